From an optimization exercise on the open Yosys and OpenROAD flow, aimed at small area, a short achievable clock period and few clock cycles; shortcuts taken in it are not production practice. At most, simulation tests tie the RTL to the original design; equivalence was not proved. Order is by start time. A run may have started before the one above it ended, and the first run may already hold edits. Some runs may be left out. An edit can pass the tests and still lose a function that they never use. For runs 2, 3, 5, 7 to 16, 18 to 21, 24, 33, 38 and 47, only the layout was checked, not whether the RTL still works. Power and IR drop assume default switching activity.

[design/flow/constraint.sdc]
create_clock -name core_clock -period 10.0 [get_ports {clk}]
set_input_delay 2.0000 -clock core_clock [delete_from_list [all_inputs] [get_ports {clk}]]
set_output_delay 2.0000 -clock core_clock [all_outputs]
set_load 0.01 [all_outputs]
[design/flow/config.mk]
export PLATFORM = sky130hd
export DESIGN_NAME = vbc_block_decoder
export DESIGN_NICKNAME = vbc_block_decoder
export VERILOG_FILES = /design/flow/design.v
export SDC_FILE = /design/flow/constraint.sdc
export NUM_CORES = 4
export LEC_CHECK = 0
export CAP_MARGIN = 20
export CORE_MARGIN = 2
export CORE_UTILIZATION = 40
export SLEW_MARGIN = 20
[design/flow/design.v]
module vbc_block_decoder (
    input  wire        clk,
    input  wire        rst,           
    input  wire        in_valid,
    output wire        in_ready,
    input  wire [31:0] in_data,       
    input  wire [4:0]  in_w,          
    output reg         out_valid,
    output reg  [15:0] out_sample,    
    output reg         out_last       
);
    localparam S_HDR   = 3'd0;
    localparam S_UNARY = 3'd1;
    localparam S_REM   = 3'd2;
    localparam S_ESC   = 3'd3;
    localparam S_RAW   = 3'd4;
    localparam S_PAD   = 3'd5;
    reg [63:0] bitbuf;
    reg [6:0]  nbits;
    reg [4:0]  pos;           
    reg [4:0]  wq0, wq1;      
    reg [2:0]  state;
    reg [4:0]  w;
    reg [1:0]  pred;
    reg [3:0]  k;
    reg [19:0] a;
    reg [4:0]  q;
    reg [7:0]  idx;
    reg [15:0] hist [0:15];   
    assign in_ready = (nbits <= 7'd32);
    wire accept = in_valid && in_ready;
    reg  [5:0]  take;         
    reg         produce;      
    reg  [19:0] u;
    reg  [2:0]  state_n;
    wire [15:0] wmask = (16'hFFFF >> (5'd16 - w));
    wire [15:0] kmask = (16'hFFFF >> (5'd16 - {1'b0, k})) & {16{k != 4'd0}};
    wire [5:0]  pad   = (6'd32 - {1'b0, pos}) & 6'd31;
    always @(*) begin
        take    = 6'd0;
        produce = 1'b0;
        u       = 20'd0;
        state_n = state;
        case (state)
            S_HDR: if (nbits >= 7'd32) begin
                take    = 6'd32;
                state_n = bitbuf[6] ? S_RAW : S_UNARY;
            end
            S_UNARY: if (nbits >= 7'd1) begin
                take = 6'd1;
                if (!bitbuf[0])       state_n = S_REM;
                else if (q == 5'd15)  state_n = S_ESC;
            end
            S_REM: if (nbits >= {3'b000, k}) begin
                take    = {2'b00, k};
                u       = ({15'd0, q} << k) | {4'd0, bitbuf[15:0] & kmask};
                produce = 1'b1;
            end
            S_ESC: if (nbits >= {2'b00, w}) begin
                take    = {1'b0, w};
                u       = {4'd0, bitbuf[15:0] & wmask};
                produce = 1'b1;
            end
            S_RAW: if (nbits >= {2'b00, w}) begin
                take    = {1'b0, w};
                u       = {4'd0, bitbuf[15:0] & wmask};
                produce = 1'b1;
            end
            S_PAD: if (nbits >= {1'b0, pad}) begin
                take    = pad;
                state_n = S_HDR;
            end
            default: state_n = S_HDR;
        endcase
        if (produce)
            state_n = (idx == 8'd255) ? S_PAD : (state == S_RAW ? S_RAW : S_UNARY);
    end
    wire [3:0]  x = idx[3:0];
    wire [3:0]  y = idx[7:4];
    reg  [15:0] p;
    always @(*) begin
        if (idx == 8'd0 || pred == 2'd0) p = 16'd0;
        else if (pred == 2'd1)           p = (x != 4'd0) ? hist[0] : hist[15];
        else                             p = (y != 4'd0) ? hist[15] : hist[0];
    end
    wire signed [20:0] r = u[0] ? -$signed({1'b0, u + 20'd1} >> 1) : $signed({1'b0, u} >> 1);
    wire [15:0] s_coded = (p + r[15:0]) & wmask;
    wire [15:0] s_out   = (state == S_RAW) ? u[15:0] : s_coded;
    wire [19:0] a_n = a - (a >> 2) + u;
    reg  [3:0]  k_n;
    integer     j;
    always @(*) begin
        k_n = 4'd0;
        for (j = 1; j < 16; j = j + 1)
            if (j < w && (20'd4 << j) <= a_n) k_n = j;
    end
    integer     h;
    wire [63:0] shifted  = bitbuf >> take;
    wire [6:0]  left     = nbits - {1'b0, take};
    wire        pop      = ({1'b0, pos} + take) >= 6'd32;
    always @(posedge clk) begin
        if (rst) begin
            bitbuf    <= 64'd0;       
            nbits     <= 7'd0;
            pos       <= 5'd0;
            state     <= S_HDR;
            out_valid <= 1'b0;
        end else begin
            bitbuf <= accept ? (shifted | ({32'd0, in_data} << left)) : shifted;
            nbits  <= left + (accept ? 7'd32 : 7'd0);
            pos    <= pos + take[4:0];
            if (pop) begin
                wq0 <= (accept && left == 7'd0) ? in_w : wq1;
                if (accept) wq1 <= in_w;
            end else if (accept) begin
                if (nbits == 7'd0) wq0 <= in_w;
                else               wq1 <= in_w;
            end
            state     <= state_n;
            out_valid <= produce;
            out_sample <= s_out;
            out_last  <= (idx == 8'd255);
            case (state)
                S_HDR: if (take != 6'd0) begin
                    w    <= wq0;
                    pred <= bitbuf[1:0];
                    k    <= bitbuf[5:2];
                    a    <= 20'd4 << bitbuf[5:2];
                    q    <= 5'd0;
                    idx  <= 8'd0;
                end
                S_UNARY: if (take != 6'd0 && bitbuf[0]) q <= q + 5'd1;
                default: ;
            endcase
            if (produce) begin
                idx <= idx + 8'd1;
                q   <= 5'd0;
                if (state != S_RAW) begin
                    a <= a_n;
                    k <= k_n;
                end
                hist[0] <= s_out;
                for (h = 1; h < 16; h = h + 1) hist[h] <= hist[h-1];
            end
        end
    end
endmodule
[design/flow/run.sh]
#!/bin/bash
# synth_recipe.tcl (not shown) runs the flow's synth.tcl, then flattens the netlist and writes it again
# the make line also repeats each setting of config.mk as NAME=value (left out here)
make -C /OpenROAD-flow-scripts/flow DESIGN_CONFIG=/design/flow/config.mk WORK_HOME=/design/flow/orfs CLKGATE_MAP_FILE= SYNTH_SCRIPT=/design/flow/synth_recipe.tcl finish
==> impl_metrics.ini, run 1 <==
[drt]
detail_route.first_pass.iterations = 5
route.detailed.drc = 0
first_iter_violations = 1728
detailroute.wirelength.met3_um = 4260
drtAntennaViolNets = 0
dr_total_vias = 20153
m1WireLength_um = 33200
highest-signal-layer = met4
vias_cell = 5.96
postRouteWirelength_um = 78600
length_of_routed_met2_wiring_um = 36900
avgRoutedWirePerCell_um = 23.2

[timing]
slew_headroom = 0.229
setup_viol = 0
setup-tns-final_ns = 0
timing.final.crit_share = 0.793
finClkSkew_ns = 0.0501
drv_slew = 0
highest_clock_rate_mhz = 126
final_period_minus_worst_setup_slack_ns = 7.93
setup_repair_after_global_routing_missed_its_margin = false
tightestPinTransition_ns = 1.16
hold_viol_final = 0

[worst_setup_path]
largest_incremental_delay_on_the_critical_path_ns = 0.89
required_ns = 10.31
setup.reg_to_reg.worst_slack_ns = 2.07
setup.worst_path.class = reg -> reg
cp.arrival_ns = 8.24
worstSetupEndpointType = flop
crit_path_start = w[2]
crit_path_max_fanout = 23
r2r_end = wq0[0]
worstRegToRegCells = 22
crit_path_top_delay_cell = nor2_1
r2r_start = w[2]
worstPathCellList = clkinv_1 -> ha_1 -> a21o_1 -> a31oi_1 -> o21ai_2 -> nand2_2 -> o21ai_2 -> nor2_4 -> inv_2 -> ha_1 -> inv_1 -> fa_2 -> a21o_1 -> a21oi_1 -> o21bai_1 -> a21oi_1 -> xor2_1 -> nor2_1 -> nand2_1 -> nor2_1 -> a31o_2 -> mux2_2
worstSetupStartpointType = flop

[yosys]
ys_async_sr_fraction = 0
synthesis.area_per_instance_um2 = 10.1
synthCells = 2512
synth-seq-area-share = 0.450
synth_ff_type = edfxtp_1
post_synth_instance_area_um2 = 25400
synth.net_count = 2648
yosys_warnings = 2
synth.ff_latch_count = 407
synth_edf_count = 327
count_of_cell_types_in_the_netlist = 109

[global_routing]
grt_first_pass_wirelength_um = 120000
grt_antenna_before_repair = 1
grt_max_degree = 183
groute.usage.overall = 0.235
global_route.overflow_total = 0
number_of_global_route_vias_before_repair = 19888

[hold_path]
hold_path_depth = 0
min-delay-path-class = reg -> reg
hold_end = hist[6][5]
hold_path_startpoint = hist[5][5]

[floorplan]
die_height_um = 256
top_level_ports = 59
core.rowCount = 92
coreArea_um2 = 63000
floorplan.die_area_um2 = 65500
die_w_um = 256
starting_density_of_the_core = 0.403

[place]
dpl.cell_count = 3298
io_buffers = 58
gp_congestion = 1.01
place_hpwl_um = 57600

[cts]
numClockSinks = 407
clock_tree.buffer_depth = 3
clkSlewWorstSetupHoldPaths_ns = 0.06
clk_root_buffer_cell = clkbuf_16
cts_buffers = 46
post_cts_resized = 0
clk-insertion-delay-late_ns = 0.61
cts_tree = done
clock_tree.htree_level_count = 2
post-cts-setup-buffers = 0
holdBufCountCts = 0

[final_layout]
combined_area_of_the_multi_input_logic_cells_um2 = 13000
mostFrequentLayoutCells = edfxtp_1, mux2i_1, nand2_1, nor2_1, a21oi_1
area_of_all_sequential_standard_cells_um2 = 11400
utilization = 0.450
num-nets-final = 2636
final_common_cell = edfxtp_1
ant_diodes = 0
fillcell_total = 5994
instances_no_fill = 3382
layout-drive-gt1-share = 0.0848
syn2layout_area_growth_pct = 11.5

[job]
maxcap_viol_count = 0

[run_status]
result_of_the_run = no timing/DRC/antenna violations
flip-flops by register name (all words and copies together), names as in the netlist, 7 cells and up:
| signal | flops |
|---|---|
| hist | 256 |
| bitbuf | 64 |
| a | 20 |
| out_sample | 16 |
| idx | 8 |
| nbits | 7 |
logic make-up (layout without fill, tap and decap cells):
kind of cell | Yosys count | count (layout) | synth area share
AND/OR/NAND/NOR | 738 | 738 | 0.135
multiplexers | 290 | 290 | 0.124
AO/OA/AOI/OAI | 639 | 639 | 0.168
flip-flops | 407 | 407 | 0.450
buffers and inverters | 263 | 287 | 0.0423
XOR/XNOR | 79 | 79 | 0.0275
adder cells (fa/ha/maj) | 96 | 96 | 0.0535
per-layer routing:
| metal | up-vias | track usage |
|---|---|---|
| met3 | 205 | 0.0313 |
| met5 | - | 0 |
| li1 | 9340 | - |
| met1 | 9869 | 0.305 |
| met2 | 739 | 0.384 |
| met4 | 0 | 0.119 |
Yosys cell counts (7+ instances only):
master | count | area share
a211o_1 | 7 | 0.0024
a211oi_1 | 22 | 0.0065
a21boi_0 | 11 | 0.0033
a21o_1 | 20 | 0.0059
a21oi_1 | 167 | 0.033
a221oi_1 | 9 | 0.0031
a22o_1 | 19 | 0.0066
a22oi_1 | 44 | 0.013
a31oi_1 | 28 | 0.0069
a32oi_1 | 12 | 0.0041
and2_1 | 12 | 0.0030
and3_1 | 16 | 0.0039
buf_1 | 18 | 0.0027
buf_2 | 21 | 0.0041
buf_4 | 9 | 0.0027
clkbuf_1 | 96 | 0.014
dfxtp_1 | 80 | 0.063
edfxtp_1 | 327 | 0.39
fa_1 | 21 | 0.017
ha_1 | 75 | 0.037
inv_1 | 107 | 0.016
mux2_2 | 28 | 0.012
mux2i_1 | 245 | 0.097
mux4_2 | 17 | 0.015
nand2_1 | 242 | 0.036
nand2b_1 | 15 | 0.0037
nand3_1 | 69 | 0.014
nand4_1 | 15 | 0.0037
nor2_1 | 223 | 0.033
nor2b_1 | 22 | 0.0054
nor3_1 | 48 | 0.0095
nor4_1 | 15 | 0.0037
o211ai_1 | 21 | 0.0062
o21a_1 | 12 | 0.0035
o21ai_0 | 127 | 0.025
o21bai_1 | 10 | 0.0030
o221ai_1 | 8 | 0.0028
o22ai_1 | 28 | 0.0069
o31a_1 | 9 | 0.0031
o31ai_1 | 7 | 0.0021
or2_2 | 7 | 0.0017
or3_1 | 9 | 0.0022
xnor2_1 | 54 | 0.019
xor2_1 | 24 | 0.0083
worst max-delay path by stage:
stage	endpoint	cells after the start
after floorplan	hist[0][0]	4
after global placement	wq0[4]	22
after detailed placement	wq0[4]	22
after CTS	wq0[0]	22
after global routing	k[1]	26
final	wq0[0]	22
cell type report:
class	instances	share of cell area
Multi-Input combinational cell	1842	0.460
Sequential cell	407	0.403
Clock buffer	55	0.0429
Tap cell	846	0.0374
Timing Repair Buffer	87	0.0284
Inverter	116	0.0155
Clock inverter	29	0.0124
critical path: cells and delay by family (launching register included):
family | cells | cell delay [ns]
multiplexers | 1 | 0.36
flip-flops | 1 | 0.85
AO/OA/AOI/OAI | 9 | 2.34
adder cells (fa/ha/maj) | 3 | 1.09
AND/OR/NAND/NOR | 5 | 2.06
buffers and inverters | 3 | 0.79
XOR/XNOR | 1 | 0.16
through the flow:
stage	cell area, um^2	hold WS (ns)	setup slack, ns
after floorplan	25400	0.400	0.275
after global placement	26700	0.401	2.39
after detailed placement	26700	0.405	2.21
after CTS	28300	0.400	2.18
after global routing	28300	0.420	1.50
final	28300	0.400	2.07
Testbench counts, summed over its fixed seeds: cycles 203,148.
Power of run 1 is left out: the tool's default activity adds up to more than one toggle a clock period on the data nets, which glitch-free logic cannot reach.
==> inputs of run 2 (changes only) <==
==> design/flow/design.v (replaced) <==
module vbc_block_decoder (
    input  wire        clk,
    input  wire        rst,           
    input  wire        in_valid,
    output wire        in_ready,
    input  wire [31:0] in_data,       
    input  wire [4:0]  in_w,          
    output reg         out_valid,
    output wire [15:0] out_sample,    
    output reg         out_last       
);
    reg [31:0] wd0, wd1;
    reg        wv0, wv1;
    reg [4:0]  ptr;
    reg [4:0]  w_in;          
    assign in_ready = !wv1;
    wire accept = in_valid && !wv1;
    reg        hdr;           
    reg        raw;
    reg [1:0]  pred;
    reg [4:0]  w;
    reg [17:0] a;
    reg [7:0]  idx;           
    reg [15:0] u2;
    reg        v2;
    reg [15:0] hist [0:15];   
    assign out_sample = hist[0];
    wire [15:0] wmask = 16'hFFFF >> (5'd16 - w);
    reg [3:0] k;
    integer j;
    always @(*) begin
        k = 4'd0;
        for (j = 1; j < 16; j = j + 1)
            if (j < w && (a >> (j + 2)) != 18'd0) k = j;
    end
    wire [15:0] kmask = ~(16'hFFFF << k);
    wire [63:0] win = {wd1, wd0};
    wire [31:0] S   = win >> ptr;
    reg  [4:0]  q;
    integer m;
    always @(*) begin
        q = 5'd16;
        for (m = 15; m >= 0; m = m - 1)
            if (!S[m]) q = m;
    end
    wire esc = q[4];
    wire [31:0] Sr = S >> (q[3:0] + 5'd1);
    reg  [15:0] u;
    reg  [5:0]  need;
    always @(*) begin
        if (raw) begin
            u    = S[15:0] & wmask;
            need = {1'b0, w};
        end else if (esc) begin
            u    = S[31:16] & wmask;
            need = 6'd16 + {1'b0, w};
        end else begin
            u    = ({12'd0, q[3:0]} << k) | (Sr[15:0] & kmask);
            need = {2'b0, q[3:0]} + 6'd1 + {2'b0, k};
        end
    end
    wire [5:0]  end_pos = {1'b0, ptr} + need;
    wire        strad   = end_pos > 6'd32;
    wire        go      = !hdr && wv0 && (wv1 || !strad);
    wire        last    = (idx == 8'd255);
    wire        pop1    = hdr ? wv0 : (go && (end_pos[5] || last));
    wire        pop2    = go && last && strad;
    wire [17:0] a_n     = a - {2'b0, a[17:2]} + {2'b0, u};
    always @(posedge clk) begin
        if (rst) begin
            wv0 <= 1'b0;
            wv1 <= 1'b0;
            ptr <= 5'd0;
            hdr <= 1'b1;
            idx <= 8'd0;
            v2  <= 1'b0;
            out_valid <= 1'b0;
        end else begin
            if (pop2) begin
                wv0 <= 1'b0;
                wv1 <= 1'b0;
            end else if (pop1) begin
                wd0 <= wv1 ? wd1 : in_data;
                wv0 <= wv1 | accept;
                wv1 <= 1'b0;
            end else if (accept) begin
                if (wv0) begin
                    wd1 <= in_data;
                    wv1 <= 1'b1;
                end else begin
                    wd0 <= in_data;
                    wv0 <= 1'b1;
                end
            end
            if (accept) w_in <= in_w;
            if (hdr) begin
                if (wv0) begin
                    hdr  <= 1'b0;
                    w    <= w_in;
                    pred <= wd0[1:0];
                    raw  <= wd0[6];
                    a    <= 18'd4 << wd0[5:2];
                end
            end else if (go) begin
                ptr <= last ? 5'd0 : end_pos[4:0];
                idx <= idx + 8'd1;
                if (last) hdr <= 1'b1;
                if (!raw) a <= a_n;
            end
            u2 <= u;
            v2 <= go;
            out_valid <= v2;
            out_last  <= (idx == 8'd0);
        end
    end
    wire        first = (idx == 8'd1);
    wire        x0    = (idx[3:0] == 4'd1);
    wire        y0    = (idx[7:4] == 4'd0 && idx[3:0] != 4'd0) || (idx == 8'd16);
    reg  [15:0] p;
    always @(*) begin
        if (first || pred == 2'd0 || raw) p = 16'd0;
        else if (pred == 2'd1)            p = x0 ? hist[15] : hist[0];
        else                              p = y0 ? hist[0] : hist[15];
    end
    wire [15:0] r = raw ? u2 : ({1'b0, u2[15:1]} ^ {16{u2[0]}});
    wire [15:0] s = (p + r) & wmask;
    integer h;
    always @(posedge clk) begin
        if (v2) begin
            hist[0] <= s;
            for (h = 1; h < 16; h = h + 1) hist[h] <= hist[h-1];
        end
    end
endmodule
==> run 2 against run 1 <==
Against the previous run: still clean; synthesized cell count is 24% lower; die area is 9.7% lower; register-to-register slack worse by 1.0 ns; sequential share of layout area is 4.4 points higher; critical endpoint is now a[13].
==> impl_metrics.ini, run 2 <==
[run_status]
result_of_the_run = no timing/DRC/antenna violations

[worst_setup_path]
worstSetupEndpointType = flop
worstRegToRegCells = 26
r2r_start = ptr[1]
largest_incremental_delay_on_the_critical_path_ns = 1.03
r2r_end = a[13]
worstSetupStartpointType = flop
crit_path_top_delay_cell = dfxtp_4
setup.reg_to_reg.worst_slack_ns = 1.06
timing.critical_path.mode_cell = a21oi_1
crit_path_max_fanout = 67
setup.worst_path.class = reg -> reg
required_ns = 10.31
cp.arrival_ns = 9.26

[yosys]
synth.net_count = 2008
synth.ff_latch_count = 386
synth_ff_type = edfxtp_1
netlist.top_cell.by_area = edfxtp_1
synthesis.area_per_instance_um2 = 12.1
netlist_top_cells_count = edfxtp_1, nand2_1, nor2_1, mux2i_1, o21ai_0
yosys_warnings = 2
count_of_cell_types_in_the_netlist = 103
ys_async_sr_fraction = 0
post_synth_instance_area_um2 = 22900
synthCells = 1898
synth_edf_count = 368
biggest_area_contributors_in_the_synthesized_netlist = edfxtp_1, mux4_2, mux2i_1
proportion_of_netlist_area_held_by_the_largest_area_contributor = 0.483
synth_most_common_cell = edfxtp_1
synth-seq-area-share = 0.498

[timing]
highest_clock_rate_mhz = 112
timing.final.crit_share = 0.894
drv_slew = 0
setup_viol = 0
finClkSkew_ns = 0.0256
worst_slack_ns = 1.06
setup-tns-final_ns = 0
slew_headroom = 0.245
final_period_minus_worst_setup_slack_ns = 8.94
tightestPinTransition_ns = 1.13
setup_repair_after_global_routing_missed_its_margin = false
hold_viol_final = 0

[floorplan]
starting_density_of_the_core = 0.405
coreArea_um2 = 56500
top_level_ports = 59
core.rowCount = 87
die_w_um = 243
floorplan.die_area_um2 = 59200
die_height_um = 243

[drt]
avgRoutedWirePerCell_um = 25.2
detail_route.first_pass.iterations = 5
dr_total_vias = 16435
route.detailed.drc = 0
drtAntennaViolNets = 0
postRouteWirelength_um = 68600
first_iter_violations = 1893
vias_cell = 6.04

[final_layout]
syn2layout_area_growth_pct = 11.7
num-nets-final = 2041
reg.largest.list = hist: 256 flops, wd0: 32 flops, wd1: 32 flops
ant_diodes = 0
final_common_cell = edfxtp_1
utilization = 0.453
mostFrequentLayoutCells = edfxtp_1, nand2_1, nor2_1, mux2i_1, o21ai_0
flip_flop_count_of_the_largest_register_all_copies_and_words_added = 256
layout-drive-gt1-share = 0.152
fillcell_total = 5132
registers.top_by_ff_count = hist

[hold_path]
hold_path_startpoint = hist[12][13]
min-delay-path-class = reg -> reg
hold_end = hist[13][13]
hold_path_depth = 0

[cts]
post-cts-setup-buffers = 0
clock_tree.htree_level_count = 2
clk-insertion-delay-late_ns = 0.58
clkSlewWorstSetupHoldPaths_ns = 0.06
clk_root_buffer_cell = clkbuf_16
post_cts_resized = 0
cts_tree = done
numClockSinks = 386
clock_tree.buffer_depth = 3
holdBufCountCts = 0
cts_buffers = 43

[pwr]
static-leakage-power_nw = 8.97
ir_drop_mv = 0.145
power.density_nw_per_um2 = 176

[global_routing]
global_route.overflow_total = 0
grt_first_pass_wirelength_um = 103000
grt_antenna_before_repair = 0
number_of_global_route_vias_before_repair = 15959
groute.usage.overall = 0.230
grt_max_degree = 93

[place]
io_buffers = 58
place_hpwl_um = 49900
gp_congestion = 0.973
placement.setup.worst_slack_ns = 1.23

[job]
maxcap_viol_count = 0
==> run 2: worst max path at each step <==
stage,from,end,slack [ns],cells after the start
2_1_floorplan,ptr[1],wd1[0],1.79,26
3_3_place_gp,ptr[1],a[14],1.37,27
3_5_place_dp,ptr[1],a[14],1.23,26
4_1_cts,ptr[1],a[14],1.21,26
5_1_grt,ptr[1],a[14],0.56,26
6_report,ptr[1],a[13],1.06,26
==> run 2: worst max-delay path, delay by kind of cell (launching register included) <==
kind / cells / cell delay [ns]
simple gates: 2 / 0.66
mux: 4 / 1.71
xor+xnor: 1 / 0.15
fa+ha+maj: 2 / 0.86
compound gates: 15 / 3.35
flops: 1 / 1.03
buf+inv: 2 / 0.80
==> run 2: cell type report <==
| type | instances | area, um^2 | share of cell area |
|---|---|---|---|
| Sequential cell | 386 | 11400 | 0.447 |
| Multi-Input combinational cell | 1319 | 10600 | 0.413 |
| Clock buffer | 50 | 1130 | 0.0443 |
| Tap cell | 756 | 946 | 0.0370 |
| Timing Repair Buffer | 95 | 862 | 0.0337 |
| Inverter | 86 | 324 | 0.0127 |
| Clock inverter | 30 | 323 | 0.0126 |
==> run 2: metal layers <==
layer / vias to the layer above / track usage / routed length (um)
li1: 7386 / - / -
met1: 8193 / 0.336 / 30800
met2: 722 / 0.339 / 30000
met3: 134 / 0.0469 / 5540
met4: 0 / 0.0810 / 2320
met5: - / 0 / 0
==> run 2: cells by family after synthesis <==
| family | Yosys count | synth area share |
|---|---|---|
| AND/OR/NAND/NOR | 506 | 0.108 |
| AO/OA/AOI/OAI | 435 | 0.133 |
| flip-flops | 386 | 0.498 |
| multiplexers | 255 | 0.155 |
| buffers and inverters | 193 | 0.0414 |
| adder cells (fa/ha/maj) | 70 | 0.0445 |
| XOR/XNOR | 53 | 0.0203 |
==> run 2: power breakdown <==
part | total [mW] | internal, mW | switching [mW]
Clock | 1.60 | 0.949 | 0.655
Combinational | 1.01 | 0.401 | 0.613
Sequential | 1.88 | 1.82 | 0.0610
Total | 4.50 | 3.17 | 1.33
==> run 2: stage by stage <==
step,area [um^2],total power [mW],std cells,hold WS [ns]
floorplan,22900,2.62,1898,0.400
finish,25600,4.50,2722,0.394
global placement,24100,2.91,2642,0.402
detailed placement,24100,2.90,2642,0.405
global route,25600,4.71,2722,0.398
CTS,25600,4.53,2722,0.400
==> inputs of run 3 (changes only) <==
--- a/design/flow/design.v
+++ b/design/flow/design.v
@@ -19,13 +19,16 @@
     reg        raw;
     reg [1:0]  pred;
     reg [4:0]  w;
-    reg [17:0] a;
+    reg [17:0] ab;            
+    reg        ua;
     reg [7:0]  idx;           
-    reg [15:0] u2;
+    reg [3:0]  idle;          
+    reg [16:0] u2;            
     reg        v2;
-    reg [15:0] hist [0:15];   
+    reg [15:0] hist [0:15];
     assign out_sample = hist[0];
     wire [15:0] wmask = 16'hFFFF >> (5'd16 - w);
+    wire [17:0] a = ab + (ua ? {2'b0, u2[15:0]} : 18'd0);
     reg [3:0] k;
     integer j;
     always @(*) begin
@@ -45,27 +48,28 @@
     end
     wire esc = q[4];
     wire [31:0] Sr = S >> (q[3:0] + 5'd1);
-    reg  [15:0] u;
+    reg  [16:0] u;
     reg  [5:0]  need;
     always @(*) begin
         if (raw) begin
-            u    = S[15:0] & wmask;
+            u    = {S[15:0] & wmask, 1'b0};
             need = {1'b0, w};
         end else if (esc) begin
-            u    = S[31:16] & wmask;
+            u    = {1'b0, S[31:16] & wmask};
             need = 6'd16 + {1'b0, w};
         end else begin
-            u    = ({12'd0, q[3:0]} << k) | (Sr[15:0] & kmask);
+            u    = ({13'd0, q[3:0]} << k) | {1'b0, Sr[15:0] & kmask};
             need = {2'b0, q[3:0]} + 6'd1 + {2'b0, k};
         end
     end
     wire [5:0]  end_pos = {1'b0, ptr} + need;
     wire        strad   = end_pos > 6'd32;
-    wire        go      = !hdr && wv0 && (wv1 || !strad);
+    wire        go      = !hdr && wv0 && (wv1 || !strad) && (idx == 8'd0 || idle == 4'd0);
     wire        last    = (idx == 8'd255);
     wire        pop1    = hdr ? wv0 : (go && (end_pos[5] || last));
     wire        pop2    = go && last && strad;
-    wire [17:0] a_n     = a - {2'b0, a[17:2]} + {2'b0, u};
+    wire        upd     = go && !raw;
+    wire [17:0] ab_n    = a - (upd ? {2'b0, a[17:2]} : 18'd0);
     always @(posedge clk) begin
         if (rst) begin
             wv0 <= 1'b0;
@@ -92,26 +96,32 @@
                     wv0 <= 1'b1;
                 end
             end
-            if (accept) w_in <= in_w;
             if (hdr) begin
                 if (wv0) begin
                     hdr  <= 1'b0;
                     w    <= w_in;
                     pred <= wd0[1:0];
                     raw  <= wd0[6];
-                    a    <= 18'd4 << wd0[5:2];
                 end
             end else if (go) begin
                 ptr <= last ? 5'd0 : end_pos[4:0];
                 idx <= idx + 8'd1;
                 if (last) hdr <= 1'b1;
-                if (!raw) a <= a_n;
             end
-            u2 <= u;
             v2 <= go;
             out_valid <= v2;
-            out_last  <= (idx == 8'd0);
         end
+        if (accept) w_in <= in_w;
+        if (hdr) begin
+            ab <= 18'd4 << wd0[5:2];
+            ua <= 1'b0;
+        end else begin
+            ab <= ab_n;
+            ua <= upd;
+        end
+        idle     <= go ? 4'd0 : idle + 4'd1;
+        u2       <= u;
+        out_last <= (idx == 8'd0);
     end
     wire        first = (idx == 8'd1);
     wire        x0    = (idx[3:0] == 4'd1);
@@ -122,13 +132,11 @@
         else if (pred == 2'd1)            p = x0 ? hist[15] : hist[0];
         else                              p = y0 ? hist[0] : hist[15];
     end
-    wire [15:0] r = raw ? u2 : ({1'b0, u2[15:1]} ^ {16{u2[0]}});
+    wire [15:0] r = u2[16:1] ^ {16{u2[0]}};
     wire [15:0] s = (p + r) & wmask;
     integer h;
     always @(posedge clk) begin
-        if (v2) begin
-            hist[0] <= s;
-            for (h = 1; h < 16; h = h + 1) hist[h] <= hist[h-1];
-        end
+        hist[0] <= v2 ? s : hist[15];
+        for (h = 1; h < 16; h = h + 1) hist[h] <= hist[h-1];
     end
 endmodule
==> run 3 against run 2 <==
Against the previous run: still clean on timing, DRC and antenna; global-route usage is 1.2 points lower; total power grew 14%; largest cell class is now multi-input combinational cells; highest routed layer unchanged; design area is 7.9% lower.
==> impl_metrics.ini, run 3 <==
[job]
maxcap_viol_count = 0

[global_routing]
grt_antenna_before_repair = 1
grt_first_pass_wirelength_um = 91800
grt_max_degree = 69
groute.usage.overall = 0.218
number_of_global_route_vias_before_repair = 15610
global_route.overflow_total = 0

[final_layout]
flip_flop_count_of_the_largest_register_all_copies_and_words_added = 256
syn2layout_area_growth_pct = 13.4
fillcell_total = 4828
ant_diodes = 0
layout-drive-gt1-share = 0.162
registers.top_by_ff_count = hist
mostFrequentLayoutCells = dfxtp_1, nand2_1, nor2_1, mux2i_1, o21ai_0
reg.largest.list = hist: 256 flops, wd0: 32 flops, wd1: 32 flops
num-nets-final = 2143
area_of_all_sequential_standard_cells_um2 = 8630
combined_area_of_the_multi_input_logic_cells_um2 = 11400
final_common_cell = dfxtp_1
instances_no_fill = 2743

[yosys]
synthesis.area_per_instance_um2 = 10.4
post_synth_instance_area_um2 = 20800
synth.ff_latch_count = 392
synthCells = 1998
proportion_of_netlist_area_held_by_the_largest_area_contributor = 0.304
yosys_warnings = 2
synth_edf_count = 77
synth_most_common_cell = dfxtp_1
biggest_area_contributors_in_the_synthesized_netlist = dfxtp_1, edfxtp_1, mux4_2
count_of_cell_types_in_the_netlist = 105
synth-seq-area-share = 0.415
netlist_top_cells_count = dfxtp_1, nand2_1, nor2_1, mux2i_1, o21ai_0
synth.net_count = 2109
netlist.top_cell.by_area = dfxtp_1
synth_ff_type = dfxtp_1
ys_async_sr_fraction = 0

[pwr]
static-leakage-power_nw = 9.10
report.power.total_mw = 5.13
ir_drop_mv = 0.124
power.density_nw_per_um2 = 218

[timing]
drv_slew = 0
final_period_minus_worst_setup_slack_ns = 9.39
setup_repair_after_global_routing_missed_its_margin = false
finClkSkew_ns = 0.0237
hold_viol_final = 0
tightestPinTransition_ns = 0.973
setup_viol = 0
setup-tns-final_ns = 0
highest_clock_rate_mhz = 106
timing.final.crit_share = 0.939
slew_headroom = 0.350

[place]
place_hpwl_um = 44000
dpl.cell_count = 2667
gp_congestion = 0.959
io_buffers = 58

[cts]
clkSlewWorstSetupHoldPaths_ns = 0.07
cts_tree = done
numClockSinks = 392
clk-insertion-delay-late_ns = 0.59
clock_tree.buffer_depth = 3
cts_buffers = 40
clk_root_buffer_cell = clkbuf_16
clock_tree.htree_level_count = 2

[worst_setup_path]
crit_path_max_fanout = 9
worstSetupStartpointType = flop
setup.worst_path.class = reg -> reg
cp.arrival_ns = 9.85
crit_path_top_delay_cell = fa_1
largest_incremental_delay_on_the_critical_path_ns = 0.48
required_ns = 10.45
worstSetupEndpointType = flop
setup.reg_to_reg.worst_slack_ns = 0.61
timing.critical_path.mode_cell = a21o_1

[drt]
vias_cell = 5.85
dr_total_vias = 16047
first_iter_violations = 1432
route.detailed.drc = 0
avgRoutedWirePerCell_um = 21.5
postRouteWirelength_um = 59100
drtAntennaViolNets = 0
detail_route.first_pass.iterations = 6

[floorplan]
floorplan.die_area_um2 = 53800
die_height_um = 232
core.rowCount = 83
starting_density_of_the_core = 0.405
coreArea_um2 = 51300
top_level_ports = 59
die_w_um = 232

[hold_path]
min-delay-path-class = reg -> reg

[run_status]
result_of_the_run = no timing/DRC/antenna violations
run 3: through the flow:
stage | cell area [um^2] | hold WS [ns] | setup WS (ns) | util
final | 23600 | 0.319 | 0.606 | 0.459
after global routing | 23600 | 0.321 | 0.00411 | 0.459
after CTS | 23400 | 0.317 | 0.0803 | 0.457
after detailed placement | 22000 | 0.312 | 0.0759 | 0.429
after global placement | 22000 | 0.310 | 0.234 | 0.429
after floorplan | 20800 | 0.310 | 0.0911 | -
run 3: report_power, final:
part | total [mW] | internal, mW | switching (mW)
combinational | 1.73 | 0.717 | 1.01
sequential | 1.83 | 1.73 | 0.103
clock | 1.57 | 0.921 | 0.653
total | 5.13 | 3.36 | 1.77
run 3: worst max-delay path: cells and delay by family (launching register included):
kind / cells / cell delay, ns
compound gates: 23 / 4.34
xor+xnor: 1 / 0.10
fa+ha+maj: 6 / 2.08
buf+inv: 3 / 0.30
flops: 1 / 0.35
mux: 1 / 0.36
simple gates: 8 / 1.75
run 3: final timing paths:
check                    from     endpoint  cells after the start
setup reg to reg           ua       ab[16]                     42
setup / recovery           ua       ab[16]                     42
hold reg to reg   hist[14][3]  hist[15][3]                      0
hold / removal    hist[14][3]  hist[15][3]                      0
run 3: cell families after synthesis:
group	count (synthesis)	synth area share
flops	392	0.415
simple gates	561	0.131
buf+inv	189	0.0432
fa+ha+maj	71	0.0446
xor+xnor	72	0.0304
compound gates	443	0.146
mux	270	0.190
run 3: layout make-up:
class / count / share of cell area
flip-flops and latches: 392 / 0.366
inverters: 66 / 0.0106
multi-input cells: 1418 / 0.483
repair buffers: 114 / 0.0430
clock inverters: 22 / 0.0123
clock buffers: 51 / 0.0482
well taps: 680 / 0.0361
run 3: metal layers:
metal | track usage | vias up | routed length, um | share of wire
li1 | - | 7469 | - | -
met1 | 0.286 | 7845 | 25500 | 0.43
met2 | 0.357 | 597 | 27600 | 0.47
met3 | 0.0316 | 136 | 3490 | 0.059
met4 | 0.0984 | 0 | 2560 | 0.043
met5 | 0 | - | 0 | 0
run 3: what timing repair did:
item / CTS / global route
setup endpoints to repair: 1 / 9
hold endpoints to repair: 0 / 0
cloned: 0 / 1
hold buffers: 0 / 0
pin swaps: 0 / 4
resized for setup: 1 / 21
setup buffers: 0 / 2
==> inputs of run 4 (changes only) <==
--- a/design/flow/design.v
+++ b/design/flow/design.v
@@ -69,7 +69,8 @@
     wire        pop1    = hdr ? wv0 : (go && (end_pos[5] || last));
     wire        pop2    = go && last && strad;
     wire        upd     = go && !raw;
-    wire [17:0] ab_n    = a - (upd ? {2'b0, a[17:2]} : 18'd0);
+    wire [17:0] a_dec   = a - {2'b0, a[17:2]};
+    wire [17:0] ab_n    = upd ? a_dec : a;
     always @(posedge clk) begin
         if (rst) begin
             wv0 <= 1'b0;
==> run 4 against run 3 <==
Against the previous run: hold slack lost 0.014 ns; synthesized cell count shrank 2.1%; non-clock buffer count shrank 31; count of clock-buffer cells in the layout grew 6; core utilization shrank 0.14 points; clock skew grew 0.020 ns; design area shrank 5.3%; sequential cell count is the same; sequential share of layout area grew 2.0 points.
==> impl_metrics.ini, run 4 <==
[run_status]
result_of_the_run = no timing/DRC/antenna violations

[drt]
avgRoutedWirePerCell_um = 21.1
vias_cell = 5.70
postRouteWirelength_um = 56400
first_iter_violations = 1211
dr_total_vias = 15253
drtAntennaViolNets = 0
detail_route.first_pass.iterations = 7
route.detailed.drc = 0

[final_layout]
num-nets-final = 2090
final_common_cell = dfxtp_1
ant_diodes = 0
mostFrequentLayoutCells = dfxtp_1, nand2_1, mux2i_1, nor2_1, a21oi_1
area_of_all_sequential_standard_cells_um2 = 8630
flip_flop_count_of_the_largest_register_all_copies_and_words_added = 256
registers.top_by_ff_count = hist
layout-drive-gt1-share = 0.104
reg.largest.list = hist: 256 flops, wd0: 32 flops, wd1: 32 flops
utilization = 0.458
syn2layout_area_growth_pct = 13.2
combined_area_of_the_multi_input_logic_cells_um2 = 10300
fillcell_total = 4567

[timing]
slew_headroom = 0.333
highest_clock_rate_mhz = 117
drv_slew = 0
setup-tns-final_ns = 0
setup_viol = 0
hold_viol_final = 0
final_period_minus_worst_setup_slack_ns = 8.51
timing.final.crit_share = 0.851
hold_ws_ns = 0.304
setup_repair_after_global_routing_missed_its_margin = false
finClkSkew_ns = 0.0436
tightestPinTransition_ns = 0.997
worst_slack_ns = 1.49

[global_routing]
groute.usage.overall = 0.220
grt_first_pass_wirelength_um = 87300
grt_max_degree = 70
global_route.overflow_total = 0
number_of_global_route_vias_before_repair = 15022
grt_antenna_before_repair = 1

[place]
place_hpwl_um = 42200
gp_congestion = 0.992
placement.setup.worst_slack_ns = 1.64
io_buffers = 58

[yosys]
synth.net_count = 2067
post_synth_instance_area_um2 = 19700
count_of_cell_types_in_the_netlist = 89
synthesis.area_per_instance_um2 = 10.1
netlist_top_cells_count = dfxtp_1, nand2_1, mux2i_1, nor2_1, a21oi_1
synth.ff_latch_count = 392
yosys_warnings = 2
proportion_of_netlist_area_held_by_the_largest_area_contributor = 0.320
biggest_area_contributors_in_the_synthesized_netlist = dfxtp_1, edfxtp_1, mux2i_1
synth_most_common_cell = dfxtp_1
synthCells = 1956
netlist.top_cell.by_area = dfxtp_1
ys_async_sr_fraction = 0
synth_edf_count = 77
synth-seq-area-share = 0.437
synth_ff_type = dfxtp_1

[floorplan]
die_w_um = 226
top_level_ports = 59
starting_density_of_the_core = 0.404
core.rowCount = 81
floorplan.die_area_um2 = 51100
coreArea_um2 = 48700
die_height_um = 226

[cts]
post_cts_resized = 0
clk-insertion-delay-late_ns = 0.61
clock_tree.buffer_depth = 3
cts_buffers = 42
post-cts-setup-buffers = 0
clkSlewWorstSetupHoldPaths_ns = 0.06
holdBufCountCts = 0
cts_tree = done
clk_root_buffer_cell = clkbuf_16
clock_tree.htree_level_count = 2
numClockSinks = 392

[hold_path]
min-delay-path-class = reg -> reg

[pwr]
combPwrFrac = 0.227
swShare = 0.303
p_sw_mw = 1.32
p_seq_frac = 0.408
power.density_nw_per_um2 = 196
clkPwrFrac = 0.366
internal_power_mw = 3.05
report.power.total_mw = 4.37
ir_drop_mv = 0.133
static-leakage-power_nw = 8.88

[job]
maxcap_viol_count = 0

[worst_setup_path]
cp.arrival_ns = 8.73
worstSetupStartpointType = flop
required_ns = 10.22
worstSetupEndpointType = flop
setup.worst_path.class = reg -> reg
crit_path_max_fanout = 32
==> run 4: cell types whose count changed in the layout (fill, tap and decap cells not counted), moves of 11 or more <==
| cell | previous run | this run |
|---|---|---|
| o21ai_1 | 5 | 21 |
| mux2_2 | 63 | 32 |
| inv_1 | 61 | 74 |
| mux4_2 | 89 | 50 |
| mux2i_1 | 111 | 141 |
| mux2_1 | 3 | 37 |
| or3_1 | 5 | 18 |
| o211ai_1 | 16 | 27 |
| buf_4 | 55 | 25 |
| o21ai_0 | 98 | 86 |
| nand2_1 | 180 | 165 |
==> run 4: final cells by class <==
cell class	instances	share of cell area
clock inverter	20	0.0114
inverter	83	0.0140
clock buffer	57	0.0538
sequential	392	0.386
multi-input combinational	1377	0.463
tap	664	0.0372
timing repair buffer	83	0.0344
==> run 4: routing by layer <==
layer / track usage / share of wire
met4: 0.103 / 0.047
met3: 0.0314 / 0.053
met5: 0 / 0.00021
met2: 0.366 / 0.47
met1: 0.283 / 0.43
==> run 4: path summary, 6_finish.rpt <==
| check | to | from | cells after the start | slack (ns) |
|---|---|---|---|---|
| setup / recovery | wd0[27] | ua | 26 | 1.49 |
| hold / removal | hist[10][4] | hist[9][4] | 0 | 0.30 |
| setup reg to reg | wd0[27] | ua | 26 | 1.49 |
| hold reg to reg | hist[10][4] | hist[9][4] | 0 | 0.30 |
==> run 4: power groups by stage <==
stage	clock (mW)	combinational, mW	sequential (mW)
floorplan	0	0.716	1.78
detailed placement	0	0.968	1.82
CTS	1.64	0.974	1.78
global route	1.71	1.07	1.79
global placement	0	0.963	1.81
finish	1.60	0.990	1.78
==> run 4: cell families after synthesis <==
family                     after synthesis  synth area share
muxes                                  260             0.168
DFF                                    392             0.437
adders and majority gates               71            0.0470
xor gates and xnor gates                69            0.0307
buffers and inverters                  187            0.0402
AOI/OAI and AO/OA                      432             0.145
and+or+nand+nor                        545             0.132
==> run 4: stage by stage <==
stage / instances / cell area (um^2)
detailed placement: 2599 / 20900
floorplan: 1956 / 19700
global placement: 2599 / 20900
global route: 2676 / 22300
CTS: 2676 / 22300
finish: 2676 / 22300
==> run 4: critical path: stages, from the launching register on <==
cell and delay, ns:
dfxtp_1 0.59, and2_1 0.20, ha_1 0.18, inv_1 0.06, fa_1 0.39, nand2b_1 0.18
a21oi_1 0.32, nor2_1 0.11, xor2_1 0.42, nand2_1 0.14, or4_1 0.58, o31ai_4 0.42
a32oi_1 0.32, or2_1 0.49, inv_2 0.23, fa_1 0.41, nand2_1 0.06, o21ai_0 0.20
fa_1 0.51, xor2_1 0.17, or3_1 0.30, or3_1 0.43, a31o_2 0.36, o21ai_1 0.25
a21oi_1 0.11, a211oi_4 0.23, buf_4 0.43
Testbench counts for the RTL of run 4, summed over its fixed seeds: cycles 98,969.
==> inputs of run 5 (changes only) <==
--- a/design/flow/design.v
+++ b/design/flow/design.v
@@ -9,12 +9,13 @@
     output wire [15:0] out_sample,    
     output reg         out_last       
 );
-    reg [31:0] wd0, wd1;
-    reg        wv0, wv1;
-    reg [4:0]  ptr;
+    reg [31:0] slot0, slot1;
+    reg        wp;            
+    reg [1:0]  cnt;           
+    reg [5:0]  ptr;
     reg [4:0]  w_in;          
-    assign in_ready = !wv1;
-    wire accept = in_valid && !wv1;
+    assign in_ready = !cnt[1];
+    wire accept = in_valid && !cnt[1];
     reg        hdr;           
     reg        raw;
     reg [1:0]  pred;
@@ -37,8 +38,10 @@
             if (j < w && (a >> (j + 2)) != 18'd0) k = j;
     end
     wire [15:0] kmask = ~(16'hFFFF << k);
+    wire [31:0] wd0 = ptr[5] ? slot1 : slot0;
+    wire [31:0] wd1 = ptr[5] ? slot0 : slot1;
     wire [63:0] win = {wd1, wd0};
-    wire [31:0] S   = win >> ptr;
+    wire [31:0] S   = win >> ptr[4:0];
     reg  [4:0]  q;
     integer m;
     always @(*) begin
@@ -62,50 +65,39 @@
             need = {2'b0, q[3:0]} + 6'd1 + {2'b0, k};
         end
     end
-    wire [5:0]  end_pos = {1'b0, ptr} + need;
+    wire [5:0]  end_pos = {1'b0, ptr[4:0]} + need;
     wire        strad   = end_pos > 6'd32;
-    wire        go      = !hdr && wv0 && (wv1 || !strad) && (idx == 8'd0 || idle == 4'd0);
+    wire        go      = !hdr && cnt != 2'd0 && (cnt[1] || !strad) && (idx == 8'd0 || idle == 4'd0);
     wire        last    = (idx == 8'd255);
-    wire        pop1    = hdr ? wv0 : (go && (end_pos[5] || last));
-    wire        pop2    = go && last && strad;
+    wire        hgo     = hdr && cnt != 2'd0;
+    wire [1:0]  npop    = hgo ? 2'd1 : !go ? 2'd0 : last ? {strad, !strad} : {1'b0, end_pos[5]};
     wire        upd     = go && !raw;
     wire [17:0] a_dec   = a - {2'b0, a[17:2]};
     wire [17:0] ab_n    = upd ? a_dec : a;
     always @(posedge clk) begin
         if (rst) begin
-            wv0 <= 1'b0;
-            wv1 <= 1'b0;
-            ptr <= 5'd0;
+            cnt <= 2'd0;
+            wp  <= 1'b0;
+            ptr <= 6'd0;
             hdr <= 1'b1;
             idx <= 8'd0;
             v2  <= 1'b0;
             out_valid <= 1'b0;
         end else begin
-            if (pop2) begin
-                wv0 <= 1'b0;
-                wv1 <= 1'b0;
-            end else if (pop1) begin
-                wd0 <= wv1 ? wd1 : in_data;
-                wv0 <= wv1 | accept;
-                wv1 <= 1'b0;
-            end else if (accept) begin
-                if (wv0) begin
-                    wd1 <= in_data;
-                    wv1 <= 1'b1;
-                end else begin
-                    wd0 <= in_data;
-                    wv0 <= 1'b1;
-                end
-            end
+            cnt <= cnt + {1'b0, accept} - npop;
+            wp  <= wp ^ accept;
+            if (hgo || (go && last))
+                ptr <= {ptr[5] ^ npop[0], 5'd0};
+            else if (go)
+                ptr <= ptr + {1'b0, need};
             if (hdr) begin
-                if (wv0) begin
+                if (cnt != 2'd0) begin
                     hdr  <= 1'b0;
                     w    <= w_in;
                     pred <= wd0[1:0];
                     raw  <= wd0[6];
                 end
             end else if (go) begin
-                ptr <= last ? 5'd0 : end_pos[4:0];
                 idx <= idx + 8'd1;
                 if (last) hdr <= 1'b1;
             end
@@ -113,6 +105,8 @@
             out_valid <= v2;
         end
         if (accept) w_in <= in_w;
+        if (accept && !wp) slot0 <= in_data;
+        if (accept &&  wp) slot1 <= in_data;
         if (hdr) begin
             ab <= 18'd4 << wd0[5:2];
             ua <= 1'b0;
==> run 5 against run 4 <==
Against the previous run: still clean on timing, DRC and antenna; clock skew shrank 0.019 ns; setup slack worse by 0.68 ns; sequential cell count up 2; routed wire length grew 12%; maximum frequency down 7.4%; global-route usage grew 0.90 points; count of clock-buffer cells in the layout down 7; cell count rose by 3.3%; register-to-register slack got worse by 0.68 ns; area after synthesis is 6.5% higher.
==> impl_metrics.ini, run 5 <==
[final_layout]
ant_diodes = 0
mostFrequentLayoutCells = dfxtp_1, nand2_1, nor2_1, mux2i_1, inv_1
num-nets-final = 2169
final_common_cell = dfxtp_1
registers.top_by_ff_count = hist
combined_area_of_the_multi_input_logic_cells_um2 = 11400
layout-drive-gt1-share = 0.136
reg.largest.list = hist: 256 flops, slot0: 32 flops, slot1: 32 flops
fillcell_total = 4823
area_of_all_sequential_standard_cells_um2 = 8670
flip_flop_count_of_the_largest_register_all_copies_and_words_added = 256
syn2layout_area_growth_pct = 12.3

[drt]
route.detailed.drc = 0
drtAntennaViolNets = 0
vias_cell = 5.96
postRouteWirelength_um = 63400
detail_route.first_pass.iterations = 6
avgRoutedWirePerCell_um = 22.9
first_iter_violations = 1630
dr_total_vias = 16492

[global_routing]
groute.usage.overall = 0.229
grt_antenna_before_repair = 0
number_of_global_route_vias_before_repair = 15651
grt_first_pass_wirelength_um = 95500
grt_max_degree = 72
global_route.overflow_total = 0

[floorplan]
top_level_ports = 59
starting_density_of_the_core = 0.407
floorplan.die_area_um2 = 54400
die_height_um = 233
coreArea_um2 = 51600
die_w_um = 233
core.rowCount = 83

[worst_setup_path]
r2r_start = ua
setup.worst_path.class = reg -> reg
largest_incremental_delay_on_the_critical_path_ns = 0.60
r2r_end = cnt[1]
setup.reg_to_reg.worst_slack_ns = 0.81
required_ns = 10.42
crit_path_top_delay_cell = or4_1
crit_path_max_fanout = 19
worstSetupEndpointType = flop
worstSetupStartpointType = flop
cp.arrival_ns = 9.62
worstRegToRegCells = 38

[timing]
highest_clock_rate_mhz = 109
hold_viol_final = 0
setup-tns-final_ns = 0
setup_viol = 0
drv_slew = 0
setup_repair_after_global_routing_missed_its_margin = false
finClkSkew_ns = 0.0251
slew_headroom = 0.283
timing.final.crit_share = 0.919
tightestPinTransition_ns = 1.07
final_period_minus_worst_setup_slack_ns = 9.19

[cts]
post-cts-setup-buffers = 0
post_cts_resized = 0
cts_buffers = 40
clk-insertion-delay-late_ns = 0.57
clkSlewWorstSetupHoldPaths_ns = 0.08
clock_tree.htree_level_count = 2
cts_tree = done
holdBufCountCts = 0
numClockSinks = 394
clock_tree.buffer_depth = 3
clk_root_buffer_cell = clkbuf_16

[yosys]
synth_most_common_cell = dfxtp_1
count_of_cell_types_in_the_netlist = 106
post_synth_instance_area_um2 = 21000
synthesis.area_per_instance_um2 = 10.3
proportion_of_netlist_area_held_by_the_largest_area_contributor = 0.302
synth_ff_type = dfxtp_1
synth_edf_count = 77
biggest_area_contributors_in_the_synthesized_netlist = dfxtp_1, edfxtp_1, mux4_2
yosys_warnings = 2
synthCells = 2041
synth-seq-area-share = 0.412
synth.net_count = 2156
synth.ff_latch_count = 394
netlist.top_cell.by_area = dfxtp_1
netlist_top_cells_count = dfxtp_1, nand2_1, nor2_1, mux2i_1, inv_1
ys_async_sr_fraction = 0

[hold_path]
min-delay-path-class = reg -> reg
hold_end = hist[13][11]
hold_path_depth = 0
hold_path_startpoint = hist[12][11]

[place]
io_buffers = 58
place_hpwl_um = 47900
gp_congestion = 0.966

[job]
maxcap_viol_count = 0

[run_status]
result_of_the_run = no timing/DRC/antenna violations
## run 5: layout make-up
class	instances	share of cell area
Clock buffer	50	0.0466
Timing Repair Buffer	85	0.0337
Clock inverter	23	0.0163
Inverter	100	0.0159
Sequential cell	394	0.368
Tap cell	680	0.0361
Multi-Input combinational cell	1433	0.484
## run 5: worst max-delay path by stage
stage / slack (ns) / to / from
after floorplan: 2.08 / cnt[1] / u2[0]
after global placement: 1.13 / cnt[1] / u2[0]
after detailed placement: 0.98 / cnt[1] / ua
after CTS: 0.91 / cnt[1] / ua
after global routing: 0.18 / cnt[1] / ua
final: 0.81 / cnt[1] / ua
## run 5: layer usage
metal  up-vias  part of all wire  global-route usage
met1      8073              0.43               0.308
met3       147             0.063              0.0313
met4         0             0.039              0.0854
met2       676              0.46               0.376
li1       7596                 -                   -
met5         -                 0                   0
## run 5: kinds of logic after synthesis
kind of cell,after synthesis,share of synthesized area
mux,271,0.185
fa+ha+maj,75,0.0465
buf+inv,214,0.0453
flops,394,0.412
simple gates,569,0.131
xor+xnor,68,0.0287
compound gates,450,0.151
## run 5: metrics by stage
step | cell area, um^2 | setup WS [ns] | std cells | util | hold slack (ns)
CTS | 23600 | 0.914 | 2765 | 0.457 | 0.325
global placement | 22100 | 1.13 | 2692 | 0.428 | 0.310
floorplan | 21000 | 2.08 | 2041 | - | 0.310
finish | 23600 | 0.805 | 2765 | 0.457 | 0.323
global route | 23600 | 0.180 | 2765 | 0.457 | 0.327
detailed placement | 22100 | 0.983 | 2692 | 0.428 | 0.312
## run 5: critical path: cells and delay by family, from the launching register on
family                     cells  cell delay, ns
AOI/OAI and AO/OA             11            2.29
xor gates and xnor gates       5            0.88
buffers and inverters          6            0.76
muxes                          1            0.30
and+or+nand+nor                8            2.17
adders and majority gates      7            2.07
DFF                            1            0.55
Power of run 5 is not shown: the default activity estimate is doubtful for this run.
==> inputs of run 6 (changes only) <==
==> design/flow/design.v: back to that of run 4 <==
--- a/design/flow/config.mk
+++ b/design/flow/config.mk
@@ -5,6 +5,7 @@
 export SDC_FILE = /design/flow/constraint.sdc
 export NUM_CORES = 4
 export LEC_CHECK = 0
+export ABC_AREA = 1
 export CAP_MARGIN = 20
 export CORE_MARGIN = 2
 export CORE_UTILIZATION = 40
==> run 6 against run 5 <==
Against the previous run: routed wire length is 5.7% lower; register-to-register slack better by 0.98 ns; via count is 3.8% higher; hold slack worse by 0.0054 ns; die area is 7.3% lower; critical path depth is 10 higher; non-clock buffer count is 5 lower; maximum frequency is 12% higher; synthesized cell count is 26% higher; critical endpoint is now wd0[14].
==> impl_metrics.ini, run 6 <==
[job]
maxcap_viol_count = 0

[global_routing]
grt_first_pass_wirelength_um = 92100
grt_max_degree = 93
groute.usage.overall = 0.236
global_route.overflow_total = 0
grt_antenna_before_repair = 2
number_of_global_route_vias_before_repair = 16393

[worst_setup_path]
setup.worst_path.class = reg -> reg
crit_path_max_fanout = 51
worstSetupStartpointType = flop
cp.arrival_ns = 8.51
crit_path_top_delay_cell = dfxtp_1
worstSetupEndpointType = flop
largest_incremental_delay_on_the_critical_path_ns = 0.66
required_ns = 10.29
timing.critical_path.mode_cell = nand2_1

[cts]
clk_root_buffer_cell = clkbuf_16
clock_tree.htree_level_count = 2
post-cts-setup-buffers = 0
cts_tree = done
holdBufCountCts = 0
cts_buffers = 40
numClockSinks = 392
clock_tree.buffer_depth = 3
clkSlewWorstSetupHoldPaths_ns = 0.06
post_cts_resized = 0
clk-insertion-delay-late_ns = 0.58

[final_layout]
final_common_cell = nand2_1
syn2layout_area_growth_pct = 11.9
num-nets-final = 2697
layout-drive-gt1-share = 0.0600
mostFrequentLayoutCells = nand2_1, nand3_1, dfxtp_1, inv_1, o21ai_0
instances_no_fill = 3233
reg.largest.list = hist: 256 flops, wd0: 32 flops, wd1: 32 flops
area_of_all_sequential_standard_cells_um2 = 8620
flip_flop_count_of_the_largest_register_all_copies_and_words_added = 256
registers.top_by_ff_count = hist
combined_area_of_the_multi_input_logic_cells_um2 = 9300
fillcell_total = 4820

[hold_path]
min-delay-path-class = reg -> reg

[yosys]
synth_most_common_cell = nand2_1
proportion_of_netlist_area_held_by_the_largest_area_contributor = 0.324
synth-seq-area-share = 0.443
biggest_area_contributors_in_the_synthesized_netlist = dfxtp_1, nand2_1, edfxtp_1
synth_ff_type = dfxtp_1
synthCells = 2575
yosys_warnings = 2
synth.net_count = 2686
ys_async_sr_fraction = 0
count_of_cell_types_in_the_netlist = 61
post_synth_instance_area_um2 = 19400
netlist_top_cells_count = nand2_1, nand3_1, dfxtp_1, inv_1, o21ai_0
synth_edf_count = 77
synth.ff_latch_count = 392
synthesis.area_per_instance_um2 = 7.55
netlist.top_cell.by_area = dfxtp_1

[pwr]
power.density_nw_per_um2 = 214
report.power.total_mw = 4.67
ir_drop_mv = 0.134
static-leakage-power_nw = 10.1

[floorplan]
coreArea_um2 = 47800
die_w_um = 224
floorplan.die_area_um2 = 50400
starting_density_of_the_core = 0.406
die_height_um = 224
top_level_ports = 59
core.rowCount = 80

[timing]
timing.final.crit_share = 0.822
setup-tns-final_ns = 0
final_period_minus_worst_setup_slack_ns = 8.22
slew_headroom = 0.280
highest_clock_rate_mhz = 122
setup_repair_after_global_routing_missed_its_margin = false
finClkSkew_ns = 0.0188
tightestPinTransition_ns = 1.07
drv_slew = 0
hold_viol_final = 0
setup_viol = 0

[run_status]
result_of_the_run = no timing/DRC/antenna violations

[drt]
postRouteWirelength_um = 59700
drtAntennaViolNets = 0
dr_total_vias = 17112
vias_cell = 5.29
detail_route.first_pass.iterations = 6
first_iter_violations = 1508
avgRoutedWirePerCell_um = 18.5
route.detailed.drc = 0

[place]
dpl.cell_count = 3159
gp_congestion = 1.02
io_buffers = 58
place_hpwl_um = 45900
-- run 6: cell types whose count changed after synthesis, moves of 23 or more --
cell | before | now
nand2_1 | 164 | 698
nand3_1 | 61 | 353
inv_1 | 95 | 248
mux2i_1 | 120 | 7
o21ai_0 | 83 | 182
mux4_2 | 87 | 0
mux2_2 | 58 | 0
o21ai_1 | 6 | 50
nor2_1 | 146 | 111
a21oi_1 | 89 | 116
xnor2_1 | 36 | 11
nor3_1 | 35 | 12
-- run 6: power by group --
group	switching, mW	internal, mW
Combinational	0.912	0.435
Sequential	0.0804	1.75
Clock	0.643	0.844
Total	1.64	3.03
-- run 6: path summary, 6_finish.rpt --
path / start / end / slack [ns] / cells past startpoint
worst max register to register: ua / wd0[14] / 1.78 / 48
worst max-delay path: ua / wd0[14] / 1.78 / 48
worst min-delay path: hist[13][4] / hist[14][4] / 0.32 / 0
worst min register to register: hist[13][4] / hist[14][4] / 0.32 / 0
-- run 6: metrics by stage --
stage | util | setup WS, ns | instance area (um^2) | hold slack [ns]
after floorplan | - | 0.839 | 19400 | 0.310
after global placement | 0.427 | 2.03 | 20400 | 0.310
after detailed placement | 0.427 | 1.81 | 20400 | 0.312
after CTS | 0.455 | 1.78 | 21800 | 0.320
after global routing | 0.455 | 0.868 | 21800 | 0.326
final | 0.455 | 1.78 | 21800 | 0.318
-- run 6: cells by family (layout without fill, tap and decap cells) --
| group | Yosys count | count (layout) | synth area share |
|---|---|---|---|
| mux | 7 | 7 | 0.00360 |
| flops | 392 | 392 | 0.443 |
| buf+inv | 376 | 418 | 0.0792 |
| fa+ha+maj | 71 | 71 | 0.0476 |
| xor+xnor | 48 | 48 | 0.0216 |
| other cells | 0 | 1 | 0 |
| simple gates | 1216 | 1216 | 0.267 |
| compound gates | 465 | 465 | 0.138 |
-- run 6: area by class of cell --
type / instances / share of cell area
clock inverter: 22 / 0.0107
timing repair buffer: 80 / 0.0343
antenna: 1 / 0.000115
multi-input combinational: 1807 / 0.427
clock buffer: 51 / 0.0503
inverter: 265 / 0.0458
tap: 615 / 0.0354
sequential: 392 / 0.396
-- run 6: per-layer routing --
layer	track usage	vias up	wire length, um
met4	0.0981	0	2510
met3	0.0329	119	2990
met5	0	-	0
li1	-	8550	-
met1	0.304	7895	26200
met2	0.397	548	28000
-- run 6: worst max-delay path: cells and delay by family, from the launching register on --
| family | cells | cell delay [ns] |
|---|---|---|
| buffers and inverters | 7 | 0.95 |
| AO/OA/AOI/OAI | 7 | 1.32 |
| AND/OR/NAND/NOR | 27 | 3.11 |
| adder cells (fa/ha/maj) | 5 | 1.49 |
| XOR/XNOR | 2 | 0.36 |
| flip-flops | 1 | 0.66 |
Testbench counts for the RTL of run 6, summed over its fixed seeds: cycles 98,969.
==> inputs of run 7 (changes only) <==
==> design/flow/design.v (replaced) <==
module vbc_block_decoder (
    input  wire        clk,
    input  wire        rst,           
    input  wire        in_valid,
    output wire        in_ready,
    input  wire [31:0] in_data,       
    input  wire [4:0]  in_w,          
    output reg         out_valid,
    output wire [15:0] out_sample,    
    output reg         out_last       
);
    reg [31:0] slot0, slot1;
    reg        wp;            
    reg [1:0]  cnt;           
    reg [5:0]  ptr;
    reg [4:0]  w_in;          
    assign in_ready = !cnt[1];
    wire accept = in_valid && !cnt[1];
    reg        hdr;           
    reg        raw;
    reg [1:0]  pred;
    reg [4:0]  w;
    reg [17:0] ab;            
    reg        ua;
    reg [7:0]  idx;           
    reg [3:0]  idle;          
    reg [16:0] u2;            
    reg        v2;
    reg [15:0] hist [0:15];
    assign out_sample = hist[0];
    wire [15:0] wmask = 16'hFFFF >> (5'd16 - w);
    wire [17:0] a = ab + (ua ? {2'b0, u2[15:0]} : 18'd0);
    reg [3:0] k;
    integer j;
    always @(*) begin
        k = 4'd0;
        for (j = 1; j < 16; j = j + 1)
            if (j < w && (a >> (j + 2)) != 18'd0) k = j;
    end
    wire [15:0] kmask = ~(16'hFFFF << k);
    wire [31:0] wd0 = ptr[5] ? slot1 : slot0;
    wire [31:0] wd1 = ptr[5] ? slot0 : slot1;
    wire [63:0] win = {wd1, wd0};
    wire [31:0] S   = win >> ptr[4:0];
    reg  [4:0]  q;
    integer m;
    always @(*) begin
        q = 5'd16;
        for (m = 15; m >= 0; m = m - 1)
            if (!S[m]) q = m;
    end
    wire esc = q[4];
    wire [31:0] Sr = S >> (q[3:0] + 5'd1);
    reg  [16:0] u;
    always @(*) begin
        if (raw)      u = {S[15:0] & wmask, 1'b0};
        else if (esc) u = {1'b0, S[31:16] & wmask};
        else          u = ({13'd0, q[3:0]} << k) | {1'b0, Sr[15:0] & kmask};
    end
    wire [5:0]  pos_raw = {1'b0, ptr[4:0]} + {1'b0, w};
    wire [5:0]  pos_esc = pos_raw + 6'd16;
    wire [5:0]  pos_k   = {1'b0, ptr[4:0]} + {2'b0, k} + 6'd1;
    wire [5:0]  pos_cod = pos_k + {2'b0, q[3:0]};
    wire [5:0]  end_pos = raw ? pos_raw : esc ? pos_esc : pos_cod;
    wire        strad   = end_pos > 6'd32;
    wire        go      = !hdr && cnt != 2'd0 && (cnt[1] || !strad) && (idx == 8'd0 || idle == 4'd0);
    wire        last    = (idx == 8'd255);
    wire        hgo     = hdr && cnt != 2'd0;
    wire [1:0]  npop    = hgo ? 2'd1 : !go ? 2'd0 : last ? {strad, !strad} : {1'b0, end_pos[5]};
    wire [1:0]  cnt_a   = cnt + {1'b0, accept};
    wire [1:0]  cnt_a1  = cnt_a - 2'd1;
    wire [1:0]  cnt_n   = npop[1] ? 2'd0 : npop[0] ? cnt_a1 : cnt_a;
    wire        upd     = go && !raw;
    wire [17:0] a_dec   = a - {2'b0, a[17:2]};
    wire [17:0] ab_n    = upd ? a_dec : a;
    always @(posedge clk) begin
        if (rst) begin
            cnt <= 2'd0;
            wp  <= 1'b0;
            ptr <= 6'd0;
            hdr <= 1'b1;
            idx <= 8'd0;
            v2  <= 1'b0;
            out_valid <= 1'b0;
        end else begin
            cnt <= cnt_n;
            wp  <= wp ^ accept;
            if (hgo || (go && last))
                ptr <= {ptr[5] ^ npop[0], 5'd0};
            else if (go)
                ptr <= {ptr[5] ^ end_pos[5], end_pos[4:0]};
            if (hdr) begin
                if (cnt != 2'd0) begin
                    hdr  <= 1'b0;
                    w    <= w_in;
                    pred <= wd0[1:0];
                    raw  <= wd0[6];
                end
            end else if (go) begin
                idx <= idx + 8'd1;
                if (last) hdr <= 1'b1;
            end
            v2 <= go;
            out_valid <= v2;
        end
        if (accept) w_in <= in_w;
        if (accept && !wp) slot0 <= in_data;
        if (accept &&  wp) slot1 <= in_data;
        if (hdr) begin
            ab <= 18'd4 << wd0[5:2];
            ua <= 1'b0;
        end else begin
            ab <= ab_n;
            ua <= upd;
        end
        idle     <= go ? 4'd0 : idle + 4'd1;
        u2       <= u;
        out_last <= (idx == 8'd0);
    end
    wire        first = (idx == 8'd1);
    wire        x0    = (idx[3:0] == 4'd1);
    wire        y0    = (idx[7:4] == 4'd0 && idx[3:0] != 4'd0) || (idx == 8'd16);
    reg  [15:0] p;
    always @(*) begin
        if (first || pred == 2'd0 || raw) p = 16'd0;
        else if (pred == 2'd1)            p = x0 ? hist[15] : hist[0];
        else                              p = y0 ? hist[0] : hist[15];
    end
    wire [15:0] r = u2[16:1] ^ {16{u2[0]}};
    wire [15:0] s = (p + r) & wmask;
    integer h;
    always @(posedge clk) begin
        hist[0] <= v2 ? s : hist[15];
        for (h = 1; h < 16; h = h + 1) hist[h] <= hist[h-1];
    end
endmodule
==> run 7 against run 6 <==
Against the previous run: via count up 4.6%; setup slack better by 0.58 ns; critical path depth down 9; still clean on timing, DRC and antenna; highest routed layer unchanged; clock skew up 0.016 ns; maximum frequency up 7.6%; hold slack better by 0.0052 ns.
==> impl_metrics.ini, run 7 <==
[worst_setup_path]
required_ns = 10.48
cp.arrival_ns = 8.12
worstSetupEndpointType = flop
setup.worst_path.class = reg -> reg
critical_path_buf_inv_count = 7
crit_path_max_fanout = 20
cpLargestDelayFamily = simple AND/OR/NAND/NOR gates
largest_incremental_delay_on_the_critical_path_ns = 0.64
r2r_start = ua
crit_path_start = ua
timing.critical_path.mode_cell = nand2_1
crit_path_top_delay_cell = dfxtp_1
worstSetupStartpointType = flop

[floorplan]
top_level_ports = 59
starting_density_of_the_core = 0.402
core.rowCount = 82
die_w_um = 228
die_height_um = 228
floorplan.die_area_um2 = 52000
coreArea_um2 = 49900

[final_layout]
flip_flop_count_of_the_largest_register_all_copies_and_words_added = 256
reg.largest.list = hist: 256 flops, slot0: 32 flops, slot1: 32 flops
registers.top_by_ff_count = hist
layout-drive-gt1-share = 0.0573
final_common_cell = nand2_1
num-nets-final = 2830
syn2layout_area_growth_pct = 12.1
mostFrequentLayoutCells = nand2_1, nand3_1, dfxtp_1, inv_1, o21ai_0
fillcell_total = 5074
ant_diodes = 0

[yosys]
netlist_top_cells_count = nand2_1, nand3_1, dfxtp_1, inv_1, o21ai_0
synth_most_common_cell = nand2_1
ys_async_sr_fraction = 0
yosys_warnings = 2
biggest_area_contributors_in_the_synthesized_netlist = dfxtp_1, nand2_1, edfxtp_1
post_synth_instance_area_um2 = 20100
synthCells = 2708
count_of_cell_types_in_the_netlist = 55
synth.net_count = 2826
netlist.top_cell.by_area = dfxtp_1
synth_ff_type = dfxtp_1
synth_edf_count = 77
proportion_of_netlist_area_held_by_the_largest_area_contributor = 0.316
synthesis.area_per_instance_um2 = 7.41
synth-seq-area-share = 0.432
synth.ff_latch_count = 394

[global_routing]
global_route.overflow_total = 0
number_of_global_route_vias_before_repair = 16869
met3_usage = 0.0311
use_met2 = 0.385
grt_max_degree = 66
grt_first_pass_wirelength_um = 94600
groute.usage.overall = 0.231
grt_most_used_layer = met2
grt_antenna_before_repair = 2
gr-usage-met1 = 0.299

[timing]
timing.final.crit_share = 0.763
setup_viol = 0
slew_headroom = 0.228
worst_slack_ns = 2.37
highest_clock_rate_mhz = 131
tightestPinTransition_ns = 1.15
setup_repair_after_global_routing_missed_its_margin = false
hold_viol_final = 0
setup-tns-final_ns = 0
final_period_minus_worst_setup_slack_ns = 7.63
finClkSkew_ns = 0.0351
drv_slew = 0

[run_status]
result_of_the_run = no timing/DRC/antenna violations

[cts]
clock_tree.htree_level_count = 2
holdBufCountCts = 0
cts_buffers = 41
clk_root_buffer_cell = clkbuf_16
clkSlewWorstSetupHoldPaths_ns = 0.06
post-cts-setup-buffers = 0
clock_tree.buffer_depth = 3
numClockSinks = 394
clk-insertion-delay-late_ns = 0.57
cts_tree = done
post_cts_resized = 0

[place]
place_hpwl_um = 47100
placement.setup.worst_slack_ns = 2.49
io_buffers = 58
gp_congestion = 0.969

[hold_path]
min-delay-path-class = reg -> reg
hold_path_startpoint = hist[7][5]

[drt]
first_iter_violations = 1693
avgRoutedWirePerCell_um = 17.8
vias_cell = 5.24
drtAntennaViolNets = 0
route.detailed.drc = 0
dr_total_vias = 17895
postRouteWirelength_um = 60600
detail_route.first_pass.iterations = 9

[job]
maxcap_viol_count = 0
[run 7: layout make-up]
cell class / count / area, um^2 / area share
Multi-Input combinational cell: 1920 / 9760 / 0.434
Sequential cell: 394 / 8660 / 0.385
Clock buffer: 51 / 1160 / 0.0514
Inverter: 275 / 1040 / 0.0461
Tap cell: 672 / 841 / 0.0374
Timing Repair Buffer: 80 / 746 / 0.0332
Clock inverter: 22 / 274 / 0.0122
[run 7: metal layers]
layer  wire length (um)  vias to the layer above
met5                  0                        -
met4               2530                        0
met3               3320                      110
met2              28200                      569
met1              26600                     8283
li1                   -                     8933
[run 7: worst register-to-register path: cells and delay by family (launching register included)]
kind,cells,cell delay (ns)
AO/OA/AOI/OAI,9,1.79
AND/OR/NAND/NOR,19,2.53
adder cells (fa/ha/maj),4,1.47
buffers and inverters,7,1.14
flip-flops,1,0.64
[run 7: cells by family after synthesis]
logic type | synth area share
flops | 0.432
simple gates | 0.295
xor+xnor | 0.0218
fa+ha+maj | 0.0516
mux | 0.00249
buf+inv | 0.0818
compound gates | 0.116
[run 7: final timing paths]
kind | endpoint | slack (ns) | depth (start not counted)
worst max register to register | ab[3] | 2.37 | 39
worst max-delay path | ab[3] | 2.37 | 39
worst min-delay path | hist[8][5] | 0.32 | 0
worst min register to register | hist[8][5] | 0.32 | 0
[run 7: per-stage QoR]
stage,hold WS [ns],area (um^2),instances,util
final,0.323,22500,3414,0.451
after global routing,0.328,22500,3414,0.451
after CTS,0.326,22500,3414,0.451
after detailed placement,0.312,21100,3341,0.422
after global placement,0.310,21100,3341,0.422
after floorplan,0.310,20100,2708,-
Power of run 7 is not shown: the default activity estimate is doubtful for this run.
==> inputs of run 8 (changes only) <==
--- a/design/flow/design.v
+++ b/design/flow/design.v
@@ -29,15 +29,42 @@
     reg [15:0] hist [0:15];
     assign out_sample = hist[0];
     wire [15:0] wmask = 16'hFFFF >> (5'd16 - w);
-    wire [17:0] a = ab + (ua ? {2'b0, u2[15:0]} : 18'd0);
-    reg [3:0] k;
+    wire [17:0] ub = ua ? {2'b0, u2[15:0]} : 18'd0;
+    wire [17:0] cg [0:5];     
+    wire [17:0] cp [0:5];
+    assign cg[0] = ab & ub;
+    assign cp[0] = ab ^ ub;
+    genvar gl, gi;
+    generate
+        for (gl = 0; gl < 5; gl = gl + 1) begin : pfx
+            for (gi = 0; gi < 18; gi = gi + 1) begin : bit_
+                if (gi >= (1 << gl)) begin : comb
+                    assign cg[gl+1][gi] = cg[gl][gi] | (cp[gl][gi] & cg[gl][gi - (1 << gl)]);
+                    assign cp[gl+1][gi] = cp[gl][gi] & cp[gl][gi - (1 << gl)];
+                end else begin : pass
+                    assign cg[gl+1][gi] = cg[gl][gi];
+                    assign cp[gl+1][gi] = cp[gl][gi];
+                end
+            end
+        end
+    endgenerate
+    wire [17:0] carry = {cg[5][16:0], 1'b0};      
+    wire [17:0] a     = cp[0] ^ carry;
+    wire [17:0] hi    = ab | ub;
+    reg  [15:0] kt;
     integer j;
+    always @(*) begin
+        kt[0] = 1'b1;
+        for (j = 1; j < 16; j = j + 1)
+            kt[j] = (j < w) && (((hi >> (j + 2)) != 18'd0) || carry[j + 2]);
+    end
+    reg  [3:0] k;
     always @(*) begin
         k = 4'd0;
         for (j = 1; j < 16; j = j + 1)
-            if (j < w && (a >> (j + 2)) != 18'd0) k = j;
+            if (kt[j]) k = j;
     end
-    wire [15:0] kmask = ~(16'hFFFF << k);
+    wire [15:0] kmask = {1'b0, kt[15:1]};
     wire [31:0] wd0 = ptr[5] ? slot1 : slot0;
     wire [31:0] wd1 = ptr[5] ? slot0 : slot1;
     wire [63:0] win = {wd1, wd0};
==> run 8 against run 7 <==
Against the previous run: still clean on timing, DRC and antenna; first-iteration DRC count decreased by 16%; sequential share of layout area rose by 0.11 points; maximum frequency rose by 5.9%; routed wire length is 2.0% higher; core utilization fell by 0.12 points.
==> impl_metrics.ini, run 8 <==
[timing]
finClkSkew_ns = 0.0328
final_period_minus_worst_setup_slack_ns = 7.21
highest_clock_rate_mhz = 139
setup-tns-final_ns = 0
hold_viol_final = 0
setup_repair_after_global_routing_missed_its_margin = false
timing.final.crit_share = 0.721
tightestPinTransition_ns = 1.06
drv_slew = 0
setup_viol = 0
slew_headroom = 0.294

[final_layout]
num-nets-final = 2775
fillcell_total = 5066
mostFrequentLayoutCells = nand2_1, nand3_1, dfxtp_1, inv_1, o21ai_0
ant_diodes = 0
final_common_cell = nand2_1
flip_flop_count_of_the_largest_register_all_copies_and_words_added = 256
registers.top_by_ff_count = hist
layout-drive-gt1-share = 0.0607
reg.largest.list = hist: 256 flops, slot0: 32 flops, slot1: 32 flops
syn2layout_area_growth_pct = 11.7

[floorplan]
floorplan.die_area_um2 = 52000
top_level_ports = 59
starting_density_of_the_core = 0.403
core.rowCount = 82
die_height_um = 228
coreArea_um2 = 49900
die_w_um = 228

[cts]
cts_tree = done
holdBufCountCts = 0
cts_buffers = 41
clkSlewWorstSetupHoldPaths_ns = 0.06
clock_tree.htree_level_count = 2
numClockSinks = 394
post-cts-setup-buffers = 0
clock_tree.buffer_depth = 3
post_cts_resized = 0
clk-insertion-delay-late_ns = 0.58
clk_root_buffer_cell = clkbuf_16

[yosys]
synth.ff_latch_count = 394
netlist_top_cells_count = nand2_1, nand3_1, dfxtp_1, inv_1, o21ai_0
synth-compound-area-share = 0.111
synth_simple_gate_area_frac = 0.288
synth_xor_area_frac = 0.0266
synthCells = 2633
yosys_warnings = 2
biggest_area_contributors_in_the_synthesized_netlist = dfxtp_1, nand2_1, edfxtp_1
post_synth_instance_area_um2 = 20100
synthesis.area_per_instance_um2 = 7.62
synth_ff_type = dfxtp_1
synth-seq-area-share = 0.431
synthMuxAreaShare = 0.00399
netlist.top_cell.by_area = dfxtp_1
synthAdderAreaFrac = 0.0603
synth_edf_count = 77
synth.net_count = 2765
synth_comb_area_leader = simple AND/OR/NAND/NOR gates
proportion_of_netlist_area_held_by_the_largest_area_contributor = 0.316
ys_async_sr_fraction = 0
count_of_cell_types_in_the_netlist = 67
synth_most_common_cell = nand2_1

[worst_setup_path]
largest_incremental_delay_on_the_critical_path_ns = 0.61
worstSetupEndpointType = flop
required_ns = 10.46
worstRegToRegCells = 33
cp.arrival_ns = 7.67
critical_path_buf_inv_count = 5
worstSetupStartpointType = flop
r2r_start = ptr[2]
setup.reg_to_reg.worst_slack_ns = 2.79
r2r_end = ab[13]
crit_path_max_fanout = 61
setup.worst_path.class = reg -> reg
crit_path_top_delay_cell = inv_1
cpLargestDelayFamily = simple AND/OR/NAND/NOR gates
timing.critical_path.mode_cell = nand2_1

[place]
place_hpwl_um = 48200
io_buffers = 58
gp_congestion = 0.971

[hold_path]
hold_end = hist[4][11]
hold_path_depth = 0
min-delay-path-class = reg -> reg
hold_path_startpoint = hist[3][11]

[drt]
detail_route.first_pass.iterations = 6
first_iter_violations = 1427
vias_cell = 5.28
avgRoutedWirePerCell_um = 18.5
dr_total_vias = 17655
drtAntennaViolNets = 0
route.detailed.drc = 0
postRouteWirelength_um = 61900

[global_routing]
number_of_global_route_vias_before_repair = 17027
groute.usage.overall = 0.236
grt_antenna_before_repair = 1
grt_first_pass_wirelength_um = 96500
grt_max_degree = 67
global_route.overflow_total = 0

[run_status]
result_of_the_run = no timing/DRC/antenna violations

[job]
maxcap_viol_count = 0
-- run 8: cell types whose count changed in the layout (fill, tap and decap cells not counted), moves of 7 or more --
cell,previous run,this run
o21ai_1,71,44
nand2_2,11,22
nor2_1,126,119
nand2_1,748,649
o211ai_1,20,31
a31oi_1,5,16
xor2_1,39,50
inv_1,254,235
nand3_1,425,454
ha_1,70,84
o21ai_0,148,137
-- run 8: area by class of cell --
| class | count | area, um^2 | share of cell area |
|---|---|---|---|
| Sequential cell | 394 | 8660 | 0.386 |
| Timing Repair Buffer | 82 | 761 | 0.0339 |
| Tap cell | 672 | 841 | 0.0375 |
| Clock buffer | 51 | 1140 | 0.0507 |
| Multi-Input combinational cell | 1868 | 9850 | 0.440 |
| Clock inverter | 20 | 190 | 0.00848 |
| Inverter | 256 | 973 | 0.0434 |
-- run 8: worst register-to-register path, delay by kind of cell, from the launching register on --
family          cells  cell delay [ns]
fa+ha+maj           2             0.90
compound gates      4             0.78
xor+xnor            1             0.12
buf+inv             5             2.30
flops               1             0.31
simple gates       21             2.70
-- run 8: cells by family after synthesis --
group                    count (synthesis)
XOR/XNOR                                61
AO/OA/AOI/OAI                          395
flip-flops                             394
AND/OR/NAND/NOR                       1312
adder cells (fa/ha/maj)                 92
buffers and inverters                  371
multiplexers                             8
-- run 8: how the worst max path moves through the flow --
stage                     cells past startpoint   start     end
after floorplan                              39   u2[0]  idx[4]
after global placement                       33  ptr[2]  ab[12]
after detailed placement                     33  ptr[2]  ab[12]
after CTS                                    33  ptr[2]  ab[12]
after global routing                         40  ptr[2]  ab[13]
final                                        33  ptr[2]  ab[13]
-- run 8: metrics by stage --
| step | instances | hold WS (ns) | util | setup slack [ns] | cell area, um^2 |
|---|---|---|---|---|---|
| finish | 3343 | 0.304 | 0.450 | 2.79 | 22400 |
| global route | 3343 | 0.308 | 0.450 | 2.17 | 22400 |
| CTS | 3343 | 0.303 | 0.450 | 2.87 | 22400 |
| detailed placement | 3272 | 0.312 | 0.423 | 2.89 | 21100 |
| global placement | 3272 | 0.310 | 0.423 | 2.96 | 21100 |
| floorplan | 2633 | 0.310 | - | 4.06 | 20100 |
-- run 8: per-layer routing --
metal	track usage	up-vias	part of all wire
met5	0	-	0.00019
met4	0.105	2	0.044
met3	0.0323	126	0.043
met2	0.408	464	0.48
met1	0.293	8263	0.43
li1	-	8800	-
Power of run 8 is not shown: the default activity estimate is doubtful for this run.
==> inputs of run 9 (changes only) <==
--- a/design/flow/design.v
+++ b/design/flow/design.v
@@ -29,42 +29,15 @@
     reg [15:0] hist [0:15];
     assign out_sample = hist[0];
     wire [15:0] wmask = 16'hFFFF >> (5'd16 - w);
-    wire [17:0] ub = ua ? {2'b0, u2[15:0]} : 18'd0;
-    wire [17:0] cg [0:5];     
-    wire [17:0] cp [0:5];
-    assign cg[0] = ab & ub;
-    assign cp[0] = ab ^ ub;
-    genvar gl, gi;
-    generate
-        for (gl = 0; gl < 5; gl = gl + 1) begin : pfx
-            for (gi = 0; gi < 18; gi = gi + 1) begin : bit_
-                if (gi >= (1 << gl)) begin : comb
-                    assign cg[gl+1][gi] = cg[gl][gi] | (cp[gl][gi] & cg[gl][gi - (1 << gl)]);
-                    assign cp[gl+1][gi] = cp[gl][gi] & cp[gl][gi - (1 << gl)];
-                end else begin : pass
-                    assign cg[gl+1][gi] = cg[gl][gi];
-                    assign cp[gl+1][gi] = cp[gl][gi];
-                end
-            end
-        end
-    endgenerate
-    wire [17:0] carry = {cg[5][16:0], 1'b0};      
-    wire [17:0] a     = cp[0] ^ carry;
-    wire [17:0] hi    = ab | ub;
-    reg  [15:0] kt;
+    wire [17:0] a = ab + (ua ? {2'b0, u2[15:0]} : 18'd0);
+    reg [3:0] k;
     integer j;
-    always @(*) begin
-        kt[0] = 1'b1;
-        for (j = 1; j < 16; j = j + 1)
-            kt[j] = (j < w) && (((hi >> (j + 2)) != 18'd0) || carry[j + 2]);
-    end
-    reg  [3:0] k;
     always @(*) begin
         k = 4'd0;
         for (j = 1; j < 16; j = j + 1)
-            if (kt[j]) k = j;
+            if (j < w && (a >> (j + 2)) != 18'd0) k = j;
     end
-    wire [15:0] kmask = {1'b0, kt[15:1]};
+    wire [15:0] kmask = ~(16'hFFFF << k);
     wire [31:0] wd0 = ptr[5] ? slot1 : slot0;
     wire [31:0] wd1 = ptr[5] ? slot0 : slot1;
     wire [63:0] win = {wd1, wd0};
--- a/design/flow/config.mk
+++ b/design/flow/config.mk
@@ -8,5 +8,6 @@
 export ABC_AREA = 1
 export CAP_MARGIN = 20
 export CORE_MARGIN = 2
-export CORE_UTILIZATION = 40
+export CORE_UTILIZATION = 52
+export PLACE_DENSITY = 0.65
 export SLEW_MARGIN = 20
==> run 9 against run 8 <==
Against the previous run: critical path depth up 3; first-iteration DRC count up 10%; register-to-register slack worse by 0.49 ns; critical endpoint is now ab[15]; non-clock buffer count down 3; sequential share of layout area up 0.51 points; area after synthesis about the same; hold slack better by 0.013 ns; design area down 1.3%; largest cell class unchanged; clock skew down 0.0012 ns; global-route usage up 5.6 points.
==> impl_metrics.ini, run 9 <==
[cts]
post-cts-setup-buffers = 0
clock_tree.buffer_depth = 3
holdBufCountCts = 0
clk-insertion-delay-late_ns = 0.57
clkSlewWorstSetupHoldPaths_ns = 0.07
post_cts_resized = 0
numClockSinks = 394
cts_buffers = 40
clk_root_buffer_cell = clkbuf_16
clock_tree.htree_level_count = 2
cts_tree = done

[yosys]
synth_most_common_cell = nand2_1
synth-seq-area-share = 0.432
post_synth_instance_area_um2 = 20100
synth_edf_count = 77
count_of_cell_types_in_the_netlist = 55
synth_ff_type = dfxtp_1
ys_async_sr_fraction = 0
netlist.top_cell.by_area = dfxtp_1
synth.net_count = 2826
proportion_of_netlist_area_held_by_the_largest_area_contributor = 0.316
netlist_top_cells_count = nand2_1, nand3_1, dfxtp_1, inv_1, o21ai_0
biggest_area_contributors_in_the_synthesized_netlist = dfxtp_1, nand2_1, edfxtp_1
synthesis.area_per_instance_um2 = 7.41
synthCells = 2708
yosys_warnings = 2
synth.ff_latch_count = 394

[final_layout]
flip_flop_count_of_the_largest_register_all_copies_and_words_added = 256
num-nets-final = 2828
final_common_cell = nand2_1
final_area_um2 = 22100
instances_no_fill = 3252
registers.top_by_ff_count = hist
ant_diodes = 0
mostFrequentLayoutCells = nand2_1, nand3_1, dfxtp_1, inv_1, o21ai_0
utilization = 0.585
layout-drive-gt1-share = 0.0565
syn2layout_area_growth_pct = 10.3
reg.largest.list = hist: 256 flops, slot0: 32 flops, slot1: 32 flops

[run_status]
result_of_the_run = no timing/DRC/antenna violations

[worst_setup_path]
crit_path_start = ptr[5]
setup.worst_path.class = reg -> reg
cp.arrival_ns = 8.19
r2r_end = ab[15]
worstSetupEndpointType = flop
r2r_start = ptr[5]
crit_path_max_fanout = 33
required_ns = 10.49
worstSetupStartpointType = flop
end_point_of_the_critical_path = ab[15]
setup.reg_to_reg.worst_slack_ns = 2.30
timing.critical_path.mode_cell = nand2_1
crit_path_top_delay_cell = nand2_1
worstRegToRegCells = 36
largest_incremental_delay_on_the_critical_path_ns = 0.65

[timing]
final_period_minus_worst_setup_slack_ns = 7.70
setup_repair_after_global_routing_missed_its_margin = false
timing.final.crit_share = 0.770
highest_clock_rate_mhz = 130
slew_headroom = 0.302
finClkSkew_ns = 0.0316
setup-tns-final_ns = 0
drv_slew = 0
tightestPinTransition_ns = 1.04
setup_viol = 0
hold_viol_final = 0

[drt]
postRouteWirelength_um = 59700
first_iter_violations = 1573
route.detailed.drc = 0
avgRoutedWirePerCell_um = 18.4
drtAntennaViolNets = 0
dr_total_vias = 18240
detail_route.first_pass.iterations = 8
vias_cell = 5.61

[place]
io_buffers = 58
place_hpwl_um = 45800
gp_congestion = 1.01
dpl_cell_area_um2 = 20800
dpl.cell_count = 3179

[global_routing]
groute.usage.overall = 0.292
number_of_global_route_vias_before_repair = 16902
grt_max_degree = 66
grt_first_pass_wirelength_um = 92900
global_route.overflow_total = 0
grt_antenna_before_repair = 2

[floorplan]
top_level_ports = 59
core.rowCount = 71
die_w_um = 200
coreArea_um2 = 37800
die_height_um = 200
starting_density_of_the_core = 0.530
floorplan.die_area_um2 = 40200

[hold_path]
min-delay-path-class = reg -> reg

[job]
maxcap_viol_count = 0
## run 9: area by class of cell
| type | instances | area (um^2) |
|---|---|---|
| Sequential cell | 394 | 8660 |
| Clock buffer | 55 | 1140 |
| Fill cell | 3565 | 15700 |
| Multi-Input combinational cell | 1920 | 9760 |
| Tap cell | 511 | 639 |
| Inverter | 275 | 1040 |
| Timing Repair Buffer | 79 | 738 |
| Clock inverter | 18 | 148 |
## run 9: cells by family (layout without fill, tap and decap cells)
logic type      after synthesis  in the layout  share of synthesized area
fa+ha+maj                    78             78                     0.0516
simple gates               1374           1374                      0.295
mux                           5              5                    0.00249
xor+xnor                     50             50                     0.0218
compound gates              413            413                      0.116
buf+inv                     394            427                     0.0818
flops                       394            394                      0.432
## run 9: worst min path at each step
stage / end / slack [ns] / cells past startpoint / startpoint
after floorplan: hist[10][0] / 0.31 / 0 / hist[9][0]
after global placement: hist[10][1] / 0.31 / 0 / hist[9][1]
after detailed placement: hist[11][4] / 0.31 / 0 / hist[10][4]
after CTS: hist[14][3] / 0.32 / 0 / hist[13][3]
after global routing: hist[14][3] / 0.33 / 0 / hist[13][3]
final: hist[14][3] / 0.32 / 0 / hist[13][3]
## run 9: per-layer routing
metal | vias to the layer above | GRT usage | share of wire
met4 | 0 | 0.125 | 0.042
met5 | - | 0 | 0
li1 | 8942 | - | -
met2 | 642 | 0.487 | 0.47
met3 | 124 | 0.0344 | 0.060
met1 | 8532 | 0.384 | 0.43
## run 9: metrics by stage
stage | hold slack, ns | setup slack [ns]
2_1_floorplan | 0.310 | 3.84
3_3_place_gp | 0.310 | 2.67
3_5_place_dp | 0.312 | 2.53
4_1_cts | 0.322 | 2.47
5_1_grt | 0.327 | 1.75
6_report | 0.317 | 2.30
## run 9: worst max-delay path: cells and delay by family, from the launching register on
kind	cells	cell delay, ns
adders and majority gates	2	0.87
buffers and inverters	6	1.52
and+or+nand+nor	20	3.36
AOI/OAI and AO/OA	8	1.23
DFF	1	0.60
Power of run 9 is not shown: the default activity estimate is doubtful for this run.
==> inputs of run 10 (changes only) <==
--- a/design/flow/design.v
+++ b/design/flow/design.v
@@ -29,15 +29,42 @@
     reg [15:0] hist [0:15];
     assign out_sample = hist[0];
     wire [15:0] wmask = 16'hFFFF >> (5'd16 - w);
-    wire [17:0] a = ab + (ua ? {2'b0, u2[15:0]} : 18'd0);
-    reg [3:0] k;
+    wire [17:0] ub = ua ? {2'b0, u2[15:0]} : 18'd0;
+    wire [17:0] cg [0:5];     
+    wire [17:0] cp [0:5];
+    assign cg[0] = ab & ub;
+    assign cp[0] = ab ^ ub;
+    genvar gl, gi;
+    generate
+        for (gl = 0; gl < 5; gl = gl + 1) begin : pfx
+            for (gi = 0; gi < 18; gi = gi + 1) begin : bit_
+                if (gi >= (1 << gl)) begin : comb
+                    assign cg[gl+1][gi] = cg[gl][gi] | (cp[gl][gi] & cg[gl][gi - (1 << gl)]);
+                    assign cp[gl+1][gi] = cp[gl][gi] & cp[gl][gi - (1 << gl)];
+                end else begin : pass
+                    assign cg[gl+1][gi] = cg[gl][gi];
+                    assign cp[gl+1][gi] = cp[gl][gi];
+                end
+            end
+        end
+    endgenerate
+    wire [17:0] carry = {cg[5][16:0], 1'b0};      
+    wire [17:0] a     = cp[0] ^ carry;
+    wire [17:0] hi    = ab | ub;
+    reg  [15:0] kt;
     integer j;
+    always @(*) begin
+        kt[0] = 1'b1;
+        for (j = 1; j < 16; j = j + 1)
+            kt[j] = (j < w) && (((hi >> (j + 2)) != 18'd0) || carry[j + 2]);
+    end
+    reg  [3:0] k;
     always @(*) begin
         k = 4'd0;
         for (j = 1; j < 16; j = j + 1)
-            if (j < w && (a >> (j + 2)) != 18'd0) k = j;
+            if (kt[j]) k = j;
     end
-    wire [15:0] kmask = ~(16'hFFFF << k);
+    wire [15:0] kmask = {1'b0, kt[15:1]};
     wire [31:0] wd0 = ptr[5] ? slot1 : slot0;
     wire [31:0] wd1 = ptr[5] ? slot0 : slot1;
     wire [63:0] win = {wd1, wd0};
--- a/design/flow/config.mk
+++ b/design/flow/config.mk
@@ -8,6 +8,6 @@
 export ABC_AREA = 1
 export CAP_MARGIN = 20
 export CORE_MARGIN = 2
-export CORE_UTILIZATION = 52
-export PLACE_DENSITY = 0.65
+export CORE_UTILIZATION = 40
+export SETUP_SLACK_MARGIN = 3.0
 export SLEW_MARGIN = 20
==> run 10 against run 9 <==
Against the previous run: highest routed layer is now met5; non-clock buffer count increased by 8; synthesized cell count decreased by 2.8%; die area increased by 29%; core utilization decreased by 13 points.
==> impl_metrics.ini, run 10 <==
[worst_setup_path]
required_ns = 10.47
cp.arrival_ns = 6.93
end_point_of_the_critical_path = ab[13]
r2r_start = ptr[2]
worstSetupEndpointType = flop
setup.worst_path.class = reg -> reg
largest_incremental_delay_on_the_critical_path_ns = 0.52
crit_path_start = ptr[2]
crit_path_max_fanout = 61
worstRegToRegCells = 30
crit_path_top_delay_cell = fa_1
setup.reg_to_reg.worst_slack_ns = 3.54
timing.critical_path.mode_cell = nand2_1
worstSetupStartpointType = flop
r2r_end = ab[13]

[timing]
final_period_minus_worst_setup_slack_ns = 6.46
setup_repair_after_global_routing_missed_its_margin = false
highest_clock_rate_mhz = 155
setup_viol = 0
slew_headroom = 0.341
tightestPinTransition_ns = 0.978
hold_viol_final = 0
finClkSkew_ns = 0.0338
drv_slew = 0
timing.final.crit_share = 0.646
setup-tns-final_ns = 0

[yosys]
ys_async_sr_fraction = 0
synthCells = 2633
synth-seq-area-share = 0.431
synth_most_common_cell = nand2_1
synth.ff_latch_count = 394
biggest_area_contributors_in_the_synthesized_netlist = dfxtp_1, nand2_1, edfxtp_1
count_of_cell_types_in_the_netlist = 67
proportion_of_netlist_area_held_by_the_largest_area_contributor = 0.316
synthesis.area_per_instance_um2 = 7.62
yosys_warnings = 2
netlist_top_cells_count = nand2_1, nand3_1, dfxtp_1, inv_1, o21ai_0
netlist.top_cell.by_area = dfxtp_1
synth.net_count = 2765
synth_edf_count = 77
synth_ff_type = dfxtp_1
post_synth_instance_area_um2 = 20100

[final_layout]
reg.largest.list = hist: 256 flops, slot0: 32 flops, slot1: 32 flops
flip_flop_count_of_the_largest_register_all_copies_and_words_added = 256
area_of_all_sequential_standard_cells_um2 = 8670
layout-drive-gt1-share = 0.0650
ant_diodes = 0
syn2layout_area_growth_pct = 12.3
registers.top_by_ff_count = hist
num-nets-final = 2782
combined_area_of_the_multi_input_logic_cells_um2 = 9870
final_common_cell = nand2_1
fillcell_total = 5061
mostFrequentLayoutCells = nand2_1, nand3_1, dfxtp_1, inv_1, o21ai_0

[drt]
postRouteWirelength_um = 62600
avgRoutedWirePerCell_um = 18.7
first_iter_violations = 1381
drtAntennaViolNets = 0
route.detailed.drc = 0
detail_route.first_pass.iterations = 5
dr_total_vias = 17673
vias_cell = 5.28

[cts]
numClockSinks = 394
clkSlewWorstSetupHoldPaths_ns = 0.06
clk_root_buffer_cell = clkbuf_16
clock_tree.htree_level_count = 2
cts_buffers = 41
clk-insertion-delay-late_ns = 0.59
cts_tree = done
clock_tree.buffer_depth = 3
holdBufCountCts = 0

[floorplan]
die_height_um = 228
floorplan.die_area_um2 = 52000
starting_density_of_the_core = 0.403
die_w_um = 228
coreArea_um2 = 49900
core.rowCount = 82
top_level_ports = 59

[global_routing]
number_of_global_route_vias_before_repair = 17024
groute.usage.overall = 0.236
global_route.overflow_total = 0
grt_max_degree = 67
grt_antenna_before_repair = 1
grt_first_pass_wirelength_um = 96500

[place]
io_buffers = 58
gp_congestion = 0.971
place_hpwl_um = 48200

[job]
maxcap_viol_count = 0

[hold_path]
min-delay-path-class = reg -> reg

[run_status]
result_of_the_run = no timing/DRC/antenna violations
## run 10: cell count changes after synthesis, sizes merged, moves of 5 or more
cell / change
nand3: +29
o21ai: -41
nand2: -89
o211ai: +5
ha: +14
nand4: -6
xor2: +11
nor2: -6
a31oi: +12
inv: -20
nor3: +7
## run 10: logic make-up (layout without fill, tap and decap cells)
| kind of cell | Yosys count | count (layout) | synth area share |
|---|---|---|---|
| buffers and inverters | 371 | 415 | 0.0780 |
| adders and majority gates | 92 | 92 | 0.0603 |
| AOI/OAI and AO/OA | 395 | 395 | 0.111 |
| xor gates and xnor gates | 61 | 61 | 0.0266 |
| DFF | 394 | 394 | 0.431 |
| and+or+nand+nor | 1312 | 1313 | 0.288 |
| muxes | 8 | 8 | 0.00399 |
## run 10: what timing repair did
action	4_1_cts	5_1_grt
hold endpoints to repair	0	0
gates resized for setup	2	14
setup endpoints to repair	18	38
setup buffers	0	5
pin swaps	0	2
gates cloned	0	2
## run 10: cell type report
| class | count | area share |
|---|---|---|
| multi-input combinational | 1869 | 0.438 |
| sequential | 394 | 0.385 |
| clock buffer | 51 | 0.0505 |
| inverter | 256 | 0.0438 |
| tap | 672 | 0.0373 |
| timing repair buffer | 87 | 0.0371 |
| clock inverter | 20 | 0.00844 |
| timing repair inverter | 1 | 0.000222 |
## run 10: worst max-delay path, delay by kind of cell, from the launching register on
kind | cells | cell delay (ns)
and+or+nand+nor | 16 | 2.30
buffers and inverters | 6 | 1.74
AOI/OAI and AO/OA | 5 | 0.94
DFF | 1 | 0.32
xor gates and xnor gates | 1 | 0.12
adders and majority gates | 2 | 0.88
## run 10: stage by stage
stage                     area [um^2]   util  hold slack, ns  setup slack, ns  instances
after CTS                       22400  0.450           0.303             3.05       3343
after detailed placement        21100  0.423           0.312             2.89       3272
after floorplan                 20100      -           0.310             4.06       2633
after global routing            22500  0.452           0.308             3.05       3350
after global placement          21100  0.423           0.310             2.96       3272
final                           22500  0.452           0.302             3.54       3350
## run 10: routing by layer
layer  routed length, um  track usage
met2               29900        0.408
met4                3080        0.105
met5                  12            0
met1               26900        0.293
met3                2720       0.0323
## run 10: worst min path at each step
stage | start | end | slack (ns) | cells after the start
after floorplan | hist[9][0] | hist[10][0] | 0.31 | 0
after global placement | hist[5][12] | hist[6][12] | 0.31 | 0
after detailed placement | hist[9][5] | hist[10][5] | 0.31 | 0
after CTS | hist[3][11] | hist[4][11] | 0.30 | 0
after global routing | hist[3][11] | hist[4][11] | 0.31 | 0
final | hist[3][11] | hist[4][11] | 0.30 | 0
Power of run 10 is not shown: the default activity estimate is doubtful for this run.
==> inputs of run 11 (changes only) <==
--- a/design/flow/design.v
+++ b/design/flow/design.v
@@ -13,6 +13,7 @@
     reg        wp;            
     reg [1:0]  cnt;           
     reg [5:0]  ptr;
+    reg [5:0]  ptr_sn;        
     reg [4:0]  w_in;          
     assign in_ready = !cnt[1];
     wire accept = in_valid && !cnt[1];
@@ -65,10 +66,11 @@
             if (kt[j]) k = j;
     end
     wire [15:0] kmask = {1'b0, kt[15:1]};
-    wire [31:0] wd0 = ptr[5] ? slot1 : slot0;
-    wire [31:0] wd1 = ptr[5] ? slot0 : slot1;
+    wire [5:0]  ps  = ~ptr_sn;
+    wire [31:0] wd0 = ps[5] ? slot1 : slot0;
+    wire [31:0] wd1 = ps[5] ? slot0 : slot1;
     wire [63:0] win = {wd1, wd0};
-    wire [31:0] S   = win >> ptr[4:0];
+    wire [31:0] S   = win >> ps[4:0];
     reg  [4:0]  q;
     integer m;
     always @(*) begin
@@ -89,14 +91,29 @@
     wire [5:0]  pos_k   = {1'b0, ptr[4:0]} + {2'b0, k} + 6'd1;
     wire [5:0]  pos_cod = pos_k + {2'b0, q[3:0]};
     wire [5:0]  end_pos = raw ? pos_raw : esc ? pos_esc : pos_cod;
-    wire        strad   = end_pos > 6'd32;
+    reg  [15:0] z;
+    reg  [15:0] gt_k, ge_k;
+    integer n;
+    always @(*) begin
+        for (n = 0; n < 16; n = n + 1) begin
+            z[n]    = !S[n] && ((S[15:0] | (16'hFFFF << n)) == 16'hFFFF);
+            gt_k[n] = pos_k > 6'd32 - n;
+            ge_k[n] = pos_k >= 6'd32 - n;
+        end
+    end
+    wire        strad_c = |(z & gt_k);
+    wire        end5_c  = |(z & ge_k);
+    wire        strad   = raw ? pos_raw > 6'd32 : esc ? pos_esc > 6'd32 : strad_c;
+    wire        end5    = raw ? pos_raw[5]      : esc ? pos_esc[5]      : end5_c;
     wire        go      = !hdr && cnt != 2'd0 && (cnt[1] || !strad) && (idx == 8'd0 || idle == 4'd0);
     wire        last    = (idx == 8'd255);
     wire        hgo     = hdr && cnt != 2'd0;
-    wire [1:0]  npop    = hgo ? 2'd1 : !go ? 2'd0 : last ? {strad, !strad} : {1'b0, end_pos[5]};
+    wire [1:0]  npop    = hgo ? 2'd1 : !go ? 2'd0 : last ? {strad, !strad} : {1'b0, end5};
     wire [1:0]  cnt_a   = cnt + {1'b0, accept};
     wire [1:0]  cnt_a1  = cnt_a - 2'd1;
     wire [1:0]  cnt_n   = npop[1] ? 2'd0 : npop[0] ? cnt_a1 : cnt_a;
+    wire [5:0]  ptr_n   = (hgo || (go && last)) ? {ptr[5] ^ npop[0], 5'd0} :
+                          go ? {ptr[5] ^ end_pos[5], end_pos[4:0]} : ptr;
     wire        upd     = go && !raw;
     wire [17:0] a_dec   = a - {2'b0, a[17:2]};
     wire [17:0] ab_n    = upd ? a_dec : a;
@@ -104,7 +121,8 @@
         if (rst) begin
             cnt <= 2'd0;
             wp  <= 1'b0;
-            ptr <= 6'd0;
+            ptr    <= 6'd0;
+            ptr_sn <= 6'h3F;
             hdr <= 1'b1;
             idx <= 8'd0;
             v2  <= 1'b0;
@@ -112,10 +130,8 @@
         end else begin
             cnt <= cnt_n;
             wp  <= wp ^ accept;
-            if (hgo || (go && last))
-                ptr <= {ptr[5] ^ npop[0], 5'd0};
-            else if (go)
-                ptr <= {ptr[5] ^ end_pos[5], end_pos[4:0]};
+            ptr    <= ptr_n;
+            ptr_sn <= ~ptr_n;
             if (hdr) begin
                 if (cnt != 2'd0) begin
                     hdr  <= 1'b0;
--- a/design/flow/config.mk
+++ b/design/flow/config.mk
@@ -9,5 +9,4 @@
 export CAP_MARGIN = 20
 export CORE_MARGIN = 2
 export CORE_UTILIZATION = 40
-export SETUP_SLACK_MARGIN = 3.0
 export SLEW_MARGIN = 20
==> run 11 against run 10 <==
Against the previous run: still clean on timing, DRC and antenna; critical path depth is 9 higher; cell count is 7.0% higher; setup slack worse by 1.1 ns; synthesized cell count is 8.4% higher; sequential cell count is 6 higher; first-iteration DRC count is 39% higher; area after synthesis is 5.9% higher; critical endpoint is now ab[16]; highest routed layer is now met4.
==> impl_metrics.ini, run 11 <==
[run_status]
result_of_the_run = no timing/DRC/antenna violations

[drt]
vias_cell = 5.43
drtAntennaViolNets = 0
route.detailed.drc = 0
dr_total_vias = 19454
avgRoutedWirePerCell_um = 18.9
first_iter_violations = 1918
detail_route.first_pass.iterations = 9
postRouteWirelength_um = 67800

[timing]
hold_viol_final = 0
highest_clock_rate_mhz = 133
tightestPinTransition_ns = 1.01
finClkSkew_ns = 0.0361
worst_slack_ns = 2.46
final_period_minus_worst_setup_slack_ns = 7.54
drv_slew = 0
setup_viol = 0
setup-tns-final_ns = 0
slew_headroom = 0.316
setup_repair_after_global_routing_missed_its_margin = false
timing.final.crit_share = 0.754

[place]
io_buffers = 58
place_hpwl_um = 52800
gp_congestion = 0.975
placement.setup.worst_slack_ns = 2.53

[worst_setup_path]
setup.worst_path.class = reg -> reg
largest_incremental_delay_on_the_critical_path_ns = 0.88
r2r_start = u2[0]
crit_path_start = u2[0]
timing.critical_path.mode_cell = nand2_1
worstRegToRegCells = 39
r2r_end = ab[16]
cp.arrival_ns = 8.00
worstSetupStartpointType = flop
crit_path_max_fanout = 37
worstSetupEndpointType = flop
crit_path_top_delay_cell = dfxtp_1
required_ns = 10.45
setup.reg_to_reg.worst_slack_ns = 2.46

[yosys]
synth-seq-area-share = 0.413
synthesis.area_per_instance_um2 = 7.45
post_synth_instance_area_um2 = 21300
synth_edf_count = 77
synth.net_count = 2987
biggest_area_contributors_in_the_synthesized_netlist = dfxtp_1, nand3_1, nand2_1
proportion_of_netlist_area_held_by_the_largest_area_contributor = 0.304
count_of_cell_types_in_the_netlist = 64
netlist.top_cell.by_area = dfxtp_1
synth_most_common_cell = nand2_1
ys_async_sr_fraction = 0
synth_ff_type = dfxtp_1
synth.ff_latch_count = 400
netlist_top_cells_count = nand2_1, nand3_1, dfxtp_1, inv_1, o21ai_0
yosys_warnings = 2
synthCells = 2853

[global_routing]
groute.usage.overall = 0.247
grt_antenna_before_repair = 1
number_of_global_route_vias_before_repair = 18250
grt_max_degree = 66
grt_first_pass_wirelength_um = 104000
global_route.overflow_total = 0

[cts]
cts_tree = done
clk-insertion-delay-late_ns = 0.60
cts_buffers = 42
clock_tree.buffer_depth = 3
holdBufCountCts = 0
post-cts-setup-buffers = 0
clk_root_buffer_cell = clkbuf_16
clock_tree.htree_level_count = 2
clkSlewWorstSetupHoldPaths_ns = 0.06
post_cts_resized = 0
numClockSinks = 400

[final_layout]
final_common_cell = nand2_1
syn2layout_area_growth_pct = 11.2
num-nets-final = 2997
ant_diodes = 0
reg.largest.list = hist: 256 flops, slot0: 32 flops, slot1: 32 flops
registers.top_by_ff_count = hist
layout-drive-gt1-share = 0.0590
flip_flop_count_of_the_largest_register_all_copies_and_words_added = 256
mostFrequentLayoutCells = nand2_1, nand3_1, dfxtp_1, inv_1, o21ai_0

[job]
maxcap_viol_count = 0

[floorplan]
coreArea_um2 = 52600
top_level_ports = 59
floorplan.die_area_um2 = 55000
core.rowCount = 84
die_w_um = 235
starting_density_of_the_core = 0.405
die_height_um = 235

[hold_path]
min-delay-path-class = reg -> reg
hold_path_depth = 0
hold_path_startpoint = hist[4][12]
hold_end = hist[5][12]
==> run 11: cell types whose count changed after synthesis, moves of 7 or more <==
cell,delta
inv_1,+9
nand3_2,+8
buf_4,+7
o21ai_0,+21
buf_1,-8
clkbuf_1,-7
nand3_1,+78
o21ai_1,-24
nand2_1,+42
nand4_1,+12
nor2_1,+37
buf_2,+9
==> run 11: worst max path at each step <==
stage | end | slack [ns] | cells past startpoint
finish | ab[16] | 2.46 | 39
global route | ptr[5] | 1.73 | 38
CTS | ptr_sn[5] | 2.50 | 37
detailed placement | ptr_sn[5] | 2.53 | 37
global placement | ptr[5] | 2.81 | 38
floorplan | ab[15] | 3.69 | 42
==> run 11: critical path: cells and delay by family (launching register included) <==
kind	cells	cell delay [ns]
xor gates and xnor gates	1	0.49
and+or+nand+nor	23	3.01
DFF	1	0.88
buffers and inverters	5	0.46
adders and majority gates	3	1.02
AOI/OAI and AO/OA	7	1.49
==> run 11: metrics by stage <==
step / util / hold WS, ns / cells / area (um^2)
global placement: 0.423 / 0.310 / 3507 / 22300
detailed placement: 0.423 / 0.312 / 3507 / 22300
floorplan: - / 0.310 / 2853 / 21300
finish: 0.450 / 0.320 / 3584 / 23600
global route: 0.450 / 0.324 / 3584 / 23600
CTS: 0.450 / 0.322 / 3584 / 23600
==> run 11: cell type report <==
| type | count | area, um^2 |
|---|---|---|
| inverters | 263 | 991 |
| flip-flops and latches | 400 | 8780 |
| repair buffers | 80 | 746 |
| well taps | 688 | 861 |
| clock inverters | 24 | 248 |
| multi-input cells | 2076 | 10900 |
| fillers | 5389 | 28900 |
| clock buffers | 53 | 1130 |
==> run 11: cell families after synthesis <==
family,after synthesis,synth area share
xor gates and xnor gates,60,0.0247
muxes,7,0.00330
AOI/OAI and AO/OA,413,0.111
adders and majority gates,94,0.0574
DFF,400,0.413
and+or+nand+nor,1502,0.315
buffers and inverters,377,0.0759
==> run 11: layer usage <==
layer | share of wire | global-route usage | vias to the layer above
met4 | 0.029 | 0.0800 | 0
li1 | - | - | 9641
met2 | 0.44 | 0.384 | 602
met5 | 0 | 0 | -
met1 | 0.46 | 0.342 | 9109
met3 | 0.070 | 0.0486 | 102
Power of run 11 is not shown: default switching activity piles up to over one toggle a cycle in this logic, so the estimate is an artifact.
==> inputs of run 12 (changes only) <==
==> design/flow/design.v: back to that of run 8 <==
--- a/design/flow/config.mk
+++ b/design/flow/config.mk
@@ -9,4 +9,5 @@
 export CAP_MARGIN = 20
 export CORE_MARGIN = 2
 export CORE_UTILIZATION = 40
+export SETUP_SLACK_MARGIN = 5.0
 export SLEW_MARGIN = 20
==> run 12 against run 11 <==
Against the previous run: global-route usage grew 1.0 points; highest routed layer unchanged; clock skew fell by 0.0072 ns; die area fell by 5.5%.
==> impl_metrics.ini, run 12 <==
[cts]
clkSlewWorstSetupHoldPaths_ns = 0.07
clk-insertion-delay-late_ns = 0.58
numClockSinks = 394
holdBufCountCts = 0
cts_tree = done
cts_buffers = 42
clk_root_buffer_cell = clkbuf_16
clock_tree.buffer_depth = 3
clock_tree.htree_level_count = 2

[yosys]
synth_most_common_cell = nand2_1
synth_ff_type = dfxtp_1
netlist.top_cell.by_area = dfxtp_1
synthMuxAreaShare = 0.00399
proportion_of_netlist_area_held_by_the_largest_area_contributor = 0.316
synth-seq-area-share = 0.431
synth_edf_count = 77
post_synth_instance_area_um2 = 20100
synthCells = 2633
synth.ff_latch_count = 394
netlist_top_cells_count = nand2_1, nand3_1, dfxtp_1, inv_1, o21ai_0
ys_async_sr_fraction = 0
biggest_area_contributors_in_the_synthesized_netlist = dfxtp_1, nand2_1, edfxtp_1
synthesis.area_per_instance_um2 = 7.62
synth_simple_gate_area_frac = 0.288
count_of_cell_types_in_the_netlist = 67
synth.net_count = 2765
synthAdderAreaFrac = 0.0603
yosys_warnings = 2
synth_xor_area_frac = 0.0266
synth-compound-area-share = 0.111
synth_comb_area_leader = simple AND/OR/NAND/NOR gates

[drt]
drtAntennaViolNets = 0
postRouteWirelength_um = 69600
highest-signal-layer = met4
detail_route.first_pass.iterations = 6
detailroute.wirelength.met3_um = 3590
length_of_routed_met2_wiring_um = 33400
vias_cell = 5.39
m1WireLength_um = 28900
avgRoutedWirePerCell_um = 20.0
dr_total_vias = 18730
route.detailed.drc = 0
first_iter_violations = 1484

[final_layout]
flip_flop_count_of_the_largest_register_all_copies_and_words_added = 256
layout-drive-gt1-share = 0.157
ant_diodes = 0
combined_area_of_the_multi_input_logic_cells_um2 = 10700
reg.largest.list = hist: 256 flops, slot0: 32 flops, slot1: 32 flops
fillcell_total = 4833
final_common_cell = nand2_1
area_of_all_sequential_standard_cells_um2 = 8680
mostFrequentLayoutCells = nand2_1, nand3_1, dfxtp_1, inv_1, o21ai_0
num-nets-final = 2904
syn2layout_area_growth_pct = 24.2
registers.top_by_ff_count = hist

[worst_setup_path]
required_ns = 10.47
crit_path_max_fanout = 7
worstSetupStartpointType = flop
worstSetupEndpointType = flop
largest_incremental_delay_on_the_critical_path_ns = 0.54
cp.arrival_ns = 6.03
setup.reg_to_reg.worst_slack_ns = 4.44
cpLargestDelayFamily = buffers and inverters
timing.critical_path.mode_cell = buf_6
critical_path_buf_inv_count = 15
setup.worst_path.class = reg -> reg
crit_path_top_delay_cell = fa_1

[global_routing]
grt_antenna_before_repair = 0
number_of_global_route_vias_before_repair = 18153
grt_first_pass_wirelength_um = 104000
grt_max_degree = 67
groute.usage.overall = 0.256
global_route.overflow_total = 0

[timing]
timing.final.crit_share = 0.556
setup_viol = 0
tightestPinTransition_ns = 1.12
setup-tns-final_ns = 0
finClkSkew_ns = 0.0289
slew_headroom = 0.245
hold_ws_ns = 0.324
setup_repair_after_global_routing_missed_its_margin = true
hold_viol_final = 0
worst_slack_ns = 4.44
highest_clock_rate_mhz = 180
drv_slew = 0
final_period_minus_worst_setup_slack_ns = 5.56

[floorplan]
die_height_um = 228
top_level_ports = 59
die_w_um = 228
coreArea_um2 = 49900
starting_density_of_the_core = 0.403
floorplan.die_area_um2 = 52000
core.rowCount = 82

[hold_path]
min-delay-path-class = reg -> reg

[place]
gp_congestion = 1.01
io_buffers = 58
place_hpwl_um = 49200
placement.setup.worst_slack_ns = 2.93

[run_status]
result_of_the_run = no timing/DRC/antenna violations

[job]
maxcap_viol_count = 0
run 12: layout make-up:
type | count | area share
clock buffers | 61 | 0.0498
clock inverters | 15 | 0.00663
inverters | 256 | 0.0415
multi-input cells | 1871 | 0.430
flip-flops and latches | 394 | 0.348
well taps | 672 | 0.0337
repair buffers | 202 | 0.0878
repair inverters | 5 | 0.00251
run 12: worst paths after layout:
| kind | start | end | cells after the start |
|---|---|---|---|
| min | hist[3][12] | hist[4][12] | 0 |
| max reg2reg | ua | ptr[3] | 35 |
| max | ua | ptr[3] | 35 |
| min reg2reg | hist[3][12] | hist[4][12] | 0 |
run 12: kinds of logic (layout without fill, tap and decap cells):
logic type / count (synthesis) / in the layout
adders and majority gates: 92 / 92
xor gates and xnor gates: 61 / 61
AOI/OAI and AO/OA: 395 / 395
DFF: 394 / 394
buffers and inverters: 371 / 539
muxes: 8 / 8
and+or+nand+nor: 1312 / 1315
run 12: per-layer routing:
metal	up-vias	GRT usage
li1	9092	-
met1	8861	0.315
met2	620	0.445
met3	157	0.0366
met4	0	0.118
met5	-	0
run 12: worst reg2reg max path, delay by kind of cell (launching register included):
kind                     cells  cell delay [ns]
flip-flops                   1             0.37
buffers and inverters       15             1.72
XOR/XNOR                     1             0.09
adder cells (fa/ha/maj)      4             1.20
AO/OA/AOI/OAI                7             1.23
AND/OR/NAND/NOR              8             0.84
run 12: what timing repair did:
action,4_1_cts,5_1_grt
setup endpoints to repair,50,44
setup buffers,74,40
gates cloned,12,6
pin swaps,48,53
gates resized for setup,166,110
run 12: through the flow:
| step | instance area (um^2) | instances | utilization |
|---|---|---|---|
| after floorplan | 20200 | 2633 | - |
| after global placement | 21100 | 3268 | 0.424 |
| after detailed placement | 21100 | 3268 | 0.424 |
| after CTS | 24100 | 3430 | 0.482 |
| after global routing | 24900 | 3476 | 0.500 |
| final | 24900 | 3476 | 0.500 |
Power of run 12 is not shown: the default activity estimate is doubtful for this run.
==> inputs of run 13 (changes only) <==
--- a/design/flow/config.mk
+++ b/design/flow/config.mk
@@ -9,5 +9,5 @@
 export CAP_MARGIN = 20
 export CORE_MARGIN = 2
 export CORE_UTILIZATION = 40
-export SETUP_SLACK_MARGIN = 5.0
+export SETUP_SLACK_MARGIN = 4.0
 export SLEW_MARGIN = 20
==> run 13 against run 12 <==
Against the previous run: critical path depth rose by 3; non-clock buffer count decreased by 94; maximum frequency shrank 3.0%; hold slack lost 0.020 ns.
==> impl_metrics.ini, run 13 <==
[global_routing]
grt_first_pass_wirelength_um = 98100
use_met2 = 0.418
global_route.overflow_total = 0
gr-usage-met1 = 0.297
number_of_global_route_vias_before_repair = 17183
grt_antenna_before_repair = 1
groute.usage.overall = 0.240
grt_max_degree = 67
grt_most_used_layer = met2
met3_usage = 0.0309

[drt]
vias_cell = 5.30
first_iter_violations = 1604
dr_total_vias = 17884
avgRoutedWirePerCell_um = 19.0
drtAntennaViolNets = 0
detail_route.first_pass.iterations = 6
route.detailed.drc = 0
postRouteWirelength_um = 64000

[timing]
timing.final.crit_share = 0.573
setup_viol = 0
final_period_minus_worst_setup_slack_ns = 5.73
hold_ws_ns = 0.304
hold_viol_final = 0
drv_slew = 0
tightestPinTransition_ns = 1.21
finClkSkew_ns = 0.0340
slew_headroom = 0.188
setup_repair_after_global_routing_missed_its_margin = false
highest_clock_rate_mhz = 175
setup-tns-final_ns = 0

[worst_setup_path]
worstSetupStartpointType = flop
worstSetupEndpointType = flop
crit_path_start = u2[0]
r2r_start = u2[0]
largest_incremental_delay_on_the_critical_path_ns = 0.56
timing.critical_path.mode_cell = nand2_1
setup.worst_path.class = reg -> reg
cpLargestDelayFamily = simple AND/OR/NAND/NOR gates
setup.reg_to_reg.worst_slack_ns = 4.27
cp.arrival_ns = 6.20
crit_path_top_delay_cell = fa_1
r2r_end = ab[13]
crit_path_max_fanout = 17
critical_path_buf_inv_count = 4
required_ns = 10.47
worstRegToRegCells = 38

[yosys]
synthesis.area_per_instance_um2 = 7.62
synth-seq-area-share = 0.431
netlist.top_cell.by_area = dfxtp_1
synth_edf_count = 77
synth_ff_type = dfxtp_1
post_synth_instance_area_um2 = 20100
biggest_area_contributors_in_the_synthesized_netlist = dfxtp_1, nand2_1, edfxtp_1
synth_most_common_cell = nand2_1
netlist_top_cells_count = nand2_1, nand3_1, dfxtp_1, inv_1, o21ai_0
proportion_of_netlist_area_held_by_the_largest_area_contributor = 0.316
synthCells = 2633
count_of_cell_types_in_the_netlist = 67
synth.net_count = 2765
yosys_warnings = 2
ys_async_sr_fraction = 0
synth.ff_latch_count = 394

[hold_path]
hold_end = hist[4][11]
min-delay-path-class = reg -> reg
hold_path_depth = 0
hold_path_startpoint = hist[3][11]

[final_layout]
registers.top_by_ff_count = hist
final_area_um2 = 23100
mostFrequentLayoutCells = nand2_1, nand3_1, dfxtp_1, inv_1, o21ai_0
reg.largest.list = hist: 256 flops, slot0: 32 flops, slot1: 32 flops
instances_no_fill = 3373
fillcell_total = 5004
ant_diodes = 0
flip_flop_count_of_the_largest_register_all_copies_and_words_added = 256
layout-drive-gt1-share = 0.0866
final_common_cell = nand2_1
area_of_all_sequential_standard_cells_um2 = 8670
num-nets-final = 2805
syn2layout_area_growth_pct = 14.8
combined_area_of_the_multi_input_logic_cells_um2 = 10100

[cts]
clock_tree.buffer_depth = 3
clkSlewWorstSetupHoldPaths_ns = 0.06
clk_root_buffer_cell = clkbuf_16
clk-insertion-delay-late_ns = 0.59
numClockSinks = 394
cts_tree = done
clock_tree.htree_level_count = 2
cts_buffers = 41

[run_status]
result_of_the_run = no timing/DRC/antenna violations

[floorplan]
starting_density_of_the_core = 0.403
die_height_um = 228
core.rowCount = 82
top_level_ports = 59
floorplan.die_area_um2 = 52000
die_w_um = 228
coreArea_um2 = 49900

[place]
dpl_cell_area_um2 = 21100
dpl.cell_count = 3272
place_hpwl_um = 48200
gp_congestion = 0.971
io_buffers = 58

[job]
maxcap_viol_count = 0
## run 13: cell counts after synthesis
Identical to the previous run, type by type.
## run 13: layout make-up
cell class | count | area share
multi-input combinational | 1870 | 0.437
sequential | 394 | 0.376
clock buffer | 51 | 0.0493
timing repair buffer | 108 | 0.0478
inverter | 256 | 0.0441
clock inverter | 20 | 0.00825
timing repair inverter | 2 | 0.000597
tap | 672 | 0.0365
## run 13: cells by family (layout without fill, tap and decap cells)
group / Yosys count / in the layout / synth area share
AO/OA/AOI/OAI: 395 / 395 / 0.111
multiplexers: 8 / 8 / 0.00399
AND/OR/NAND/NOR: 1312 / 1314 / 0.288
adder cells (fa/ha/maj): 92 / 92 / 0.0603
XOR/XNOR: 61 / 61 / 0.0266
flip-flops: 394 / 394 / 0.431
buffers and inverters: 371 / 437 / 0.0780
## run 13: per-stage QoR
stage	utilization	setup slack, ns
final	0.462	4.27
after floorplan	-	4.06
after CTS	0.454	4.00
after global placement	0.423	2.96
after detailed placement	0.423	2.89
after global routing	0.462	3.97
## run 13: how the worst max path moves through the flow
| stage | slack, ns | to | depth (start not counted) |
|---|---|---|---|
| after global placement | 2.96 | ab[12] | 33 |
| final | 4.27 | ab[13] | 38 |
| after global routing | 3.97 | ab[13] | 38 |
| after CTS | 4.00 | ab[12] | 31 |
| after floorplan | 4.06 | idx[4] | 39 |
| after detailed placement | 2.89 | ab[12] | 33 |
## run 13: worst register-to-register path: cells and delay by family (launching register included)
family	cells	cell delay (ns)
XOR/XNOR	1	0.11
adder cells (fa/ha/maj)	4	1.35
AND/OR/NAND/NOR	24	2.69
buffers and inverters	4	0.47
AO/OA/AOI/OAI	5	0.62
flip-flops	1	0.35
## run 13: metal layers
layer,vias up,part of all wire
met5,-,0.00019
met4,2,0.048
met3,139,0.043
met2,489,0.48
met1,8366,0.43
li1,8888,-
## run 13: repair_timing
| action | in CTS | in global routing |
|---|---|---|
| setup endpoints to repair | 41 | 41 |
| resized for setup | 39 | 55 |
| hold buffers | 0 | 0 |
| gates cloned | 2 | 3 |
| pin swaps | 4 | 9 |
| setup buffers | 9 | 16 |
Power of run 13 is not shown: the default activity estimate is doubtful for this run.
==> inputs of run 14 (changes only) <==
--- a/design/flow/config.mk
+++ b/design/flow/config.mk
@@ -9,5 +9,6 @@
 export CAP_MARGIN = 20
 export CORE_MARGIN = 2
 export CORE_UTILIZATION = 40
-export SETUP_SLACK_MARGIN = 4.0
+export SETUP_SLACK_MARGIN = 5.0
 export SLEW_MARGIN = 20
+export TNS_END_PERCENT = 0
==> run 14 against run 13 <==
Against the previous run: highest routed layer is now met4; cell count is 2.2% higher; register-to-register slack better by 0.13 ns; die area stayed put; critical endpoint is now ab[4]; count of clock-buffer cells in the layout is 10 higher; non-clock buffer count is 68 higher; routed wire length is 6.6% higher; maximum frequency is 2.4% higher; still clean.
==> impl_metrics.ini, run 14 <==
[worst_setup_path]
worstSetupStartpointType = flop
worstSetupEndpointType = flop
crit_path_max_fanout = 9
cp.arrival_ns = 6.05
largest_incremental_delay_on_the_critical_path_ns = 0.53
worstRegToRegCells = 33
crit_path_top_delay_cell = fa_1
setup.worst_path.class = reg -> reg
setup.reg_to_reg.worst_slack_ns = 4.40
r2r_end = ab[4]
required_ns = 10.45
r2r_start = ua

[floorplan]
floorplan.die_area_um2 = 52000
top_level_ports = 59
die_w_um = 228
core.rowCount = 82
starting_density_of_the_core = 0.403
die_height_um = 228
coreArea_um2 = 49900

[timing]
setup_repair_after_global_routing_missed_its_margin = true
timing.final.crit_share = 0.560
setup_viol = 0
final_period_minus_worst_setup_slack_ns = 5.60
setup-tns-final_ns = 0
worst_slack_ns = 4.40
finClkSkew_ns = 0.0280
hold_viol_final = 0
slew_headroom = 0.249
drv_slew = 0
highest_clock_rate_mhz = 179
tightestPinTransition_ns = 1.11

[drt]
first_iter_violations = 1491
route.detailed.drc = 0
detail_route.first_pass.iterations = 8
dr_total_vias = 18552
drtAntennaViolNets = 0
postRouteWirelength_um = 68300
vias_cell = 5.38
avgRoutedWirePerCell_um = 19.8

[yosys]
ys_async_sr_fraction = 0
synth.net_count = 2765
count_of_cell_types_in_the_netlist = 67
synth_xor_area_frac = 0.0266
synthesis.area_per_instance_um2 = 7.62
post_synth_instance_area_um2 = 20100
synth-seq-area-share = 0.431
synth.ff_latch_count = 394
synthMuxAreaShare = 0.00399
synthAdderAreaFrac = 0.0603
synth_comb_area_leader = simple AND/OR/NAND/NOR gates
synthCells = 2633
yosys_warnings = 2
synth_simple_gate_area_frac = 0.288
synth_ff_type = dfxtp_1
synth_edf_count = 77
proportion_of_netlist_area_held_by_the_largest_area_contributor = 0.316
synth_most_common_cell = nand2_1
netlist.top_cell.by_area = dfxtp_1
synth-compound-area-share = 0.111
biggest_area_contributors_in_the_synthesized_netlist = dfxtp_1, nand2_1, edfxtp_1
netlist_top_cells_count = nand2_1, nand3_1, dfxtp_1, inv_1, o21ai_0

[global_routing]
groute.usage.overall = 0.254
grt_max_degree = 67
number_of_global_route_vias_before_repair = 18008
grt_first_pass_wirelength_um = 104000
global_route.overflow_total = 0
grt_antenna_before_repair = 0

[final_layout]
syn2layout_area_growth_pct = 21.1
final_common_cell = nand2_1
ant_diodes = 0
layout-drive-gt1-share = 0.134
flip_flop_count_of_the_largest_register_all_copies_and_words_added = 256
num-nets-final = 2876
mostFrequentLayoutCells = nand2_1, nand3_1, dfxtp_1, inv_1, o21ai_0
reg.largest.list = hist: 256 flops, slot0: 32 flops, slot1: 32 flops
registers.top_by_ff_count = hist
final_area_um2 = 24300
fillcell_total = 4890

[cts]
cts_tree = done
clock_tree.htree_level_count = 2
numClockSinks = 394
clock_tree.buffer_depth = 3
clk_root_buffer_cell = clkbuf_16
clk-insertion-delay-late_ns = 0.58
cts_buffers = 42
clkSlewWorstSetupHoldPaths_ns = 0.07

[hold_path]
hold_path_depth = 0
hold_path_startpoint = hist[3][12]
hold_end = hist[4][12]
min-delay-path-class = reg -> reg

[place]
placement.setup.worst_slack_ns = 2.93
place_hpwl_um = 49200
dpl_cell_area_um2 = 21100
io_buffers = 58
gp_congestion = 1.01

[job]
maxcap_viol_count = 0

[run_status]
result_of_the_run = no timing/DRC/antenna violations
## run 14: cell count changes in the layout (fill, tap and decap cells not counted), sizes merged
cell / previous run / this run
buf: 48 / 115
bufbuf: 0 / 2
clkbuf: 53 / 62
clkinv: 18 / 17
clkinvlp: 4 / 3
inv: 254 / 252
nand2: 675 / 676
## run 14: metrics by stage
stage / hold WS (ns) / instances / util
after floorplan: 0.310 / 2633 / -
after global placement: 0.310 / 3268 / 0.424
after detailed placement: 0.312 / 3268 / 0.424
after CTS: 0.317 / 3415 / 0.477
after global routing: 0.329 / 3448 / 0.488
final: 0.323 / 3448 / 0.488
## run 14: worst max-delay path: cells and delay by family (launching register included)
family	cells	cell delay, ns
fa+ha+maj	4	1.31
simple gates	16	1.55
compound gates	6	1.17
xor+xnor	1	0.16
buf+inv	6	0.86
flops	1	0.41
## run 14: cell families (layout without fill, tap and decap cells)
logic type	count (synthesis)	in the layout
AND/OR/NAND/NOR	1312	1315
flip-flops	394	394
AO/OA/AOI/OAI	395	395
XOR/XNOR	61	61
multiplexers	8	8
buffers and inverters	371	511
adder cells (fa/ha/maj)	92	92
## run 14: cell type report
type	instances	area, um^2	area share
inverter	256	1030	0.0423
clock inverter	15	165	0.00679
multi-input combinational	1871	10500	0.430
tap	672	841	0.0346
sequential	394	8680	0.357
timing repair buffer	176	1870	0.0767
timing repair inverter	3	30.0	0.00124
clock buffer	61	1240	0.0511
## run 14: per-layer routing
layer	share of wire	vias to the layer above	track usage
met5	0	-	0
met4	0.050	0	0.117
met3	0.053	151	0.0366
met2	0.48	623	0.440
met1	0.42	8749	0.313
li1	-	9029	-
## run 14: worst max-delay path by stage
stage,start,end,slack (ns),cells past startpoint
floorplan,u2[0],idx[4],4.99,39
global placement,ptr[1],ab[12],3.04,33
detailed placement,ptr[1],ab[13],2.93,33
CTS,u2[0],ab[4],4.41,41
global route,ua,ab[7],4.11,39
finish,ua,ab[4],4.40,33
## run 14: what timing repair did
action | 4_1_cts | 5_1_grt
setup buffers | 61 | 29
cloned | 10 | 4
pin swaps | 39 | 36
gates resized for setup | 125 | 65
setup endpoints to repair | 50 | 44
hold buffers | 0 | 0
Power of run 14 is not shown: the default activity estimate is doubtful for this run.
==> inputs of run 15 (changes only) <==
--- a/design/flow/design.v
+++ b/design/flow/design.v
@@ -89,11 +89,25 @@
     wire [5:0]  pos_k   = {1'b0, ptr[4:0]} + {2'b0, k} + 6'd1;
     wire [5:0]  pos_cod = pos_k + {2'b0, q[3:0]};
     wire [5:0]  end_pos = raw ? pos_raw : esc ? pos_esc : pos_cod;
-    wire        strad   = end_pos > 6'd32;
+    wire [5:0]  x_cod   = {1'b0, ptr[4:0]} + {2'b0, q[3:0]} + 6'd1;
+    reg         strad_c, end5_c;
+    integer n;
+    always @(*) begin
+        strad_c = x_cod >= 6'd33;
+        end5_c  = x_cod >= 6'd32;
+        for (n = 17; n < 32; n = n + 1)
+            if (x_cod == n) begin
+                end5_c = kt[32 - n];
+                if (n >= 18) strad_c = kt[33 - n];
+            end
+        if (x_cod == 6'd32) strad_c = kt[1];
+    end
+    wire        strad   = raw ? pos_raw > 6'd32 : esc ? pos_esc > 6'd32 : strad_c;
+    wire        end5    = raw ? pos_raw[5]      : esc ? pos_esc[5]      : end5_c;
     wire        go      = !hdr && cnt != 2'd0 && (cnt[1] || !strad) && (idx == 8'd0 || idle == 4'd0);
     wire        last    = (idx == 8'd255);
     wire        hgo     = hdr && cnt != 2'd0;
-    wire [1:0]  npop    = hgo ? 2'd1 : !go ? 2'd0 : last ? {strad, !strad} : {1'b0, end_pos[5]};
+    wire [1:0]  npop    = hgo ? 2'd1 : !go ? 2'd0 : last ? {strad, !strad} : {1'b0, end5};
     wire [1:0]  cnt_a   = cnt + {1'b0, accept};
     wire [1:0]  cnt_a1  = cnt_a - 2'd1;
     wire [1:0]  cnt_n   = npop[1] ? 2'd0 : npop[0] ? cnt_a1 : cnt_a;
--- a/design/flow/config.mk
+++ b/design/flow/config.mk
@@ -9,6 +9,5 @@
 export CAP_MARGIN = 20
 export CORE_MARGIN = 2
 export CORE_UTILIZATION = 40
-export SETUP_SLACK_MARGIN = 5.0
+export SETUP_SLACK_MARGIN = 4.0
 export SLEW_MARGIN = 20
-export TNS_END_PERCENT = 0
==> run 15 against run 14 <==
Against the previous run: core utilization is 0.18 points lower; non-clock buffer count decreased by 20; routed wire length is 1.5% lower; cell count decreased by 0.73%; synthesized cell count is essentially flat; design area fell by 0.16%.
==> impl_metrics.ini, run 15 <==
[yosys]
synth_most_common_cell = nand2_1
synth-seq-area-share = 0.429
synth.ff_latch_count = 394
count_of_cell_types_in_the_netlist = 63
synth.net_count = 2770
proportion_of_netlist_area_held_by_the_largest_area_contributor = 0.314
synthesis.area_per_instance_um2 = 7.67
synth_ff_type = dfxtp_1
ys_async_sr_fraction = 0
synth_edf_count = 77
synthCells = 2634
yosys_warnings = 2
post_synth_instance_area_um2 = 20200
netlist.top_cell.by_area = dfxtp_1
biggest_area_contributors_in_the_synthesized_netlist = dfxtp_1, edfxtp_1, nand2_1
netlist_top_cells_count = nand2_1, nand3_1, dfxtp_1, inv_1, o21ai_0

[timing]
setup_repair_after_global_routing_missed_its_margin = true
worst_slack_ns = 4.35
slew_headroom = 0.285
highest_clock_rate_mhz = 177
finClkSkew_ns = 0.0513
setup_viol = 0
setup-tns-final_ns = 0
final_period_minus_worst_setup_slack_ns = 5.65
drv_slew = 0
hold_viol_final = 0
tightestPinTransition_ns = 1.06
timing.final.crit_share = 0.565
hold_ws_ns = 0.289

[place]
placement.setup.worst_slack_ns = 2.73
io_buffers = 58
place_hpwl_um = 49900
gp_congestion = 0.974

[run_status]
result_of_the_run = no timing/DRC/antenna violations

[final_layout]
flip_flop_count_of_the_largest_register_all_copies_and_words_added = 256
reg.largest.list = hist: 256 flops, slot0: 32 flops, slot1: 32 flops
registers.top_by_ff_count = hist
ant_diodes = 0
num-nets-final = 2857
final_common_cell = nand2_1
layout-drive-gt1-share = 0.140
mostFrequentLayoutCells = nand2_1, nand3_1, dfxtp_1, inv_1, o21ai_0
utilization = 0.486
syn2layout_area_growth_pct = 20.2

[floorplan]
top_level_ports = 59
die_height_um = 229
core.rowCount = 82
die_w_um = 229
floorplan.die_area_um2 = 52300
coreArea_um2 = 50000
starting_density_of_the_core = 0.404

[cts]
clk_root_buffer_cell = clkbuf_16
clock_tree.htree_level_count = 2
clkSlewWorstSetupHoldPaths_ns = 0.07
cts_buffers = 41
cts_tree = done
clock_tree.buffer_depth = 3
clk-insertion-delay-late_ns = 0.60
numClockSinks = 394

[global_routing]
grt_first_pass_wirelength_um = 101000
grt_antenna_before_repair = 0
grt_max_degree = 68
groute.usage.overall = 0.248
number_of_global_route_vias_before_repair = 17589
global_route.overflow_total = 0

[hold_path]
min-delay-path-class = reg -> reg

[worst_setup_path]
worstSetupEndpointType = flop
cp.arrival_ns = 6.11
required_ns = 10.46
timing.critical_path.mode_cell = nand2_1
largest_incremental_delay_on_the_critical_path_ns = 0.38
setup.worst_path.class = reg -> reg
worstSetupStartpointType = flop
crit_path_max_fanout = 15
crit_path_top_delay_cell = dfxtp_4

[drt]
postRouteWirelength_um = 67300
drtAntennaViolNets = 0
avgRoutedWirePerCell_um = 19.7
first_iter_violations = 1636
vias_cell = 5.45
dr_total_vias = 18664
route.detailed.drc = 0
detail_route.first_pass.iterations = 6

[job]
maxcap_viol_count = 0
run 15: changes by cell type after synthesis, moves of 12 or more:
cell	previous run	this run
o21ai_0	137	206
nand2_1	649	595
nand3_1	454	408
inv_1	235	258
a21oi_1	112	124
nand2_2	22	10
run 15: what timing repair did:
action,in CTS,in global routing
pin swaps,8,44
hold endpoints to repair,0,0
gates cloned,1,6
resized for setup,69,169
hold buffers,0,0
endpoints found under the setup margin,49,49
setup buffers,18,51
run 15: final timing paths:
kind | cells after the start | slack (ns) | startpoint | end
max | 47 | 4.35 | ptr[5] | ab[17]
min | 0 | 0.29 | hist[1][6] | hist[2][6]
max reg2reg | 47 | 4.35 | ptr[5] | ab[17]
min reg2reg | 0 | 0.29 | hist[1][6] | hist[2][6]
run 15: area by class of cell:
type                            count  area (um^2)
Clock inverter                     12          143
Timing Repair Buffer              156         1490
Timing Repair inverter              1         16.3
Fill cell                        4915        25700
Sequential cell                   394         8670
Inverter                          274         1090
Multi-Input combinational cell   1853        10800
Tap cell                          672          841
Clock buffer                       61         1240
run 15: through the flow:
stage          instance area, um^2  std cells
3_3_place_gp                 21300       3274
2_1_floorplan                20200       2634
5_1_grt                      24300       3423
6_report                     24300       3423
4_1_cts                      23000       3366
3_5_place_dp                 21300       3274
run 15: per-layer routing:
layer  GRT usage  up-vias  routed length [um]
met5           0        -                   0
met4       0.113        0                3190
met3      0.0304      145                3390
met2       0.428      602               32600
met1       0.309     8872               28100
li1            -     9045                   -
run 15: kinds of logic after synthesis:
logic type,after synthesis,synth area share
AND/OR/NAND/NOR,1190,0.258
AO/OA/AOI/OAI,492,0.139
flip-flops,394,0.429
buffers and inverters,390,0.0786
adder cells (fa/ha/maj),96,0.0625
XOR/XNOR,60,0.0270
multiplexers,12,0.00595
run 15: worst max-delay path: cells and delay by family, from the launching register on:
family                   cells  cell delay, ns
adder cells (fa/ha/maj)      1            0.22
AND/OR/NAND/NOR             33            3.26
flip-flops                   1            0.38
AO/OA/AOI/OAI                4            0.43
buffers and inverters        9            1.20
Power of run 15 is not shown: the default activity estimate is doubtful for this run.
==> inputs of run 16 (changes only) <==
--- a/design/flow/design.v
+++ b/design/flow/design.v
@@ -28,7 +28,11 @@
     reg        v2;
     reg [15:0] hist [0:15];
     assign out_sample = hist[0];
-    wire [15:0] wmask = 16'hFFFF >> (5'd16 - w);
+    reg  [15:0] wmask;        
+    integer wi;
+    always @(*)
+        for (wi = 0; wi < 16; wi = wi + 1)
+            wmask[wi] = w > wi;
     wire [17:0] ub = ua ? {2'b0, u2[15:0]} : 18'd0;
     wire [17:0] cg [0:5];     
     wire [17:0] cp [0:5];
@@ -56,7 +60,7 @@
     always @(*) begin
         kt[0] = 1'b1;
         for (j = 1; j < 16; j = j + 1)
-            kt[j] = (j < w) && (((hi >> (j + 2)) != 18'd0) || carry[j + 2]);
+            kt[j] = wmask[j] && (((hi >> (j + 2)) != 18'd0) || carry[j + 2]);
     end
     reg  [3:0] k;
     always @(*) begin
@@ -66,9 +70,12 @@
     end
     wire [15:0] kmask = {1'b0, kt[15:1]};
     wire [31:0] wd0 = ptr[5] ? slot1 : slot0;
-    wire [31:0] wd1 = ptr[5] ? slot0 : slot1;
-    wire [63:0] win = {wd1, wd0};
-    wire [31:0] S   = win >> ptr[4:0];
+    wire [62:0] sh0 = ptr[5] ? {slot0[30:0], slot1} : {slot1[30:0], slot0};
+    wire [46:0] sh1 = ptr[4] ? sh0[62:16] : sh0[46:0];
+    wire [38:0] sh2 = ptr[3] ? sh1[46:8]  : sh1[38:0];
+    wire [34:0] sh3 = ptr[2] ? sh2[38:4]  : sh2[34:0];
+    wire [32:0] sh4 = ptr[1] ? sh3[34:2]  : sh3[32:0];
+    wire [31:0] S   = ptr[0] ? sh4[32:1]  : sh4[31:0];
     reg  [4:0]  q;
     integer m;
     always @(*) begin
@@ -77,19 +84,25 @@
             if (!S[m]) q = m;
     end
     wire esc = q[4];
-    wire [31:0] Sr = S >> (q[3:0] + 5'd1);
+    wire [23:0] r1  = q[3] ? {1'b0, S[31:9]} : S[24:1];
+    wire [19:0] r2  = q[2] ? r1[23:4]  : r1[19:0];
+    wire [17:0] r3  = q[1] ? r2[19:2]  : r2[17:0];
+    wire [15:0] rem = q[0] ? r3[16:1]  : r3[15:0];
+    wire [4:0]  qk1 = k[0] ? {q[3:0], 1'b0} : {1'b0, q[3:0]};
+    wire [6:0]  qk2 = k[1] ? {qk1, 2'b0}    : {2'b0, qk1};
+    wire [10:0] qk3 = k[2] ? {qk2, 4'b0}    : {4'b0, qk2};
+    wire [15:0] qk  = k[3] ? {qk3[7:0], 8'b0} : {5'b0, qk3};
     reg  [16:0] u;
     always @(*) begin
         if (raw)      u = {S[15:0] & wmask, 1'b0};
         else if (esc) u = {1'b0, S[31:16] & wmask};
-        else          u = ({13'd0, q[3:0]} << k) | {1'b0, Sr[15:0] & kmask};
+        else          u = {1'b0, qk | (rem & kmask)};
     end
     wire [5:0]  pos_raw = {1'b0, ptr[4:0]} + {1'b0, w};
     wire [5:0]  pos_esc = pos_raw + 6'd16;
-    wire [5:0]  pos_k   = {1'b0, ptr[4:0]} + {2'b0, k} + 6'd1;
-    wire [5:0]  pos_cod = pos_k + {2'b0, q[3:0]};
+    wire [5:0]  x_cod   = {1'b0, ptr[4:0]} + {2'b0, q[3:0]} + 6'd1;
+    wire [5:0]  pos_cod = x_cod + {2'b0, k};
     wire [5:0]  end_pos = raw ? pos_raw : esc ? pos_esc : pos_cod;
-    wire [5:0]  x_cod   = {1'b0, ptr[4:0]} + {2'b0, q[3:0]} + 6'd1;
     reg         strad_c, end5_c;
     integer n;
     always @(*) begin
@@ -161,12 +174,10 @@
     wire        first = (idx == 8'd1);
     wire        x0    = (idx[3:0] == 4'd1);
     wire        y0    = (idx[7:4] == 4'd0 && idx[3:0] != 4'd0) || (idx == 8'd16);
-    reg  [15:0] p;
-    always @(*) begin
-        if (first || pred == 2'd0 || raw) p = 16'd0;
-        else if (pred == 2'd1)            p = x0 ? hist[15] : hist[0];
-        else                              p = y0 ? hist[0] : hist[15];
-    end
+    wire        coded = !first && !raw;
+    wire        use0  = coded && (pred == 2'd1 ? !x0 : pred == 2'd2 &&  y0);
+    wire        use15 = coded && (pred == 2'd1 ?  x0 : pred == 2'd2 && !y0);
+    wire [15:0] p     = (hist[0] & {16{use0}}) | (hist[15] & {16{use15}});
     wire [15:0] r = u2[16:1] ^ {16{u2[0]}};
     wire [15:0] s = (p + r) & wmask;
     integer h;
==> run 16 against run 15 <==
Against the previous run: area after synthesis fell by 7.4%; first-iteration DRC count is 7.5% lower; sequential share of layout area is 3.0 points higher; non-clock buffer count down 31; largest cell class unchanged.
==> impl_metrics.ini, run 16 <==
[worst_setup_path]
crit_path_max_fanout = 27
worstSetupStartpointType = flop
worstSetupEndpointType = flop
setup.reg_to_reg.worst_slack_ns = 4.27
crit_path_top_delay_cell = dfxtp_4
setup.worst_path.class = reg -> reg
required_ns = 10.50
cp.arrival_ns = 6.24
worstRegToRegCells = 37
largest_incremental_delay_on_the_critical_path_ns = 0.41
timing.critical_path.mode_cell = nand2_1

[floorplan]
core.rowCount = 79
coreArea_um2 = 46400
die_w_um = 220
die_height_um = 220
starting_density_of_the_core = 0.403
floorplan.die_area_um2 = 48500
top_level_ports = 59

[timing]
drv_slew = 0
final_period_minus_worst_setup_slack_ns = 5.73
setup-tns-final_ns = 0
highest_clock_rate_mhz = 174
timing.final.crit_share = 0.573
tightestPinTransition_ns = 1.01
setup_repair_after_global_routing_missed_its_margin = true
hold_ws_ns = 0.302
hold_viol_final = 0
slew_headroom = 0.321
finClkSkew_ns = 0.0399
setup_viol = 0

[yosys]
yosys_warnings = 2
synthesis.area_per_instance_um2 = 7.83
synth-seq-area-share = 0.463
count_of_cell_types_in_the_netlist = 49
biggest_area_contributors_in_the_synthesized_netlist = dfxtp_1, nand2_1, edfxtp_1
synth_ff_type = dfxtp_1
netlist.top_cell.by_area = dfxtp_1
synth_most_common_cell = nand2_1
synthCells = 2388
proportion_of_netlist_area_held_by_the_largest_area_contributor = 0.339
ys_async_sr_fraction = 0
synth_edf_count = 77
netlist_top_cells_count = nand2_1, dfxtp_1, nand3_1, inv_1, nor2_1
synth.net_count = 2518
post_synth_instance_area_um2 = 18700
synth.ff_latch_count = 394

[drt]
detail_route.first_pass.iterations = 6
dr_total_vias = 16444
vias_cell = 5.28
route.detailed.drc = 0
avgRoutedWirePerCell_um = 18.4
postRouteWirelength_um = 57300
drtAntennaViolNets = 0
first_iter_violations = 1514

[final_layout]
final_common_cell = nand2_1
combined_area_of_the_multi_input_logic_cells_um2 = 9350
mostFrequentLayoutCells = nand2_1, dfxtp_1, nand3_1, inv_1, nor2_1
registers.top_by_ff_count = hist
reg.largest.list = hist: 256 flops, slot0: 32 flops, slot1: 32 flops
fillcell_total = 4489
ant_diodes = 0
syn2layout_area_growth_pct = 19.7
layout-drive-gt1-share = 0.119
num-nets-final = 2605
flip_flop_count_of_the_largest_register_all_copies_and_words_added = 256
instances_no_fill = 3113
area_of_all_sequential_standard_cells_um2 = 8670

[cts]
numClockSinks = 394
clk-insertion-delay-late_ns = 0.60
clkSlewWorstSetupHoldPaths_ns = 0.07
cts_tree = done
clk_root_buffer_cell = clkbuf_16
holdBufCountCts = 0
clock_tree.htree_level_count = 2
cts_buffers = 40
clock_tree.buffer_depth = 3

[global_routing]
grt_max_degree = 62
global_route.overflow_total = 0
grt_antenna_before_repair = 0
groute.usage.overall = 0.228
number_of_global_route_vias_before_repair = 15204
grt_first_pass_wirelength_um = 85400

[place]
gp_congestion = 0.947
dpl.cell_count = 2985
place_hpwl_um = 41600
io_buffers = 58

[hold_path]
hold_path_depth = 0
min-delay-path-class = reg -> reg

[run_status]
result_of_the_run = no timing/DRC/antenna violations

[job]
maxcap_viol_count = 0
[run 16: cell count changes after synthesis, moves of 8 or more]
cell      previous run  this run
nand2_1            595       651
nor2_1             122       134
o32ai_1              9         0
nor3_1              13        21
clkbuf_1            62        35
o22ai_1              8        26
inv_1              258       220
nand3_1            408       293
buf_1               17         7
o21ai_0            206       112
mux2i_1             12         2
a31oi_1             16        26
a21oi_1            124       106
a21oi_2             10         1
[run 16: layer usage]
| layer | vias up | part of all wire | global-route usage |
|---|---|---|---|
| li1 | 8080 | - | - |
| met1 | 7653 | 0.45 | 0.312 |
| met2 | 579 | 0.44 | 0.360 |
| met3 | 132 | 0.060 | 0.0334 |
| met4 | 0 | 0.046 | 0.0980 |
| met5 | - | 0 | 0 |
[run 16: worst max-delay path, delay by kind of cell, from the launching register on]
kind,cells,cell delay (ns)
AO/OA/AOI/OAI,6,1.02
XOR/XNOR,1,0.18
adder cells (fa/ha/maj),1,0.30
buffers and inverters,6,0.86
flip-flops,1,0.41
AND/OR/NAND/NOR,23,2.81
[run 16: worst paths after layout]
| kind | startpoint | end |
|---|---|---|
| setup / recovery | ptr[5] | ab[1] |
| hold / removal | hist[1][5] | hist[2][5] |
| setup reg to reg | ptr[5] | ab[1] |
| hold reg to reg | hist[1][5] | hist[2][5] |
[run 16: kinds of logic after synthesis]
family                     share of synthesized area
muxes                                        0.00107
buffers and inverters                         0.0719
and+or+nand+nor                                0.265
AOI/OAI and AO/OA                              0.109
xor gates and xnor gates                      0.0267
DFF                                            0.463
adders and majority gates                     0.0626
[run 16: final cells by class]
class | count | area share
multi-input combinational | 1673 | 0.418
clock buffer | 50 | 0.0491
sequential | 394 | 0.387
tap | 607 | 0.0339
timing repair buffer | 125 | 0.0567
clock inverter | 23 | 0.0103
inverter | 237 | 0.0432
timing repair inverter | 4 | 0.00179
[run 16: metrics by stage]
stage               cell area, um^2  worst slack [ns]   util
floorplan                     18700              4.93      -
global placement              19700              3.48  0.426
detailed placement            19700              3.36  0.426
CTS                           21200              4.02  0.457
global route                  22400              3.86  0.483
finish                        22400              4.27  0.483
[run 16: what timing repair did]
item	CTS	global route
setup endpoints to repair	41	41
cloned	2	9
pin swaps	0	53
resized for setup	20	178
setup buffers	5	39
Power of run 16 is not shown: the default activity estimate is doubtful for this run.
==> inputs of run 17 (changes only) <==
--- a/design/flow/design.v
+++ b/design/flow/design.v
@@ -100,9 +100,10 @@
     end
     wire [5:0]  pos_raw = {1'b0, ptr[4:0]} + {1'b0, w};
     wire [5:0]  pos_esc = pos_raw + 6'd16;
+    wire [5:0]  pos_k   = {1'b0, ptr[4:0]} + {2'b0, k} + 6'd1;
+    wire [5:0]  pos_cod = pos_k + {2'b0, q[3:0]};
+    wire [5:0]  end_pos = raw ? pos_raw : esc ? pos_esc : pos_cod;
     wire [5:0]  x_cod   = {1'b0, ptr[4:0]} + {2'b0, q[3:0]} + 6'd1;
-    wire [5:0]  pos_cod = x_cod + {2'b0, k};
-    wire [5:0]  end_pos = raw ? pos_raw : esc ? pos_esc : pos_cod;
     reg         strad_c, end5_c;
     integer n;
     always @(*) begin
@@ -174,10 +175,12 @@
     wire        first = (idx == 8'd1);
     wire        x0    = (idx[3:0] == 4'd1);
     wire        y0    = (idx[7:4] == 4'd0 && idx[3:0] != 4'd0) || (idx == 8'd16);
-    wire        coded = !first && !raw;
-    wire        use0  = coded && (pred == 2'd1 ? !x0 : pred == 2'd2 &&  y0);
-    wire        use15 = coded && (pred == 2'd1 ?  x0 : pred == 2'd2 && !y0);
-    wire [15:0] p     = (hist[0] & {16{use0}}) | (hist[15] & {16{use15}});
+    reg  [15:0] p;
+    always @(*) begin
+        if (first || pred == 2'd0 || raw) p = 16'd0;
+        else if (pred == 2'd1)            p = x0 ? hist[15] : hist[0];
+        else                              p = y0 ? hist[0] : hist[15];
+    end
     wire [15:0] r = u2[16:1] ^ {16{u2[0]}};
     wire [15:0] s = (p + r) & wmask;
     integer h;
==> run 17 against run 16 <==
Against the previous run: still clean; sequential cell count unchanged; clock skew shrank 0.0038 ns; critical path depth decreased by 6; setup slack better by 0.14 ns; design area increased by 1.3%; register-to-register slack better by 0.14 ns; synthesized cell count increased by 3.8%; non-clock buffer count is 2 lower; maximum frequency rose by 2.4%; critical path type unchanged.
==> impl_metrics.ini, run 17 <==
[yosys]
proportion_of_netlist_area_held_by_the_largest_area_contributor = 0.329
ys_async_sr_fraction = 0
synthesis.area_per_instance_um2 = 7.78
synthCells = 2479
netlist.top_cell.by_area = dfxtp_1
synth.net_count = 2614
yosys_warnings = 2
synth_most_common_cell = nand2_1
biggest_area_contributors_in_the_synthesized_netlist = dfxtp_1, nand2_1, edfxtp_1
post_synth_instance_area_um2 = 19300
count_of_cell_types_in_the_netlist = 64
synth.ff_latch_count = 394
synth_edf_count = 77
synth-seq-area-share = 0.449
netlist_top_cells_count = nand2_1, dfxtp_1, nand3_1, inv_1, nor2_1
synth_ff_type = dfxtp_1

[floorplan]
floorplan.die_area_um2 = 50000
top_level_ports = 59
die_w_um = 224
core.rowCount = 80
starting_density_of_the_core = 0.405
die_height_um = 224
coreArea_um2 = 47600

[cts]
holdBufCountCts = 0
clkSlewWorstSetupHoldPaths_ns = 0.06
cts_buffers = 41
cts_tree = done
clock_tree.htree_level_count = 2
clock_tree.buffer_depth = 3
clk_root_buffer_cell = clkbuf_16
numClockSinks = 394
clk-insertion-delay-late_ns = 0.57

[worst_setup_path]
worstSetupStartpointType = flop
cp.arrival_ns = 6.08
setup.worst_path.class = reg -> reg
r2r_start = u2[0]
largest_incremental_delay_on_the_critical_path_ns = 0.49
timing.critical_path.mode_cell = nand2_1
setup.reg_to_reg.worst_slack_ns = 4.40
worstSetupEndpointType = flop
required_ns = 10.48
worstRegToRegCells = 31
crit_path_max_fanout = 17
crit_path_top_delay_cell = fa_1
r2r_end = ptr[5]

[final_layout]
final_area_um2 = 22700
flip_flop_count_of_the_largest_register_all_copies_and_words_added = 256
registers.top_by_ff_count = hist
syn2layout_area_growth_pct = 17.5
ant_diodes = 0
num-nets-final = 2692
layout-drive-gt1-share = 0.111
mostFrequentLayoutCells = nand2_1, dfxtp_1, nand3_1, inv_1, nor2_1
utilization = 0.476
reg.largest.list = hist: 256 flops, slot0: 32 flops, slot1: 32 flops
final_common_cell = nand2_1

[place]
io_buffers = 58
place_hpwl_um = 43300
gp_congestion = 0.933
dpl_cell_area_um2 = 20300

[hold_path]
hold_path_depth = 0
min-delay-path-class = reg -> reg
hold_end = hist[4][6]
hold_path_startpoint = hist[3][6]

[job]
maxcap_viol_count = 0

[run_status]
result_of_the_run = no timing/DRC/antenna violations

[drt]
vias_cell = 5.28
detail_route.first_pass.iterations = 7
dr_total_vias = 16921
postRouteWirelength_um = 58600
avgRoutedWirePerCell_um = 18.3
first_iter_violations = 1339
drtAntennaViolNets = 0
route.detailed.drc = 0

[timing]
slew_headroom = 0.321
highest_clock_rate_mhz = 179
hold_viol_final = 0
timing.final.crit_share = 0.560
setup_repair_after_global_routing_missed_its_margin = false
setup_viol = 0
final_period_minus_worst_setup_slack_ns = 5.60
setup-tns-final_ns = 0
finClkSkew_ns = 0.0361
tightestPinTransition_ns = 1.02
drv_slew = 0

[global_routing]
global_route.overflow_total = 0
grt_first_pass_wirelength_um = 89900
number_of_global_route_vias_before_repair = 16157
groute.usage.overall = 0.230
grt_max_degree = 63
grt_antenna_before_repair = 0
## run 17: changes by cell type in the layout (fill, tap and decap cells not counted), moves of 5 or more
cell        change
clkbuf_8        +8
o211ai_2        +5
nand3_2        -23
a21oi_1        +24
nor2_4          +6
o22ai_1        -15
nand3_4         -5
nor2_1          +6
o21ai_0        +21
inv_4           +5
clkinvlp_4      -8
inv_1          -11
nand2_1        +74
a31oi_1         -6
## run 17: stage by stage
step	cells	hold WS [ns]	setup slack, ns
2_1_floorplan	2479	0.310	4.89
3_3_place_gp	3076	0.310	2.86
3_5_place_dp	3076	0.312	2.69
4_1_cts	3163	0.311	4.00
5_1_grt	3205	0.319	3.94
6_report	3205	0.311	4.40
## run 17: logic make-up (layout without fill, tap and decap cells)
family / count (synthesis) / in the layout / synth area share
adders and majority gates: 95 / 95 / 0.0651
buffers and inverters: 321 / 428 / 0.0708
AOI/OAI and AO/OA: 410 / 410 / 0.124
xor gates and xnor gates: 56 / 56 / 0.0254
DFF: 394 / 394 / 0.449
and+or+nand+nor: 1200 / 1204 / 0.265
muxes: 3 / 3 / 0.00156
## run 17: cell type report
type,count,area (um^2)
flip-flops and latches,394,8660
clock buffers,62,1220
fillers,4675,25000
repair buffers,123,1250
repair inverters,2,31.3
clock inverters,14,151
well taps,615,769
inverters,227,900
multi-input cells,1768,9690
## run 17: critical path, delay by kind of cell (launching register included)
| kind | cells | cell delay (ns) |
|---|---|---|
| compound gates | 10 | 1.95 |
| fa+ha+maj | 4 | 1.48 |
| buf+inv | 4 | 0.27 |
| flops | 1 | 0.47 |
| simple gates | 13 | 1.37 |
## run 17: repair_timing
action                                  CTS  global route
gates cloned                              2             6
pin swaps                                 2            21
resized for setup                        27            98
endpoints found under the setup margin   41            40
setup buffers                             9            36
## run 17: how the worst max path moves through the flow
stage          endpoint  slack, ns    from
2_1_floorplan    ptr[5]       4.89   u2[0]
3_3_place_gp      ab[3]       2.86  ptr[5]
3_5_place_dp      ab[6]       2.69  ptr[5]
4_1_cts           ab[6]       4.00  ptr[4]
5_1_grt          ab[17]       3.94  ptr[5]
6_report         ptr[5]       4.40   u2[0]
## run 17: per-layer routing
metal,wire length [um],GRT usage,vias to the layer above
li1,-,-,8356
met1,25100,0.289,7909
met2,28100,0.403,517
met3,2920,0.0292,139
met4,2510,0.0852,0
met5,0,0,-
Testbench counts for the RTL of run 17, summed over its fixed seeds: cycles 98,969.
Power of run 17 is not shown: the default activity estimate is doubtful for this run.
==> inputs of run 18 (changes only) <==
--- a/design/flow/design.v
+++ b/design/flow/design.v
@@ -100,10 +100,9 @@
     end
     wire [5:0]  pos_raw = {1'b0, ptr[4:0]} + {1'b0, w};
     wire [5:0]  pos_esc = pos_raw + 6'd16;
-    wire [5:0]  pos_k   = {1'b0, ptr[4:0]} + {2'b0, k} + 6'd1;
-    wire [5:0]  pos_cod = pos_k + {2'b0, q[3:0]};
+    wire [5:0]  x_cod   = {1'b0, ptr[4:0]} + {2'b0, q[3:0]} + 6'd1;
+    wire [5:0]  pos_cod = x_cod + {2'b0, k};
     wire [5:0]  end_pos = raw ? pos_raw : esc ? pos_esc : pos_cod;
-    wire [5:0]  x_cod   = {1'b0, ptr[4:0]} + {2'b0, q[3:0]} + 6'd1;
     reg         strad_c, end5_c;
     integer n;
     always @(*) begin
@@ -143,7 +142,7 @@
             if (hgo || (go && last))
                 ptr <= {ptr[5] ^ npop[0], 5'd0};
             else if (go)
-                ptr <= {ptr[5] ^ end_pos[5], end_pos[4:0]};
+                ptr <= {ptr[5] ^ end5, end_pos[4:0]};
             if (hdr) begin
                 if (cnt != 2'd0) begin
                     hdr  <= 1'b0;
@@ -175,12 +174,10 @@
     wire        first = (idx == 8'd1);
     wire        x0    = (idx[3:0] == 4'd1);
     wire        y0    = (idx[7:4] == 4'd0 && idx[3:0] != 4'd0) || (idx == 8'd16);
-    reg  [15:0] p;
-    always @(*) begin
-        if (first || pred == 2'd0 || raw) p = 16'd0;
-        else if (pred == 2'd1)            p = x0 ? hist[15] : hist[0];
-        else                              p = y0 ? hist[0] : hist[15];
-    end
+    wire        coded = !first && !raw;
+    wire        use0  = coded && (pred == 2'd1 ? !x0 : pred == 2'd2 &&  y0);
+    wire        use15 = coded && (pred == 2'd1 ?  x0 : pred == 2'd2 && !y0);
+    wire [15:0] p     = (hist[0] & {16{use0}}) | (hist[15] & {16{use15}});
     wire [15:0] r = u2[16:1] ^ {16{u2[0]}};
     wire [15:0] s = (p + r) & wmask;
     integer h;
--- a/design/flow/config.mk
+++ b/design/flow/config.mk
@@ -9,5 +9,7 @@
 export CAP_MARGIN = 20
 export CORE_MARGIN = 2
 export CORE_UTILIZATION = 40
+export CTS_BUF_LIST = sky130_fd_sc_hd__clkbuf_4 sky130_fd_sc_hd__clkbuf_8
+export CTS_CLUSTER_SIZE = 30
 export SETUP_SLACK_MARGIN = 4.0
 export SLEW_MARGIN = 20
==> run 18 against run 17 <==
Against the previous run: clock skew rose by 0.018 ns; maximum frequency barely moved; design area down 3.6%; sequential cell count unchanged; synthesized cell count fell by 2.9%; sequential share of layout area rose by 1.4 points.
==> impl_metrics.ini, run 18 <==
[cts]
clock_tree.buffer_depth = 3
clkSlewWorstSetupHoldPaths_ns = 0.06
cts_buffers = 61
numClockSinks = 394
holdBufCountCts = 0
cts_tree = done
clk-insertion-delay-late_ns = 0.69
clock_tree.htree_level_count = 2
clk_root_buffer_cell = clkbuf_8

[timing]
hold_viol_final = 0
tightestPinTransition_ns = 1.15
setup-tns-final_ns = 0
final_period_minus_worst_setup_slack_ns = 5.60
drv_slew = 0
setup_repair_after_global_routing_missed_its_margin = false
timing.final.crit_share = 0.560
setup_viol = 0
slew_headroom = 0.230
finClkSkew_ns = 0.0537
highest_clock_rate_mhz = 179

[worst_setup_path]
worstRegToRegCells = 36
setup.reg_to_reg.worst_slack_ns = 4.40
setup.worst_path.class = reg -> reg
cpLargestDelayFamily = simple AND/OR/NAND/NOR gates
largest_incremental_delay_on_the_critical_path_ns = 0.42
critical_path_buf_inv_count = 7
r2r_start = ptr[5]
worstSetupEndpointType = flop
crit_path_top_delay_cell = fa_2
r2r_end = ptr[5]
crit_path_max_fanout = 19
required_ns = 10.57
worstSetupStartpointType = flop
cp.arrival_ns = 6.17
timing.critical_path.mode_cell = nand2_1

[final_layout]
ant_diodes = 0
mostFrequentLayoutCells = nand2_1, dfxtp_1, nand3_1, inv_1, nor2_1
registers.top_by_ff_count = hist
final_common_cell = nand2_1
utilization = 0.470
syn2layout_area_growth_pct = 16.2
area_of_all_sequential_standard_cells_um2 = 8660
combined_area_of_the_multi_input_logic_cells_um2 = 8940
num-nets-final = 2621
layout-drive-gt1-share = 0.0971
reg.largest.list = hist: 256 flops, slot0: 32 flops, slot1: 32 flops
fillcell_total = 4612
flip_flop_count_of_the_largest_register_all_copies_and_words_added = 256

[yosys]
post_synth_instance_area_um2 = 18800
synth_most_common_cell = nand2_1
proportion_of_netlist_area_held_by_the_largest_area_contributor = 0.337
synth_edf_count = 77
netlist_top_cells_count = nand2_1, dfxtp_1, nand3_1, inv_1, nor2_1
yosys_warnings = 2
ys_async_sr_fraction = 0
synth.ff_latch_count = 394
synth_xor_area_frac = 0.0293
synth_ff_type = dfxtp_1
netlist.top_cell.by_area = dfxtp_1
biggest_area_contributors_in_the_synthesized_netlist = dfxtp_1, nand2_1, edfxtp_1
synthAdderAreaFrac = 0.0623
synth-seq-area-share = 0.460
synth_simple_gate_area_frac = 0.270
synthesis.area_per_instance_um2 = 7.81
synthMuxAreaShare = 0.00213
count_of_cell_types_in_the_netlist = 57
synth_comb_area_leader = simple AND/OR/NAND/NOR gates
synthCells = 2407
synth-compound-area-share = 0.0989
synth.net_count = 2537

[run_status]
result_of_the_run = no timing/DRC/antenna violations

[global_routing]
groute.usage.overall = 0.214
grt_max_degree = 60
grt_antenna_before_repair = 1
number_of_global_route_vias_before_repair = 15506
global_route.overflow_total = 0
grt_first_pass_wirelength_um = 84000

[place]
io_buffers = 58
place_hpwl_um = 39900
gp_congestion = 0.963

[drt]
route.detailed.drc = 0
avgRoutedWirePerCell_um = 17.1
postRouteWirelength_um = 53900
dr_total_vias = 16301
detail_route.first_pass.iterations = 6
first_iter_violations = 1365
vias_cell = 5.17
drtAntennaViolNets = 0

[floorplan]
floorplan.die_area_um2 = 48800
top_level_ports = 59
starting_density_of_the_core = 0.405
die_height_um = 221
die_w_um = 221
core.rowCount = 79
coreArea_um2 = 46500

[job]
maxcap_viol_count = 0

[hold_path]
hold_end = hist[13][13]
hold_path_depth = 0
min-delay-path-class = reg -> reg
hold_path_startpoint = hist[12][13]
==> run 18: cells by family after synthesis <==
logic type | after synthesis
xor+xnor | 63
flops | 394
buf+inv | 339
fa+ha+maj | 90
simple gates | 1192
mux | 4
compound gates | 325
==> run 18: area by class of cell <==
type | instances | share of cell area
tap | 607 | 0.0348
sequential | 394 | 0.396
timing repair inverter | 3 | 0.00132
clock buffer | 91 | 0.0533
multi-input combinational | 1677 | 0.409
inverter | 253 | 0.0465
timing repair buffer | 101 | 0.0470
clock inverter | 24 | 0.0115
==> run 18: what timing repair did <==
item | in CTS | in global routing
pin swaps | 0 | 8
resized for setup | 23 | 66
gates cloned | 3 | 6
setup buffers | 6 | 17
endpoints found under the setup margin | 41 | 41
==> run 18: worst max path at each step <==
stage          slack [ns]  depth (start not counted)  startpoint      to
2_1_floorplan        4.98                         47      ptr[4]  ab[11]
3_3_place_gp         2.97                         42      ptr[2]  ab[16]
3_5_place_dp         2.91                         36      ptr[5]  ab[10]
4_1_cts              4.00                         41      ptr[3]  cnt[1]
5_1_grt              3.96                         39      ptr[5]   ab[2]
6_report             4.40                         36      ptr[5]  ptr[5]
==> run 18: metrics by stage <==
step           hold WS (ns)  worst slack [ns]  area (um^2)  instances
3_3_place_gp          0.310              2.97        19800       3002
2_1_floorplan         0.310              4.98        18800       2407
5_1_grt               0.318              3.96        21900       3150
3_5_place_dp          0.312              2.91        19800       3002
4_1_cts               0.304              4.00        21400       3126
6_report              0.315              4.40        21900       3150
==> run 18: layer usage <==
metal / part of all wire / GRT usage / routed length, um
met5: 0 / 0 / 0
met1: 0.45 / 0.286 / 24400
met2: 0.46 / 0.354 / 24900
met4: 0.029 / 0.0684 / 1570
met3: 0.056 / 0.0347 / 3010
Power of run 18 is not shown: the default activity estimate is doubtful for this run.
==> inputs of run 19 (changes only) <==
--- a/design/flow/config.mk
+++ b/design/flow/config.mk
@@ -9,7 +9,5 @@
 export CAP_MARGIN = 20
 export CORE_MARGIN = 2
 export CORE_UTILIZATION = 40
-export CTS_BUF_LIST = sky130_fd_sc_hd__clkbuf_4 sky130_fd_sc_hd__clkbuf_8
-export CTS_CLUSTER_SIZE = 30
 export SETUP_SLACK_MARGIN = 4.0
 export SLEW_MARGIN = 20
==> run 19 against run 18 <==
Against the previous run: still clean; maximum frequency up 1.1%; clock skew down 0.016 ns; design area about the same; die area unchanged; core utilization about the same; non-clock buffer count up 2; count of clock-buffer cells in the layout down 32; global-route usage about the same; synthesized cell count unchanged; sequential cell count unchanged; critical path type unchanged; critical endpoint is now ab[0].
==> impl_metrics.ini, run 19 <==
[job]
maxcap_viol_count = 0

[timing]
drv_slew = 0
setup_repair_after_global_routing_missed_its_margin = false
timing.final.crit_share = 0.554
setup-tns-final_ns = 0
highest_clock_rate_mhz = 180
tightestPinTransition_ns = 1.07
setup_viol = 0
final_period_minus_worst_setup_slack_ns = 5.54
slew_headroom = 0.286
finClkSkew_ns = 0.0376
hold_viol_final = 0

[yosys]
synth.net_count = 2537
post_synth_instance_area_um2 = 18800
synth_edf_count = 77
yosys_warnings = 2
synth.ff_latch_count = 394
synth_most_common_cell = nand2_1
ys_async_sr_fraction = 0
synthesis.area_per_instance_um2 = 7.81
netlist.top_cell.by_area = dfxtp_1
biggest_area_contributors_in_the_synthesized_netlist = dfxtp_1, nand2_1, edfxtp_1
netlist_top_cells_count = nand2_1, dfxtp_1, nand3_1, inv_1, nor2_1
synthCells = 2407
count_of_cell_types_in_the_netlist = 57
proportion_of_netlist_area_held_by_the_largest_area_contributor = 0.337
synth-seq-area-share = 0.460
synth_ff_type = dfxtp_1

[drt]
detail_route.first_pass.iterations = 5
postRouteWirelength_um = 54600
dr_total_vias = 16294
vias_cell = 5.24
avgRoutedWirePerCell_um = 17.5
first_iter_violations = 1475
route.detailed.drc = 0
drtAntennaViolNets = 0

[cts]
cts_tree = done
holdBufCountCts = 0
clock_tree.htree_level_count = 2
numClockSinks = 394
cts_buffers = 40
clk-insertion-delay-late_ns = 0.60
clk_root_buffer_cell = clkbuf_16
clock_tree.buffer_depth = 3
clkSlewWorstSetupHoldPaths_ns = 0.06

[global_routing]
met3_usage = 0.0320
grt_max_degree = 60
groute.usage.overall = 0.214
grt_first_pass_wirelength_um = 83900
gr-usage-met1 = 0.288
number_of_global_route_vias_before_repair = 15327
global_route.overflow_total = 0
use_met2 = 0.354
grt_most_used_layer = met2
grt_antenna_before_repair = 1

[final_layout]
fillcell_total = 4607
reg.largest.list = hist: 256 flops, slot0: 32 flops, slot1: 32 flops
combined_area_of_the_multi_input_logic_cells_um2 = 8930
flip_flop_count_of_the_largest_register_all_copies_and_words_added = 256
layout-drive-gt1-share = 0.0790
area_of_all_sequential_standard_cells_um2 = 8670
mostFrequentLayoutCells = nand2_1, dfxtp_1, nand3_1, inv_1, nor2_1
num-nets-final = 2606
ant_diodes = 0
utilization = 0.470
syn2layout_area_growth_pct = 16.2
final_common_cell = nand2_1
registers.top_by_ff_count = hist

[floorplan]
floorplan.die_area_um2 = 48800
starting_density_of_the_core = 0.405
die_height_um = 221
coreArea_um2 = 46500
die_w_um = 221
core.rowCount = 79
top_level_ports = 59

[hold_path]
hold_path_startpoint = hist[2][5]
min-delay-path-class = reg -> reg
hold_end = hist[3][5]
hold_path_depth = 0

[place]
place_hpwl_um = 39900
gp_congestion = 0.963
io_buffers = 58

[worst_setup_path]
crit_path_start = ptr[5]
r2r_end = ab[0]
setup.worst_path.class = reg -> reg
crit_path_top_delay_cell = dfxtp_4
worstSetupEndpointType = flop
required_ns = 10.49
largest_incremental_delay_on_the_critical_path_ns = 0.36
r2r_start = ptr[5]
timing.critical_path.mode_cell = nand2_1
cp.arrival_ns = 6.04
setup.reg_to_reg.worst_slack_ns = 4.46
crit_path_max_fanout = 24
worstSetupStartpointType = flop
worstRegToRegCells = 36

[run_status]
result_of_the_run = no timing/DRC/antenna violations
run 19: cell type report:
| class | count | area share |
|---|---|---|
| multi-input combinational | 1677 | 0.409 |
| sequential | 394 | 0.397 |
| clock buffer | 59 | 0.0532 |
| timing repair buffer | 103 | 0.0486 |
| inverter | 253 | 0.0467 |
| tap | 607 | 0.0348 |
| clock inverter | 12 | 0.00887 |
| timing repair inverter | 7 | 0.00275 |
run 19: per-layer routing:
metal,vias up,share of wire,wire length [um]
met5,-,0,0
met4,0,0.032,1760
met3,103,0.059,3200
met2,542,0.46,25300
met1,7601,0.45,24400
li1,8048,-,-
run 19: worst max-delay path by stage:
stage	to	slack, ns	depth (start not counted)
after floorplan	ab[11]	4.98	47
after global placement	ab[16]	2.97	42
after CTS	cnt[1]	4.00	41
after global routing	idx[5]	3.96	37
final	ab[0]	4.46	36
after detailed placement	ab[10]	2.91	36
run 19: critical path: cells and delay by family (launching register included):
kind | cells | cell delay (ns)
AO/OA/AOI/OAI | 6 | 0.97
flip-flops | 1 | 0.36
buffers and inverters | 6 | 0.89
XOR/XNOR | 1 | 0.17
AND/OR/NAND/NOR | 22 | 2.73
adder cells (fa/ha/maj) | 1 | 0.30
run 19: what timing repair did:
action / CTS / global route
gates cloned: 5 / 9
pin swaps: 0 / 7
gates resized for setup: 24 / 63
setup endpoints to repair: 41 / 42
setup buffers: 6 / 18
run 19: kinds of logic after synthesis:
logic type / count (synthesis) / synth area share
multiplexers: 4 / 0.00213
AND/OR/NAND/NOR: 1192 / 0.270
buffers and inverters: 339 / 0.0768
adder cells (fa/ha/maj): 90 / 0.0623
flip-flops: 394 / 0.460
XOR/XNOR: 63 / 0.0293
AO/OA/AOI/OAI: 325 / 0.0989
run 19: through the flow:
stage	std cells	hold WS [ns]	setup WS (ns)	instance area [um^2]
floorplan	2407	0.310	4.98	18800
global placement	3002	0.310	2.97	19800
detailed placement	3002	0.312	2.91	19800
CTS	3084	0.321	4.00	21300
global route	3112	0.323	3.96	21900
finish	3112	0.322	4.46	21900
Power of run 19 is not shown: the default activity estimate is doubtful for this run.
==> inputs of run 20 (changes only) <==
--- a/design/flow/config.mk
+++ b/design/flow/config.mk
@@ -9,5 +9,7 @@
 export CAP_MARGIN = 20
 export CORE_MARGIN = 2
 export CORE_UTILIZATION = 40
+export CTS_CLUSTER_DIAMETER = 80
+export CTS_CLUSTER_SIZE = 36
 export SETUP_SLACK_MARGIN = 4.0
 export SLEW_MARGIN = 20
==> run 20 against run 19 <==
Against the previous run: still clean; clock skew shrank 0.0023 ns; sequential share of layout area increased by 0.67 points; critical path depth grew 4; synthesized cell count is the same; maximum frequency fell by 0.24%; register-to-register slack about the same; via count decreased by 1.5%; critical path type unchanged.
==> impl_metrics.ini, run 20 <==
[run_status]
result_of_the_run = no timing/DRC/antenna violations

[floorplan]
die_w_um = 221
floorplan.die_area_um2 = 48800
core.rowCount = 79
starting_density_of_the_core = 0.405
die_height_um = 221
top_level_ports = 59
coreArea_um2 = 46500

[timing]
drv_slew = 0
setup_viol = 0
finClkSkew_ns = 0.0353
timing.final.crit_share = 0.555
setup_repair_after_global_routing_missed_its_margin = false
hold_ws_ns = 0.291
tightestPinTransition_ns = 1.11
final_period_minus_worst_setup_slack_ns = 5.55
worst_slack_ns = 4.45
setup-tns-final_ns = 0
hold_viol_final = 0
slew_headroom = 0.258
highest_clock_rate_mhz = 180

[place]
io_buffers = 58
gp_congestion = 0.963
placement.setup.worst_slack_ns = 2.91
place_hpwl_um = 39900

[yosys]
proportion_of_netlist_area_held_by_the_largest_area_contributor = 0.337
count_of_cell_types_in_the_netlist = 57
post_synth_instance_area_um2 = 18800
synthesis.area_per_instance_um2 = 7.81
synthCells = 2407
synth.net_count = 2537
synth_most_common_cell = nand2_1
netlist_top_cells_count = nand2_1, dfxtp_1, nand3_1, inv_1, nor2_1
synth_ff_type = dfxtp_1
synth_edf_count = 77
synth.ff_latch_count = 394
biggest_area_contributors_in_the_synthesized_netlist = dfxtp_1, nand2_1, edfxtp_1
synth-seq-area-share = 0.460
ys_async_sr_fraction = 0
netlist.top_cell.by_area = dfxtp_1
yosys_warnings = 2

[final_layout]
layout-drive-gt1-share = 0.0770
ant_diodes = 0
syn2layout_area_growth_pct = 14.2
flip_flop_count_of_the_largest_register_all_copies_and_words_added = 256
reg.largest.list = hist: 256 flops, slot0: 32 flops, slot1: 32 flops
registers.top_by_ff_count = hist
final_common_cell = nand2_1
mostFrequentLayoutCells = nand2_1, dfxtp_1, nand3_1, inv_1, nor2_1
utilization = 0.462
fillcell_total = 4605
num-nets-final = 2584

[hold_path]
min-delay-path-class = reg -> reg
hold_path_startpoint = hist[3][15]

[drt]
drtAntennaViolNets = 0
detail_route.first_pass.iterations = 5
route.detailed.drc = 0
postRouteWirelength_um = 53300
vias_cell = 5.22
dr_total_vias = 16045
avgRoutedWirePerCell_um = 17.3
first_iter_violations = 1422

[cts]
clk_root_buffer_cell = clkbuf_16
cts_buffers = 22
clk-insertion-delay-late_ns = 0.59
holdBufCountCts = 0
cts_tree = done
numClockSinks = 394
clock_tree.buffer_depth = 3
clkSlewWorstSetupHoldPaths_ns = 0.11
clock_tree.htree_level_count = 1

[worst_setup_path]
required_ns = 10.47
timing.critical_path.mode_cell = nand2_1
cp.arrival_ns = 6.02
setup.worst_path.class = reg -> reg
crit_path_start = ptr[5]
worstSetupEndpointType = flop
largest_incremental_delay_on_the_critical_path_ns = 0.37
r2r_start = ptr[5]
worstSetupStartpointType = flop
crit_path_top_delay_cell = dfxtp_4
crit_path_max_fanout = 16

[job]
maxcap_viol_count = 0

[global_routing]
global_route.overflow_total = 0
grt_max_degree = 60
grt_antenna_before_repair = 1
number_of_global_route_vias_before_repair = 14978
groute.usage.overall = 0.210
grt_first_pass_wirelength_um = 82800
-- run 20: cell counts after synthesis --
No cell type changed its count.
-- run 20: critical path, delay by kind of cell, from the launching register on --
kind                       cells  cell delay [ns]
DFF                            1             0.37
AOI/OAI and AO/OA              7             1.27
buffers and inverters          6             0.95
adders and majority gates      1             0.30
and+or+nand+nor               26             2.51
-- run 20: per-layer routing --
metal	vias to the layer above	track usage	part of all wire
met5	-	0	0
met4	0	0.0541	0.030
met3	81	0.0250	0.051
met2	475	0.348	0.46
met1	7504	0.289	0.46
li1	7985	-	-
-- run 20: metrics by stage --
stage          instance area [um^2]  instances
2_1_floorplan                 18800       2407
3_3_place_gp                  19800       3002
3_5_place_dp                  19800       3002
4_1_cts                       20900       3049
5_1_grt                       21500       3075
6_report                      21500       3075
-- run 20: area by class of cell --
cell class	instances	area (um^2)	area share
multi-input cells	1677	9030	0.420
flip-flops and latches	394	8660	0.403
repair buffers	103	1060	0.0493
inverters	253	1010	0.0472
well taps	607	759	0.0354
clock buffers	22	551	0.0256
clock inverters	16	377	0.0175
repair inverters	3	28.8	0.00134
-- run 20: path summary, 6_finish.rpt --
| path | end | slack, ns | cells after the start |
|---|---|---|---|
| hold reg to reg | hist[4][15] | 0.29 | 0 |
| hold / removal | hist[4][15] | 0.29 | 0 |
| setup reg to reg | ab[2] | 4.45 | 40 |
| setup / recovery | ab[2] | 4.45 | 40 |
-- run 20: logic make-up after synthesis --
logic type / synth area share
compound gates: 0.0989
xor+xnor: 0.0293
fa+ha+maj: 0.0623
buf+inv: 0.0768
flops: 0.460
mux: 0.00213
simple gates: 0.270
-- run 20: what timing repair did --
| action | 4_1_cts | 5_1_grt |
|---|---|---|
| setup buffers | 5 | 19 |
| pin swaps | 0 | 11 |
| endpoints found under the setup margin | 41 | 41 |
| cloned | 4 | 6 |
| resized for setup | 19 | 88 |
Power of run 20 is not shown: default switching activity piles up to over one toggle a cycle in this logic, so the estimate is an artifact.
==> inputs of run 21 (changes only) <==
--- a/design/flow/config.mk
+++ b/design/flow/config.mk
@@ -9,7 +9,7 @@
 export CAP_MARGIN = 20
 export CORE_MARGIN = 2
 export CORE_UTILIZATION = 40
-export CTS_CLUSTER_DIAMETER = 80
-export CTS_CLUSTER_SIZE = 36
+export CTS_CLUSTER_DIAMETER = 100
+export CTS_CLUSTER_SIZE = 30
 export SETUP_SLACK_MARGIN = 4.0
 export SLEW_MARGIN = 20
==> run 21 against run 20 <==
Against the previous run: still clean on timing, DRC and antenna; hold slack gained 0.032 ns; non-clock buffer count grew 6; area after synthesis is the same; synthesized cell count is the same; count of clock-buffer cells in the layout shrank 1; cell count shrank 0.23%; sequential cell count is the same; maximum frequency shrank 0.55%; setup slack lost 0.031 ns.
==> impl_metrics.ini, run 21 <==
[final_layout]
combined_area_of_the_multi_input_logic_cells_um2 = 9010
num-nets-final = 2586
syn2layout_area_growth_pct = 12.4
final_common_cell = nand2_1
reg.largest.list = hist: 256 flops, slot0: 32 flops, slot1: 32 flops
area_of_all_sequential_standard_cells_um2 = 8660
fillcell_total = 4642
registers.top_by_ff_count = hist
ant_diodes = 0
mostFrequentLayoutCells = nand2_1, dfxtp_1, nand3_1, inv_1, nor2_1
final_area_um2 = 21100
flip_flop_count_of_the_largest_register_all_copies_and_words_added = 256
layout-drive-gt1-share = 0.0715

[worst_setup_path]
timing.critical_path.mode_cell = nand2_1
worstSetupStartpointType = flop
largest_incremental_delay_on_the_critical_path_ns = 0.39
crit_path_max_fanout = 29
worstSetupEndpointType = flop
cp.arrival_ns = 6.03
crit_path_top_delay_cell = dfxtp_4
cpLargestDelayFamily = simple AND/OR/NAND/NOR gates
critical_path_buf_inv_count = 5
setup.worst_path.class = reg -> reg
required_ns = 10.45

[cts]
clk-insertion-delay-late_ns = 0.57
cts_tree = done
clock_tree.htree_level_count = 1
clock_tree.buffer_depth = 3
holdBufCountCts = 0
numClockSinks = 394
clk_root_buffer_cell = clkbuf_16
cts_buffers = 18
clkSlewWorstSetupHoldPaths_ns = 0.11

[floorplan]
floorplan.die_area_um2 = 48800
die_w_um = 221
coreArea_um2 = 46500
top_level_ports = 59
starting_density_of_the_core = 0.405
core.rowCount = 79
die_height_um = 221

[timing]
timing.final.crit_share = 0.559
setup-tns-final_ns = 0
finClkSkew_ns = 0.0296
slew_headroom = 0.251
tightestPinTransition_ns = 1.12
setup_repair_after_global_routing_missed_its_margin = false
setup_viol = 0
hold_viol_final = 0
final_period_minus_worst_setup_slack_ns = 5.59
highest_clock_rate_mhz = 179
drv_slew = 0

[drt]
drtAntennaViolNets = 0
postRouteWirelength_um = 53700
dr_total_vias = 16163
vias_cell = 5.27
route.detailed.drc = 0
first_iter_violations = 1404
avgRoutedWirePerCell_um = 17.5
detail_route.first_pass.iterations = 5

[place]
gp_congestion = 0.963
place_hpwl_um = 39900
dpl_cell_area_um2 = 19800
io_buffers = 58

[yosys]
synthesis.area_per_instance_um2 = 7.81
yosys_warnings = 2
synth.net_count = 2537
ys_async_sr_fraction = 0
netlist.top_cell.by_area = dfxtp_1
post_synth_instance_area_um2 = 18800
synthCells = 2407
synth_most_common_cell = nand2_1
count_of_cell_types_in_the_netlist = 57
netlist_top_cells_count = nand2_1, dfxtp_1, nand3_1, inv_1, nor2_1
synth_ff_type = dfxtp_1
synth-seq-area-share = 0.460
synth_edf_count = 77
biggest_area_contributors_in_the_synthesized_netlist = dfxtp_1, nand2_1, edfxtp_1
synth.ff_latch_count = 394
proportion_of_netlist_area_held_by_the_largest_area_contributor = 0.337

[global_routing]
global_route.overflow_total = 0
grt_first_pass_wirelength_um = 82500
number_of_global_route_vias_before_repair = 14988
groute.usage.overall = 0.210
grt_antenna_before_repair = 1
grt_max_degree = 60

[hold_path]
min-delay-path-class = reg -> reg

[job]
maxcap_viol_count = 0

[run_status]
result_of_the_run = no timing/DRC/antenna violations
-- run 21: cell types whose count changed in the layout (fill, tap and decap cells not counted), sizes merged --
cell | previous run | this run
buf | 40 | 47
inv | 254 | 250
clkinv | 13 | 6
bufinv | 1 | 0
clkbuf | 27 | 25
-- run 21: layout make-up --
type | instances | share of cell area
Timing Repair inverter | 3 | 0.00136
Inverter | 253 | 0.0481
Timing Repair Buffer | 109 | 0.0523
Sequential cell | 394 | 0.410
Clock inverter | 4 | 0.00367
Clock buffer | 21 | 0.0228
Tap cell | 607 | 0.0359
Multi-Input combinational cell | 1677 | 0.426
-- run 21: final timing paths --
| check | startpoint | end | slack, ns | depth (start not counted) |
|---|---|---|---|---|
| max | ptr[5] | ab[2] | 4.41 | 40 |
| min | hist[12][0] | hist[13][0] | 0.32 | 0 |
| max reg2reg | ptr[5] | ab[2] | 4.41 | 40 |
| min reg2reg | hist[12][0] | hist[13][0] | 0.32 | 0 |
-- run 21: stage by stage --
stage / instances / util / hold WS (ns) / setup WS, ns
6_report: 3068 / 0.455 / 0.323 / 4.41
5_1_grt: 3068 / 0.455 / 0.334 / 3.99
4_1_cts: 3037 / 0.441 / 0.326 / 4.00
3_5_place_dp: 3002 / 0.426 / 0.312 / 2.91
3_3_place_gp: 3002 / 0.426 / 0.310 / 2.97
2_1_floorplan: 2407 / - / 0.310 / 4.98
-- run 21: logic make-up after synthesis --
kind of cell,after synthesis,synth area share
buf+inv,339,0.0768
xor+xnor,63,0.0293
mux,4,0.00213
compound gates,325,0.0989
fa+ha+maj,90,0.0623
flops,394,0.460
simple gates,1192,0.270
-- run 21: repair_timing --
| item | CTS | global route |
|---|---|---|
| gates cloned | 4 | 6 |
| hold endpoints to repair | 0 | 0 |
| pin swaps | 0 | 15 |
| setup endpoints to repair | 41 | 41 |
| gates resized for setup | 22 | 80 |
| setup buffers | 6 | 24 |
-- run 21: routing by layer --
layer | track usage | vias to the layer above | routed length, um
met5 | 0 | - | 0
met1 | 0.287 | 7606 | 24400
met2 | 0.348 | 479 | 24700
li1 | - | 7979 | -
met3 | 0.0246 | 99 | 2690
met4 | 0.0600 | 0 | 1770
Power of run 21 is left out for the same reason.
==> inputs of run 22 (changes only) <==
--- a/design/flow/design.v
+++ b/design/flow/design.v
@@ -100,21 +100,17 @@
     end
     wire [5:0]  pos_raw = {1'b0, ptr[4:0]} + {1'b0, w};
     wire [5:0]  pos_esc = pos_raw + 6'd16;
-    wire [5:0]  x_cod   = {1'b0, ptr[4:0]} + {2'b0, q[3:0]} + 6'd1;
-    wire [5:0]  pos_cod = x_cod + {2'b0, k};
+    wire [5:0]  xq      = {1'b0, ptr[4:0]} + {2'b0, q[3:0]};
+    wire [5:0]  pos_cod = xq + {2'b0, k} + 6'd1;
     wire [5:0]  end_pos = raw ? pos_raw : esc ? pos_esc : pos_cod;
-    reg         strad_c, end5_c;
+    reg  [47:0] W;
     integer n;
-    always @(*) begin
-        strad_c = x_cod >= 6'd33;
-        end5_c  = x_cod >= 6'd32;
-        for (n = 17; n < 32; n = n + 1)
-            if (x_cod == n) begin
-                end5_c = kt[32 - n];
-                if (n >= 18) strad_c = kt[33 - n];
-            end
-        if (x_cod == 6'd32) strad_c = kt[1];
-    end
+    always @(*)
+        for (n = 0; n < 48; n = n + 1)
+            W[n] = (n >= 32) ? 1'b1 : (n >= 17) ? kt[(32 - n) & 15] : 1'b0;
+    wire [47:0] Wp      = {1'b1, W[47:1]};
+    wire        strad_c = W[xq];
+    wire        end5_c  = Wp[xq];
     wire        strad   = raw ? pos_raw > 6'd32 : esc ? pos_esc > 6'd32 : strad_c;
     wire        end5    = raw ? pos_raw[5]      : esc ? pos_esc[5]      : end5_c;
     wire        go      = !hdr && cnt != 2'd0 && (cnt[1] || !strad) && (idx == 8'd0 || idle == 4'd0);
==> run 22 against run 21 <==
Against the previous run: die area fell by 1.2%; maximum frequency fell by 0.49%; first-iteration DRC count fell by 3.8%; largest cell class unchanged; critical endpoint is now cnt[1]; critical path depth rose by 3; highest routed layer is now met5.
==> impl_metrics.ini, run 22 <==
[yosys]
biggest_area_contributors_in_the_synthesized_netlist = dfxtp_1, nand2_1, edfxtp_1
netlist_top_cells_count = nand2_1, dfxtp_1, nand3_1, inv_1, nor2_1
synth-seq-area-share = 0.466
post_synth_instance_area_um2 = 18600
synth.net_count = 2497
yosys_warnings = 2
synth.ff_latch_count = 394
synth_most_common_cell = nand2_1
synthesis.area_per_instance_um2 = 7.84
synth_ff_type = dfxtp_1
netlist.top_cell.by_area = dfxtp_1
proportion_of_netlist_area_held_by_the_largest_area_contributor = 0.342
count_of_cell_types_in_the_netlist = 56
ys_async_sr_fraction = 0
synthCells = 2367
synth_edf_count = 77

[drt]
postRouteWirelength_um = 53100
vias_cell = 5.25
avgRoutedWirePerCell_um = 17.7
first_iter_violations = 1351
route.detailed.drc = 0
dr_total_vias = 15763
drtAntennaViolNets = 0
detail_route.first_pass.iterations = 6

[cts]
clkSlewWorstSetupHoldPaths_ns = 0.10
cts_tree = done
clk_root_buffer_cell = clkbuf_16
clk-insertion-delay-late_ns = 0.57
cts_buffers = 19
numClockSinks = 394
holdBufCountCts = 0
clock_tree.buffer_depth = 3
clock_tree.htree_level_count = 1

[timing]
setup_viol = 0
tightestPinTransition_ns = 0.961
hold_ws_ns = 0.331
drv_slew = 0
setup-tns-final_ns = 0
timing.final.crit_share = 0.561
finClkSkew_ns = 0.0291
slew_headroom = 0.352
highest_clock_rate_mhz = 178
hold_viol_final = 0
setup_repair_after_global_routing_missed_its_margin = true
final_period_minus_worst_setup_slack_ns = 5.61

[floorplan]
coreArea_um2 = 45600
die_height_um = 219
floorplan.die_area_um2 = 48200
core.rowCount = 78
die_w_um = 219
top_level_ports = 59
starting_density_of_the_core = 0.407

[worst_setup_path]
required_ns = 10.47
worstSetupEndpointType = flop
cp.arrival_ns = 6.09
largest_incremental_delay_on_the_critical_path_ns = 0.58
crit_path_max_fanout = 19
setup.worst_path.class = reg -> reg
crit_path_top_delay_cell = fa_2
worstSetupStartpointType = flop
timing.critical_path.mode_cell = nand2_1

[place]
io_buffers = 58
dpl.cell_count = 2953
gp_congestion = 0.990
place_hpwl_um = 39500

[run_status]
result_of_the_run = no timing/DRC/antenna violations

[global_routing]
use_met2 = 0.351
met3_usage = 0.0359
groute.usage.overall = 0.216
gr-usage-met1 = 0.285
grt_max_degree = 62
grt_first_pass_wirelength_um = 81400
global_route.overflow_total = 0
grt_most_used_layer = met2
grt_antenna_before_repair = 2
number_of_global_route_vias_before_repair = 14800

[final_layout]
syn2layout_area_growth_pct = 10.9
ant_diodes = 0
num-nets-final = 2527
fillcell_total = 4507
registers.top_by_ff_count = hist
final_common_cell = nand2_1
reg.largest.list = hist: 256 flops, slot0: 32 flops, slot1: 32 flops
flip_flop_count_of_the_largest_register_all_copies_and_words_added = 256
mostFrequentLayoutCells = nand2_1, dfxtp_1, nand3_1, inv_1, nor2_1
instances_no_fill = 3004
layout-drive-gt1-share = 0.0503

[job]
maxcap_viol_count = 0

[hold_path]
min-delay-path-class = reg -> reg
-- run 22: cell count changes in the layout (fill, tap and decap cells not counted), moves of 5 or more --
cell and delta:
nand3_1 +7, nor2_1 -6, nand3b_1 -5, buf_4 -9, o21ai_1 -7, nand2_1 +7, nand3_2 -18, o211ai_1 +25
a21oi_1 -11, inv_2 -7, inv_1 -6
-- run 22: final timing paths --
kind | slack (ns) | cells past startpoint | end | start
min | 0.33 | 0 | hist[2][6] | hist[1][6]
max reg2reg | 4.39 | 43 | cnt[1] | ptr[5]
max | 4.39 | 43 | cnt[1] | ptr[5]
min reg2reg | 0.33 | 0 | hist[2][6] | hist[1][6]
-- run 22: worst max-delay path: cells and delay by family, from the launching register on --
family	cells	cell delay [ns]
AO/OA/AOI/OAI	7	1.25
adder cells (fa/ha/maj)	2	0.74
flip-flops	1	0.37
AND/OR/NAND/NOR	28	2.23
buffers and inverters	6	0.92
-- run 22: final cells by class --
| class | instances | area [um^2] | area share |
|---|---|---|---|
| tap | 600 | 751 | 0.0364 |
| inverter | 239 | 950 | 0.0461 |
| timing repair buffer | 93 | 936 | 0.0454 |
| sequential | 394 | 8660 | 0.421 |
| multi-input combinational | 1648 | 8690 | 0.422 |
| timing repair inverter | 2 | 16.3 | 0.000790 |
| clock inverter | 7 | 113 | 0.00547 |
| clock buffer | 21 | 483 | 0.0234 |
-- run 22: through the flow --
step / cell area [um^2] / utilization / setup slack (ns)
finish: 20600 / 0.452 / 4.39
floorplan: 18600 / - / 5.08
global placement: 19600 / 0.430 / 2.92
global route: 20600 / 0.452 / 3.95
CTS: 20300 / 0.445 / 4.03
detailed placement: 19600 / 0.430 / 2.83
-- run 22: logic make-up after synthesis --
group	count (synthesis)	synth area share
flops	394	0.466
mux	1	0.000539
xor+xnor	57	0.0269
buf+inv	326	0.0719
simple gates	1160	0.263
compound gates	339	0.109
fa+ha+maj	90	0.0631
-- run 22: repair_timing --
action                                 4_1_cts  5_1_grt
pin swaps                                    0        4
setup endpoints to repair                   41       42
cloned                                       0        5
endpoints found under the hold margin        0        0
setup buffers                                3       15
resized for setup                           16       36
-- run 22: routing by layer --
layer	vias up	wire (um)
li1	7870	-
met1	7281	23500
met2	484	24200
met3	124	2940
met4	4	2410
met5	-	32
Testbench counts for the RTL of run 22, summed over its fixed seeds: cycles 98,969.
Power of run 22 is not shown: the default activity estimate is doubtful for this run.
==> inputs of run 23 (changes only) <==
--- a/design/flow/config.mk
+++ b/design/flow/config.mk
@@ -10,6 +10,6 @@
 export CORE_MARGIN = 2
 export CORE_UTILIZATION = 40
 export CTS_CLUSTER_DIAMETER = 100
-export CTS_CLUSTER_SIZE = 30
+export CTS_CLUSTER_SIZE = 25
 export SETUP_SLACK_MARGIN = 4.0
 export SLEW_MARGIN = 20
==> run 23 against run 22 <==
Against the previous run: global-route usage about the same; still clean on timing, DRC and antenna; largest cell class unchanged; register-to-register slack gained 0.05 ns; routed wire length increased by 0.14%.
==> impl_metrics.ini, run 23 <==
[run_status]
result_of_the_run = no timing/DRC/antenna violations

[cts]
cts_buffers = 21
numClockSinks = 394
clk_root_buffer_cell = clkbuf_16
cts_tree = done
clock_tree.htree_level_count = 1
clock_tree.buffer_depth = 3
clk-insertion-delay-late_ns = 0.56
holdBufCountCts = 0
clkSlewWorstSetupHoldPaths_ns = 0.10

[global_routing]
grt_max_degree = 62
number_of_global_route_vias_before_repair = 14817
groute.usage.overall = 0.216
grt_antenna_before_repair = 2
grt_first_pass_wirelength_um = 81300
global_route.overflow_total = 0

[yosys]
synthCells = 2367
count_of_cell_types_in_the_netlist = 56
synth_ff_type = dfxtp_1
synthesis.area_per_instance_um2 = 7.84
netlist_top_cells_count = nand2_1, dfxtp_1, nand3_1, inv_1, nor2_1
synth.ff_latch_count = 394
biggest_area_contributors_in_the_synthesized_netlist = dfxtp_1, nand2_1, edfxtp_1
proportion_of_netlist_area_held_by_the_largest_area_contributor = 0.342
synth_most_common_cell = nand2_1
synth.net_count = 2497
synth_edf_count = 77
post_synth_instance_area_um2 = 18600
yosys_warnings = 2
synth-seq-area-share = 0.466
netlist.top_cell.by_area = dfxtp_1
ys_async_sr_fraction = 0

[worst_setup_path]
largest_incremental_delay_on_the_critical_path_ns = 0.61
worstSetupStartpointType = flop
crit_path_max_fanout = 8
worstSetupEndpointType = flop
worstPathCellList = nor2_1 -> buf_4 -> inv_1 -> nor2_1 -> inv_1 -> nor2_1 -> inv_1 -> o21ai_0 -> inv_1 -> o21ai_0 -> a21oi_1 -> or2_2 -> a21oi_2 -> inv_1 -> fa_1 -> nand2_1 -> nand2_1 -> a21oi_1 -> xor2_1 -> o221ai_1 -> nand2_1 -> o21ai_1 -> nor2_1
setup.reg_to_reg.worst_slack_ns = 4.44
timing.critical_path.mode_cell = inv_1
cp.arrival_ns = 6.06
required_ns = 10.50
setup.worst_path.class = reg -> reg
crit_path_top_delay_cell = edfxtp_1

[timing]
tightestPinTransition_ns = 0.964
hold_ws_ns = 0.327
setup_viol = 0
drv_slew = 0
final_period_minus_worst_setup_slack_ns = 5.56
worst_slack_ns = 4.44
slew_headroom = 0.351
setup-tns-final_ns = 0
timing.final.crit_share = 0.556
highest_clock_rate_mhz = 180
setup_repair_after_global_routing_missed_its_margin = false
hold_viol_final = 0
finClkSkew_ns = 0.0256

[hold_path]
min-delay-path-class = reg -> reg

[final_layout]
ant_diodes = 0
registers.top_by_ff_count = hist
mostFrequentLayoutCells = nand2_1, dfxtp_1, nand3_1, inv_1, nor2_1
reg.largest.list = hist: 256 flops, slot0: 32 flops, slot1: 32 flops
layout-drive-gt1-share = 0.0544
fillcell_total = 4510
num-nets-final = 2533
syn2layout_area_growth_pct = 11.4
instances_no_fill = 3010
final_common_cell = nand2_1
combined_area_of_the_multi_input_logic_cells_um2 = 8710
flip_flop_count_of_the_largest_register_all_copies_and_words_added = 256
area_of_all_sequential_standard_cells_um2 = 8660

[place]
io_buffers = 58
dpl.cell_count = 2953
place_hpwl_um = 39500
gp_congestion = 0.990
placement.setup.worst_slack_ns = 2.83

[floorplan]
die_w_um = 219
die_height_um = 219
core.rowCount = 78
floorplan.die_area_um2 = 48200
coreArea_um2 = 45600
starting_density_of_the_core = 0.407
top_level_ports = 59

[drt]
vias_cell = 5.23
detail_route.first_pass.iterations = 6
dr_total_vias = 15754
first_iter_violations = 1355
avgRoutedWirePerCell_um = 17.6
route.detailed.drc = 0
drtAntennaViolNets = 0
postRouteWirelength_um = 53100

[job]
maxcap_viol_count = 0
run 23: routing by layer:
metal	wire length, um	global-route usage	up-vias
met5	69	0	-
li1	-	-	7874
met4	2430	0.0921	4
met3	3150	0.0363	131
met2	24000	0.350	474
met1	23500	0.284	7271
run 23: through the flow:
step / utilization / area [um^2]
2_1_floorplan: - / 18600
3_3_place_gp: 0.430 / 19600
3_5_place_dp: 0.430 / 19600
4_1_cts: 0.445 / 20300
5_1_grt: 0.454 / 20700
6_report: 0.454 / 20700
run 23: final cells by class:
type / instances / share of cell area
Multi-Input combinational cell: 1648 / 0.421
Sequential cell: 394 / 0.419
Timing Repair Buffer: 97 / 0.0473
Inverter: 239 / 0.0460
Tap cell: 600 / 0.0363
Clock buffer: 24 / 0.0259
Clock inverter: 6 / 0.00369
Timing Repair inverter: 2 / 0.00103
run 23: final timing paths:
kind | startpoint | endpoint | cells after the start
max | w[4] | ptr[4] | 23
min reg2reg | hist[4][0] | hist[5][0] | 0
max reg2reg | w[4] | ptr[4] | 23
min | hist[4][0] | hist[5][0] | 0
run 23: cells by family (layout without fill, tap and decap cells):
logic type                 after synthesis  count (layout)  synth area share
xor gates and xnor gates                57              57            0.0269
DFF                                    394             394             0.466
adders and majority gates               90              90            0.0631
buffers and inverters                  326             368            0.0719
and+or+nand+nor                       1160            1161             0.263
muxes                                    1               1          0.000539
AOI/OAI and AO/OA                      339             339             0.109
run 23: worst max-delay path: cells and delay by family, from the launching register on:
family / cells / cell delay, ns
fa+ha+maj: 1 / 0.48
compound gates: 7 / 1.22
buf+inv: 6 / 1.26
xor+xnor: 1 / 0.18
flops: 1 / 0.61
simple gates: 8 / 1.73
run 23: timing repair:
item	in CTS	in global routing
gates resized for setup	16	43
endpoints found under the setup margin	41	42
endpoints found under the hold margin	0	0
setup buffers	3	19
cloned	0	5
pin swaps	0	5
Power of run 23 is not shown: the default activity estimate is doubtful for this run.
==> inputs of run 24 (changes only) <==
--- a/design/flow/design.v
+++ b/design/flow/design.v
@@ -29,10 +29,18 @@
     reg [15:0] hist [0:15];
     assign out_sample = hist[0];
     reg  [15:0] wmask;        
-    integer wi;
+    integer wi, wb;
+    reg     w_gt, w_eq;
     always @(*)
-        for (wi = 0; wi < 16; wi = wi + 1)
-            wmask[wi] = w > wi;
+        for (wi = 0; wi < 16; wi = wi + 1) begin
+            w_gt = 1'b0;
+            w_eq = 1'b1;
+            for (wb = 3; wb >= 0; wb = wb - 1) begin
+                if (((wi >> wb) & 1) == 0) w_gt = w_gt | (w_eq & w[wb]);
+                w_eq = w_eq & (w[wb] == ((wi >> wb) & 1));
+            end
+            wmask[wi] = w[4] | w_gt;
+        end
     wire [17:0] ub = ua ? {2'b0, u2[15:0]} : 18'd0;
     wire [17:0] cg [0:5];     
     wire [17:0] cp [0:5];
@@ -54,13 +62,18 @@
     endgenerate
     wire [17:0] carry = {cg[5][16:0], 1'b0};      
     wire [17:0] a     = cp[0] ^ carry;
-    wire [17:0] hi    = ab | ub;
+    wire [17:0] hs0 = ab | ub;
+    wire [17:0] hs1 = hs0 | {1'b0,  hs0[17:1]};
+    wire [17:0] hs2 = hs1 | {2'b0,  hs1[17:2]};
+    wire [17:0] hs3 = hs2 | {4'b0,  hs2[17:4]};
+    wire [17:0] hs  = hs3 | {8'b0,  hs3[17:8]};
+    wire [17:0] hs4 = hs  | {16'b0, hs[17:16]};
     reg  [15:0] kt;
     integer j;
     always @(*) begin
         kt[0] = 1'b1;
         for (j = 1; j < 16; j = j + 1)
-            kt[j] = wmask[j] && (((hi >> (j + 2)) != 18'd0) || carry[j + 2]);
+            kt[j] = wmask[j] && (hs4[j + 2] || carry[j + 2]);
     end
     reg  [3:0] k;
     always @(*) begin
==> run 24 against run 23 <==
Against the previous run: critical path depth rose by 8; die area grew 1.1%; sequential share of layout area is 0.56 points lower; synthesized cell count grew 1.5%; cell count grew 1.7%; clock skew grew 0.032 ns; hold slack got worse by 0.012 ns; core utilization is 0.23 points lower; count of clock-buffer cells in the layout increased by 1; first-iteration DRC count fell by 13%; non-clock buffer count increased by 6; critical path type unchanged; critical endpoint is now ab[2].
==> impl_metrics.ini, run 24 <==
[run_status]
result_of_the_run = no timing/DRC/antenna violations

[worst_setup_path]
worstSetupEndpointType = flop
required_ns = 10.50
largest_incremental_delay_on_the_critical_path_ns = 0.68
crit_path_max_fanout = 10
timing.critical_path.mode_cell = nand2_1
setup.worst_path.class = reg -> reg
cp.arrival_ns = 6.17
cpLargestDelayFamily = compound AO/OA/AOI/OAI gates
worstSetupStartpointType = flop
critical_path_buf_inv_count = 5
crit_path_top_delay_cell = fa_2

[timing]
slew_headroom = 0.232
tightestPinTransition_ns = 1.14
finClkSkew_ns = 0.0573
final_period_minus_worst_setup_slack_ns = 5.67
highest_clock_rate_mhz = 176
worst_slack_ns = 4.33
setup_repair_after_global_routing_missed_its_margin = true
timing.final.crit_share = 0.567
hold_viol_final = 0
setup_viol = 0
drv_slew = 0
setup-tns-final_ns = 0

[cts]
clock_tree.htree_level_count = 1
clk_root_buffer_cell = clkbuf_16
clock_tree.buffer_depth = 3
clkSlewWorstSetupHoldPaths_ns = 0.09
clk-insertion-delay-late_ns = 0.60
holdBufCountCts = 0
cts_tree = done
cts_buffers = 21
numClockSinks = 394

[floorplan]
coreArea_um2 = 46500
top_level_ports = 59
die_w_um = 221
starting_density_of_the_core = 0.404
core.rowCount = 79
floorplan.die_area_um2 = 48700
die_height_um = 221

[yosys]
ys_async_sr_fraction = 0
post_synth_instance_area_um2 = 18800
synth_edf_count = 77
netlist_top_cells_count = nand2_1, nand3_1, dfxtp_1, inv_1, nor2_1
synthesis.area_per_instance_um2 = 7.81
synth_most_common_cell = nand2_1
yosys_warnings = 2
netlist.top_cell.by_area = dfxtp_1
proportion_of_netlist_area_held_by_the_largest_area_contributor = 0.338
synth.ff_latch_count = 394
synth_ff_type = dfxtp_1
biggest_area_contributors_in_the_synthesized_netlist = dfxtp_1, nand2_1, edfxtp_1
count_of_cell_types_in_the_netlist = 57
synth.net_count = 2533
synthCells = 2403
synth-seq-area-share = 0.461

[final_layout]
num-nets-final = 2578
registers.top_by_ff_count = hist
syn2layout_area_growth_pct = 11.8
area_of_all_sequential_standard_cells_um2 = 8670
reg.largest.list = hist: 256 flops, slot0: 32 flops, slot1: 32 flops
combined_area_of_the_multi_input_logic_cells_um2 = 8890
mostFrequentLayoutCells = nand2_1, nand3_1, dfxtp_1, inv_1, nor2_1
fillcell_total = 4702
layout-drive-gt1-share = 0.0603
flip_flop_count_of_the_largest_register_all_copies_and_words_added = 256
ant_diodes = 0
final_common_cell = nand2_1

[place]
place_hpwl_um = 42300
placement.setup.worst_slack_ns = 2.57
gp_congestion = 0.999
io_buffers = 58

[drt]
first_iter_violations = 1175
postRouteWirelength_um = 55300
detail_route.first_pass.iterations = 5
avgRoutedWirePerCell_um = 18.1
route.detailed.drc = 0
dr_total_vias = 16045
drtAntennaViolNets = 0
vias_cell = 5.24

[global_routing]
global_route.overflow_total = 0
number_of_global_route_vias_before_repair = 15082
grt_max_degree = 60
groute.usage.overall = 0.222
grt_antenna_before_repair = 0
grt_first_pass_wirelength_um = 84000

[job]
maxcap_viol_count = 0

[hold_path]
min-delay-path-class = reg -> reg
==> run 24: cell types whose count changed in the layout (fill, tap and decap cells not counted), moves of 10 or more <==
cell      previous run  this run
a21oi_1             78        90
o21ai_1             23        36
inv_1              226       236
o21ai_0             98       109
nand3_1            291       317
o211ai_1            31        12
nor2_1             129       115
==> run 24: through the flow <==
stage	util	hold WS (ns)	std cells	cell area, um^2
after floorplan	-	0.310	2403	18800
after global placement	0.425	0.311	2996	19800
after detailed placement	0.425	0.312	2996	19800
after CTS	0.442	0.322	3029	20500
after global routing	0.452	0.328	3061	21000
final	0.452	0.315	3061	21000
==> run 24: cell families after synthesis <==
family | count (synthesis) | share of synthesized area
XOR/XNOR | 62 | 0.0289
flip-flops | 394 | 0.461
adder cells (fa/ha/maj) | 90 | 0.0624
buffers and inverters | 340 | 0.0762
AO/OA/AOI/OAI | 333 | 0.100
multiplexers | 5 | 0.00267
AND/OR/NAND/NOR | 1179 | 0.268
==> run 24: repair_timing <==
item / in CTS / in global routing
setup buffers: 2 / 26
setup endpoints to repair: 41 / 41
gates cloned: 2 / 6
pin swaps: 1 / 7
gates resized for setup: 28 / 40
==> run 24: layout make-up <==
class | instances | area share
multi-input combinational | 1674 | 0.424
timing repair inverter | 1 | 0.000537
sequential | 394 | 0.413
tap | 607 | 0.0362
timing repair buffer | 103 | 0.0473
inverter | 253 | 0.0486
clock inverter | 4 | 0.00310
clock buffer | 25 | 0.0272
==> run 24: final timing paths <==
path	start	end	slack, ns	depth (start not counted)
max	ptr[5]	ab[2]	4.33	31
min	hist[4][1]	hist[5][1]	0.32	0
max reg2reg	ptr[5]	ab[2]	4.33	31
min reg2reg	hist[4][1]	hist[5][1]	0.32	0
==> run 24: metal layers <==
layer,GRT usage,share of wire,up-vias
met1,0.289,0.44,7500
met5,0,0,-
met4,0.104,0.055,0
li1,-,-,7968
met3,0.0261,0.043,130
met2,0.368,0.46,447
Power of run 24 is not shown: the default activity estimate is doubtful for this run.
==> inputs of run 25 (changes only) <==
--- a/design/flow/design.v
+++ b/design/flow/design.v
@@ -29,18 +29,10 @@
     reg [15:0] hist [0:15];
     assign out_sample = hist[0];
     reg  [15:0] wmask;        
-    integer wi, wb;
-    reg     w_gt, w_eq;
+    integer wi;
     always @(*)
-        for (wi = 0; wi < 16; wi = wi + 1) begin
-            w_gt = 1'b0;
-            w_eq = 1'b1;
-            for (wb = 3; wb >= 0; wb = wb - 1) begin
-                if (((wi >> wb) & 1) == 0) w_gt = w_gt | (w_eq & w[wb]);
-                w_eq = w_eq & (w[wb] == ((wi >> wb) & 1));
-            end
-            wmask[wi] = w[4] | w_gt;
-        end
+        for (wi = 0; wi < 16; wi = wi + 1)
+            wmask[wi] = w > wi;
     wire [17:0] ub = ua ? {2'b0, u2[15:0]} : 18'd0;
     wire [17:0] cg [0:5];     
     wire [17:0] cp [0:5];
@@ -62,18 +54,13 @@
     endgenerate
     wire [17:0] carry = {cg[5][16:0], 1'b0};      
     wire [17:0] a     = cp[0] ^ carry;
-    wire [17:0] hs0 = ab | ub;
-    wire [17:0] hs1 = hs0 | {1'b0,  hs0[17:1]};
-    wire [17:0] hs2 = hs1 | {2'b0,  hs1[17:2]};
-    wire [17:0] hs3 = hs2 | {4'b0,  hs2[17:4]};
-    wire [17:0] hs  = hs3 | {8'b0,  hs3[17:8]};
-    wire [17:0] hs4 = hs  | {16'b0, hs[17:16]};
+    wire [17:0] hi    = ab | ub;
     reg  [15:0] kt;
     integer j;
     always @(*) begin
         kt[0] = 1'b1;
         for (j = 1; j < 16; j = j + 1)
-            kt[j] = wmask[j] && (hs4[j + 2] || carry[j + 2]);
+            kt[j] = wmask[j] && (((hi >> (j + 2)) != 18'd0) || carry[j + 2]);
     end
     reg  [3:0] k;
     always @(*) begin
--- a/design/flow/config.mk
+++ b/design/flow/config.mk
@@ -8,8 +8,9 @@
 export ABC_AREA = 1
 export CAP_MARGIN = 20
 export CORE_MARGIN = 2
-export CORE_UTILIZATION = 40
+export CORE_UTILIZATION = 55
 export CTS_CLUSTER_DIAMETER = 100
 export CTS_CLUSTER_SIZE = 25
+export PLACE_DENSITY = 0.7
 export SETUP_SLACK_MARGIN = 4.0
 export SLEW_MARGIN = 20
==> run 25 against run 24 <==
Against the previous run: first-iteration DRC count is 19% higher; sequential cell count unchanged; critical path depth up 5; setup slack gained 0.031 ns; critical endpoint is now ab[12]; core utilization rose by 16 points.
==> impl_metrics.ini, run 25 <==
[cts]
cts_tree = done
clock_tree.htree_level_count = 1
cts_buffers = 19
clkSlewWorstSetupHoldPaths_ns = 0.10
numClockSinks = 394
clk_root_buffer_cell = clkbuf_16
clk-insertion-delay-late_ns = 0.56
clock_tree.buffer_depth = 3

[floorplan]
coreArea_um2 = 33400
die_w_um = 188
die_height_um = 188
floorplan.die_area_um2 = 35200
starting_density_of_the_core = 0.557
core.rowCount = 67
top_level_ports = 59

[place]
io_buffers = 58
gp_congestion = 1.02
place_hpwl_um = 38200
placement.setup.worst_slack_ns = 2.68

[timing]
final_period_minus_worst_setup_slack_ns = 5.64
worst_slack_ns = 4.36
drv_slew = 0
slew_headroom = 0.273
hold_viol_final = 0
tightestPinTransition_ns = 1.08
timing.final.crit_share = 0.564
setup_repair_after_global_routing_missed_its_margin = true
setup_viol = 0
hold_ws_ns = 0.305
setup-tns-final_ns = 0
highest_clock_rate_mhz = 177
finClkSkew_ns = 0.0350

[final_layout]
ant_diodes = 0
flip_flop_count_of_the_largest_register_all_copies_and_words_added = 256
layout-drive-gt1-share = 0.0585
final_common_cell = nand2_1
utilization = 0.615
syn2layout_area_growth_pct = 10.6
registers.top_by_ff_count = hist
reg.largest.list = hist: 256 flops, slot0: 32 flops, slot1: 32 flops
num-nets-final = 2536
fillcell_total = 2957
mostFrequentLayoutCells = nand2_1, dfxtp_1, nand3_1, inv_1, nor2_1

[yosys]
synth_ff_type = dfxtp_1
synth.ff_latch_count = 394
synthAdderAreaFrac = 0.0631
synthMuxAreaShare = 0.000539
netlist.top_cell.by_area = dfxtp_1
synth_edf_count = 77
synth-seq-area-share = 0.466
synthCells = 2367
synth_most_common_cell = nand2_1
count_of_cell_types_in_the_netlist = 56
yosys_warnings = 2
netlist_top_cells_count = nand2_1, dfxtp_1, nand3_1, inv_1, nor2_1
synth-compound-area-share = 0.109
ys_async_sr_fraction = 0
biggest_area_contributors_in_the_synthesized_netlist = dfxtp_1, nand2_1, edfxtp_1
proportion_of_netlist_area_held_by_the_largest_area_contributor = 0.342
post_synth_instance_area_um2 = 18600
synth.net_count = 2497
synth_xor_area_frac = 0.0269
synth_comb_area_leader = simple AND/OR/NAND/NOR gates
synth_simple_gate_area_frac = 0.263
synthesis.area_per_instance_um2 = 7.84

[drt]
avgRoutedWirePerCell_um = 18.2
route.detailed.drc = 0
postRouteWirelength_um = 52000
first_iter_violations = 1398
dr_total_vias = 15987
vias_cell = 5.59
detail_route.first_pass.iterations = 6
drtAntennaViolNets = 0

[worst_setup_path]
cpLargestDelayFamily = simple AND/OR/NAND/NOR gates
crit_path_max_fanout = 45
worstSetupEndpointType = flop
critical_path_buf_inv_count = 6
cp.arrival_ns = 6.07
worstSetupStartpointType = flop
required_ns = 10.43
setup.worst_path.class = reg -> reg
timing.critical_path.mode_cell = nand2_1
largest_incremental_delay_on_the_critical_path_ns = 0.50
crit_path_top_delay_cell = dfxtp_1

[job]
maxcap_viol_count = 0

[hold_path]
min-delay-path-class = reg -> reg

[global_routing]
global_route.overflow_total = 0
grt_first_pass_wirelength_um = 80700
grt_max_degree = 62
groute.usage.overall = 0.288
grt_antenna_before_repair = 1
number_of_global_route_vias_before_repair = 15051

[run_status]
result_of_the_run = no timing/DRC/antenna violations
run 25: cell count changes in the layout (fill, tap and decap cells not counted), sizes merged, moves of 5 or more:
| cell | delta |
|---|---|
| a21oi | -10 |
| a31oi | +8 |
| inv | -18 |
| nand2 | +5 |
| nand3 | -25 |
| nor2 | +10 |
| o211ai | +19 |
| o21ai | -23 |
run 25: final cells by class:
cell class	count	area, um^2	area share
clock inverters	3	31.3	0.00152
clock buffers	23	500	0.0244
inverters	239	961	0.0468
repair inverters	1	16.3	0.000792
repair buffers	102	991	0.0483
flip-flops and latches	394	8660	0.422
multi-input cells	1649	8810	0.429
well taps	448	561	0.0273
run 25: cells by family (layout without fill, tap and decap cells):
group / Yosys count / after routing
flip-flops: 394 / 394
multiplexers: 1 / 1
AO/OA/AOI/OAI: 339 / 339
XOR/XNOR: 57 / 57
buffers and inverters: 326 / 368
AND/OR/NAND/NOR: 1160 / 1162
adder cells (fa/ha/maj): 90 / 90
run 25: worst register-to-register path: cells and delay by family (launching register included):
kind,cells,cell delay [ns]
AO/OA/AOI/OAI,4,0.78
buffers and inverters,6,0.99
adder cells (fa/ha/maj),1,0.38
flip-flops,1,0.50
AND/OR/NAND/NOR,25,2.89
run 25: worst paths after layout:
kind	startpoint	endpoint	slack [ns]	cells past startpoint
max	ptr[4]	ab[12]	4.36	36
min	hist[12][11]	hist[13][11]	0.31	0
max reg2reg	ptr[4]	ab[12]	4.36	36
min reg2reg	hist[12][11]	hist[13][11]	0.31	0
run 25: per-layer routing:
metal,routed length (um),GRT usage,up-vias
met3,3100,0.0352,106
met1,23300,0.394,7461
met2,23500,0.472,552
met5,0,0,-
met4,2110,0.101,0
li1,-,-,7868
run 25: metrics by stage:
| stage | instance area, um^2 | std cells |
|---|---|---|
| 2_1_floorplan | 18600 | 2367 |
| 3_3_place_gp | 19400 | 2804 |
| 3_5_place_dp | 19400 | 2804 |
| 4_1_cts | 20000 | 2832 |
| 5_1_grt | 20500 | 2859 |
| 6_report | 20500 | 2859 |
run 25: timing repair:
action / CTS / global route
endpoints found under the setup margin: 41 / 42
setup buffers: 2 / 23
cloned: 0 / 4
endpoints found under the hold margin: 0 / 0
pin swaps: 0 / 11
hold buffers: 0 / 0
gates resized for setup: 13 / 72
Testbench counts for the RTL of run 25, summed over its fixed seeds: cycles 98,969.
Power of run 25 is not shown: the default activity estimate is doubtful for this run.
==> inputs of run 26 (changes only) <==
==> design/flow/config.mk (replaced) <==
export PLATFORM = sky130hd
export DESIGN_NAME = vbc_block_decoder
export DESIGN_NICKNAME = vbc_block_decoder
export VERILOG_FILES = /design/flow/design.v
export SDC_FILE = /design/flow/constraint.sdc
export NUM_CORES = 4
export LEC_CHECK = 0
export ABC_AREA = 0
export CAP_MARGIN = 20
export CORE_MARGIN = 2
export CORE_UTILIZATION = 40
export CTS_CLUSTER_DIAMETER = 100
export CTS_CLUSTER_SIZE = 25
export SETUP_SLACK_MARGIN = 4.0
export SLEW_MARGIN = 20
==> run 26 against run 25 <==
Against the previous run: routed wire length increased by 5.0%; largest cell class unchanged; via count decreased by 8.8%; count of clock-buffer cells in the layout unchanged; maximum frequency decreased by 9.4%; register-to-register slack got worse by 0.58 ns; sequential cell count unchanged; non-clock buffer count increased by 28; critical path depth decreased by 10; global-route usage decreased by 7.3 points; design area increased by 7.2%; core utilization decreased by 16 points.
==> impl_metrics.ini, run 26 <==
[run_status]
result_of_the_run = no timing/DRC/antenna violations

[yosys]
netlist.top_cell.by_area = dfxtp_1
synth_most_common_cell = dfxtp_1
ys_async_sr_fraction = 0
biggest_area_contributors_in_the_synthesized_netlist = dfxtp_1, edfxtp_1, mux4_2
synth-seq-area-share = 0.446
synth.net_count = 1932
yosys_warnings = 2
netlist_top_cells_count = dfxtp_1, nand2_1, nor2_1, inv_1, a21oi_1
proportion_of_netlist_area_held_by_the_largest_area_contributor = 0.327
synth.ff_latch_count = 394
synth_ff_type = dfxtp_1
post_synth_instance_area_um2 = 19400
synth_edf_count = 77
synthCells = 1802
count_of_cell_types_in_the_netlist = 105
synthesis.area_per_instance_um2 = 10.8

[drt]
dr_total_vias = 14580
route.detailed.drc = 0
drtAntennaViolNets = 0
postRouteWirelength_um = 54700
vias_cell = 5.84
detail_route.first_pass.iterations = 6
first_iter_violations = 1093
avgRoutedWirePerCell_um = 21.9

[floorplan]
top_level_ports = 59
die_height_um = 224
starting_density_of_the_core = 0.406
floorplan.die_area_um2 = 50300
die_w_um = 224
coreArea_um2 = 47800
core.rowCount = 80

[place]
place_hpwl_um = 40000
io_buffers = 58
gp_congestion = 0.905
dpl.cell_count = 2414

[timing]
tightestPinTransition_ns = 0.990
setup_viol = 0
timing.final.crit_share = 0.623
hold_viol_final = 0
setup-tns-final_ns = 0
drv_slew = 0
final_period_minus_worst_setup_slack_ns = 6.23
setup_repair_after_global_routing_missed_its_margin = true
highest_clock_rate_mhz = 161
slew_headroom = 0.335
finClkSkew_ns = 0.0268

[global_routing]
number_of_global_route_vias_before_repair = 14259
gr-usage-met1 = 0.296
grt_max_degree = 51
met3_usage = 0.0242
groute.usage.overall = 0.215
global_route.overflow_total = 0
grt_most_used_layer = met2
grt_first_pass_wirelength_um = 84600
use_met2 = 0.355
grt_antenna_before_repair = 0

[worst_setup_path]
worstSetupEndpointType = flop
cp.arrival_ns = 6.75
crit_path_max_fanout = 8
required_ns = 10.52
timing.critical_path.mode_cell = mux4_2
worstSetupStartpointType = flop
setup.worst_path.class = reg -> reg
largest_incremental_delay_on_the_critical_path_ns = 0.60
crit_path_top_delay_cell = fa_2

[final_layout]
layout-drive-gt1-share = 0.164
fillcell_total = 4423
instances_no_fill = 2497
final_common_cell = dfxtp_1
reg.largest.list = hist: 256 flops, slot0: 32 flops, slot1: 32 flops
registers.top_by_ff_count = hist
num-nets-final = 2007
ant_diodes = 0
mostFrequentLayoutCells = dfxtp_1, nand2_1, nor2_1, inv_1, a21oi_1
flip_flop_count_of_the_largest_register_all_copies_and_words_added = 256
syn2layout_area_growth_pct = 13.3

[hold_path]
min-delay-path-class = reg -> reg

[cts]
cts_tree = done
clk_root_buffer_cell = clkbuf_16
clock_tree.buffer_depth = 3
clock_tree.htree_level_count = 1
cts_buffers = 20
holdBufCountCts = 0
clkSlewWorstSetupHoldPaths_ns = 0.11
clk-insertion-delay-late_ns = 0.58
numClockSinks = 394

[job]
maxcap_viol_count = 0
## run 26: cell count changes after synthesis, sizes merged, moves of 32 or more
cell | before | now
mux2 | 0 | 40
mux4 | 0 | 76
nor2 | 137 | 105
nand3 | 295 | 31
mux2i | 1 | 72
o21ai | 126 | 83
nand2 | 682 | 134
inv | 235 | 103
## run 26: logic make-up after synthesis
| family | count (synthesis) | share of synthesized area |
|---|---|---|
| compound gates | 449 | 0.162 |
| simple gates | 424 | 0.107 |
| flops | 394 | 0.446 |
| mux | 188 | 0.150 |
| buf+inv | 185 | 0.0430 |
| fa+ha+maj | 90 | 0.0603 |
| xor+xnor | 72 | 0.0325 |
## run 26: area by class of cell
class	instances	area (um^2)	share of cell area
multi-input combinational	1224	10200	0.464
sequential	394	8670	0.394
timing repair buffer	130	1310	0.0594
tap	615	769	0.0350
clock buffer	23	533	0.0242
inverter	104	424	0.0193
clock inverter	4	48.8	0.00222
timing repair inverter	3	33.8	0.00154
## run 26: final timing paths
check	from	end	slack [ns]	depth (start not counted)
setup / recovery	ptr[5]	ab[4]	3.77	26
hold / removal	hist[1][4]	hist[2][4]	0.31	0
setup reg to reg	ptr[5]	ab[4]	3.77	26
hold reg to reg	hist[1][4]	hist[2][4]	0.31	0
## run 26: routing by layer
metal | up-vias | part of all wire
met1 | 7115 | 0.44
met3 | 102 | 0.059
li1 | 6818 | -
met2 | 545 | 0.46
met4 | 0 | 0.035
met5 | - | 0
## run 26: worst max-delay path, delay by kind of cell (launching register included)
| family | cells | cell delay [ns] |
|---|---|---|
| muxes | 4 | 1.89 |
| and+or+nand+nor | 6 | 1.47 |
| AOI/OAI and AO/OA | 7 | 0.97 |
| adders and majority gates | 2 | 0.72 |
| buffers and inverters | 7 | 0.63 |
| DFF | 1 | 0.47 |
## run 26: repair_timing
action	in CTS	in global routing
setup buffers	44	6
endpoints found under the setup margin	41	41
hold endpoints to repair	0	0
gates cloned	5	1
pin swaps	16	5
gates resized for setup	57	27
## run 26: metrics by stage
stage	setup WS (ns)	area [um^2]	hold WS (ns)	utilization
after floorplan	4.01	19400	0.310	-
final	3.77	22000	0.314	0.460
after CTS	3.86	21800	0.315	0.456
after global routing	3.58	22000	0.328	0.460
after global placement	2.43	20500	0.312	0.429
after detailed placement	2.25	20500	0.312	0.429
Power of run 26 is not shown: the default activity estimate is doubtful for this run.
==> inputs of run 27 (changes only) <==
==> design/flow/flow/run.sh (new file) <==
#!/bin/bash
# The standard layout (standard.sh), with one change: ABC's area script
# (ABC_AREA 1) maps the logic with a stronger script (fraig, scorr, dc2,
# dch -f and the &nf mapper) in place of ORFS's dch and map -B 0.9.
# Everything else is ORFS's own scripts, through a folder of links to them.
set -e
here=$(pwd)
mkdir -p "$here/scripts"
for f in "$FLOW_HOME"/scripts/*; do
    ln -sf "$f" "$here/scripts/$(basename "$f")"
done
rm -f "$here/scripts/abc_area.script"
cp "$here/flow/abc_area.script" "$here/scripts/abc_area.script"
export SCRIPTS_DIR="$here/scripts"
bash standard.sh > "$here/standard.log" 2>&1
==> design/flow/flow/abc_area.script (new file) <==
strash
&get -n
&fraig -x
&put
dc2
strash
&get -n
&dch -f
&nf
&put
buffer -c
topo
stime -c
upsize -c
dnsize -c
==> design/flow/standard.sh (new file) <==
#!/bin/bash
# synth_recipe.tcl (not shown) runs the flow's synth.tcl, then flattens the netlist and writes it again
# the make line also repeats each setting of config.mk as NAME=value (left out here)
make -C /OpenROAD-flow-scripts/flow DESIGN_CONFIG=/design/flow/config.mk WORK_HOME=/design/flow/orfs CLKGATE_MAP_FILE= SYNTH_SCRIPT=/design/flow/synth_recipe.tcl "${@:-finish}"
--- a/design/flow/config.mk
+++ b/design/flow/config.mk
@@ -5,7 +5,7 @@
 export SDC_FILE = /design/flow/constraint.sdc
 export NUM_CORES = 4
 export LEC_CHECK = 0
-export ABC_AREA = 0
+export ABC_AREA = 1
 export CAP_MARGIN = 20
 export CORE_MARGIN = 2
 export CORE_UTILIZATION = 40
removed: design/flow/run.sh
==> run 27 against run 26 <==
Against the previous run: design area decreased by 4.5%; via count fell by 8.4%; non-clock buffer count grew 33; register-to-register slack worse by 0.31 ns; routed wire length fell by 13%; sequential cell count stayed put; count of clock-buffer cells in the layout up 1; hold slack is essentially flat; critical path type unchanged; largest cell class unchanged; highest routed layer unchanged.
==> impl_metrics.ini, run 27 <==
[run_status]
result_of_the_run = no timing/DRC/antenna violations

[yosys]
synth-compound-area-share = 0.159
synth_edf_count = 77
synth_xor_area_frac = 0.0317
netlist_top_cells_count = dfxtp_1, nor2_1, nand2_1, a21oi_1, mux2i_1
synthCells = 1778
synthAdderAreaFrac = 0.0662
synth.net_count = 1908
synth_ff_type = dfxtp_1
synthMuxAreaShare = 0.102
synth_most_common_cell = dfxtp_1
synthesis.area_per_instance_um2 = 9.95
biggest_area_contributors_in_the_synthesized_netlist = dfxtp_1, edfxtp_1, mux2i_1
yosys_warnings = 2
synth-seq-area-share = 0.489
post_synth_instance_area_um2 = 17700
ys_async_sr_fraction = 0
netlist.top_cell.by_area = dfxtp_1
proportion_of_netlist_area_held_by_the_largest_area_contributor = 0.359
synth_comb_area_leader = compound AO/OA/AOI/OAI gates
synth.ff_latch_count = 394
count_of_cell_types_in_the_netlist = 74
synth_simple_gate_area_frac = 0.113

[final_layout]
fillcell_total = 4088
layout-drive-gt1-share = 0.171
mostFrequentLayoutCells = dfxtp_1, nand2_1, nor2_1, a21oi_1, mux2i_1
final_common_cell = dfxtp_1
registers.top_by_ff_count = hist
reg.largest.list = hist: 256 flops, slot0: 32 flops, slot1: 32 flops
num-nets-final = 2016
combined_area_of_the_multi_input_logic_cells_um2 = 8980
area_of_all_sequential_standard_cells_um2 = 8680
flip_flop_count_of_the_largest_register_all_copies_and_words_added = 256
syn2layout_area_growth_pct = 18.7
ant_diodes = 0

[worst_setup_path]
largest_incremental_delay_on_the_critical_path_ns = 0.51
required_ns = 10.46
worstSetupEndpointType = flop
cpLargestDelayFamily = compound AO/OA/AOI/OAI gates
worstSetupStartpointType = flop
crit_path_max_fanout = 8
crit_path_top_delay_cell = fa_2
critical_path_buf_inv_count = 8
cp.arrival_ns = 6.99
setup.worst_path.class = reg -> reg

[floorplan]
floorplan.die_area_um2 = 45900
top_level_ports = 59
starting_density_of_the_core = 0.403
core.rowCount = 77
coreArea_um2 = 43900
die_w_um = 214
die_height_um = 214

[global_routing]
use_met2 = 0.331
grt_max_degree = 64
grt_antenna_before_repair = 1
grt_most_used_layer = met2
met3_usage = 0.0237
gr-usage-met1 = 0.275
global_route.overflow_total = 0
grt_first_pass_wirelength_um = 73100
groute.usage.overall = 0.201
number_of_global_route_vias_before_repair = 12914

[timing]
drv_slew = 0
highest_clock_rate_mhz = 153
slew_headroom = 0.293
tightestPinTransition_ns = 1.06
final_period_minus_worst_setup_slack_ns = 6.54
setup_viol = 0
hold_viol_final = 0
setup-tns-final_ns = 0
setup_repair_after_global_routing_missed_its_margin = true
finClkSkew_ns = 0.0249
timing.final.crit_share = 0.654

[cts]
clock_tree.buffer_depth = 3
clock_tree.htree_level_count = 1
cts_buffers = 20
clkSlewWorstSetupHoldPaths_ns = 0.11
numClockSinks = 394
clk-insertion-delay-late_ns = 0.57
holdBufCountCts = 0
cts_tree = done
clk_root_buffer_cell = clkbuf_16

[drt]
drtAntennaViolNets = 0
dr_total_vias = 13360
avgRoutedWirePerCell_um = 19.2
postRouteWirelength_um = 47700
detail_route.first_pass.iterations = 6
first_iter_violations = 1238
route.detailed.drc = 0
vias_cell = 5.38

[hold_path]
min-delay-path-class = reg -> reg

[place]
io_buffers = 58
place_hpwl_um = 34600
gp_congestion = 0.993

[job]
maxcap_viol_count = 0
## run 27: through the flow
stage	std cells	util	hold WS [ns]	setup slack, ns	instance area (um^2)
floorplan	1778	-	0.310	3.70	17900
global placement	2368	0.431	0.310	2.11	18900
detailed placement	2368	0.431	0.312	1.89	18900
CTS	2451	0.465	0.306	3.52	20400
global route	2484	0.478	0.320	3.17	21000
finish	2484	0.478	0.314	3.46	21000
## run 27: logic make-up after synthesis
kind of cell,count (synthesis)
AO/OA/AOI/OAI,440
AND/OR/NAND/NOR,451
adder cells (fa/ha/maj),90
multiplexers,164
buffers and inverters,175
flip-flops,394
XOR/XNOR,64
## run 27: what timing repair did
item                       4_1_cts  5_1_grt
setup endpoints to repair       56       57
setup buffers                   51       29
pin swaps                       28       33
gates cloned                     4        4
gates resized for setup        106       78
## run 27: final cells by class
type | instances | area share
Multi-Input combinational cell | 1209 | 0.428
Inverter | 95 | 0.0187
Clock inverter | 4 | 0.00262
Timing Repair inverter | 3 | 0.00232
Clock buffer | 24 | 0.0245
Timing Repair Buffer | 163 | 0.0760
Tap cell | 592 | 0.0353
Sequential cell | 394 | 0.413
## run 27: worst paths after layout
path	cells after the start	end	startpoint	slack [ns]
min	0	hist[2][3]	hist[1][3]	0.31
max	35	ab[17]	ptr[5]	3.46
min reg2reg	0	hist[2][3]	hist[1][3]	0.31
max reg2reg	35	ab[17]	ptr[5]	3.46
## run 27: worst reg2reg max path, delay by kind of cell, from the launching register on
kind	cells	cell delay, ns
adders and majority gates	2	0.70
AOI/OAI and AO/OA	17	3.03
and+or+nand+nor	5	0.44
muxes	3	0.79
DFF	1	0.39
buffers and inverters	8	1.11
## run 27: layer usage
metal  vias up  share of wire
met1      6350           0.45
li1       6499              -
met4         0          0.035
met3       100          0.050
met2       411           0.46
met5         -              0
Power of run 27 is not shown: the default activity estimate is doubtful for this run.
==> inputs of run 28 (changes only) <==
==> design/flow/run.sh (new file) <==
#!/bin/bash
# synth_recipe.tcl (not shown) runs the flow's synth.tcl, then flattens the netlist and writes it again
# the make line also repeats each setting of config.mk as NAME=value (left out here)
make -C /OpenROAD-flow-scripts/flow DESIGN_CONFIG=/design/flow/config.mk WORK_HOME=/design/flow/orfs CLKGATE_MAP_FILE= SYNTH_SCRIPT=/design/flow/synth_recipe.tcl finish
--- a/design/flow/config.mk
+++ b/design/flow/config.mk
@@ -11,5 +11,5 @@
 export CORE_UTILIZATION = 40
 export CTS_CLUSTER_DIAMETER = 100
 export CTS_CLUSTER_SIZE = 25
-export SETUP_SLACK_MARGIN = 4.0
+export SETUP_SLACK_MARGIN = 4.5
 export SLEW_MARGIN = 20
removed: design/flow/flow/run.sh
removed: design/flow/flow/abc_area.script
removed: design/flow/standard.sh
==> run 28 against run 27 <==
Against the previous run: still clean; design area is 2.9% higher; die area rose by 4.8%; cell count increased by 23%; clock skew rose by 0.0018 ns; area after synthesis increased by 4.9%; sequential share of layout area fell by 1.2 points; first-iteration DRC count about the same; core utilization shrank 0.40 points; non-clock buffer count fell by 33.
==> impl_metrics.ini, run 28 <==
[drt]
detailroute.wirelength.met3_um = 3290
m1WireLength_um = 23900
dr_total_vias = 16055
drtAntennaViolNets = 0
postRouteWirelength_um = 54800
vias_cell = 5.27
route.detailed.drc = 0
detail_route.first_pass.iterations = 6
length_of_routed_met2_wiring_um = 24900
avgRoutedWirePerCell_um = 18.0
highest-signal-layer = met5
first_iter_violations = 1237

[yosys]
synth.net_count = 2497
synth_simple_gate_area_frac = 0.263
synthCells = 2367
synth-compound-area-share = 0.109
synth_xor_area_frac = 0.0269
synthesis.area_per_instance_um2 = 7.84
netlist.top_cell.by_area = dfxtp_1
count_of_cell_types_in_the_netlist = 56
synth-seq-area-share = 0.466
yosys_warnings = 2
synthAdderAreaFrac = 0.0631
netlist_top_cells_count = nand2_1, dfxtp_1, nand3_1, inv_1, nor2_1
synth_comb_area_leader = simple AND/OR/NAND/NOR gates
synthMuxAreaShare = 0.000539
ys_async_sr_fraction = 0
proportion_of_netlist_area_held_by_the_largest_area_contributor = 0.342
synth.ff_latch_count = 394
synth_edf_count = 77
biggest_area_contributors_in_the_synthesized_netlist = dfxtp_1, nand2_1, edfxtp_1
synth_most_common_cell = nand2_1
synth_ff_type = dfxtp_1
post_synth_instance_area_um2 = 18600

[floorplan]
core.rowCount = 78
floorplan.die_area_um2 = 48200
coreArea_um2 = 45600
top_level_ports = 59
die_height_um = 219
die_w_um = 219
starting_density_of_the_core = 0.407

[worst_setup_path]
r2r_end = ab[11]
largest_incremental_delay_on_the_critical_path_ns = 0.70
timing.critical_path.mode_cell = nand2_1
r2r_start = ptr[5]
cp.arrival_ns = 5.77
worstSetupEndpointType = flop
crit_path_top_delay_cell = fa_2
setup.reg_to_reg.worst_slack_ns = 4.67
worstRegToRegCells = 46
worstSetupStartpointType = flop
crit_path_max_fanout = 18
setup.worst_path.class = reg -> reg
required_ns = 10.44

[timing]
highest_clock_rate_mhz = 187
setup_repair_after_global_routing_missed_its_margin = true
hold_viol_final = 0
timing.final.crit_share = 0.533
setup_viol = 0
finClkSkew_ns = 0.0267
tightestPinTransition_ns = 0.965
setup-tns-final_ns = 0
final_period_minus_worst_setup_slack_ns = 5.33
slew_headroom = 0.350
hold_ws_ns = 0.327
worst_slack_ns = 4.67
drv_slew = 0

[cts]
clk-insertion-delay-late_ns = 0.57
clock_tree.buffer_depth = 3
cts_buffers = 21
clk_root_buffer_cell = clkbuf_16
clock_tree.htree_level_count = 1
clkSlewWorstSetupHoldPaths_ns = 0.10
numClockSinks = 394
cts_tree = done

[global_routing]
groute.usage.overall = 0.218
grt_first_pass_wirelength_um = 82000
global_route.overflow_total = 0
grt_max_degree = 62
number_of_global_route_vias_before_repair = 14921
grt_antenna_before_repair = 1

[final_layout]
num-nets-final = 2570
syn2layout_area_growth_pct = 16.4
reg.largest.list = hist: 256 flops, slot0: 32 flops, slot1: 32 flops
layout-drive-gt1-share = 0.107
ant_diodes = 0
final_common_cell = nand2_1
flip_flop_count_of_the_largest_register_all_copies_and_words_added = 256
mostFrequentLayoutCells = nand2_1, dfxtp_1, nand3_1, inv_1, nor2_1
instances_no_fill = 3047
registers.top_by_ff_count = hist

[place]
dpl.cell_count = 2953
gp_congestion = 0.990
placement.setup.worst_slack_ns = 2.83
io_buffers = 58
place_hpwl_um = 39500

[hold_path]
hold_path_depth = 0
min-delay-path-class = reg -> reg
hold_path_startpoint = hist[4][0]
hold_end = hist[5][0]

[job]
maxcap_viol_count = 0

[run_status]
result_of_the_run = no timing/DRC/antenna violations
==> run 28: changes by cell type in the layout (fill, tap and decap cells not counted), moves of 38 or more <==
cell | before | now
nand3_2 | 0 | 48
nand3_1 | 17 | 241
a21oi_1 | 116 | 78
nand2_1 | 145 | 646
mux2i_1 | 100 | 1
inv_1 | 87 | 222
==> run 28: worst max-delay path: cells and delay by family (launching register included) <==
kind	cells	cell delay [ns]
AO/OA/AOI/OAI	4	0.71
adder cells (fa/ha/maj)	2	0.81
buffers and inverters	7	0.75
flip-flops	1	0.38
AND/OR/NAND/NOR	33	2.50
==> run 28: worst max path at each step <==
stage	end	slack (ns)	start
after floorplan	ab[11]	5.08	ptr[3]
after global placement	ptr[5]	2.92	ptr[5]
after detailed placement	ptr[5]	2.83	ptr[5]
after CTS	ab[9]	4.44	ptr[5]
after global routing	ab[11]	4.26	ptr[5]
final	ab[11]	4.67	ptr[5]
==> run 28: through the flow <==
stage          instance area [um^2]   util
6_report                      21600  0.474
5_1_grt                       21600  0.474
4_1_cts                       20500  0.449
3_5_place_dp                  19600  0.430
3_3_place_gp                  19600  0.430
2_1_floorplan                 18600      -
==> run 28: kinds of logic (layout without fill, tap and decap cells) <==
family / Yosys count / in the layout
flops: 394 / 394
fa+ha+maj: 90 / 90
buf+inv: 326 / 403
mux: 1 / 1
compound gates: 339 / 339
xor+xnor: 57 / 57
simple gates: 1160 / 1163
==> run 28: cell type report <==
type	count	area [um^2]
clock buffers	24	537
clock inverters	6	76.3
fillers	4440	24000
inverters	239	968
multi-input cells	1650	9240
flip-flops and latches	394	8670
well taps	600	751
repair buffers	130	1320
repair inverters	4	55.1
==> run 28: repair_timing <==
item | 4_1_cts | 5_1_grt
pin swaps | 5 | 26
gates resized for setup | 48 | 155
setup endpoints to repair | 42 | 42
hold buffers | 0 | 0
cloned | 2 | 9
setup buffers | 8 | 45
==> run 28: layer usage <==
metal / up-vias / GRT usage
li1: 7949 / -
met1: 7418 / 0.285
met2: 542 / 0.352
met3: 144 / 0.0377
met4: 2 / 0.100
met5: - / 0
Power of run 28 is not shown: the default activity estimate is doubtful for this run.
==> inputs of run 29 (changes only) <==
--- a/design/flow/config.mk
+++ b/design/flow/config.mk
@@ -11,5 +11,5 @@
 export CORE_UTILIZATION = 40
 export CTS_CLUSTER_DIAMETER = 100
 export CTS_CLUSTER_SIZE = 25
-export SETUP_SLACK_MARGIN = 4.5
+export SETUP_SLACK_MARGIN = 3.5
 export SLEW_MARGIN = 20
==> run 29 against run 28 <==
Against the previous run: routed wire length shrank 4.5%; largest cell class is now registers; area after synthesis is the same; global-route usage shrank 0.29 points; via count shrank 2.1%; critical path depth shrank 19; sequential cell count is the same; hold slack is essentially flat; die area is the same; clock skew shrank 0.0028 ns; non-clock buffer count shrank 49; still clean on timing, DRC and antenna.
==> impl_metrics.ini, run 29 <==
[run_status]
result_of_the_run = no timing/DRC/antenna violations

[timing]
timing.final.crit_share = 0.592
final_period_minus_worst_setup_slack_ns = 5.92
highest_clock_rate_mhz = 169
setup-tns-final_ns = 0
finClkSkew_ns = 0.0239
hold_viol_final = 0
tightestPinTransition_ns = 1.03
slew_headroom = 0.307
setup_repair_after_global_routing_missed_its_margin = false
drv_slew = 0
setup_viol = 0

[yosys]
synthesis.area_per_instance_um2 = 7.84
synth.ff_latch_count = 394
netlist.top_cell.by_area = dfxtp_1
netlist_top_cells_count = nand2_1, dfxtp_1, nand3_1, inv_1, nor2_1
count_of_cell_types_in_the_netlist = 56
ys_async_sr_fraction = 0
yosys_warnings = 2
synth_edf_count = 77
post_synth_instance_area_um2 = 18600
synthCells = 2367
proportion_of_netlist_area_held_by_the_largest_area_contributor = 0.342
synth_most_common_cell = nand2_1
synth_ff_type = dfxtp_1
synth-seq-area-share = 0.466
synth.net_count = 2497
biggest_area_contributors_in_the_synthesized_netlist = dfxtp_1, nand2_1, edfxtp_1

[global_routing]
grt_antenna_before_repair = 2
groute.usage.overall = 0.215
global_route.overflow_total = 0
number_of_global_route_vias_before_repair = 14770
grt_first_pass_wirelength_um = 81000
grt_max_degree = 62

[floorplan]
core.rowCount = 78
die_w_um = 219
coreArea_um2 = 45600
die_height_um = 219
top_level_ports = 59
starting_density_of_the_core = 0.407
floorplan.die_area_um2 = 48200

[cts]
clk-insertion-delay-late_ns = 0.56
clkSlewWorstSetupHoldPaths_ns = 0.10
clk_root_buffer_cell = clkbuf_16
cts_tree = done
numClockSinks = 394
holdBufCountCts = 0
clock_tree.htree_level_count = 1
clock_tree.buffer_depth = 3
cts_buffers = 21

[worst_setup_path]
r2r_end = hist[0][14]
worstSetupEndpointType = flop
largest_incremental_delay_on_the_critical_path_ns = 1.01
crit_path_start = raw
worstSetupStartpointType = flop
r2r_start = raw
critical_path_buf_inv_count = 2
setup.worst_path.class = reg -> reg
crit_path_top_delay_cell = edfxtp_1
worstRegToRegCells = 27
setup.reg_to_reg.worst_slack_ns = 4.08
cp.arrival_ns = 6.35
cpLargestDelayFamily = compound AO/OA/AOI/OAI gates
required_ns = 10.43
crit_path_max_fanout = 19
timing.critical_path.mode_cell = nand2_1

[hold_path]
hold_path_depth = 0
hold_end = hist[5][0]
min-delay-path-class = reg -> reg
hold_path_startpoint = hist[4][0]

[drt]
drtAntennaViolNets = 0
first_iter_violations = 1292
route.detailed.drc = 0
vias_cell = 5.25
avgRoutedWirePerCell_um = 17.5
dr_total_vias = 15716
postRouteWirelength_um = 52400
detail_route.first_pass.iterations = 7

[final_layout]
final_common_cell = nand2_1
syn2layout_area_growth_pct = 9.79
ant_diodes = 0
flip_flop_count_of_the_largest_register_all_copies_and_words_added = 256
registers.top_by_ff_count = hist
layout-drive-gt1-share = 0.0384
reg.largest.list = hist: 256 flops, slot0: 32 flops, slot1: 32 flops
mostFrequentLayoutCells = nand2_1, dfxtp_1, nand3_1, inv_1, nor2_1
fillcell_total = 4537
num-nets-final = 2516

[job]
maxcap_viol_count = 0

[place]
place_hpwl_um = 39500
io_buffers = 58
gp_congestion = 0.990
-- run 29: cells by family after synthesis --
| logic type | Yosys count | synth area share |
|---|---|---|
| and+or+nand+nor | 1160 | 0.263 |
| DFF | 394 | 0.466 |
| AOI/OAI and AO/OA | 339 | 0.109 |
| buffers and inverters | 326 | 0.0719 |
| adders and majority gates | 90 | 0.0631 |
| xor gates and xnor gates | 57 | 0.0269 |
| muxes | 1 | 0.000539 |
-- run 29: worst max-delay path by stage --
| stage | depth (start not counted) | slack (ns) | to |
|---|---|---|---|
| final | 27 | 4.08 | hist[0][14] |
| after global routing | 46 | 3.50 | ptr[1] |
| after CTS | 41 | 3.51 | cnt[0] |
| after detailed placement | 45 | 2.83 | ptr[5] |
| after global placement | 43 | 2.92 | ptr[5] |
| after floorplan | 45 | 5.08 | ab[11] |
-- run 29: area by class of cell --
cell class	count	area [um^2]	area share
sequential	394	8660	0.425
timing repair buffer	81	798	0.0392
clock buffer	24	537	0.0263
tap	600	751	0.0368
multi-input combinational	1648	8630	0.423
inverter	239	931	0.0457
timing repair inverter	1	5.00	0.000245
clock inverter	6	76.3	0.00374
-- run 29: repair_timing --
action | CTS | global route
cloned | 0 | 2
pin swaps | 0 | 3
resized for setup | 6 | 18
endpoints found under the setup margin | 41 | 41
setup buffers | 0 | 8
-- run 29: layer usage --
layer	routed length, um	global-route usage
met5	32	0
met4	2400	0.0914
met3	3170	0.0359
met2	23700	0.349
met1	23100	0.283
-- run 29: stage by stage --
stage | instance area, um^2 | worst slack, ns | std cells | hold WS, ns | utilization
after global placement | 19600 | 2.92 | 2953 | 0.310 | 0.430
after CTS | 20200 | 3.51 | 2983 | 0.327 | 0.443
after floorplan | 18600 | 5.08 | 2367 | 0.310 | -
after detailed placement | 19600 | 2.83 | 2953 | 0.312 | 0.430
after global routing | 20400 | 3.50 | 2993 | 0.327 | 0.447
final | 20400 | 4.08 | 2993 | 0.327 | 0.447
Power of run 29 is not shown: the default activity estimate is doubtful for this run.
==> inputs of run 30 (changes only) <==
--- a/design/flow/config.mk
+++ b/design/flow/config.mk
@@ -10,6 +10,6 @@
 export CORE_MARGIN = 2
 export CORE_UTILIZATION = 40
 export CTS_CLUSTER_DIAMETER = 100
-export CTS_CLUSTER_SIZE = 25
-export SETUP_SLACK_MARGIN = 3.5
+export CTS_CLUSTER_SIZE = 20
+export SETUP_SLACK_MARGIN = 4.0
 export SLEW_MARGIN = 20
==> run 30 against run 29 <==
Against the previous run: count of clock-buffer cells in the layout increased by 5; critical path depth decreased by 4; setup slack better by 0.33 ns; register-to-register slack improved by 0.33 ns; via count rose by 0.51%; maximum frequency rose by 5.9%; design area rose by 1.9%; area after synthesis is the same; routed wire length rose by 1.5%; global-route usage about the same; synthesized cell count is the same.
==> impl_metrics.ini, run 30 <==
[run_status]
result_of_the_run = no timing/DRC/antenna violations

[yosys]
synthCells = 2367
ys_async_sr_fraction = 0
synthesis.area_per_instance_um2 = 7.84
synth_edf_count = 77
proportion_of_netlist_area_held_by_the_largest_area_contributor = 0.342
yosys_warnings = 2
count_of_cell_types_in_the_netlist = 56
synth.ff_latch_count = 394
synth.net_count = 2497
netlist_top_cells_count = nand2_1, dfxtp_1, nand3_1, inv_1, nor2_1
synth_most_common_cell = nand2_1
post_synth_instance_area_um2 = 18600
synth_ff_type = dfxtp_1
netlist.top_cell.by_area = dfxtp_1
synth-seq-area-share = 0.466
biggest_area_contributors_in_the_synthesized_netlist = dfxtp_1, nand2_1, edfxtp_1

[cts]
clk-insertion-delay-late_ns = 0.58
cts_buffers = 24
clock_tree.buffer_depth = 3
clk_root_buffer_cell = clkbuf_16
clkSlewWorstSetupHoldPaths_ns = 0.09
cts_tree = done
clock_tree.htree_level_count = 1
holdBufCountCts = 0
numClockSinks = 394

[timing]
final_period_minus_worst_setup_slack_ns = 5.59
hold_viol_final = 0
drv_slew = 0
setup_repair_after_global_routing_missed_its_margin = false
timing.final.crit_share = 0.559
tightestPinTransition_ns = 0.971
setup-tns-final_ns = 0
worst_slack_ns = 4.41
slew_headroom = 0.346
setup_viol = 0
highest_clock_rate_mhz = 179
finClkSkew_ns = 0.0291

[worst_setup_path]
required_ns = 10.51
cp.arrival_ns = 6.10
setup.worst_path.class = reg -> reg
worstSetupEndpointType = flop
setup.reg_to_reg.worst_slack_ns = 4.41
worstRegToRegCells = 23
worstSetupStartpointType = flop
r2r_start = w[4]
r2r_end = ptr[4]
crit_path_max_fanout = 8

[drt]
postRouteWirelength_um = 53100
drtAntennaViolNets = 0
avgRoutedWirePerCell_um = 17.6
first_iter_violations = 1274
route.detailed.drc = 0
detail_route.first_pass.iterations = 7
dr_total_vias = 15796
vias_cell = 5.24

[floorplan]
core.rowCount = 78
die_height_um = 219
top_level_ports = 59
starting_density_of_the_core = 0.407
coreArea_um2 = 45600
die_w_um = 219
floorplan.die_area_um2 = 48200

[global_routing]
number_of_global_route_vias_before_repair = 14873
grt_first_pass_wirelength_um = 81300
grt_max_degree = 62
groute.usage.overall = 0.216
global_route.overflow_total = 0
grt_antenna_before_repair = 2

[hold_path]
hold_path_startpoint = hist[4][12]
hold_end = hist[5][12]
min-delay-path-class = reg -> reg
hold_path_depth = 0

[final_layout]
fillcell_total = 4501
final_common_cell = nand2_1
mostFrequentLayoutCells = nand2_1, dfxtp_1, nand3_1, inv_1, nor2_1
ant_diodes = 0
final_area_um2 = 20800
syn2layout_area_growth_pct = 11.9
flip_flop_count_of_the_largest_register_all_copies_and_words_added = 256
num-nets-final = 2538
registers.top_by_ff_count = hist
layout-drive-gt1-share = 0.0547
reg.largest.list = hist: 256 flops, slot0: 32 flops, slot1: 32 flops

[place]
gp_congestion = 0.990
dpl_cell_area_um2 = 19600
io_buffers = 58
placement.setup.worst_slack_ns = 2.83
place_hpwl_um = 39500

[job]
maxcap_viol_count = 0
[run 30: kinds of logic after synthesis]
kind of cell	Yosys count	synth area share
buf+inv	326	0.0719
xor+xnor	57	0.0269
flops	394	0.466
mux	1	0.000539
compound gates	339	0.109
simple gates	1160	0.263
fa+ha+maj	90	0.0631
[run 30: stage by stage]
stage	hold WS (ns)	util	cells
floorplan	0.310	-	2367
global placement	0.310	0.430	2953
detailed placement	0.312	0.430	2953
CTS	0.324	0.446	2989
global route	0.332	0.456	3015
finish	0.327	0.456	3015
[run 30: per-layer routing]
layer | vias up | GRT usage | routed length, um
li1 | 7892 | - | -
met1 | 7268 | 0.282 | 23400
met2 | 493 | 0.350 | 24100
met3 | 137 | 0.0378 | 3080
met4 | 6 | 0.0912 | 2490
met5 | - | 0.00833 | 90
[run 30: worst max path at each step]
stage,startpoint,to,slack [ns]
4_1_cts,ptr[5],cnt[0],4.04
6_report,w[4],ptr[4],4.41
5_1_grt,ptr[5],ab[2],3.96
3_5_place_dp,ptr[5],ptr[5],2.83
3_3_place_gp,ptr[5],ptr[5],2.92
2_1_floorplan,ptr[3],ab[11],5.08
[run 30: repair_timing]
action | in CTS | in global routing
endpoints found under the hold margin | 0 | 0
gates cloned | 0 | 5
setup buffers | 3 | 21
resized for setup | 16 | 42
pin swaps | 0 | 6
endpoints found under the setup margin | 41 | 42
[run 30: cell type report]
class | count | area (um^2) | share of cell area
flip-flops and latches | 394 | 8660 | 0.417
repair inverters | 2 | 21.3 | 0.00102
repair buffers | 99 | 993 | 0.0478
multi-input cells | 1648 | 8720 | 0.420
clock buffers | 29 | 629 | 0.0303
clock inverters | 4 | 45.0 | 0.00217
well taps | 600 | 751 | 0.0361
inverters | 239 | 952 | 0.0458
[run 30: worst max-delay path, cell delays in order (launching register included)]
cell      delay [ns]
edfxtp_1        0.61
nor2_1          0.17
buf_4           0.23
inv_1           0.12
nor2_1          0.44
inv_1           0.27
nor2_1          0.49
inv_1           0.23
o21ai_0         0.24
inv_1           0.16
o21ai_0         0.21
a21oi_1         0.08
or2_2           0.28
a21oi_2         0.35
inv_1           0.26
fa_1            0.48
nand2_1         0.10
nand2_1         0.06
a21oi_1         0.15
xor2_1          0.18
o221ai_1        0.14
nand2_1         0.08
o21ai_1         0.06
nor2_1          0.10
Power of run 30 is not shown: the default activity estimate is doubtful for this run.
==> inputs of run 31 (changes only) <==
--- a/design/flow/config.mk
+++ b/design/flow/config.mk
@@ -10,6 +10,7 @@
 export CORE_MARGIN = 2
 export CORE_UTILIZATION = 40
 export CTS_CLUSTER_DIAMETER = 100
-export CTS_CLUSTER_SIZE = 20
+export CTS_CLUSTER_SIZE = 25
 export SETUP_SLACK_MARGIN = 4.0
 export SLEW_MARGIN = 20
+export TNS_END_PERCENT = 50
==> run 31 against run 30 <==
Against the previous run: critical path depth unchanged; area after synthesis stayed put; critical endpoint unchanged; clock skew shrank 0.0036 ns; global-route usage barely moved; routed wire length is essentially flat; highest routed layer unchanged.
==> impl_metrics.ini, run 31 <==
[timing]
setup_viol = 0
setup-tns-final_ns = 0
finClkSkew_ns = 0.0256
timing.final.crit_share = 0.556
highest_clock_rate_mhz = 180
drv_slew = 0
slew_headroom = 0.351
hold_viol_final = 0
final_period_minus_worst_setup_slack_ns = 5.56
tightestPinTransition_ns = 0.964
setup_repair_after_global_routing_missed_its_margin = false

[final_layout]
flip_flop_count_of_the_largest_register_all_copies_and_words_added = 256
mostFrequentLayoutCells = nand2_1, dfxtp_1, nand3_1, inv_1, nor2_1
instances_no_fill = 3010
registers.top_by_ff_count = hist
area_of_all_sequential_standard_cells_um2 = 8660
num-nets-final = 2533
ant_diodes = 0
fillcell_total = 4510
combined_area_of_the_multi_input_logic_cells_um2 = 8710
syn2layout_area_growth_pct = 11.4
reg.largest.list = hist: 256 flops, slot0: 32 flops, slot1: 32 flops
utilization = 0.454
layout-drive-gt1-share = 0.0544
final_common_cell = nand2_1

[floorplan]
core.rowCount = 78
coreArea_um2 = 45600
starting_density_of_the_core = 0.407
die_w_um = 219
top_level_ports = 59
die_height_um = 219
floorplan.die_area_um2 = 48200

[yosys]
synth-compound-area-share = 0.109
synth_simple_gate_area_frac = 0.263
synth-seq-area-share = 0.466
synth_ff_type = dfxtp_1
ys_async_sr_fraction = 0
synth.net_count = 2497
yosys_warnings = 2
synthAdderAreaFrac = 0.0631
synthMuxAreaShare = 0.000539
synth.ff_latch_count = 394
synth_most_common_cell = nand2_1
synth_xor_area_frac = 0.0269
synth_edf_count = 77
synth_comb_area_leader = simple AND/OR/NAND/NOR gates
biggest_area_contributors_in_the_synthesized_netlist = dfxtp_1, nand2_1, edfxtp_1
synthesis.area_per_instance_um2 = 7.84
proportion_of_netlist_area_held_by_the_largest_area_contributor = 0.342
count_of_cell_types_in_the_netlist = 56
post_synth_instance_area_um2 = 18600
netlist_top_cells_count = nand2_1, dfxtp_1, nand3_1, inv_1, nor2_1
netlist.top_cell.by_area = dfxtp_1
synthCells = 2367

[drt]
avgRoutedWirePerCell_um = 17.6
postRouteWirelength_um = 53100
vias_cell = 5.23
drtAntennaViolNets = 0
route.detailed.drc = 0
first_iter_violations = 1355
detail_route.first_pass.iterations = 6
dr_total_vias = 15754

[worst_setup_path]
r2r_start = w[4]
crit_path_max_fanout = 8
worstPathCellList = nor2_1 -> buf_4 -> inv_1 -> nor2_1 -> inv_1 -> nor2_1 -> inv_1 -> o21ai_0 -> inv_1 -> o21ai_0 -> a21oi_1 -> or2_2 -> a21oi_2 -> inv_1 -> fa_1 -> nand2_1 -> nand2_1 -> a21oi_1 -> xor2_1 -> o221ai_1 -> nand2_1 -> o21ai_1 -> nor2_1
timing.critical_path.mode_cell = inv_1
largest_incremental_delay_on_the_critical_path_ns = 0.61
worstRegToRegCells = 23
critical_path_buf_inv_count = 6
worstSetupEndpointType = flop
cpLargestDelayFamily = simple AND/OR/NAND/NOR gates
crit_path_top_delay_cell = edfxtp_1
required_ns = 10.50
cp.arrival_ns = 6.06
setup.worst_path.class = reg -> reg
r2r_end = ptr[4]
setup.reg_to_reg.worst_slack_ns = 4.44
worstSetupStartpointType = flop

[hold_path]
hold_end = hist[5][0]
hold_path_startpoint = hist[4][0]
hold_path_depth = 0
min-delay-path-class = reg -> reg

[place]
place_hpwl_um = 39500
gp_congestion = 0.990
dpl.cell_count = 2953
io_buffers = 58

[global_routing]
grt_antenna_before_repair = 2
met3_usage = 0.0363
grt_most_used_layer = met2
gr-usage-met1 = 0.284
use_met2 = 0.350
grt_first_pass_wirelength_um = 81300
grt_max_degree = 62
number_of_global_route_vias_before_repair = 14817
global_route.overflow_total = 0
groute.usage.overall = 0.216

[cts]
cts_tree = done
clkSlewWorstSetupHoldPaths_ns = 0.10
holdBufCountCts = 0
clock_tree.buffer_depth = 3
clk-insertion-delay-late_ns = 0.56
clock_tree.htree_level_count = 1
cts_buffers = 21
numClockSinks = 394
clk_root_buffer_cell = clkbuf_16

[run_status]
result_of_the_run = no timing/DRC/antenna violations

[job]
maxcap_viol_count = 0
run 31: repair_timing:
action,in CTS,in global routing
gates resized for setup,16,43
setup buffers,3,19
hold endpoints to repair,0,0
pin swaps,0,5
gates cloned,0,5
setup endpoints to repair,41,42
run 31: worst register-to-register path: stages, from the launching register on:
cell      delay (ns)
edfxtp_1        0.61
nor2_1          0.18
buf_4           0.22
inv_1           0.11
nor2_1          0.44
inv_1           0.27
nor2_1          0.49
inv_1           0.23
o21ai_0         0.23
inv_1           0.16
o21ai_0         0.21
a21oi_1         0.08
or2_2           0.28
a21oi_2         0.36
inv_1           0.27
fa_1            0.49
nand2_1         0.10
nand2_1         0.06
a21oi_1         0.15
xor2_1          0.18
o221ai_1        0.14
nand2_1         0.09
o21ai_1         0.06
nor2_1          0.11
run 31: how the worst max path moves through the flow:
stage	from	endpoint	slack, ns	cells after the start
after floorplan	ptr[3]	ab[11]	5.08	45
after global placement	ptr[5]	ptr[5]	2.92	43
after detailed placement	ptr[5]	ptr[5]	2.83	45
after CTS	ptr[5]	cnt[0]	4.03	35
after global routing	ptr[5]	ab[11]	3.96	48
final	w[4]	ptr[4]	4.44	23
run 31: kinds of logic (layout without fill, tap and decap cells):
group                    count (synthesis)  count (layout)
buffers and inverters                  326             368
AND/OR/NAND/NOR                       1160            1161
multiplexers                             1               1
flip-flops                             394             394
XOR/XNOR                                57              57
AO/OA/AOI/OAI                          339             339
adder cells (fa/ha/maj)                 90              90
run 31: layout make-up:
class	count	share of cell area
inverter	239	0.0460
tap	600	0.0363
clock buffer	24	0.0259
sequential	394	0.419
multi-input combinational	1648	0.421
timing repair inverter	2	0.00103
clock inverter	6	0.00369
timing repair buffer	97	0.0473
run 31: metrics by stage:
| stage | setup WS (ns) | area [um^2] | hold slack, ns |
|---|---|---|---|
| finish | 4.44 | 20700 | 0.327 |
| detailed placement | 2.83 | 19600 | 0.312 |
| global placement | 2.92 | 19600 | 0.310 |
| global route | 3.96 | 20700 | 0.327 |
| CTS | 4.03 | 20300 | 0.327 |
| floorplan | 5.08 | 18600 | 0.310 |
run 31: per-layer routing:
metal	vias up	wire, um
met5	-	69
met4	4	2430
met3	131	3150
met2	474	24000
met1	7271	23500
li1	7874	-
Power of run 31 is not shown: the default activity estimate is doubtful for this run.
==> inputs of run 32 (changes only) <==
--- a/design/flow/config.mk
+++ b/design/flow/config.mk
@@ -11,6 +11,6 @@
 export CORE_UTILIZATION = 40
 export CTS_CLUSTER_DIAMETER = 100
 export CTS_CLUSTER_SIZE = 25
+export PLACE_DENSITY = 0.5
 export SETUP_SLACK_MARGIN = 4.0
 export SLEW_MARGIN = 20
-export TNS_END_PERCENT = 50
==> run 32 against run 31 <==
Against the previous run: design area increased by 0.45%; non-clock buffer count increased by 10; via count decreased by 0.10%; routed wire length increased by 1.3%; register-to-register slack got worse by 0.27 ns; core utilization increased by 0.21 points.
==> impl_metrics.ini, run 32 <==
[place]
placement.setup.worst_slack_ns = 2.58
gp_congestion = 0.927
dpl_cell_area_um2 = 19600
place_hpwl_um = 40700
io_buffers = 58

[run_status]
result_of_the_run = no timing/DRC/antenna violations

[hold_path]
hold_path_depth = 0
hold_path_startpoint = hist[7][7]
hold_end = hist[8][7]
min-delay-path-class = reg -> reg

[yosys]
netlist_top_cells_count = nand2_1, dfxtp_1, nand3_1, inv_1, nor2_1
ys_async_sr_fraction = 0
yosys_warnings = 2
synthMuxAreaShare = 0.000539
synth.ff_latch_count = 394
post_synth_instance_area_um2 = 18600
synth_comb_area_leader = simple AND/OR/NAND/NOR gates
netlist.top_cell.by_area = dfxtp_1
proportion_of_netlist_area_held_by_the_largest_area_contributor = 0.342
synth_most_common_cell = nand2_1
synth-compound-area-share = 0.109
biggest_area_contributors_in_the_synthesized_netlist = dfxtp_1, nand2_1, edfxtp_1
synthCells = 2367
synthAdderAreaFrac = 0.0631
synth.net_count = 2497
synth_edf_count = 77
synth_xor_area_frac = 0.0269
synth_simple_gate_area_frac = 0.263
synth-seq-area-share = 0.466
synthesis.area_per_instance_um2 = 7.84
synth_ff_type = dfxtp_1
count_of_cell_types_in_the_netlist = 56

[worst_setup_path]
setup.reg_to_reg.worst_slack_ns = 4.17
r2r_end = ptr[4]
worstRegToRegCells = 22
cp.arrival_ns = 6.35
worstSetupStartpointType = flop
r2r_start = w[4]
required_ns = 10.51
worstSetupEndpointType = flop
setup.worst_path.class = reg -> reg
crit_path_max_fanout = 8

[drt]
route.detailed.drc = 0
first_iter_violations = 1323
vias_cell = 5.21
dr_total_vias = 15738
detail_route.first_pass.iterations = 8
avgRoutedWirePerCell_um = 17.8
postRouteWirelength_um = 53800
drtAntennaViolNets = 0

[timing]
final_period_minus_worst_setup_slack_ns = 5.83
finClkSkew_ns = 0.0290
worst_slack_ns = 4.17
hold_ws_ns = 0.310
setup-tns-final_ns = 0
tightestPinTransition_ns = 0.930
drv_slew = 0
highest_clock_rate_mhz = 171
setup_viol = 0
setup_repair_after_global_routing_missed_its_margin = true
timing.final.crit_share = 0.583
hold_viol_final = 0
slew_headroom = 0.380

[global_routing]
gr-usage-met1 = 0.306
grt_first_pass_wirelength_um = 81400
use_met2 = 0.343
groute.usage.overall = 0.217
global_route.overflow_total = 0
grt_max_degree = 62
grt_most_used_layer = met2
number_of_global_route_vias_before_repair = 14351
grt_antenna_before_repair = 0
met3_usage = 0.0300

[job]
maxcap_viol_count = 0

[final_layout]
final_common_cell = nand2_1
num-nets-final = 2543
ant_diodes = 0
registers.top_by_ff_count = hist
mostFrequentLayoutCells = nand2_1, dfxtp_1, nand3_1, inv_1, nor2_1
layout-drive-gt1-share = 0.0587
final_area_um2 = 20800
syn2layout_area_growth_pct = 11.9
reg.largest.list = hist: 256 flops, slot0: 32 flops, slot1: 32 flops
flip_flop_count_of_the_largest_register_all_copies_and_words_added = 256

[cts]
clock_tree.htree_level_count = 1
clk_root_buffer_cell = clkbuf_16
numClockSinks = 394
clkSlewWorstSetupHoldPaths_ns = 0.10
clock_tree.buffer_depth = 3
cts_buffers = 20
cts_tree = done
clk-insertion-delay-late_ns = 0.58

[floorplan]
coreArea_um2 = 45600
floorplan.die_area_um2 = 48200
die_height_um = 219
core.rowCount = 78
starting_density_of_the_core = 0.407
top_level_ports = 59
die_w_um = 219
==> run 32: cell counts after synthesis <==
No cell type changed its count.
==> run 32: worst max path at each step <==
stage            from  endpoint  cells after the start  slack [ns]
6_report         w[4]    ptr[4]                     22        4.17
5_1_grt        ptr[5]     ab[6]                     47        3.94
4_1_cts        ptr[4]    ptr[5]                     45        4.00
3_5_place_dp   ptr[5]    ptr[5]                     47        2.58
3_3_place_gp   ptr[5]    ptr[5]                     46        2.72
2_1_floorplan  ptr[3]    ab[11]                     45        5.08
==> run 32: area by class of cell <==
class                   instances  area [um^2]
clock buffers                  23          512
well taps                     600          751
fillers                      4548        24800
repair inverters                1         16.3
inverters                     239          957
flip-flops and latches        394         8660
clock inverters                 5         53.8
multi-input cells            1650         8770
repair buffers                107         1060
==> run 32: per-layer routing <==
| layer | wire length, um | vias up | share of wire |
|---|---|---|---|
| met5 | 0 | - | 0 |
| met2 | 23500 | 424 | 0.44 |
| met3 | 3020 | 78 | 0.056 |
| li1 | - | 7897 | - |
| met4 | 1860 | 0 | 0.035 |
| met1 | 25400 | 7339 | 0.47 |
==> run 32: kinds of logic after synthesis <==
logic type	after synthesis
AOI/OAI and AO/OA	339
xor gates and xnor gates	57
adders and majority gates	90
buffers and inverters	326
DFF	394
muxes	1
and+or+nand+nor	1160
==> run 32: critical path, stage by stage, from the launching register on <==
cell and delay [ns]:
edfxtp_1 0.66, nor2_2 0.49, inv_1 0.16, nor2_1 0.46, inv_1 0.24, nor2_1 0.53, inv_1 0.14, o21ai_0 0.21
inv_1 0.19, o21ai_0 0.19, a21oi_1 0.08, or2_2 0.28, a21oi_2 0.39, inv_1 0.35, fa_1 0.51, nand2_1 0.09
nand2_1 0.05, a21oi_1 0.16, xor2_1 0.18, o221ai_1 0.15, nand2_1 0.09, o21ai_1 0.06, nor2_1 0.09
==> run 32: what timing repair did <==
item	in CTS	in global routing
gates cloned	1	6
setup endpoints to repair	42	42
hold buffers	0	0
gates resized for setup	19	56
setup buffers	1	27
pin swaps	0	16
==> run 32: through the flow <==
step | util | std cells
floorplan | - | 2367
global placement | 0.430 | 2955
detailed placement | 0.430 | 2955
finish | 0.456 | 3019
global route | 0.456 | 3019
CTS | 0.445 | 2985
Power of run 32 is not shown: the default activity estimate is doubtful for this run.
==> inputs of run 33 (changes only) <==
--- a/design/flow/design.v
+++ b/design/flow/design.v
@@ -100,17 +100,24 @@
     end
     wire [5:0]  pos_raw = {1'b0, ptr[4:0]} + {1'b0, w};
     wire [5:0]  pos_esc = pos_raw + 6'd16;
-    wire [5:0]  xq      = {1'b0, ptr[4:0]} + {2'b0, q[3:0]};
-    wire [5:0]  pos_cod = xq + {2'b0, k} + 6'd1;
+    wire [5:0]  kp1     = {1'b0, ptr[4:0]} + {2'b0, k} + 6'd1;
+    wire [5:0]  pos_cod = kp1 + {2'b0, q[3:0]};
     wire [5:0]  end_pos = raw ? pos_raw : esc ? pos_esc : pos_cod;
-    reg  [47:0] W;
-    integer n;
+    reg  [17:0] tm;
+    integer n, nb;
+    reg     c_lt, c_eq;
     always @(*)
-        for (n = 0; n < 48; n = n + 1)
-            W[n] = (n >= 32) ? 1'b1 : (n >= 17) ? kt[(32 - n) & 15] : 1'b0;
-    wire [47:0] Wp      = {1'b1, W[47:1]};
-    wire        strad_c = W[xq];
-    wire        end5_c  = Wp[xq];
+        for (n = 0; n < 18; n = n + 1) begin
+            c_lt = 1'b0;
+            c_eq = 1'b1;
+            for (nb = 5; nb >= 0; nb = nb - 1) begin
+                if ((((33 - n) >> nb) & 1) == 1) c_lt = c_lt | (c_eq & !kp1[nb]);
+                c_eq = c_eq & (kp1[nb] == (((33 - n) >> nb) & 1));
+            end
+            tm[n] = c_lt;
+        end
+    wire        strad_c = !tm[16] && &(S[15:0] | ~tm[15:0]);
+    wire        end5_c  = !tm[17] && &(S[15:0] | ~tm[16:1]);
     wire        strad   = raw ? pos_raw > 6'd32 : esc ? pos_esc > 6'd32 : strad_c;
     wire        end5    = raw ? pos_raw[5]      : esc ? pos_esc[5]      : end5_c;
     wire        go      = !hdr && cnt != 2'd0 && (cnt[1] || !strad) && (idx == 8'd0 || idle == 4'd0);
--- a/design/flow/config.mk
+++ b/design/flow/config.mk
@@ -11,6 +11,5 @@
 export CORE_UTILIZATION = 40
 export CTS_CLUSTER_DIAMETER = 100
 export CTS_CLUSTER_SIZE = 25
-export PLACE_DENSITY = 0.5
 export SETUP_SLACK_MARGIN = 4.0
 export SLEW_MARGIN = 20
==> run 33 against run 32 <==
Against the previous run: synthesized cell count is 1.2% higher; first-iteration DRC count is 8.5% lower; setup slack worse by 0.081 ns; critical path type unchanged; non-clock buffer count rose by 40; count of clock-buffer cells in the layout stayed put; still clean on timing, DRC and antenna; critical endpoint is now ab[2]; clock skew is 0.0068 ns lower.
==> impl_metrics.ini, run 33 <==
[worst_setup_path]
crit_path_max_fanout = 5
setup.worst_path.class = reg -> reg
required_ns = 10.46
r2r_end = ab[2]
cp.arrival_ns = 6.38
cpLargestDelayFamily = simple AND/OR/NAND/NOR gates
crit_path_top_delay_cell = dfxtp_4
end_point_of_the_critical_path = ab[2]
critical_path_buf_inv_count = 6
timing.critical_path.mode_cell = nand2_2
worstSetupStartpointType = flop
setup.reg_to_reg.worst_slack_ns = 4.08
crit_path_start = ua
worstSetupEndpointType = flop
largest_incremental_delay_on_the_critical_path_ns = 0.40
worstRegToRegCells = 45
path_depth = 45
r2r_start = ua

[global_routing]
grt_max_degree = 71
number_of_global_route_vias_before_repair = 14999
global_route.overflow_total = 0
grt_antenna_before_repair = 0
groute.usage.overall = 0.212
grt_first_pass_wirelength_um = 83200

[place]
gp_congestion = 0.941
io_buffers = 58
place_hpwl_um = 39700

[hold_path]
min-delay-path-class = reg -> reg

[final_layout]
num-nets-final = 2611
combined_area_of_the_multi_input_logic_cells_um2 = 9420
fillcell_total = 4517
area_of_all_sequential_standard_cells_um2 = 8670
mostFrequentLayoutCells = nand2_1, dfxtp_1, nand3_1, inv_1, nor2_1
flip_flop_count_of_the_largest_register_all_copies_and_words_added = 256
layout-drive-gt1-share = 0.120
reg.largest.list = hist: 256 flops, slot0: 32 flops, slot1: 32 flops
registers.top_by_ff_count = hist
utilization = 0.466
final_common_cell = nand2_1
syn2layout_area_growth_pct = 15.0

[drt]
avgRoutedWirePerCell_um = 17.5
route.detailed.drc = 0
drtAntennaViolNets = 0
dr_total_vias = 16076
detail_route.first_pass.iterations = 6
postRouteWirelength_um = 54000
first_iter_violations = 1210
vias_cell = 5.19

[timing]
final_period_minus_worst_setup_slack_ns = 5.92
hold_viol_final = 0
setup_viol = 0
drv_slew = 0
timing.final.crit_share = 0.592
finClkSkew_ns = 0.0221
highest_clock_rate_mhz = 169
setup-tns-final_ns = 0
setup_repair_after_global_routing_missed_its_margin = true
slew_headroom = 0.374
tightestPinTransition_ns = 0.938

[cts]
clkSlewWorstSetupHoldPaths_ns = 0.10
clk-insertion-delay-late_ns = 0.56
clock_tree.buffer_depth = 3
clock_tree.htree_level_count = 1
cts_tree = done
holdBufCountCts = 0
numClockSinks = 394
cts_buffers = 21
clk_root_buffer_cell = clkbuf_16

[job]
maxcap_viol_count = 0

[floorplan]
die_w_um = 221
floorplan.die_area_um2 = 49000
core.rowCount = 79
die_height_um = 221
starting_density_of_the_core = 0.406
coreArea_um2 = 46600
top_level_ports = 59

[yosys]
biggest_area_contributors_in_the_synthesized_netlist = dfxtp_1, nand2_1, edfxtp_1
synth.net_count = 2526
synth_ff_type = dfxtp_1
synth-seq-area-share = 0.459
count_of_cell_types_in_the_netlist = 61
synth.ff_latch_count = 394
proportion_of_netlist_area_held_by_the_largest_area_contributor = 0.336
ys_async_sr_fraction = 0
netlist.top_cell.by_area = dfxtp_1
post_synth_instance_area_um2 = 18900
synthCells = 2396
yosys_warnings = 2
synth_most_common_cell = nand2_1
netlist_top_cells_count = nand2_1, dfxtp_1, nand3_1, inv_1, nor2_1
synthesis.area_per_instance_um2 = 7.88
synth_edf_count = 77

[run_status]
result_of_the_run = no timing/DRC/antenna violations
-- run 33: worst min-delay path by stage --
stage	startpoint	to	slack, ns	depth (start not counted)
2_1_floorplan	hist[9][0]	hist[10][0]	0.31	0
5_1_grt	hist[10][14]	hist[11][14]	0.33	0
4_1_cts	hist[1][4]	hist[2][4]	0.32	0
3_3_place_gp	hist[8][13]	hist[9][13]	0.31	0
3_5_place_dp	hist[11][1]	hist[12][1]	0.31	0
6_report	hist[1][4]	hist[2][4]	0.32	0
-- run 33: kinds of logic (layout without fill, tap and decap cells) --
family,Yosys count,in the layout,synth area share
XOR/XNOR,60,60,0.0278
buffers and inverters,332,422,0.0768
flip-flops,394,394,0.459
adder cells (fa/ha/maj),90,90,0.0620
other,0,1,0
AO/OA/AOI/OAI,336,336,0.104
AND/OR/NAND/NOR,1179,1181,0.268
multiplexers,5,5,0.00265
-- run 33: stage by stage --
stage	cells	area, um^2	hold WS (ns)	setup WS (ns)
3_3_place_gp	2997	19900	0.309	2.57
2_1_floorplan	2396	18900	0.310	4.00
6_report	3096	21700	0.319	4.08
5_1_grt	3095	21700	0.332	3.74
4_1_cts	3070	21100	0.325	3.96
3_5_place_dp	2997	19900	0.312	2.33
-- run 33: timing repair --
action	CTS	global route
setup buffers	40	25
gates cloned	3	0
setup endpoints to repair	41	41
gates resized for setup	76	97
pin swaps	28	45
-- run 33: final cells by class --
| class | count | share of cell area |
|---|---|---|
| Antenna cell | 1 | 0.000115 |
| Clock buffer | 23 | 0.0245 |
| Clock inverter | 7 | 0.00351 |
| Inverter | 245 | 0.0434 |
| Multi-Input combinational cell | 1672 | 0.434 |
| Sequential cell | 394 | 0.399 |
| Tap cell | 607 | 0.0350 |
| Timing Repair Buffer | 147 | 0.0604 |
-- run 33: metal layers --
layer	vias up	global-route usage	wire, um	share of wire
li1	8034	-	-	-
met1	7524	0.290	24600	0.46
met2	430	0.356	25100	0.46
met3	88	0.0195	2520	0.047
met4	0	0.0632	1800	0.033
met5	-	0	0	0
Power of run 33 is left out: the tool's default activity adds up to more than one toggle a clock period on the data nets, which glitch-free logic cannot reach.
==> inputs of run 34 (changes only) <==
--- a/design/flow/design.v
+++ b/design/flow/design.v
@@ -100,24 +100,17 @@
     end
     wire [5:0]  pos_raw = {1'b0, ptr[4:0]} + {1'b0, w};
     wire [5:0]  pos_esc = pos_raw + 6'd16;
-    wire [5:0]  kp1     = {1'b0, ptr[4:0]} + {2'b0, k} + 6'd1;
-    wire [5:0]  pos_cod = kp1 + {2'b0, q[3:0]};
+    wire [5:0]  xq      = {1'b0, ptr[4:0]} + {2'b0, q[3:0]};
+    wire [5:0]  pos_cod = xq + {2'b0, k} + 6'd1;
     wire [5:0]  end_pos = raw ? pos_raw : esc ? pos_esc : pos_cod;
-    reg  [17:0] tm;
-    integer n, nb;
-    reg     c_lt, c_eq;
+    reg  [47:0] W;
+    integer n;
     always @(*)
-        for (n = 0; n < 18; n = n + 1) begin
-            c_lt = 1'b0;
-            c_eq = 1'b1;
-            for (nb = 5; nb >= 0; nb = nb - 1) begin
-                if ((((33 - n) >> nb) & 1) == 1) c_lt = c_lt | (c_eq & !kp1[nb]);
-                c_eq = c_eq & (kp1[nb] == (((33 - n) >> nb) & 1));
-            end
-            tm[n] = c_lt;
-        end
-    wire        strad_c = !tm[16] && &(S[15:0] | ~tm[15:0]);
-    wire        end5_c  = !tm[17] && &(S[15:0] | ~tm[16:1]);
+        for (n = 0; n < 48; n = n + 1)
+            W[n] = (n >= 32) ? 1'b1 : (n >= 17) ? kt[(32 - n) & 15] : 1'b0;
+    wire [47:0] Wp      = {1'b1, W[47:1]};
+    wire        strad_c = W[xq];
+    wire        end5_c  = Wp[xq];
     wire        strad   = raw ? pos_raw > 6'd32 : esc ? pos_esc > 6'd32 : strad_c;
     wire        end5    = raw ? pos_raw[5]      : esc ? pos_esc[5]      : end5_c;
     wire        go      = !hdr && cnt != 2'd0 && (cnt[1] || !strad) && (idx == 8'd0 || idle == 4'd0);
--- a/design/flow/config.mk
+++ b/design/flow/config.mk
@@ -11,5 +11,6 @@
 export CORE_UTILIZATION = 40
 export CTS_CLUSTER_DIAMETER = 100
 export CTS_CLUSTER_SIZE = 25
+export GPL_ROUTABILITY_DRIVEN = 0
 export SETUP_SLACK_MARGIN = 4.0
 export SLEW_MARGIN = 20
==> run 34 against run 33 <==
Against the previous run: routed wire length is 9.3% lower; synthesized cell count is 1.2% lower; maximum frequency is 5.4% higher; via count is 1.6% lower; sequential cell count stayed put; largest cell class unchanged; die area is 1.6% lower; critical path depth is 23 lower; sequential share of layout area is 2.5 points higher; area after synthesis is 1.6% lower.
==> impl_metrics.ini, run 34 <==
[run_status]
result_of_the_run = no timing/DRC/antenna violations

[floorplan]
starting_density_of_the_core = 0.407
die_w_um = 219
floorplan.die_area_um2 = 48200
core.rowCount = 78
coreArea_um2 = 45600
die_height_um = 219
top_level_ports = 59

[yosys]
synth.ff_latch_count = 394
yosys_warnings = 2
ys_async_sr_fraction = 0
netlist.top_cell.by_area = dfxtp_1
synth_edf_count = 77
synthCells = 2367
biggest_area_contributors_in_the_synthesized_netlist = dfxtp_1, nand2_1, edfxtp_1
synth_ff_type = dfxtp_1
post_synth_instance_area_um2 = 18600
synth-seq-area-share = 0.466
synth_most_common_cell = nand2_1
netlist_top_cells_count = nand2_1, dfxtp_1, nand3_1, inv_1, nor2_1
synth.net_count = 2497
count_of_cell_types_in_the_netlist = 56
synthesis.area_per_instance_um2 = 7.84
proportion_of_netlist_area_held_by_the_largest_area_contributor = 0.342

[cts]
clock_tree.htree_level_count = 1
cts_buffers = 19
cts_tree = done
numClockSinks = 394
clkSlewWorstSetupHoldPaths_ns = 0.11
clock_tree.buffer_depth = 3
holdBufCountCts = 0
clk_root_buffer_cell = clkbuf_16
clk-insertion-delay-late_ns = 0.56

[timing]
hold_viol_final = 0
setup_repair_after_global_routing_missed_its_margin = true
highest_clock_rate_mhz = 178
slew_headroom = 0.315
tightestPinTransition_ns = 1.02
final_period_minus_worst_setup_slack_ns = 5.61
setup-tns-final_ns = 0
timing.final.crit_share = 0.561
setup_viol = 0
finClkSkew_ns = 0.0349
drv_slew = 0

[drt]
detail_route.first_pass.iterations = 6
route.detailed.drc = 0
avgRoutedWirePerCell_um = 16.3
vias_cell = 5.28
drtAntennaViolNets = 0
dr_total_vias = 15813
first_iter_violations = 1650
postRouteWirelength_um = 49000

[hold_path]
min-delay-path-class = reg -> reg

[global_routing]
grt_max_degree = 62
grt_antenna_before_repair = 0
groute.usage.overall = 0.200
grt_first_pass_wirelength_um = 76900
global_route.overflow_total = 0
number_of_global_route_vias_before_repair = 14686

[final_layout]
syn2layout_area_growth_pct = 10.0
num-nets-final = 2523
fillcell_total = 4516
area_of_all_sequential_standard_cells_um2 = 8660
mostFrequentLayoutCells = nand2_1, dfxtp_1, nand3_1, inv_1, nor2_1
ant_diodes = 0
registers.top_by_ff_count = hist
reg.largest.list = hist: 256 flops, slot0: 32 flops, slot1: 32 flops
flip_flop_count_of_the_largest_register_all_copies_and_words_added = 256
combined_area_of_the_multi_input_logic_cells_um2 = 8690
layout-drive-gt1-share = 0.0463
final_common_cell = nand2_1

[worst_setup_path]
cp.arrival_ns = 6.10
worstSetupEndpointType = flop
worstSetupStartpointType = flop
required_ns = 10.49
setup.reg_to_reg.worst_slack_ns = 4.39
setup.worst_path.class = reg -> reg
crit_path_max_fanout = 8

[place]
io_buffers = 58
place_hpwl_um = 36500

[job]
maxcap_viol_count = 0
run 34: cell types whose count changed after synthesis, sizes merged, moves of 5 or more:
cell    change
inv         -7
nand2      -17
nor2        +8
nor3       -12
o211ai     +19
o21a        +5
o21ai      -17
run 34: critical path, cell delays in order (launching register included):
cell and delay, ns:
edfxtp_1 0.61, nor2_2 0.56, inv_1 0.19, nor2_1 0.44, inv_1 0.26, nor2_1 0.40, inv_1 0.18, o21ai_0 0.21
inv_1 0.16, o21ai_0 0.19, a21oi_1 0.08, or2_2 0.28, a21oi_2 0.33, inv_1 0.26, fa_1 0.48, nand2_1 0.09
nand2_1 0.05, a21oi_1 0.15, xor2_1 0.21, o221ai_1 0.17, nand2_1 0.10, o21ai_1 0.06, nor2_1 0.10
run 34: final timing paths:
path,startpoint,endpoint,cells after the start
setup reg to reg,w[4],ptr[4],22
hold / removal,hist[13][11],hist[14][11],0
setup / recovery,w[4],ptr[4],22
hold reg to reg,hist[13][11],hist[14][11],0
run 34: layout make-up:
cell class	instances	area share
clock inverters	2	0.000858
well taps	600	0.0368
repair inverters	1	0.000245
multi-input cells	1648	0.425
clock buffers	23	0.0240
repair buffers	90	0.0426
inverters	239	0.0461
flip-flops and latches	394	0.424
run 34: repair_timing:
item                       CTS  global route
pin swaps                    0             5
gates cloned                 0             2
setup buffers                2            14
resized for setup           15            44
setup endpoints to repair   41            42
run 34: stage by stage:
stage                     area (um^2)  hold WS (ns)  utilization  instances  worst slack (ns)
after floorplan                 18600         0.310            -       2367              5.08
after global placement          19600         0.311        0.430       2954              3.26
after detailed placement        19600         0.312        0.430       2954              2.93
after CTS                       20200         0.315        0.442       2981              4.02
after global routing            20400         0.329        0.448       2997              3.97
final                           20400         0.316        0.448       2997              4.39
run 34: routing by layer:
metal	track usage	wire (um)	vias to the layer above
met5	0	0	-
met4	0.0685	1970	0
met3	0.0355	3650	123
met2	0.328	21900	595
met1	0.264	21500	7257
li1	-	-	7838
run 34: cell families after synthesis:
| family | synth area share |
|---|---|
| XOR/XNOR | 0.0269 |
| AND/OR/NAND/NOR | 0.263 |
| buffers and inverters | 0.0719 |
| AO/OA/AOI/OAI | 0.109 |
| flip-flops | 0.466 |
| adder cells (fa/ha/maj) | 0.0631 |
| multiplexers | 0.000539 |
Testbench counts for the RTL of run 34, summed over its fixed seeds: cycles 98,969.
Power of run 34 is not shown: the default activity estimate is doubtful for this run.
==> inputs of run 35 (changes only) <==
--- a/design/flow/config.mk
+++ b/design/flow/config.mk
@@ -11,6 +11,5 @@
 export CORE_UTILIZATION = 40
 export CTS_CLUSTER_DIAMETER = 100
 export CTS_CLUSTER_SIZE = 25
-export GPL_ROUTABILITY_DRIVEN = 0
-export SETUP_SLACK_MARGIN = 4.0
+export SETUP_SLACK_MARGIN = 4.75
 export SLEW_MARGIN = 20
==> run 35 against run 34 <==
Against the previous run: first-iteration DRC count down 23%; hold slack better by 0.011 ns; count of clock-buffer cells in the layout up 1; non-clock buffer count up 35; register-to-register slack better by 0.33 ns; sequential cell count unchanged; highest routed layer is now met5.
==> impl_metrics.ini, run 35 <==
[final_layout]
reg.largest.list = hist: 256 flops, slot0: 32 flops, slot1: 32 flops
layout-drive-gt1-share = 0.113
registers.top_by_ff_count = hist
ant_diodes = 0
syn2layout_area_growth_pct = 16.4
final_area_um2 = 21600
flip_flop_count_of_the_largest_register_all_copies_and_words_added = 256
mostFrequentLayoutCells = nand2_1, dfxtp_1, nand3_1, inv_1, nor2_1
num-nets-final = 2563
final_common_cell = nand2_1

[drt]
dr_total_vias = 15976
drtAntennaViolNets = 0
avgRoutedWirePerCell_um = 17.9
detail_route.first_pass.iterations = 6
postRouteWirelength_um = 54600
vias_cell = 5.26
route.detailed.drc = 0
first_iter_violations = 1277

[yosys]
synth.net_count = 2497
biggest_area_contributors_in_the_synthesized_netlist = dfxtp_1, nand2_1, edfxtp_1
synth_edf_count = 77
post_synth_instance_area_um2 = 18600
synth_ff_type = dfxtp_1
ys_async_sr_fraction = 0
synth.ff_latch_count = 394
synth_most_common_cell = nand2_1
synth-seq-area-share = 0.466
netlist_top_cells_count = nand2_1, dfxtp_1, nand3_1, inv_1, nor2_1
netlist.top_cell.by_area = dfxtp_1
synthCells = 2367
count_of_cell_types_in_the_netlist = 56
synthesis.area_per_instance_um2 = 7.84
yosys_warnings = 2
proportion_of_netlist_area_held_by_the_largest_area_contributor = 0.342

[cts]
clk-insertion-delay-late_ns = 0.57
cts_buffers = 21
clkSlewWorstSetupHoldPaths_ns = 0.10
numClockSinks = 394
clock_tree.htree_level_count = 1
clock_tree.buffer_depth = 3
clk_root_buffer_cell = clkbuf_16
cts_tree = done

[worst_setup_path]
worstSetupStartpointType = flop
worstSetupEndpointType = flop
setup.worst_path.class = reg -> reg
crit_path_top_delay_cell = dfxtp_4
required_ns = 10.45
crit_path_max_fanout = 24
setup.reg_to_reg.worst_slack_ns = 4.72
r2r_end = idx[4]
r2r_start = ptr[5]
timing.critical_path.mode_cell = nand2_1
worstRegToRegCells = 34
largest_incremental_delay_on_the_critical_path_ns = 0.55
cp.arrival_ns = 5.73

[timing]
tightestPinTransition_ns = 0.977
highest_clock_rate_mhz = 189
timing.final.crit_share = 0.528
finClkSkew_ns = 0.0279
setup_viol = 0
hold_viol_final = 0
drv_slew = 0
setup-tns-final_ns = 0
setup_repair_after_global_routing_missed_its_margin = true
final_period_minus_worst_setup_slack_ns = 5.28
slew_headroom = 0.342

[place]
dpl_cell_area_um2 = 19600
io_buffers = 58
place_hpwl_um = 39500
gp_congestion = 0.990

[floorplan]
starting_density_of_the_core = 0.407
floorplan.die_area_um2 = 48200
top_level_ports = 59
die_w_um = 219
coreArea_um2 = 45600
core.rowCount = 78
die_height_um = 219

[hold_path]
hold_end = hist[5][0]
hold_path_startpoint = hist[4][0]
hold_path_depth = 0
min-delay-path-class = reg -> reg

[global_routing]
grt_first_pass_wirelength_um = 83100
groute.usage.overall = 0.221
number_of_global_route_vias_before_repair = 15051
grt_max_degree = 62
grt_antenna_before_repair = 1
global_route.overflow_total = 0

[job]
maxcap_viol_count = 0

[run_status]
result_of_the_run = no timing/DRC/antenna violations
run 35: per-layer routing:
layer	vias up	track usage	part of all wire	routed length (um)
met4	2	0.0923	0.048	2590
met2	478	0.362	0.46	25200
li1	7935	-	-	-
met1	7430	0.290	0.44	23900
met3	131	0.0341	0.052	2820
met5	-	0	0.00016	9
run 35: layout make-up:
cell class,count,area [um^2]
sequential,394,8670
multi-input combinational,1648,9300
tap,600,751
inverter,239,973
timing repair inverter,4,36.3
clock buffer,24,537
clock inverter,6,76.3
fill,4452,24000
timing repair buffer,125,1280
run 35: what timing repair did:
| action | in CTS | in global routing |
|---|---|---|
| gates cloned | 3 | 7 |
| resized for setup | 86 | 135 |
| endpoints found under the hold margin | 0 | 0 |
| endpoints found under the setup margin | 44 | 42 |
| setup buffers | 26 | 21 |
| pin swaps | 22 | 62 |
| hold buffers | 0 | 0 |
run 35: critical path, delay by kind of cell (launching register included):
family          cells  cell delay (ns)
compound gates      6             0.98
simple gates       17             1.60
flops               1             0.55
fa+ha+maj           1             0.35
buf+inv             9             1.34
xor+xnor            1             0.30
run 35: per-stage QoR:
step	hold slack [ns]	instances	utilization	setup slack, ns
2_1_floorplan	0.310	2367	-	5.08
3_3_place_gp	0.310	2953	0.430	2.92
6_report	0.328	3040	0.474	4.72
5_1_grt	0.327	3040	0.474	4.35
3_5_place_dp	0.312	2953	0.430	2.83
4_1_cts	0.327	3012	0.455	4.74
run 35: worst max-delay path by stage:
| stage | from | endpoint | slack (ns) | depth (start not counted) |
|---|---|---|---|---|
| CTS | ptr[5] | ptr[2] | 4.74 | 43 |
| finish | ptr[5] | idx[4] | 4.72 | 34 |
| detailed placement | ptr[5] | ptr[5] | 2.83 | 45 |
| global placement | ptr[5] | ptr[5] | 2.92 | 43 |
| floorplan | ptr[3] | ab[11] | 5.08 | 45 |
| global route | ptr[5] | ab[11] | 4.35 | 47 |
run 35: logic make-up (layout without fill, tap and decap cells):
kind of cell	after synthesis	after routing	share of synthesized area
flip-flops	394	394	0.466
AO/OA/AOI/OAI	339	339	0.109
buffers and inverters	326	398	0.0719
AND/OR/NAND/NOR	1160	1161	0.263
XOR/XNOR	57	57	0.0269
adder cells (fa/ha/maj)	90	90	0.0631
multiplexers	1	1	0.000539
Power of run 35 is not shown: the default activity estimate is doubtful for this run.
==> inputs of run 36 (changes only) <==
--- a/design/flow/config.mk
+++ b/design/flow/config.mk
@@ -11,5 +11,6 @@
 export CORE_UTILIZATION = 40
 export CTS_CLUSTER_DIAMETER = 100
 export CTS_CLUSTER_SIZE = 25
-export SETUP_SLACK_MARGIN = 4.75
+export GPL_ROUTABILITY_DRIVEN = 0
+export SETUP_SLACK_MARGIN = 4.25
 export SLEW_MARGIN = 20
==> run 36 against run 35 <==
Against the previous run: register-to-register slack worse by 0.25 ns; design area shrank 1.8%; cell count about the same; maximum frequency shrank 4.4%; area after synthesis stayed put; critical path depth increased by 9; non-clock buffer count grew 4; global-route usage shrank 2.0 points; count of clock-buffer cells in the layout fell by 1.
==> impl_metrics.ini, run 36 <==
[yosys]
synth.ff_latch_count = 394
netlist_top_cells_count = nand2_1, dfxtp_1, nand3_1, inv_1, nor2_1
yosys_warnings = 2
synthCells = 2367
count_of_cell_types_in_the_netlist = 56
ys_async_sr_fraction = 0
synth_ff_type = dfxtp_1
synth_most_common_cell = nand2_1
synth.net_count = 2497
synth_edf_count = 77
biggest_area_contributors_in_the_synthesized_netlist = dfxtp_1, nand2_1, edfxtp_1
synthesis.area_per_instance_um2 = 7.84
synth-seq-area-share = 0.466
netlist.top_cell.by_area = dfxtp_1
post_synth_instance_area_um2 = 18600
proportion_of_netlist_area_held_by_the_largest_area_contributor = 0.342

[final_layout]
final_area_um2 = 21200
flip_flop_count_of_the_largest_register_all_copies_and_words_added = 256
syn2layout_area_growth_pct = 14.3
reg.largest.list = hist: 256 flops, slot0: 32 flops, slot1: 32 flops
final_common_cell = nand2_1
registers.top_by_ff_count = hist
mostFrequentLayoutCells = nand2_1, dfxtp_1, nand3_1, inv_1, nor2_1
num-nets-final = 2565
layout-drive-gt1-share = 0.0939

[drt]
length_of_routed_met2_wiring_um = 22700
vias_cell = 5.30
m1WireLength_um = 21500
detailroute.wirelength.met3_um = 4010
avgRoutedWirePerCell_um = 16.6
dr_total_vias = 16127
first_iter_violations = 1662
route.detailed.drc = 0
highest-signal-layer = met4
postRouteWirelength_um = 50500
detail_route.first_pass.iterations = 6
drtAntennaViolNets = 0

[worst_setup_path]
r2r_end = cnt[1]
r2r_start = ptr[5]
crit_path_top_delay_cell = dfxtp_4
setup.worst_path.class = reg -> reg
worstSetupEndpointType = flop
end_point_of_the_critical_path = cnt[1]
crit_path_max_fanout = 17
crit_path_start = ptr[5]
setup.reg_to_reg.worst_slack_ns = 4.47
worstRegToRegCells = 43
required_ns = 10.48
cp.arrival_ns = 6.01
largest_incremental_delay_on_the_critical_path_ns = 0.42
timing.critical_path.mode_cell = nand2_1
worstSetupStartpointType = flop

[place]
io_buffers = 58
dpl_cell_area_um2 = 19600
place_hpwl_um = 36500

[timing]
tightestPinTransition_ns = 1.05
setup_viol = 0
drv_slew = 0
hold_ws_ns = 0.316
setup_repair_after_global_routing_missed_its_margin = true
highest_clock_rate_mhz = 181
finClkSkew_ns = 0.0328
hold_viol_final = 0
slew_headroom = 0.292
timing.final.crit_share = 0.553
setup-tns-final_ns = 0
final_period_minus_worst_setup_slack_ns = 5.53

[cts]
cts_tree = done
clock_tree.htree_level_count = 1
clock_tree.buffer_depth = 3
clk-insertion-delay-late_ns = 0.56
holdBufCountCts = 0
numClockSinks = 394
cts_buffers = 19
clkSlewWorstSetupHoldPaths_ns = 0.10
clk_root_buffer_cell = clkbuf_16

[floorplan]
coreArea_um2 = 45600
top_level_ports = 59
die_height_um = 219
die_w_um = 219
core.rowCount = 78
floorplan.die_area_um2 = 48200
starting_density_of_the_core = 0.407

[global_routing]
global_route.overflow_total = 0
grt_max_degree = 62
groute.usage.overall = 0.200
grt_antenna_before_repair = 0
number_of_global_route_vias_before_repair = 14725
grt_first_pass_wirelength_um = 77100

[run_status]
result_of_the_run = no timing/DRC/antenna violations

[job]
maxcap_viol_count = 0

[hold_path]
min-delay-path-class = reg -> reg
hold_path_depth = 0
## run 36: cell types whose count changed in the layout (fill, tap and decap cells not counted), moves of 4 or more
| cell | delta |
|---|---|
| nand3_1 | +23 |
| nand3_2 | -23 |
| buf_4 | +13 |
| nand2_1 | +9 |
| buf_6 | -6 |
| nand2_2 | -5 |
| o21ai_0 | +5 |
| o21ai_1 | -5 |
| clkbuf_16 | -4 |
## run 36: cell type report
type | instances | area, um^2
sequential | 394 | 8660
multi-input combinational | 1649 | 9060
clock buffer | 23 | 490
timing repair buffer | 129 | 1240
tap | 600 | 751
inverter | 239 | 966
fill | 4453 | 24300
timing repair inverter | 3 | 37.5
antenna | 2 | 5.00
clock inverter | 2 | 17.5
## run 36: critical path, delay by kind of cell (launching register included)
family                   cells  cell delay, ns
AO/OA/AOI/OAI                5            0.86
adder cells (fa/ha/maj)      1            0.36
buffers and inverters       11            1.32
flip-flops                   1            0.42
AND/OR/NAND/NOR             26            2.48
## run 36: what timing repair did
item / CTS / global route
pin swaps: 1 / 19
setup endpoints to repair: 41 / 42
setup buffers: 4 / 50
gates cloned: 1 / 5
resized for setup: 23 / 135
## run 36: layer usage
metal,GRT usage,vias to the layer above
met5,0,-
met4,0.0705,0
met3,0.0378,152
met2,0.329,630
met1,0.263,7406
li1,-,7939
## run 36: logic make-up after synthesis
| group | share of synthesized area |
|---|---|
| muxes | 0.000539 |
| xor gates and xnor gates | 0.0269 |
| DFF | 0.466 |
| AOI/OAI and AO/OA | 0.109 |
| adders and majority gates | 0.0631 |
| and+or+nand+nor | 0.263 |
| buffers and inverters | 0.0719 |
## run 36: worst min-delay path by stage
stage | startpoint | end | slack (ns)
after CTS | hist[13][11] | hist[14][11] | 0.31
final | hist[13][11] | hist[14][11] | 0.32
after floorplan | hist[9][0] | hist[10][0] | 0.31
after global routing | hist[13][11] | hist[14][11] | 0.33
after global placement | hist[6][9] | hist[7][9] | 0.31
after detailed placement | hist[12][5] | hist[13][5] | 0.31
## run 36: stage by stage
step / utilization / std cells / setup WS, ns
final: 0.466 / 3041 / 4.47
after global routing: 0.466 / 3039 / 4.06
after CTS: 0.443 / 2984 / 4.28
after detailed placement: 0.430 / 2954 / 2.93
after global placement: 0.430 / 2954 / 3.26
after floorplan: - / 2367 / 5.08
Power of run 36 is not shown: the default activity estimate is doubtful for this run.
==> inputs of run 37 (changes only) <==
--- a/design/flow/config.mk
+++ b/design/flow/config.mk
@@ -11,6 +11,5 @@
 export CORE_UTILIZATION = 40
 export CTS_CLUSTER_DIAMETER = 100
 export CTS_CLUSTER_SIZE = 25
-export GPL_ROUTABILITY_DRIVEN = 0
 export SETUP_SLACK_MARGIN = 4.25
 export SLEW_MARGIN = 20
==> run 37 against run 36 <==
Against the previous run: via count is 1.4% lower; register-to-register slack better by 0.13 ns; still clean on timing, DRC and antenna; sequential share of layout area is 0.65 points higher; cell count is 0.79% lower; maximum frequency is 2.5% higher; first-iteration DRC count is 25% lower; critical path type unchanged; core utilization is 0.72 points lower; area after synthesis stayed put; routed wire length is 5.9% higher; setup slack better by 0.13 ns; sequential cell count stayed put; clock skew is 0.0064 ns lower.
==> impl_metrics.ini, run 37 <==
[run_status]
result_of_the_run = no timing/DRC/antenna violations

[drt]
detail_route.first_pass.iterations = 6
postRouteWirelength_um = 53400
dr_total_vias = 15896
m1WireLength_um = 23300
route.detailed.drc = 0
avgRoutedWirePerCell_um = 17.7
detailroute.wirelength.met3_um = 3240
length_of_routed_met2_wiring_um = 24400
first_iter_violations = 1249
drtAntennaViolNets = 0
highest-signal-layer = met5
vias_cell = 5.27

[final_layout]
mostFrequentLayoutCells = nand2_1, dfxtp_1, nand3_1, inv_1, nor2_1
reg.largest.list = hist: 256 flops, slot0: 32 flops, slot1: 32 flops
registers.top_by_ff_count = hist
final_common_cell = nand2_1
layout-drive-gt1-share = 0.0670
num-nets-final = 2540
syn2layout_area_growth_pct = 12.6
flip_flop_count_of_the_largest_register_all_copies_and_words_added = 256
ant_diodes = 0

[cts]
clock_tree.buffer_depth = 3
holdBufCountCts = 0
clk_root_buffer_cell = clkbuf_16
numClockSinks = 394
cts_tree = done
clk-insertion-delay-late_ns = 0.56
cts_buffers = 21
clock_tree.htree_level_count = 1
clkSlewWorstSetupHoldPaths_ns = 0.10

[worst_setup_path]
required_ns = 10.43
r2r_start = ptr[5]
r2r_end = ab[9]
worstSetupEndpointType = flop
timing.critical_path.mode_cell = nand2_1
crit_path_top_delay_cell = fa_2
worstSetupStartpointType = flop
largest_incremental_delay_on_the_critical_path_ns = 0.66
worstRegToRegCells = 45
crit_path_max_fanout = 19
cp.arrival_ns = 5.83
setup.reg_to_reg.worst_slack_ns = 4.61
setup.worst_path.class = reg -> reg

[hold_path]
min-delay-path-class = reg -> reg
hold_end = hist[5][0]
hold_path_depth = 0
hold_path_startpoint = hist[4][0]

[place]
gp_congestion = 0.990
io_buffers = 58
place_hpwl_um = 39500

[timing]
final_period_minus_worst_setup_slack_ns = 5.39
tightestPinTransition_ns = 0.999
setup_repair_after_global_routing_missed_its_margin = true
setup_viol = 0
hold_viol_final = 0
drv_slew = 0
highest_clock_rate_mhz = 186
setup-tns-final_ns = 0
slew_headroom = 0.327
finClkSkew_ns = 0.0263
timing.final.crit_share = 0.539

[global_routing]
grt_antenna_before_repair = 2
grt_max_degree = 62
groute.usage.overall = 0.217
grt_first_pass_wirelength_um = 81400
number_of_global_route_vias_before_repair = 14848
global_route.overflow_total = 0

[yosys]
synth_comb_area_leader = simple AND/OR/NAND/NOR gates
synth-seq-area-share = 0.466
count_of_cell_types_in_the_netlist = 56
netlist.top_cell.by_area = dfxtp_1
synthCells = 2367
synthesis.area_per_instance_um2 = 7.84
synth_edf_count = 77
proportion_of_netlist_area_held_by_the_largest_area_contributor = 0.342
synthMuxAreaShare = 0.000539
synth-compound-area-share = 0.109
post_synth_instance_area_um2 = 18600
netlist_top_cells_count = nand2_1, dfxtp_1, nand3_1, inv_1, nor2_1
synthAdderAreaFrac = 0.0631
synth_ff_type = dfxtp_1
ys_async_sr_fraction = 0
synth_simple_gate_area_frac = 0.263
synth_most_common_cell = nand2_1
biggest_area_contributors_in_the_synthesized_netlist = dfxtp_1, nand2_1, edfxtp_1
synth.ff_latch_count = 394
yosys_warnings = 2
synth.net_count = 2497
synth_xor_area_frac = 0.0269

[floorplan]
top_level_ports = 59
core.rowCount = 78
die_w_um = 219
floorplan.die_area_um2 = 48200
starting_density_of_the_core = 0.407
coreArea_um2 = 45600
die_height_um = 219

[job]
maxcap_viol_count = 0
run 37: routing by layer:
| metal | GRT usage | vias to the layer above |
|---|---|---|
| met5 | 0 | - |
| met4 | 0.0937 | 4 |
| met3 | 0.0363 | 125 |
| met2 | 0.351 | 521 |
| met1 | 0.285 | 7347 |
| li1 | - | 7899 |
run 37: layout make-up:
type / count / area [um^2]
well taps: 600 / 751
repair buffers: 104 / 1030
inverters: 239 / 962
clock inverters: 6 / 76.3
flip-flops and latches: 394 / 8670
multi-input cells: 1648 / 8850
fillers: 4496 / 24700
repair inverters: 2 / 25.0
clock buffers: 24 / 537
run 37: critical path, delay by kind of cell, from the launching register on:
kind / cells / cell delay (ns)
AND/OR/NAND/NOR: 32 / 2.66
adder cells (fa/ha/maj): 2 / 0.80
buffers and inverters: 5 / 0.58
flip-flops: 1 / 0.37
AO/OA/AOI/OAI: 6 / 0.78
run 37: cell families after synthesis:
| family | after synthesis |
|---|---|
| compound gates | 339 |
| mux | 1 |
| buf+inv | 326 |
| fa+ha+maj | 90 |
| flops | 394 |
| simple gates | 1160 |
| xor+xnor | 57 |
run 37: worst max-delay path by stage:
stage                 from      to  slack [ns]  cells after the start
finish              ptr[5]   ab[9]        4.61                     45
detailed placement  ptr[5]  ptr[5]        2.83                     45
global placement    ptr[5]  ptr[5]        2.92                     43
floorplan           ptr[3]  ab[11]        5.08                     45
CTS                 ptr[5]  cnt[0]        4.29                     33
global route        ptr[5]  cnt[0]        4.19                     47
run 37: what timing repair did:
action,4_1_cts,5_1_grt
pin swaps,2,6
resized for setup,24,79
cloned,1,5
endpoints found under the setup margin,42,42
setup buffers,6,22
run 37: per-stage QoR:
| step | instance area, um^2 | hold WS [ns] | utilization | std cells | setup WS [ns] |
|---|---|---|---|---|---|
| 6_report | 20900 | 0.327 | 0.459 | 3017 | 4.61 |
| 3_5_place_dp | 19600 | 0.312 | 0.430 | 2953 | 2.83 |
| 2_1_floorplan | 18600 | 0.310 | - | 2367 | 5.08 |
| 5_1_grt | 20900 | 0.327 | 0.459 | 3017 | 4.19 |
| 4_1_cts | 20300 | 0.327 | 0.446 | 2990 | 4.29 |
| 3_3_place_gp | 19600 | 0.310 | 0.430 | 2953 | 2.92 |
Power of run 37 is not shown: the default activity estimate is doubtful for this run.
==> inputs of run 38 (changes only) <==
--- a/design/flow/design.v
+++ b/design/flow/design.v
@@ -9,10 +9,9 @@
     output wire [15:0] out_sample,    
     output reg         out_last       
 );
-    reg [31:0] slot0, slot1;
-    reg        wp;            
+    reg [31:0] wd0, wd1;
     reg [1:0]  cnt;           
-    reg [5:0]  ptr;
+    reg [4:0]  ptr;
     reg [4:0]  w_in;          
     assign in_ready = !cnt[1];
     wire accept = in_valid && !cnt[1];
@@ -69,8 +68,7 @@
             if (kt[j]) k = j;
     end
     wire [15:0] kmask = {1'b0, kt[15:1]};
-    wire [31:0] wd0 = ptr[5] ? slot1 : slot0;
-    wire [62:0] sh0 = ptr[5] ? {slot0[30:0], slot1} : {slot1[30:0], slot0};
+    wire [62:0] sh0 = {wd1[30:0], wd0};
     wire [46:0] sh1 = ptr[4] ? sh0[62:16] : sh0[46:0];
     wire [38:0] sh2 = ptr[3] ? sh1[46:8]  : sh1[38:0];
     wire [34:0] sh3 = ptr[2] ? sh2[38:4]  : sh2[34:0];
@@ -126,19 +124,17 @@
     always @(posedge clk) begin
         if (rst) begin
             cnt <= 2'd0;
-            wp  <= 1'b0;
-            ptr <= 6'd0;
+            ptr <= 5'd0;
             hdr <= 1'b1;
             idx <= 8'd0;
             v2  <= 1'b0;
             out_valid <= 1'b0;
         end else begin
             cnt <= cnt_n;
-            wp  <= wp ^ accept;
             if (hgo || (go && last))
-                ptr <= {ptr[5] ^ npop[0], 5'd0};
+                ptr <= 5'd0;
             else if (go)
-                ptr <= {ptr[5] ^ end5, end_pos[4:0]};
+                ptr <= end_pos[4:0];
             if (hdr) begin
                 if (cnt != 2'd0) begin
                     hdr  <= 1'b0;
@@ -154,8 +150,12 @@
             out_valid <= v2;
         end
         if (accept) w_in <= in_w;
-        if (accept && !wp) slot0 <= in_data;
-        if (accept &&  wp) slot1 <= in_data;
+        if (npop == 2'd1)
+            wd0 <= cnt[1] ? wd1 : in_data;
+        else if (accept && cnt == 2'd0)
+            wd0 <= in_data;
+        if (accept && cnt == 2'd1 && npop == 2'd0)
+            wd1 <= in_data;
         if (hdr) begin
             ab <= 18'd4 << wd0[5:2];
             ua <= 1'b0;
==> run 38 against run 37 <==
Against the previous run: still clean; register-to-register slack worse by 0.13 ns; synthesized cell count is 1.0% lower; via count is 0.43% lower; non-clock buffer count is 11 higher; design area is 0.13% higher; die area is 0.70% lower; clock skew is 0.034 ns higher; routed wire length is 3.2% higher; cell count is 0.17% lower; sequential cell count is 2 lower; highest routed layer is now met4.
==> impl_metrics.ini, run 38 <==
[hold_path]
hold_path_depth = 0
min-delay-path-class = reg -> reg
hold_end = hist[12][9]
hold_path_startpoint = hist[11][9]

[worst_setup_path]
setup.worst_path.class = reg -> reg
r2r_start = ptr[4]
cp.arrival_ns = 5.83
timing.critical_path.mode_cell = nand2_1
crit_path_max_fanout = 17
crit_path_top_delay_cell = fa_2
largest_incremental_delay_on_the_critical_path_ns = 0.70
worstSetupStartpointType = flop
critical_path_buf_inv_count = 8
crit_path_start = ptr[4]
required_ns = 10.31
setup.reg_to_reg.worst_slack_ns = 4.48
cpLargestDelayFamily = buffers and inverters
worstRegToRegCells = 30
worstSetupEndpointType = flop
r2r_end = wd0[11]

[yosys]
synth_ff_type = dfxtp_1
synthCells = 2343
netlist_top_cells_count = nand2_1, dfxtp_1, nand3_1, inv_1, o21ai_0
synth.net_count = 2472
ys_async_sr_fraction = 0
synth_most_common_cell = nand2_1
synthesis.area_per_instance_um2 = 7.87
yosys_warnings = 2
proportion_of_netlist_area_held_by_the_largest_area_contributor = 0.342
count_of_cell_types_in_the_netlist = 52
synth-seq-area-share = 0.467
post_synth_instance_area_um2 = 18400
synth_edf_count = 77
synth.ff_latch_count = 392
biggest_area_contributors_in_the_synthesized_netlist = dfxtp_1, nand2_1, edfxtp_1
netlist.top_cell.by_area = dfxtp_1

[cts]
cts_tree = done
clock_tree.buffer_depth = 3
holdBufCountCts = 0
clk_root_buffer_cell = clkbuf_16
clk-insertion-delay-late_ns = 0.60
clock_tree.htree_level_count = 1
numClockSinks = 392
clkSlewWorstSetupHoldPaths_ns = 0.11
cts_buffers = 21

[final_layout]
mostFrequentLayoutCells = nand2_1, dfxtp_1, nand3_1, inv_1, o21ai_0
final_common_cell = nand2_1
area_of_all_sequential_standard_cells_um2 = 8630
combined_area_of_the_multi_input_logic_cells_um2 = 8790
flip_flop_count_of_the_largest_register_all_copies_and_words_added = 256
num-nets-final = 2534
syn2layout_area_growth_pct = 13.5
layout-drive-gt1-share = 0.0746
registers.top_by_ff_count = hist
fillcell_total = 4564
ant_diodes = 0
reg.largest.list = hist: 256 flops, wd0: 32 flops, wd1: 32 flops
utilization = 0.460

[timing]
slew_headroom = 0.323
setup_viol = 0
hold_viol_final = 0
timing.final.crit_share = 0.552
finClkSkew_ns = 0.0600
final_period_minus_worst_setup_slack_ns = 5.52
highest_clock_rate_mhz = 181
setup-tns-final_ns = 0
tightestPinTransition_ns = 1.02
setup_repair_after_global_routing_missed_its_margin = false
drv_slew = 0

[floorplan]
starting_density_of_the_core = 0.405
core.rowCount = 78
die_w_um = 219
floorplan.die_area_um2 = 47800
top_level_ports = 59
coreArea_um2 = 45500
die_height_um = 219

[drt]
detailroute.wirelength.met3_um = 3200
dr_total_vias = 15827
length_of_routed_met2_wiring_um = 24700
first_iter_violations = 1446
detail_route.first_pass.iterations = 8
avgRoutedWirePerCell_um = 18.3
m1WireLength_um = 25400
drtAntennaViolNets = 0
highest-signal-layer = met4
vias_cell = 5.25
postRouteWirelength_um = 55100
route.detailed.drc = 0

[place]
gp_congestion = 0.976
place_hpwl_um = 40900
io_buffers = 58

[global_routing]
global_route.overflow_total = 0
groute.usage.overall = 0.222
grt_antenna_before_repair = 1
grt_first_pass_wirelength_um = 83000
grt_max_degree = 53
number_of_global_route_vias_before_repair = 14713

[job]
maxcap_viol_count = 0

[run_status]
result_of_the_run = no timing/DRC/antenna violations
run 38: cell types whose count changed in the layout (fill, tap and decap cells not counted), sizes merged, moves of 8 or more:
cell,before,now
o21a,15,4
buf,44,52
clkinvlp,2,10
o21ai,126,176
o22ai,27,14
o211ai,31,22
nor2,138,120
a31oi,22,11
o31ai,1,10
inv,240,225
nand3,295,275
a32o,8,0
run 38: through the flow:
step	area (um^2)	std cells	hold WS, ns	setup slack [ns]
final	20900	3012	0.300	4.48
after global routing	20900	3012	0.323	4.18
after floorplan	18400	2343	0.310	4.29
after CTS	20400	2978	0.301	4.30
after global placement	19500	2932	0.311	2.69
after detailed placement	19500	2932	0.312	2.67
run 38: layout make-up:
| class | count | area share |
|---|---|---|
| clock buffer | 24 | 0.0256 |
| timing repair inverter | 5 | 0.00155 |
| inverter | 230 | 0.0438 |
| sequential | 392 | 0.412 |
| multi-input combinational | 1640 | 0.420 |
| timing repair buffer | 115 | 0.0573 |
| tap | 600 | 0.0359 |
| clock inverter | 6 | 0.00353 |
run 38: what timing repair did:
action	4_1_cts	5_1_grt
resized for setup	43	54
pin swaps	4	10
setup buffers	12	23
gates cloned	4	11
endpoints found under the setup margin	136	125
run 38: worst register-to-register path: cells and delay by family, from the launching register on:
family	cells	cell delay (ns)
and+or+nand+nor	14	1.27
adders and majority gates	1	0.70
DFF	1	0.49
buffers and inverters	8	1.46
AOI/OAI and AO/OA	7	1.33
run 38: routing by layer:
layer  GRT usage  vias to the layer above
met3      0.0267                       96
met5           0                        -
met2       0.354                      522
li1            -                     7810
met1       0.313                     7399
met4      0.0694                        0
run 38: cells by family (layout without fill, tap and decap cells):
group                      count (synthesis)  after routing  share of synthesized area
adders and majority gates                 89             89                     0.0628
xor gates and xnor gates                  60             60                     0.0285
DFF                                      392            392                      0.467
AOI/OAI and AO/OA                        346            346                      0.104
and+or+nand+nor                         1134           1138                      0.262
muxes                                      7              7                    0.00380
buffers and inverters                    315            380                     0.0709
run 38: how the worst max path moves through the flow:
| stage | to | slack [ns] | cells after the start |
|---|---|---|---|
| after floorplan | wd0[0] | 4.29 | 45 |
| after global placement | wd1[26] | 2.69 | 42 |
| after detailed placement | wd1[26] | 2.67 | 42 |
| after CTS | wd0[14] | 4.30 | 39 |
| after global routing | wd0[11] | 4.18 | 39 |
| final | wd0[11] | 4.48 | 30 |
Power of run 38 is not shown: the default activity estimate is doubtful for this run.
==> inputs of run 39 (changes only) <==
--- a/design/flow/design.v
+++ b/design/flow/design.v
@@ -9,9 +9,10 @@
     output wire [15:0] out_sample,    
     output reg         out_last       
 );
-    reg [31:0] wd0, wd1;
+    reg [31:0] slot0, slot1;
+    reg        wp;            
     reg [1:0]  cnt;           
-    reg [4:0]  ptr;
+    reg [5:0]  ptr;
     reg [4:0]  w_in;          
     assign in_ready = !cnt[1];
     wire accept = in_valid && !cnt[1];
@@ -68,7 +69,8 @@
             if (kt[j]) k = j;
     end
     wire [15:0] kmask = {1'b0, kt[15:1]};
-    wire [62:0] sh0 = {wd1[30:0], wd0};
+    wire [31:0] wd0 = ptr[5] ? slot1 : slot0;
+    wire [62:0] sh0 = ptr[5] ? {slot0[30:0], slot1} : {slot1[30:0], slot0};
     wire [46:0] sh1 = ptr[4] ? sh0[62:16] : sh0[46:0];
     wire [38:0] sh2 = ptr[3] ? sh1[46:8]  : sh1[38:0];
     wire [34:0] sh3 = ptr[2] ? sh2[38:4]  : sh2[34:0];
@@ -124,17 +126,19 @@
     always @(posedge clk) begin
         if (rst) begin
             cnt <= 2'd0;
-            ptr <= 5'd0;
+            wp  <= 1'b0;
+            ptr <= 6'd0;
             hdr <= 1'b1;
             idx <= 8'd0;
             v2  <= 1'b0;
             out_valid <= 1'b0;
         end else begin
             cnt <= cnt_n;
+            wp  <= wp ^ accept;
             if (hgo || (go && last))
-                ptr <= 5'd0;
+                ptr <= {ptr[5] ^ npop[0], 5'd0};
             else if (go)
-                ptr <= end_pos[4:0];
+                ptr <= {ptr[5] ^ end5, end_pos[4:0]};
             if (hdr) begin
                 if (cnt != 2'd0) begin
                     hdr  <= 1'b0;
@@ -150,12 +154,8 @@
             out_valid <= v2;
         end
         if (accept) w_in <= in_w;
-        if (npop == 2'd1)
-            wd0 <= cnt[1] ? wd1 : in_data;
-        else if (accept && cnt == 2'd0)
-            wd0 <= in_data;
-        if (accept && cnt == 2'd1 && npop == 2'd0)
-            wd1 <= in_data;
+        if (accept && !wp) slot0 <= in_data;
+        if (accept &&  wp) slot1 <= in_data;
         if (hdr) begin
             ab <= 18'd4 << wd0[5:2];
             ua <= 1'b0;
--- a/design/flow/config.mk
+++ b/design/flow/config.mk
@@ -11,5 +11,5 @@
 export CORE_UTILIZATION = 40
 export CTS_CLUSTER_DIAMETER = 100
 export CTS_CLUSTER_SIZE = 25
-export SETUP_SLACK_MARGIN = 4.25
+export SETUP_SLACK_MARGIN = 4.4
 export SLEW_MARGIN = 20
==> run 39 against run 38 <==
Against the previous run: design area grew 1.7%; register-to-register slack better by 0.099 ns; routed wire length shrank 1.9%; first-iteration DRC count fell by 23%; die area up 0.70%; maximum frequency rose by 1.8%; largest cell class unchanged.
==> impl_metrics.ini, run 39 <==
[drt]
route.detailed.drc = 0
vias_cell = 5.25
first_iter_violations = 1114
dr_total_vias = 15924
avgRoutedWirePerCell_um = 17.8
detail_route.first_pass.iterations = 6
postRouteWirelength_um = 54100
drtAntennaViolNets = 0

[run_status]
result_of_the_run = no timing/DRC/antenna violations

[worst_setup_path]
cp.arrival_ns = 5.86
largest_incremental_delay_on_the_critical_path_ns = 0.78
r2r_end = ab[13]
crit_path_max_fanout = 19
timing.critical_path.mode_cell = nand2_1
worstSetupStartpointType = flop
critical_path_buf_inv_count = 5
r2r_start = ptr[5]
worstSetupEndpointType = flop
setup.worst_path.class = reg -> reg
cpLargestDelayFamily = simple AND/OR/NAND/NOR gates
crit_path_top_delay_cell = fa_2
setup.reg_to_reg.worst_slack_ns = 4.58
worstRegToRegCells = 34
required_ns = 10.44

[hold_path]
hold_path_depth = 0
hold_path_startpoint = hist[4][0]
hold_end = hist[5][0]
min-delay-path-class = reg -> reg

[yosys]
biggest_area_contributors_in_the_synthesized_netlist = dfxtp_1, nand2_1, edfxtp_1
synth.net_count = 2497
synth-seq-area-share = 0.466
count_of_cell_types_in_the_netlist = 56
synth_ff_type = dfxtp_1
synth.ff_latch_count = 394
ys_async_sr_fraction = 0
synth_most_common_cell = nand2_1
netlist.top_cell.by_area = dfxtp_1
yosys_warnings = 2
proportion_of_netlist_area_held_by_the_largest_area_contributor = 0.342
synthCells = 2367
synth_edf_count = 77
post_synth_instance_area_um2 = 18600
netlist_top_cells_count = nand2_1, dfxtp_1, nand3_1, inv_1, nor2_1
synthesis.area_per_instance_um2 = 7.84

[global_routing]
global_route.overflow_total = 0
grt_antenna_before_repair = 2
grt_max_degree = 62
groute.usage.overall = 0.217
grt_first_pass_wirelength_um = 81500
number_of_global_route_vias_before_repair = 14872

[final_layout]
flip_flop_count_of_the_largest_register_all_copies_and_words_added = 256
layout-drive-gt1-share = 0.0912
final_area_um2 = 21300
reg.largest.list = hist: 256 flops, slot0: 32 flops, slot1: 32 flops
registers.top_by_ff_count = hist
fillcell_total = 4485
final_common_cell = nand2_1
combined_area_of_the_multi_input_logic_cells_um2 = 9060
area_of_all_sequential_standard_cells_um2 = 8670
mostFrequentLayoutCells = nand2_1, dfxtp_1, nand3_1, inv_1, nor2_1
num-nets-final = 2558
syn2layout_area_growth_pct = 14.6

[floorplan]
die_height_um = 219
floorplan.die_area_um2 = 48200
core.rowCount = 78
starting_density_of_the_core = 0.407
die_w_um = 219
top_level_ports = 59
coreArea_um2 = 45600

[timing]
hold_viol_final = 0
timing.final.crit_share = 0.542
drv_slew = 0
setup_repair_after_global_routing_missed_its_margin = true
hold_ws_ns = 0.327
final_period_minus_worst_setup_slack_ns = 5.42
finClkSkew_ns = 0.0270
highest_clock_rate_mhz = 184
setup-tns-final_ns = 0
tightestPinTransition_ns = 0.988
setup_viol = 0
slew_headroom = 0.334

[cts]
clk_root_buffer_cell = clkbuf_16
clk-insertion-delay-late_ns = 0.57
cts_tree = done
holdBufCountCts = 0
clkSlewWorstSetupHoldPaths_ns = 0.10
clock_tree.buffer_depth = 3
clock_tree.htree_level_count = 1
cts_buffers = 21
numClockSinks = 394

[job]
maxcap_viol_count = 0

[place]
io_buffers = 58
dpl_cell_area_um2 = 19600
gp_congestion = 0.990
place_hpwl_um = 39500
## run 39: cell count changes in the layout (fill, tap and decap cells not counted), moves of 7 or more
cell / change
a32o_1: +8
nand3_1: -9
a21oi_1: -9
nand3_2: +28
o21ai_1: +10
a31oi_1: +13
o31ai_1: -8
o22ai_1: +12
o21ai_0: -62
inv_1: +8
o211ai_1: +9
nand2_2: +7
nor2_1: +18
o21a_1: +8
## run 39: how the worst max path moves through the flow
stage                     endpoint  cells past startpoint  startpoint  slack, ns
after CTS                    ab[9]                     44      ptr[5]       4.42
after detailed placement    ptr[5]                     45      ptr[5]       2.83
after global placement      ptr[5]                     43      ptr[5]       2.92
after global routing        ab[14]                     48      ptr[5]       4.20
after floorplan             ab[11]                     45      ptr[3]       5.08
final                       ab[13]                     34      ptr[5]       4.58
## run 39: logic make-up (layout without fill, tap and decap cells)
group | Yosys count | in the layout | share of synthesized area
muxes | 1 | 1 | 0.000539
other | 0 | 1 | 0
xor gates and xnor gates | 57 | 57 | 0.0269
adders and majority gates | 90 | 90 | 0.0631
buffers and inverters | 326 | 391 | 0.0719
AOI/OAI and AO/OA | 339 | 339 | 0.109
and+or+nand+nor | 1160 | 1163 | 0.263
DFF | 394 | 394 | 0.466
## run 39: stage by stage
step	setup slack (ns)	util	instances
finish	4.58	0.467	3036
global route	4.20	0.467	3035
CTS	4.42	0.447	2991
detailed placement	2.83	0.430	2953
global placement	2.92	0.430	2953
floorplan	5.08	-	2367
## run 39: per-layer routing
metal | wire [um] | vias to the layer above | global-route usage
li1 | - | 7944 | -
met1 | 23500 | 7335 | 0.284
met2 | 24600 | 501 | 0.349
met3 | 3300 | 140 | 0.0375
met4 | 2580 | 4 | 0.0982
met5 | 104 | - | 0
## run 39: cell type report
class | count | share of cell area
sequential | 394 | 0.407
clock buffer | 24 | 0.0252
multi-input combinational | 1650 | 0.426
antenna | 1 | 0.000118
tap | 600 | 0.0353
timing repair inverter | 3 | 0.00206
inverter | 239 | 0.0452
timing repair buffer | 119 | 0.0555
clock inverter | 6 | 0.00359
## run 39: what timing repair did
action,4_1_cts,5_1_grt
pin swaps,2,21
endpoints found under the setup margin,42,42
cloned,1,7
resized for setup,31,118
endpoints found under the hold margin,0,0
setup buffers,7,37
Testbench counts for the RTL of run 39, summed over its fixed seeds: cycles 98,969.
Power of run 39 is not shown: the default activity estimate is doubtful for this run.
==> inputs of run 40 (changes only) <==
--- a/design/flow/config.mk
+++ b/design/flow/config.mk
@@ -10,6 +10,6 @@
 export CORE_MARGIN = 2
 export CORE_UTILIZATION = 40
 export CTS_CLUSTER_DIAMETER = 100
-export CTS_CLUSTER_SIZE = 25
-export SETUP_SLACK_MARGIN = 4.4
+export CTS_CLUSTER_SIZE = 30
+export SETUP_SLACK_MARGIN = 4.25
 export SLEW_MARGIN = 20
==> run 40 against run 39 <==
Against the previous run: via count shrank 0.36%; die area is the same; synthesized cell count is the same; core utilization shrank 1.1 points; first-iteration DRC count grew 21%; design area shrank 2.4%; largest cell class unchanged.
==> impl_metrics.ini, run 40 <==
[timing]
slew_headroom = 0.330
drv_slew = 0
finClkSkew_ns = 0.0338
setup-tns-final_ns = 0
final_period_minus_worst_setup_slack_ns = 5.49
setup_viol = 0
tightestPinTransition_ns = 0.994
highest_clock_rate_mhz = 182
hold_viol_final = 0
timing.final.crit_share = 0.549
setup_repair_after_global_routing_missed_its_margin = true
hold_ws_ns = 0.331

[yosys]
synth_most_common_cell = nand2_1
post_synth_instance_area_um2 = 18600
synth.net_count = 2497
synth_ff_type = dfxtp_1
synthCells = 2367
synth.ff_latch_count = 394
biggest_area_contributors_in_the_synthesized_netlist = dfxtp_1, nand2_1, edfxtp_1
synth_edf_count = 77
synth-seq-area-share = 0.466
yosys_warnings = 2
ys_async_sr_fraction = 0
proportion_of_netlist_area_held_by_the_largest_area_contributor = 0.342
netlist.top_cell.by_area = dfxtp_1
synthesis.area_per_instance_um2 = 7.84
count_of_cell_types_in_the_netlist = 56
netlist_top_cells_count = nand2_1, dfxtp_1, nand3_1, inv_1, nor2_1

[worst_setup_path]
worstSetupEndpointType = flop
worstPathCellList = nor2_1 -> buf_4 -> inv_1 -> nor2_1 -> inv_1 -> nor2_2 -> inv_1 -> o21ai_0 -> inv_1 -> o21ai_0 -> a21oi_1 -> or2_2 -> a21oi_2 -> inv_1 -> fa_1 -> nand2_1 -> nand2_1 -> a21oi_1 -> xor2_1 -> o221ai_1 -> nand2_1 -> o21ai_1 -> nor2_2
critical_path_buf_inv_count = 6
crit_path_top_delay_cell = edfxtp_1
cp.arrival_ns = 6.00
largest_incremental_delay_on_the_critical_path_ns = 0.62
cpLargestDelayFamily = simple AND/OR/NAND/NOR gates
worstRegToRegCells = 23
required_ns = 10.52
timing.critical_path.mode_cell = inv_1
setup.worst_path.class = reg -> reg
worstSetupStartpointType = flop
crit_path_max_fanout = 8
path_depth = 23

[cts]
clock_tree.htree_level_count = 1
cts_tree = done
clk-insertion-delay-late_ns = 0.57
cts_buffers = 19
clkSlewWorstSetupHoldPaths_ns = 0.12
clock_tree.buffer_depth = 3
clk_root_buffer_cell = clkbuf_16
numClockSinks = 394

[place]
gp_congestion = 0.990
dpl_cell_area_um2 = 19600
io_buffers = 58
place_hpwl_um = 39500

[floorplan]
coreArea_um2 = 45600
die_w_um = 219
starting_density_of_the_core = 0.407
die_height_um = 219
top_level_ports = 59
floorplan.die_area_um2 = 48200
core.rowCount = 78

[drt]
detail_route.first_pass.iterations = 6
avgRoutedWirePerCell_um = 18.0
route.detailed.drc = 0
vias_cell = 5.27
detailroute.wirelength.met3_um = 3340
length_of_routed_met2_wiring_um = 24700
dr_total_vias = 15867
drtAntennaViolNets = 0
postRouteWirelength_um = 54200
first_iter_violations = 1353
highest-signal-layer = met5
m1WireLength_um = 23600

[final_layout]
mostFrequentLayoutCells = nand2_1, dfxtp_1, nand3_1, inv_1, nor2_1
reg.largest.list = hist: 256 flops, slot0: 32 flops, slot1: 32 flops
flip_flop_count_of_the_largest_register_all_copies_and_words_added = 256
registers.top_by_ff_count = hist
syn2layout_area_growth_pct = 11.8
ant_diodes = 0
layout-drive-gt1-share = 0.0593
num-nets-final = 2533
final_area_um2 = 20800
final_common_cell = nand2_1

[job]
maxcap_viol_count = 0

[hold_path]
hold_path_depth = 0
min-delay-path-class = reg -> reg

[global_routing]
grt_first_pass_wirelength_um = 81500
number_of_global_route_vias_before_repair = 14820
groute.usage.overall = 0.217
grt_antenna_before_repair = 2
global_route.overflow_total = 0
grt_max_degree = 62

[run_status]
result_of_the_run = no timing/DRC/antenna violations
## run 40: worst paths after layout
kind	from	end	slack, ns
worst min register to register	hist[1][6]	hist[2][6]	0.33
worst max-delay path	w[4]	ptr[4]	4.51
worst max register to register	w[4]	ptr[4]	4.51
worst min-delay path	hist[1][6]	hist[2][6]	0.33
## run 40: what timing repair did
item                                    4_1_cts  5_1_grt
gates resized for setup                      25       53
pin swaps                                     2        6
hold buffers                                  0        0
endpoints found under the setup margin       42       42
setup buffers                                 6       15
gates cloned                                  1        7
## run 40: through the flow
step / setup slack (ns) / std cells / util
after floorplan: 5.08 / 2367 / -
after global placement: 2.92 / 2953 / 0.430
after detailed placement: 2.83 / 2953 / 0.430
after CTS: 4.30 / 2988 / 0.446
after global routing: 4.11 / 3010 / 0.455
final: 4.51 / 3010 / 0.455
## run 40: metal layers
metal,track usage,vias up
met5,0,-
met3,0.0377,135
li1,-,7865
met4,0.0923,4
met2,0.352,508
met1,0.284,7355
## run 40: logic make-up (layout without fill, tap and decap cells)
group,Yosys count,count (layout),share of synthesized area
adders and majority gates,90,90,0.0631
xor gates and xnor gates,57,57,0.0269
muxes,1,1,0.000539
DFF,394,394,0.466
AOI/OAI and AO/OA,339,339,0.109
buffers and inverters,326,368,0.0719
and+or+nand+nor,1160,1161,0.263
## run 40: layout make-up
| class | count | area, um^2 |
|---|---|---|
| multi-input combinational | 1648 | 8760 |
| fill | 4490 | 24800 |
| timing repair inverter | 3 | 25.0 |
| timing repair buffer | 98 | 998 |
| clock buffer | 21 | 483 |
| inverter | 239 | 962 |
| sequential | 394 | 8670 |
| clock inverter | 7 | 113 |
| tap | 600 | 751 |
Power of run 40 is not shown: the default activity estimate is doubtful for this run.
==> inputs of run 41 (changes only) <==
--- a/design/flow/config.mk
+++ b/design/flow/config.mk
@@ -10,6 +10,6 @@
 export CORE_MARGIN = 2
 export CORE_UTILIZATION = 40
 export CTS_CLUSTER_DIAMETER = 100
-export CTS_CLUSTER_SIZE = 30
-export SETUP_SLACK_MARGIN = 4.25
+export CTS_CLUSTER_SIZE = 25
+export SETUP_SLACK_MARGIN = 4.1
 export SLEW_MARGIN = 20
==> run 41 against run 40 <==
Against the previous run: highest routed layer unchanged; count of clock-buffer cells in the layout grew 3; synthesized cell count is the same; maximum frequency shrank 1.8%; sequential cell count is the same; largest cell class unchanged; critical path type unchanged; core utilization grew 0.59 points; routed wire length shrank 0.53%.
==> impl_metrics.ini, run 41 <==
[run_status]
result_of_the_run = no timing/DRC/antenna violations

[yosys]
yosys_warnings = 2
netlist.top_cell.by_area = dfxtp_1
count_of_cell_types_in_the_netlist = 56
post_synth_instance_area_um2 = 18600
synth-compound-area-share = 0.109
synth_xor_area_frac = 0.0269
synth_simple_gate_area_frac = 0.263
synthMuxAreaShare = 0.000539
synth.ff_latch_count = 394
biggest_area_contributors_in_the_synthesized_netlist = dfxtp_1, nand2_1, edfxtp_1
synthesis.area_per_instance_um2 = 7.84
ys_async_sr_fraction = 0
proportion_of_netlist_area_held_by_the_largest_area_contributor = 0.342
synth.net_count = 2497
netlist_top_cells_count = nand2_1, dfxtp_1, nand3_1, inv_1, nor2_1
synth_comb_area_leader = simple AND/OR/NAND/NOR gates
synthCells = 2367
synth_edf_count = 77
synth-seq-area-share = 0.466
synth_most_common_cell = nand2_1
synth_ff_type = dfxtp_1
synthAdderAreaFrac = 0.0631

[drt]
first_iter_violations = 1330
postRouteWirelength_um = 53900
vias_cell = 5.24
avgRoutedWirePerCell_um = 17.8
route.detailed.drc = 0
drtAntennaViolNets = 0
dr_total_vias = 15855
detail_route.first_pass.iterations = 8

[global_routing]
grt_max_degree = 62
grt_most_used_layer = met2
met3_usage = 0.0363
grt_antenna_before_repair = 2
groute.usage.overall = 0.216
grt_first_pass_wirelength_um = 81400
use_met2 = 0.351
global_route.overflow_total = 0
gr-usage-met1 = 0.285
number_of_global_route_vias_before_repair = 14851

[floorplan]
die_w_um = 219
floorplan.die_area_um2 = 48200
top_level_ports = 59
starting_density_of_the_core = 0.407
coreArea_um2 = 45600
core.rowCount = 78
die_height_um = 219

[final_layout]
combined_area_of_the_multi_input_logic_cells_um2 = 8870
num-nets-final = 2550
area_of_all_sequential_standard_cells_um2 = 8660
syn2layout_area_growth_pct = 13.2
final_area_um2 = 21000
ant_diodes = 0
mostFrequentLayoutCells = nand2_1, dfxtp_1, nand3_1, inv_1, nor2_1
layout-drive-gt1-share = 0.0721
registers.top_by_ff_count = hist
reg.largest.list = hist: 256 flops, slot0: 32 flops, slot1: 32 flops
final_common_cell = nand2_1
flip_flop_count_of_the_largest_register_all_copies_and_words_added = 256
fillcell_total = 4487

[worst_setup_path]
required_ns = 10.50
timing.critical_path.mode_cell = inv_1
cp.arrival_ns = 6.08
critical_path_buf_inv_count = 6
largest_incremental_delay_on_the_critical_path_ns = 0.61
setup.worst_path.class = reg -> reg
cpLargestDelayFamily = simple AND/OR/NAND/NOR gates
crit_path_top_delay_cell = edfxtp_1
crit_path_max_fanout = 8
worstSetupStartpointType = flop
worstPathCellList = nor2_1 -> buf_4 -> inv_1 -> nor2_1 -> inv_1 -> nor2_1 -> inv_1 -> o21ai_0 -> inv_1 -> o21ai_0 -> a21oi_1 -> or2_2 -> a21oi_2 -> inv_1 -> fa_1 -> nand2_1 -> nand2_1 -> a21oi_1 -> xor2_1 -> o221ai_1 -> nand2_1 -> o21ai_1 -> nor2_1
worstSetupEndpointType = flop

[timing]
drv_slew = 0
tightestPinTransition_ns = 1.03
final_period_minus_worst_setup_slack_ns = 5.58
highest_clock_rate_mhz = 179
setup-tns-final_ns = 0
finClkSkew_ns = 0.0242
slew_headroom = 0.307
setup_repair_after_global_routing_missed_its_margin = false
hold_viol_final = 0
timing.final.crit_share = 0.558
setup_viol = 0

[cts]
clock_tree.htree_level_count = 1
clk_root_buffer_cell = clkbuf_16
cts_tree = done
numClockSinks = 394
clock_tree.buffer_depth = 3
cts_buffers = 21
clkSlewWorstSetupHoldPaths_ns = 0.10
holdBufCountCts = 0
clk-insertion-delay-late_ns = 0.56

[place]
io_buffers = 58
gp_congestion = 0.990
place_hpwl_um = 39500
dpl_cell_area_um2 = 19600

[hold_path]
min-delay-path-class = reg -> reg

[job]
maxcap_viol_count = 0
run 41: worst register-to-register path: stages, from the launching register on:
cell and delay (ns):
edfxtp_1 0.61, nor2_1 0.18, buf_4 0.23, inv_1 0.12
nor2_1 0.42, inv_1 0.27, nor2_1 0.49, inv_1 0.22
o21ai_0 0.24, inv_1 0.16, o21ai_0 0.20, a21oi_1 0.09
or2_2 0.28, a21oi_2 0.35, inv_1 0.27, fa_1 0.49
nand2_1 0.11, nand2_1 0.07, a21oi_1 0.15, xor2_1 0.18
o221ai_1 0.14, nand2_1 0.08, o21ai_1 0.06, nor2_1 0.10
run 41: area by class of cell:
cell class,instances,share of cell area
multi-input combinational,1650,0.422
sequential,394,0.412
timing repair buffer,112,0.0538
inverter,239,0.0456
tap,600,0.0357
clock buffer,24,0.0255
clock inverter,6,0.00363
timing repair inverter,2,0.00167
run 41: per-layer routing:
layer / wire length (um) / up-vias
li1: - / 7908
met1: 23700 / 7322
met2: 24600 / 493
met3: 3130 / 128
met4: 2430 / 4
met5: 73 / -
run 41: cell families (layout without fill, tap and decap cells):
logic type / count (synthesis) / in the layout
and+or+nand+nor: 1160 / 1163
DFF: 394 / 394
AOI/OAI and AO/OA: 339 / 339
buffers and inverters: 326 / 383
adders and majority gates: 90 / 90
xor gates and xnor gates: 57 / 57
muxes: 1 / 1
run 41: final timing paths:
| kind | cells past startpoint | end | slack (ns) | from |
|---|---|---|---|---|
| worst min register to register | 0 | hist[5][0] | 0.33 | hist[4][0] |
| worst max register to register | 23 | ptr[4] | 4.42 | w[4] |
| worst min-delay path | 0 | hist[5][0] | 0.33 | hist[4][0] |
| worst max-delay path | 23 | ptr[4] | 4.42 | w[4] |
run 41: timing repair:
item                       in CTS  in global routing
setup buffers                   5                 31
cloned                          1                  7
setup endpoints to repair      41                 42
resized for setup              23                 76
pin swaps                       1                 18
run 41: stage by stage:
stage          worst slack, ns  cells  hold slack [ns]  utilization
2_1_floorplan             5.08   2367            0.310            -
3_3_place_gp              2.92   2953            0.310        0.430
3_5_place_dp              2.83   2953            0.312        0.430
4_1_cts                   4.21   2989            0.327        0.446
5_1_grt                   4.04   3027            0.327        0.461
6_report                  4.42   3027            0.327        0.461
Power of run 41 is not shown: the default activity estimate is doubtful for this run.
==> inputs of run 42 (changes only) <==
--- a/design/flow/config.mk
+++ b/design/flow/config.mk
@@ -11,5 +11,6 @@
 export CORE_UTILIZATION = 40
 export CTS_CLUSTER_DIAMETER = 100
 export CTS_CLUSTER_SIZE = 25
-export SETUP_SLACK_MARGIN = 4.1
+export PLACE_DENSITY = 0.65
+export SETUP_SLACK_MARGIN = 4.25
 export SLEW_MARGIN = 20
==> run 42 against run 41 <==
Against the previous run: still clean; sequential cell count is the same; non-clock buffer count grew 2; synthesized cell count is the same; hold slack lost 0.010 ns; global-route usage shrank 0.63 points; count of clock-buffer cells in the layout is the same; critical path depth grew 22; highest routed layer is now met4.
==> impl_metrics.ini, run 42 <==
[place]
dpl.cell_count = 2955
io_buffers = 58
gp_congestion = 0.966
place_hpwl_um = 38600

[drt]
highest-signal-layer = met4
detail_route.first_pass.iterations = 8
drtAntennaViolNets = 0
first_iter_violations = 1327
avgRoutedWirePerCell_um = 17.4
length_of_routed_met2_wiring_um = 23500
dr_total_vias = 16165
postRouteWirelength_um = 52700
route.detailed.drc = 0
vias_cell = 5.33
m1WireLength_um = 23900
detailroute.wirelength.met3_um = 3030

[final_layout]
layout-drive-gt1-share = 0.0704
mostFrequentLayoutCells = nand2_1, dfxtp_1, nand3_1, inv_1, nor2_1
flip_flop_count_of_the_largest_register_all_copies_and_words_added = 256
num-nets-final = 2554
area_of_all_sequential_standard_cells_um2 = 8670
registers.top_by_ff_count = hist
final_common_cell = nand2_1
combined_area_of_the_multi_input_logic_cells_um2 = 8880
utilization = 0.461
syn2layout_area_growth_pct = 13.1
reg.largest.list = hist: 256 flops, slot0: 32 flops, slot1: 32 flops
fillcell_total = 4465
instances_no_fill = 3030

[worst_setup_path]
required_ns = 10.43
crit_path_top_delay_cell = fa_2
setup.reg_to_reg.worst_slack_ns = 4.54
r2r_start = ptr[5]
crit_path_max_fanout = 19
timing.critical_path.mode_cell = nand2_1
cp.arrival_ns = 5.89
worstRegToRegCells = 45
end_point_of_the_critical_path = ab[9]
r2r_end = ab[9]
crit_path_start = ptr[5]
largest_incremental_delay_on_the_critical_path_ns = 0.49
setup.worst_path.class = reg -> reg
worstSetupStartpointType = flop
worstSetupEndpointType = flop

[yosys]
synthesis.area_per_instance_um2 = 7.84
synth_most_common_cell = nand2_1
netlist_top_cells_count = nand2_1, dfxtp_1, nand3_1, inv_1, nor2_1
post_synth_instance_area_um2 = 18600
synth-seq-area-share = 0.466
synth_edf_count = 77
synth.ff_latch_count = 394
synth.net_count = 2497
biggest_area_contributors_in_the_synthesized_netlist = dfxtp_1, nand2_1, edfxtp_1
synthCells = 2367
proportion_of_netlist_area_held_by_the_largest_area_contributor = 0.342
netlist.top_cell.by_area = dfxtp_1
count_of_cell_types_in_the_netlist = 56
ys_async_sr_fraction = 0
yosys_warnings = 2
synth_ff_type = dfxtp_1

[floorplan]
die_w_um = 219
coreArea_um2 = 45600
floorplan.die_area_um2 = 48200
top_level_ports = 59
die_height_um = 219
starting_density_of_the_core = 0.407
core.rowCount = 78

[timing]
setup-tns-final_ns = 0
setup_repair_after_global_routing_missed_its_margin = true
timing.final.crit_share = 0.546
setup_viol = 0
slew_headroom = 0.397
finClkSkew_ns = 0.0346
tightestPinTransition_ns = 0.904
drv_slew = 0
hold_viol_final = 0
highest_clock_rate_mhz = 183
final_period_minus_worst_setup_slack_ns = 5.46

[global_routing]
grt_antenna_before_repair = 1
number_of_global_route_vias_before_repair = 14817
global_route.overflow_total = 0
grt_max_degree = 62
grt_first_pass_wirelength_um = 80000
groute.usage.overall = 0.210

[job]
maxcap_viol_count = 0

[cts]
clk-insertion-delay-late_ns = 0.57
cts_buffers = 20
clk_root_buffer_cell = clkbuf_16
clkSlewWorstSetupHoldPaths_ns = 0.11
clock_tree.htree_level_count = 1
clock_tree.buffer_depth = 3
numClockSinks = 394
holdBufCountCts = 0
cts_tree = done

[run_status]
result_of_the_run = no timing/DRC/antenna violations

[hold_path]
min-delay-path-class = reg -> reg
-- run 42: cell counts after synthesis --
No cell type changed its count.
-- run 42: how the worst min path moves through the flow --
stage            startpoint      endpoint  slack (ns)  cells past startpoint
5_1_grt          hist[2][7]    hist[3][7]        0.33                      0
3_3_place_gp   hist[13][13]  hist[14][13]        0.31                      0
4_1_cts          hist[2][7]    hist[3][7]        0.32                      0
3_5_place_dp    hist[13][3]   hist[14][3]        0.31                      0
2_1_floorplan    hist[9][0]   hist[10][0]        0.31                      0
6_report         hist[2][7]    hist[3][7]        0.32                      0
-- run 42: cell families after synthesis --
| kind of cell | count (synthesis) | synth area share |
|---|---|---|
| AOI/OAI and AO/OA | 339 | 0.109 |
| and+or+nand+nor | 1160 | 0.263 |
| xor gates and xnor gates | 57 | 0.0269 |
| muxes | 1 | 0.000539 |
| buffers and inverters | 326 | 0.0719 |
| DFF | 394 | 0.466 |
| adders and majority gates | 90 | 0.0631 |
-- run 42: final cells by class --
type,count,area share
Sequential cell,394,0.413
Timing Repair Buffer,114,0.0538
Antenna cell,1,0.000119
Clock buffer,24,0.0246
Inverter,239,0.0458
Tap cell,600,0.0358
Multi-Input combinational cell,1651,0.423
Timing Repair inverter,4,0.00197
Clock inverter,3,0.00250
-- run 42: worst max-delay path, delay by kind of cell, from the launching register on --
family          cells  cell delay [ns]
fa+ha+maj           2             0.68
buf+inv             8             0.95
simple gates       30             2.45
compound gates      5             0.76
flops               1             0.44
-- run 42: stage by stage --
| stage | hold slack [ns] | setup slack [ns] | cell area (um^2) |
|---|---|---|---|
| floorplan | 0.310 | 5.08 | 18600 |
| global placement | 0.310 | 2.98 | 19600 |
| detailed placement | 0.312 | 2.83 | 19600 |
| CTS | 0.322 | 4.27 | 20300 |
| global route | 0.329 | 4.14 | 21000 |
| finish | 0.317 | 4.54 | 21000 |
-- run 42: repair_timing --
item                                   in CTS  in global routing
cloned                                      1                  9
setup buffers                               6                 31
endpoints found under the hold margin       0                  0
setup endpoints to repair                  41                 42
pin swaps                                   1                 15
resized for setup                          20                 82
-- run 42: per-layer routing --
layer | GRT usage | vias up
li1 | - | 7921
met1 | 0.287 | 7521
met2 | 0.342 | 611
met3 | 0.0248 | 112
met4 | 0.0779 | 0
met5 | 0 | -
Power of run 42 is not shown: the default activity estimate is doubtful for this run.
==> inputs of run 43 (changes only) <==
--- a/design/flow/config.mk
+++ b/design/flow/config.mk
@@ -8,7 +8,7 @@
 export ABC_AREA = 1
 export CAP_MARGIN = 20
 export CORE_MARGIN = 2
-export CORE_UTILIZATION = 40
+export CORE_UTILIZATION = 48
 export CTS_CLUSTER_DIAMETER = 100
 export CTS_CLUSTER_SIZE = 25
 export PLACE_DENSITY = 0.65
==> run 43 against run 42 <==
Against the previous run: sequential cell count did not move; sequential share of layout area rose by 0.064 points; largest cell class unchanged; critical path type unchanged; highest routed layer unchanged; maximum frequency up 0.48%; hold slack worse by 0.013 ns; area after synthesis unchanged; design area shrank 0.18%; still clean.
==> impl_metrics.ini, run 43 <==
[run_status]
result_of_the_run = no timing/DRC/antenna violations

[yosys]
synthCells = 2367
synth.net_count = 2497
synth-seq-area-share = 0.466
netlist.top_cell.by_area = dfxtp_1
netlist_top_cells_count = nand2_1, dfxtp_1, nand3_1, inv_1, nor2_1
synth.ff_latch_count = 394
synthesis.area_per_instance_um2 = 7.84
count_of_cell_types_in_the_netlist = 56
biggest_area_contributors_in_the_synthesized_netlist = dfxtp_1, nand2_1, edfxtp_1
proportion_of_netlist_area_held_by_the_largest_area_contributor = 0.342
synth_most_common_cell = nand2_1
synth_edf_count = 77
ys_async_sr_fraction = 0
yosys_warnings = 2
post_synth_instance_area_um2 = 18600
synth_ff_type = dfxtp_1

[final_layout]
final_common_cell = nand2_1
flip_flop_count_of_the_largest_register_all_copies_and_words_added = 256
final_area_um2 = 21000
layout-drive-gt1-share = 0.0775
ant_diodes = 0
num-nets-final = 2551
mostFrequentLayoutCells = nand2_1, dfxtp_1, nand3_1, inv_1, nor2_1
registers.top_by_ff_count = hist
syn2layout_area_growth_pct = 12.9
fillcell_total = 3686
reg.largest.list = hist: 256 flops, slot0: 32 flops, slot1: 32 flops

[drt]
avgRoutedWirePerCell_um = 17.6
detail_route.first_pass.iterations = 7
route.detailed.drc = 0
postRouteWirelength_um = 51900
dr_total_vias = 15875
vias_cell = 5.39
drtAntennaViolNets = 0
first_iter_violations = 1270

[timing]
hold_viol_final = 0
finClkSkew_ns = 0.0365
final_period_minus_worst_setup_slack_ns = 5.43
tightestPinTransition_ns = 1.04
timing.final.crit_share = 0.543
setup_viol = 0
setup_repair_after_global_routing_missed_its_margin = true
worst_slack_ns = 4.57
drv_slew = 0
slew_headroom = 0.299
hold_ws_ns = 0.304
highest_clock_rate_mhz = 184
setup-tns-final_ns = 0

[worst_setup_path]
cp.arrival_ns = 5.92
setup.worst_path.class = reg -> reg
crit_path_max_fanout = 17
critical_path_buf_inv_count = 7
largest_incremental_delay_on_the_critical_path_ns = 0.71
worstSetupEndpointType = flop
cpLargestDelayFamily = simple AND/OR/NAND/NOR gates
path_depth = 36
timing.critical_path.mode_cell = nand2_1
worstSetupStartpointType = flop
crit_path_top_delay_cell = fa_2
worstRegToRegCells = 36
required_ns = 10.49

[floorplan]
starting_density_of_the_core = 0.484
core.rowCount = 72
top_level_ports = 59
die_w_um = 201
floorplan.die_area_um2 = 40300
coreArea_um2 = 38400
die_height_um = 201

[global_routing]
groute.usage.overall = 0.245
grt_first_pass_wirelength_um = 79400
global_route.overflow_total = 0
grt_max_degree = 62
grt_antenna_before_repair = 0
number_of_global_route_vias_before_repair = 14584

[cts]
clock_tree.htree_level_count = 1
numClockSinks = 394
clk_root_buffer_cell = clkbuf_16
clk-insertion-delay-late_ns = 0.57
cts_buffers = 20
holdBufCountCts = 0
cts_tree = done
clock_tree.buffer_depth = 3
clkSlewWorstSetupHoldPaths_ns = 0.10

[hold_path]
min-delay-path-class = reg -> reg
hold_path_depth = 0

[place]
placement.setup.worst_slack_ns = 3.16
gp_congestion = 0.998
place_hpwl_um = 38100
io_buffers = 58
dpl_cell_area_um2 = 19500

[job]
maxcap_viol_count = 0
-- run 43: cell types whose count changed in the layout (fill, tap and decap cells not counted), sizes merged --
cell,before,now
nor2,141,139
buf,54,55
diode,1,0
clkinvlp,3,0
clkinv,6,8
-- run 43: per-layer routing --
metal,vias to the layer above,wire length (um),GRT usage
met2,480,23500,0.399
met4,0,2010,0.0844
met5,-,0,0
met1,7397,23400,0.341
li1,7908,-,-
met3,90,2950,0.0282
-- run 43: worst paths after layout --
check | end | slack, ns | start
hold reg to reg | hist[5][1] | 0.30 | hist[4][1]
setup / recovery | cnt[0] | 4.57 | ptr[5]
setup reg to reg | cnt[0] | 4.57 | ptr[5]
hold / removal | hist[5][1] | 0.30 | hist[4][1]
-- run 43: area by class of cell --
class | instances | area [um^2] | area share
inverters | 239 | 957 | 0.0457
clock inverters | 4 | 52.6 | 0.00251
flip-flops and latches | 394 | 8660 | 0.413
multi-input cells | 1649 | 8960 | 0.427
clock buffers | 24 | 537 | 0.0256
repair buffers | 115 | 1120 | 0.0534
repair inverters | 2 | 22.5 | 0.00107
well taps | 518 | 648 | 0.0309
-- run 43: timing repair --
item                                    4_1_cts  5_1_grt
pin swaps                                     1       25
setup buffers                                 2       33
gates cloned                                  1        7
resized for setup                            20      102
endpoints found under the setup margin       42       42
-- run 43: metrics by stage --
| step | instances | utilization |
|---|---|---|
| global route | 2945 | 0.546 |
| detailed placement | 2874 | 0.508 |
| floorplan | 2367 | - |
| CTS | 2905 | 0.526 |
| global placement | 2874 | 0.508 |
| finish | 2945 | 0.546 |
-- run 43: worst reg2reg max path: cells and delay by family (launching register included) --
kind                     cells  cell delay [ns]
AO/OA/AOI/OAI                8             1.51
adder cells (fa/ha/maj)      2             0.86
buffers and inverters        7             0.76
flip-flops                   1             0.57
AND/OR/NAND/NOR             19             1.67
-- run 43: cell families after synthesis --
group | after synthesis | share of synthesized area
mux | 1 | 0.000539
xor+xnor | 57 | 0.0269
flops | 394 | 0.466
fa+ha+maj | 90 | 0.0631
buf+inv | 326 | 0.0719
simple gates | 1160 | 0.263
compound gates | 339 | 0.109
Power of run 43 is not shown: the default activity estimate is doubtful for this run.
==> inputs of run 44 (changes only) <==
--- a/design/flow/config.mk
+++ b/design/flow/config.mk
@@ -8,9 +8,8 @@
 export ABC_AREA = 1
 export CAP_MARGIN = 20
 export CORE_MARGIN = 2
-export CORE_UTILIZATION = 48
+export CORE_UTILIZATION = 35
 export CTS_CLUSTER_DIAMETER = 100
 export CTS_CLUSTER_SIZE = 25
-export PLACE_DENSITY = 0.65
 export SETUP_SLACK_MARGIN = 4.25
 export SLEW_MARGIN = 20
==> run 44 against run 43 <==
Against the previous run: first-iteration DRC count up 17%; via count increased by 1.5%; maximum frequency shrank 2.1%; critical path type unchanged; critical path depth grew 8; core utilization decreased by 14 points; global-route usage fell by 5.4 points; non-clock buffer count is 1 higher; routed wire length rose by 5.6%; design area is 1.5% higher; sequential cell count stayed put.
==> impl_metrics.ini, run 44 <==
[timing]
final_period_minus_worst_setup_slack_ns = 5.55
finClkSkew_ns = 0.0354
timing.final.crit_share = 0.555
setup_viol = 0
hold_viol_final = 0
setup_repair_after_global_routing_missed_its_margin = true
tightestPinTransition_ns = 0.916
hold_ws_ns = 0.317
drv_slew = 0
slew_headroom = 0.389
setup-tns-final_ns = 0
highest_clock_rate_mhz = 180

[floorplan]
coreArea_um2 = 52600
starting_density_of_the_core = 0.353
die_height_um = 234
top_level_ports = 59
floorplan.die_area_um2 = 54900
core.rowCount = 84
die_w_um = 234

[drt]
detail_route.first_pass.iterations = 6
vias_cell = 5.17
avgRoutedWirePerCell_um = 17.6
dr_total_vias = 16114
drtAntennaViolNets = 0
first_iter_violations = 1487
postRouteWirelength_um = 54800
route.detailed.drc = 0

[place]
gp_congestion = 0.943
dpl.cell_count = 3044
io_buffers = 58
place_hpwl_um = 40100

[final_layout]
instances_no_fill = 3118
ant_diodes = 0
flip_flop_count_of_the_largest_register_all_copies_and_words_added = 256
mostFrequentLayoutCells = nand2_1, dfxtp_1, nand3_1, inv_1, nor2_1
layout-drive-gt1-share = 0.0815
combined_area_of_the_multi_input_logic_cells_um2 = 8990
syn2layout_area_growth_pct = 14.5
registers.top_by_ff_count = hist
num-nets-final = 2555
area_of_all_sequential_standard_cells_um2 = 8660
reg.largest.list = hist: 256 flops, slot0: 32 flops, slot1: 32 flops
fillcell_total = 5400
final_common_cell = nand2_1

[yosys]
biggest_area_contributors_in_the_synthesized_netlist = dfxtp_1, nand2_1, edfxtp_1
netlist_top_cells_count = nand2_1, dfxtp_1, nand3_1, inv_1, nor2_1
synthCells = 2367
synth_edf_count = 77
synthesis.area_per_instance_um2 = 7.84
netlist.top_cell.by_area = dfxtp_1
post_synth_instance_area_um2 = 18600
synth.ff_latch_count = 394
ys_async_sr_fraction = 0
yosys_warnings = 2
proportion_of_netlist_area_held_by_the_largest_area_contributor = 0.342
synth.net_count = 2497
synth-seq-area-share = 0.466
count_of_cell_types_in_the_netlist = 56
synth_most_common_cell = nand2_1
synth_ff_type = dfxtp_1

[worst_setup_path]
required_ns = 10.49
cp.arrival_ns = 6.04
cpLargestDelayFamily = simple AND/OR/NAND/NOR gates
crit_path_max_fanout = 18
worstSetupStartpointType = flop
critical_path_buf_inv_count = 9
worstSetupEndpointType = flop
setup.worst_path.class = reg -> reg
crit_path_top_delay_cell = fa_2
largest_incremental_delay_on_the_critical_path_ns = 0.54
timing.critical_path.mode_cell = nand2_1

[cts]
holdBufCountCts = 0
clk-insertion-delay-late_ns = 0.58
clock_tree.buffer_depth = 3
cts_buffers = 20
clk_root_buffer_cell = clkbuf_16
numClockSinks = 394
cts_tree = done
clkSlewWorstSetupHoldPaths_ns = 0.10
clock_tree.htree_level_count = 1

[global_routing]
groute.usage.overall = 0.192
grt_max_degree = 62
number_of_global_route_vias_before_repair = 15044
grt_antenna_before_repair = 1
global_route.overflow_total = 0
grt_first_pass_wirelength_um = 83300

[run_status]
result_of_the_run = no timing/DRC/antenna violations

[hold_path]
min-delay-path-class = reg -> reg

[job]
maxcap_viol_count = 0
[run 44: cell counts after synthesis]
Identical to the previous run, type by type.
[run 44: layout make-up]
cell class	instances	share of cell area
sequential	394	0.407
inverter	239	0.0452
timing repair inverter	4	0.00271
clock buffer	23	0.0241
tap	688	0.0405
timing repair buffer	116	0.0550
clock inverter	4	0.00241
multi-input combinational	1650	0.423
[run 44: metrics by stage]
stage                     worst slack, ns   util  area (um^2)
after floorplan                      5.08      -        18600
after global placement               2.87  0.375        19700
after detailed placement             2.76  0.375        19700
after CTS                            4.26  0.388        20400
after global routing                 4.10  0.405        21300
final                                4.45  0.405        21300
[run 44: final timing paths]
path	from	to	slack (ns)	depth (start not counted)
min reg2reg	hist[6][3]	hist[7][3]	0.32	0
max	ptr[5]	ab[1]	4.45	44
min	hist[6][3]	hist[7][3]	0.32	0
max reg2reg	ptr[5]	ab[1]	4.45	44
[run 44: cell families (layout without fill, tap and decap cells)]
group,after synthesis,after routing,share of synthesized area
AND/OR/NAND/NOR,1160,1163,0.263
adder cells (fa/ha/maj),90,90,0.0631
XOR/XNOR,57,57,0.0269
multiplexers,1,1,0.000539
flip-flops,394,394,0.466
buffers and inverters,326,386,0.0719
AO/OA/AOI/OAI,339,339,0.109
[run 44: metal layers]
| metal | share of wire | global-route usage | routed length (um) | up-vias |
|---|---|---|---|---|
| met1 | 0.45 | 0.259 | 24700 | 7537 |
| li1 | - | - | - | 7903 |
| met4 | 0.036 | 0.0645 | 1960 | 2 |
| met2 | 0.46 | 0.315 | 25000 | 554 |
| met5 | 0.00022 | 0 | 12 | - |
| met3 | 0.055 | 0.0260 | 3030 | 118 |
[run 44: timing repair]
| action | 4_1_cts | 5_1_grt |
|---|---|---|
| gates cloned | 1 | 8 |
| gates resized for setup | 23 | 112 |
| pin swaps | 1 | 10 |
| setup buffers | 6 | 32 |
| setup endpoints to repair | 42 | 42 |
Power of run 44 is not shown: the default activity estimate is doubtful for this run.
==> inputs of run 45 (changes only) <==
--- a/design/flow/config.mk
+++ b/design/flow/config.mk
@@ -6,10 +6,10 @@
 export NUM_CORES = 4
 export LEC_CHECK = 0
 export ABC_AREA = 1
-export CAP_MARGIN = 20
+export CAP_MARGIN = 5
 export CORE_MARGIN = 2
-export CORE_UTILIZATION = 35
+export CORE_UTILIZATION = 40
 export CTS_CLUSTER_DIAMETER = 100
 export CTS_CLUSTER_SIZE = 25
 export SETUP_SLACK_MARGIN = 4.25
-export SLEW_MARGIN = 20
+export SLEW_MARGIN = 5
==> run 45 against run 44 <==
Against the previous run: still clean on timing, DRC and antenna; non-clock buffer count is 15 lower; design area down 1.9%; maximum frequency grew 0.76%; routed wire length decreased by 1.9%; global-route usage grew 2.5 points; die area down 12%; area after synthesis is the same; cell count down 3.3%; critical path depth shrank 7; critical path type unchanged.
==> impl_metrics.ini, run 45 <==
[global_routing]
number_of_global_route_vias_before_repair = 14848
grt_max_degree = 62
groute.usage.overall = 0.217
global_route.overflow_total = 0
grt_first_pass_wirelength_um = 81400
grt_antenna_before_repair = 2

[yosys]
synth_xor_area_frac = 0.0269
synth.ff_latch_count = 394
synth_comb_area_leader = simple AND/OR/NAND/NOR gates
synthesis.area_per_instance_um2 = 7.84
synth.net_count = 2497
proportion_of_netlist_area_held_by_the_largest_area_contributor = 0.342
synth-seq-area-share = 0.466
yosys_warnings = 2
netlist.top_cell.by_area = dfxtp_1
synthMuxAreaShare = 0.000539
synthAdderAreaFrac = 0.0631
synth_ff_type = dfxtp_1
synth_edf_count = 77
biggest_area_contributors_in_the_synthesized_netlist = dfxtp_1, nand2_1, edfxtp_1
netlist_top_cells_count = nand2_1, dfxtp_1, nand3_1, inv_1, nor2_1
synth-compound-area-share = 0.109
post_synth_instance_area_um2 = 18600
synth_most_common_cell = nand2_1
synth_simple_gate_area_frac = 0.263
count_of_cell_types_in_the_netlist = 56
ys_async_sr_fraction = 0
synthCells = 2367

[floorplan]
top_level_ports = 59
starting_density_of_the_core = 0.407
coreArea_um2 = 45600
die_height_um = 219
die_w_um = 219
floorplan.die_area_um2 = 48200
core.rowCount = 78

[cts]
numClockSinks = 394
clock_tree.buffer_depth = 3
clk-insertion-delay-late_ns = 0.56
clk_root_buffer_cell = clkbuf_16
cts_tree = done
cts_buffers = 21
clock_tree.htree_level_count = 1
clkSlewWorstSetupHoldPaths_ns = 0.10

[drt]
drtAntennaViolNets = 0
avgRoutedWirePerCell_um = 17.8
dr_total_vias = 15873
route.detailed.drc = 0
detail_route.first_pass.iterations = 6
first_iter_violations = 1361
vias_cell = 5.26
postRouteWirelength_um = 53700

[worst_setup_path]
end_point_of_the_critical_path = ab[13]
required_ns = 10.44
crit_path_max_fanout = 18
worstSetupStartpointType = flop
worstSetupEndpointType = flop
setup.reg_to_reg.worst_slack_ns = 4.49
crit_path_top_delay_cell = ha_1
crit_path_start = ptr[5]
worstRegToRegCells = 37
timing.critical_path.mode_cell = nand2_1
cp.arrival_ns = 5.94
setup.worst_path.class = reg -> reg
largest_incremental_delay_on_the_critical_path_ns = 0.41
r2r_start = ptr[5]
r2r_end = ab[13]

[final_layout]
utilization = 0.458
syn2layout_area_growth_pct = 12.4
layout-drive-gt1-share = 0.0650
ant_diodes = 0
num-nets-final = 2539
flip_flop_count_of_the_largest_register_all_copies_and_words_added = 256
registers.top_by_ff_count = hist
mostFrequentLayoutCells = nand2_1, dfxtp_1, nand3_1, inv_1, nor2_1
final_common_cell = nand2_1
reg.largest.list = hist: 256 flops, slot0: 32 flops, slot1: 32 flops
instances_no_fill = 3016

[timing]
final_period_minus_worst_setup_slack_ns = 5.51
setup_viol = 0
timing.final.crit_share = 0.551
tightestPinTransition_ns = 1.18
slew_headroom = 0.210
setup-tns-final_ns = 0
finClkSkew_ns = 0.0251
setup_repair_after_global_routing_missed_its_margin = true
highest_clock_rate_mhz = 182
drv_slew = 0
hold_viol_final = 0

[run_status]
result_of_the_run = no timing/DRC/antenna violations

[job]
maxcap_viol_count = 0

[place]
io_buffers = 58
dpl.cell_count = 2953
gp_congestion = 0.990
place_hpwl_um = 39500

[hold_path]
min-delay-path-class = reg -> reg
==> run 45: cell counts after synthesis <==
No cell type changed its count.
==> run 45: worst min path at each step <==
stage / start / endpoint / slack, ns / cells after the start
3_5_place_dp: hist[11][12] / hist[12][12] / 0.31 / 0
5_1_grt: hist[11][13] / hist[12][13] / 0.33 / 0
4_1_cts: hist[5][12] / hist[6][12] / 0.33 / 0
6_report: hist[4][0] / hist[5][0] / 0.33 / 0
2_1_floorplan: hist[9][0] / hist[10][0] / 0.31 / 0
3_3_place_gp: hist[4][14] / hist[5][14] / 0.31 / 0
==> run 45: layout make-up <==
| type | count | area [um^2] |
|---|---|---|
| Clock buffer | 24 | 537 |
| Inverter | 239 | 957 |
| Timing Repair inverter | 2 | 21.3 |
| Timing Repair Buffer | 101 | 1010 |
| Multi-Input combinational cell | 1650 | 8860 |
| Tap cell | 600 | 751 |
| Sequential cell | 394 | 8660 |
| Fill cell | 4498 | 24700 |
| Clock inverter | 6 | 76.3 |
==> run 45: logic make-up (layout without fill, tap and decap cells) <==
kind of cell,count (synthesis),after routing
and+or+nand+nor,1160,1163
buffers and inverters,326,372
xor gates and xnor gates,57,57
muxes,1,1
adders and majority gates,90,90
DFF,394,394
AOI/OAI and AO/OA,339,339
==> run 45: per-stage QoR <==
stage	instance area [um^2]	worst slack [ns]	hold WS, ns
floorplan	18600	5.08	0.310
global placement	19600	2.92	0.310
detailed placement	19600	2.83	0.312
CTS	20300	4.29	0.327
global route	20900	4.07	0.327
finish	20900	4.49	0.327
==> run 45: per-layer routing <==
layer	GRT usage	vias to the layer above	wire (um)	share of wire
met4	0.0937	4	2510	0.047
met3	0.0363	134	3170	0.059
li1	-	7890	-	-
met2	0.351	476	24300	0.45
met5	0	-	32	0.00060
met1	0.285	7369	23700	0.44
==> run 45: critical path: cells and delay by family (launching register included) <==
kind	cells	cell delay, ns
AND/OR/NAND/NOR	21	2.16
XOR/XNOR	1	0.35
buffers and inverters	8	1.21
flip-flops	1	0.37
AO/OA/AOI/OAI	6	0.83
adder cells (fa/ha/maj)	1	0.41
==> run 45: repair_timing <==
action / in CTS / in global routing
gates cloned: 1 / 6
hold buffers: 0 / 0
endpoints found under the setup margin: 42 / 42
hold endpoints to repair: 0 / 0
pin swaps: 2 / 9
gates resized for setup: 24 / 69
setup buffers: 6 / 20
Power of run 45 is not shown: the default activity estimate is doubtful for this run.
==> inputs of run 46 (changes only) <==
--- a/design/flow/config.mk
+++ b/design/flow/config.mk
@@ -6,10 +6,11 @@
 export NUM_CORES = 4
 export LEC_CHECK = 0
 export ABC_AREA = 1
-export CAP_MARGIN = 5
+export CAP_MARGIN = 20
 export CORE_MARGIN = 2
 export CORE_UTILIZATION = 40
 export CTS_CLUSTER_DIAMETER = 100
 export CTS_CLUSTER_SIZE = 25
+export GPL_TIMING_DRIVEN = 0
 export SETUP_SLACK_MARGIN = 4.25
-export SLEW_MARGIN = 5
+export SLEW_MARGIN = 20
==> run 46 against run 45 <==
Against the previous run: clock skew down 0.0025 ns; critical endpoint is now ab[7]; largest cell class unchanged; highest routed layer is now met4; global-route usage grew 2.6 points; core utilization grew 1.7 points; still clean.
==> impl_metrics.ini, run 46 <==
[yosys]
netlist_top_cells_count = nand2_1, dfxtp_1, nand3_1, inv_1, nor2_1
synthMuxAreaShare = 0.000539
synthesis.area_per_instance_um2 = 7.84
synth_ff_type = dfxtp_1
netlist.top_cell.by_area = dfxtp_1
ys_async_sr_fraction = 0
biggest_area_contributors_in_the_synthesized_netlist = dfxtp_1, nand2_1, edfxtp_1
count_of_cell_types_in_the_netlist = 56
synth_comb_area_leader = simple AND/OR/NAND/NOR gates
synth_edf_count = 77
synth_xor_area_frac = 0.0269
synth.net_count = 2497
synthCells = 2367
synth-compound-area-share = 0.109
yosys_warnings = 2
synth_simple_gate_area_frac = 0.263
synthAdderAreaFrac = 0.0631
synth_most_common_cell = nand2_1
synth-seq-area-share = 0.466
synth.ff_latch_count = 394
post_synth_instance_area_um2 = 18600
proportion_of_netlist_area_held_by_the_largest_area_contributor = 0.342

[drt]
vias_cell = 5.24
dr_total_vias = 16208
drtAntennaViolNets = 0
avgRoutedWirePerCell_um = 19.3
first_iter_violations = 1042
postRouteWirelength_um = 59600
detail_route.first_pass.iterations = 6
route.detailed.drc = 0

[hold_path]
hold_end = hist[14][14]
hold_path_depth = 0
min-delay-path-class = reg -> reg
hold_path_startpoint = hist[13][14]

[worst_setup_path]
r2r_end = ab[7]
required_ns = 10.46
setup.worst_path.class = reg -> reg
worstSetupStartpointType = flop
crit_path_top_delay_cell = fa_2
r2r_start = ptr[5]
largest_incremental_delay_on_the_critical_path_ns = 0.58
worstSetupEndpointType = flop
setup.reg_to_reg.worst_slack_ns = 4.51
timing.critical_path.mode_cell = nand2_1
crit_path_max_fanout = 9
worstRegToRegCells = 49
cp.arrival_ns = 5.96

[floorplan]
floorplan.die_area_um2 = 48200
die_w_um = 219
core.rowCount = 78
top_level_ports = 59
die_height_um = 219
starting_density_of_the_core = 0.407
coreArea_um2 = 45600

[final_layout]
registers.top_by_ff_count = hist
reg.largest.list = hist: 256 flops, slot0: 32 flops, slot1: 32 flops
final_common_cell = nand2_1
syn2layout_area_growth_pct = 16.7
flip_flop_count_of_the_largest_register_all_copies_and_words_added = 256
combined_area_of_the_multi_input_logic_cells_um2 = 9130
utilization = 0.475
ant_diodes = 0
mostFrequentLayoutCells = nand2_1, dfxtp_1, nand3_1, inv_1, nor2_1
final_area_um2 = 21700
area_of_all_sequential_standard_cells_um2 = 8660
layout-drive-gt1-share = 0.108
fillcell_total = 4455
num-nets-final = 2614

[timing]
timing.final.crit_share = 0.549
drv_slew = 0
highest_clock_rate_mhz = 182
slew_headroom = 0.367
setup_repair_after_global_routing_missed_its_margin = true
worst_slack_ns = 4.51
tightestPinTransition_ns = 0.939
setup-tns-final_ns = 0
finClkSkew_ns = 0.0226
setup_viol = 0
hold_viol_final = 0
final_period_minus_worst_setup_slack_ns = 5.49

[cts]
clk-insertion-delay-late_ns = 0.57
numClockSinks = 394
clock_tree.htree_level_count = 1
cts_buffers = 21
clk_root_buffer_cell = clkbuf_16
clkSlewWorstSetupHoldPaths_ns = 0.10
clock_tree.buffer_depth = 3
cts_tree = done

[place]
dpl_cell_area_um2 = 19900
placement.setup.worst_slack_ns = 3.27
io_buffers = 57
gp_congestion = 0.978
place_hpwl_um = 46800

[global_routing]
groute.usage.overall = 0.242
grt_first_pass_wirelength_um = 89200
grt_max_degree = 31
global_route.overflow_total = 0
grt_antenna_before_repair = 1
number_of_global_route_vias_before_repair = 15403

[run_status]
result_of_the_run = no timing/DRC/antenna violations

[job]
maxcap_viol_count = 0
==> run 46: worst max-delay path, delay by kind of cell (launching register included) <==
kind	cells	cell delay, ns
DFF	1	0.34
adders and majority gates	2	0.75
and+or+nand+nor	32	2.48
buffers and inverters	9	1.02
AOI/OAI and AO/OA	6	0.82
==> run 46: layout make-up <==
| type | count | area share |
|---|---|---|
| sequential | 394 | 0.400 |
| tap | 600 | 0.0347 |
| inverter | 239 | 0.0431 |
| clock buffer | 25 | 0.0264 |
| timing repair buffer | 93 | 0.0429 |
| clock inverter | 7 | 0.00375 |
| buffer | 87 | 0.0280 |
| multi-input combinational | 1648 | 0.421 |
==> run 46: metal layers <==
layer | routed length [um] | GRT usage | up-vias
li1 | - | - | 8045
met1 | 26100 | 0.305 | 7554
met2 | 27900 | 0.417 | 476
met3 | 2610 | 0.0290 | 133
met4 | 3050 | 0.108 | 0
met5 | 0 | 0 | -
==> run 46: stage by stage <==
step                cells  hold slack (ns)
finish               3093            0.322
global route         3093            0.330
CTS                  3061            0.321
detailed placement   3026            0.312
global placement     3024            0.310
floorplan            2367            0.310
==> run 46: cell families (layout without fill, tap and decap cells) <==
| family | Yosys count | after routing |
|---|---|---|
| xor+xnor | 57 | 57 |
| mux | 1 | 1 |
| flops | 394 | 394 |
| fa+ha+maj | 90 | 90 |
| simple gates | 1160 | 1161 |
| buf+inv | 326 | 451 |
| compound gates | 339 | 339 |
==> run 46: how the worst max path moves through the flow <==
| stage | startpoint | end | slack [ns] | cells after the start |
|---|---|---|---|---|
| finish | ptr[5] | ab[7] | 4.51 | 49 |
| global placement | ptr[3] | ptr[5] | 3.25 | 47 |
| floorplan | ptr[3] | ab[11] | 5.08 | 45 |
| CTS | w[4] | ptr[4] | 4.25 | 22 |
| global route | ptr[5] | ab[12] | 4.16 | 48 |
| detailed placement | ptr[3] | ptr[0] | 3.27 | 46 |
==> run 46: repair_timing <==
item / 4_1_cts / 5_1_grt
pin swaps: 4 / 32
gates resized for setup: 53 / 159
endpoints found under the setup margin: 41 / 42
hold buffers: 0 / 0
gates cloned: 0 / 6
setup buffers: 3 / 26
Power of run 46 is not shown: the default activity estimate is doubtful for this run.
==> inputs of run 47 (changes only) <==
--- a/design/flow/design.v
+++ b/design/flow/design.v
@@ -29,10 +29,18 @@
     reg [15:0] hist [0:15];
     assign out_sample = hist[0];
     reg  [15:0] wmask;        
-    integer wi;
+    integer wi, wb;
+    reg     w_gt, w_eq;
     always @(*)
-        for (wi = 0; wi < 16; wi = wi + 1)
-            wmask[wi] = w > wi;
+        for (wi = 0; wi < 16; wi = wi + 1) begin
+            w_gt = 1'b0;
+            w_eq = 1'b1;
+            for (wb = 3; wb >= 0; wb = wb - 1) begin
+                if (((wi >> wb) & 1) == 0) w_gt = w_gt | (w_eq & w[wb]);
+                w_eq = w_eq & (w[wb] == ((wi >> wb) & 1));
+            end
+            wmask[wi] = w[4] | w_gt;
+        end
     wire [17:0] ub = ua ? {2'b0, u2[15:0]} : 18'd0;
     wire [17:0] cg [0:5];     
     wire [17:0] cp [0:5];
@@ -54,13 +62,18 @@
     endgenerate
     wire [17:0] carry = {cg[5][16:0], 1'b0};      
     wire [17:0] a     = cp[0] ^ carry;
-    wire [17:0] hi    = ab | ub;
+    wire [17:0] hs0 = ab | ub;
+    wire [17:0] hs1 = hs0 | {1'b0,  hs0[17:1]};
+    wire [17:0] hs2 = hs1 | {2'b0,  hs1[17:2]};
+    wire [17:0] hs3 = hs2 | {4'b0,  hs2[17:4]};
+    wire [17:0] hs  = hs3 | {8'b0,  hs3[17:8]};
+    wire [17:0] hs4 = hs  | {16'b0, hs[17:16]};
     reg  [15:0] kt;
     integer j;
     always @(*) begin
         kt[0] = 1'b1;
         for (j = 1; j < 16; j = j + 1)
-            kt[j] = wmask[j] && (((hi >> (j + 2)) != 18'd0) || carry[j + 2]);
+            kt[j] = wmask[j] && (hs4[j + 2] || carry[j + 2]);
     end
     reg  [3:0] k;
     always @(*) begin
--- a/design/flow/config.mk
+++ b/design/flow/config.mk
@@ -11,6 +11,5 @@
 export CORE_UTILIZATION = 40
 export CTS_CLUSTER_DIAMETER = 100
 export CTS_CLUSTER_SIZE = 25
-export GPL_TIMING_DRIVEN = 0
 export SETUP_SLACK_MARGIN = 4.25
 export SLEW_MARGIN = 20
==> run 47 against run 46 <==
Against the previous run: sequential cell count unchanged; core utilization shrank 1.9 points; area after synthesis up 1.1%; hold slack worse by 0.0075 ns; cell count fell by 0.84%; maximum frequency fell by 0.26%; critical endpoint is now ab[12]; highest routed layer unchanged.
==> impl_metrics.ini, run 47 <==
[drt]
postRouteWirelength_um = 55800
drtAntennaViolNets = 0
dr_total_vias = 16038
vias_cell = 5.23
avgRoutedWirePerCell_um = 18.2
route.detailed.drc = 0
first_iter_violations = 1251
detail_route.first_pass.iterations = 5

[final_layout]
final_common_cell = nand2_1
ant_diodes = 0
reg.largest.list = hist: 256 flops, slot0: 32 flops, slot1: 32 flops
utilization = 0.456
num-nets-final = 2584
registers.top_by_ff_count = hist
flip_flop_count_of_the_largest_register_all_copies_and_words_added = 256
layout-drive-gt1-share = 0.0728
fillcell_total = 4678
mostFrequentLayoutCells = nand2_1, dfxtp_1, nand3_1, inv_1, nor2_1
syn2layout_area_growth_pct = 12.9

[worst_setup_path]
timing.critical_path.mode_cell = nand2_1
crit_path_max_fanout = 10
cp.arrival_ns = 5.95
setup.worst_path.class = reg -> reg
largest_incremental_delay_on_the_critical_path_ns = 0.39
required_ns = 10.44
worstSetupStartpointType = flop
crit_path_top_delay_cell = dfxtp_4
worstSetupEndpointType = flop

[floorplan]
core.rowCount = 79
top_level_ports = 59
starting_density_of_the_core = 0.404
die_w_um = 221
floorplan.die_area_um2 = 48700
coreArea_um2 = 46500
die_height_um = 221

[yosys]
synth_ff_type = dfxtp_1
biggest_area_contributors_in_the_synthesized_netlist = dfxtp_1, nand2_1, edfxtp_1
netlist_top_cells_count = nand2_1, nand3_1, dfxtp_1, inv_1, nor2_1
synth.net_count = 2533
netlist.top_cell.by_area = dfxtp_1
count_of_cell_types_in_the_netlist = 57
ys_async_sr_fraction = 0
synthMuxAreaShare = 0.00267
synth_comb_area_leader = simple AND/OR/NAND/NOR gates
proportion_of_netlist_area_held_by_the_largest_area_contributor = 0.338
synth-compound-area-share = 0.100
synth.ff_latch_count = 394
post_synth_instance_area_um2 = 18800
synthesis.area_per_instance_um2 = 7.81
yosys_warnings = 2
synth_simple_gate_area_frac = 0.268
synthCells = 2403
synth_edf_count = 77
synth_most_common_cell = nand2_1
synthAdderAreaFrac = 0.0624
synth_xor_area_frac = 0.0289
synth-seq-area-share = 0.461

[place]
placement.setup.worst_slack_ns = 2.57
gp_congestion = 0.999
io_buffers = 58
place_hpwl_um = 42300

[timing]
worst_slack_ns = 4.49
setup-tns-final_ns = 0
highest_clock_rate_mhz = 182
tightestPinTransition_ns = 1.19
setup_viol = 0
slew_headroom = 0.197
timing.final.crit_share = 0.551
hold_viol_final = 0
hold_ws_ns = 0.314
drv_slew = 0
setup_repair_after_global_routing_missed_its_margin = false
final_period_minus_worst_setup_slack_ns = 5.51
finClkSkew_ns = 0.0543

[global_routing]
grt_max_degree = 60
grt_first_pass_wirelength_um = 84500
groute.usage.overall = 0.223
global_route.overflow_total = 0
number_of_global_route_vias_before_repair = 15177
grt_antenna_before_repair = 0

[cts]
clk-insertion-delay-late_ns = 0.59
holdBufCountCts = 0
clock_tree.buffer_depth = 3
clock_tree.htree_level_count = 1
numClockSinks = 394
clk_root_buffer_cell = clkbuf_16
cts_buffers = 21
clkSlewWorstSetupHoldPaths_ns = 0.09
cts_tree = done

[hold_path]
min-delay-path-class = reg -> reg

[job]
maxcap_viol_count = 0

[run_status]
result_of_the_run = no timing/DRC/antenna violations
run 47: changes by cell type in the layout (fill, tap and decap cells not counted), moves of 8 or more:
cell      before  now
buf_2         19    1
a21oi_1       80   89
buf_1          8    0
inv_1        223  233
o211ai_1      31   12
o21ai_1       22   32
o21ai_0       94  108
clkbuf_1      26    2
a31oi_1       19   11
buf_6         12    2
nor2_1       127  115
nand3_2       58    9
nand2_2       20   12
nand3_1      237  310
run 47: worst max-delay path, delay by kind of cell (launching register included):
kind | cells | cell delay (ns)
DFF | 1 | 0.39
and+or+nand+nor | 21 | 2.29
adders and majority gates | 1 | 0.29
buffers and inverters | 8 | 1.05
AOI/OAI and AO/OA | 7 | 1.32
run 47: kinds of logic after synthesis:
group / after synthesis
flip-flops: 394
AND/OR/NAND/NOR: 1179
AO/OA/AOI/OAI: 333
adder cells (fa/ha/maj): 90
multiplexers: 5
XOR/XNOR: 62
buffers and inverters: 340
run 47: final cells by class:
type	instances	area [um^2]	area share
well taps	607	759	0.0358
repair inverters	2	20.0	0.000944
flip-flops and latches	394	8670	0.409
clock buffers	25	572	0.0270
multi-input cells	1676	9030	0.426
inverters	253	1030	0.0486
clock inverters	4	65.1	0.00307
repair buffers	106	1050	0.0493
run 47: final timing paths:
path	from	to	slack, ns	cells after the start
worst max-delay path	ptr[5]	ab[12]	4.49	37
worst min-delay path	hist[4][1]	hist[5][1]	0.31	0
worst max register to register	ptr[5]	ab[12]	4.49	37
worst min register to register	hist[4][1]	hist[5][1]	0.31	0
run 47: metrics by stage:
stage | std cells | instance area (um^2)
2_1_floorplan | 2403 | 18800
5_1_grt | 3067 | 21200
3_3_place_gp | 2996 | 19800
3_5_place_dp | 2996 | 19800
4_1_cts | 3034 | 20600
6_report | 3067 | 21200
run 47: layer usage:
layer,routed length [um],global-route usage
met4,2930,0.108
met2,25500,0.369
met3,2410,0.0274
met5,0,0
met1,24900,0.290
run 47: timing repair:
| item | CTS | global route |
|---|---|---|
| gates cloned | 3 | 9 |
| endpoints found under the hold margin | 0 | 0 |
| setup endpoints to repair | 41 | 41 |
| gates resized for setup | 40 | 62 |
| setup buffers | 6 | 24 |
| pin swaps | 2 | 15 |
Power of run 47 is not shown: the default activity estimate is doubtful for this run.
==> inputs of run 48 (changes only) <==
--- a/design/flow/design.v
+++ b/design/flow/design.v
@@ -29,18 +29,10 @@
     reg [15:0] hist [0:15];
     assign out_sample = hist[0];
     reg  [15:0] wmask;        
-    integer wi, wb;
-    reg     w_gt, w_eq;
+    integer wi;
     always @(*)
-        for (wi = 0; wi < 16; wi = wi + 1) begin
-            w_gt = 1'b0;
-            w_eq = 1'b1;
-            for (wb = 3; wb >= 0; wb = wb - 1) begin
-                if (((wi >> wb) & 1) == 0) w_gt = w_gt | (w_eq & w[wb]);
-                w_eq = w_eq & (w[wb] == ((wi >> wb) & 1));
-            end
-            wmask[wi] = w[4] | w_gt;
-        end
+        for (wi = 0; wi < 16; wi = wi + 1)
+            wmask[wi] = w > wi;
     wire [17:0] ub = ua ? {2'b0, u2[15:0]} : 18'd0;
     wire [17:0] cg [0:5];     
     wire [17:0] cp [0:5];
@@ -62,18 +54,13 @@
     endgenerate
     wire [17:0] carry = {cg[5][16:0], 1'b0};      
     wire [17:0] a     = cp[0] ^ carry;
-    wire [17:0] hs0 = ab | ub;
-    wire [17:0] hs1 = hs0 | {1'b0,  hs0[17:1]};
-    wire [17:0] hs2 = hs1 | {2'b0,  hs1[17:2]};
-    wire [17:0] hs3 = hs2 | {4'b0,  hs2[17:4]};
-    wire [17:0] hs  = hs3 | {8'b0,  hs3[17:8]};
-    wire [17:0] hs4 = hs  | {16'b0, hs[17:16]};
+    wire [17:0] hi    = ab | ub;
     reg  [15:0] kt;
     integer j;
     always @(*) begin
         kt[0] = 1'b1;
         for (j = 1; j < 16; j = j + 1)
-            kt[j] = wmask[j] && (hs4[j + 2] || carry[j + 2]);
+            kt[j] = wmask[j] && (((hi >> (j + 2)) != 18'd0) || carry[j + 2]);
     end
     reg  [3:0] k;
     always @(*) begin
--- a/design/flow/config.mk
+++ b/design/flow/config.mk
@@ -9,6 +9,7 @@
 export CAP_MARGIN = 20
 export CORE_MARGIN = 2
 export CORE_UTILIZATION = 40
+export CTS_BUF_LIST = sky130_fd_sc_hd__clkbuf_8 sky130_fd_sc_hd__clkbuf_16
 export CTS_CLUSTER_DIAMETER = 100
 export CTS_CLUSTER_SIZE = 25
 export SETUP_SLACK_MARGIN = 4.25
==> run 48 against run 47 <==
Against the previous run: via count fell by 0.98%; count of clock-buffer cells in the layout fell by 4; global-route usage shrank 0.69 points; register-to-register slack better by 0.12 ns; sequential share of layout area is 0.55 points higher; clock skew fell by 0.028 ns; critical path depth is 8 higher; sequential cell count unchanged; core utilization increased by 0.24 points; area after synthesis down 1.1%; critical endpoint is now ab[9].
==> impl_metrics.ini, run 48 <==
[drt]
route.detailed.drc = 0
first_iter_violations = 1249
avgRoutedWirePerCell_um = 17.7
drtAntennaViolNets = 0
vias_cell = 5.26
postRouteWirelength_um = 53400
detail_route.first_pass.iterations = 6
dr_total_vias = 15881

[global_routing]
grt_first_pass_wirelength_um = 81400
grt_max_degree = 62
groute.usage.overall = 0.217
global_route.overflow_total = 0
number_of_global_route_vias_before_repair = 14848
grt_antenna_before_repair = 2

[worst_setup_path]
cpLargestDelayFamily = simple AND/OR/NAND/NOR gates
worstSetupEndpointType = flop
path_depth = 45
timing.critical_path.mode_cell = nand2_1
crit_path_start = ptr[5]
setup.worst_path.class = reg -> reg
cp.arrival_ns = 5.82
critical_path_buf_inv_count = 5
worstRegToRegCells = 45
r2r_start = ptr[5]
crit_path_top_delay_cell = fa_2
worstSetupStartpointType = flop
largest_incremental_delay_on_the_critical_path_ns = 0.66
r2r_end = ab[9]
end_point_of_the_critical_path = ab[9]
crit_path_max_fanout = 19
setup.reg_to_reg.worst_slack_ns = 4.61
required_ns = 10.43

[final_layout]
reg.largest.list = hist: 256 flops, slot0: 32 flops, slot1: 32 flops
registers.top_by_ff_count = hist
num-nets-final = 2540
layout-drive-gt1-share = 0.0670
syn2layout_area_growth_pct = 12.6
mostFrequentLayoutCells = nand2_1, dfxtp_1, nand3_1, inv_1, nor2_1
final_common_cell = nand2_1
ant_diodes = 0
flip_flop_count_of_the_largest_register_all_copies_and_words_added = 256

[yosys]
yosys_warnings = 2
synth-seq-area-share = 0.466
netlist.top_cell.by_area = dfxtp_1
synthesis.area_per_instance_um2 = 7.84
synth_edf_count = 77
biggest_area_contributors_in_the_synthesized_netlist = dfxtp_1, nand2_1, edfxtp_1
synth.net_count = 2497
synth_most_common_cell = nand2_1
ys_async_sr_fraction = 0
proportion_of_netlist_area_held_by_the_largest_area_contributor = 0.342
synth.ff_latch_count = 394
count_of_cell_types_in_the_netlist = 56
synth_ff_type = dfxtp_1
netlist_top_cells_count = nand2_1, dfxtp_1, nand3_1, inv_1, nor2_1
synthCells = 2367
post_synth_instance_area_um2 = 18600

[place]
placement.setup.worst_slack_ns = 2.83
gp_congestion = 0.990
io_buffers = 58
place_hpwl_um = 39500

[timing]
tightestPinTransition_ns = 1.00
worst_slack_ns = 4.61
setup_viol = 0
drv_slew = 0
setup-tns-final_ns = 0
highest_clock_rate_mhz = 186
timing.final.crit_share = 0.539
slew_headroom = 0.325
final_period_minus_worst_setup_slack_ns = 5.39
hold_viol_final = 0
setup_repair_after_global_routing_missed_its_margin = true
finClkSkew_ns = 0.0266

[cts]
clkSlewWorstSetupHoldPaths_ns = 0.10
clock_tree.buffer_depth = 3
clk-insertion-delay-late_ns = 0.56
clk_root_buffer_cell = clkbuf_16
cts_buffers = 21
holdBufCountCts = 0
numClockSinks = 394
clock_tree.htree_level_count = 1
cts_tree = done

[hold_path]
min-delay-path-class = reg -> reg
hold_path_depth = 0

[job]
maxcap_viol_count = 0

[floorplan]
coreArea_um2 = 45600
die_height_um = 219
die_w_um = 219
starting_density_of_the_core = 0.407
core.rowCount = 78
top_level_ports = 59
floorplan.die_area_um2 = 48200

[run_status]
result_of_the_run = no timing/DRC/antenna violations
run 48: final cells by class:
cell class / instances / area (um^2)
Fill cell: 4496 / 24700
Multi-Input combinational cell: 1648 / 8850
Sequential cell: 394 / 8670
Timing Repair Buffer: 104 / 1030
Inverter: 239 / 962
Tap cell: 600 / 751
Clock buffer: 21 / 526
Clock inverter: 9 / 87.6
Timing Repair inverter: 2 / 25.0
run 48: timing repair:
| action | 4_1_cts | 5_1_grt |
|---|---|---|
| resized for setup | 24 | 79 |
| pin swaps | 2 | 6 |
| gates cloned | 1 | 5 |
| hold endpoints to repair | 0 | 0 |
| endpoints found under the setup margin | 42 | 42 |
| setup buffers | 6 | 22 |
run 48: cell families after synthesis:
family	count (synthesis)	synth area share
simple gates	1160	0.263
flops	394	0.466
compound gates	339	0.109
buf+inv	326	0.0719
fa+ha+maj	90	0.0631
xor+xnor	57	0.0269
mux	1	0.000539
run 48: metrics by stage:
step                      hold slack, ns   util  area [um^2]  cells
final                              0.327  0.459        20900   3017
after global routing               0.327  0.459        20900   3017
after CTS                          0.327  0.446        20300   2990
after detailed placement           0.312  0.430        19600   2953
after global placement             0.310  0.430        19600   2953
after floorplan                    0.310      -        18600   2367
run 48: worst min-delay path by stage:
stage	start	endpoint	slack, ns
finish	hist[4][0]	hist[5][0]	0.33
global route	hist[11][13]	hist[12][13]	0.33
CTS	hist[5][12]	hist[6][12]	0.33
global placement	hist[4][14]	hist[5][14]	0.31
floorplan	hist[9][0]	hist[10][0]	0.31
detailed placement	hist[11][12]	hist[12][12]	0.31
run 48: metal layers:
layer	global-route usage	wire, um	vias to the layer above
li1	-	-	7897
met1	0.285	23300	7339
met2	0.351	24400	514
met3	0.0363	3150	127
met4	0.0937	2460	4
met5	0	32	-
Testbench counts for the RTL of run 48, summed over its fixed seeds: cycles 98,969.
Power of run 48 is not shown: the default activity estimate is doubtful for this run.
==> inputs of run 49 (changes only) <==
--- a/design/flow/config.mk
+++ b/design/flow/config.mk
@@ -9,8 +9,8 @@
 export CAP_MARGIN = 20
 export CORE_MARGIN = 2
 export CORE_UTILIZATION = 40
-export CTS_BUF_LIST = sky130_fd_sc_hd__clkbuf_8 sky130_fd_sc_hd__clkbuf_16
-export CTS_CLUSTER_DIAMETER = 100
-export CTS_CLUSTER_SIZE = 25
+export CTS_BUF_LIST = sky130_fd_sc_hd__clkbuf_8
+export CTS_CLUSTER_DIAMETER = 60
+export CTS_CLUSTER_SIZE = 15
 export SETUP_SLACK_MARGIN = 4.25
 export SLEW_MARGIN = 20
==> run 49 against run 48 <==
Against the previous run: still clean on timing, DRC and antenna; routed wire length is 0.67% higher; area after synthesis stayed put; die area stayed put; first-iteration DRC count is 3.8% lower; core utilization is 0.26 points higher; register-to-register slack worse by 0.096 ns; design area is 0.57% higher; sequential cell count stayed put; global-route usage is 0.26 points higher; highest routed layer unchanged.
==> impl_metrics.ini, run 49 <==
[final_layout]
flip_flop_count_of_the_largest_register_all_copies_and_words_added = 256
num-nets-final = 2561
final_common_cell = nand2_1
reg.largest.list = hist: 256 flops, slot0: 32 flops, slot1: 32 flops
utilization = 0.461
layout-drive-gt1-share = 0.0796
registers.top_by_ff_count = hist
final_area_um2 = 21000
syn2layout_area_growth_pct = 13.2
ant_diodes = 0
mostFrequentLayoutCells = nand2_1, dfxtp_1, nand3_1, inv_1, nor2_1

[global_routing]
number_of_global_route_vias_before_repair = 15012
grt_antenna_before_repair = 2
grt_first_pass_wirelength_um = 81900
global_route.overflow_total = 0
grt_max_degree = 62
groute.usage.overall = 0.219

[floorplan]
starting_density_of_the_core = 0.407
top_level_ports = 59
die_height_um = 219
die_w_um = 219
core.rowCount = 78
coreArea_um2 = 45600
floorplan.die_area_um2 = 48200

[timing]
final_period_minus_worst_setup_slack_ns = 5.48
timing.final.crit_share = 0.548
tightestPinTransition_ns = 0.955
setup_repair_after_global_routing_missed_its_margin = true
drv_slew = 0
hold_viol_final = 0
finClkSkew_ns = 0.0226
setup-tns-final_ns = 0
hold_ws_ns = 0.316
setup_viol = 0
highest_clock_rate_mhz = 182
slew_headroom = 0.357

[cts]
clk-insertion-delay-late_ns = 0.61
clk_root_buffer_cell = clkbuf_8
clock_tree.buffer_depth = 3
cts_tree = done
clock_tree.htree_level_count = 2
numClockSinks = 394
clkSlewWorstSetupHoldPaths_ns = 0.09
cts_buffers = 37

[run_status]
result_of_the_run = no timing/DRC/antenna violations

[yosys]
netlist_top_cells_count = nand2_1, dfxtp_1, nand3_1, inv_1, nor2_1
ys_async_sr_fraction = 0
yosys_warnings = 2
post_synth_instance_area_um2 = 18600
synth_simple_gate_area_frac = 0.263
proportion_of_netlist_area_held_by_the_largest_area_contributor = 0.342
synthMuxAreaShare = 0.000539
synthesis.area_per_instance_um2 = 7.84
synthCells = 2367
synth-seq-area-share = 0.466
synth_ff_type = dfxtp_1
biggest_area_contributors_in_the_synthesized_netlist = dfxtp_1, nand2_1, edfxtp_1
synth-compound-area-share = 0.109
synth_edf_count = 77
synthAdderAreaFrac = 0.0631
synth.ff_latch_count = 394
synth.net_count = 2497
netlist.top_cell.by_area = dfxtp_1
synth_xor_area_frac = 0.0269
synth_most_common_cell = nand2_1
synth_comb_area_leader = simple AND/OR/NAND/NOR gates
count_of_cell_types_in_the_netlist = 56

[worst_setup_path]
crit_path_max_fanout = 17
crit_path_start = ptr[5]
cpLargestDelayFamily = simple AND/OR/NAND/NOR gates
setup.reg_to_reg.worst_slack_ns = 4.52
timing.critical_path.mode_cell = nand2_1
end_point_of_the_critical_path = ab[12]
largest_incremental_delay_on_the_critical_path_ns = 0.78
crit_path_top_delay_cell = fa_2
worstSetupStartpointType = flop
r2r_end = ab[12]
setup.worst_path.class = reg -> reg
r2r_start = ptr[5]
worstRegToRegCells = 35
path_depth = 35
critical_path_buf_inv_count = 5
required_ns = 10.49
worstSetupEndpointType = flop
cp.arrival_ns = 5.98

[place]
io_buffers = 58
dpl_cell_area_um2 = 19600
gp_congestion = 0.990
place_hpwl_um = 39500

[drt]
drtAntennaViolNets = 0
dr_total_vias = 15950
postRouteWirelength_um = 53800
detail_route.first_pass.iterations = 6
route.detailed.drc = 0
avgRoutedWirePerCell_um = 17.6
first_iter_violations = 1202
vias_cell = 5.23

[hold_path]
min-delay-path-class = reg -> reg

[job]
maxcap_viol_count = 0
run 49: cell counts after synthesis:
Identical to the previous run, type by type.
run 49: cell type report:
type	count	area, um^2
clock buffers	37	509
well taps	600	751
flip-flops and latches	394	8670
inverters	239	960
multi-input cells	1650	8890
repair buffers	107	1050
repair inverters	2	16.3
clock inverters	20	180
fillers	4500	24600
run 49: worst reg2reg max path, delay by kind of cell (launching register included):
| family | cells | cell delay [ns] |
|---|---|---|
| buffers and inverters | 5 | 0.81 |
| flip-flops | 1 | 0.36 |
| AO/OA/AOI/OAI | 8 | 1.17 |
| AND/OR/NAND/NOR | 21 | 2.27 |
| adder cells (fa/ha/maj) | 1 | 0.78 |
run 49: worst min path at each step:
| stage | start | endpoint | slack [ns] | depth (start not counted) |
|---|---|---|---|---|
| after floorplan | hist[9][0] | hist[10][0] | 0.31 | 0 |
| after global placement | hist[4][14] | hist[5][14] | 0.31 | 0 |
| after detailed placement | hist[11][12] | hist[12][12] | 0.31 | 0 |
| after CTS | hist[3][8] | hist[4][8] | 0.33 | 0 |
| after global routing | hist[3][8] | hist[4][8] | 0.33 | 0 |
| final | hist[3][8] | hist[4][8] | 0.32 | 0 |
run 49: timing repair:
item	in CTS	in global routing
setup buffers	6	26
endpoints found under the setup margin	42	42
hold buffers	0	0
gates cloned	1	6
gates resized for setup	24	75
pin swaps	2	11
run 49: kinds of logic (layout without fill, tap and decap cells):
family,Yosys count,in the layout
AO/OA/AOI/OAI,339,339
flip-flops,394,394
multiplexers,1,1
AND/OR/NAND/NOR,1160,1163
adder cells (fa/ha/maj),90,90
XOR/XNOR,57,57
buffers and inverters,326,405
run 49: metal layers:
metal / part of all wire / up-vias / GRT usage
li1: - / 7935 / -
met1: 0.44 / 7394 / 0.286
met2: 0.45 / 480 / 0.348
met3: 0.056 / 137 / 0.0396
met4: 0.049 / 4 / 0.111
met5: 0.00059 / - / 0
run 49: metrics by stage:
step | worst slack, ns | instances
2_1_floorplan | 5.08 | 2367
3_3_place_gp | 2.92 | 2953
3_5_place_dp | 2.83 | 2953
4_1_cts | 4.30 | 3017
5_1_grt | 4.14 | 3049
6_report | 4.52 | 3049
Power of run 49 is not shown: the default activity estimate is doubtful for this run.

port drivers added, routing unchanged:
No port has a modelled driver above. Below, the same layouts with a new extraction and two added sets of constraints.
Step 1 sets driving cells, clkbuf_16 on the clock port and buf_2 on the other inputs (assumed; they add their load-dependent delay and slew).
Step 2 moves the port delays by t, midway between the first and last clock arrival at a register: inputs arrive t later, outputs are due t later. That takes back most of the time a late clock gives input paths.
Slacks: ideal ports / drivers / drivers and shift; pairs: ideal ports / drivers.
run	t (ns)	setup slack, ns	pins driven straight from the clock port
run 1	0.640	2.071 / 2.071 / 2.071	1
run 2	0.634	1.056 / 1.056 / 1.056	1
run 3	0.635	0.606 / 0.606 / 0.606	1
run 4	0.641	1.487 / 1.487 / 1.487	1
run 5	0.613	0.805 / 0.805 / 0.805	1
run 6	0.627	1.783 / 1.783 / 1.783	1
run 7	0.613	2.366 / 2.366 / 2.366	1
run 8	0.625	2.790 / 2.790 / 2.790	1
run 9	0.610	2.301 / 2.301 / 2.301	1
run 10	0.627	3.538 / 3.538 / 3.538	1
run 11	0.639	2.458 / 2.458 / 2.458	1
run 12	0.621	4.441 / 4.441 / 4.441	1
run 13	0.625	4.271 / 4.271 / 4.271	1
run 14	0.617	4.404 / 4.404 / 4.404	1
run 15	0.630	4.352 / 4.352 / 4.352	1
run 16	0.629	4.266 / 4.266 / 4.266	1
run 17	0.607	4.401 / 4.401 / 4.401	1
run 18	0.720	4.400 / 4.400 / 4.400	1
run 19	0.631	4.459 / 4.459 / 4.459	1
run 20	0.627	4.446 / 4.446 / 4.446	1
run 21	0.611	4.415 / 4.415 / 4.415	1
run 22	0.605	4.388 / 4.388 / 4.388	1
run 23	0.604	4.437 / 4.437 / 4.437	1
run 24	0.626	4.325 / 4.325 / 4.325	1
run 25	0.597	4.356 / 4.356 / 4.356	1
run 26	0.627	3.774 / 3.774 / 3.774	1
run 27	0.604	3.463 / 3.463 / 3.463	1
run 28	0.607	4.666 / 4.666 / 4.666	1
run 29	0.603	4.080 / 4.080 / 4.080	1
run 30	0.614	4.412 / 4.412 / 4.412	1
run 31	0.604	4.437 / 4.437 / 4.437	1
run 32	0.619	4.165 / 4.165 / 4.165	1
run 33	0.607	4.084 / 4.084 / 4.084	1
run 34	0.595	4.389 / 4.389 / 4.389	1
run 35	0.608	4.720 / 4.720 / 4.720	1
run 36	0.595	4.475 / 4.475 / 4.475	1
run 37	0.605	4.609 / 4.609 / 4.609	1
run 38	0.627	4.480 / 4.480 / 4.480	1
run 39	0.607	4.578 / 4.578 / 4.578	1
run 40	0.609	4.513 / 4.513 / 4.513	1
run 41	0.605	4.415 / 4.415 / 4.415	1
run 42	0.606	4.543 / 4.543 / 4.543	1
run 43	0.604	4.569 / 4.569 / 4.569	1
run 44	0.619	4.453 / 4.453 / 4.453	1
run 45	0.605	4.495 / 4.495 / 4.495	1
run 46	0.618	4.509 / 4.509 / 4.509	1
run 47	0.625	4.494 / 4.494 / 4.494	1
run 48	0.605	4.612 / 4.612 / 4.612	1
run 49	0.656	4.516 / 4.516 / 4.516	1
After both steps setup and hold are still met in every run listed.
